This is an optimization exercise on Yosys and OpenROAD, whose aim is small area, a short achievable clock period and few clock cycles per item, not a production implementation. RTL that was checked went through simulation tests only; none was proved equivalent to the original. The runs stand in the order in which they began. Some may have run side by side, so a run need not build on the results above it, and the first need not be the original design. The series may have gaps, and a smaller design here may also do less where the tests do not look. The RTL of runs 2, 3, 10 to 14, 16 to 19 and 29 was laid out without a check of its function.

--- run.sh ---
#!/bin/bash
# synth_recipe.tcl (not shown) runs the flow's synth.tcl, then flattens the netlist and writes it again
# the make line also repeats each setting of config.mk as NAME=value (left out here)
make -C /OpenROAD-flow-scripts/flow DESIGN_CONFIG=/design/flow/config.mk WORK_HOME=/design/flow/orfs CLKGATE_MAP_FILE= SYNTH_SCRIPT=/design/flow/synth_recipe.tcl finish
--- config.mk ---
export PLATFORM = sky130hd
export DESIGN_NAME = lattice_interp
export DESIGN_NICKNAME = lattice_interp
export VERILOG_FILES = /design/flow/design.v
export SDC_FILE = /design/flow/constraint.sdc
export NUM_CORES = 4
export LEC_CHECK = 0
export CAP_MARGIN = 20
export CORE_MARGIN = 2
export CORE_UTILIZATION = 40
export SLEW_MARGIN = 20
--- constraint.sdc ---
create_clock -name core_clock -period 10.0 [get_ports {clk}]
set_input_delay 2.0000 -clock core_clock [delete_from_list [all_inputs] [get_ports {clk}]]
set_output_delay 2.0000 -clock core_clock [all_outputs]
set_load 0.01 [all_outputs]
--- design.v ---
module lattice_interp (
  input  wire        clk,
  input  wire        rst,
  input  wire        in_valid,
  input  wire [63:0] in_x,         
  output wire        in_ready,
  output reg         mem_rd,
  output reg  [16:0] mem_addr,
  input  wire [15:0] mem_rdata,    
  output reg         out_valid,
  output reg  [15:0] out_y
);
  localparam [2:0] S_IDLE = 3'd0,
                   S_SORT = 3'd1,
                   S_MAC  = 3'd2,
                   S_DIV  = 3'd3;
  function automatic [19:0] cell_frac(input [15:0] x);    
    reg [19:0] t;
    reg [4:0]  q;
    reg [16:0] r;
    begin
      t = {x, 4'b0000};
      q = {1'b0, t[19:16]};
      r = {1'b0, t[15:0]} + {13'd0, t[19:16]};
      if (r >= 17'd65535) begin
        q = q + 5'd1;
        r = r - 17'd65535;
      end
      if (q > 5'd15) begin
        q = 5'd15;
        r = 17'd65535;
      end
      cell_frac = {q[3:0], r[15:0]};
    end
  endfunction
  reg  [2:0]  state;
  reg  [2:0]  step;
  reg  [3:0]  ci   [0:3];    
  reg  [15:0] fr   [0:3];    
  reg  [1:0]  ord  [0:3];    
  reg  [16:0] addr;          
  reg  [16:0] wcur;          
  reg         have_d;        
  reg  [16:0] w_d;           
  reg  [31:0] acc;
  integer d, e;
  assign in_ready = (state == S_IDLE);
  reg [1:0] rank [0:3];
  always @(*) begin
    for (d = 0; d < 4; d = d + 1) begin
      rank[d] = 2'd0;
      for (e = 0; e < 4; e = e + 1)
        if (e != d && (fr[e] > fr[d] || (fr[e] == fr[d] && e < d)))
          rank[d] = rank[d] + 2'd1;
    end
  end
  function automatic [16:0] stride(input [1:0] dd);
    case (dd)
      2'd0: stride = 17'd1;
      2'd1: stride = 17'd17;
      2'd2: stride = 17'd289;
      default: stride = 17'd4913;
    endcase
  endfunction
  wire [31:0] prod = mem_rdata * w_d[15:0] + (w_d[16] ? {mem_rdata, 16'd0} : 32'd0);
  wire [32:0] rnd  = {1'b0, acc} + 33'd32767;
  wire [32:0] quo  = (rnd + {17'd0, rnd[31:16]} + 33'd1) >> 16;
  wire [19:0] cf [0:3];
  assign cf[0] = cell_frac(in_x[15:0]);
  assign cf[1] = cell_frac(in_x[31:16]);
  assign cf[2] = cell_frac(in_x[47:32]);
  assign cf[3] = cell_frac(in_x[63:48]);
  always @(posedge clk) begin
    if (rst) begin
      state     <= S_IDLE;
      step      <= 3'd0;
      mem_rd    <= 1'b0;
      mem_addr  <= 17'd0;
      out_valid <= 1'b0;
      out_y     <= 16'd0;
      have_d    <= 1'b0;
    end else begin
      out_valid <= 1'b0;
      mem_rd    <= 1'b0;
      case (state)
        S_IDLE: if (in_valid) begin
          for (d = 0; d < 4; d = d + 1) begin
            ci[d] <= cf[d][19:16];
            fr[d] <= cf[d][15:0];
          end
          state <= S_SORT;
        end
        S_SORT: begin
          for (d = 0; d < 4; d = d + 1)
            ord[rank[d]] <= d[1:0];
          addr  <= {13'd0, ci[0]} + 17'd17 * {13'd0, ci[1]} +
                   17'd289 * {13'd0, ci[2]} + 17'd4913 * {13'd0, ci[3]};
          acc   <= 32'd0;
          have_d <= 1'b0;
          step  <= 3'd0;
          state <= S_MAC;
        end
        S_MAC: begin
          if (have_d)
            acc <= acc + prod;
          have_d <= mem_rd;
          w_d    <= wcur;
          if (step < 3'd5) begin
            mem_rd   <= 1'b1;
            mem_addr <= addr;
            if (step < 3'd4)
              addr <= addr + stride(ord[step[1:0]]);
            case (step)
              3'd0: wcur <= 17'd65535 - {1'b0, fr[ord[0]]};
              3'd1: wcur <= {1'b0, fr[ord[0]]} - {1'b0, fr[ord[1]]};
              3'd2: wcur <= {1'b0, fr[ord[1]]} - {1'b0, fr[ord[2]]};
              3'd3: wcur <= {1'b0, fr[ord[2]]} - {1'b0, fr[ord[3]]};
              default: wcur <= {1'b0, fr[ord[3]]};
            endcase
          end
          if (step == 3'd6)
            state <= S_DIV;
          else
            step <= step + 3'd1;
        end
        S_DIV: begin
          out_valid <= 1'b1;
          out_y     <= quo[15:0];
          state     <= S_IDLE;
        end
        default: state <= S_IDLE;
      endcase
    end
  end
endmodule
==> results of run 1 <==
-- Yosys cell counts (65+ instances only) --
master    number
inv_1        523
ha_1         371
nand2_1      272
fa_1         259
and2_1       171
edfxtp_1     147
nor2_1       133
a21oi_1      123
clkbuf_1     112
mux4_2        66
o21ai_0       66
xnor2_1       65
-- stage by stage --
| step | setup slack [ns] | std cells |
|---|---|---|
| 2_1_floorplan | 2.09 | 3026 |
| 3_3_place_gp | 1.13 | 3981 |
| 3_5_place_dp | 1.12 | 3981 |
| 4_1_cts | 1.59 | 4013 |
| 5_1_grt | 1.23 | 4013 |
| 6_report | 1.53 | 4013 |
-- logic make-up after synthesis --
| group | Yosys count | synth area share |
|---|---|---|
| AND/OR/NAND/NOR | 876 | 0.159 |
| buffers and inverters | 645 | 0.0866 |
| adder cells (fa/ha/maj) | 630 | 0.350 |
| AO/OA/AOI/OAI | 471 | 0.112 |
| flip-flops | 198 | 0.194 |
| XOR/XNOR | 111 | 0.0349 |
| multiplexers | 95 | 0.0634 |
-- worst paths after layout --
check,start,to,slack (ns)
setup / recovery,mem_rdata[10],acc[30],1.53
hold / removal,wcur[9],w_d[9],0.42
setup reg to reg,w_d[8],acc[31],3.15
hold reg to reg,wcur[9],w_d[9],0.42
-- cell type report --
cell class | instances | area (um^2) | share of cell area
clock buffer | 19 | 433 | 0.0141
timing repair buffer | 137 | 1320 | 0.0430
tap | 940 | 1180 | 0.0383
multi-input combinational | 2183 | 20200 | 0.659
inverter | 523 | 1960 | 0.0640
clock inverter | 13 | 121 | 0.00396
sequential | 198 | 5440 | 0.177
-- layer usage --
layer | share of wire | up-vias | track usage
met5 | 0 | - | 0
met4 | 0.020 | 0 | 0.0544
met3 | 0.041 | 73 | 0.0238
met2 | 0.48 | 516 | 0.358
met1 | 0.46 | 10400 | 0.280
li1 | - | 10300 | -
==> flow_summary.json, run 1 <==
{
  "clkLatencyLatePin_ns": 0.47,
  "cp.required_ns": 10.21,
  "antenna_found_initial": 1,
  "cts_sinks": 198,
  "crit_type": "primary input to flop",
  "design_area_mm2": 0.0307,
  "diodes": 0,
  "ys_warn_count": 4,
  "critical_path.cell_chain": "clkdlybuf4s50_1 > and2_1 > fa_1 > inv_1 > fa_1 > fa_1 > inv_1 > fa_1 > fa_1 > inv_1 > fa_1 > inv_1 > ha_1 > nand4_1 > o41ai_1 > o211ai_1 > a21boi_0 > o22ai_1 > mux2i_1",
  "rsz0062_at_grt": "no",
  "largest_register_ffs": 64,
  "critPathMaxFanout": 17,
  "slowest_delay_ns": 0.83,
  "drtIter0Drc": 1306,
  "cp_slowest_cell": "clkdlybuf4s50_1",
  "ys_types": 79,
  "synth_edf_count": 147,
  "start_kind": "primary input",
  "setup_viol": 0,
  "die_h_um": 269,
  "finalNetCount": 3773,
  "wire_per_inst_um": 18.1,
  "reg_top3": "fr (64), acc (32)",
  "final_antenna_net_count": 0,
  "final_common_cell": "inv_1",
  "period_share": 0.847,
  "coreArea_mm2": 0.0698,
  "synth.largest_area_cell": "fa_1",
  "place_area_mm2": 0.0301,
  "arrival_ns": 8.68,
  "fmax_ghz": 0.118,
  "drc": 0,
  "grt_pass1_vias": 21500,
  "routed_wl_mm": 72.8,
  "synth-async-reset-ratio": 0,
  "status": "no timing/DRC/antenna violations",
  "viasPerCell": 5.29,
  "clock_skew_ns": 0.0172,
  "top_register": "fr",
  "yosysTopAreaCellShare": 0.185,
  "io_pins": 119,
  "post-route-util": 0.439,
  "hold_buffers": 0,
  "area_delta_synth_final_pct": 9.23,
  "cts_buffers": 17,
  "ctsResizeCount": 0,
  "max_slew_margin": 0.378,
  "cpMostUsedCell": "fa_1",
  "crit_path_end_kind": "flop",
  "ys_seq_elements": 198,
  "hold_viol_final": 0,
  "die-area_mm2": 0.0723,
  "cp_num_buf_inv": 5,
  "layout-drive-gt1-share": 0.0498,
  "post-route-min-period_ns": 8.47,
  "grt_max_degree": 65,
  "whs_ns": 0.420,
  "fillCellCount": 6959,
  "firstDrtPassIters": 5,
  "die_w_um": 269,
  "grt_pass1_wl_mm": 118,
  "synth_top_flop_cell": "edfxtp_1",
  "syn_area_per_cell_um2": 9.28,
  "num_rows": 97,
  "synth_area_leaders": "fa_1 (18%), ha_1 (17%), edfxtp_1 (16%)",
  "max-clock-path-buffers": 2,
  "crit_family": "adder cells",
  "synth_cells": 3026,
  "cts_tree": "done",
  "mostFrequentLayoutCells": "inv_1 (523), ha_1 (371), nand2_1 (272)",
  "finalSetupTns_ns": 0,
  "cp.depth": 19,
  "dr_total_vias": 21200,
  "grt_overflow": 0,
  "hold_path_class": "flop to flop",
  "htreeDepth": 4,
  "holdPathStages": 0,
  "place_congestion": 0.923,
  "root_buffer": "clkbuf_16",
  "netlist_area_mm2": 0.0281,
  "post_cts_buffers": 0,
  "worst_pin_slew_ns": 0.925,
  "maxCapViolCount": 0,
  "dp_hpwl_mm": 59.9,
  "clk_pin_slew_ns": 0.07,
  "r2r_cells": 20,
  "start_util": 0.402,
  "io_buffers": 118,
  "report.final.slew_viol_count": 0,
  "ys_seq_area_frac": 0.194,
  "grt_usage": 0.209
}
Testbench counts, summed over its fixed seeds: cycles 20,488, items 2,048.
Power of run 1 is left out: the tool's default activity adds up to more than one toggle a clock period on the data nets, which glitch-free logic cannot reach.
--- run 2: outline of the changes from run 1 ---
design.v: 135 -> 1681 lines; modules unchanged: 0
  lattice_interp: edited, 135 -> 1671 lines, shown in part
  lattice_fa: new, 10 lines
==> module lattice_interp, changes in run 2, first 63 of 1782 lines <==
@@ -4,5 +4,5 @@
   input  wire        in_valid,
   input  wire [63:0] in_x,         
-  output wire        in_ready,
+  output reg         in_ready,
   output reg         mem_rd,
   output reg  [16:0] mem_addr,
@@ -11,124 +11,1660 @@
   output reg  [15:0] out_y
 );
-  localparam [2:0] S_IDLE = 3'd0,
-                   S_SORT = 3'd1,
-                   S_MAC  = 3'd2,
-                   S_DIV  = 3'd3;
-  function automatic [19:0] cell_frac(input [15:0] x);    
-    reg [19:0] t;
-    reg [4:0]  q;
-    reg [16:0] r;
-    begin
-      t = {x, 4'b0000};
-      q = {1'b0, t[19:16]};
-      r = {1'b0, t[15:0]} + {13'd0, t[19:16]};
-      if (r >= 17'd65535) begin
-        q = q + 5'd1;
-        r = r - 17'd65535;
-      end
-      if (q > 5'd15) begin
-        q = 5'd15;
-        r = 17'd65535;
-      end
-      cell_frac = {q[3:0], r[15:0]};
-    end
-  endfunction
-  reg  [2:0]  state;
-  reg  [2:0]  step;
-  reg  [3:0]  ci   [0:3];    
-  reg  [15:0] fr   [0:3];    
-  reg  [1:0]  ord  [0:3];    
-  reg  [16:0] addr;          
-  reg  [16:0] wcur;          
-  reg         have_d;        
-  reg  [16:0] w_d;           
-  reg  [31:0] acc;
-  integer d, e;
-  assign in_ready = (state == S_IDLE);
-  reg [1:0] rank [0:3];
-  always @(*) begin
-    for (d = 0; d < 4; d = d + 1) begin
-      rank[d] = 2'd0;
-      for (e = 0; e < 4; e = e + 1)
-        if (e != d && (fr[e] > fr[d] || (fr[e] == fr[d] && e < d)))
-          rank[d] = rank[d] + 2'd1;
-    end
-  end
-  function automatic [16:0] stride(input [1:0] dd);
-    case (dd)
-      2'd0: stride = 17'd1;
-      2'd1: stride = 17'd17;
-      2'd2: stride = 17'd289;
-      default: stride = 17'd4913;
-    endcase
+  wire [15:0] f0 = {in_x[11:0],  in_x[15:12]};
+  wire [15:0] f1 = {in_x[27:16], in_x[31:28]};
==> module lattice_fa as of run 2 <==
module lattice_fa (
  input  wire a,
  input  wire b,
  input  wire c,
  output wire s,
  output wire co
);
  assign s  = a ^ b ^ c;
  assign co = (a & b) | (a & c) | (b & c);
endmodule
removed: run.sh
==> flow/run.sh (new file) <==
#!/bin/bash
# Standard layout, with plain buffers (buf_2) on the ports instead of the
# delay buffers the port-buffering step picks by default.
set -euo pipefail
bash standard.sh "BUFFER_PORTS_ARGS=-buffer_cell sky130_fd_sc_hd__buf_2" finish > standard.log 2>&1
==> standard.sh (new file) <==
#!/bin/bash
# synth_recipe.tcl (not shown) runs the flow's synth.tcl, then flattens the netlist and writes it again
# the make line also repeats each setting of config.mk as NAME=value (left out here)
make -C /OpenROAD-flow-scripts/flow DESIGN_CONFIG=/design/flow/config.mk WORK_HOME=/design/flow/orfs CLKGATE_MAP_FILE= SYNTH_SCRIPT=/design/flow/synth_recipe.tcl "${@:-finish}"
--- a/config.mk
+++ b/config.mk
@@ -9,3 +9,5 @@
 export CORE_MARGIN = 2
 export CORE_UTILIZATION = 40
+export CTS_BUF_LIST = sky130_fd_sc_hd__clkbuf_4
 export SLEW_MARGIN = 20
+export SYNTH_HIERARCHICAL = 1
==> run 2 against run 1 <==
Utilization rose by 0.56 points. Non-clock buffer count fell by 15. First-iteration DRC count fell by 39%. Clock skew rose by 0.045 ns. Global-route usage fell by 0.49 points. Worst setup slack improved by 3.6 ns. Via count fell by 35%.
==> flow_summary.json, run 2 <==
{
  "synth_area_leaders": "fa_1 (31%), dfxtp_1 (21%), ha_1 (12%)",
  "grt_pass1_vias": 15000,
  "period_share": 0.490,
  "maxCapViolCount": 0,
  "place_ws_ns": 5.17,
  "num_rows": 79,
  "htreeDepth": 3,
  "r2r_setup_slack_ns": 5.10,
  "hold_path_class": "flop to flop",
  "die-area_mm2": 0.0491,
  "r2r-end": "out_y[15]",
  "critPathMaxFanout": 11,
  "cts_sinks": 226,
  "r2r_start": "accn_s[0]",
  "area_delta_synth_final_pct": 9.75,
  "yosysTopAreaCellShare": 0.312,
  "grt_usage": 0.204,
  "clkLatencyLatePin_ns": 0.76,
  "finalSetupTns_ns": 0,
  "whs_ns": 0.274,
  "rsz0062_at_grt": "no",
  "io_buffers": 118,
  "start_util": 0.406,
  "fillCellCount": 4562,
  "synth_cells": 1838,
  "ys_types": 69,
  "antenna_found_initial": 1,
  "coreArea_mm2": 0.0467,
  "synth-async-reset-ratio": 0,
  "yosysMostFrequentCell": "nand2_1",
  "dr_total_vias": 13800,
  "synth_top_flop_cell": "dfxtp_1",
  "drtIter0Drc": 794,
  "clk_pin_slew_ns": 0.06,
  "die_h_um": 221,
  "viasPerCell": 5.30,
  "synth.largest_area_cell": "fa_1",
  "max-clock-path-buffers": 3,
  "firstDrtPassIters": 16,
  "report.final.slew_viol_count": 0,
  "r2r_cells": 21,
  "die_w_um": 221,
  "start_kind": "flop",
  "hold_viol_final": 0,
  "crit_path_end_kind": "flop",
  "io_pins": 119,
  "synth_edf_count": 28,
  "yosys-top-cells-count": "nand2_1 (308), fa_1 (295), dfxtp_1 (198)",
  "netlist_area_mm2": 0.0189,
  "crit_type": "flop to flop",
  "mostFrequentLayoutCells": "nand2_1 (308), fa_1 (295), dfxtp_1 (198)",
  "cp.required_ns": 10.65,
  "grt_max_degree": 63,
  "routed_wl_mm": 48.2,
  "final_common_cell": "nand2_1",
  "post_cts_buffers": 0,
  "ctsResizeCount": 0,
  "place_congestion": 0.905,
  "ys_seq_elements": 226,
  "final_antenna_net_count": 0,
  "reg_top3": "accn_c (32), accn_s (32), mem_addr (17)",
  "post-route-util": 0.445,
  "post-route-min-period_ns": 4.90,
  "status": "no timing/DRC/antenna violations",
  "ys_warn_count": 7,
  "layout-drive-gt1-share": 0.155,
  "cts_buffers": 66,
  "setup_viol": 0,
  "holdPathStages": 0,
  "grt_overflow": 0,
  "holdCritStartpoint": "w_reg[1]",
  "clock_skew_ns": 0.0621,
  "hold_buffers": 0,
  "fin_ws_ns": 5.10,
  "fmax_ghz": 0.204,
  "root_buffer": "clkbuf_4",
  "holdPathEnd": "w2[1]",
  "arrival_ns": 5.55,
  "dp_hpwl_mm": 38.1,
  "drc": 0,
  "worst_pin_slew_ns": 0.942,
  "cts_tree": "done",
  "finalNetCount": 2506,
  "max_slew_margin": 0.366,
  "grt_pass1_wl_mm": 78.6,
  "syn_area_per_cell_um2": 10.3,
  "ys_seq_area_frac": 0.254,
  "wire_per_inst_um": 18.6
}
run 2: final cells by class:
class / count / area [um^2] / area share
multi-input cells: 1365 / 13200 / 0.635
flip-flops and latches: 226 / 4800 / 0.231
well taps: 607 / 759 / 0.0366
clock buffers: 86 / 646 / 0.0311
repair buffers: 122 / 621 / 0.0299
inverters: 165 / 619 / 0.0298
clock inverters: 26 / 121 / 0.00585
diodes: 1 / 2.50 / 0.000121
run 2: worst max-delay path by stage:
stage,from,end,slack [ns],depth (start not counted)
final,accn_s[0],out_y[15],5.10,21
after global routing,accn_s[0],out_y[15],4.62,21
after CTS,accn_s[0],out_y[15],5.11,21
after detailed placement,accn_s[0],out_y[15],5.17,21
after global placement,accn_s[0],out_y[15],5.32,21
after floorplan,accn_s[5],out_y[1],5.81,16
run 2: worst max-delay path, stage by stage, from the launching register on:
cell and delay [ns]:
dfxtp_1 0.29, inv_1 0.07, ha_1 0.14, inv_1 0.05, fa_1 0.40, nand2b_1 0.18
a21oi_1 0.41, o21ai_0 0.21, a21boi_0 0.35, o21a_1 0.21, o21a_1 0.16, o21ai_0 0.09
nor2b_1 0.16, o311ai_0 0.42, ha_1 0.23, nand4_1 0.10, a211o_1 0.27, a22oi_1 0.20
buf_4 0.22, nand3_2 0.19, nor4_2 0.31, xor2_1 0.15
run 2: cell families (layout without fill, tap and decap cells):
group | after synthesis | after routing | synth area share
simple gates | 591 | 591 | 0.149
fa+ha+maj | 477 | 477 | 0.433
flops | 226 | 226 | 0.254
compound gates | 237 | 237 | 0.0870
mux | 6 | 6 | 0.00344
buf+inv | 247 | 399 | 0.0494
xor+xnor | 54 | 54 | 0.0250
other cells | 0 | 1 | 0
run 2: per-module statistics from Yosys, one instance, submodules excluded:
module,flip-flops and latches,cells inside
lattice_interp,226,1556
lattice_fa,0,1
run 2: stage by stage:
stage | instance area [um^2] | instances
after global routing | 20800 | 2598
after detailed placement | 20000 | 2485
final | 20800 | 2598
after global placement | 20000 | 2485
after CTS | 20800 | 2597
after floorplan | 18900 | 1838
run 2: per-layer routing:
metal | vias up | global-route usage | routed length [um]
li1 | 6318 | - | -
met1 | 6866 | 0.253 | 20000
met2 | 494 | 0.346 | 23500
met3 | 100 | 0.0458 | 3420
met4 | 0 | 0.0793 | 1320
met5 | - | 0 | 0
Power of run 2 is not shown: the default activity estimate is doubtful for this run.
==> run 3, diff against run 2 <==
==> run.sh (new file) <==
#!/bin/bash
# synth_recipe.tcl (not shown) runs the flow's synth.tcl, then flattens the netlist and writes it again
# the make line also repeats each setting of config.mk as NAME=value (left out here)
make -C /OpenROAD-flow-scripts/flow DESIGN_CONFIG=/design/flow/config.mk WORK_HOME=/design/flow/orfs CLKGATE_MAP_FILE= SYNTH_SCRIPT=/design/flow/synth_recipe.tcl finish
removed: flow/run.sh
removed: standard.sh
==> run 3 against run 2 <==
Utilization rose by 1.6 points. Hold slack got worse by 0.0015 ns. Die area did not move. Sequential cell count did not move. Critical path type unchanged.
==> flow_summary.json, run 3 <==
{
  "status": "no timing/DRC/antenna violations",
  "place_ws_ns": 4.94,
  "final_antenna_net_count": 0,
  "cts_tree": "done",
  "ys_types": 69,
  "setup_viol": 0,
  "syn_area_per_cell_um2": 10.3,
  "fillCellCount": 4407,
  "hold_path_class": "flop to flop",
  "root_buffer": "clkbuf_4",
  "synth_adder_area_share": 0.433,
  "die-area_mm2": 0.0491,
  "drc": 0,
  "synth_cells": 1838,
  "io_pins": 119,
  "period_share": 0.480,
  "yosysMostFrequentCell": "nand2_1",
  "drtIter0Drc": 698,
  "yosysTopAreaCellShare": 0.312,
  "critical_path.cell_chain": "inv_1 > ha_1 > nand4_1 > o21bai_1 > nor4_4 > a21boi_4 > o21a_2 > a21o_1 > or4_1 > and3_4 > ha_1 > nand4_1 > a211o_1 > a22oi_1 > buf_4 > nand3_2 > nor4_2 > xor2_1",
  "antenna_found_initial": 1,
  "dp_hpwl_mm": 38.8,
  "arrival_ns": 5.43,
  "die_w_um": 221,
  "start_kind": "flop",
  "htreeDepth": 3,
  "yosys-top-cells-count": "nand2_1 (308), fa_1 (295), dfxtp_1 (198)",
  "grt_pass1_wl_mm": 81.1,
  "clock_skew_ns": 0.0750,
  "num_rows": 79,
  "cp_slowest_cell": "nor4_4",
  "synth_area_leaders": "fa_1 (31%), dfxtp_1 (21%), ha_1 (12%)",
  "firstDrtPassIters": 18,
  "report.final.slew_viol_count": 0,
  "hold_viol_final": 0,
  "die_h_um": 221,
  "post-route-util": 0.461,
  "start_util": 0.406,
  "worst_pin_slew_ns": 0.993,
  "netlist_area_mm2": 0.0189,
  "crit_type": "flop to flop",
  "synth_xor_area_frac": 0.0250,
  "finalSetupTns_ns": 0,
  "cp.required_ns": 10.64,
  "grt_usage": 0.210,
  "hold_buffers": 0,
  "synth.largest_area_cell": "fa_1",
  "wire_per_inst_um": 19.1,
  "place_congestion": 0.953,
  "clk_pin_slew_ns": 0.08,
  "synth_edf_count": 28,
  "coreArea_mm2": 0.0467,
  "grt_pass1_vias": 15300,
  "post-route-min-period_ns": 4.80,
  "slowest_delay_ns": 0.51,
  "fin_ws_ns": 5.20,
  "multi_input_area_mm2": 0.0132,
  "cts_sinks": 226,
  "yosys.area_share.simple": 0.149,
  "synth-async-reset-ratio": 0,
  "synth_comb_area_leader": "adder cells",
  "ys_warn_count": 7,
  "crit_path_end_kind": "flop",
  "ys_seq_elements": 226,
  "grt_max_degree": 63,
  "synthMuxAreaShare": 0.00344,
  "max_slew_margin": 0.337,
  "critPathMaxFanout": 11,
  "reg_top3": "accn_c (32), accn_s (32), mem_addr (17)",
  "synth_top_flop_cell": "dfxtp_1",
  "routed_wl_mm": 49.9,
  "finalNetCount": 2513,
  "final_common_cell": "nand2_1",
  "mostFrequentLayoutCells": "nand2_1 (308), fa_1 (295), dfxtp_1 (198)",
  "area_delta_synth_final_pct": 13.6,
  "ys_seq_area_frac": 0.254,
  "regArea_mm2": 0.00480,
  "post_cts_buffers": 0,
  "clkLatencyLatePin_ns": 0.76,
  "dr_total_vias": 13800,
  "viasPerCell": 5.29,
  "rsz0062_at_grt": "no",
  "ctsResizeCount": 0,
  "fmax_ghz": 0.209,
  "grt_overflow": 0,
  "io_buffers": 118,
  "whs_ns": 0.272,
  "maxCapViolCount": 0,
  "max-clock-path-buffers": 3,
  "cts_buffers": 69,
  "synth_compound_area_frac": 0.0870,
  "layout-drive-gt1-share": 0.0999
}
==> run 3: modules after synthesis (local to each module, per instance) <==
module / cells inside / flip-flops and latches / copies in the design
lattice_fa: 1 / 0 / 282
lattice_interp: 1556 / 226 / 1
==> run 3: worst max-delay path, delay by kind of cell, from the launching register on <==
kind	cells	cell delay [ns]
AOI/OAI and AO/OA	6	1.31
xor gates and xnor gates	1	0.16
adders and majority gates	2	0.67
buffers and inverters	2	0.30
DFF	1	0.31
and+or+nand+nor	7	1.93
==> run 3: routing by layer <==
metal / part of all wire / global-route usage / vias up
met5: 0 / 0 / -
li1: - / - / 6342
met2: 0.49 / 0.355 / 494
met4: 0.032 / 0.0850 / 0
met1: 0.41 / 0.260 / 6870
met3: 0.066 / 0.0489 / 114
==> run 3: stage by stage <==
step	instances	cell area, um^2
floorplan	1838	18900
global placement	2489	20600
detailed placement	2489	20600
CTS	2610	21500
global route	2611	21500
finish	2611	21500
==> run 3: path summary, 6_finish.rpt <==
check / from / endpoint / slack, ns / depth (start not counted)
setup / recovery: accn_s[14] / out_y[15] / 5.20 / 18
hold / removal: w_reg[4] / w2[4] / 0.27 / 0
setup reg to reg: accn_s[14] / out_y[15] / 5.20 / 18
hold reg to reg: w_reg[4] / w2[4] / 0.27 / 0
==> run 3: final cells by class <==
cell class | count | area share
Antenna cell | 1 | 0.000116
Clock buffer | 90 | 0.0314
Clock inverter | 31 | 0.00914
Inverter | 165 | 0.0288
Multi-Input combinational cell | 1365 | 0.614
Sequential cell | 226 | 0.224
Tap cell | 607 | 0.0353
Timing Repair Buffer | 126 | 0.0578
==> run 3: cell families after synthesis <==
group	after synthesis
flip-flops	226
buffers and inverters	247
XOR/XNOR	54
AO/OA/AOI/OAI	237
multiplexers	6
AND/OR/NAND/NOR	591
adder cells (fa/ha/maj)	477
Power of run 3 is not shown: the default activity estimate is doubtful for this run.
==> run 4, diff against run 3 <==
--- a/design.v
+++ b/design.v
@@ -4,5 +4,5 @@
   input  wire        in_valid,
   input  wire [63:0] in_x,         
-  output reg         in_ready,
+  output wire        in_ready,
   output reg         mem_rd,
   output reg  [16:0] mem_addr,
@@ -11,21 +11,20 @@
   output reg  [15:0] out_y
 );
-  wire [15:0] f0 = {in_x[11:0],  in_x[15:12]};
-  wire [15:0] f1 = {in_x[27:16], in_x[31:28]};
-  wire [15:0] f2 = {in_x[43:32], in_x[47:44]};
-  wire [15:0] f3 = {in_x[59:48], in_x[63:60]};
-  wire [5:0] cge = {f2 >= f3, f1 >= f3, f1 >= f2, f0 >= f3, f0 >= f2, f0 >= f1};
-  wire [5:0] ceq = {f2 == f3, f1 == f3, f1 == f2, f0 == f3, f0 == f2, f0 == f1};
-  wire [3:0] zm  = {f3 == 16'd0, f2 == 16'd0, f1 == 16'd0, f0 == 16'd0};
-  reg         busy;        
+  reg  [63:0] x_r;         
+  reg         act;         
+  reg         lastc;       
   reg         fc;          
-  reg         tk;          
-  reg  [5:0]  rge, req;    
-  reg  [3:0]  R;           
   reg  [3:0]  done;        
-  reg  [15:0] ib;          
-  wire g01 = rge[0], g02 = rge[1], g03 = rge[2], g12 = rge[3], g13 = rge[4], g23 = rge[5];
-  wire g10 = ~rge[0] | req[0], g20 = ~rge[1] | req[1], g30 = ~rge[2] | req[2];
-  wire g21 = ~rge[3] | req[3], g31 = ~rge[4] | req[4], g32 = ~rge[5] | req[5];
+  assign in_ready = ~act;
+  wire [15:0] f0 = {x_r[11:0],  x_r[15:12]};
+  wire [15:0] f1 = {x_r[27:16], x_r[31:28]};
+  wire [15:0] f2 = {x_r[43:32], x_r[47:44]};
+  wire [15:0] f3 = {x_r[59:48], x_r[63:60]};
+  wire [15:0] ib = {x_r[63:60], x_r[47:44], x_r[31:28], x_r[15:12]};
+  wire g01 = f0 >= f1, g02 = f0 >= f2, g03 = f0 >= f3;
+  wire g12 = f1 >= f2, g13 = f1 >= f3, g23 = f2 >= f3;
+  wire g10 = f1 >= f0, g20 = f2 >= f0, g30 = f3 >= f0;
+  wire g21 = f2 >= f1, g31 = f3 >= f1, g32 = f3 >= f2;
+  wire [3:0] R = ~done & {|f3, |f2, |f1, |f0};
   wire [3:0] top;
   assign top[0] = R[0] & (~R[1] | g01) & (~R[2] | g02) & (~R[3] | g03);
@@ -33,206 +32,207 @@
   assign top[2] = R[2] & (~R[0] | g20) & (~R[1] | g21) & (~R[3] | g23);
   assign top[3] = R[3] & (~R[0] | g30) & (~R[1] | g31) & (~R[2] | g32);
-  wire [3:0] rn = R & ~top;
-  function automatic alleq(input [3:0] m, input [5:0] e);
-    alleq = (~m[0] | ~m[1] | e[0]) & (~m[0] | ~m[2] | e[1]) & (~m[0] | ~m[3] | e[2]) &
-            (~m[1] | ~m[2] | e[3]) & (~m[1] | ~m[3] | e[4]) & (~m[2] | ~m[3] | e[5]);
-  endfunction
+  wire       more = |(R & ~top);
+  reg  [3:0]  tp;          
+  wire [16:0] inc_tp = (tp[0] ? 17'd1 : 17'd0) + (tp[1] ? 17'd17 : 17'd0) +
+                       (tp[2] ? 17'd289 : 17'd0) + (tp[3] ? 17'd4913 : 17'd0);
   wire [16:0] addr_nx;
   wire ad_1s, ad_1c;
-  lattice_fa ad_1u (.a(ib[0]), .b(done[0]), .c(ib[4]), .s(ad_1s), .co(ad_1c));
+  lattice_fa ad_1u (.a(ib[0]), .b(ib[4]), .c(ib[8]), .s(ad_1s), .co(ad_1c));
   wire ad_2s, ad_2c;
-  lattice_fa ad_2u (.a(done[1]), .b(ib[8]), .c(done[2]), .s(ad_2s), .co(ad_2c));
-  wire ad_3s, ad_3c;
-  lattice_fa ad_3u (.a(ib[12]), .b(done[3]), .c(ad_1s), .s(ad_3s), .co(ad_3c));
-  wire ad_4s, ad_4c;
-  lattice_fa ad_4u (.a(ib[1]), .b(ib[5]), .c(ib[9]), .s(ad_4s), .co(ad_4c));
+  lattice_fa ad_2u (.a(ib[1]), .b(ib[5]), .c(ib[9]), .s(ad_2s), .co(ad_2c));
+  wire ad_3 = ib[13] ^ ad_1c;
+  wire ad_4 = ib[13] & ad_1c;
   wire ad_5s, ad_5c;
-  lattice_fa ad_5u (.a(ib[13]), .b(ad_1c), .c(ad_2c), .s(ad_5s), .co(ad_5c));
-  wire ad_6 = ad_4s ^ ad_3c;
-  wire ad_7 = ad_4s & ad_3c;
+  lattice_fa ad_5u (.a(ib[2]), .b(ib[6]), .c(ib[10]), .s(ad_5s), .co(ad_5c));
+  wire ad_6s, ad_6c;
+  lattice_fa ad_6u (.a(ib[14]), .b(ad_2c), .c(ad_5s), .s(ad_6s), .co(ad_6c));
+  wire ad_7s, ad_7c;
+  lattice_fa ad_7u (.a(ib[3]), .b(ib[7]), .c(ib[11]), .s(ad_7s), .co(ad_7c));
   wire ad_8s, ad_8c;
-  lattice_fa ad_8u (.a(ib[2]), .b(ib[6]), .c(ib[10]), .s(ad_8s), .co(ad_8c));
+  lattice_fa ad_8u (.a(ib[15]), .b(ad_5c), .c(ad_7s), .s(ad_8s), .co(ad_8c));
   wire ad_9s, ad_9c;
-  lattice_fa ad_9u (.a(ib[14]), .b(ad_4c), .c(ad_8s), .s(ad_9s), .co(ad_9c));
-  wire ad_10 = ad_5c ^ ad_9s;
-  wire ad_11 = ad_5c & ad_9s;
-  wire ad_12s, ad_12c;
-  lattice_fa ad_12u (.a(ib[3]), .b(ib[7]), .c(ib[11]), .s(ad_12s), .co(ad_12c));
+  lattice_fa ad_9u (.a(ib[4]), .b(ib[12]), .c(ad_7c), .s(ad_9s), .co(ad_9c));
+  wire ad_10s, ad_10c;
+  lattice_fa ad_10u (.a(ib[5]), .b(ib[8]), .c(ib[13]), .s(ad_10s), .co(ad_10c));
+  wire ad_11 = ib[12] ^ ad_10s;
+  wire ad_12 = ib[12] & ad_10s;
   wire ad_13s, ad_13c;
-  lattice_fa ad_13u (.a(ib[15]), .b(ad_8c), .c(ad_12s), .s(ad_13s), .co(ad_13c));
-  wire ad_14 = ad_9c ^ ad_13s;
-  wire ad_15 = ad_9c & ad_13s;
+  lattice_fa ad_13u (.a(ib[6]), .b(ib[9]), .c(ib[14]), .s(ad_13s), .co(ad_13c));
+  wire ad_14s, ad_14c;
+  lattice_fa ad_14u (.a(ib[13]), .b(ad_10c), .c(ad_13s), .s(ad_14s), .co(ad_14c));
+  wire ad_15s, ad_15c;
+  lattice_fa ad_15u (.a(ib[7]), .b(ib[10]), .c(ib[15]), .s(ad_15s), .co(ad_15c));
   wire ad_16s, ad_16c;
-  lattice_fa ad_16u (.a(ib[4]), .b(done[1]), .c(ib[12]), .s(ad_16s), .co(ad_16c));
+  lattice_fa ad_16u (.a(ib[14]), .b(ad_13c), .c(ad_15s), .s(ad_16s), .co(ad_16c));
   wire ad_17s, ad_17c;
-  lattice_fa ad_17u (.a(done[3]), .b(ad_12c), .c(ad_16s), .s(ad_17s), .co(ad_17c));
-  wire ad_18 = ad_13c ^ ad_17s;
-  wire ad_19 = ad_13c & ad_17s;
-  wire ad_20s, ad_20c;
-  lattice_fa ad_20u (.a(ib[5]), .b(ib[8]), .c(done[2]), .s(ad_20s), .co(ad_20c));
-  wire ad_21s, ad_21c;
-  lattice_fa ad_21u (.a(ib[13]), .b(ib[12]), .c(done[3]), .s(ad_21s), .co(ad_21c));
+  lattice_fa ad_17u (.a(ib[11]), .b(ib[8]), .c(ib[15]), .s(ad_17s), .co(ad_17c));
+  wire ad_18s, ad_18c;
+  lattice_fa ad_18u (.a(ib[12]), .b(ad_15c), .c(ad_17s), .s(ad_18s), .co(ad_18c));
+  wire ad_19s, ad_19c;
+  lattice_fa ad_19u (.a(ib[9]), .b(ib[13]), .c(ib[12]), .s(ad_19s), .co(ad_19c));
+  wire ad_20 = ad_17c ^ ad_19s;
+  wire ad_21 = ad_17c & ad_19s;
   wire ad_22s, ad_22c;
-  lattice_fa ad_22u (.a(ad_16c), .b(ad_20s), .c(ad_21s), .s(ad_22s), .co(ad_22c));
-  wire ad_23 = ad_17c ^ ad_22s;
-  wire ad_24 = ad_17c & ad_22s;
+  lattice_fa ad_22u (.a(ib[10]), .b(ib[14]), .c(ib[13]), .s(ad_22s), .co(ad_22c));
+  wire ad_23 = ad_19c ^ ad_22s;
+  wire ad_24 = ad_19c & ad_22s;
   wire ad_25s, ad_25c;
-  lattice_fa ad_25u (.a(ib[6]), .b(ib[9]), .c(ib[14]), .s(ad_25s), .co(ad_25c));
-  wire ad_26s, ad_26c;
-  lattice_fa ad_26u (.a(ib[13]), .b(ad_20c), .c(ad_21c), .s(ad_26s), .co(ad_26c));
-  wire ad_27s, ad_27c;
-  lattice_fa ad_27u (.a(ad_25s), .b(ad_22c), .c(ad_26s), .s(ad_27s), .co(ad_27c));
+  lattice_fa ad_25u (.a(ib[11]), .b(ib[15]), .c(ib[14]), .s(ad_25s), .co(ad_25c));
+  wire ad_26 = ad_22c ^ ad_25s;
+  wire ad_27 = ad_22c & ad_25s;
   wire ad_28s, ad_28c;
-  lattice_fa ad_28u (.a(ib[7]), .b(ib[10]), .c(ib[15]), .s(ad_28s), .co(ad_28c));
-  wire ad_29s, ad_29c;
-  lattice_fa ad_29u (.a(ib[14]), .b(ad_25c), .c(ad_28s), .s(ad_29s), .co(ad_29c));
-  wire ad_30 = ad_26c ^ ad_29s;
-  wire ad_31 = ad_26c & ad_29s;
-  wire ad_32s, ad_32c;
-  lattice_fa ad_32u (.a(ib[11]), .b(ib[8]), .c(done[2]), .s(ad_32s), .co(ad_32c));
-  wire ad_33s, ad_33c;
-  lattice_fa ad_33u (.a(ib[15]), .b(ib[12]), .c(done[3]), .s(ad_33s), .co(ad_33c));
-  wire ad_34s, ad_34c;
-  lattice_fa ad_34u (.a(ad_28c), .b(ad_32s), .c(ad_33s), .s(ad_34s), .co(ad_34c));
-  wire ad_35 = ad_29c ^ ad_34s;
-  wire ad_36 = ad_29c & ad_34s;
-  wire ad_37s, ad_37c;
-  lattice_fa ad_37u (.a(ib[9]), .b(ib[13]), .c(ib[12]), .s(ad_37s), .co(ad_37c));
-  wire ad_38s, ad_38c;
-  lattice_fa ad_38u (.a(done[3]), .b(ad_32c), .c(ad_33c), .s(ad_38s), .co(ad_38c));
-  wire ad_39s, ad_39c;
-  lattice_fa ad_39u (.a(ad_37s), .b(ad_34c), .c(ad_38s), .s(ad_39s), .co(ad_39c));
-  wire ad_40s, ad_40c;
-  lattice_fa ad_40u (.a(ib[10]), .b(ib[14]), .c(ib[13]), .s(ad_40s), .co(ad_40c));
-  wire ad_41s, ad_41c;
-  lattice_fa ad_41u (.a(ad_37c), .b(ad_40s), .c(ad_38c), .s(ad_41s), .co(ad_41c));
-  wire ad_42s, ad_42c;
-  lattice_fa ad_42u (.a(ib[11]), .b(ib[15]), .c(ib[14]), .s(ad_42s), .co(ad_42c));
-  wire ad_43 = ad_40c ^ ad_42s;
-  wire ad_44 = ad_40c & ad_42s;
-  wire ad_45s, ad_45c;
-  lattice_fa ad_45u (.a(ib[15]), .b(ib[12]), .c(done[3]), .s(ad_45s), .co(ad_45c));
-  wire ad_46 = ad_42c ^ ad_45s;
-  wire ad_47 = ad_42c & ad_45s;
-  wire ad_48 = ib[13] ^ ad_45c;
-  wire ad_49 = ib[13] & ad_45c;
-  wire ad_50 = ad_2s ^ ad_3s;
-  wire ad_51 = ad_5s ^ ad_6;
-  wire ad_52 = ad_7 ^ ad_10;
-  wire ad_53 = ad_11 ^ ad_14;
-  wire ad_54 = ad_15 ^ ad_18;
-  wire ad_55 = ad_19 ^ ad_23;
-  wire ad_56 = ad_24 ^ ad_27s;
-  wire ad_57 = ad_27c ^ ad_30;
-  wire ad_58 = ad_31 ^ ad_35;
-  wire ad_59 = ad_36 ^ ad_39s;
-  wire ad_60 = ad_39c ^ ad_41s;
-  wire ad_61 = ad_41c ^ ad_43;
-  wire ad_62 = ad_44 ^ ad_46;
-  wire ad_63 = ad_47 ^ ad_48;
-  wire ad_64 = ib[14] ^ ad_49;
-  wire ad_65 = ib[15] ^ 1'b0;
-  wire ad_66 = 1'b0 ^ 1'b0;
-  wire ad_67 = ad_2s & ad_3s;
-  wire ad_68 = ad_5s & ad_6;
-  wire ad_69 = ad_7 & ad_10;
-  wire ad_70 = ad_11 & ad_14;
-  wire ad_71 = ad_15 & ad_18;
-  wire ad_72 = ad_19 & ad_23;
-  wire ad_73 = ad_24 & ad_27s;
-  wire ad_74 = ad_27c & ad_30;
-  wire ad_75 = ad_31 & ad_35;
-  wire ad_76 = ad_36 & ad_39s;
-  wire ad_77 = ad_39c & ad_41s;
-  wire ad_78 = ad_41c & ad_43;
-  wire ad_79 = ad_44 & ad_46;
-  wire ad_80 = ad_47 & ad_48;
-  wire ad_81 = ib[14] & ad_49;
-  wire ad_82 = ib[15] & 1'b0;
-  wire ad_83 = 1'b0 & 1'b0;
-  wire ad_84 = ad_68 | (ad_51 & ad_67);
-  wire ad_85 = ad_51 & ad_50;
-  wire ad_86 = ad_70 | (ad_53 & ad_69);
-  wire ad_87 = ad_53 & ad_52;
-  wire ad_88 = ad_72 | (ad_55 & ad_71);
-  wire ad_89 = ad_55 & ad_54;
-  wire ad_90 = ad_74 | (ad_57 & ad_73);
-  wire ad_91 = ad_57 & ad_56;
-  wire ad_92 = ad_76 | (ad_59 & ad_75);
-  wire ad_93 = ad_59 & ad_58;
-  wire ad_94 = ad_78 | (ad_61 & ad_77);
-  wire ad_95 = ad_61 & ad_60;
-  wire ad_96 = ad_80 | (ad_63 & ad_79);
-  wire ad_97 = ad_63 & ad_62;
-  wire ad_98 = ad_82 | (ad_65 & ad_81);
-  wire ad_99 = ad_65 & ad_64;
-  wire ad_100 = ad_69 | (ad_52 & ad_84);
-  wire ad_101 = ad_52 & ad_85;
-  wire ad_102 = ad_86 | (ad_87 & ad_84);
-  wire ad_103 = ad_87 & ad_85;
-  wire ad_104 = ad_73 | (ad_56 & ad_88);
-  wire ad_105 = ad_56 & ad_89;
-  wire ad_106 = ad_90 | (ad_91 & ad_88);
-  wire ad_107 = ad_91 & ad_89;
-  wire ad_108 = ad_77 | (ad_60 & ad_92);
-  wire ad_109 = ad_60 & ad_93;
-  wire ad_110 = ad_94 | (ad_95 & ad_92);
-  wire ad_111 = ad_95 & ad_93;
-  wire ad_112 = ad_81 | (ad_64 & ad_96);
-  wire ad_113 = ad_64 & ad_97;
-  wire ad_114 = ad_98 | (ad_99 & ad_96);
-  wire ad_115 = ad_99 & ad_97;
-  wire ad_116 = ad_71 | (ad_54 & ad_102);
-  wire ad_117 = ad_54 & ad_103;
-  wire ad_118 = ad_88 | (ad_89 & ad_102);
-  wire ad_119 = ad_89 & ad_103;
-  wire ad_120 = ad_104 | (ad_105 & ad_102);
-  wire ad_121 = ad_105 & ad_103;
-  wire ad_122 = ad_106 | (ad_107 & ad_102);
-  wire ad_123 = ad_107 & ad_103;
-  wire ad_124 = ad_79 | (ad_62 & ad_110);
-  wire ad_125 = ad_62 & ad_111;
-  wire ad_126 = ad_96 | (ad_97 & ad_110);
-  wire ad_127 = ad_97 & ad_111;
-  wire ad_128 = ad_112 | (ad_113 & ad_110);
-  wire ad_129 = ad_113 & ad_111;
-  wire ad_130 = ad_114 | (ad_115 & ad_110);
-  wire ad_131 = ad_115 & ad_111;
-  wire ad_132 = ad_75 | (ad_58 & ad_122);
-  wire ad_133 = ad_58 & ad_123;
-  wire ad_134 = ad_92 | (ad_93 & ad_122);
-  wire ad_135 = ad_93 & ad_123;
-  wire ad_136 = ad_108 | (ad_109 & ad_122);
-  wire ad_137 = ad_109 & ad_123;
-  wire ad_138 = ad_110 | (ad_111 & ad_122);
-  wire ad_139 = ad_111 & ad_123;
-  wire ad_140 = ad_124 | (ad_125 & ad_122);
-  wire ad_141 = ad_125 & ad_123;
-  wire ad_142 = ad_126 | (ad_127 & ad_122);
-  wire ad_143 = ad_127 & ad_123;
-  wire ad_144 = ad_128 | (ad_129 & ad_122);
-  wire ad_145 = ad_129 & ad_123;
-  wire ad_146 = ad_130 | (ad_131 & ad_122);
-  wire ad_147 = ad_131 & ad_123;
-  wire ad_148 = ad_83 | (ad_66 & ad_146);
-  wire ad_149 = ad_66 & ad_147;
-  wire ad_150 = ad_51 ^ ad_67;
-  wire ad_151 = ad_52 ^ ad_84;
-  wire ad_152 = ad_53 ^ ad_100;
-  wire ad_153 = ad_54 ^ ad_102;
-  wire ad_154 = ad_55 ^ ad_116;
-  wire ad_155 = ad_56 ^ ad_118;
-  wire ad_156 = ad_57 ^ ad_120;
-  wire ad_157 = ad_58 ^ ad_122;
-  wire ad_158 = ad_59 ^ ad_132;
-  wire ad_159 = ad_60 ^ ad_134;
-  wire ad_160 = ad_61 ^ ad_136;
-  wire ad_161 = ad_62 ^ ad_138;
-  wire ad_162 = ad_63 ^ ad_140;
-  wire ad_163 = ad_64 ^ ad_142;
-  wire ad_164 = ad_65 ^ ad_144;
-  wire ad_165 = ad_66 ^ ad_146;
-  assign addr_nx = {ad_165, ad_164, ad_163, ad_162, ad_161, ad_160, ad_159, ad_158, ad_157, ad_156, ad_155, ad_154, ad_153, ad_152, ad_151, ad_150, ad_50};
-  wire [3:0]  bs = busy ? top : 4'd0;
+  lattice_fa ad_28u (.a(ib[15]), .b(ib[12]), .c(ad_25c), .s(ad_28s), .co(ad_28c));
+  wire ad_29 = fc ? ib[12] : mem_addr[0];
+  wire ad_30 = fc ? ad_2s : mem_addr[1];
+  wire ad_31 = fc ? ad_4 : mem_addr[2];
+  wire ad_32 = fc ? ad_6c : mem_addr[3];
+  wire ad_33 = fc ? ad_8c : mem_addr[4];
+  wire ad_34 = fc ? ad_9c : mem_addr[5];
+  wire ad_35 = fc ? ad_12 : mem_addr[6];
+  wire ad_36 = fc ? ad_14c : mem_addr[7];
+  wire ad_37 = fc ? ad_16c : mem_addr[8];
+  wire ad_38 = fc ? ad_18c : mem_addr[9];
+  wire ad_39 = fc ? ad_21 : mem_addr[10];
+  wire ad_40 = fc ? ad_24 : mem_addr[11];
+  wire ad_41 = fc ? ad_27 : mem_addr[12];
+  wire ad_42 = fc ? ib[13] : mem_addr[13];
+  wire ad_43 = fc ? ib[14] : mem_addr[14];
+  wire ad_44 = fc ? ib[15] : mem_addr[15];
+  wire ad_45 = fc ? 1'b0 : mem_addr[16];
+  wire ad_46 = fc ? ad_1s : inc_tp[0];
+  wire ad_47 = fc ? ad_3 : inc_tp[1];
+  wire ad_48 = fc ? ad_6s : inc_tp[2];
+  wire ad_49 = fc ? ad_8s : inc_tp[3];
+  wire ad_50 = fc ? ad_9s : inc_tp[4];
+  wire ad_51 = fc ? ad_11 : inc_tp[5];
+  wire ad_52 = fc ? ad_14s : inc_tp[6];
+  wire ad_53 = fc ? ad_16s : inc_tp[7];
+  wire ad_54 = fc ? ad_18s : inc_tp[8];
+  wire ad_55 = fc ? ad_20 : inc_tp[9];
+  wire ad_56 = fc ? ad_23 : inc_tp[10];
+  wire ad_57 = fc ? ad_26 : inc_tp[11];
+  wire ad_58 = fc ? ad_28s : inc_tp[12];
+  wire ad_59 = fc ? ad_28c : inc_tp[13];
+  wire ad_60 = fc ? 1'b0 : inc_tp[14];
+  wire ad_61 = fc ? 1'b0 : inc_tp[15];
+  wire ad_62 = fc ? 1'b0 : inc_tp[16];
+  wire ad_63 = ad_29 ^ ad_46;
+  wire ad_64 = ad_30 ^ ad_47;
+  wire ad_65 = ad_31 ^ ad_48;
+  wire ad_66 = ad_32 ^ ad_49;
+  wire ad_67 = ad_33 ^ ad_50;
+  wire ad_68 = ad_34 ^ ad_51;
+  wire ad_69 = ad_35 ^ ad_52;
+  wire ad_70 = ad_36 ^ ad_53;
+  wire ad_71 = ad_37 ^ ad_54;
+  wire ad_72 = ad_38 ^ ad_55;
+  wire ad_73 = ad_39 ^ ad_56;
+  wire ad_74 = ad_40 ^ ad_57;
+  wire ad_75 = ad_41 ^ ad_58;
+  wire ad_76 = ad_42 ^ ad_59;
+  wire ad_77 = ad_43 ^ ad_60;
+  wire ad_78 = ad_44 ^ ad_61;
+  wire ad_79 = ad_45 ^ ad_62;
+  wire ad_80 = ad_29 & ad_46;
+  wire ad_81 = ad_30 & ad_47;
+  wire ad_82 = ad_31 & ad_48;
+  wire ad_83 = ad_32 & ad_49;
+  wire ad_84 = ad_33 & ad_50;
+  wire ad_85 = ad_34 & ad_51;
+  wire ad_86 = ad_35 & ad_52;
+  wire ad_87 = ad_36 & ad_53;
+  wire ad_88 = ad_37 & ad_54;
+  wire ad_89 = ad_38 & ad_55;
+  wire ad_90 = ad_39 & ad_56;
+  wire ad_91 = ad_40 & ad_57;
+  wire ad_92 = ad_41 & ad_58;
+  wire ad_93 = ad_42 & ad_59;
+  wire ad_94 = ad_43 & ad_60;
+  wire ad_95 = ad_44 & ad_61;
+  wire ad_96 = ad_45 & ad_62;
+  wire ad_97 = ad_81 | (ad_64 & ad_80);
+  wire ad_98 = ad_64 & ad_63;
+  wire ad_99 = ad_83 | (ad_66 & ad_82);
+  wire ad_100 = ad_66 & ad_65;
+  wire ad_101 = ad_85 | (ad_68 & ad_84);
+  wire ad_102 = ad_68 & ad_67;
+  wire ad_103 = ad_87 | (ad_70 & ad_86);
+  wire ad_104 = ad_70 & ad_69;
+  wire ad_105 = ad_89 | (ad_72 & ad_88);
+  wire ad_106 = ad_72 & ad_71;
+  wire ad_107 = ad_91 | (ad_74 & ad_90);
+  wire ad_108 = ad_74 & ad_73;
+  wire ad_109 = ad_93 | (ad_76 & ad_92);
+  wire ad_110 = ad_76 & ad_75;
+  wire ad_111 = ad_95 | (ad_78 & ad_94);
+  wire ad_112 = ad_78 & ad_77;
+  wire ad_113 = ad_82 | (ad_65 & ad_97);
+  wire ad_114 = ad_65 & ad_98;
+  wire ad_115 = ad_99 | (ad_100 & ad_97);
+  wire ad_116 = ad_100 & ad_98;
+  wire ad_117 = ad_86 | (ad_69 & ad_101);
+  wire ad_118 = ad_69 & ad_102;
+  wire ad_119 = ad_103 | (ad_104 & ad_101);
+  wire ad_120 = ad_104 & ad_102;
+  wire ad_121 = ad_90 | (ad_73 & ad_105);
+  wire ad_122 = ad_73 & ad_106;
+  wire ad_123 = ad_107 | (ad_108 & ad_105);
+  wire ad_124 = ad_108 & ad_106;
+  wire ad_125 = ad_94 | (ad_77 & ad_109);
+  wire ad_126 = ad_77 & ad_110;
+  wire ad_127 = ad_111 | (ad_112 & ad_109);
+  wire ad_128 = ad_112 & ad_110;
+  wire ad_129 = ad_84 | (ad_67 & ad_115);
+  wire ad_130 = ad_67 & ad_116;
+  wire ad_131 = ad_101 | (ad_102 & ad_115);
+  wire ad_132 = ad_102 & ad_116;
+  wire ad_133 = ad_117 | (ad_118 & ad_115);
+  wire ad_134 = ad_118 & ad_116;
+  wire ad_135 = ad_119 | (ad_120 & ad_115);
+  wire ad_136 = ad_120 & ad_116;
+  wire ad_137 = ad_92 | (ad_75 & ad_123);
+  wire ad_138 = ad_75 & ad_124;
+  wire ad_139 = ad_109 | (ad_110 & ad_123);
+  wire ad_140 = ad_110 & ad_124;
+  wire ad_141 = ad_125 | (ad_126 & ad_123);
+  wire ad_142 = ad_126 & ad_124;
+  wire ad_143 = ad_127 | (ad_128 & ad_123);
+  wire ad_144 = ad_128 & ad_124;
+  wire ad_145 = ad_88 | (ad_71 & ad_135);
+  wire ad_146 = ad_71 & ad_136;
+  wire ad_147 = ad_105 | (ad_106 & ad_135);
+  wire ad_148 = ad_106 & ad_136;
+  wire ad_149 = ad_121 | (ad_122 & ad_135);
+  wire ad_150 = ad_122 & ad_136;
+  wire ad_151 = ad_123 | (ad_124 & ad_135);
+  wire ad_152 = ad_124 & ad_136;
+  wire ad_153 = ad_137 | (ad_138 & ad_135);
+  wire ad_154 = ad_138 & ad_136;
+  wire ad_155 = ad_139 | (ad_140 & ad_135);
+  wire ad_156 = ad_140 & ad_136;
+  wire ad_157 = ad_141 | (ad_142 & ad_135);
+  wire ad_158 = ad_142 & ad_136;
+  wire ad_159 = ad_143 | (ad_144 & ad_135);
+  wire ad_160 = ad_144 & ad_136;
+  wire ad_161 = ad_96 | (ad_79 & ad_159);
+  wire ad_162 = ad_79 & ad_160;
+  wire ad_163 = ad_64 ^ ad_80;
+  wire ad_164 = ad_65 ^ ad_97;
+  wire ad_165 = ad_66 ^ ad_113;
+  wire ad_166 = ad_67 ^ ad_115;
+  wire ad_167 = ad_68 ^ ad_129;
+  wire ad_168 = ad_69 ^ ad_131;
+  wire ad_169 = ad_70 ^ ad_133;
+  wire ad_170 = ad_71 ^ ad_135;
+  wire ad_171 = ad_72 ^ ad_145;
+  wire ad_172 = ad_73 ^ ad_147;
+  wire ad_173 = ad_74 ^ ad_149;
+  wire ad_174 = ad_75 ^ ad_151;
+  wire ad_175 = ad_76 ^ ad_153;
+  wire ad_176 = ad_77 ^ ad_155;
+  wire ad_177 = ad_78 ^ ad_157;
+  wire ad_178 = ad_79 ^ ad_159;
+  assign addr_nx = {ad_178, ad_177, ad_176, ad_175, ad_174, ad_173, ad_172, ad_171, ad_170, ad_169, ad_168, ad_167, ad_166, ad_165, ad_164, ad_163, ad_63};
+  wire [3:0]  bs = act ? top : 4'd0;
   wire [15:0] b  = ({16{bs[0]}} & f0) | ({16{bs[1]}} & f1) |
                    ({16{bs[2]}} & f2) | ({16{bs[3]}} & f3);
@@ -1191,299 +1191,301 @@
   assign s_nx[31] = mt_255c;
   assign c_nx[31] = mt_256;
-  wire [31:0] acc_s = ~accn_s;
-  wire [31:0] acc_c = ~accn_c & 32'hffffffff;
+  reg  [15:0] lo_r;
+  reg         fin2;
+  wire [31:0] acc;
   wire        fcy;
-  wire [15:0] fh0, fh1;
-  wire fn_1 = acc_s[0] ^ acc_c[0];
-  wire fn_2 = acc_s[1] ^ acc_c[1];
-  wire fn_3 = acc_s[2] ^ acc_c[2];
-  wire fn_4 = acc_s[3] ^ acc_c[3];
-  wire fn_5 = acc_s[4] ^ acc_c[4];
-  wire fn_6 = acc_s[5] ^ acc_c[5];
-  wire fn_7 = acc_s[6] ^ acc_c[6];
-  wire fn_8 = acc_s[7] ^ acc_c[7];
-  wire fn_9 = acc_s[8] ^ acc_c[8];
-  wire fn_10 = acc_s[9] ^ acc_c[9];
-  wire fn_11 = acc_s[10] ^ acc_c[10];
-  wire fn_12 = acc_s[11] ^ acc_c[11];
-  wire fn_13 = acc_s[12] ^ acc_c[12];
-  wire fn_14 = acc_s[13] ^ acc_c[13];
-  wire fn_15 = acc_s[14] ^ acc_c[14];
-  wire fn_16 = acc_s[15] ^ acc_c[15];
-  wire fn_17 = acc_s[16] ^ acc_c[16];
-  wire fn_18 = acc_s[17] ^ acc_c[17];
-  wire fn_19 = acc_s[18] ^ acc_c[18];
-  wire fn_20 = acc_s[19] ^ acc_c[19];
-  wire fn_21 = acc_s[20] ^ acc_c[20];
-  wire fn_22 = acc_s[21] ^ acc_c[21];
-  wire fn_23 = acc_s[22] ^ acc_c[22];
-  wire fn_24 = acc_s[23] ^ acc_c[23];
-  wire fn_25 = acc_s[24] ^ acc_c[24];
-  wire fn_26 = acc_s[25] ^ acc_c[25];
-  wire fn_27 = acc_s[26] ^ acc_c[26];
-  wire fn_28 = acc_s[27] ^ acc_c[27];
-  wire fn_29 = acc_s[28] ^ acc_c[28];
-  wire fn_30 = acc_s[29] ^ acc_c[29];
-  wire fn_31 = acc_s[30] ^ acc_c[30];
-  wire fn_32 = acc_s[31] ^ acc_c[31];
-  wire fn_33 = acc_s[0] & acc_c[0];
-  wire fn_34 = acc_s[1] & acc_c[1];
-  wire fn_35 = acc_s[2] & acc_c[2];
-  wire fn_36 = acc_s[3] & acc_c[3];
-  wire fn_37 = acc_s[4] & acc_c[4];
-  wire fn_38 = acc_s[5] & acc_c[5];
-  wire fn_39 = acc_s[6] & acc_c[6];
-  wire fn_40 = acc_s[7] & acc_c[7];
-  wire fn_41 = acc_s[8] & acc_c[8];
-  wire fn_42 = acc_s[9] & acc_c[9];
-  wire fn_43 = acc_s[10] & acc_c[10];
-  wire fn_44 = acc_s[11] & acc_c[11];
-  wire fn_45 = acc_s[12] & acc_c[12];
-  wire fn_46 = acc_s[13] & acc_c[13];
-  wire fn_47 = acc_s[14] & acc_c[14];
-  wire fn_48 = acc_s[15] & acc_c[15];
-  wire fn_49 = acc_s[16] & acc_c[16];
-  wire fn_50 = acc_s[17] & acc_c[17];
-  wire fn_51 = acc_s[18] & acc_c[18];
-  wire fn_52 = acc_s[19] & acc_c[19];
-  wire fn_53 = acc_s[20] & acc_c[20];
-  wire fn_54 = acc_s[21] & acc_c[21];
-  wire fn_55 = acc_s[22] & acc_c[22];
-  wire fn_56 = acc_s[23] & acc_c[23];
-  wire fn_57 = acc_s[24] & acc_c[24];
-  wire fn_58 = acc_s[25] & acc_c[25];
-  wire fn_59 = acc_s[26] & acc_c[26];
-  wire fn_60 = acc_s[27] & acc_c[27];
-  wire fn_61 = acc_s[28] & acc_c[28];
-  wire fn_62 = acc_s[29] & acc_c[29];
-  wire fn_63 = acc_s[30] & acc_c[30];
-  wire fn_64 = acc_s[31] & acc_c[31];
-  wire fn_65 = fn_34 | (fn_2 & fn_33);
-  wire fn_66 = fn_2 & fn_1;
-  wire fn_67 = fn_36 | (fn_4 & fn_35);
-  wire fn_68 = fn_4 & fn_3;
-  wire fn_69 = fn_38 | (fn_6 & fn_37);
-  wire fn_70 = fn_6 & fn_5;
-  wire fn_71 = fn_40 | (fn_8 & fn_39);
-  wire fn_72 = fn_8 & fn_7;
-  wire fn_73 = fn_42 | (fn_10 & fn_41);
-  wire fn_74 = fn_10 & fn_9;
-  wire fn_75 = fn_44 | (fn_12 & fn_43);
-  wire fn_76 = fn_12 & fn_11;
-  wire fn_77 = fn_46 | (fn_14 & fn_45);
-  wire fn_78 = fn_14 & fn_13;
-  wire fn_79 = fn_48 | (fn_16 & fn_47);
-  wire fn_80 = fn_16 & fn_15;
-  wire fn_81 = fn_50 | (fn_18 & fn_49);
-  wire fn_82 = fn_18 & fn_17;
-  wire fn_83 = fn_52 | (fn_20 & fn_51);
-  wire fn_84 = fn_20 & fn_19;
-  wire fn_85 = fn_54 | (fn_22 & fn_53);
-  wire fn_86 = fn_22 & fn_21;
-  wire fn_87 = fn_56 | (fn_24 & fn_55);
-  wire fn_88 = fn_24 & fn_23;
-  wire fn_89 = fn_58 | (fn_26 & fn_57);
-  wire fn_90 = fn_26 & fn_25;
-  wire fn_91 = fn_60 | (fn_28 & fn_59);
-  wire fn_92 = fn_28 & fn_27;
-  wire fn_93 = fn_62 | (fn_30 & fn_61);
-  wire fn_94 = fn_30 & fn_29;
-  wire fn_95 = fn_64 | (fn_32 & fn_63);
-  wire fn_96 = fn_32 & fn_31;
-  wire fn_97 = fn_35 | (fn_3 & fn_65);
-  wire fn_98 = fn_3 & fn_66;
-  wire fn_99 = fn_67 | (fn_68 & fn_65);
-  wire fn_100 = fn_68 & fn_66;
-  wire fn_101 = fn_39 | (fn_7 & fn_69);
-  wire fn_102 = fn_7 & fn_70;
-  wire fn_103 = fn_71 | (fn_72 & fn_69);
-  wire fn_104 = fn_72 & fn_70;
-  wire fn_105 = fn_43 | (fn_11 & fn_73);
-  wire fn_106 = fn_11 & fn_74;
-  wire fn_107 = fn_75 | (fn_76 & fn_73);
-  wire fn_108 = fn_76 & fn_74;
-  wire fn_109 = fn_47 | (fn_15 & fn_77);
-  wire fn_110 = fn_15 & fn_78;
-  wire fn_111 = fn_79 | (fn_80 & fn_77);
-  wire fn_112 = fn_80 & fn_78;
-  wire fn_113 = fn_51 | (fn_19 & fn_81);
-  wire fn_114 = fn_19 & fn_82;
-  wire fn_115 = fn_83 | (fn_84 & fn_81);
-  wire fn_116 = fn_84 & fn_82;
-  wire fn_117 = fn_55 | (fn_23 & fn_85);
-  wire fn_118 = fn_23 & fn_86;
-  wire fn_119 = fn_87 | (fn_88 & fn_85);
-  wire fn_120 = fn_88 & fn_86;
-  wire fn_121 = fn_59 | (fn_27 & fn_89);
-  wire fn_122 = fn_27 & fn_90;
-  wire fn_123 = fn_91 | (fn_92 & fn_89);
-  wire fn_124 = fn_92 & fn_90;
-  wire fn_125 = fn_63 | (fn_31 & fn_93);
-  wire fn_126 = fn_31 & fn_94;
-  wire fn_127 = fn_95 | (fn_96 & fn_93);
-  wire fn_128 = fn_96 & fn_94;
-  wire fn_129 = fn_37 | (fn_5 & fn_99);
-  wire fn_130 = fn_5 & fn_100;
-  wire fn_131 = fn_69 | (fn_70 & fn_99);
-  wire fn_132 = fn_70 & fn_100;
-  wire fn_133 = fn_101 | (fn_102 & fn_99);
-  wire fn_134 = fn_102 & fn_100;
-  wire fn_135 = fn_103 | (fn_104 & fn_99);
-  wire fn_136 = fn_104 & fn_100;
-  wire fn_137 = fn_45 | (fn_13 & fn_107);
-  wire fn_138 = fn_13 & fn_108;
-  wire fn_139 = fn_77 | (fn_78 & fn_107);
-  wire fn_140 = fn_78 & fn_108;
-  wire fn_141 = fn_109 | (fn_110 & fn_107);
-  wire fn_142 = fn_110 & fn_108;
-  wire fn_143 = fn_111 | (fn_112 & fn_107);
-  wire fn_144 = fn_112 & fn_108;
-  wire fn_145 = fn_53 | (fn_21 & fn_115);
-  wire fn_146 = fn_21 & fn_116;
-  wire fn_147 = fn_85 | (fn_86 & fn_115);
-  wire fn_148 = fn_86 & fn_116;
-  wire fn_149 = fn_117 | (fn_118 & fn_115);
-  wire fn_150 = fn_118 & fn_116;
-  wire fn_151 = fn_119 | (fn_120 & fn_115);
-  wire fn_152 = fn_120 & fn_116;
-  wire fn_153 = fn_61 | (fn_29 & fn_123);
-  wire fn_154 = fn_29 & fn_124;
-  wire fn_155 = fn_93 | (fn_94 & fn_123);
-  wire fn_156 = fn_94 & fn_124;
-  wire fn_157 = fn_125 | (fn_126 & fn_123);
-  wire fn_158 = fn_126 & fn_124;
-  wire fn_159 = fn_127 | (fn_128 & fn_123);
-  wire fn_160 = fn_128 & fn_124;
-  wire fn_161 = fn_41 | (fn_9 & fn_135);
-  wire fn_162 = fn_9 & fn_136;
-  wire fn_163 = fn_73 | (fn_74 & fn_135);
-  wire fn_164 = fn_74 & fn_136;
-  wire fn_165 = fn_105 | (fn_106 & fn_135);
-  wire fn_166 = fn_106 & fn_136;
-  wire fn_167 = fn_107 | (fn_108 & fn_135);
-  wire fn_168 = fn_108 & fn_136;
-  wire fn_169 = fn_137 | (fn_138 & fn_135);
-  wire fn_170 = fn_138 & fn_136;
-  wire fn_171 = fn_139 | (fn_140 & fn_135);
-  wire fn_172 = fn_140 & fn_136;
-  wire fn_173 = fn_141 | (fn_142 & fn_135);
-  wire fn_174 = fn_142 & fn_136;
-  wire fn_175 = fn_143 | (fn_144 & fn_135);
-  wire fn_176 = fn_144 & fn_136;
-  wire fn_177 = fn_57 | (fn_25 & fn_151);
-  wire fn_178 = fn_25 & fn_152;
-  wire fn_179 = fn_89 | (fn_90 & fn_151);
-  wire fn_180 = fn_90 & fn_152;
-  wire fn_181 = fn_121 | (fn_122 & fn_151);
-  wire fn_182 = fn_122 & fn_152;
-  wire fn_183 = fn_123 | (fn_124 & fn_151);
-  wire fn_184 = fn_124 & fn_152;
-  wire fn_185 = fn_153 | (fn_154 & fn_151);
-  wire fn_186 = fn_154 & fn_152;
-  wire fn_187 = fn_155 | (fn_156 & fn_151);
-  wire fn_188 = fn_156 & fn_152;
-  wire fn_189 = fn_157 | (fn_158 & fn_151);
-  wire fn_190 = fn_158 & fn_152;
-  wire fn_191 = fn_159 | (fn_160 & fn_151);
-  wire fn_192 = fn_160 & fn_152;
-  wire fn_193 = fn_49 | (fn_17 & fn_175);
-  wire fn_194 = fn_17 & fn_176;
-  wire fn_195 = fn_81 | (fn_82 & fn_175);
-  wire fn_196 = fn_82 & fn_176;
-  wire fn_197 = fn_113 | (fn_114 & fn_175);
-  wire fn_198 = fn_114 & fn_176;
-  wire fn_199 = fn_115 | (fn_116 & fn_175);
-  wire fn_200 = fn_116 & fn_176;
-  wire fn_201 = fn_145 | (fn_146 & fn_175);
-  wire fn_202 = fn_146 & fn_176;
-  wire fn_203 = fn_147 | (fn_148 & fn_175);
-  wire fn_204 = fn_148 & fn_176;
-  wire fn_205 = fn_149 | (fn_150 & fn_175);
-  wire fn_206 = fn_150 & fn_176;
-  wire fn_207 = fn_151 | (fn_152 & fn_175);
-  wire fn_208 = fn_152 & fn_176;
-  wire fn_209 = fn_177 | (fn_178 & fn_175);
-  wire fn_210 = fn_178 & fn_176;
-  wire fn_211 = fn_179 | (fn_180 & fn_175);
-  wire fn_212 = fn_180 & fn_176;
-  wire fn_213 = fn_181 | (fn_182 & fn_175);
-  wire fn_214 = fn_182 & fn_176;
-  wire fn_215 = fn_183 | (fn_184 & fn_175);
-  wire fn_216 = fn_184 & fn_176;
-  wire fn_217 = fn_185 | (fn_186 & fn_175);
-  wire fn_218 = fn_186 & fn_176;
-  wire fn_219 = fn_187 | (fn_188 & fn_175);
-  wire fn_220 = fn_188 & fn_176;
-  wire fn_221 = fn_189 | (fn_190 & fn_175);
-  wire fn_222 = fn_190 & fn_176;
-  wire fn_223 = fn_191 | (fn_192 & fn_175);
-  wire fn_224 = fn_192 & fn_176;
-  wire fn_225 = fn_2 ^ fn_33;
-  wire fn_226 = fn_3 ^ fn_65;
-  wire fn_227 = fn_4 ^ fn_97;
-  wire fn_228 = fn_5 ^ fn_99;
-  wire fn_229 = fn_6 ^ fn_129;
-  wire fn_230 = fn_7 ^ fn_131;
-  wire fn_231 = fn_8 ^ fn_133;
-  wire fn_232 = fn_9 ^ fn_135;
-  wire fn_233 = fn_10 ^ fn_161;
-  wire fn_234 = fn_11 ^ fn_163;
-  wire fn_235 = fn_12 ^ fn_165;
-  wire fn_236 = fn_13 ^ fn_167;
-  wire fn_237 = fn_14 ^ fn_169;
-  wire fn_238 = fn_15 ^ fn_171;
-  wire fn_239 = fn_16 ^ fn_173;
-  wire fn_240 = fn_17 ^ fn_175;
-  wire fn_241 = fn_18 ^ fn_193;
-  wire fn_242 = fn_19 ^ fn_195;
-  wire fn_243 = fn_20 ^ fn_197;
-  wire fn_244 = fn_21 ^ fn_199;
-  wire fn_245 = fn_22 ^ fn_201;
-  wire fn_246 = fn_23 ^ fn_203;
-  wire fn_247 = fn_24 ^ fn_205;
-  wire fn_248 = fn_25 ^ fn_207;
-  wire fn_249 = fn_26 ^ fn_209;
-  wire fn_250 = fn_27 ^ fn_211;
-  wire fn_251 = fn_28 ^ fn_213;
-  wire fn_252 = fn_29 ^ fn_215;
-  wire fn_253 = fn_30 ^ fn_217;
-  wire fn_254 = fn_31 ^ fn_219;
-  wire fn_255 = fn_32 ^ fn_221;
-  wire fn_256 = fn_1 ^ fn_240;
-  wire fn_257 = fn_225 ^ fn_241;
-  wire fn_258 = fn_226 ^ fn_242;
-  wire fn_259 = fn_227 ^ fn_243;
-  wire fn_260 = fn_228 ^ fn_244;
-  wire fn_261 = fn_229 ^ fn_245;
-  wire fn_262 = fn_230 ^ fn_246;
-  wire fn_263 = fn_231 ^ fn_247;
-  wire fn_264 = fn_232 ^ fn_248;
-  wire fn_265 = fn_233 ^ fn_249;
-  wire fn_266 = fn_234 ^ fn_250;
-  wire fn_267 = fn_235 ^ fn_251;
-  wire fn_268 = fn_236 ^ fn_252;
-  wire fn_269 = fn_237 ^ fn_253;
-  wire fn_270 = fn_238 ^ fn_254;
-  wire fn_271 = fn_239 ^ fn_255;
-  wire fn_272 = fn_1 & fn_240;
-  wire fn_273 = fn_225 & fn_241;
-  wire fn_274 = fn_226 & fn_242;
-  wire fn_275 = fn_227 & fn_243;
-  wire fn_276 = fn_228 & fn_244;
-  wire fn_277 = fn_229 & fn_245;
-  wire fn_278 = fn_230 & fn_246;
-  wire fn_279 = fn_231 & fn_247;
-  wire fn_280 = fn_232 & fn_248;
-  wire fn_281 = fn_233 & fn_249;
-  wire fn_282 = fn_234 & fn_250;
-  wire fn_283 = fn_235 & fn_251;
-  wire fn_284 = fn_236 & fn_252;
-  wire fn_285 = fn_237 & fn_253;
-  wire fn_286 = fn_238 & fn_254;
-  wire fn_287 = fn_239 & fn_255;
-  wire fn_288 = fn_272 | (fn_256 & 1'b1);
-  wire fn_289 = fn_273 | (fn_257 & fn_288);
-  wire fn_290 = fn_257 & fn_256;
-  wire fn_291 = fn_275 | (fn_259 & fn_274);
+  wire [15:0] fh1;
+  wire fn_1 = accn_s[0] ^ accn_c[0];
+  wire fn_2 = accn_s[1] ^ accn_c[1];
+  wire fn_3 = accn_s[2] ^ accn_c[2];
+  wire fn_4 = accn_s[3] ^ accn_c[3];
+  wire fn_5 = accn_s[4] ^ accn_c[4];
+  wire fn_6 = accn_s[5] ^ accn_c[5];
+  wire fn_7 = accn_s[6] ^ accn_c[6];
+  wire fn_8 = accn_s[7] ^ accn_c[7];
+  wire fn_9 = accn_s[8] ^ accn_c[8];
+  wire fn_10 = accn_s[9] ^ accn_c[9];
+  wire fn_11 = accn_s[10] ^ accn_c[10];
+  wire fn_12 = accn_s[11] ^ accn_c[11];
+  wire fn_13 = accn_s[12] ^ accn_c[12];
+  wire fn_14 = accn_s[13] ^ accn_c[13];
+  wire fn_15 = accn_s[14] ^ accn_c[14];
+  wire fn_16 = accn_s[15] ^ accn_c[15];
+  wire fn_17 = accn_s[16] ^ accn_c[16];
+  wire fn_18 = accn_s[17] ^ accn_c[17];
+  wire fn_19 = accn_s[18] ^ accn_c[18];
+  wire fn_20 = accn_s[19] ^ accn_c[19];
+  wire fn_21 = accn_s[20] ^ accn_c[20];
+  wire fn_22 = accn_s[21] ^ accn_c[21];
+  wire fn_23 = accn_s[22] ^ accn_c[22];
+  wire fn_24 = accn_s[23] ^ accn_c[23];
+  wire fn_25 = accn_s[24] ^ accn_c[24];
+  wire fn_26 = accn_s[25] ^ accn_c[25];
+  wire fn_27 = accn_s[26] ^ accn_c[26];
+  wire fn_28 = accn_s[27] ^ accn_c[27];
+  wire fn_29 = accn_s[28] ^ accn_c[28];
+  wire fn_30 = accn_s[29] ^ accn_c[29];
+  wire fn_31 = accn_s[30] ^ accn_c[30];
+  wire fn_32 = accn_s[31] ^ accn_c[31];
+  wire fn_33 = accn_s[0] & accn_c[0];
+  wire fn_34 = accn_s[1] & accn_c[1];
+  wire fn_35 = accn_s[2] & accn_c[2];
+  wire fn_36 = accn_s[3] & accn_c[3];
+  wire fn_37 = accn_s[4] & accn_c[4];
+  wire fn_38 = accn_s[5] & accn_c[5];
+  wire fn_39 = accn_s[6] & accn_c[6];
+  wire fn_40 = accn_s[7] & accn_c[7];
+  wire fn_41 = accn_s[8] & accn_c[8];
+  wire fn_42 = accn_s[9] & accn_c[9];
+  wire fn_43 = accn_s[10] & accn_c[10];
+  wire fn_44 = accn_s[11] & accn_c[11];
+  wire fn_45 = accn_s[12] & accn_c[12];
+  wire fn_46 = accn_s[13] & accn_c[13];
+  wire fn_47 = accn_s[14] & accn_c[14];
+  wire fn_48 = accn_s[15] & accn_c[15];
+  wire fn_49 = accn_s[16] & accn_c[16];
+  wire fn_50 = accn_s[17] & accn_c[17];
+  wire fn_51 = accn_s[18] & accn_c[18];
+  wire fn_52 = accn_s[19] & accn_c[19];
+  wire fn_53 = accn_s[20] & accn_c[20];
+  wire fn_54 = accn_s[21] & accn_c[21];
+  wire fn_55 = accn_s[22] & accn_c[22];
+  wire fn_56 = accn_s[23] & accn_c[23];
+  wire fn_57 = accn_s[24] & accn_c[24];
+  wire fn_58 = accn_s[25] & accn_c[25];
+  wire fn_59 = accn_s[26] & accn_c[26];
+  wire fn_60 = accn_s[27] & accn_c[27];
+  wire fn_61 = accn_s[28] & accn_c[28];
+  wire fn_62 = accn_s[29] & accn_c[29];
+  wire fn_63 = accn_s[30] & accn_c[30];
+  wire fn_64 = accn_s[31] & accn_c[31];
+  wire fn_65 = fn_33 | (fn_1 & 1'b1);
+  wire fn_66 = fn_34 | (fn_2 & fn_65);
+  wire fn_67 = fn_2 & fn_1;
+  wire fn_68 = fn_36 | (fn_4 & fn_35);
+  wire fn_69 = fn_4 & fn_3;
+  wire fn_70 = fn_38 | (fn_6 & fn_37);
+  wire fn_71 = fn_6 & fn_5;
+  wire fn_72 = fn_40 | (fn_8 & fn_39);
+  wire fn_73 = fn_8 & fn_7;
+  wire fn_74 = fn_42 | (fn_10 & fn_41);
+  wire fn_75 = fn_10 & fn_9;
+  wire fn_76 = fn_44 | (fn_12 & fn_43);
+  wire fn_77 = fn_12 & fn_11;
+  wire fn_78 = fn_46 | (fn_14 & fn_45);
+  wire fn_79 = fn_14 & fn_13;
+  wire fn_80 = fn_48 | (fn_16 & fn_47);
+  wire fn_81 = fn_16 & fn_15;
+  wire fn_82 = fn_50 | (fn_18 & fn_49);
+  wire fn_83 = fn_18 & fn_17;
+  wire fn_84 = fn_52 | (fn_20 & fn_51);
+  wire fn_85 = fn_20 & fn_19;
+  wire fn_86 = fn_54 | (fn_22 & fn_53);
+  wire fn_87 = fn_22 & fn_21;
+  wire fn_88 = fn_56 | (fn_24 & fn_55);
+  wire fn_89 = fn_24 & fn_23;
+  wire fn_90 = fn_58 | (fn_26 & fn_57);
+  wire fn_91 = fn_26 & fn_25;
+  wire fn_92 = fn_60 | (fn_28 & fn_59);
+  wire fn_93 = fn_28 & fn_27;
+  wire fn_94 = fn_62 | (fn_30 & fn_61);
+  wire fn_95 = fn_30 & fn_29;
+  wire fn_96 = fn_64 | (fn_32 & fn_63);
+  wire fn_97 = fn_32 & fn_31;
+  wire fn_98 = fn_35 | (fn_3 & fn_66);
+  wire fn_99 = fn_3 & fn_67;
+  wire fn_100 = fn_68 | (fn_69 & fn_66);
+  wire fn_101 = fn_69 & fn_67;
+  wire fn_102 = fn_39 | (fn_7 & fn_70);
+  wire fn_103 = fn_7 & fn_71;
+  wire fn_104 = fn_72 | (fn_73 & fn_70);
+  wire fn_105 = fn_73 & fn_71;
+  wire fn_106 = fn_43 | (fn_11 & fn_74);
+  wire fn_107 = fn_11 & fn_75;
+  wire fn_108 = fn_76 | (fn_77 & fn_74);
+  wire fn_109 = fn_77 & fn_75;
+  wire fn_110 = fn_47 | (fn_15 & fn_78);
+  wire fn_111 = fn_15 & fn_79;
+  wire fn_112 = fn_80 | (fn_81 & fn_78);
+  wire fn_113 = fn_81 & fn_79;
+  wire fn_114 = fn_51 | (fn_19 & fn_82);
+  wire fn_115 = fn_19 & fn_83;
+  wire fn_116 = fn_84 | (fn_85 & fn_82);
+  wire fn_117 = fn_85 & fn_83;
+  wire fn_118 = fn_55 | (fn_23 & fn_86);
+  wire fn_119 = fn_23 & fn_87;
+  wire fn_120 = fn_88 | (fn_89 & fn_86);
+  wire fn_121 = fn_89 & fn_87;
+  wire fn_122 = fn_59 | (fn_27 & fn_90);
+  wire fn_123 = fn_27 & fn_91;
+  wire fn_124 = fn_92 | (fn_93 & fn_90);
+  wire fn_125 = fn_93 & fn_91;
+  wire fn_126 = fn_63 | (fn_31 & fn_94);
+  wire fn_127 = fn_31 & fn_95;
+  wire fn_128 = fn_96 | (fn_97 & fn_94);
+  wire fn_129 = fn_97 & fn_95;
+  wire fn_130 = fn_37 | (fn_5 & fn_100);
+  wire fn_131 = fn_5 & fn_101;
+  wire fn_132 = fn_70 | (fn_71 & fn_100);
+  wire fn_133 = fn_71 & fn_101;
+  wire fn_134 = fn_102 | (fn_103 & fn_100);
+  wire fn_135 = fn_103 & fn_101;
+  wire fn_136 = fn_104 | (fn_105 & fn_100);
+  wire fn_137 = fn_105 & fn_101;
+  wire fn_138 = fn_45 | (fn_13 & fn_108);
+  wire fn_139 = fn_13 & fn_109;
+  wire fn_140 = fn_78 | (fn_79 & fn_108);
+  wire fn_141 = fn_79 & fn_109;
+  wire fn_142 = fn_110 | (fn_111 & fn_108);
+  wire fn_143 = fn_111 & fn_109;
+  wire fn_144 = fn_112 | (fn_113 & fn_108);
+  wire fn_145 = fn_113 & fn_109;
+  wire fn_146 = fn_53 | (fn_21 & fn_116);
+  wire fn_147 = fn_21 & fn_117;
+  wire fn_148 = fn_86 | (fn_87 & fn_116);
+  wire fn_149 = fn_87 & fn_117;
+  wire fn_150 = fn_118 | (fn_119 & fn_116);
+  wire fn_151 = fn_119 & fn_117;
+  wire fn_152 = fn_120 | (fn_121 & fn_116);
+  wire fn_153 = fn_121 & fn_117;
+  wire fn_154 = fn_61 | (fn_29 & fn_124);
+  wire fn_155 = fn_29 & fn_125;
+  wire fn_156 = fn_94 | (fn_95 & fn_124);
+  wire fn_157 = fn_95 & fn_125;
+  wire fn_158 = fn_126 | (fn_127 & fn_124);
+  wire fn_159 = fn_127 & fn_125;
+  wire fn_160 = fn_128 | (fn_129 & fn_124);
+  wire fn_161 = fn_129 & fn_125;
+  wire fn_162 = fn_41 | (fn_9 & fn_136);
+  wire fn_163 = fn_9 & fn_137;
+  wire fn_164 = fn_74 | (fn_75 & fn_136);
+  wire fn_165 = fn_75 & fn_137;
+  wire fn_166 = fn_106 | (fn_107 & fn_136);
+  wire fn_167 = fn_107 & fn_137;
+  wire fn_168 = fn_108 | (fn_109 & fn_136);
+  wire fn_169 = fn_109 & fn_137;
+  wire fn_170 = fn_138 | (fn_139 & fn_136);
+  wire fn_171 = fn_139 & fn_137;
+  wire fn_172 = fn_140 | (fn_141 & fn_136);
+  wire fn_173 = fn_141 & fn_137;
+  wire fn_174 = fn_142 | (fn_143 & fn_136);
+  wire fn_175 = fn_143 & fn_137;
+  wire fn_176 = fn_144 | (fn_145 & fn_136);
+  wire fn_177 = fn_145 & fn_137;
+  wire fn_178 = fn_57 | (fn_25 & fn_152);
+  wire fn_179 = fn_25 & fn_153;
+  wire fn_180 = fn_90 | (fn_91 & fn_152);
+  wire fn_181 = fn_91 & fn_153;
+  wire fn_182 = fn_122 | (fn_123 & fn_152);
+  wire fn_183 = fn_123 & fn_153;
+  wire fn_184 = fn_124 | (fn_125 & fn_152);
+  wire fn_185 = fn_125 & fn_153;
+  wire fn_186 = fn_154 | (fn_155 & fn_152);
+  wire fn_187 = fn_155 & fn_153;
+  wire fn_188 = fn_156 | (fn_157 & fn_152);
+  wire fn_189 = fn_157 & fn_153;
+  wire fn_190 = fn_158 | (fn_159 & fn_152);
+  wire fn_191 = fn_159 & fn_153;
+  wire fn_192 = fn_160 | (fn_161 & fn_152);
+  wire fn_193 = fn_161 & fn_153;
+  wire fn_194 = fn_49 | (fn_17 & fn_176);
+  wire fn_195 = fn_17 & fn_177;
+  wire fn_196 = fn_82 | (fn_83 & fn_176);
+  wire fn_197 = fn_83 & fn_177;
+  wire fn_198 = fn_114 | (fn_115 & fn_176);
+  wire fn_199 = fn_115 & fn_177;
+  wire fn_200 = fn_116 | (fn_117 & fn_176);
+  wire fn_201 = fn_117 & fn_177;
+  wire fn_202 = fn_146 | (fn_147 & fn_176);
+  wire fn_203 = fn_147 & fn_177;
+  wire fn_204 = fn_148 | (fn_149 & fn_176);
+  wire fn_205 = fn_149 & fn_177;
+  wire fn_206 = fn_150 | (fn_151 & fn_176);
+  wire fn_207 = fn_151 & fn_177;
+  wire fn_208 = fn_152 | (fn_153 & fn_176);
+  wire fn_209 = fn_153 & fn_177;
+  wire fn_210 = fn_178 | (fn_179 & fn_176);
+  wire fn_211 = fn_179 & fn_177;
+  wire fn_212 = fn_180 | (fn_181 & fn_176);
+  wire fn_213 = fn_181 & fn_177;
+  wire fn_214 = fn_182 | (fn_183 & fn_176);
+  wire fn_215 = fn_183 & fn_177;
+  wire fn_216 = fn_184 | (fn_185 & fn_176);
+  wire fn_217 = fn_185 & fn_177;
+  wire fn_218 = fn_186 | (fn_187 & fn_176);
+  wire fn_219 = fn_187 & fn_177;
+  wire fn_220 = fn_188 | (fn_189 & fn_176);
+  wire fn_221 = fn_189 & fn_177;
+  wire fn_222 = fn_190 | (fn_191 & fn_176);
+  wire fn_223 = fn_191 & fn_177;
+  wire fn_224 = fn_192 | (fn_193 & fn_176);
+  wire fn_225 = fn_193 & fn_177;
+  wire fn_226 = fn_1 ^ 1'b1;
+  wire fn_227 = fn_2 ^ fn_65;
+  wire fn_228 = fn_3 ^ fn_66;
+  wire fn_229 = fn_4 ^ fn_98;
+  wire fn_230 = fn_5 ^ fn_100;
+  wire fn_231 = fn_6 ^ fn_130;
+  wire fn_232 = fn_7 ^ fn_132;
+  wire fn_233 = fn_8 ^ fn_134;
+  wire fn_234 = fn_9 ^ fn_136;
+  wire fn_235 = fn_10 ^ fn_162;
+  wire fn_236 = fn_11 ^ fn_164;
+  wire fn_237 = fn_12 ^ fn_166;
+  wire fn_238 = fn_13 ^ fn_168;
+  wire fn_239 = fn_14 ^ fn_170;
+  wire fn_240 = fn_15 ^ fn_172;
+  wire fn_241 = fn_16 ^ fn_174;
+  wire fn_242 = fn_17 ^ fn_176;
+  wire fn_243 = fn_18 ^ fn_194;
+  wire fn_244 = fn_19 ^ fn_196;
+  wire fn_245 = fn_20 ^ fn_198;
+  wire fn_246 = fn_21 ^ fn_200;
+  wire fn_247 = fn_22 ^ fn_202;
+  wire fn_248 = fn_23 ^ fn_204;
+  wire fn_249 = fn_24 ^ fn_206;
+  wire fn_250 = fn_25 ^ fn_208;
+  wire fn_251 = fn_26 ^ fn_210;
+  wire fn_252 = fn_27 ^ fn_212;
+  wire fn_253 = fn_28 ^ fn_214;
+  wire fn_254 = fn_29 ^ fn_216;
+  wire fn_255 = fn_30 ^ fn_218;
+  wire fn_256 = fn_31 ^ fn_220;
+  wire fn_257 = fn_32 ^ fn_222;
+  assign acc = ~{fn_257, fn_256, fn_255, fn_254, fn_253, fn_252, fn_251, fn_250, fn_249, fn_248, fn_247, fn_246, fn_245, fn_244, fn_243, fn_242, fn_241, fn_240, fn_239, fn_238, fn_237, fn_236, fn_235, fn_234, fn_233, fn_232, fn_231, fn_230, fn_229, fn_228, fn_227, fn_226};
+  wire fn_258 = lo_r[0] ^ out_y[0];
+  wire fn_259 = lo_r[1] ^ out_y[1];
+  wire fn_260 = lo_r[2] ^ out_y[2];
+  wire fn_261 = lo_r[3] ^ out_y[3];
+  wire fn_262 = lo_r[4] ^ out_y[4];
+  wire fn_263 = lo_r[5] ^ out_y[5];
+  wire fn_264 = lo_r[6] ^ out_y[6];
+  wire fn_265 = lo_r[7] ^ out_y[7];
+  wire fn_266 = lo_r[8] ^ out_y[8];
+  wire fn_267 = lo_r[9] ^ out_y[9];
+  wire fn_268 = lo_r[10] ^ out_y[10];
+  wire fn_269 = lo_r[11] ^ out_y[11];
+  wire fn_270 = lo_r[12] ^ out_y[12];
+  wire fn_271 = lo_r[13] ^ out_y[13];
+  wire fn_272 = lo_r[14] ^ out_y[14];
+  wire fn_273 = lo_r[15] ^ out_y[15];
+  wire fn_274 = lo_r[0] & out_y[0];
+  wire fn_275 = lo_r[1] & out_y[1];
+  wire fn_276 = lo_r[2] & out_y[2];
+  wire fn_277 = lo_r[3] & out_y[3];
+  wire fn_278 = lo_r[4] & out_y[4];
+  wire fn_279 = lo_r[5] & out_y[5];
+  wire fn_280 = lo_r[6] & out_y[6];
+  wire fn_281 = lo_r[7] & out_y[7];
+  wire fn_282 = lo_r[8] & out_y[8];
+  wire fn_283 = lo_r[9] & out_y[9];
+  wire fn_284 = lo_r[10] & out_y[10];
+  wire fn_285 = lo_r[11] & out_y[11];
+  wire fn_286 = lo_r[12] & out_y[12];
+  wire fn_287 = lo_r[13] & out_y[13];
+  wire fn_288 = lo_r[14] & out_y[14];
+  wire fn_289 = lo_r[15] & out_y[15];
+  wire fn_290 = fn_274 | (fn_258 & 1'b1);
+  wire fn_291 = fn_275 | (fn_259 & fn_290);
   wire fn_292 = fn_259 & fn_258;
   wire fn_293 = fn_277 | (fn_261 & fn_276);
@@ -1499,149 +1501,146 @@
   wire fn_303 = fn_287 | (fn_271 & fn_286);
   wire fn_304 = fn_271 & fn_270;
-  wire fn_305 = fn_274 | (fn_258 & fn_289);
-  wire fn_306 = fn_258 & fn_290;
-  wire fn_307 = fn_291 | (fn_292 & fn_289);
-  wire fn_308 = fn_292 & fn_290;
-  wire fn_309 = fn_278 | (fn_262 & fn_293);
-  wire fn_310 = fn_262 & fn_294;
-  wire fn_311 = fn_295 | (fn_296 & fn_293);
-  wire fn_312 = fn_296 & fn_294;
-  wire fn_313 = fn_282 | (fn_266 & fn_297);
-  wire fn_314 = fn_266 & fn_298;
-  wire fn_315 = fn_299 | (fn_300 & fn_297);
-  wire fn_316 = fn_300 & fn_298;
-  wire fn_317 = fn_286 | (fn_270 & fn_301);
-  wire fn_318 = fn_270 & fn_302;
-  wire fn_319 = fn_303 | (fn_304 & fn_301);
-  wire fn_320 = fn_304 & fn_302;
-  wire fn_321 = fn_276 | (fn_260 & fn_307);
-  wire fn_322 = fn_260 & fn_308;
-  wire fn_323 = fn_293 | (fn_294 & fn_307);
-  wire fn_324 = fn_294 & fn_308;
-  wire fn_325 = fn_309 | (fn_310 & fn_307);
-  wire fn_326 = fn_310 & fn_308;
-  wire fn_327 = fn_311 | (fn_312 & fn_307);
-  wire fn_328 = fn_312 & fn_308;
-  wire fn_329 = fn_284 | (fn_268 & fn_315);
-  wire fn_330 = fn_268 & fn_316;
-  wire fn_331 = fn_301 | (fn_302 & fn_315);
-  wire fn_332 = fn_302 & fn_316;
-  wire fn_333 = fn_317 | (fn_318 & fn_315);
-  wire fn_334 = fn_318 & fn_316;
-  wire fn_335 = fn_319 | (fn_320 & fn_315);
-  wire fn_336 = fn_320 & fn_316;
-  wire fn_337 = fn_280 | (fn_264 & fn_327);
-  wire fn_338 = fn_264 & fn_328;
-  wire fn_339 = fn_297 | (fn_298 & fn_327);
-  wire fn_340 = fn_298 & fn_328;
-  wire fn_341 = fn_313 | (fn_314 & fn_327);
-  wire fn_342 = fn_314 & fn_328;
-  wire fn_343 = fn_315 | (fn_316 & fn_327);
-  wire fn_344 = fn_316 & fn_328;
-  wire fn_345 = fn_329 | (fn_330 & fn_327);
-  wire fn_346 = fn_330 & fn_328;
-  wire fn_347 = fn_331 | (fn_332 & fn_327);
-  wire fn_348 = fn_332 & fn_328;
-  wire fn_349 = fn_333 | (fn_334 & fn_327);
-  wire fn_350 = fn_334 & fn_328;
-  wire fn_351 = fn_335 | (fn_336 & fn_327);
-  wire fn_352 = fn_336 & fn_328;
-  wire fn_353 = fn_256 ^ 1'b1;
-  wire fn_354 = fn_257 ^ fn_288;
-  wire fn_355 = fn_258 ^ fn_289;
-  wire fn_356 = fn_259 ^ fn_305;
-  wire fn_357 = fn_260 ^ fn_307;
-  wire fn_358 = fn_261 ^ fn_321;
-  wire fn_359 = fn_262 ^ fn_323;
-  wire fn_360 = fn_263 ^ fn_325;
-  wire fn_361 = fn_264 ^ fn_327;
-  wire fn_362 = fn_265 ^ fn_337;
-  wire fn_363 = fn_266 ^ fn_339;
-  wire fn_364 = fn_267 ^ fn_341;
-  wire fn_365 = fn_268 ^ fn_343;
-  wire fn_366 = fn_269 ^ fn_345;
-  wire fn_367 = fn_270 ^ fn_347;
-  wire fn_368 = fn_271 ^ fn_349;
-  wire fn_369 = fn_241 & fn_240;
-  wire fn_370 = fn_243 & fn_242;
-  wire fn_371 = fn_245 & fn_244;
-  wire fn_372 = fn_247 & fn_246;
-  wire fn_373 = fn_249 & fn_248;
-  wire fn_374 = fn_251 & fn_250;
-  wire fn_375 = fn_253 & fn_252;
-  wire fn_376 = fn_255 & fn_254;
-  wire fn_377 = fn_242 & fn_369;
-  wire fn_378 = fn_370 & fn_369;
-  wire fn_379 = fn_246 & fn_371;
+  wire fn_305 = fn_289 | (fn_273 & fn_288);
+  wire fn_306 = fn_273 & fn_272;
+  wire fn_307 = fn_276 | (fn_260 & fn_291);
+  wire fn_308 = fn_260 & fn_292;
+  wire fn_309 = fn_293 | (fn_294 & fn_291);
+  wire fn_310 = fn_294 & fn_292;
+  wire fn_311 = fn_280 | (fn_264 & fn_295);
+  wire fn_312 = fn_264 & fn_296;
+  wire fn_313 = fn_297 | (fn_298 & fn_295);
+  wire fn_314 = fn_298 & fn_296;
+  wire fn_315 = fn_284 | (fn_268 & fn_299);
+  wire fn_316 = fn_268 & fn_300;
+  wire fn_317 = fn_301 | (fn_302 & fn_299);
+  wire fn_318 = fn_302 & fn_300;
+  wire fn_319 = fn_288 | (fn_272 & fn_303);
+  wire fn_320 = fn_272 & fn_304;
+  wire fn_321 = fn_305 | (fn_306 & fn_303);
+  wire fn_322 = fn_306 & fn_304;
+  wire fn_323 = fn_278 | (fn_262 & fn_309);
+  wire fn_324 = fn_262 & fn_310;
+  wire fn_325 = fn_295 | (fn_296 & fn_309);
+  wire fn_326 = fn_296 & fn_310;
+  wire fn_327 = fn_311 | (fn_312 & fn_309);
+  wire fn_328 = fn_312 & fn_310;
+  wire fn_329 = fn_313 | (fn_314 & fn_309);
+  wire fn_330 = fn_314 & fn_310;
+  wire fn_331 = fn_286 | (fn_270 & fn_317);
+  wire fn_332 = fn_270 & fn_318;
+  wire fn_333 = fn_303 | (fn_304 & fn_317);
+  wire fn_334 = fn_304 & fn_318;
+  wire fn_335 = fn_319 | (fn_320 & fn_317);
+  wire fn_336 = fn_320 & fn_318;
+  wire fn_337 = fn_321 | (fn_322 & fn_317);
+  wire fn_338 = fn_322 & fn_318;
+  wire fn_339 = fn_282 | (fn_266 & fn_329);
+  wire fn_340 = fn_266 & fn_330;
+  wire fn_341 = fn_299 | (fn_300 & fn_329);
+  wire fn_342 = fn_300 & fn_330;
+  wire fn_343 = fn_315 | (fn_316 & fn_329);
+  wire fn_344 = fn_316 & fn_330;
+  wire fn_345 = fn_317 | (fn_318 & fn_329);
+  wire fn_346 = fn_318 & fn_330;
+  wire fn_347 = fn_331 | (fn_332 & fn_329);
+  wire fn_348 = fn_332 & fn_330;
+  wire fn_349 = fn_333 | (fn_334 & fn_329);
+  wire fn_350 = fn_334 & fn_330;
+  wire fn_351 = fn_335 | (fn_336 & fn_329);
+  wire fn_352 = fn_336 & fn_330;
+  wire fn_353 = fn_337 | (fn_338 & fn_329);
+  wire fn_354 = fn_338 & fn_330;
+  wire fn_355 = fn_258 ^ 1'b1;
+  wire fn_356 = fn_259 ^ fn_290;
+  wire fn_357 = fn_260 ^ fn_291;
+  wire fn_358 = fn_261 ^ fn_307;
+  wire fn_359 = fn_262 ^ fn_309;
+  wire fn_360 = fn_263 ^ fn_323;
+  wire fn_361 = fn_264 ^ fn_325;
+  wire fn_362 = fn_265 ^ fn_327;
+  wire fn_363 = fn_266 ^ fn_329;
+  wire fn_364 = fn_267 ^ fn_339;
+  wire fn_365 = fn_268 ^ fn_341;
+  wire fn_366 = fn_269 ^ fn_343;
+  wire fn_367 = fn_270 ^ fn_345;
+  wire fn_368 = fn_271 ^ fn_347;
+  wire fn_369 = fn_272 ^ fn_349;
+  wire fn_370 = fn_273 ^ fn_351;
+  wire fn_371 = out_y[1] & out_y[0];
+  wire fn_372 = out_y[3] & out_y[2];
+  wire fn_373 = out_y[5] & out_y[4];
+  wire fn_374 = out_y[7] & out_y[6];
+  wire fn_375 = out_y[9] & out_y[8];
+  wire fn_376 = out_y[11] & out_y[10];
+  wire fn_377 = out_y[13] & out_y[12];
+  wire fn_378 = out_y[15] & out_y[14];
+  wire fn_379 = out_y[2] & fn_371;
   wire fn_380 = fn_372 & fn_371;
-  wire fn_381 = fn_250 & fn_373;
+  wire fn_381 = out_y[6] & fn_373;
   wire fn_382 = fn_374 & fn_373;
-  wire fn_383 = fn_254 & fn_375;
+  wire fn_383 = out_y[10] & fn_375;
   wire fn_384 = fn_376 & fn_375;
-  wire fn_385 = fn_244 & fn_378;
-  wire fn_386 = fn_371 & fn_378;
-  wire fn_387 = fn_379 & fn_378;
-  wire fn_388 = fn_380 & fn_378;
-  wire fn_389 = fn_252 & fn_382;
-  wire fn_390 = fn_375 & fn_382;
-  wire fn_391 = fn_383 & fn_382;
-  wire fn_392 = fn_384 & fn_382;
-  wire fn_393 = fn_248 & fn_388;
-  wire fn_394 = fn_373 & fn_388;
-  wire fn_395 = fn_381 & fn_388;
-  wire fn_396 = fn_382 & fn_388;
-  wire fn_397 = fn_389 & fn_388;
-  wire fn_398 = fn_390 & fn_388;
-  wire fn_399 = fn_391 & fn_388;
-  wire fn_400 = fn_392 & fn_388;
-  wire fn_401 = ~fn_240;
-  wire fn_402 = fn_241 ^ fn_240;
-  wire fn_403 = fn_242 ^ fn_369;
-  wire fn_404 = fn_243 ^ fn_377;
-  wire fn_405 = fn_244 ^ fn_378;
-  wire fn_406 = fn_245 ^ fn_385;
-  wire fn_407 = fn_246 ^ fn_386;
-  wire fn_408 = fn_247 ^ fn_387;
-  wire fn_409 = fn_248 ^ fn_388;
-  wire fn_410 = fn_249 ^ fn_393;
-  wire fn_411 = fn_250 ^ fn_394;
-  wire fn_412 = fn_251 ^ fn_395;
-  wire fn_413 = fn_252 ^ fn_396;
-  wire fn_414 = fn_253 ^ fn_397;
-  wire fn_415 = fn_254 ^ fn_398;
-  wire fn_416 = fn_255 ^ fn_399;
-  assign fcy = fn_351;
-  assign fh0 = {fn_255, fn_254, fn_253, fn_252, fn_251, fn_250, fn_249, fn_248, fn_247, fn_246, fn_245, fn_244, fn_243, fn_242, fn_241, fn_240};
-  assign fh1 = {fn_416, fn_415, fn_414, fn_413, fn_412, fn_411, fn_410, fn_409, fn_408, fn_407, fn_406, fn_405, fn_404, fn_403, fn_402, fn_401};
-  wire [15:0] y = fcy ? fh1 : fh0;
+  wire fn_385 = out_y[14] & fn_377;
+  wire fn_386 = fn_378 & fn_377;
+  wire fn_387 = out_y[4] & fn_380;
+  wire fn_388 = fn_373 & fn_380;
+  wire fn_389 = fn_381 & fn_380;
+  wire fn_390 = fn_382 & fn_380;
+  wire fn_391 = out_y[12] & fn_384;
+  wire fn_392 = fn_377 & fn_384;
+  wire fn_393 = fn_385 & fn_384;
+  wire fn_394 = fn_386 & fn_384;
+  wire fn_395 = out_y[8] & fn_390;
+  wire fn_396 = fn_375 & fn_390;
+  wire fn_397 = fn_383 & fn_390;
+  wire fn_398 = fn_384 & fn_390;
+  wire fn_399 = fn_391 & fn_390;
+  wire fn_400 = fn_392 & fn_390;
+  wire fn_401 = fn_393 & fn_390;
+  wire fn_402 = fn_394 & fn_390;
+  wire fn_403 = ~out_y[0];
+  wire fn_404 = out_y[1] ^ out_y[0];
+  wire fn_405 = out_y[2] ^ fn_371;
+  wire fn_406 = out_y[3] ^ fn_379;
+  wire fn_407 = out_y[4] ^ fn_380;
+  wire fn_408 = out_y[5] ^ fn_387;
+  wire fn_409 = out_y[6] ^ fn_388;
+  wire fn_410 = out_y[7] ^ fn_389;
+  wire fn_411 = out_y[8] ^ fn_390;
+  wire fn_412 = out_y[9] ^ fn_395;
+  wire fn_413 = out_y[10] ^ fn_396;
+  wire fn_414 = out_y[11] ^ fn_397;
+  wire fn_415 = out_y[12] ^ fn_398;
+  wire fn_416 = out_y[13] ^ fn_399;
+  wire fn_417 = out_y[14] ^ fn_400;
+  wire fn_418 = out_y[15] ^ fn_401;
+  assign fcy = fn_353;
+  assign fh1 = {fn_418, fn_417, fn_416, fn_415, fn_414, fn_413, fn_412, fn_411, fn_410, fn_409, fn_408, fn_407, fn_406, fn_405, fn_404, fn_403};
   always @(posedge clk) begin
-    b_r    <= b;
-    b_rr   <= b_r;
-    fc_d   <= fc;
-    w_reg  <= wn;
-    w2     <= w_reg;
-    rd_r   <= mem_rdata;
-    accn_s <= s_nx;
-    accn_c <= c_nx;
-    out_y  <= y;
-    first1 <= fc;
-    first2 <= first1;
-    first3 <= first2;
+    b_r      <= b;
+    b_rr     <= b_r;
+    fc_d     <= fc;
+    w_reg    <= wn;
+    w2       <= w_reg;
+    rd_r     <= mem_rdata;
+    accn_s   <= s_nx;
+    accn_c   <= c_nx;
+    lo_r     <= acc[15:0];
+    out_y    <= fin ? acc[31:16] : fcy ? fh1 : out_y;
+    first1   <= fc;
+    first2   <= first1;
+    first3   <= first2;
     mem_addr <= addr_nx;
-    if (!busy) begin
-      rge  <= cge;
-      req  <= ceq;
-      R    <= ~zm;
+    tp       <= bs;
+    if (!act) begin
+      x_r  <= in_x;
       done <= 4'd0;
-      ib   <= {in_x[63:60], in_x[47:44], in_x[31:28], in_x[15:12]};
     end else begin
-      R    <= rn;
       done <= done | top;
     end
     if (rst) begin
-      busy      <= 1'b0;
+      act       <= 1'b0;
+      lastc     <= 1'b0;
       fc        <= 1'b0;
-      tk        <= 1'b0;
-      in_ready  <= 1'b0;
       mem_rd    <= 1'b0;
       last1     <= 1'b0;
@@ -1649,22 +1648,17 @@
       last3     <= 1'b0;
       fin       <= 1'b0;
+      fin2      <= 1'b0;
       out_valid <= 1'b0;
     end else begin
-      mem_rd    <= busy | tk;
-      last1     <= tk;
+      mem_rd    <= act | lastc;
+      last1     <= lastc;
       last2     <= last1;
       last3     <= last2;
       fin       <= last3;
-      out_valid <= fin;
-      tk        <= busy & in_ready;
-      if (!busy) begin
-        busy     <= in_valid;
-        fc       <= in_valid;
-        in_ready <= in_valid & alleq(~zm, ceq);
-      end else begin
-        fc       <= 1'b0;
-        busy     <= ~in_ready;
-        in_ready <= ~in_ready & alleq(rn, req);
-      end
+      fin2      <= fin;
+      out_valid <= fin2;
+      fc        <= ~act & in_valid;
+      lastc     <= act & ~more;
+      act       <= act ? more : in_valid;
     end
   end
==> run 4 against run 3 <==
Still clean. Critical path depth fell by 11. Count of clock-buffer cells in the layout rose by 22. Synthesized cell count decreased by 2.0%. Cell count is 1.9% higher. Register-to-register slack gained 0.64 ns. Global-route usage shrank 1.0 points. Sequential cell count grew 52. Hold slack gained 0.053 ns. Synthesized area increased by 6.4%. Final area grew 6.5%. Critical path type unchanged.
==> flow_summary.json, run 4 <==
{
  "post-route-min-period_ns": 4.15,
  "dp_hpwl_mm": 38.8,
  "wire_per_inst_um": 18.9,
  "yosys-top-cells-count": "fa_1 (286), nand2_1 (285), dfxtp_1 (198)",
  "layout-drive-gt1-share": 0.121,
  "rsz0062_at_grt": "no",
  "io_pins": 119,
  "final_antenna_net_count": 0,
  "finalNetCount": 2475,
  "mostFrequentLayoutCells": "fa_1 (286), nand2_1 (285), dfxtp_1 (198)",
  "coreArea_mm2": 0.0499,
  "io_buffers": 118,
  "syn_area_per_cell_um2": 11.2,
  "cp_slowest_cell": "dfxtp_1",
  "status": "no timing/DRC/antenna violations",
  "maxCapViolCount": 0,
  "start_util": 0.404,
  "dr_total_vias": 13800,
  "die_w_um": 228,
  "routed_wl_mm": 50.3,
  "whs_ns": 0.326,
  "ys_seq_area_frac": 0.316,
  "synth_area_leaders": "fa_1 (28%), dfxtp_1 (20%), edfxtp_1 (12%)",
  "drc": 0,
  "grt_pass1_vias": 15200,
  "synth_cells": 1801,
  "hold_buffers": 0,
  "netlist_area_mm2": 0.0201,
  "post-route-util": 0.459,
  "ys_seq_elements": 278,
  "drtIter0Drc": 799,
  "die-area_mm2": 0.0521,
  "num_rows": 82,
  "slowest_delay_ns": 0.84,
  "clock_skew_ns": 0.0420,
  "synth_top_flop_cell": "dfxtp_1",
  "antenna_found_initial": 4,
  "crit_type": "flop to flop",
  "hold_path_class": "flop to flop",
  "crit_path_end_kind": "flop",
  "reg_top3": "x_r (64), accn_c (32), accn_s (32)",
  "grt_pass1_wl_mm": 81.2,
  "report.final.slew_viol_count": 0,
  "firstDrtPassIters": 5,
  "cts_sinks": 278,
  "root_buffer": "clkbuf_4",
  "fmax_ghz": 0.241,
  "yosysMostFrequentCell": "fa_1",
  "synth.largest_area_cell": "fa_1",
  "htreeDepth": 3,
  "final_common_cell": "fa_1",
  "crit_family": "adder cells",
  "clkLatencyLatePin_ns": 0.81,
  "grt_max_degree": 68,
  "area_delta_synth_final_pct": 13.7,
  "finalSetupTns_ns": 0,
  "critical_path.cell_chain": "nand2_1 > fa_1 > fa_1 > fa_1 > fa_1 > fa_1 > fa_1",
  "hold_viol_final": 0,
  "cp_num_buf_inv": 0,
  "ctsResizeCount": 0,
  "die_h_um": 228,
  "grt_overflow": 0,
  "place_congestion": 0.915,
  "post_cts_buffers": 0,
  "yosysTopAreaCellShare": 0.285,
  "worst_pin_slew_ns": 0.845,
  "critPathMaxFanout": 16,
  "synth_edf_count": 80,
  "ys_warn_count": 7,
  "grt_usage": 0.200,
  "start_kind": "flop",
  "cpMostUsedCell": "fa_1",
  "cp.required_ns": 10.67,
  "clk_pin_slew_ns": 0.06,
  "synth-async-reset-ratio": 0,
  "cts_tree": "done",
  "ys_types": 64,
  "max_slew_margin": 0.436,
  "cts_buffers": 80,
  "max-clock-path-buffers": 3,
  "setup_viol": 0,
  "largest_register_ffs": 64,
  "period_share": 0.415,
  "arrival_ns": 4.82,
  "viasPerCell": 5.17,
  "top_register": "x_r"
}
==> run 4: cell types whose count changed after synthesis, moves of 14 or more <==
cell	change
a21o_1	-16
a221o_1	+19
a22oi_1	-33
edfxtp_1	+52
inv_1	-65
mux2_2	+22
nand2_1	-23
nand4_1	-14
nor2_1	-14
nor2b_1	+16
==> run 4: metrics by stage <==
step | setup slack, ns | area [um^2] | std cells
after floorplan | 6.14 | 20100 | 1801
after global placement | 5.98 | 21800 | 2511
after detailed placement | 5.92 | 21800 | 2511
after CTS | 5.87 | 22900 | 2656
after global routing | 5.66 | 22900 | 2661
final | 5.85 | 22900 | 2661
==> run 4: final timing paths <==
path / startpoint / endpoint / slack, ns / cells after the start
setup / recovery: rd_r[3] / accn_c[18] / 5.85 / 7
hold / removal: w_reg[8] / w2[8] / 0.33 / 0
setup reg to reg: rd_r[3] / accn_c[18] / 5.85 / 7
hold reg to reg: w_reg[8] / w2[8] / 0.33 / 0
==> run 4: final cells by class <==
| class | count | area [um^2] |
|---|---|---|
| clock inverter | 33 | 186 |
| timing repair buffer | 124 | 1230 |
| multi-input combinational | 1337 | 13000 |
| fill | 4674 | 27000 |
| inverter | 100 | 375 |
| clock buffer | 112 | 841 |
| tap | 672 | 841 |
| antenna | 5 | 12.5 |
| sequential | 278 | 6370 |
==> run 4: cells by family after synthesis <==
logic type | share of synthesized area
multiplexers | 0.0165
XOR/XNOR | 0.0244
AND/OR/NAND/NOR | 0.130
AO/OA/AOI/OAI | 0.0774
buffers and inverters | 0.0359
adder cells (fa/ha/maj) | 0.400
flip-flops | 0.316
==> run 4: layer usage <==
layer	GRT usage	share of wire	up-vias
met5	0	0.00040	-
met2	0.334	0.48	467
met3	0.0489	0.065	111
met1	0.251	0.42	6827
li1	-	-	6352
met4	0.0752	0.029	4
==> run 4: per-module statistics from Yosys (local to each module, per instance) <==
module          cells inside  cell area (um^2)  copies in the design  flip-flops and latches
lattice_fa                 1              20.0                   271                       0
lattice_interp          1530             14700                     1                     278
Testbench counts for the RTL of run 4, summed over its fixed seeds: cycles 9,405, items 2,048.
Power of run 4 is not shown: the default activity estimate is doubtful for this run.
==> run 5, diff against run 4 <==
==> flow/run.sh (new file) <==
#!/bin/bash
# Standard layout, with plain buffers (buf_2) on the ports instead of the
# delay buffers the port-buffering step picks by default.
set -euo pipefail
bash standard.sh "BUFFER_PORTS_ARGS=-buffer_cell sky130_fd_sc_hd__buf_2" finish > standard.log 2>&1
==> standard.sh (new file) <==
#!/bin/bash
# synth_recipe.tcl (not shown) runs the flow's synth.tcl, then flattens the netlist and writes it again
# the make line also repeats each setting of config.mk as NAME=value (left out here)
make -C /OpenROAD-flow-scripts/flow DESIGN_CONFIG=/design/flow/config.mk WORK_HOME=/design/flow/orfs CLKGATE_MAP_FILE= SYNTH_SCRIPT=/design/flow/synth_recipe.tcl "${@:-finish}"
removed: run.sh
==> run 5 against run 4 <==
Count of clock-buffer cells in the layout rose by 6. Fmax rose by 1.4%. First-iteration DRC count fell by 9.0%. Synthesized cell count did not move. Register-to-register slack improved by 0.06 ns.
==> flow_summary.json, run 5 <==
{
  "status": "no timing/DRC/antenna violations",
  "holdPathStages": 0,
  "r2r_cells": 7,
  "hold_buffers": 0,
  "io_buffers": 118,
  "yosys-top-cells-count": "fa_1 (286), nand2_1 (285), dfxtp_1 (198)",
  "routed_wl_mm": 49.8,
  "mostFrequentLayoutCells": "fa_1 (286), nand2_1 (285), dfxtp_1 (198)",
  "drtIter0Drc": 727,
  "holdCritStartpoint": "w_reg[10]",
  "rsz0062_at_grt": "no",
  "place_congestion": 0.895,
  "critPathMaxFanout": 16,
  "drc": 0,
  "dp_hpwl_mm": 38.3,
  "synth_edf_count": 80,
  "dr_total_vias": 13800,
  "final_common_cell": "fa_1",
  "place_area_mm2": 0.0212,
  "firstDrtPassIters": 5,
  "hold_viol_final": 0,
  "design_area_mm2": 0.0223,
  "finalSetupTns_ns": 0,
  "num_rows": 82,
  "grt_usage": 0.199,
  "root_buffer": "clkbuf_4",
  "post_cts_buffers": 0,
  "final_antenna_net_count": 0,
  "reg_top3": "x_r (64), accn_c (32), accn_s (32)",
  "cp.required_ns": 10.65,
  "ctsResizeCount": 0,
  "grt_pass1_vias": 15000,
  "die_w_um": 228,
  "die_h_um": 228,
  "crit_path_end_kind": "flop",
  "synth_top_flop_cell": "dfxtp_1",
  "finalNetCount": 2475,
  "hold_path_class": "flop to flop",
  "whs_ns": 0.320,
  "clock_skew_ns": 0.0339,
  "fillCellCount": 4753,
  "grt_pass1_wl_mm": 80.6,
  "report.final.slew_viol_count": 0,
  "period_share": 0.410,
  "yosysTopAreaCellShare": 0.285,
  "clkLatencyLatePin_ns": 0.81,
  "max-clock-path-buffers": 3,
  "r2r_setup_slack_ns": 5.90,
  "r2r-end": "accn_c[18]",
  "ys_seq_elements": 278,
  "holdPathEnd": "w2[10]",
  "top_register": "x_r",
  "coreArea_mm2": 0.0499,
  "synth_cells": 1801,
  "htreeDepth": 3,
  "antenna_found_initial": 2,
  "crit_type": "flop to flop",
  "cts_buffers": 81,
  "maxCapViolCount": 0,
  "netlist_area_mm2": 0.0201,
  "post-route-min-period_ns": 4.10,
  "layout-drive-gt1-share": 0.180,
  "ys_seq_area_frac": 0.316,
  "cts_sinks": 278,
  "worst_pin_slew_ns": 0.879,
  "setup_viol": 0,
  "post-route-util": 0.447,
  "cts_tree": "done",
  "r2r_start": "rd_r[11]",
  "yosysMostFrequentCell": "fa_1",
  "ys_types": 64,
  "wire_per_inst_um": 18.8,
  "grt_overflow": 0,
  "fmax_ghz": 0.244,
  "synth_area_leaders": "fa_1 (28%), dfxtp_1 (20%), edfxtp_1 (12%)",
  "die-area_mm2": 0.0521,
  "clk_pin_slew_ns": 0.06,
  "syn_area_per_cell_um2": 11.2,
  "synth-async-reset-ratio": 0,
  "arrival_ns": 4.75,
  "start_util": 0.404,
  "viasPerCell": 5.20,
  "grt_max_degree": 68,
  "io_pins": 119,
  "synth.largest_area_cell": "fa_1",
  "start_kind": "flop",
  "ys_warn_count": 7,
  "area_delta_synth_final_pct": 10.7,
  "largest_register_ffs": 64,
  "max_slew_margin": 0.413
}
[run 5: changes by cell type in the layout (fill, tap and decap cells not counted), sizes merged]
cell / change
diode: -4
buf: +117
clkinv: -11
clkdlybuf4s50: -118
bufinv: +1
clkinvlp: -2
inv: -2
clkbuf: +6
[run 5: per-stage QoR]
stage	std cells	setup WS (ns)
2_1_floorplan	1801	6.14
3_3_place_gp	2510	6.02
3_5_place_dp	2510	5.94
4_1_cts	2647	5.93
5_1_grt	2648	5.61
6_report	2648	5.90
[run 5: final cells by class]
type	instances	area, um^2	share of cell area
diodes	1	2.50	0.000112
multi-input cells	1337	13000	0.585
clock inverters	19	140	0.00629
inverters	100	375	0.0169
clock buffers	118	886	0.0398
flip-flops and latches	278	6370	0.286
repair buffers	123	628	0.0282
well taps	672	841	0.0378
[run 5: per-layer routing]
metal	part of all wire	global-route usage	vias to the layer above	routed length, um
met5	0.00034	0	-	17
met4	0.033	0.0821	2	1660
met3	0.067	0.0500	112	3350
met2	0.48	0.328	485	23800
met1	0.42	0.249	6833	20900
li1	-	-	6344	-
[run 5: Yosys stat by module (local to each module, per instance)]
module          flip-flops and latches  cells inside
lattice_interp                     278          1530
lattice_fa                           0             1
[run 5: cell families (layout without fill, tap and decap cells)]
logic type,count (synthesis),after routing,share of synthesized area
buf+inv,186,360,0.0359
xor+xnor,56,56,0.0244
simple gates,559,559,0.130
fa+ha+maj,471,471,0.400
flops,278,278,0.316
other cells,0,1,0
mux,30,30,0.0165
compound gates,221,221,0.0774
[run 5: worst max-delay path, cell delays in order (launching register included)]
cell	delay [ns]
dfxtp_1	0.86
nand2_1	0.18
fa_1	0.48
fa_1	0.58
fa_1	0.43
fa_1	0.52
fa_1	0.44
fa_1	0.46
[run 5: worst max path at each step]
stage	cells past startpoint	startpoint	to
final	7	rd_r[11]	accn_c[18]
after global routing	14	x_r[46]	mem_addr[9]
after detailed placement	7	rd_r[2]	accn_c[18]
after CTS	7	w2[11]	accn_c[18]
after global placement	7	rd_r[5]	accn_c[18]
after floorplan	9	w2[15]	accn_c[18]
Power of run 5 is not shown: the default activity estimate is doubtful for this run.
==> run 6, diff against run 5 <==
==> flow/run.sh (replaced) <==
#!/bin/bash
# Standard layout, with plain buffers (buf_2) on the ports instead of the
# delay buffers the port-buffering step picks by default, and timing repair
# aiming at a shorter period than the 10 ns clock.
set -euo pipefail
bash standard.sh "BUFFER_PORTS_ARGS=-buffer_cell sky130_fd_sc_hd__buf_2" SETUP_SLACK_MARGIN=6.3 finish > standard.log 2>&1
==> run 6 against run 5 <==
Global-route usage rose by 0.65 points. Via count rose by 2.6%. First-iteration DRC count increased by 35%. Non-clock buffer count increased by 84. Hold slack better by 0.0033 ns. Count of clock-buffer cells in the layout down 5. Sequential share of layout area decreased by 0.68 points. Fmax up 14%. Critical path depth stayed put. Largest cell class unchanged.
==> flow_summary.json, run 6 <==
{
  "netlist_area_mm2": 0.0201,
  "antenna_found_initial": 4,
  "yosys-top-cells-count": "fa_1 (286), nand2_1 (285), dfxtp_1 (198)",
  "grt_usage": 0.205,
  "drtIter0Drc": 979,
  "die_h_um": 228,
  "place_area_mm2": 0.0212,
  "yosysTopAreaCellShare": 0.285,
  "max-clock-path-buffers": 3,
  "post-route-min-period_ns": 3.61,
  "ys_seq_elements": 278,
  "clk_pin_slew_ns": 0.06,
  "worst_pin_slew_ns": 0.762,
  "place_congestion": 0.911,
  "die_w_um": 228,
  "cts_sinks": 278,
  "max_slew_margin": 0.491,
  "hold_path_class": "flop to flop",
  "routed_wl_mm": 52.0,
  "ys_types": 64,
  "crit_path_end_kind": "flop",
  "post-route-util": 0.466,
  "arrival_ns": 4.27,
  "io_pins": 119,
  "status": "no timing/DRC/antenna violations",
  "dp_hpwl_mm": 38.8,
  "final_antenna_net_count": 0,
  "critPathMaxFanout": 16,
  "synth_top_flop_cell": "dfxtp_1",
  "period_share": 0.361,
  "start_kind": "flop",
  "cp.required_ns": 10.66,
  "synth-async-reset-ratio": 0,
  "synth.largest_area_cell": "fa_1",
  "synth_edf_count": 80,
  "mostFrequentLayoutCells": "nand2_1 (285), fa_1 (282), ha_1 (183)",
  "io_buffers": 118,
  "grt_pass1_vias": 15400,
  "fmax_ghz": 0.277,
  "fillCellCount": 4653,
  "root_buffer": "clkbuf_4",
  "wire_per_inst_um": 19.1,
  "design_area_mm2": 0.0233,
  "finalNetCount": 2555,
  "maxCapViolCount": 0,
  "cp_num_buf_inv": 0,
  "crit_type": "flop to flop",
  "drc": 0,
  "num_rows": 82,
  "final_common_cell": "nand2_1",
  "grt_overflow": 0,
  "grt_max_degree": 63,
  "cts_buffers": 77,
  "grt_pass1_wl_mm": 82.7,
  "syn_area_per_cell_um2": 11.2,
  "synth_cells": 1801,
  "top_register": "x_r",
  "dr_total_vias": 14100,
  "setup_viol": 0,
  "die-area_mm2": 0.0521,
  "report.final.slew_viol_count": 0,
  "htreeDepth": 3,
  "yosysMostFrequentCell": "fa_1",
  "cp_slowest_cell": "fa_1",
  "ys_warn_count": 7,
  "viasPerCell": 5.18,
  "reg_top3": "x_r (64), accn_c (32), accn_s (32)",
  "cts_tree": "done",
  "layout-drive-gt1-share": 0.235,
  "rsz0062_at_grt": "yes",
  "largest_register_ffs": 64,
  "finalSetupTns_ns": 0,
  "slowest_delay_ns": 0.59,
  "area_delta_synth_final_pct": 15.6,
  "start_util": 0.404,
  "coreArea_mm2": 0.0499,
  "cpMostUsedCell": "fa_1",
  "firstDrtPassIters": 5,
  "ys_seq_area_frac": 0.316,
  "synth_area_leaders": "fa_1 (28%), dfxtp_1 (20%), edfxtp_1 (12%)",
  "critical_path.cell_chain": "nand2_1 > fa_1 > fa_1 > fa_1 > fa_1 > fa_1 > fa_1",
  "hold_viol_final": 0,
  "clock_skew_ns": 0.0504,
  "clkLatencyLatePin_ns": 0.79,
  "crit_family": "adder cells"
}
[run 6: cell counts after synthesis]
Identical to the previous run, type by type.
[run 6: modules after synthesis (local to each module, per instance)]
module | area [um^2] | flops+latches | times used
lattice_fa | 20.0 | 0 | 271
lattice_interp | 14700 | 278 | 1
[run 6: final timing paths]
| path | from | end | cells past startpoint | slack, ns |
|---|---|---|---|---|
| max | rd_r[9] | accn_c[18] | 7 | 6.39 |
| min | w_reg[7] | w2[7] | 0 | 0.32 |
| max reg2reg | rd_r[9] | accn_c[18] | 7 | 6.39 |
| min reg2reg | w_reg[7] | w2[7] | 0 | 0.32 |
[run 6: worst register-to-register path, stage by stage (launching register included)]
cell,delay (ns)
dfxtp_4,0.48
nand2_1,0.14
fa_1,0.48
fa_1,0.41
fa_1,0.59
fa_1,0.45
fa_1,0.53
fa_1,0.41
[run 6: per-stage QoR]
step | worst slack (ns) | std cells | hold WS, ns
global route | 6.23 | 2730 | 0.329
floorplan | 6.24 | 1801 | 0.310
finish | 6.39 | 2730 | 0.323
detailed placement | 5.93 | 2510 | 0.312
global placement | 6.01 | 2510 | 0.311
CTS | 6.30 | 2663 | 0.317
[run 6: cell type report]
cell class	instances	area, um^2	share of cell area
clock inverters	20	175	0.00753
repair buffers	207	1420	0.0609
flip-flops and latches	278	6490	0.279
diodes	3	7.51	0.000323
clock buffers	113	848	0.0365
inverters	100	379	0.0163
multi-input cells	1337	13100	0.563
well taps	672	841	0.0362
[run 6: repair_timing]
item                                    in CTS  in global routing
hold buffers                                 0                  0
resized for setup                           68                 29
endpoints found under the setup margin      26                 13
cloned                                       2                  0
endpoints found under the hold margin        0                  0
pin swaps                                    2                 13
setup buffers                               18                 64
[run 6: kinds of logic (layout without fill, tap and decap cells)]
kind of cell,after synthesis,in the layout,share of synthesized area
AOI/OAI and AO/OA,221,221,0.0774
xor gates and xnor gates,56,56,0.0244
muxes,30,30,0.0165
adders and majority gates,471,471,0.400
other,0,3,0
buffers and inverters,186,440,0.0359
and+or+nand+nor,559,559,0.130
DFF,278,278,0.316
[run 6: metal layers]
layer	routed length [um]	GRT usage
met5	23	0
met4	1510	0.0846
met3	3370	0.0485
met2	25400	0.344
met1	21700	0.255
Power of run 6 is not shown: the default activity estimate is doubtful for this run.
==> run 7, diff against run 6 <==
==> flow/run.sh (replaced) <==
#!/bin/bash
# Standard layout, with plain buffers (buf_2) on the ports instead of the
# delay buffers the port-buffering step picks by default, and timing repair
# aiming at a shorter period than the 10 ns clock.
set -euo pipefail
bash standard.sh "BUFFER_PORTS_ARGS=-buffer_cell sky130_fd_sc_hd__buf_2" SETUP_SLACK_MARGIN=6.7 finish > standard.log 2>&1
==> run 7 against run 6 <==
Cell count up 3.9%. Utilization rose by 3.0 points. Worst setup slack better by 0.030 ns. Routed wire length up 6.4%. Non-clock buffer count increased by 99. Largest cell class unchanged. Highest routed layer unchanged.
==> flow_summary.json, run 7 <==
{
  "status": "no timing/DRC/antenna violations",
  "num_rows": 82,
  "top_register": "x_r",
  "ys_seq_elements": 278,
  "largest_register_ffs": 64,
  "synth_compound_area_frac": 0.0773,
  "start_util": 0.404,
  "firstDrtPassIters": 6,
  "syn_area_per_cell_um2": 11.2,
  "start_kind": "flop",
  "regArea_mm2": 0.00652,
  "synth_area_leaders": "fa_1 (28%), dfxtp_1 (20%), edfxtp_1 (12%)",
  "root_buffer": "clkbuf_4",
  "period_share": 0.358,
  "maxCapViolCount": 0,
  "antenna_found_initial": 3,
  "setup_viol": 0,
  "mostFrequentLayoutCells": "nand2_1 (252), fa_1 (184), ha_1 (182)",
  "finalNetCount": 2657,
  "reg_top3": "x_r (64), accn_c (32), accn_s (32)",
  "final_antenna_net_count": 0,
  "cts_tree": "done",
  "worst_pin_slew_ns": 0.821,
  "area_delta_synth_final_pct": 23.1,
  "die_h_um": 228,
  "wire_per_inst_um": 19.5,
  "synth_adder_area_share": 0.400,
  "io_buffers": 118,
  "synth_xor_area_frac": 0.0244,
  "hold_path_class": "flop to flop",
  "dp_hpwl_mm": 39.0,
  "finalSetupTns_ns": 0,
  "final_common_cell": "nand2_1",
  "cts_buffers": 80,
  "io_pins": 119,
  "post-route-min-period_ns": 3.58,
  "cts_sinks": 278,
  "synth_comb_area_leader": "adder cells",
  "yosysTopAreaCellShare": 0.285,
  "viasPerCell": 5.21,
  "report.final.slew_viol_count": 0,
  "grt_max_degree": 68,
  "synth_cells": 1801,
  "routed_wl_mm": 55.3,
  "arrival_ns": 4.25,
  "drc": 0,
  "grt_pass1_wl_mm": 86.6,
  "critPathMaxFanout": 6,
  "hold_viol_final": 0,
  "ys_types": 64,
  "clkLatencyLatePin_ns": 0.81,
  "crit_path_end_kind": "flop",
  "grt_pass1_vias": 16000,
  "die_w_um": 228,
  "fmax_ghz": 0.280,
  "layout-drive-gt1-share": 0.344,
  "clk_pin_slew_ns": 0.07,
  "ys_seq_area_frac": 0.316,
  "grt_overflow": 0,
  "htreeDepth": 3,
  "multi_input_area_mm2": 0.0136,
  "clock_skew_ns": 0.0476,
  "coreArea_mm2": 0.0499,
  "yosysMostFrequentCell": "fa_1",
  "synthMuxAreaShare": 0.0165,
  "max-clock-path-buffers": 3,
  "max_slew_margin": 0.453,
  "yosys.area_share.simple": 0.130,
  "dr_total_vias": 14800,
  "crit_type": "flop to flop",
  "grt_usage": 0.216,
  "rsz0062_at_grt": "yes",
  "synth_top_flop_cell": "dfxtp_1",
  "yosys-top-cells-count": "fa_1 (286), nand2_1 (285), dfxtp_1 (198)",
  "ys_warn_count": 7,
  "drtIter0Drc": 964,
  "netlist_area_mm2": 0.0201,
  "synth.largest_area_cell": "fa_1",
  "place_congestion": 0.898,
  "synth_edf_count": 80,
  "die-area_mm2": 0.0521,
  "synth-async-reset-ratio": 0,
  "fillCellCount": 4459,
  "cp.required_ns": 10.67
}
## run 7: cell counts after synthesis
Identical to the previous run, type by type.
## run 7: stage by stage
step | cells | setup slack, ns | area [um^2] | utilization | hold WS (ns)
after global routing | 2836 | 6.37 | 24800 | 0.497 | 0.319
final | 2836 | 6.42 | 24800 | 0.497 | 0.317
after global placement | 2510 | 6.01 | 21300 | 0.428 | 0.311
after CTS | 2805 | 6.40 | 24200 | 0.484 | 0.323
after floorplan | 1801 | 6.41 | 20700 | - | 0.310
after detailed placement | 2510 | 5.92 | 21300 | 0.428 | 0.312
## run 7: logic make-up after synthesis
group           after synthesis
xor+xnor                     56
buf+inv                     186
mux                          30
compound gates              221
simple gates                559
fa+ha+maj                   471
flops                       278
## run 7: timing repair
item / in CTS / in global routing
pin swaps: 46 / 63
setup buffers: 151 / 30
cloned: 2 / 0
hold buffers: 0 / 0
setup endpoints to repair: 102 / 93
resized for setup: 196 / 112
## run 7: layout make-up
class / count / share of cell area
Timing Repair Buffer: 306 / 0.0996
Multi-Input combinational cell: 1337 / 0.548
Inverter: 100 / 0.0153
Tap cell: 672 / 0.0339
Sequential cell: 278 / 0.263
Antenna cell: 1 / 0.000101
Clock buffer: 114 / 0.0345
Clock inverter: 28 / 0.00495
## run 7: Yosys stat by module, one instance, submodules excluded
module | flip-flops and latches | times used | cells inside | cell area, um^2
lattice_fa | 0 | 271 | 1 | 20.0
lattice_interp | 278 | 1 | 1530 | 14700
## run 7: path summary, 6_finish.rpt
check	from	slack (ns)	cells past startpoint	to
setup / recovery	w2[15]	6.42	7	accn_c[18]
hold / removal	w_reg[9]	0.32	0	w2[9]
setup reg to reg	w2[15]	6.42	7	accn_c[18]
hold reg to reg	w_reg[9]	0.32	0	w2[9]
## run 7: per-layer routing
layer	global-route usage	share of wire	wire [um]	vias to the layer above
met5	0	0.00042	23	-
met4	0.109	0.046	2560	4
met3	0.0553	0.069	3800	178
met2	0.360	0.49	27000	607
met1	0.259	0.40	22000	7266
li1	-	-	-	6707
## run 7: worst max-delay path, cell delays in order, from the launching register on
cell and delay, ns:
dfxtp_4 0.43, nand2_4 0.07, fa_1 0.56, fa_2 0.45
fa_2 0.56, fa_1 0.44, fa_1 0.52, fa_2 0.43
Power of run 7 is not shown: the default activity estimate is doubtful for this run.
==> run 8, diff against run 7 <==
==> flow/run.sh (replaced) <==
#!/bin/bash
# Standard layout, with plain buffers (buf_2) on the ports instead of the
# delay buffers the port-buffering step picks by default, and timing repair
# aiming at a shorter period than the 10 ns clock.
set -euo pipefail
bash standard.sh "BUFFER_PORTS_ARGS=-buffer_cell sky130_fd_sc_hd__buf_2" SETUP_SLACK_MARGIN=6.3 finish > standard.log 2>&1
--- a/config.mk
+++ b/config.mk
@@ -9,5 +9,7 @@
 export CORE_MARGIN = 2
 export CORE_UTILIZATION = 40
-export CTS_BUF_LIST = sky130_fd_sc_hd__clkbuf_4
+export CTS_BUF_LIST = sky130_fd_sc_hd__clkbuf_16
+export CTS_CLUSTER_DIAMETER = 80
+export CTS_CLUSTER_SIZE = 25
 export SLEW_MARGIN = 20
 export SYNTH_HIERARCHICAL = 1
==> run 8 against run 7 <==
Still clean. Die area stayed put. Via count is 7.2% lower. Synthesized cell count stayed put. First-iteration DRC count is 9.6% lower. Clock skew is 0.020 ns lower.
==> flow_summary.json, run 8 <==
{
  "wl_met2_mm": 24.2,
  "ys_seq_area_frac": 0.316,
  "crit_path_end_kind": "output pin",
  "met3WireLength_mm": 3.07,
  "coreArea_mm2": 0.0499,
  "routed_wl_mm": 50.5,
  "syn_area_per_cell_um2": 11.2,
  "start_util": 0.404,
  "regArea_mm2": 0.00649,
  "hold_viol_final": 0,
  "rsz0062_at_grt": "yes",
  "clkLatencyLatePin_ns": 0.56,
  "ys_seq_elements": 278,
  "grt_pass1_vias": 14800,
  "cp.required_ns": 8.00,
  "hold_path_class": "flop to flop",
  "grt_max_degree": 69,
  "netlist_area_mm2": 0.0201,
  "yosys-top-cells-count": "fa_1 (286), nand2_1 (285), dfxtp_1 (198)",
  "dp_hpwl_mm": 38.8,
  "diodes": 0,
  "clock_skew_ns": 0.0278,
  "finalSetupTns_ns": 0,
  "top_layer_used": "met5",
  "setup_viol": 0,
  "viasPerCell": 5.24,
  "critPathMaxFanout": 68,
  "final_antenna_net_count": 0,
  "grt_usage": 0.197,
  "drt-met1-wl_mm": 21.3,
  "ys_warn_count": 7,
  "root_buffer": "clkbuf_16",
  "period_share": 0.361,
  "area_delta_synth_final_pct": 13.3,
  "die_w_um": 228,
  "drtIter0Drc": 871,
  "die-area_mm2": 0.0521,
  "drc": 0,
  "critPathCapture": "in_ready",
  "maxCapViolCount": 0,
  "io_pins": 119,
  "largest_register_ffs": 64,
  "top_register": "x_r",
  "r2r_cells": 7,
  "r2r_setup_slack_ns": 6.40,
  "r2r_start": "w2[12]",
  "cts_tree": "done",
  "yosysMostFrequentCell": "fa_1",
  "io_buffers": 118,
  "grt_overflow": 0,
  "place_congestion": 0.911,
  "antenna_found_initial": 2,
  "hold_buffers": 0,
  "start_kind": "flop",
  "synth_edf_count": 80,
  "reg_top3": "x_r (64), accn_c (32), accn_s (32)",
  "max_slew_margin": 0.492,
  "htreeDepth": 1,
  "num_rows": 82,
  "worst_pin_slew_ns": 0.760,
  "cts_buffers": 21,
  "layout-drive-gt1-share": 0.196,
  "die_h_um": 228,
  "wire_per_inst_um": 19.3,
  "finalNetCount": 2483,
  "post-route-min-period_ns": 3.61,
  "grt_pass1_wl_mm": 80.6,
  "fmax_ghz": 0.277,
  "synth-async-reset-ratio": 0,
  "r2r-end": "accn_c[18]",
  "dr_total_vias": 13700,
  "arrival_ns": 1.61,
  "mostFrequentLayoutCells": "nand2_1 (283), fa_1 (283), ha_1 (183)",
  "cts_sinks": 278,
  "report.final.slew_viol_count": 0,
  "synth_top_flop_cell": "dfxtp_1",
  "startpoint": "act",
  "synth_area_leaders": "fa_1 (28%), dfxtp_1 (20%), edfxtp_1 (12%)",
  "ys_types": 64,
  "multi_input_area_mm2": 0.0131,
  "clk_pin_slew_ns": 0.09,
  "max-clock-path-buffers": 3,
  "yosysTopAreaCellShare": 0.285,
  "fillCellCount": 4672,
  "synth.largest_area_cell": "fa_1",
  "status": "no timing/DRC/antenna violations",
  "crit_type": "flop to output pin",
  "whs_ns": 0.326,
  "firstDrtPassIters": 5,
  "synth_cells": 1801
}
run 8: layer usage:
| metal | up-vias | GRT usage |
|---|---|---|
| li1 | 6302 | - |
| met1 | 6822 | 0.253 |
| met2 | 460 | 0.336 |
| met3 | 116 | 0.0361 |
| met4 | 4 | 0.0627 |
| met5 | - | 0 |
run 8: final cells by class:
type / count / area share
Clock buffer: 21 / 0.0230
Clock inverter: 16 / 0.0104
Inverter: 100 / 0.0166
Multi-Input combinational cell: 1337 / 0.575
Sequential cell: 278 / 0.284
Tap cell: 672 / 0.0369
Timing Repair Buffer: 191 / 0.0534
run 8: cell families (layout without fill, tap and decap cells):
family	Yosys count	after routing	synth area share
and+or+nand+nor	559	559	0.130
adders and majority gates	471	471	0.400
DFF	278	278	0.316
AOI/OAI and AO/OA	221	221	0.0774
buffers and inverters	186	328	0.0359
xor gates and xnor gates	56	56	0.0244
muxes	30	30	0.0165
run 8: critical path: stages (launching register included):
cell,delay [ns]
dfxtp_4,0.40
clkinvlp_4,0.09
buf_12,0.27
buf_2,0.20
run 8: timing repair:
| item | CTS | global route |
|---|---|---|
| setup buffers | 13 | 55 |
| resized for setup | 63 | 32 |
| cloned | 0 | 0 |
| pin swaps | 1 | 18 |
| setup endpoints to repair | 26 | 15 |
run 8: per-stage QoR:
step	util	instances	area (um^2)	setup WS [ns]
after floorplan	-	1801	20100	6.24
after CTS	0.446	2560	22200	6.26
after global routing	0.457	2615	22800	6.22
after global placement	0.426	2510	21200	6.01
final	0.457	2615	22800	6.39
after detailed placement	0.426	2510	21200	5.93
run 8: worst min path at each step:
stage                         start  endpoint  slack (ns)  cells past startpoint
after floorplan              first2    first3        0.31                      0
after global placement    w_reg[10]    w2[10]        0.31                      0
after detailed placement     first2    first3        0.31                      0
after CTS                  w_reg[1]     w2[1]        0.33                      0
after global routing       w_reg[8]     w2[8]        0.33                      0
final                      w_reg[1]     w2[1]        0.33                      0
run 8: Yosys stat by module (local to each module, per instance):
module	flip-flops and latches	area (um^2)
lattice_interp	278	14700
lattice_fa	0	20.0
Power of run 8 is not shown: the default activity estimate is doubtful for this run.
==> run 9, diff against run 8 <==
--- a/config.mk
+++ b/config.mk
@@ -9,7 +9,7 @@
 export CORE_MARGIN = 2
 export CORE_UTILIZATION = 40
-export CTS_BUF_LIST = sky130_fd_sc_hd__clkbuf_16
-export CTS_CLUSTER_DIAMETER = 80
-export CTS_CLUSTER_SIZE = 25
+export CTS_BUF_LIST = sky130_fd_sc_hd__clkbuf_8
+export CTS_CLUSTER_DIAMETER = 60
+export CTS_CLUSTER_SIZE = 16
 export SLEW_MARGIN = 20
 export SYNTH_HIERARCHICAL = 1
==> run 9 against run 8 <==
Fmax down 0.55%. Hold slack better by 0.0015 ns. Critical path type is now flop to flop. Sequential share of layout area down 0.22 points. Non-clock buffer count up 21. Still clean on timing, DRC and antenna. Worst setup slack worse by 0.020 ns.
==> flow_summary.json, run 9 <==
{
  "final_antenna_net_count": 0,
  "layout-drive-gt1-share": 0.210,
  "mostFrequentLayoutCells": "nand2_1 (283), fa_1 (281), ha_1 (183)",
  "grt_usage": 0.198,
  "grt_pass1_vias": 15000,
  "worst_pin_slew_ns": 0.771,
  "stdcell_count": 2650,
  "holdPathEnd": "w2[8]",
  "r2r-end": "accn_c[18]",
  "clkLatencyLatePin_ns": 0.65,
  "area_delta_synth_final_pct": 14.2,
  "cp.required_ns": 10.49,
  "period_share": 0.363,
  "synth_cells": 1801,
  "cts_sinks": 278,
  "synth_top_flop_cell": "dfxtp_1",
  "synth_edf_count": 80,
  "dp_hpwl_mm": 38.8,
  "ys_seq_area_frac": 0.316,
  "dr_total_vias": 13800,
  "yosys-top-cells-count": "fa_1 (286), nand2_1 (285), dfxtp_1 (198)",
  "io_pins": 119,
  "io_buffers": 118,
  "holdCritStartpoint": "w_reg[8]",
  "yosysMostFrequentCell": "fa_1",
  "grt_pass1_wl_mm": 81.1,
  "start_kind": "flop",
  "synth-async-reset-ratio": 0,
  "die_w_um": 228,
  "wire_per_inst_um": 19.2,
  "cp_slowest_cell": "fa_1",
  "slowest_delay_ns": 0.57,
  "yosysTopAreaCellShare": 0.285,
  "hold_buffers": 0,
  "crit_path_end_kind": "flop",
  "synth_area_leaders": "fa_1 (28%), dfxtp_1 (20%), edfxtp_1 (12%)",
  "fmax_ghz": 0.275,
  "r2r_setup_slack_ns": 6.37,
  "report.final.slew_viol_count": 0,
  "clock_skew_ns": 0.0528,
  "place_ws_ns": 5.93,
  "drtIter0Drc": 951,
  "design_area_mm2": 0.0230,
  "maxCapViolCount": 0,
  "finalNetCount": 2511,
  "status": "no timing/DRC/antenna violations",
  "reg_top3": "x_r (64), accn_c (32), accn_s (32)",
  "max-clock-path-buffers": 3,
  "place_area_mm2": 0.0212,
  "r2r_cells": 7,
  "setup_viol": 0,
  "max_slew_margin": 0.484,
  "hold_path_class": "flop to flop",
  "ys_seq_elements": 278,
  "die-area_mm2": 0.0521,
  "synth.largest_area_cell": "fa_1",
  "cts_buffers": 28,
  "critPathMaxFanout": 8,
  "grt_overflow": 0,
  "fin_ws_ns": 6.37,
  "drc": 0,
  "arrival_ns": 4.12,
  "hold_viol_final": 0,
  "holdPathStages": 0,
  "finalSetupTns_ns": 0,
  "viasPerCell": 5.21,
  "num_rows": 82,
  "coreArea_mm2": 0.0499,
  "routed_wl_mm": 50.8,
  "start_util": 0.404,
  "top_register": "x_r",
  "firstDrtPassIters": 5,
  "dp_cells": 2510,
  "netlist_area_mm2": 0.0201,
  "antenna_found_initial": 3,
  "ys_warn_count": 7,
  "grt_max_degree": 63,
  "largest_register_ffs": 64,
  "crit_type": "flop to flop",
  "cts_tree": "done",
  "htreeDepth": 1,
  "post-route-min-period_ns": 3.63,
  "ys_types": 64,
  "rsz0062_at_grt": "yes",
  "final_common_cell": "nand2_1",
  "place_congestion": 0.911,
  "cpMostUsedCell": "fa_1",
  "syn_area_per_cell_um2": 11.2,
  "r2r_start": "w2[12]",
  "root_buffer": "clkbuf_8",
  "clk_pin_slew_ns": 0.09,
  "die_h_um": 228,
  "critical_path.cell_chain": "nand2_1 > fa_1 > fa_1 > fa_1 > fa_1 > fa_1 > fa_1"
}
run 9: stage by stage:
| stage | hold slack, ns | utilization |
|---|---|---|
| 2_1_floorplan | 0.310 | - |
| 3_3_place_gp | 0.311 | 0.426 |
| 4_1_cts | 0.330 | 0.449 |
| 3_5_place_dp | 0.312 | 0.426 |
| 6_report | 0.328 | 0.461 |
| 5_1_grt | 0.332 | 0.461 |
run 9: how the worst max path moves through the flow:
| stage | start | to | slack (ns) | depth (start not counted) |
|---|---|---|---|---|
| 3_5_place_dp | rd_r[6] | accn_c[18] | 5.93 | 7 |
| 5_1_grt | x_r[46] | mem_addr[9] | 6.22 | 14 |
| 6_report | w2[12] | accn_c[18] | 6.37 | 7 |
| 2_1_floorplan | rd_r[10] | accn_c[18] | 6.24 | 9 |
| 3_3_place_gp | rd_r[3] | accn_c[18] | 6.01 | 7 |
| 4_1_cts | x_r[14] | mem_addr[9] | 6.26 | 14 |
run 9: worst max-delay path, delay by kind of cell, from the launching register on:
family / cells / cell delay (ns)
adders and majority gates: 6 / 2.92
DFF: 1 / 0.44
and+or+nand+nor: 1 / 0.11
run 9: layer usage:
layer	wire length [um]	vias up	global-route usage
li1	-	6359	-
met1	21500	6895	0.256
met2	24500	449	0.339
met3	3120	107	0.0354
met4	1660	4	0.0625
met5	23	-	0
run 9: cell families (layout without fill, tap and decap cells):
kind of cell | count (synthesis) | after routing | synth area share
AND/OR/NAND/NOR | 559 | 559 | 0.130
adder cells (fa/ha/maj) | 471 | 471 | 0.400
flip-flops | 278 | 278 | 0.316
AO/OA/AOI/OAI | 221 | 221 | 0.0774
buffers and inverters | 186 | 362 | 0.0359
XOR/XNOR | 56 | 56 | 0.0244
multiplexers | 30 | 30 | 0.0165
other | 0 | 1 | 0
run 9: modules after synthesis, one instance, submodules excluded:
module | times used | cell area [um^2] | flops+latches
lattice_fa | 271 | 20.0 | 0
lattice_interp | 1 | 14700 | 278
run 9: repair_timing:
| action | in CTS | in global routing |
|---|---|---|
| setup endpoints to repair | 26 | 16 |
| gates resized for setup | 70 | 29 |
| gates cloned | 1 | 0 |
| setup buffers | 30 | 58 |
| endpoints found under the hold margin | 0 | 0 |
| pin swaps | 1 | 18 |
run 9: cell type report:
cell class	instances	area (um^2)
fillers	4661	26900
multi-input cells	1337	13100
flip-flops and latches	278	6490
repair buffers	212	1420
well taps	672	841
clock buffers	29	399
inverters	100	379
clock inverters	21	330
diodes	1	2.50
Power of run 9 is not shown: the default activity estimate is doubtful for this run.
==> run 10, diff against run 9 <==
--- a/design.v
+++ b/design.v
@@ -4,5 +4,5 @@
   input  wire        in_valid,
   input  wire [63:0] in_x,         
-  output wire        in_ready,
+  output reg         in_ready,
   output reg         mem_rd,
   output reg  [16:0] mem_addr,
@@ -16,5 +16,5 @@
   reg         fc;          
   reg  [3:0]  done;        
-  assign in_ready = ~act;
+  wire [3:0]  one_x = {&in_x[63:48], &in_x[47:32], &in_x[31:16], &in_x[15:0]};
   wire [15:0] f0 = {x_r[11:0],  x_r[15:12]};
   wire [15:0] f1 = {x_r[27:16], x_r[31:28]};
@@ -52,186 +52,210 @@
   lattice_fa ad_8u (.a(ib[15]), .b(ad_5c), .c(ad_7s), .s(ad_8s), .co(ad_8c));
   wire ad_9s, ad_9c;
-  lattice_fa ad_9u (.a(ib[4]), .b(ib[12]), .c(ad_7c), .s(ad_9s), .co(ad_9c));
+  lattice_fa ad_9u (.a(done[0]), .b(done[1]), .c(done[2]), .s(ad_9s), .co(ad_9c));
   wire ad_10s, ad_10c;
-  lattice_fa ad_10u (.a(ib[5]), .b(ib[8]), .c(ib[13]), .s(ad_10s), .co(ad_10c));
-  wire ad_11 = ib[12] ^ ad_10s;
-  wire ad_12 = ib[12] & ad_10s;
+  lattice_fa ad_10u (.a(done[3]), .b(ib[4]), .c(ib[12]), .s(ad_10s), .co(ad_10c));
+  wire ad_11s, ad_11c;
+  lattice_fa ad_11u (.a(ad_9s), .b(ad_7c), .c(ad_10s), .s(ad_11s), .co(ad_11c));
+  wire ad_12s, ad_12c;
+  lattice_fa ad_12u (.a(ib[5]), .b(ib[8]), .c(ib[13]), .s(ad_12s), .co(ad_12c));
   wire ad_13s, ad_13c;
-  lattice_fa ad_13u (.a(ib[6]), .b(ib[9]), .c(ib[14]), .s(ad_13s), .co(ad_13c));
-  wire ad_14s, ad_14c;
-  lattice_fa ad_14u (.a(ib[13]), .b(ad_10c), .c(ad_13s), .s(ad_14s), .co(ad_14c));
-  wire ad_15s, ad_15c;
-  lattice_fa ad_15u (.a(ib[7]), .b(ib[10]), .c(ib[15]), .s(ad_15s), .co(ad_15c));
+  lattice_fa ad_13u (.a(ib[12]), .b(ad_9c), .c(ad_10c), .s(ad_13s), .co(ad_13c));
+  wire ad_14 = ad_12s ^ ad_13s;
+  wire ad_15 = ad_12s & ad_13s;
   wire ad_16s, ad_16c;
-  lattice_fa ad_16u (.a(ib[14]), .b(ad_13c), .c(ad_15s), .s(ad_16s), .co(ad_16c));
+  lattice_fa ad_16u (.a(ib[6]), .b(ib[9]), .c(ib[14]), .s(ad_16s), .co(ad_16c));
   wire ad_17s, ad_17c;
-  lattice_fa ad_17u (.a(ib[11]), .b(ib[8]), .c(ib[15]), .s(ad_17s), .co(ad_17c));
-  wire ad_18s, ad_18c;
-  lattice_fa ad_18u (.a(ib[12]), .b(ad_15c), .c(ad_17s), .s(ad_18s), .co(ad_18c));
-  wire ad_19s, ad_19c;
-  lattice_fa ad_19u (.a(ib[9]), .b(ib[13]), .c(ib[12]), .s(ad_19s), .co(ad_19c));
-  wire ad_20 = ad_17c ^ ad_19s;
-  wire ad_21 = ad_17c & ad_19s;
-  wire ad_22s, ad_22c;
-  lattice_fa ad_22u (.a(ib[10]), .b(ib[14]), .c(ib[13]), .s(ad_22s), .co(ad_22c));
-  wire ad_23 = ad_19c ^ ad_22s;
-  wire ad_24 = ad_19c & ad_22s;
+  lattice_fa ad_17u (.a(ib[13]), .b(ad_12c), .c(ad_16s), .s(ad_17s), .co(ad_17c));
+  wire ad_18 = ad_13c ^ ad_17s;
+  wire ad_19 = ad_13c & ad_17s;
+  wire ad_20s, ad_20c;
+  lattice_fa ad_20u (.a(ib[7]), .b(ib[10]), .c(ib[15]), .s(ad_20s), .co(ad_20c));
+  wire ad_21s, ad_21c;
+  lattice_fa ad_21u (.a(ib[14]), .b(ad_16c), .c(ad_20s), .s(ad_21s), .co(ad_21c));
+  wire ad_22 = ad_17c ^ ad_21s;
+  wire ad_23 = ad_17c & ad_21s;
+  wire ad_24s, ad_24c;
+  lattice_fa ad_24u (.a(done[1]), .b(done[3]), .c(ib[11]), .s(ad_24s), .co(ad_24c));
   wire ad_25s, ad_25c;
-  lattice_fa ad_25u (.a(ib[11]), .b(ib[15]), .c(ib[14]), .s(ad_25s), .co(ad_25c));
-  wire ad_26 = ad_22c ^ ad_25s;
-  wire ad_27 = ad_22c & ad_25s;
-  wire ad_28s, ad_28c;
-  lattice_fa ad_28u (.a(ib[15]), .b(ib[12]), .c(ad_25c), .s(ad_28s), .co(ad_28c));
-  wire ad_29 = fc ? ib[12] : mem_addr[0];
-  wire ad_30 = fc ? ad_2s : mem_addr[1];
-  wire ad_31 = fc ? ad_4 : mem_addr[2];
-  wire ad_32 = fc ? ad_6c : mem_addr[3];
-  wire ad_33 = fc ? ad_8c : mem_addr[4];
-  wire ad_34 = fc ? ad_9c : mem_addr[5];
-  wire ad_35 = fc ? ad_12 : mem_addr[6];
-  wire ad_36 = fc ? ad_14c : mem_addr[7];
-  wire ad_37 = fc ? ad_16c : mem_addr[8];
-  wire ad_38 = fc ? ad_18c : mem_addr[9];
-  wire ad_39 = fc ? ad_21 : mem_addr[10];
-  wire ad_40 = fc ? ad_24 : mem_addr[11];
-  wire ad_41 = fc ? ad_27 : mem_addr[12];
-  wire ad_42 = fc ? ib[13] : mem_addr[13];
-  wire ad_43 = fc ? ib[14] : mem_addr[14];
-  wire ad_44 = fc ? ib[15] : mem_addr[15];
-  wire ad_45 = fc ? 1'b0 : mem_addr[16];
-  wire ad_46 = fc ? ad_1s : inc_tp[0];
-  wire ad_47 = fc ? ad_3 : inc_tp[1];
-  wire ad_48 = fc ? ad_6s : inc_tp[2];
-  wire ad_49 = fc ? ad_8s : inc_tp[3];
-  wire ad_50 = fc ? ad_9s : inc_tp[4];
-  wire ad_51 = fc ? ad_11 : inc_tp[5];
-  wire ad_52 = fc ? ad_14s : inc_tp[6];
-  wire ad_53 = fc ? ad_16s : inc_tp[7];
-  wire ad_54 = fc ? ad_18s : inc_tp[8];
-  wire ad_55 = fc ? ad_20 : inc_tp[9];
-  wire ad_56 = fc ? ad_23 : inc_tp[10];
-  wire ad_57 = fc ? ad_26 : inc_tp[11];
-  wire ad_58 = fc ? ad_28s : inc_tp[12];
-  wire ad_59 = fc ? ad_28c : inc_tp[13];
-  wire ad_60 = fc ? 1'b0 : inc_tp[14];
-  wire ad_61 = fc ? 1'b0 : inc_tp[15];
-  wire ad_62 = fc ? 1'b0 : inc_tp[16];
-  wire ad_63 = ad_29 ^ ad_46;
-  wire ad_64 = ad_30 ^ ad_47;
-  wire ad_65 = ad_31 ^ ad_48;
-  wire ad_66 = ad_32 ^ ad_49;
-  wire ad_67 = ad_33 ^ ad_50;
-  wire ad_68 = ad_34 ^ ad_51;
-  wire ad_69 = ad_35 ^ ad_52;
-  wire ad_70 = ad_36 ^ ad_53;
-  wire ad_71 = ad_37 ^ ad_54;
-  wire ad_72 = ad_38 ^ ad_55;
-  wire ad_73 = ad_39 ^ ad_56;
-  wire ad_74 = ad_40 ^ ad_57;
-  wire ad_75 = ad_41 ^ ad_58;
-  wire ad_76 = ad_42 ^ ad_59;
+  lattice_fa ad_25u (.a(ib[8]), .b(ib[15]), .c(ib[12]), .s(ad_25s), .co(ad_25c));
+  wire ad_26s, ad_26c;
+  lattice_fa ad_26u (.a(ad_20c), .b(ad_24s), .c(ad_25s), .s(ad_26s), .co(ad_26c));
+  wire ad_27 = ad_21c ^ ad_26s;
+  wire ad_28 = ad_21c & ad_26s;
+  wire ad_29s, ad_29c;
+  lattice_fa ad_29u (.a(done[2]), .b(done[3]), .c(ib[9]), .s(ad_29s), .co(ad_29c));
+  wire ad_30s, ad_30c;
+  lattice_fa ad_30u (.a(ib[13]), .b(ib[12]), .c(ad_24c), .s(ad_30s), .co(ad_30c));
+  wire ad_31s, ad_31c;
+  lattice_fa ad_31u (.a(ad_25c), .b(ad_29s), .c(ad_30s), .s(ad_31s), .co(ad_31c));
+  wire ad_32 = ad_26c ^ ad_28;
+  wire ad_33 = ad_26c & ad_28;
+  wire ad_34s, ad_34c;
+  lattice_fa ad_34u (.a(ib[10]), .b(ib[14]), .c(ib[13]), .s(ad_34s), .co(ad_34c));
+  wire ad_35s, ad_35c;
+  lattice_fa ad_35u (.a(ad_29c), .b(ad_34s), .c(ad_30c), .s(ad_35s), .co(ad_35c));
+  wire ad_36 = ad_35s ^ ad_31c;
+  wire ad_37 = ad_35s & ad_31c;
+  wire ad_38s, ad_38c;
+  lattice_fa ad_38u (.a(ib[11]), .b(ib[15]), .c(ib[14]), .s(ad_38s), .co(ad_38c));
+  wire ad_39s, ad_39c;
+  lattice_fa ad_39u (.a(ad_34c), .b(ad_38s), .c(ad_35c), .s(ad_39s), .co(ad_39c));
+  wire ad_40s, ad_40c;
+  lattice_fa ad_40u (.a(done[2]), .b(done[3]), .c(ib[15]), .s(ad_40s), .co(ad_40c));
+  wire ad_41s, ad_41c;
+  lattice_fa ad_41u (.a(ib[12]), .b(ad_38c), .c(ad_40s), .s(ad_41s), .co(ad_41c));
+  wire ad_42s, ad_42c;
+  lattice_fa ad_42u (.a(done[3]), .b(ib[13]), .c(ad_40c), .s(ad_42s), .co(ad_42c));
+  wire ad_43 = fc ? ib[12] : mem_addr[0];
+  wire ad_44 = fc ? ad_2s : mem_addr[1];
+  wire ad_45 = fc ? ad_4 : mem_addr[2];
+  wire ad_46 = fc ? ad_6c : mem_addr[3];
+  wire ad_47 = fc ? ad_8c : mem_addr[4];
+  wire ad_48 = fc ? ad_11c : mem_addr[5];
+  wire ad_49 = fc ? ad_15 : mem_addr[6];
+  wire ad_50 = fc ? ad_19 : mem_addr[7];
+  wire ad_51 = fc ? ad_23 : mem_addr[8];
+  wire ad_52 = fc ? ad_31s : mem_addr[9];
+  wire ad_53 = fc ? ad_33 : mem_addr[10];
+  wire ad_54 = fc ? ad_37 : mem_addr[11];
+  wire ad_55 = fc ? ad_39c : mem_addr[12];
+  wire ad_56 = fc ? ad_41c : mem_addr[13];
+  wire ad_57 = fc ? ib[14] : mem_addr[14];
+  wire ad_58 = fc ? ib[15] : mem_addr[15];
+  wire ad_59 = fc ? done[3] : mem_addr[16];
+  wire ad_60 = fc ? ad_1s : inc_tp[0];
+  wire ad_61 = fc ? ad_3 : inc_tp[1];
+  wire ad_62 = fc ? ad_6s : inc_tp[2];
+  wire ad_63 = fc ? ad_8s : inc_tp[3];
+  wire ad_64 = fc ? ad_11s : inc_tp[4];
+  wire ad_65 = fc ? ad_14 : inc_tp[5];
+  wire ad_66 = fc ? ad_18 : inc_tp[6];
+  wire ad_67 = fc ? ad_22 : inc_tp[7];
+  wire ad_68 = fc ? ad_27 : inc_tp[8];
+  wire ad_69 = fc ? ad_32 : inc_tp[9];
+  wire ad_70 = fc ? ad_36 : inc_tp[10];
+  wire ad_71 = fc ? ad_39s : inc_tp[11];
+  wire ad_72 = fc ? ad_41s : inc_tp[12];
+  wire ad_73 = fc ? ad_42s : inc_tp[13];
+  wire ad_74 = fc ? ad_42c : inc_tp[14];
+  wire ad_75 = fc ? 1'b0 : inc_tp[15];
+  wire ad_76 = fc ? 1'b0 : inc_tp[16];
   wire ad_77 = ad_43 ^ ad_60;
   wire ad_78 = ad_44 ^ ad_61;
   wire ad_79 = ad_45 ^ ad_62;
-  wire ad_80 = ad_29 & ad_46;
-  wire ad_81 = ad_30 & ad_47;
-  wire ad_82 = ad_31 & ad_48;
-  wire ad_83 = ad_32 & ad_49;
-  wire ad_84 = ad_33 & ad_50;
-  wire ad_85 = ad_34 & ad_51;
-  wire ad_86 = ad_35 & ad_52;
-  wire ad_87 = ad_36 & ad_53;
-  wire ad_88 = ad_37 & ad_54;
-  wire ad_89 = ad_38 & ad_55;
-  wire ad_90 = ad_39 & ad_56;
-  wire ad_91 = ad_40 & ad_57;
-  wire ad_92 = ad_41 & ad_58;
-  wire ad_93 = ad_42 & ad_59;
+  wire ad_80 = ad_46 ^ ad_63;
+  wire ad_81 = ad_47 ^ ad_64;
+  wire ad_82 = ad_48 ^ ad_65;
+  wire ad_83 = ad_49 ^ ad_66;
+  wire ad_84 = ad_50 ^ ad_67;
+  wire ad_85 = ad_51 ^ ad_68;
+  wire ad_86 = ad_52 ^ ad_69;
+  wire ad_87 = ad_53 ^ ad_70;
+  wire ad_88 = ad_54 ^ ad_71;
+  wire ad_89 = ad_55 ^ ad_72;
+  wire ad_90 = ad_56 ^ ad_73;
+  wire ad_91 = ad_57 ^ ad_74;
+  wire ad_92 = ad_58 ^ ad_75;
+  wire ad_93 = ad_59 ^ ad_76;
   wire ad_94 = ad_43 & ad_60;
   wire ad_95 = ad_44 & ad_61;
   wire ad_96 = ad_45 & ad_62;
-  wire ad_97 = ad_81 | (ad_64 & ad_80);
-  wire ad_98 = ad_64 & ad_63;
-  wire ad_99 = ad_83 | (ad_66 & ad_82);
-  wire ad_100 = ad_66 & ad_65;
-  wire ad_101 = ad_85 | (ad_68 & ad_84);
-  wire ad_102 = ad_68 & ad_67;
-  wire ad_103 = ad_87 | (ad_70 & ad_86);
-  wire ad_104 = ad_70 & ad_69;
-  wire ad_105 = ad_89 | (ad_72 & ad_88);
-  wire ad_106 = ad_72 & ad_71;
-  wire ad_107 = ad_91 | (ad_74 & ad_90);
-  wire ad_108 = ad_74 & ad_73;
-  wire ad_109 = ad_93 | (ad_76 & ad_92);
-  wire ad_110 = ad_76 & ad_75;
+  wire ad_97 = ad_46 & ad_63;
+  wire ad_98 = ad_47 & ad_64;
+  wire ad_99 = ad_48 & ad_65;
+  wire ad_100 = ad_49 & ad_66;
+  wire ad_101 = ad_50 & ad_67;
+  wire ad_102 = ad_51 & ad_68;
+  wire ad_103 = ad_52 & ad_69;
+  wire ad_104 = ad_53 & ad_70;
+  wire ad_105 = ad_54 & ad_71;
+  wire ad_106 = ad_55 & ad_72;
+  wire ad_107 = ad_56 & ad_73;
+  wire ad_108 = ad_57 & ad_74;
+  wire ad_109 = ad_58 & ad_75;
+  wire ad_110 = ad_59 & ad_76;
   wire ad_111 = ad_95 | (ad_78 & ad_94);
   wire ad_112 = ad_78 & ad_77;
-  wire ad_113 = ad_82 | (ad_65 & ad_97);
-  wire ad_114 = ad_65 & ad_98;
-  wire ad_115 = ad_99 | (ad_100 & ad_97);
-  wire ad_116 = ad_100 & ad_98;
-  wire ad_117 = ad_86 | (ad_69 & ad_101);
-  wire ad_118 = ad_69 & ad_102;
-  wire ad_119 = ad_103 | (ad_104 & ad_101);
-  wire ad_120 = ad_104 & ad_102;
-  wire ad_121 = ad_90 | (ad_73 & ad_105);
-  wire ad_122 = ad_73 & ad_106;
-  wire ad_123 = ad_107 | (ad_108 & ad_105);
-  wire ad_124 = ad_108 & ad_106;
-  wire ad_125 = ad_94 | (ad_77 & ad_109);
-  wire ad_126 = ad_77 & ad_110;
-  wire ad_127 = ad_111 | (ad_112 & ad_109);
-  wire ad_128 = ad_112 & ad_110;
-  wire ad_129 = ad_84 | (ad_67 & ad_115);
-  wire ad_130 = ad_67 & ad_116;
-  wire ad_131 = ad_101 | (ad_102 & ad_115);
-  wire ad_132 = ad_102 & ad_116;
+  wire ad_113 = ad_97 | (ad_80 & ad_96);
+  wire ad_114 = ad_80 & ad_79;
+  wire ad_115 = ad_99 | (ad_82 & ad_98);
+  wire ad_116 = ad_82 & ad_81;
+  wire ad_117 = ad_101 | (ad_84 & ad_100);
+  wire ad_118 = ad_84 & ad_83;
+  wire ad_119 = ad_103 | (ad_86 & ad_102);
+  wire ad_120 = ad_86 & ad_85;
+  wire ad_121 = ad_105 | (ad_88 & ad_104);
+  wire ad_122 = ad_88 & ad_87;
+  wire ad_123 = ad_107 | (ad_90 & ad_106);
+  wire ad_124 = ad_90 & ad_89;
+  wire ad_125 = ad_109 | (ad_92 & ad_108);
+  wire ad_126 = ad_92 & ad_91;
+  wire ad_127 = ad_96 | (ad_79 & ad_111);
+  wire ad_128 = ad_79 & ad_112;
+  wire ad_129 = ad_113 | (ad_114 & ad_111);
+  wire ad_130 = ad_114 & ad_112;
+  wire ad_131 = ad_100 | (ad_83 & ad_115);
+  wire ad_132 = ad_83 & ad_116;
   wire ad_133 = ad_117 | (ad_118 & ad_115);
   wire ad_134 = ad_118 & ad_116;
-  wire ad_135 = ad_119 | (ad_120 & ad_115);
-  wire ad_136 = ad_120 & ad_116;
-  wire ad_137 = ad_92 | (ad_75 & ad_123);
-  wire ad_138 = ad_75 & ad_124;
-  wire ad_139 = ad_109 | (ad_110 & ad_123);
-  wire ad_140 = ad_110 & ad_124;
+  wire ad_135 = ad_104 | (ad_87 & ad_119);
+  wire ad_136 = ad_87 & ad_120;
+  wire ad_137 = ad_121 | (ad_122 & ad_119);
+  wire ad_138 = ad_122 & ad_120;
+  wire ad_139 = ad_108 | (ad_91 & ad_123);
+  wire ad_140 = ad_91 & ad_124;
   wire ad_141 = ad_125 | (ad_126 & ad_123);
   wire ad_142 = ad_126 & ad_124;
-  wire ad_143 = ad_127 | (ad_128 & ad_123);
-  wire ad_144 = ad_128 & ad_124;
-  wire ad_145 = ad_88 | (ad_71 & ad_135);
-  wire ad_146 = ad_71 & ad_136;
-  wire ad_147 = ad_105 | (ad_106 & ad_135);
-  wire ad_148 = ad_106 & ad_136;
-  wire ad_149 = ad_121 | (ad_122 & ad_135);
-  wire ad_150 = ad_122 & ad_136;
-  wire ad_151 = ad_123 | (ad_124 & ad_135);
-  wire ad_152 = ad_124 & ad_136;
-  wire ad_153 = ad_137 | (ad_138 & ad_135);
-  wire ad_154 = ad_138 & ad_136;
-  wire ad_155 = ad_139 | (ad_140 & ad_135);
-  wire ad_156 = ad_140 & ad_136;
-  wire ad_157 = ad_141 | (ad_142 & ad_135);
-  wire ad_158 = ad_142 & ad_136;
-  wire ad_159 = ad_143 | (ad_144 & ad_135);
-  wire ad_160 = ad_144 & ad_136;
-  wire ad_161 = ad_96 | (ad_79 & ad_159);
-  wire ad_162 = ad_79 & ad_160;
-  wire ad_163 = ad_64 ^ ad_80;
-  wire ad_164 = ad_65 ^ ad_97;
-  wire ad_165 = ad_66 ^ ad_113;
-  wire ad_166 = ad_67 ^ ad_115;
-  wire ad_167 = ad_68 ^ ad_129;
-  wire ad_168 = ad_69 ^ ad_131;
-  wire ad_169 = ad_70 ^ ad_133;
-  wire ad_170 = ad_71 ^ ad_135;
-  wire ad_171 = ad_72 ^ ad_145;
-  wire ad_172 = ad_73 ^ ad_147;
-  wire ad_173 = ad_74 ^ ad_149;
-  wire ad_174 = ad_75 ^ ad_151;
-  wire ad_175 = ad_76 ^ ad_153;
-  wire ad_176 = ad_77 ^ ad_155;
-  wire ad_177 = ad_78 ^ ad_157;
-  wire ad_178 = ad_79 ^ ad_159;
-  assign addr_nx = {ad_178, ad_177, ad_176, ad_175, ad_174, ad_173, ad_172, ad_171, ad_170, ad_169, ad_168, ad_167, ad_166, ad_165, ad_164, ad_163, ad_63};
+  wire ad_143 = ad_98 | (ad_81 & ad_129);
+  wire ad_144 = ad_81 & ad_130;
+  wire ad_145 = ad_115 | (ad_116 & ad_129);
+  wire ad_146 = ad_116 & ad_130;
+  wire ad_147 = ad_131 | (ad_132 & ad_129);
+  wire ad_148 = ad_132 & ad_130;
+  wire ad_149 = ad_133 | (ad_134 & ad_129);
+  wire ad_150 = ad_134 & ad_130;
+  wire ad_151 = ad_106 | (ad_89 & ad_137);
+  wire ad_152 = ad_89 & ad_138;
+  wire ad_153 = ad_123 | (ad_124 & ad_137);
+  wire ad_154 = ad_124 & ad_138;
+  wire ad_155 = ad_139 | (ad_140 & ad_137);
+  wire ad_156 = ad_140 & ad_138;
+  wire ad_157 = ad_141 | (ad_142 & ad_137);
+  wire ad_158 = ad_142 & ad_138;
+  wire ad_159 = ad_102 | (ad_85 & ad_149);
+  wire ad_160 = ad_85 & ad_150;
+  wire ad_161 = ad_119 | (ad_120 & ad_149);
+  wire ad_162 = ad_120 & ad_150;
+  wire ad_163 = ad_135 | (ad_136 & ad_149);
+  wire ad_164 = ad_136 & ad_150;
+  wire ad_165 = ad_137 | (ad_138 & ad_149);
+  wire ad_166 = ad_138 & ad_150;
+  wire ad_167 = ad_151 | (ad_152 & ad_149);
+  wire ad_168 = ad_152 & ad_150;
+  wire ad_169 = ad_153 | (ad_154 & ad_149);
+  wire ad_170 = ad_154 & ad_150;
+  wire ad_171 = ad_155 | (ad_156 & ad_149);
+  wire ad_172 = ad_156 & ad_150;
+  wire ad_173 = ad_157 | (ad_158 & ad_149);
+  wire ad_174 = ad_158 & ad_150;
+  wire ad_175 = ad_110 | (ad_93 & ad_173);
+  wire ad_176 = ad_93 & ad_174;
+  wire ad_177 = ad_78 ^ ad_94;
+  wire ad_178 = ad_79 ^ ad_111;
+  wire ad_179 = ad_80 ^ ad_127;
+  wire ad_180 = ad_81 ^ ad_129;
+  wire ad_181 = ad_82 ^ ad_143;
+  wire ad_182 = ad_83 ^ ad_145;
+  wire ad_183 = ad_84 ^ ad_147;
+  wire ad_184 = ad_85 ^ ad_149;
+  wire ad_185 = ad_86 ^ ad_159;
+  wire ad_186 = ad_87 ^ ad_161;
+  wire ad_187 = ad_88 ^ ad_163;
+  wire ad_188 = ad_89 ^ ad_165;
+  wire ad_189 = ad_90 ^ ad_167;
+  wire ad_190 = ad_91 ^ ad_169;
+  wire ad_191 = ad_92 ^ ad_171;
+  wire ad_192 = ad_93 ^ ad_173;
+  assign addr_nx = {ad_192, ad_191, ad_190, ad_189, ad_188, ad_187, ad_186, ad_185, ad_184, ad_183, ad_182, ad_181, ad_180, ad_179, ad_178, ad_177, ad_77};
   wire [3:0]  bs = act ? top : 4'd0;
   wire [15:0] b  = ({16{bs[0]}} & f0) | ({16{bs[1]}} & f1) |
@@ -1634,6 +1658,9 @@
     tp       <= bs;
     if (!act) begin
-      x_r  <= in_x;
-      done <= 4'd0;
+      x_r  <= {in_x[63:60] & ~{4{one_x[3]}}, in_x[59:48],
+               in_x[47:44] & ~{4{one_x[2]}}, in_x[43:32],
+               in_x[31:28] & ~{4{one_x[1]}}, in_x[27:16],
+               in_x[15:12] & ~{4{one_x[0]}}, in_x[11:0]};
+      done <= one_x;
     end else begin
       done <= done | top;
@@ -1641,4 +1668,5 @@
     if (rst) begin
       act       <= 1'b0;
+      in_ready  <= 1'b1;
       lastc     <= 1'b0;
       fc        <= 1'b0;
@@ -1661,4 +1689,5 @@
       lastc     <= act & ~more;
       act       <= act ? more : in_valid;
+      in_ready  <= act ? ~more : ~in_valid;
     end
   end
==> flow/run.sh (replaced) <==
#!/bin/bash
# Standard layout, with plain buffers (buf_1) on the ports instead of the
# delay buffers the port-buffering step picks by default, and timing repair
# aiming at a shorter period than the 10 ns clock.
set -euo pipefail
bash standard.sh "BUFFER_PORTS_ARGS=-buffer_cell sky130_fd_sc_hd__buf_1" SETUP_SLACK_MARGIN=6.3 finish > standard.log 2>&1
--- a/config.mk
+++ b/config.mk
@@ -9,7 +9,7 @@
 export CORE_MARGIN = 2
 export CORE_UTILIZATION = 40
-export CTS_BUF_LIST = sky130_fd_sc_hd__clkbuf_8
-export CTS_CLUSTER_DIAMETER = 60
-export CTS_CLUSTER_SIZE = 16
+export CTS_BUF_LIST = sky130_fd_sc_hd__clkbuf_16
+export CTS_CLUSTER_DIAMETER = 80
+export CTS_CLUSTER_SIZE = 25
 export SLEW_MARGIN = 20
 export SYNTH_HIERARCHICAL = 1
==> run 10 against run 9 <==
Count of clock-buffer cells in the layout is 5 lower. Fmax is 5.7% lower. Final area is 3.5% higher. Global-route usage is 1.0 points higher. Utilization is 0.093 points higher. Sequential share of layout area is 0.87 points lower. Die area is 3.8% higher. Via count is 7.4% higher. Routed wire length is 9.9% higher. Worst setup slack worse by 0.22 ns. Critical path depth is 5 higher. Register-to-register slack worse by 0.22 ns.
==> flow_summary.json, run 10 <==
{
  "status": "no timing/DRC/antenna violations",
  "critPathMaxFanout": 6,
  "layout-drive-gt1-share": 0.147,
  "grt_pass1_wl_mm": 86.9,
  "setup_viol": 0,
  "io_buffers": 118,
  "r2r_setup_slack_ns": 6.15,
  "worst_pin_slew_ns": 0.881,
  "max_slew_margin": 0.412,
  "hold_path_class": "flop to flop",
  "firstDrtPassIters": 5,
  "arrival_ns": 4.31,
  "max-clock-path-buffers": 3,
  "clkLatencyLatePin_ns": 0.57,
  "finalSetupTns_ns": 0,
  "wire_per_inst_um": 20.2,
  "grt_usage": 0.208,
  "grt_max_degree": 68,
  "synth_edf_count": 80,
  "start_util": 0.406,
  "cp.required_ns": 10.45,
  "slowest_delay_ns": 0.57,
  "critical_path.cell_chain": "fa_1 > fa_1 > ha_4 > mux2_4 > ha_4 > or4_4 > o21ai_2 > a21boi_2 > o31a_1 > o211ai_1 > xor2_1 > mux2i_1",
  "dr_total_vias": 14800,
  "die_w_um": 233,
  "root_buffer": "clkbuf_16",
  "fmax_ghz": 0.260,
  "rsz0062_at_grt": "yes",
  "hold_buffers": 0,
  "report.final.slew_viol_count": 0,
  "ys_seq_area_frac": 0.306,
  "crit_path_end_kind": "flop",
  "clk_pin_slew_ns": 0.10,
  "antenna_found_initial": 2,
  "area_delta_synth_final_pct": 13.8,
  "io_pins": 119,
  "viasPerCell": 5.36,
  "cts_tree": "done",
  "coreArea_mm2": 0.0515,
  "dp_hpwl_mm": 42.2,
  "cts_sinks": 279,
  "yosys-top-cells-count": "nand2_1 (330), fa_1 (296), dfxtp_1 (199)",
  "synth_top_flop_cell": "dfxtp_1",
  "clock_skew_ns": 0.0332,
  "top_register": "x_r",
  "ys_types": 74,
  "synth.largest_area_cell": "fa_1",
  "die-area_mm2": 0.0541,
  "synth_cells": 1909,
  "post-route-util": 0.462,
  "ys_warn_count": 7,
  "drtIter0Drc": 995,
  "start_kind": "flop",
  "grt_pass1_vias": 15600,
  "post-route-min-period_ns": 3.85,
  "netlist_area_mm2": 0.0209,
  "reg_top3": "x_r (64), accn_c (32), accn_s (32)",
  "diodes": 0,
  "mostFrequentLayoutCells": "nand2_1 (329), fa_1 (290), ha_1 (183)",
  "largest_register_ffs": 64,
  "hold_viol_final": 0,
  "ys_seq_elements": 279,
  "multi_input_area_mm2": 0.0139,
  "crit_type": "flop to flop",
  "regArea_mm2": 0.00651,
  "synth-async-reset-ratio": 0,
  "maxCapViolCount": 0,
  "finalNetCount": 2640,
  "yosysMostFrequentCell": "nand2_1",
  "grt_overflow": 0,
  "final_common_cell": "nand2_1",
  "fillCellCount": 4823,
  "num_rows": 83,
  "cp_slowest_cell": "fa_1",
  "drc": 0,
  "die_h_um": 233,
  "htreeDepth": 1,
  "yosysTopAreaCellShare": 0.284,
  "place_congestion": 0.916,
  "synth_area_leaders": "fa_1 (28%), dfxtp_1 (19%), edfxtp_1 (11%)",
  "cts_buffers": 22,
  "period_share": 0.385,
  "syn_area_per_cell_um2": 10.9,
  "routed_wl_mm": 55.9,
  "final_antenna_net_count": 0
}
## run 10: changes by cell type after synthesis, sizes merged, moves of 10 or more
cell,before,now
fa,286,296
nor2b,33,43
nand2,285,330
clkbuf,73,83
o2111ai,1,17
nand4,17,39
a22o,16,1
a221o,19,0
nand3,18,28
## run 10: Yosys stat by module (local to each module, per instance)
module | times used | flops+latches | area, um^2 | cells inside
lattice_fa | 281 | 0 | 20.0 | 1
lattice_interp | 1 | 279 | 15300 | 1628
## run 10: area by class of cell
class                           count  share of cell area
Multi-Input combinational cell   1437               0.582
Sequential cell                   279               0.274
Timing Repair Buffer              229              0.0577
Tap cell                          680              0.0358
Clock buffer                       24              0.0252
Inverter                          104              0.0164
Clock inverter                     16             0.00899
## run 10: what timing repair did
item | 4_1_cts | 5_1_grt
pin swaps | 9 | 6
endpoints found under the setup margin | 27 | 21
setup buffers | 18 | 85
gates resized for setup | 65 | 21
gates cloned | 0 | 1
## run 10: final timing paths
kind,startpoint,end,depth (start not counted)
max reg2reg,x_r[62],mem_addr[16],12
min,w_reg[4],w2[4],0
max,x_r[62],mem_addr[16],12
min reg2reg,w_reg[4],w2[4],0
## run 10: critical path, delay by kind of cell (launching register included)
| kind | cells | cell delay, ns |
|---|---|---|
| fa+ha+maj | 4 | 1.41 |
| compound gates | 4 | 0.78 |
| simple gates | 1 | 0.53 |
| flops | 1 | 0.51 |
| mux | 2 | 0.36 |
| xor+xnor | 1 | 0.17 |
## run 10: logic make-up after synthesis
| family | count (synthesis) | synth area share |
|---|---|---|
| XOR/XNOR | 53 | 0.0222 |
| multiplexers | 29 | 0.0154 |
| buffers and inverters | 193 | 0.0366 |
| AO/OA/AOI/OAI | 219 | 0.0759 |
| AND/OR/NAND/NOR | 652 | 0.148 |
| adder cells (fa/ha/maj) | 484 | 0.396 |
| flip-flops | 279 | 0.306 |
## run 10: per-stage QoR
step	instance area (um^2)	hold slack [ns]	cells	setup WS, ns
2_1_floorplan	21000	0.310	1909	6.13
3_3_place_gp	21900	0.310	2625	5.82
3_5_place_dp	21900	0.312	2625	5.75
4_1_cts	23000	0.330	2683	6.15
5_1_grt	23800	0.333	2769	6.03
6_report	23800	0.328	2769	6.15
## run 10: routing by layer
| metal | share of wire | global-route usage | vias up |
|---|---|---|---|
| met2 | 0.47 | 0.343 | 583 |
| met5 | 0.00020 | 0 | - |
| met1 | 0.41 | 0.264 | 7289 |
| met4 | 0.044 | 0.0864 | 2 |
| li1 | - | - | 6776 |
| met3 | 0.074 | 0.0477 | 180 |
Power of run 10 is not shown: the default activity estimate is doubtful for this run.
==> run 11, diff against run 10 <==
==> flow/run.sh (replaced) <==
#!/bin/bash
# Standard layout, with plain buffers (buf_2) on the ports instead of the
# delay buffers the port-buffering step picks by default, and timing repair
# aiming at a shorter period than the 10 ns clock.
set -euo pipefail
bash standard.sh "BUFFER_PORTS_ARGS=-buffer_cell sky130_fd_sc_hd__buf_2" SETUP_SLACK_MARGIN=6.3 finish > standard.log 2>&1
==> run 11 against run 10 <==
Still clean. Die area unchanged. Non-clock buffer count down 35. Via count shrank 0.91%. Critical path depth unchanged. Sequential share of layout area grew 0.21 points. Synthesized area is the same. Count of clock-buffer cells in the layout is 1 lower. Critical endpoint unchanged.
==> flow_summary.json, run 11 <==
{
  "cp.required_ns": 10.43,
  "cts_buffers": 22,
  "mostFrequentLayoutCells": "nand2_1 (330), fa_1 (294), ha_1 (184)",
  "clkLatencyLatePin_ns": 0.56,
  "firstDrtPassIters": 5,
  "cp_slowest_cell": "fa_1",
  "syn_area_per_cell_um2": 10.9,
  "grt_usage": 0.206,
  "cts_sinks": 279,
  "netlist_area_mm2": 0.0209,
  "crit_path_end_kind": "flop",
  "area_delta_synth_final_pct": 13.0,
  "maxCapViolCount": 0,
  "yosys-top-cells-count": "nand2_1 (330), fa_1 (296), dfxtp_1 (199)",
  "crit_type": "flop to flop",
  "die_h_um": 233,
  "grt_use_met2": 0.343,
  "clk_pin_slew_ns": 0.09,
  "busiest_layer": "met2",
  "reg_top3": "x_r (64), accn_c (32), accn_s (32)",
  "routed_wl_mm": 54.8,
  "diodes": 0,
  "dp_hpwl_mm": 41.7,
  "ys_seq_area_frac": 0.306,
  "synth_top_flop_cell": "dfxtp_1",
  "drc": 0,
  "io_pins": 119,
  "grt_use_met1": 0.269,
  "synth_edf_count": 80,
  "setup_viol": 0,
  "final_common_cell": "nand2_1",
  "layout-drive-gt1-share": 0.187,
  "num_rows": 83,
  "hold_path_class": "flop to flop",
  "top_register": "x_r",
  "hold_viol_final": 0,
  "met3_usage": 0.0363,
  "start_kind": "flop",
  "synth_area_leaders": "fa_1 (28%), dfxtp_1 (19%), edfxtp_1 (11%)",
  "grt_pass1_vias": 15700,
  "cts_tree": "done",
  "grt_pass1_wl_mm": 86.5,
  "ys_types": 74,
  "finalSetupTns_ns": 0,
  "rsz0062_at_grt": "yes",
  "status": "no timing/DRC/antenna violations",
  "grt_overflow": 0,
  "die_w_um": 233,
  "largest_register_ffs": 64,
  "slowest_delay_ns": 0.54,
  "finalNetCount": 2605,
  "yosysTopAreaCellShare": 0.284,
  "synth_cells": 1909,
  "synth.largest_area_cell": "fa_1",
  "io_buffers": 118,
  "coreArea_mm2": 0.0515,
  "clock_skew_ns": 0.0297,
  "htreeDepth": 1,
  "die-area_mm2": 0.0541,
  "worst_pin_slew_ns": 0.845,
  "cpMostUsedCell": "fa_1",
  "critPathMaxFanout": 6,
  "grt_max_degree": 63,
  "max-clock-path-buffers": 3,
  "hold_buffers": 0,
  "post-route-min-period_ns": 3.87,
  "dr_total_vias": 14700,
  "period_share": 0.387,
  "critical_path.cell_chain": "fa_1 > fa_1 > ha_1 > mux2_4 > ha_4 > or4_4 > o21ai_4 > a21boi_2 > o31a_1 > o211ai_1 > xor2_1 > mux2i_1",
  "drtIter0Drc": 1015,
  "fmax_ghz": 0.259,
  "viasPerCell": 5.37,
  "final_antenna_net_count": 0,
  "ys_seq_elements": 279,
  "report.final.slew_viol_count": 0,
  "place_congestion": 0.961,
  "antenna_found_initial": 2,
  "root_buffer": "clkbuf_16",
  "start_util": 0.406,
  "max_slew_margin": 0.432,
  "wire_per_inst_um": 20.0,
  "arrival_ns": 4.30,
  "synth-async-reset-ratio": 0,
  "yosysMostFrequentCell": "nand2_1",
  "ys_warn_count": 7
}
==> run 11: final timing paths <==
kind | slack, ns | depth (start not counted) | start | end
worst max register to register | 6.13 | 12 | x_r[63] | mem_addr[16]
worst min register to register | 0.32 | 0 | w_reg[9] | w2[9]
worst max-delay path | 6.13 | 12 | x_r[63] | mem_addr[16]
worst min-delay path | 0.32 | 0 | w_reg[9] | w2[9]
==> run 11: per-stage QoR <==
stage / area, um^2 / setup WS [ns] / hold slack [ns] / utilization / cells
after floorplan: 21000 / 6.13 / 0.310 / - / 1909
after global placement: 22100 / 5.81 / 0.310 / 0.428 / 2624
after detailed placement: 22100 / 5.79 / 0.312 / 0.428 / 2624
after CTS: 23100 / 6.14 / 0.324 / 0.449 / 2681
after global routing: 23600 / 6.00 / 0.331 / 0.458 / 2734
final: 23600 / 6.13 / 0.325 / 0.458 / 2734
==> run 11: layout make-up <==
cell class / count / area, um^2
inverter: 104 / 390
tap: 680 / 851
clock buffer: 23 / 576
fill: 4825 / 27900
sequential: 279 / 6510
timing repair buffer: 194 / 1240
multi-input combinational: 1437 / 13800
clock inverter: 17 / 201
==> run 11: logic make-up after synthesis <==
group	after synthesis	share of synthesized area
DFF	279	0.306
and+or+nand+nor	652	0.148
muxes	29	0.0154
buffers and inverters	193	0.0366
adders and majority gates	484	0.396
AOI/OAI and AO/OA	219	0.0759
xor gates and xnor gates	53	0.0222
==> run 11: critical path, delay by kind of cell (launching register included) <==
kind	cells	cell delay, ns
DFF	1	0.50
adders and majority gates	4	1.41
and+or+nand+nor	1	0.54
AOI/OAI and AO/OA	4	0.76
xor gates and xnor gates	1	0.16
muxes	2	0.36
==> run 11: timing repair <==
action	4_1_cts	5_1_grt
gates cloned	0	1
setup endpoints to repair	27	20
setup buffers	17	52
resized for setup	62	20
pin swaps	5	7
==> run 11: per-layer routing <==
layer | vias up | wire (um)
met5 | - | 0
met4 | 0 | 2090
met3 | 137 | 3500
met2 | 523 | 25900
met1 | 7325 | 23300
li1 | 6710 | -
==> run 11: Yosys stat by module (local to each module, per instance) <==
module          cells inside  flops+latches  cell area (um^2)  times used
lattice_interp          1628            279             15300           1
lattice_fa                 1              0              20.0         281
Power of run 11 is not shown: the default activity estimate is doubtful for this run.
==> run 12, diff against run 11 <==
--- a/design.v
+++ b/design.v
@@ -21,5 +21,5 @@
   wire [15:0] f2 = {x_r[43:32], x_r[47:44]};
   wire [15:0] f3 = {x_r[59:48], x_r[63:60]};
-  wire [15:0] ib = {x_r[63:60], x_r[47:44], x_r[31:28], x_r[15:12]};
+  reg  [15:0] ib;
   wire g01 = f0 >= f1, g02 = f0 >= f2, g03 = f0 >= f3;
   wire g12 = f1 >= f2, g13 = f1 >= f3, g23 = f2 >= f3;
@@ -52,9 +52,9 @@
   lattice_fa ad_8u (.a(ib[15]), .b(ad_5c), .c(ad_7s), .s(ad_8s), .co(ad_8c));
   wire ad_9s, ad_9c;
-  lattice_fa ad_9u (.a(done[0]), .b(done[1]), .c(done[2]), .s(ad_9s), .co(ad_9c));
+  lattice_fa ad_9u (.a(done[0]), .b(done[1]), .c(ib[4]), .s(ad_9s), .co(ad_9c));
   wire ad_10s, ad_10c;
-  lattice_fa ad_10u (.a(done[3]), .b(ib[4]), .c(ib[12]), .s(ad_10s), .co(ad_10c));
+  lattice_fa ad_10u (.a(done[2]), .b(done[3]), .c(ib[12]), .s(ad_10s), .co(ad_10c));
   wire ad_11s, ad_11c;
-  lattice_fa ad_11u (.a(ad_9s), .b(ad_7c), .c(ad_10s), .s(ad_11s), .co(ad_11c));
+  lattice_fa ad_11u (.a(ad_7c), .b(ad_9s), .c(ad_10s), .s(ad_11s), .co(ad_11c));
   wire ad_12s, ad_12c;
   lattice_fa ad_12u (.a(ib[5]), .b(ib[8]), .c(ib[13]), .s(ad_12s), .co(ad_12c));
@@ -76,7 +76,7 @@
   wire ad_23 = ad_17c & ad_21s;
   wire ad_24s, ad_24c;
-  lattice_fa ad_24u (.a(done[1]), .b(done[3]), .c(ib[11]), .s(ad_24s), .co(ad_24c));
+  lattice_fa ad_24u (.a(done[1]), .b(ib[11]), .c(ib[8]), .s(ad_24s), .co(ad_24c));
   wire ad_25s, ad_25c;
-  lattice_fa ad_25u (.a(ib[8]), .b(ib[15]), .c(ib[12]), .s(ad_25s), .co(ad_25c));
+  lattice_fa ad_25u (.a(done[3]), .b(ib[15]), .c(ib[12]), .s(ad_25s), .co(ad_25c));
   wire ad_26s, ad_26c;
   lattice_fa ad_26u (.a(ad_20c), .b(ad_24s), .c(ad_25s), .s(ad_26s), .co(ad_26c));
@@ -84,5 +84,5 @@
   wire ad_28 = ad_21c & ad_26s;
   wire ad_29s, ad_29c;
-  lattice_fa ad_29u (.a(done[2]), .b(done[3]), .c(ib[9]), .s(ad_29s), .co(ad_29c));
+  lattice_fa ad_29u (.a(done[2]), .b(ib[9]), .c(done[3]), .s(ad_29s), .co(ad_29c));
   wire ad_30s, ad_30c;
   lattice_fa ad_30u (.a(ib[13]), .b(ib[12]), .c(ad_24c), .s(ad_30s), .co(ad_30c));
@@ -1656,10 +1656,9 @@
     first3   <= first2;
     mem_addr <= addr_nx;
+    ib       <= {in_x[63:60] & ~{4{one_x[3]}}, in_x[47:44] & ~{4{one_x[2]}},
+                 in_x[31:28] & ~{4{one_x[1]}}, in_x[15:12] & ~{4{one_x[0]}}};
     tp       <= bs;
     if (!act) begin
-      x_r  <= {in_x[63:60] & ~{4{one_x[3]}}, in_x[59:48],
-               in_x[47:44] & ~{4{one_x[2]}}, in_x[43:32],
-               in_x[31:28] & ~{4{one_x[1]}}, in_x[27:16],
-               in_x[15:12] & ~{4{one_x[0]}}, in_x[11:0]};
+      x_r  <= in_x;
       done <= one_x;
     end else begin
==> run 12 against run 11 <==
Via count shrank 0.91%. Still clean. Critical path depth increased by 3. Fmax up 3.4%. Non-clock buffer count down 33.
==> flow_summary.json, run 12 <==
{
  "status": "no timing/DRC/antenna violations",
  "start_util": 0.404,
  "ys_types": 71,
  "die_w_um": 234,
  "top_register": "x_r",
  "synth_top_flop_cell": "dfxtp_1",
  "finalNetCount": 2563,
  "finalSetupTns_ns": 0,
  "critPathMaxFanout": 6,
  "yosysMostFrequentCell": "fa_1",
  "fin_ws_ns": 6.26,
  "grt_usage": 0.204,
  "routed_wl_mm": 54.6,
  "largest_register_ffs": 64,
  "synth-async-reset-ratio": 0,
  "htreeDepth": 1,
  "clock_skew_ns": 0.0222,
  "fmax_ghz": 0.267,
  "setup_viol": 0,
  "clk_pin_slew_ns": 0.09,
  "max-clock-path-buffers": 3,
  "cts_sinks": 295,
  "io_buffers": 118,
  "num_rows": 84,
  "rsz0062_at_grt": "yes",
  "die-area_mm2": 0.0548,
  "netlist_area_mm2": 0.0212,
  "grt_max_degree": 63,
  "max_slew_margin": 0.268,
  "place_congestion": 0.946,
  "dp_hpwl_mm": 43.3,
  "cp.required_ns": 10.43,
  "place_ws_ns": 5.93,
  "hold_path_class": "flop to flop",
  "synth_area_leaders": "fa_1 (28%), dfxtp_1 (20%), edfxtp_1 (11%)",
  "dr_total_vias": 14600,
  "crit_type": "flop to flop",
  "grt_pass1_vias": 15400,
  "yosys-top-cells-count": "fa_1 (296), nand2_1 (291), dfxtp_1 (215)",
  "die_h_um": 234,
  "wire_per_inst_um": 20.2,
  "yosysTopAreaCellShare": 0.280,
  "syn_area_per_cell_um2": 11.2,
  "final_common_cell": "fa_1",
  "cp_slowest_cell": "fa_1",
  "drtIter0Drc": 971,
  "clkLatencyLatePin_ns": 0.56,
  "io_pins": 119,
  "mostFrequentLayoutCells": "fa_1 (294), nand2_1 (291), ha_1 (185)",
  "drc": 0,
  "post-route-min-period_ns": 3.74,
  "firstDrtPassIters": 5,
  "synth_edf_count": 80,
  "coreArea_mm2": 0.0524,
  "layout-drive-gt1-share": 0.184,
  "maxCapViolCount": 0,
  "period_share": 0.374,
  "reg_top3": "x_r (64), accn_c (32), accn_s (32)",
  "ys_seq_elements": 295,
  "cts_tree": "done",
  "antenna_found_initial": 0,
  "synth_cells": 1899,
  "synth.largest_area_cell": "fa_1",
  "grt_overflow": 0,
  "report.final.slew_viol_count": 0,
  "final_antenna_net_count": 0,
  "area_delta_synth_final_pct": 11.3,
  "start_kind": "flop",
  "slowest_delay_ns": 0.52,
  "diodes": 0,
  "whs_ns": 0.327,
  "viasPerCell": 5.40,
  "critical_path.cell_chain": "buf_4 > fa_1 > fa_1 > ha_1 > ha_1 > mux2_2 > ha_4 > nand2_1 > a21oi_2 > o21ai_4 > a21boi_2 > o31a_1 > o211ai_1 > xor2_1 > mux2i_1",
  "crit_path_end_kind": "flop",
  "worst_pin_slew_ns": 1.09,
  "grt_pass1_wl_mm": 86.0,
  "cts_buffers": 21,
  "crit_family": "adder cells",
  "post-route-util": 0.450,
  "hold_viol_final": 0,
  "root_buffer": "clkbuf_16",
  "arrival_ns": 4.17,
  "ys_warn_count": 7,
  "cp_num_buf_inv": 1,
  "ys_seq_area_frac": 0.317
}
run 12: cell types whose count changed after synthesis, sizes merged, moves of 5 or more:
| cell | before | now |
|---|---|---|
| a221o | 0 | 17 |
| nand3 | 28 | 16 |
| o2111ai | 17 | 1 |
| nand2 | 330 | 293 |
| dfxtp | 199 | 215 |
| and2 | 7 | 22 |
| a21oi | 56 | 61 |
| o21ai | 34 | 29 |
| a21o | 26 | 35 |
| o22ai | 2 | 16 |
run 12: layout make-up:
cell class                 count  area (um^2)
sequential                   295         6850
multi-input combinational   1414        13800
fill                        4874        28900
clock inverter                17          201
timing repair buffer         161          936
tap                          688          861
inverter                     103          387
clock buffer                  21          526
run 12: worst register-to-register path: cells and delay by family (launching register included):
kind / cells / cell delay (ns)
and+or+nand+nor: 1 / 0.06
buffers and inverters: 1 / 0.14
adders and majority gates: 5 / 1.68
DFF: 1 / 0.37
muxes: 2 / 0.38
xor gates and xnor gates: 1 / 0.16
AOI/OAI and AO/OA: 5 / 0.82
run 12: what timing repair did:
| item | in CTS | in global routing |
|---|---|---|
| setup buffers | 9 | 26 |
| hold buffers | 0 | 0 |
| gates cloned | 0 | 0 |
| setup endpoints to repair | 24 | 19 |
| resized for setup | 62 | 34 |
| pin swaps | 7 | 8 |
run 12: per-module statistics from Yosys, one instance, submodules excluded:
module | cells | cell area (um^2)
lattice_interp | 1618 | 15600
lattice_fa | 1 | 20.0
run 12: metal layers:
layer	track usage	vias to the layer above	part of all wire
met5	0	-	0
met4	0.0704	0	0.039
met3	0.0287	105	0.059
met2	0.348	545	0.48
met1	0.267	7261	0.42
li1	-	6651	-
run 12: path summary, 6_finish.rpt:
check,from,end,slack [ns],depth (start not counted)
worst max register to register,ib[15],mem_addr[16],6.26,15
worst min register to register,w_reg[3],w2[3],0.33,0
worst min-delay path,w_reg[3],w2[3],0.33,0
worst max-delay path,ib[15],mem_addr[16],6.26,15
run 12: metrics by stage:
step	area, um^2	cells
after floorplan	21200	1899
after global placement	22300	2626
after detailed placement	22300	2626
after CTS	23300	2673
after global routing	23600	2699
final	23600	2699
run 12: kinds of logic after synthesis:
group                    Yosys count  synth area share
buffers and inverters            190            0.0348
AND/OR/NAND/NOR                  602             0.136
XOR/XNOR                          53            0.0219
AO/OA/AOI/OAI                    246            0.0848
adder cells (fa/ha/maj)          484             0.391
flip-flops                       295             0.317
multiplexers                      29            0.0152
Power of run 12 is not shown: the default activity estimate is doubtful for this run.
==> run 13, diff against run 12 <==
--- a/design.v
+++ b/design.v
@@ -16,10 +16,9 @@
   reg         fc;          
   reg  [3:0]  done;        
-  wire [3:0]  one_x = {&in_x[63:48], &in_x[47:32], &in_x[31:16], &in_x[15:0]};
   wire [15:0] f0 = {x_r[11:0],  x_r[15:12]};
   wire [15:0] f1 = {x_r[27:16], x_r[31:28]};
   wire [15:0] f2 = {x_r[43:32], x_r[47:44]};
   wire [15:0] f3 = {x_r[59:48], x_r[63:60]};
-  reg  [15:0] ib;
+  wire [15:0] ib = {x_r[63:60], x_r[47:44], x_r[31:28], x_r[15:12]};
   wire g01 = f0 >= f1, g02 = f0 >= f2, g03 = f0 >= f3;
   wire g12 = f1 >= f2, g13 = f1 >= f3, g23 = f2 >= f3;
@@ -52,210 +51,186 @@
   lattice_fa ad_8u (.a(ib[15]), .b(ad_5c), .c(ad_7s), .s(ad_8s), .co(ad_8c));
   wire ad_9s, ad_9c;
-  lattice_fa ad_9u (.a(done[0]), .b(done[1]), .c(ib[4]), .s(ad_9s), .co(ad_9c));
+  lattice_fa ad_9u (.a(ib[4]), .b(ib[12]), .c(ad_7c), .s(ad_9s), .co(ad_9c));
   wire ad_10s, ad_10c;
-  lattice_fa ad_10u (.a(done[2]), .b(done[3]), .c(ib[12]), .s(ad_10s), .co(ad_10c));
-  wire ad_11s, ad_11c;
-  lattice_fa ad_11u (.a(ad_7c), .b(ad_9s), .c(ad_10s), .s(ad_11s), .co(ad_11c));
-  wire ad_12s, ad_12c;
-  lattice_fa ad_12u (.a(ib[5]), .b(ib[8]), .c(ib[13]), .s(ad_12s), .co(ad_12c));
+  lattice_fa ad_10u (.a(ib[5]), .b(ib[8]), .c(ib[13]), .s(ad_10s), .co(ad_10c));
+  wire ad_11 = ib[12] ^ ad_10s;
+  wire ad_12 = ib[12] & ad_10s;
   wire ad_13s, ad_13c;
-  lattice_fa ad_13u (.a(ib[12]), .b(ad_9c), .c(ad_10c), .s(ad_13s), .co(ad_13c));
-  wire ad_14 = ad_12s ^ ad_13s;
-  wire ad_15 = ad_12s & ad_13s;
+  lattice_fa ad_13u (.a(ib[6]), .b(ib[9]), .c(ib[14]), .s(ad_13s), .co(ad_13c));
+  wire ad_14s, ad_14c;
+  lattice_fa ad_14u (.a(ib[13]), .b(ad_10c), .c(ad_13s), .s(ad_14s), .co(ad_14c));
+  wire ad_15s, ad_15c;
+  lattice_fa ad_15u (.a(ib[7]), .b(ib[10]), .c(ib[15]), .s(ad_15s), .co(ad_15c));
   wire ad_16s, ad_16c;
-  lattice_fa ad_16u (.a(ib[6]), .b(ib[9]), .c(ib[14]), .s(ad_16s), .co(ad_16c));
+  lattice_fa ad_16u (.a(ib[14]), .b(ad_13c), .c(ad_15s), .s(ad_16s), .co(ad_16c));
   wire ad_17s, ad_17c;
-  lattice_fa ad_17u (.a(ib[13]), .b(ad_12c), .c(ad_16s), .s(ad_17s), .co(ad_17c));
-  wire ad_18 = ad_13c ^ ad_17s;
-  wire ad_19 = ad_13c & ad_17s;
-  wire ad_20s, ad_20c;
-  lattice_fa ad_20u (.a(ib[7]), .b(ib[10]), .c(ib[15]), .s(ad_20s), .co(ad_20c));
-  wire ad_21s, ad_21c;
-  lattice_fa ad_21u (.a(ib[14]), .b(ad_16c), .c(ad_20s), .s(ad_21s), .co(ad_21c));
-  wire ad_22 = ad_17c ^ ad_21s;
-  wire ad_23 = ad_17c & ad_21s;
-  wire ad_24s, ad_24c;
-  lattice_fa ad_24u (.a(done[1]), .b(ib[11]), .c(ib[8]), .s(ad_24s), .co(ad_24c));
+  lattice_fa ad_17u (.a(ib[11]), .b(ib[8]), .c(ib[15]), .s(ad_17s), .co(ad_17c));
+  wire ad_18s, ad_18c;
+  lattice_fa ad_18u (.a(ib[12]), .b(ad_15c), .c(ad_17s), .s(ad_18s), .co(ad_18c));
+  wire ad_19s, ad_19c;
+  lattice_fa ad_19u (.a(ib[9]), .b(ib[13]), .c(ib[12]), .s(ad_19s), .co(ad_19c));
+  wire ad_20 = ad_17c ^ ad_19s;
+  wire ad_21 = ad_17c & ad_19s;
+  wire ad_22s, ad_22c;
+  lattice_fa ad_22u (.a(ib[10]), .b(ib[14]), .c(ib[13]), .s(ad_22s), .co(ad_22c));
+  wire ad_23 = ad_19c ^ ad_22s;
+  wire ad_24 = ad_19c & ad_22s;
   wire ad_25s, ad_25c;
-  lattice_fa ad_25u (.a(done[3]), .b(ib[15]), .c(ib[12]), .s(ad_25s), .co(ad_25c));
-  wire ad_26s, ad_26c;
-  lattice_fa ad_26u (.a(ad_20c), .b(ad_24s), .c(ad_25s), .s(ad_26s), .co(ad_26c));
-  wire ad_27 = ad_21c ^ ad_26s;
-  wire ad_28 = ad_21c & ad_26s;
-  wire ad_29s, ad_29c;
-  lattice_fa ad_29u (.a(done[2]), .b(ib[9]), .c(done[3]), .s(ad_29s), .co(ad_29c));
-  wire ad_30s, ad_30c;
-  lattice_fa ad_30u (.a(ib[13]), .b(ib[12]), .c(ad_24c), .s(ad_30s), .co(ad_30c));
-  wire ad_31s, ad_31c;
-  lattice_fa ad_31u (.a(ad_25c), .b(ad_29s), .c(ad_30s), .s(ad_31s), .co(ad_31c));
-  wire ad_32 = ad_26c ^ ad_28;
-  wire ad_33 = ad_26c & ad_28;
-  wire ad_34s, ad_34c;
-  lattice_fa ad_34u (.a(ib[10]), .b(ib[14]), .c(ib[13]), .s(ad_34s), .co(ad_34c));
-  wire ad_35s, ad_35c;
-  lattice_fa ad_35u (.a(ad_29c), .b(ad_34s), .c(ad_30c), .s(ad_35s), .co(ad_35c));
-  wire ad_36 = ad_35s ^ ad_31c;
-  wire ad_37 = ad_35s & ad_31c;
-  wire ad_38s, ad_38c;
-  lattice_fa ad_38u (.a(ib[11]), .b(ib[15]), .c(ib[14]), .s(ad_38s), .co(ad_38c));
-  wire ad_39s, ad_39c;
-  lattice_fa ad_39u (.a(ad_34c), .b(ad_38s), .c(ad_35c), .s(ad_39s), .co(ad_39c));
-  wire ad_40s, ad_40c;
-  lattice_fa ad_40u (.a(done[2]), .b(done[3]), .c(ib[15]), .s(ad_40s), .co(ad_40c));
-  wire ad_41s, ad_41c;
-  lattice_fa ad_41u (.a(ib[12]), .b(ad_38c), .c(ad_40s), .s(ad_41s), .co(ad_41c));
-  wire ad_42s, ad_42c;
-  lattice_fa ad_42u (.a(done[3]), .b(ib[13]), .c(ad_40c), .s(ad_42s), .co(ad_42c));
-  wire ad_43 = fc ? ib[12] : mem_addr[0];
-  wire ad_44 = fc ? ad_2s : mem_addr[1];
-  wire ad_45 = fc ? ad_4 : mem_addr[2];
-  wire ad_46 = fc ? ad_6c : mem_addr[3];
-  wire ad_47 = fc ? ad_8c : mem_addr[4];
-  wire ad_48 = fc ? ad_11c : mem_addr[5];
-  wire ad_49 = fc ? ad_15 : mem_addr[6];
-  wire ad_50 = fc ? ad_19 : mem_addr[7];
-  wire ad_51 = fc ? ad_23 : mem_addr[8];
-  wire ad_52 = fc ? ad_31s : mem_addr[9];
-  wire ad_53 = fc ? ad_33 : mem_addr[10];
-  wire ad_54 = fc ? ad_37 : mem_addr[11];
-  wire ad_55 = fc ? ad_39c : mem_addr[12];
-  wire ad_56 = fc ? ad_41c : mem_addr[13];
-  wire ad_57 = fc ? ib[14] : mem_addr[14];
-  wire ad_58 = fc ? ib[15] : mem_addr[15];
-  wire ad_59 = fc ? done[3] : mem_addr[16];
-  wire ad_60 = fc ? ad_1s : inc_tp[0];
-  wire ad_61 = fc ? ad_3 : inc_tp[1];
-  wire ad_62 = fc ? ad_6s : inc_tp[2];
-  wire ad_63 = fc ? ad_8s : inc_tp[3];
-  wire ad_64 = fc ? ad_11s : inc_tp[4];
-  wire ad_65 = fc ? ad_14 : inc_tp[5];
-  wire ad_66 = fc ? ad_18 : inc_tp[6];
-  wire ad_67 = fc ? ad_22 : inc_tp[7];
-  wire ad_68 = fc ? ad_27 : inc_tp[8];
-  wire ad_69 = fc ? ad_32 : inc_tp[9];
-  wire ad_70 = fc ? ad_36 : inc_tp[10];
-  wire ad_71 = fc ? ad_39s : inc_tp[11];
-  wire ad_72 = fc ? ad_41s : inc_tp[12];
-  wire ad_73 = fc ? ad_42s : inc_tp[13];
-  wire ad_74 = fc ? ad_42c : inc_tp[14];
-  wire ad_75 = fc ? 1'b0 : inc_tp[15];
-  wire ad_76 = fc ? 1'b0 : inc_tp[16];
+  lattice_fa ad_25u (.a(ib[11]), .b(ib[15]), .c(ib[14]), .s(ad_25s), .co(ad_25c));
+  wire ad_26 = ad_22c ^ ad_25s;
+  wire ad_27 = ad_22c & ad_25s;
+  wire ad_28s, ad_28c;
+  lattice_fa ad_28u (.a(ib[15]), .b(ib[12]), .c(ad_25c), .s(ad_28s), .co(ad_28c));
+  wire ad_29 = fc ? ib[12] : mem_addr[0];
+  wire ad_30 = fc ? ad_2s : mem_addr[1];
+  wire ad_31 = fc ? ad_4 : mem_addr[2];
+  wire ad_32 = fc ? ad_6c : mem_addr[3];
+  wire ad_33 = fc ? ad_8c : mem_addr[4];
+  wire ad_34 = fc ? ad_9c : mem_addr[5];
+  wire ad_35 = fc ? ad_12 : mem_addr[6];
+  wire ad_36 = fc ? ad_14c : mem_addr[7];
+  wire ad_37 = fc ? ad_16c : mem_addr[8];
+  wire ad_38 = fc ? ad_18c : mem_addr[9];
+  wire ad_39 = fc ? ad_21 : mem_addr[10];
+  wire ad_40 = fc ? ad_24 : mem_addr[11];
+  wire ad_41 = fc ? ad_27 : mem_addr[12];
+  wire ad_42 = fc ? ib[13] : mem_addr[13];
+  wire ad_43 = fc ? ib[14] : mem_addr[14];
+  wire ad_44 = fc ? ib[15] : mem_addr[15];
+  wire ad_45 = fc ? 1'b0 : mem_addr[16];
+  wire ad_46 = fc ? ad_1s : inc_tp[0];
+  wire ad_47 = fc ? ad_3 : inc_tp[1];
+  wire ad_48 = fc ? ad_6s : inc_tp[2];
+  wire ad_49 = fc ? ad_8s : inc_tp[3];
+  wire ad_50 = fc ? ad_9s : inc_tp[4];
+  wire ad_51 = fc ? ad_11 : inc_tp[5];
+  wire ad_52 = fc ? ad_14s : inc_tp[6];
+  wire ad_53 = fc ? ad_16s : inc_tp[7];
+  wire ad_54 = fc ? ad_18s : inc_tp[8];
+  wire ad_55 = fc ? ad_20 : inc_tp[9];
+  wire ad_56 = fc ? ad_23 : inc_tp[10];
+  wire ad_57 = fc ? ad_26 : inc_tp[11];
+  wire ad_58 = fc ? ad_28s : inc_tp[12];
+  wire ad_59 = fc ? ad_28c : inc_tp[13];
+  wire ad_60 = fc ? 1'b0 : inc_tp[14];
+  wire ad_61 = fc ? 1'b0 : inc_tp[15];
+  wire ad_62 = fc ? 1'b0 : inc_tp[16];
+  wire ad_63 = ad_29 ^ ad_46;
+  wire ad_64 = ad_30 ^ ad_47;
+  wire ad_65 = ad_31 ^ ad_48;
+  wire ad_66 = ad_32 ^ ad_49;
+  wire ad_67 = ad_33 ^ ad_50;
+  wire ad_68 = ad_34 ^ ad_51;
+  wire ad_69 = ad_35 ^ ad_52;
+  wire ad_70 = ad_36 ^ ad_53;
+  wire ad_71 = ad_37 ^ ad_54;
+  wire ad_72 = ad_38 ^ ad_55;
+  wire ad_73 = ad_39 ^ ad_56;
+  wire ad_74 = ad_40 ^ ad_57;
+  wire ad_75 = ad_41 ^ ad_58;
+  wire ad_76 = ad_42 ^ ad_59;
   wire ad_77 = ad_43 ^ ad_60;
   wire ad_78 = ad_44 ^ ad_61;
   wire ad_79 = ad_45 ^ ad_62;
-  wire ad_80 = ad_46 ^ ad_63;
-  wire ad_81 = ad_47 ^ ad_64;
-  wire ad_82 = ad_48 ^ ad_65;
-  wire ad_83 = ad_49 ^ ad_66;
-  wire ad_84 = ad_50 ^ ad_67;
-  wire ad_85 = ad_51 ^ ad_68;
-  wire ad_86 = ad_52 ^ ad_69;
-  wire ad_87 = ad_53 ^ ad_70;
-  wire ad_88 = ad_54 ^ ad_71;
-  wire ad_89 = ad_55 ^ ad_72;
-  wire ad_90 = ad_56 ^ ad_73;
-  wire ad_91 = ad_57 ^ ad_74;
-  wire ad_92 = ad_58 ^ ad_75;
-  wire ad_93 = ad_59 ^ ad_76;
+  wire ad_80 = ad_29 & ad_46;
+  wire ad_81 = ad_30 & ad_47;
+  wire ad_82 = ad_31 & ad_48;
+  wire ad_83 = ad_32 & ad_49;
+  wire ad_84 = ad_33 & ad_50;
+  wire ad_85 = ad_34 & ad_51;
+  wire ad_86 = ad_35 & ad_52;
+  wire ad_87 = ad_36 & ad_53;
+  wire ad_88 = ad_37 & ad_54;
+  wire ad_89 = ad_38 & ad_55;
+  wire ad_90 = ad_39 & ad_56;
+  wire ad_91 = ad_40 & ad_57;
+  wire ad_92 = ad_41 & ad_58;
+  wire ad_93 = ad_42 & ad_59;
   wire ad_94 = ad_43 & ad_60;
   wire ad_95 = ad_44 & ad_61;
   wire ad_96 = ad_45 & ad_62;
-  wire ad_97 = ad_46 & ad_63;
-  wire ad_98 = ad_47 & ad_64;
-  wire ad_99 = ad_48 & ad_65;
-  wire ad_100 = ad_49 & ad_66;
-  wire ad_101 = ad_50 & ad_67;
-  wire ad_102 = ad_51 & ad_68;
-  wire ad_103 = ad_52 & ad_69;
-  wire ad_104 = ad_53 & ad_70;
-  wire ad_105 = ad_54 & ad_71;
-  wire ad_106 = ad_55 & ad_72;
-  wire ad_107 = ad_56 & ad_73;
-  wire ad_108 = ad_57 & ad_74;
-  wire ad_109 = ad_58 & ad_75;
-  wire ad_110 = ad_59 & ad_76;
+  wire ad_97 = ad_81 | (ad_64 & ad_80);
+  wire ad_98 = ad_64 & ad_63;
+  wire ad_99 = ad_83 | (ad_66 & ad_82);
+  wire ad_100 = ad_66 & ad_65;
+  wire ad_101 = ad_85 | (ad_68 & ad_84);
+  wire ad_102 = ad_68 & ad_67;
+  wire ad_103 = ad_87 | (ad_70 & ad_86);
+  wire ad_104 = ad_70 & ad_69;
+  wire ad_105 = ad_89 | (ad_72 & ad_88);
+  wire ad_106 = ad_72 & ad_71;
+  wire ad_107 = ad_91 | (ad_74 & ad_90);
+  wire ad_108 = ad_74 & ad_73;
+  wire ad_109 = ad_93 | (ad_76 & ad_92);
+  wire ad_110 = ad_76 & ad_75;
   wire ad_111 = ad_95 | (ad_78 & ad_94);
   wire ad_112 = ad_78 & ad_77;
-  wire ad_113 = ad_97 | (ad_80 & ad_96);
-  wire ad_114 = ad_80 & ad_79;
-  wire ad_115 = ad_99 | (ad_82 & ad_98);
-  wire ad_116 = ad_82 & ad_81;
-  wire ad_117 = ad_101 | (ad_84 & ad_100);
-  wire ad_118 = ad_84 & ad_83;
-  wire ad_119 = ad_103 | (ad_86 & ad_102);
-  wire ad_120 = ad_86 & ad_85;
-  wire ad_121 = ad_105 | (ad_88 & ad_104);
-  wire ad_122 = ad_88 & ad_87;
-  wire ad_123 = ad_107 | (ad_90 & ad_106);
-  wire ad_124 = ad_90 & ad_89;
-  wire ad_125 = ad_109 | (ad_92 & ad_108);
-  wire ad_126 = ad_92 & ad_91;
-  wire ad_127 = ad_96 | (ad_79 & ad_111);
-  wire ad_128 = ad_79 & ad_112;
-  wire ad_129 = ad_113 | (ad_114 & ad_111);
-  wire ad_130 = ad_114 & ad_112;
-  wire ad_131 = ad_100 | (ad_83 & ad_115);
-  wire ad_132 = ad_83 & ad_116;
+  wire ad_113 = ad_82 | (ad_65 & ad_97);
+  wire ad_114 = ad_65 & ad_98;
+  wire ad_115 = ad_99 | (ad_100 & ad_97);
+  wire ad_116 = ad_100 & ad_98;
+  wire ad_117 = ad_86 | (ad_69 & ad_101);
+  wire ad_118 = ad_69 & ad_102;
+  wire ad_119 = ad_103 | (ad_104 & ad_101);
+  wire ad_120 = ad_104 & ad_102;
+  wire ad_121 = ad_90 | (ad_73 & ad_105);
+  wire ad_122 = ad_73 & ad_106;
+  wire ad_123 = ad_107 | (ad_108 & ad_105);
+  wire ad_124 = ad_108 & ad_106;
+  wire ad_125 = ad_94 | (ad_77 & ad_109);
+  wire ad_126 = ad_77 & ad_110;
+  wire ad_127 = ad_111 | (ad_112 & ad_109);
+  wire ad_128 = ad_112 & ad_110;
+  wire ad_129 = ad_84 | (ad_67 & ad_115);
+  wire ad_130 = ad_67 & ad_116;
+  wire ad_131 = ad_101 | (ad_102 & ad_115);
+  wire ad_132 = ad_102 & ad_116;
   wire ad_133 = ad_117 | (ad_118 & ad_115);
   wire ad_134 = ad_118 & ad_116;
-  wire ad_135 = ad_104 | (ad_87 & ad_119);
-  wire ad_136 = ad_87 & ad_120;
-  wire ad_137 = ad_121 | (ad_122 & ad_119);
-  wire ad_138 = ad_122 & ad_120;
-  wire ad_139 = ad_108 | (ad_91 & ad_123);
-  wire ad_140 = ad_91 & ad_124;
+  wire ad_135 = ad_119 | (ad_120 & ad_115);
+  wire ad_136 = ad_120 & ad_116;
+  wire ad_137 = ad_92 | (ad_75 & ad_123);
+  wire ad_138 = ad_75 & ad_124;
+  wire ad_139 = ad_109 | (ad_110 & ad_123);
+  wire ad_140 = ad_110 & ad_124;
   wire ad_141 = ad_125 | (ad_126 & ad_123);
   wire ad_142 = ad_126 & ad_124;
-  wire ad_143 = ad_98 | (ad_81 & ad_129);
-  wire ad_144 = ad_81 & ad_130;
-  wire ad_145 = ad_115 | (ad_116 & ad_129);
-  wire ad_146 = ad_116 & ad_130;
-  wire ad_147 = ad_131 | (ad_132 & ad_129);
-  wire ad_148 = ad_132 & ad_130;
-  wire ad_149 = ad_133 | (ad_134 & ad_129);
-  wire ad_150 = ad_134 & ad_130;
-  wire ad_151 = ad_106 | (ad_89 & ad_137);
-  wire ad_152 = ad_89 & ad_138;
-  wire ad_153 = ad_123 | (ad_124 & ad_137);
-  wire ad_154 = ad_124 & ad_138;
-  wire ad_155 = ad_139 | (ad_140 & ad_137);
-  wire ad_156 = ad_140 & ad_138;
-  wire ad_157 = ad_141 | (ad_142 & ad_137);
-  wire ad_158 = ad_142 & ad_138;
-  wire ad_159 = ad_102 | (ad_85 & ad_149);
-  wire ad_160 = ad_85 & ad_150;
-  wire ad_161 = ad_119 | (ad_120 & ad_149);
-  wire ad_162 = ad_120 & ad_150;
-  wire ad_163 = ad_135 | (ad_136 & ad_149);
-  wire ad_164 = ad_136 & ad_150;
-  wire ad_165 = ad_137 | (ad_138 & ad_149);
-  wire ad_166 = ad_138 & ad_150;
-  wire ad_167 = ad_151 | (ad_152 & ad_149);
-  wire ad_168 = ad_152 & ad_150;
-  wire ad_169 = ad_153 | (ad_154 & ad_149);
-  wire ad_170 = ad_154 & ad_150;
-  wire ad_171 = ad_155 | (ad_156 & ad_149);
-  wire ad_172 = ad_156 & ad_150;
-  wire ad_173 = ad_157 | (ad_158 & ad_149);
-  wire ad_174 = ad_158 & ad_150;
-  wire ad_175 = ad_110 | (ad_93 & ad_173);
-  wire ad_176 = ad_93 & ad_174;
-  wire ad_177 = ad_78 ^ ad_94;
-  wire ad_178 = ad_79 ^ ad_111;
-  wire ad_179 = ad_80 ^ ad_127;
-  wire ad_180 = ad_81 ^ ad_129;
-  wire ad_181 = ad_82 ^ ad_143;
-  wire ad_182 = ad_83 ^ ad_145;
-  wire ad_183 = ad_84 ^ ad_147;
-  wire ad_184 = ad_85 ^ ad_149;
-  wire ad_185 = ad_86 ^ ad_159;
-  wire ad_186 = ad_87 ^ ad_161;
-  wire ad_187 = ad_88 ^ ad_163;
-  wire ad_188 = ad_89 ^ ad_165;
-  wire ad_189 = ad_90 ^ ad_167;
-  wire ad_190 = ad_91 ^ ad_169;
-  wire ad_191 = ad_92 ^ ad_171;
-  wire ad_192 = ad_93 ^ ad_173;
-  assign addr_nx = {ad_192, ad_191, ad_190, ad_189, ad_188, ad_187, ad_186, ad_185, ad_184, ad_183, ad_182, ad_181, ad_180, ad_179, ad_178, ad_177, ad_77};
+  wire ad_143 = ad_127 | (ad_128 & ad_123);
+  wire ad_144 = ad_128 & ad_124;
+  wire ad_145 = ad_88 | (ad_71 & ad_135);
+  wire ad_146 = ad_71 & ad_136;
+  wire ad_147 = ad_105 | (ad_106 & ad_135);
+  wire ad_148 = ad_106 & ad_136;
+  wire ad_149 = ad_121 | (ad_122 & ad_135);
+  wire ad_150 = ad_122 & ad_136;
+  wire ad_151 = ad_123 | (ad_124 & ad_135);
+  wire ad_152 = ad_124 & ad_136;
+  wire ad_153 = ad_137 | (ad_138 & ad_135);
+  wire ad_154 = ad_138 & ad_136;
+  wire ad_155 = ad_139 | (ad_140 & ad_135);
+  wire ad_156 = ad_140 & ad_136;
+  wire ad_157 = ad_141 | (ad_142 & ad_135);
+  wire ad_158 = ad_142 & ad_136;
+  wire ad_159 = ad_143 | (ad_144 & ad_135);
+  wire ad_160 = ad_144 & ad_136;
+  wire ad_161 = ad_96 | (ad_79 & ad_159);
+  wire ad_162 = ad_79 & ad_160;
+  wire ad_163 = ad_64 ^ ad_80;
+  wire ad_164 = ad_65 ^ ad_97;
+  wire ad_165 = ad_66 ^ ad_113;
+  wire ad_166 = ad_67 ^ ad_115;
+  wire ad_167 = ad_68 ^ ad_129;
+  wire ad_168 = ad_69 ^ ad_131;
+  wire ad_169 = ad_70 ^ ad_133;
+  wire ad_170 = ad_71 ^ ad_135;
+  wire ad_171 = ad_72 ^ ad_145;
+  wire ad_172 = ad_73 ^ ad_147;
+  wire ad_173 = ad_74 ^ ad_149;
+  wire ad_174 = ad_75 ^ ad_151;
+  wire ad_175 = ad_76 ^ ad_153;
+  wire ad_176 = ad_77 ^ ad_155;
+  wire ad_177 = ad_78 ^ ad_157;
+  wire ad_178 = ad_79 ^ ad_159;
+  assign addr_nx = {ad_178, ad_177, ad_176, ad_175, ad_174, ad_173, ad_172, ad_171, ad_170, ad_169, ad_168, ad_167, ad_166, ad_165, ad_164, ad_163, ad_63};
   wire [3:0]  bs = act ? top : 4'd0;
   wire [15:0] b  = ({16{bs[0]}} & f0) | ({16{bs[1]}} & f1) |
@@ -1656,10 +1631,8 @@
     first3   <= first2;
     mem_addr <= addr_nx;
-    ib       <= {in_x[63:60] & ~{4{one_x[3]}}, in_x[47:44] & ~{4{one_x[2]}},
-                 in_x[31:28] & ~{4{one_x[1]}}, in_x[15:12] & ~{4{one_x[0]}}};
     tp       <= bs;
     if (!act) begin
       x_r  <= in_x;
-      done <= one_x;
+      done <= 4'd0;
     end else begin
       done <= done | top;
==> run 13 against run 12 <==
Worst setup slack gained 0.12 ns. Fmax rose by 3.3%. First-iteration DRC count up 9.1%. Die area shrank 4.3%. Count of clock-buffer cells in the layout stayed put. Global-route usage shrank 1.1 points. Non-clock buffer count rose by 36. Critical path depth is 8 lower. Routed wire length is 7.2% lower. Synthesized area is 4.3% lower.
==> flow_summary.json, run 13 <==
{
  "drtIter0Drc": 1059,
  "ys_warn_count": 7,
  "yosys.area_share.simple": 0.131,
  "die-area_mm2": 0.0525,
  "hold_buffers": 0,
  "grt_max_degree": 71,
  "routed_wl_mm": 50.7,
  "mostFrequentLayoutCells": "nand2_1 (302), fa_1 (284), ha_1 (184)",
  "synth_cells": 1825,
  "place_congestion": 0.935,
  "status": "no timing/DRC/antenna violations",
  "r2r_setup_slack_ns": 6.38,
  "fmax_ghz": 0.276,
  "synth_edf_count": 80,
  "grt_overflow": 0,
  "top_register": "x_r",
  "stdcell_count": 2646,
  "root_buffer": "clkbuf_16",
  "cts_buffers": 21,
  "area_delta_synth_final_pct": 13.3,
  "die_w_um": 229,
  "cp.required_ns": 10.43,
  "finalSetupTns_ns": 0,
  "dr_total_vias": 13900,
  "antenna_found_initial": 2,
  "diodes": 0,
  "clock_skew_ns": 0.0271,
  "start_util": 0.405,
  "grt_pass1_vias": 14400,
  "io_pins": 119,
  "synth_top_flop_cell": "dfxtp_1",
  "yosysMostFrequentCell": "nand2_1",
  "finalNetCount": 2513,
  "die_h_um": 229,
  "synthMuxAreaShare": 0.0157,
  "holdCritStartpoint": "w_reg[8]",
  "cts_sinks": 279,
  "yosysTopAreaCellShare": 0.282,
  "ys_seq_elements": 279,
  "reg_top3": "x_r (64), accn_c (32), accn_s (32)",
  "io_buffers": 118,
  "hold_path_class": "flop to flop",
  "synth_compound_area_frac": 0.0796,
  "syn_area_per_cell_um2": 11.1,
  "final_common_cell": "nand2_1",
  "largest_register_ffs": 64,
  "worst_pin_slew_ns": 1.03,
  "startpoint": "rd_r[6]",
  "arrival_ns": 4.05,
  "synth-async-reset-ratio": 0,
  "critPathMaxFanout": 15,
  "viasPerCell": 5.25,
  "crit_path_end_kind": "flop",
  "drc": 0,
  "yosys-top-cells-count": "nand2_1 (302), fa_1 (286), dfxtp_1 (199)",
  "firstDrtPassIters": 5,
  "synth_area_leaders": "fa_1 (28%), dfxtp_1 (20%), edfxtp_1 (12%)",
  "cts_tree": "done",
  "r2r_start": "rd_r[6]",
  "post-route-min-period_ns": 3.62,
  "maxCapViolCount": 0,
  "synth.largest_area_cell": "fa_1",
  "layout-drive-gt1-share": 0.192,
  "dp_hpwl_mm": 39.1,
  "num_rows": 82,
  "report.final.slew_viol_count": 0,
  "max_slew_margin": 0.305,
  "synth_adder_area_share": 0.397,
  "wire_per_inst_um": 19.2,
  "netlist_area_mm2": 0.0203,
  "setup_viol": 0,
  "grt_usage": 0.194,
  "rsz0062_at_grt": "yes",
  "hold_viol_final": 0,
  "period_share": 0.362,
  "ys_types": 73,
  "grt_pass1_wl_mm": 80.2,
  "synth_xor_area_frac": 0.0242,
  "ys_seq_area_frac": 0.315,
  "synth_comb_area_leader": "adder cells",
  "coreArea_mm2": 0.0501,
  "clkLatencyLatePin_ns": 0.56,
  "clk_pin_slew_ns": 0.09,
  "htreeDepth": 1,
  "start_kind": "flop",
  "max-clock-path-buffers": 3,
  "final_antenna_net_count": 0,
  "crit_type": "flop to flop",
  "dp_cells": 2535
}
-- run 13: changes by cell type after synthesis, moves of 7 or more --
cell / delta
a22oi_1: +33
o22ai_1: -15
nor2b_1: -20
xor2_1: +8
nand2_1: +11
inv_1: +7
a221o_2: -10
nand4_1: -16
and2_1: -16
dfxtp_1: -16
fa_1: -10
-- run 13: cell type report --
| cell class | instances | area, um^2 |
|---|---|---|
| Multi-Input combinational cell | 1349 | 13200 |
| Fill cell | 4714 | 27100 |
| Sequential cell | 279 | 6510 |
| Inverter | 111 | 417 |
| Timing Repair Buffer | 197 | 1230 |
| Clock buffer | 21 | 526 |
| Tap cell | 672 | 841 |
| Clock inverter | 17 | 224 |
-- run 13: through the flow --
step	cell area [um^2]	util	hold WS, ns	setup WS, ns
finish	23000	0.459	0.301	6.38
global route	23000	0.459	0.302	6.28
CTS	22400	0.447	0.304	6.30
detailed placement	21400	0.428	0.312	5.95
global placement	21400	0.428	0.310	6.03
floorplan	20300	-	0.310	6.30
-- run 13: worst max-delay path, cell delays in order, from the launching register on --
cell     delay (ns)
dfxtp_4        0.47
nand2_1        0.12
fa_1           0.49
fa_1           0.43
fa_1           0.58
fa_1           0.45
fa_1           0.52
fa_1           0.42
-- run 13: worst paths after layout --
kind           endpoint  cells past startpoint
min reg2reg       w2[8]                      0
min               w2[8]                      0
max          accn_c[18]                      7
max reg2reg  accn_c[18]                      7
-- run 13: logic make-up after synthesis --
family / Yosys count
buf+inv: 197
simple gates: 562
fa+ha+maj: 471
mux: 29
compound gates: 231
xor+xnor: 56
flops: 279
-- run 13: timing repair --
| action | CTS | global route |
|---|---|---|
| setup buffers | 12 | 60 |
| gates resized for setup | 60 | 28 |
| pin swaps | 0 | 10 |
| endpoints found under the setup margin | 25 | 27 |
| gates cloned | 0 | 1 |
-- run 13: per-module statistics from Yosys, one instance, submodules excluded --
module | area [um^2] | cells | copies in the design | flops+latches
lattice_interp | 14800 | 1554 | 1 | 279
lattice_fa | 20.0 | 1 | 271 | 0
-- run 13: layer usage --
metal / up-vias / GRT usage / part of all wire
li1: 6409 / - / -
met1: 6823 / 0.261 / 0.43
met2: 536 / 0.323 / 0.47
met3: 109 / 0.0320 / 0.065
met4: 4 / 0.0538 / 0.030
met5: - / 0 / 0.00053
Power of run 13 is not shown: the default activity estimate is doubtful for this run.
==> run 14, diff against run 13 <==
--- a/design.v
+++ b/design.v
@@ -16,9 +16,10 @@
   reg         fc;          
   reg  [3:0]  done;        
+  wire [3:0]  one_x = {&in_x[63:48], &in_x[47:32], &in_x[31:16], &in_x[15:0]};
   wire [15:0] f0 = {x_r[11:0],  x_r[15:12]};
   wire [15:0] f1 = {x_r[27:16], x_r[31:28]};
   wire [15:0] f2 = {x_r[43:32], x_r[47:44]};
   wire [15:0] f3 = {x_r[59:48], x_r[63:60]};
-  wire [15:0] ib = {x_r[63:60], x_r[47:44], x_r[31:28], x_r[15:12]};
+  reg  [15:0] ib;
   wire g01 = f0 >= f1, g02 = f0 >= f2, g03 = f0 >= f3;
   wire g12 = f1 >= f2, g13 = f1 >= f3, g23 = f2 >= f3;
@@ -37,200 +38,226 @@
   wire [16:0] addr_nx;
   wire ad_1s, ad_1c;
-  lattice_fa ad_1u (.a(ib[0]), .b(ib[4]), .c(ib[8]), .s(ad_1s), .co(ad_1c));
-  wire ad_2s, ad_2c;
-  lattice_fa ad_2u (.a(ib[1]), .b(ib[5]), .c(ib[9]), .s(ad_2s), .co(ad_2c));
-  wire ad_3 = ib[13] ^ ad_1c;
-  wire ad_4 = ib[13] & ad_1c;
-  wire ad_5s, ad_5c;
-  lattice_fa ad_5u (.a(ib[2]), .b(ib[6]), .c(ib[10]), .s(ad_5s), .co(ad_5c));
-  wire ad_6s, ad_6c;
-  lattice_fa ad_6u (.a(ib[14]), .b(ad_2c), .c(ad_5s), .s(ad_6s), .co(ad_6c));
-  wire ad_7s, ad_7c;
-  lattice_fa ad_7u (.a(ib[3]), .b(ib[7]), .c(ib[11]), .s(ad_7s), .co(ad_7c));
+  lattice_fa ad_1u (.a(done[0]), .b(done[1]), .c(ib[4]), .s(ad_1s), .co(ad_1c));
+  wire ad_2 = ib[5] ^ ib[8];
+  wire ad_3 = ib[5] & ib[8];
+  wire ad_4 = ib[6] ^ ib[9];
+  wire ad_5 = ib[6] & ib[9];
+  wire ad_6 = ib[7] ^ ib[10];
+  wire ad_7 = ib[7] & ib[10];
   wire ad_8s, ad_8c;
-  lattice_fa ad_8u (.a(ib[15]), .b(ad_5c), .c(ad_7s), .s(ad_8s), .co(ad_8c));
-  wire ad_9s, ad_9c;
-  lattice_fa ad_9u (.a(ib[4]), .b(ib[12]), .c(ad_7c), .s(ad_9s), .co(ad_9c));
-  wire ad_10s, ad_10c;
-  lattice_fa ad_10u (.a(ib[5]), .b(ib[8]), .c(ib[13]), .s(ad_10s), .co(ad_10c));
-  wire ad_11 = ib[12] ^ ad_10s;
-  wire ad_12 = ib[12] & ad_10s;
-  wire ad_13s, ad_13c;
-  lattice_fa ad_13u (.a(ib[6]), .b(ib[9]), .c(ib[14]), .s(ad_13s), .co(ad_13c));
-  wire ad_14s, ad_14c;
-  lattice_fa ad_14u (.a(ib[13]), .b(ad_10c), .c(ad_13s), .s(ad_14s), .co(ad_14c));
-  wire ad_15s, ad_15c;
-  lattice_fa ad_15u (.a(ib[7]), .b(ib[10]), .c(ib[15]), .s(ad_15s), .co(ad_15c));
-  wire ad_16s, ad_16c;
-  lattice_fa ad_16u (.a(ib[14]), .b(ad_13c), .c(ad_15s), .s(ad_16s), .co(ad_16c));
-  wire ad_17s, ad_17c;
-  lattice_fa ad_17u (.a(ib[11]), .b(ib[8]), .c(ib[15]), .s(ad_17s), .co(ad_17c));
+  lattice_fa ad_8u (.a(done[1]), .b(ib[11]), .c(ib[8]), .s(ad_8s), .co(ad_8c));
+  wire ad_9 = done[3] ^ ib[15];
+  wire ad_10 = done[3] & ib[15];
+  wire ad_11s, ad_11c;
+  lattice_fa ad_11u (.a(done[2]), .b(ib[9]), .c(done[3]), .s(ad_11s), .co(ad_11c));
+  wire ad_12 = ib[13] ^ ib[12];
+  wire ad_13 = ib[13] & ib[12];
+  wire ad_14 = ib[10] ^ ib[14];
+  wire ad_15 = ib[10] & ib[14];
+  wire ad_16 = ib[0] ^ ib[4];
+  wire ad_17 = ib[0] & ib[4];
   wire ad_18s, ad_18c;
-  lattice_fa ad_18u (.a(ib[12]), .b(ad_15c), .c(ad_17s), .s(ad_18s), .co(ad_18c));
+  lattice_fa ad_18u (.a(ib[1]), .b(ib[5]), .c(ib[9]), .s(ad_18s), .co(ad_18c));
   wire ad_19s, ad_19c;
-  lattice_fa ad_19u (.a(ib[9]), .b(ib[13]), .c(ib[12]), .s(ad_19s), .co(ad_19c));
-  wire ad_20 = ad_17c ^ ad_19s;
-  wire ad_21 = ad_17c & ad_19s;
+  lattice_fa ad_19u (.a(ib[2]), .b(ib[6]), .c(ib[10]), .s(ad_19s), .co(ad_19c));
+  wire ad_20s, ad_20c;
+  lattice_fa ad_20u (.a(ib[3]), .b(ib[7]), .c(ib[11]), .s(ad_20s), .co(ad_20c));
+  wire ad_21s, ad_21c;
+  lattice_fa ad_21u (.a(done[2]), .b(done[3]), .c(ib[12]), .s(ad_21s), .co(ad_21c));
   wire ad_22s, ad_22c;
-  lattice_fa ad_22u (.a(ib[10]), .b(ib[14]), .c(ib[13]), .s(ad_22s), .co(ad_22c));
-  wire ad_23 = ad_19c ^ ad_22s;
-  wire ad_24 = ad_19c & ad_22s;
+  lattice_fa ad_22u (.a(ib[13]), .b(ib[12]), .c(ad_2), .s(ad_22s), .co(ad_22c));
+  wire ad_23s, ad_23c;
+  lattice_fa ad_23u (.a(ib[14]), .b(ib[13]), .c(ad_3), .s(ad_23s), .co(ad_23c));
+  wire ad_24s, ad_24c;
+  lattice_fa ad_24u (.a(ib[15]), .b(ib[14]), .c(ad_5), .s(ad_24s), .co(ad_24c));
   wire ad_25s, ad_25c;
-  lattice_fa ad_25u (.a(ib[11]), .b(ib[15]), .c(ib[14]), .s(ad_25s), .co(ad_25c));
-  wire ad_26 = ad_22c ^ ad_25s;
-  wire ad_27 = ad_22c & ad_25s;
+  lattice_fa ad_25u (.a(ib[12]), .b(ad_7), .c(ad_9), .s(ad_25s), .co(ad_25c));
+  wire ad_26s, ad_26c;
+  lattice_fa ad_26u (.a(ad_10), .b(ad_12), .c(ad_8c), .s(ad_26s), .co(ad_26c));
+  wire ad_27s, ad_27c;
+  lattice_fa ad_27u (.a(ib[13]), .b(ad_13), .c(ad_14), .s(ad_27s), .co(ad_27c));
   wire ad_28s, ad_28c;
-  lattice_fa ad_28u (.a(ib[15]), .b(ib[12]), .c(ad_25c), .s(ad_28s), .co(ad_28c));
-  wire ad_29 = fc ? ib[12] : mem_addr[0];
-  wire ad_30 = fc ? ad_2s : mem_addr[1];
-  wire ad_31 = fc ? ad_4 : mem_addr[2];
-  wire ad_32 = fc ? ad_6c : mem_addr[3];
-  wire ad_33 = fc ? ad_8c : mem_addr[4];
-  wire ad_34 = fc ? ad_9c : mem_addr[5];
-  wire ad_35 = fc ? ad_12 : mem_addr[6];
-  wire ad_36 = fc ? ad_14c : mem_addr[7];
-  wire ad_37 = fc ? ad_16c : mem_addr[8];
-  wire ad_38 = fc ? ad_18c : mem_addr[9];
-  wire ad_39 = fc ? ad_21 : mem_addr[10];
-  wire ad_40 = fc ? ad_24 : mem_addr[11];
-  wire ad_41 = fc ? ad_27 : mem_addr[12];
-  wire ad_42 = fc ? ib[13] : mem_addr[13];
-  wire ad_43 = fc ? ib[14] : mem_addr[14];
-  wire ad_44 = fc ? ib[15] : mem_addr[15];
-  wire ad_45 = fc ? 1'b0 : mem_addr[16];
-  wire ad_46 = fc ? ad_1s : inc_tp[0];
-  wire ad_47 = fc ? ad_3 : inc_tp[1];
-  wire ad_48 = fc ? ad_6s : inc_tp[2];
-  wire ad_49 = fc ? ad_8s : inc_tp[3];
-  wire ad_50 = fc ? ad_9s : inc_tp[4];
-  wire ad_51 = fc ? ad_11 : inc_tp[5];
-  wire ad_52 = fc ? ad_14s : inc_tp[6];
-  wire ad_53 = fc ? ad_16s : inc_tp[7];
-  wire ad_54 = fc ? ad_18s : inc_tp[8];
-  wire ad_55 = fc ? ad_20 : inc_tp[9];
-  wire ad_56 = fc ? ad_23 : inc_tp[10];
-  wire ad_57 = fc ? ad_26 : inc_tp[11];
-  wire ad_58 = fc ? ad_28s : inc_tp[12];
-  wire ad_59 = fc ? ad_28c : inc_tp[13];
-  wire ad_60 = fc ? 1'b0 : inc_tp[14];
-  wire ad_61 = fc ? 1'b0 : inc_tp[15];
-  wire ad_62 = fc ? 1'b0 : inc_tp[16];
-  wire ad_63 = ad_29 ^ ad_46;
-  wire ad_64 = ad_30 ^ ad_47;
-  wire ad_65 = ad_31 ^ ad_48;
-  wire ad_66 = ad_32 ^ ad_49;
-  wire ad_67 = ad_33 ^ ad_50;
-  wire ad_68 = ad_34 ^ ad_51;
-  wire ad_69 = ad_35 ^ ad_52;
-  wire ad_70 = ad_36 ^ ad_53;
-  wire ad_71 = ad_37 ^ ad_54;
-  wire ad_72 = ad_38 ^ ad_55;
-  wire ad_73 = ad_39 ^ ad_56;
-  wire ad_74 = ad_40 ^ ad_57;
-  wire ad_75 = ad_41 ^ ad_58;
-  wire ad_76 = ad_42 ^ ad_59;
-  wire ad_77 = ad_43 ^ ad_60;
-  wire ad_78 = ad_44 ^ ad_61;
+  lattice_fa ad_28u (.a(ib[11]), .b(ib[15]), .c(ib[14]), .s(ad_28s), .co(ad_28c));
+  wire ad_29s, ad_29c;
+  lattice_fa ad_29u (.a(done[2]), .b(done[3]), .c(ib[15]), .s(ad_29s), .co(ad_29c));
+  wire ad_30 = ib[8] ^ ib[12];
+  wire ad_31 = ib[8] & ib[12];
+  wire ad_32s, ad_32c;
+  lattice_fa ad_32u (.a(ib[13]), .b(ad_17), .c(ad_18s), .s(ad_32s), .co(ad_32c));
+  wire ad_33s, ad_33c;
+  lattice_fa ad_33u (.a(ib[14]), .b(ad_18c), .c(ad_19s), .s(ad_33s), .co(ad_33c));
+  wire ad_34s, ad_34c;
+  lattice_fa ad_34u (.a(ib[15]), .b(ad_19c), .c(ad_20s), .s(ad_34s), .co(ad_34c));
+  wire ad_35s, ad_35c;
+  lattice_fa ad_35u (.a(ad_20c), .b(ad_21s), .c(ad_1s), .s(ad_35s), .co(ad_35c));
+  wire ad_36s, ad_36c;
+  lattice_fa ad_36u (.a(ad_21c), .b(ad_1c), .c(ad_22s), .s(ad_36s), .co(ad_36c));
+  wire ad_37s, ad_37c;
+  lattice_fa ad_37u (.a(ad_4), .b(ad_23s), .c(ad_22c), .s(ad_37s), .co(ad_37c));
+  wire ad_38s, ad_38c;
+  lattice_fa ad_38u (.a(ad_6), .b(ad_23c), .c(ad_24s), .s(ad_38s), .co(ad_38c));
+  wire ad_39s, ad_39c;
+  lattice_fa ad_39u (.a(ad_8s), .b(ad_24c), .c(ad_25s), .s(ad_39s), .co(ad_39c));
+  wire ad_40s, ad_40c;
+  lattice_fa ad_40u (.a(ad_11s), .b(ad_25c), .c(ad_26s), .s(ad_40s), .co(ad_40c));
+  wire ad_41s, ad_41c;
+  lattice_fa ad_41u (.a(ad_11c), .b(ad_27s), .c(ad_26c), .s(ad_41s), .co(ad_41c));
+  wire ad_42s, ad_42c;
+  lattice_fa ad_42u (.a(ad_15), .b(ad_28s), .c(ad_27c), .s(ad_42s), .co(ad_42c));
+  wire ad_43s, ad_43c;
+  lattice_fa ad_43u (.a(ib[12]), .b(ad_28c), .c(ad_29s), .s(ad_43s), .co(ad_43c));
+  wire ad_44s, ad_44c;
+  lattice_fa ad_44u (.a(done[3]), .b(ib[13]), .c(ad_29c), .s(ad_44s), .co(ad_44c));
+  wire ad_45 = fc ? ad_30 : mem_addr[0];
+  wire ad_46 = fc ? ad_31 : mem_addr[1];
+  wire ad_47 = fc ? ad_32c : mem_addr[2];
+  wire ad_48 = fc ? ad_33c : mem_addr[3];
+  wire ad_49 = fc ? ad_34c : mem_addr[4];
+  wire ad_50 = fc ? ad_35c : mem_addr[5];
+  wire ad_51 = fc ? ad_36c : mem_addr[6];
+  wire ad_52 = fc ? ad_37c : mem_addr[7];
+  wire ad_53 = fc ? ad_38c : mem_addr[8];
+  wire ad_54 = fc ? ad_39c : mem_addr[9];
+  wire ad_55 = fc ? ad_40c : mem_addr[10];
+  wire ad_56 = fc ? ad_41c : mem_addr[11];
+  wire ad_57 = fc ? ad_42c : mem_addr[12];
+  wire ad_58 = fc ? ad_43c : mem_addr[13];
+  wire ad_59 = fc ? ad_44c : mem_addr[14];
+  wire ad_60 = fc ? ib[15] : mem_addr[15];
+  wire ad_61 = fc ? done[3] : mem_addr[16];
+  wire ad_62 = fc ? ad_16 : inc_tp[0];
+  wire ad_63 = fc ? ad_32s : inc_tp[1];
+  wire ad_64 = fc ? ad_33s : inc_tp[2];
+  wire ad_65 = fc ? ad_34s : inc_tp[3];
+  wire ad_66 = fc ? ad_35s : inc_tp[4];
+  wire ad_67 = fc ? ad_36s : inc_tp[5];
+  wire ad_68 = fc ? ad_37s : inc_tp[6];
+  wire ad_69 = fc ? ad_38s : inc_tp[7];
+  wire ad_70 = fc ? ad_39s : inc_tp[8];
+  wire ad_71 = fc ? ad_40s : inc_tp[9];
+  wire ad_72 = fc ? ad_41s : inc_tp[10];
+  wire ad_73 = fc ? ad_42s : inc_tp[11];
+  wire ad_74 = fc ? ad_43s : inc_tp[12];
+  wire ad_75 = fc ? ad_44s : inc_tp[13];
+  wire ad_76 = fc ? ib[14] : inc_tp[14];
+  wire ad_77 = fc ? 1'b0 : inc_tp[15];
+  wire ad_78 = fc ? 1'b0 : inc_tp[16];
   wire ad_79 = ad_45 ^ ad_62;
-  wire ad_80 = ad_29 & ad_46;
-  wire ad_81 = ad_30 & ad_47;
-  wire ad_82 = ad_31 & ad_48;
-  wire ad_83 = ad_32 & ad_49;
-  wire ad_84 = ad_33 & ad_50;
-  wire ad_85 = ad_34 & ad_51;
-  wire ad_86 = ad_35 & ad_52;
-  wire ad_87 = ad_36 & ad_53;
-  wire ad_88 = ad_37 & ad_54;
-  wire ad_89 = ad_38 & ad_55;
-  wire ad_90 = ad_39 & ad_56;
-  wire ad_91 = ad_40 & ad_57;
-  wire ad_92 = ad_41 & ad_58;
-  wire ad_93 = ad_42 & ad_59;
-  wire ad_94 = ad_43 & ad_60;
-  wire ad_95 = ad_44 & ad_61;
+  wire ad_80 = ad_46 ^ ad_63;
+  wire ad_81 = ad_47 ^ ad_64;
+  wire ad_82 = ad_48 ^ ad_65;
+  wire ad_83 = ad_49 ^ ad_66;
+  wire ad_84 = ad_50 ^ ad_67;
+  wire ad_85 = ad_51 ^ ad_68;
+  wire ad_86 = ad_52 ^ ad_69;
+  wire ad_87 = ad_53 ^ ad_70;
+  wire ad_88 = ad_54 ^ ad_71;
+  wire ad_89 = ad_55 ^ ad_72;
+  wire ad_90 = ad_56 ^ ad_73;
+  wire ad_91 = ad_57 ^ ad_74;
+  wire ad_92 = ad_58 ^ ad_75;
+  wire ad_93 = ad_59 ^ ad_76;
+  wire ad_94 = ad_60 ^ ad_77;
+  wire ad_95 = ad_61 ^ ad_78;
   wire ad_96 = ad_45 & ad_62;
-  wire ad_97 = ad_81 | (ad_64 & ad_80);
-  wire ad_98 = ad_64 & ad_63;
-  wire ad_99 = ad_83 | (ad_66 & ad_82);
-  wire ad_100 = ad_66 & ad_65;
-  wire ad_101 = ad_85 | (ad_68 & ad_84);
-  wire ad_102 = ad_68 & ad_67;
-  wire ad_103 = ad_87 | (ad_70 & ad_86);
-  wire ad_104 = ad_70 & ad_69;
-  wire ad_105 = ad_89 | (ad_72 & ad_88);
-  wire ad_106 = ad_72 & ad_71;
-  wire ad_107 = ad_91 | (ad_74 & ad_90);
-  wire ad_108 = ad_74 & ad_73;
-  wire ad_109 = ad_93 | (ad_76 & ad_92);
-  wire ad_110 = ad_76 & ad_75;
-  wire ad_111 = ad_95 | (ad_78 & ad_94);
-  wire ad_112 = ad_78 & ad_77;
-  wire ad_113 = ad_82 | (ad_65 & ad_97);
-  wire ad_114 = ad_65 & ad_98;
-  wire ad_115 = ad_99 | (ad_100 & ad_97);
-  wire ad_116 = ad_100 & ad_98;
-  wire ad_117 = ad_86 | (ad_69 & ad_101);
-  wire ad_118 = ad_69 & ad_102;
-  wire ad_119 = ad_103 | (ad_104 & ad_101);
-  wire ad_120 = ad_104 & ad_102;
-  wire ad_121 = ad_90 | (ad_73 & ad_105);
-  wire ad_122 = ad_73 & ad_106;
-  wire ad_123 = ad_107 | (ad_108 & ad_105);
-  wire ad_124 = ad_108 & ad_106;
-  wire ad_125 = ad_94 | (ad_77 & ad_109);
-  wire ad_126 = ad_77 & ad_110;
-  wire ad_127 = ad_111 | (ad_112 & ad_109);
-  wire ad_128 = ad_112 & ad_110;
-  wire ad_129 = ad_84 | (ad_67 & ad_115);
-  wire ad_130 = ad_67 & ad_116;
-  wire ad_131 = ad_101 | (ad_102 & ad_115);
-  wire ad_132 = ad_102 & ad_116;
-  wire ad_133 = ad_117 | (ad_118 & ad_115);
-  wire ad_134 = ad_118 & ad_116;
-  wire ad_135 = ad_119 | (ad_120 & ad_115);
-  wire ad_136 = ad_120 & ad_116;
-  wire ad_137 = ad_92 | (ad_75 & ad_123);
-  wire ad_138 = ad_75 & ad_124;
-  wire ad_139 = ad_109 | (ad_110 & ad_123);
-  wire ad_140 = ad_110 & ad_124;
-  wire ad_141 = ad_125 | (ad_126 & ad_123);
-  wire ad_142 = ad_126 & ad_124;
-  wire ad_143 = ad_127 | (ad_128 & ad_123);
-  wire ad_144 = ad_128 & ad_124;
-  wire ad_145 = ad_88 | (ad_71 & ad_135);
-  wire ad_146 = ad_71 & ad_136;
-  wire ad_147 = ad_105 | (ad_106 & ad_135);
-  wire ad_148 = ad_106 & ad_136;
-  wire ad_149 = ad_121 | (ad_122 & ad_135);
-  wire ad_150 = ad_122 & ad_136;
-  wire ad_151 = ad_123 | (ad_124 & ad_135);
-  wire ad_152 = ad_124 & ad_136;
-  wire ad_153 = ad_137 | (ad_138 & ad_135);
-  wire ad_154 = ad_138 & ad_136;
-  wire ad_155 = ad_139 | (ad_140 & ad_135);
-  wire ad_156 = ad_140 & ad_136;
-  wire ad_157 = ad_141 | (ad_142 & ad_135);
-  wire ad_158 = ad_142 & ad_136;
-  wire ad_159 = ad_143 | (ad_144 & ad_135);
-  wire ad_160 = ad_144 & ad_136;
-  wire ad_161 = ad_96 | (ad_79 & ad_159);
-  wire ad_162 = ad_79 & ad_160;
-  wire ad_163 = ad_64 ^ ad_80;
-  wire ad_164 = ad_65 ^ ad_97;
-  wire ad_165 = ad_66 ^ ad_113;
-  wire ad_166 = ad_67 ^ ad_115;
-  wire ad_167 = ad_68 ^ ad_129;
-  wire ad_168 = ad_69 ^ ad_131;
-  wire ad_169 = ad_70 ^ ad_133;
-  wire ad_170 = ad_71 ^ ad_135;
-  wire ad_171 = ad_72 ^ ad_145;
-  wire ad_172 = ad_73 ^ ad_147;
-  wire ad_173 = ad_74 ^ ad_149;
-  wire ad_174 = ad_75 ^ ad_151;
-  wire ad_175 = ad_76 ^ ad_153;
-  wire ad_176 = ad_77 ^ ad_155;
-  wire ad_177 = ad_78 ^ ad_157;
-  wire ad_178 = ad_79 ^ ad_159;
-  assign addr_nx = {ad_178, ad_177, ad_176, ad_175, ad_174, ad_173, ad_172, ad_171, ad_170, ad_169, ad_168, ad_167, ad_166, ad_165, ad_164, ad_163, ad_63};
+  wire ad_97 = ad_46 & ad_63;
+  wire ad_98 = ad_47 & ad_64;
+  wire ad_99 = ad_48 & ad_65;
+  wire ad_100 = ad_49 & ad_66;
+  wire ad_101 = ad_50 & ad_67;
+  wire ad_102 = ad_51 & ad_68;
+  wire ad_103 = ad_52 & ad_69;
+  wire ad_104 = ad_53 & ad_70;
+  wire ad_105 = ad_54 & ad_71;
+  wire ad_106 = ad_55 & ad_72;
+  wire ad_107 = ad_56 & ad_73;
+  wire ad_108 = ad_57 & ad_74;
+  wire ad_109 = ad_58 & ad_75;
+  wire ad_110 = ad_59 & ad_76;
+  wire ad_111 = ad_60 & ad_77;
+  wire ad_112 = ad_61 & ad_78;
+  wire ad_113 = ad_97 | (ad_80 & ad_96);
+  wire ad_114 = ad_80 & ad_79;
+  wire ad_115 = ad_99 | (ad_82 & ad_98);
+  wire ad_116 = ad_82 & ad_81;
+  wire ad_117 = ad_101 | (ad_84 & ad_100);
+  wire ad_118 = ad_84 & ad_83;
+  wire ad_119 = ad_103 | (ad_86 & ad_102);
+  wire ad_120 = ad_86 & ad_85;
+  wire ad_121 = ad_105 | (ad_88 & ad_104);
+  wire ad_122 = ad_88 & ad_87;
+  wire ad_123 = ad_107 | (ad_90 & ad_106);
+  wire ad_124 = ad_90 & ad_89;
+  wire ad_125 = ad_109 | (ad_92 & ad_108);
+  wire ad_126 = ad_92 & ad_91;
+  wire ad_127 = ad_111 | (ad_94 & ad_110);
+  wire ad_128 = ad_94 & ad_93;
+  wire ad_129 = ad_98 | (ad_81 & ad_113);
+  wire ad_130 = ad_81 & ad_114;
+  wire ad_131 = ad_115 | (ad_116 & ad_113);
+  wire ad_132 = ad_116 & ad_114;
+  wire ad_133 = ad_102 | (ad_85 & ad_117);
+  wire ad_134 = ad_85 & ad_118;
+  wire ad_135 = ad_119 | (ad_120 & ad_117);
+  wire ad_136 = ad_120 & ad_118;
+  wire ad_137 = ad_106 | (ad_89 & ad_121);
+  wire ad_138 = ad_89 & ad_122;
+  wire ad_139 = ad_123 | (ad_124 & ad_121);
+  wire ad_140 = ad_124 & ad_122;
+  wire ad_141 = ad_110 | (ad_93 & ad_125);
+  wire ad_142 = ad_93 & ad_126;
+  wire ad_143 = ad_127 | (ad_128 & ad_125);
+  wire ad_144 = ad_128 & ad_126;
+  wire ad_145 = ad_100 | (ad_83 & ad_131);
+  wire ad_146 = ad_83 & ad_132;
+  wire ad_147 = ad_117 | (ad_118 & ad_131);
+  wire ad_148 = ad_118 & ad_132;
+  wire ad_149 = ad_133 | (ad_134 & ad_131);
+  wire ad_150 = ad_134 & ad_132;
+  wire ad_151 = ad_135 | (ad_136 & ad_131);
+  wire ad_152 = ad_136 & ad_132;
+  wire ad_153 = ad_108 | (ad_91 & ad_139);
+  wire ad_154 = ad_91 & ad_140;
+  wire ad_155 = ad_125 | (ad_126 & ad_139);
+  wire ad_156 = ad_126 & ad_140;
+  wire ad_157 = ad_141 | (ad_142 & ad_139);
+  wire ad_158 = ad_142 & ad_140;
+  wire ad_159 = ad_143 | (ad_144 & ad_139);
+  wire ad_160 = ad_144 & ad_140;
+  wire ad_161 = ad_104 | (ad_87 & ad_151);
+  wire ad_162 = ad_87 & ad_152;
+  wire ad_163 = ad_121 | (ad_122 & ad_151);
+  wire ad_164 = ad_122 & ad_152;
+  wire ad_165 = ad_137 | (ad_138 & ad_151);
+  wire ad_166 = ad_138 & ad_152;
+  wire ad_167 = ad_139 | (ad_140 & ad_151);
+  wire ad_168 = ad_140 & ad_152;
+  wire ad_169 = ad_153 | (ad_154 & ad_151);
+  wire ad_170 = ad_154 & ad_152;
+  wire ad_171 = ad_155 | (ad_156 & ad_151);
+  wire ad_172 = ad_156 & ad_152;
+  wire ad_173 = ad_157 | (ad_158 & ad_151);
+  wire ad_174 = ad_158 & ad_152;
+  wire ad_175 = ad_159 | (ad_160 & ad_151);
+  wire ad_176 = ad_160 & ad_152;
+  wire ad_177 = ad_112 | (ad_95 & ad_175);
+  wire ad_178 = ad_95 & ad_176;
+  wire ad_179 = ad_80 ^ ad_96;
+  wire ad_180 = ad_81 ^ ad_113;
+  wire ad_181 = ad_82 ^ ad_129;
+  wire ad_182 = ad_83 ^ ad_131;
+  wire ad_183 = ad_84 ^ ad_145;
+  wire ad_184 = ad_85 ^ ad_147;
+  wire ad_185 = ad_86 ^ ad_149;
+  wire ad_186 = ad_87 ^ ad_151;
+  wire ad_187 = ad_88 ^ ad_161;
+  wire ad_188 = ad_89 ^ ad_163;
+  wire ad_189 = ad_90 ^ ad_165;
+  wire ad_190 = ad_91 ^ ad_167;
+  wire ad_191 = ad_92 ^ ad_169;
+  wire ad_192 = ad_93 ^ ad_171;
+  wire ad_193 = ad_94 ^ ad_173;
+  wire ad_194 = ad_95 ^ ad_175;
+  assign addr_nx = {ad_194, ad_193, ad_192, ad_191, ad_190, ad_189, ad_188, ad_187, ad_186, ad_185, ad_184, ad_183, ad_182, ad_181, ad_180, ad_179, ad_79};
   wire [3:0]  bs = act ? top : 4'd0;
   wire [15:0] b  = ({16{bs[0]}} & f0) | ({16{bs[1]}} & f1) |
@@ -1631,8 +1658,10 @@
     first3   <= first2;
     mem_addr <= addr_nx;
+    ib       <= {in_x[63:60] & ~{4{one_x[3]}}, in_x[47:44] & ~{4{one_x[2]}},
+                 in_x[31:28] & ~{4{one_x[1]}}, in_x[15:12] & ~{4{one_x[0]}}};
     tp       <= bs;
     if (!act) begin
       x_r  <= in_x;
-      done <= 4'd0;
+      done <= one_x;
     end else begin
       done <= done | top;
==> run 14 against run 13 <==
Utilization is 0.54 points lower. Clock skew decreased by 0.0085 ns. Final area grew 3.1%. Via count grew 5.1%. Register-to-register slack gained 0.03 ns. Worst setup slack better by 0.028 ns. Sequential cell count is 16 higher. Critical path type unchanged. Largest cell class unchanged.
==> flow_summary.json, run 14 <==
{
  "post-route-min-period_ns": 3.59,
  "yosysTopAreaCellShare": 0.282,
  "area_delta_synth_final_pct": 12.6,
  "diodes": 0,
  "max_slew_margin": 0.322,
  "multi_input_area_mm2": 0.0136,
  "cp_num_buf_inv": 0,
  "grt_overflow": 0,
  "max-clock-path-buffers": 3,
  "final_common_cell": "nand2_1",
  "start_util": 0.402,
  "ys_seq_area_frac": 0.319,
  "setup_viol": 0,
  "start_kind": "flop",
  "met3WireLength_mm": 3.83,
  "viasPerCell": 5.36,
  "synth_area_leaders": "fa_1 (28%), dfxtp_1 (20%), edfxtp_1 (11%)",
  "clk_pin_slew_ns": 0.09,
  "reg_top3": "x_r (64), accn_c (32), accn_s (32)",
  "synth-async-reset-ratio": 0,
  "dp_hpwl_mm": 43.3,
  "r2r_start": "rd_r[1]",
  "drtIter0Drc": 1202,
  "die_w_um": 233,
  "maxCapViolCount": 0,
  "grt_usage": 0.208,
  "synth_top_flop_cell": "dfxtp_1",
  "layout-drive-gt1-share": 0.180,
  "root_buffer": "clkbuf_16",
  "firstDrtPassIters": 7,
  "routed_wl_mm": 55.1,
  "clkLatencyLatePin_ns": 0.56,
  "fin_ws_ns": 6.41,
  "worst_pin_slew_ns": 1.01,
  "htreeDepth": 1,
  "critical_path.cell_chain": "nand2_1 > fa_1 > fa_1 > fa_1 > fa_1 > fa_1 > fa_1",
  "die_h_um": 233,
  "clock_skew_ns": 0.0186,
  "yosys-top-cells-count": "fa_1 (296), nand2_1 (295), dfxtp_1 (215)",
  "rsz0062_at_grt": "yes",
  "io_buffers": 118,
  "fmax_ghz": 0.278,
  "hold_path_class": "flop to flop",
  "num_rows": 84,
  "largest_register_ffs": 64,
  "dr_total_vias": 14600,
  "hold_buffers": 0,
  "critPathMaxFanout": 16,
  "top_layer_used": "met5",
  "place_ws_ns": 5.91,
  "report.final.slew_viol_count": 0,
  "cts_buffers": 21,
  "synth_cells": 1903,
  "startpoint": "rd_r[1]",
  "ys_warn_count": 7,
  "hold_viol_final": 0,
  "yosysMostFrequentCell": "fa_1",
  "grt_max_degree": 72,
  "arrival_ns": 4.03,
  "ys_seq_elements": 295,
  "antenna_found_initial": 2,
  "mostFrequentLayoutCells": "nand2_1 (295), fa_1 (294), ha_1 (187)",
  "cpMostUsedCell": "fa_1",
  "ys_types": 68,
  "final_antenna_net_count": 0,
  "cp_slowest_cell": "fa_1",
  "coreArea_mm2": 0.0522,
  "wire_per_inst_um": 20.3,
  "crit_path_end_kind": "flop",
  "crit_type": "flop to flop",
  "grt_pass1_wl_mm": 86.9,
  "place_congestion": 0.981,
  "crit_family": "adder cells",
  "synth_edf_count": 80,
  "die-area_mm2": 0.0544,
  "io_pins": 119,
  "grt_pass1_vias": 15400,
  "top_register": "x_r",
  "netlist_area_mm2": 0.0210,
  "fillCellCount": 4812,
  "slowest_delay_ns": 0.58,
  "holdCritStartpoint": "w_reg[12]",
  "drc": 0,
  "period_share": 0.359,
  "finalSetupTns_ns": 0,
  "status": "no timing/DRC/antenna violations",
  "wl_met2_mm": 26.7,
  "finalNetCount": 2588,
  "regArea_mm2": 0.00685,
  "drt-met1-wl_mm": 22.7,
  "cts_sinks": 295,
  "synth.largest_area_cell": "fa_1",
  "cts_tree": "done",
  "cp.required_ns": 10.44,
  "syn_area_per_cell_um2": 11.0
}
## run 14: cell count changes in the layout (fill, tap and decap cells not counted), sizes merged, moves of 9 or more
cell / change
dfxtp: +16
nor2b: +16
buf: -16
xor2: -9
fa: +10
nor2: +9
o21ai: +29
nand4: +11
a22oi: -32
a222oi: +16
## run 14: stage by stage
step	utilization	hold slack [ns]	instances	cell area [um^2]
floorplan	-	0.310	1903	21000
global placement	0.425	0.312	2628	22200
detailed placement	0.425	0.312	2628	22200
CTS	0.442	0.320	2668	23100
global route	0.453	0.330	2723	23700
finish	0.453	0.326	2723	23700
## run 14: worst paths after layout
check	end	slack [ns]	cells past startpoint
worst max-delay path	accn_c[18]	6.41	7
worst min-delay path	w2[12]	0.33	0
worst max register to register	accn_c[18]	6.41	7
worst min register to register	w2[12]	0.33	0
## run 14: cell type report
type,instances,area share
clock buffer,22,0.0233
sequential,295,0.289
tap,688,0.0364
multi-input combinational,1405,0.576
inverter,117,0.0186
clock inverter,16,0.00862
timing repair buffer,180,0.0480
## run 14: Yosys stat by module (local to each module, per instance)
module	copies in the design	flip-flops and latches	cells inside
lattice_interp	1	295	1622
lattice_fa	281	0	1
## run 14: logic make-up after synthesis
group	after synthesis	synth area share
buffers and inverters	203	0.0368
DFF	295	0.319
and+or+nand+nor	600	0.135
adders and majority gates	485	0.394
muxes	28	0.0147
AOI/OAI and AO/OA	238	0.0777
xor gates and xnor gates	54	0.0225
## run 14: per-layer routing
metal | track usage | vias to the layer above
met2 | 0.358 | 589
met4 | 0.0651 | 2
met3 | 0.0322 | 112
met5 | 0 | -
li1 | - | 6679
met1 | 0.269 | 7202
## run 14: timing repair
action / 4_1_cts / 5_1_grt
endpoints found under the hold margin: 0 / 0
setup endpoints to repair: 23 / 34
setup buffers: 2 / 54
pin swaps: 3 / 7
gates cloned: 0 / 1
gates resized for setup: 67 / 33
Power of run 14 is not shown: the default activity estimate is doubtful for this run.
==> run 15, diff against run 14 <==
==> design.v: back to that of run 4 <==
--- a/config.mk
+++ b/config.mk
@@ -8,5 +8,5 @@
 export CAP_MARGIN = 20
 export CORE_MARGIN = 2
-export CORE_UTILIZATION = 40
+export CORE_UTILIZATION = 55
 export CTS_BUF_LIST = sky130_fd_sc_hd__clkbuf_16
 export CTS_CLUSTER_DIAMETER = 80
==> run 15 against run 14 <==
Utilization up 16 points. Final area down 5.2%. Highest routed layer is now met4. Fmax down 1.1%. Critical path depth up 6. Still clean.
==> flow_summary.json, run 15 <==
{
  "status": "no timing/DRC/antenna violations",
  "worst_pin_slew_ns": 0.829,
  "synth_edf_count": 80,
  "final_common_cell": "nand2_1",
  "holdPathStages": 0,
  "ys_types": 64,
  "place_ws_ns": 5.94,
  "slowest_delay_ns": 0.54,
  "cp_slowest_cell": "fa_1",
  "met3_usage": 0.0383,
  "report.final.slew_viol_count": 0,
  "r2r_setup_slack_ns": 6.37,
  "yosysTopAreaCellShare": 0.285,
  "top_register": "x_r",
  "rsz0062_at_grt": "yes",
  "whs_ns": 0.325,
  "synth.largest_area_cell": "fa_1",
  "setup_viol": 0,
  "htreeDepth": 1,
  "busiest_layer": "met2",
  "ys_seq_area_frac": 0.316,
  "drc": 0,
  "arrival_ns": 4.08,
  "final_antenna_net_count": 0,
  "root_buffer": "clkbuf_16",
  "period_share": 0.363,
  "fin_ws_ns": 6.37,
  "wire_per_inst_um": 20.0,
  "cpMostUsedCell": "fa_1",
  "place_congestion": 0.903,
  "synth_cells": 1801,
  "layout-drive-gt1-share": 0.195,
  "r2r_start": "x_r[30]",
  "cts_sinks": 278,
  "hold_buffers": 0,
  "crit_path_end_kind": "flop",
  "cp.depth": 13,
  "synth_top_flop_cell": "dfxtp_1",
  "mostFrequentLayoutCells": "nand2_1 (285), fa_1 (283), ha_1 (183)",
  "hold_viol_final": 0,
  "syn_area_per_cell_um2": 11.2,
  "die_w_um": 195,
  "yosysMostFrequentCell": "fa_1",
  "fillCellCount": 2989,
  "r2r-end": "mem_addr[16]",
  "start_kind": "flop",
  "clk_pin_slew_ns": 0.09,
  "ys_seq_elements": 278,
  "grt_overflow": 0,
  "grt_use_met2": 0.465,
  "largest_register_ffs": 64,
  "grt_pass1_vias": 14300,
  "start_util": 0.554,
  "crit_family": "adder cells",
  "post-route-min-period_ns": 3.63,
  "cts_buffers": 21,
  "antenna_found_initial": 0,
  "grt_use_met1": 0.337,
  "dr_total_vias": 13500,
  "num_rows": 70,
  "cp_num_buf_inv": 0,
  "startpoint": "x_r[30]",
  "max-clock-path-buffers": 3,
  "design_area_mm2": 0.0224,
  "ys_warn_count": 7,
  "place_area_mm2": 0.0210,
  "io_buffers": 118,
  "finalNetCount": 2488,
  "viasPerCell": 5.59,
  "fmax_ghz": 0.275,
  "coreArea_mm2": 0.0363,
  "netlist_area_mm2": 0.0201,
  "diodes": 0,
  "dp_hpwl_mm": 37.8,
  "firstDrtPassIters": 5,
  "synth_area_leaders": "fa_1 (28%), dfxtp_1 (20%), edfxtp_1 (12%)",
  "critPathMaxFanout": 5,
  "grt_max_degree": 68,
  "clock_skew_ns": 0.0301,
  "area_delta_synth_final_pct": 11.5,
  "reg_top3": "x_r (64), accn_c (32), accn_s (32)",
  "yosys-top-cells-count": "fa_1 (286), nand2_1 (285), dfxtp_1 (198)",
  "clkLatencyLatePin_ns": 0.57,
  "r2r_cells": 13,
  "io_pins": 119,
  "die-area_mm2": 0.0381,
  "die_h_um": 195,
  "holdCritStartpoint": "w_reg[1]",
  "hold_path_class": "flop to flop",
  "cp.required_ns": 10.45,
  "critical_path.cell_chain": "fa_1 > fa_1 > mux2_4 > ha_4 > nor2b_1 > o21ai_1 > a21boi_2 > o211ai_1 > a31oi_2 > a31o_2 > nand3_2 > xor2_1 > mux2i_1",
  "drtIter0Drc": 689,
  "routed_wl_mm": 48.4,
  "maxCapViolCount": 0,
  "crit_type": "flop to flop",
  "max_slew_margin": 0.447,
  "grt_usage": 0.263,
  "finalSetupTns_ns": 0,
  "holdPathEnd": "w2[1]",
  "grt_pass1_wl_mm": 77.5,
  "cts_tree": "done",
  "synth-async-reset-ratio": 0
}
[run 15: through the flow]
stage	instances	utilization
global placement	2306	0.578
CTS	2357	0.601
floorplan	1801	-
global route	2417	0.617
finish	2417	0.617
detailed placement	2306	0.578
[run 15: per-layer routing]
metal	vias to the layer above	share of wire	wire (um)
li1	6309	-	-
met1	6671	0.41	19800
met2	434	0.50	24400
met3	89	0.056	2700
met4	0	0.030	1470
met5	-	0	0
[run 15: worst max-delay path by stage]
stage / to / slack [ns]
finish: mem_addr[16] / 6.37
global route: mem_addr[16] / 6.25
CTS: accn_c[18] / 6.26
detailed placement: mem_addr[9] / 5.94
global placement: mem_addr[9] / 5.99
floorplan: accn_c[18] / 6.24
[run 15: cells by family (layout without fill, tap and decap cells)]
logic type | count (synthesis) | after routing | share of synthesized area
adder cells (fa/ha/maj) | 471 | 471 | 0.400
AO/OA/AOI/OAI | 221 | 221 | 0.0774
multiplexers | 30 | 30 | 0.0165
AND/OR/NAND/NOR | 559 | 559 | 0.130
XOR/XNOR | 56 | 56 | 0.0244
flip-flops | 278 | 278 | 0.316
buffers and inverters | 186 | 334 | 0.0359
[run 15: layout make-up]
class / instances / area, um^2 / area share
timing repair buffer: 196 / 1220 / 0.0542
multi-input combinational: 1337 / 13100 / 0.583
sequential: 278 / 6480 / 0.289
clock inverter: 17 / 165 / 0.00736
inverter: 100 / 379 / 0.0169
clock buffer: 21 / 526 / 0.0234
tap: 468 / 586 / 0.0261
[run 15: worst register-to-register path, stage by stage, from the launching register on]
cell      delay [ns]
edfxtp_1        0.46
fa_1            0.54
fa_1            0.49
mux2_4          0.30
ha_4            0.21
nor2b_1         0.12
o21ai_1         0.21
a21boi_2        0.10
o211ai_1        0.28
a31oi_2         0.18
a31o_2          0.31
nand3_2         0.09
xor2_1          0.14
mux2i_1         0.09
[run 15: modules after synthesis, one instance, submodules excluded]
module,cell area (um^2),cells inside
lattice_interp,14700,1530
lattice_fa,20.0,1
[run 15: repair_timing]
action / in CTS / in global routing
pin swaps: 0 / 10
setup buffers: 13 / 60
endpoints found under the setup margin: 26 / 25
resized for setup: 49 / 36
Testbench counts for the RTL of run 15, summed over its fixed seeds: cycles 9,405, items 2,048.
Power of run 15 is not shown: the default activity estimate is doubtful for this run.
--- run 16: outline of the changes from run 15 ---
design.v: 1675 -> 1461 lines; modules unchanged: 1
  lattice_interp: edited, 1665 -> 1451 lines, shown in part
==> module lattice_interp, changes in run 16, first 44 of 1736 lines <==
@@ -4,5 +4,5 @@
   input  wire        in_valid,
   input  wire [63:0] in_x,         
-  output wire        in_ready,
+  output reg         in_ready,
   output reg         mem_rd,
   output reg  [16:0] mem_addr,
@@ -16,10 +16,10 @@
   reg         fc;          
   reg  [3:0]  done;        
-  assign in_ready = ~act;
+  wire [3:0]  one_x = {&in_x[63:48], &in_x[47:32], &in_x[31:16], &in_x[15:0]};
   wire [15:0] f0 = {x_r[11:0],  x_r[15:12]};
   wire [15:0] f1 = {x_r[27:16], x_r[31:28]};
   wire [15:0] f2 = {x_r[43:32], x_r[47:44]};
   wire [15:0] f3 = {x_r[59:48], x_r[63:60]};
-  wire [15:0] ib = {x_r[63:60], x_r[47:44], x_r[31:28], x_r[15:12]};
+  reg  [15:0] ib;
   wire g01 = f0 >= f1, g02 = f0 >= f2, g03 = f0 >= f3;
   wire g12 = f1 >= f2, g13 = f1 >= f3, g23 = f2 >= f3;
@@ -38,200 +38,226 @@
   wire [16:0] addr_nx;
   wire ad_1s, ad_1c;
-  lattice_fa ad_1u (.a(ib[0]), .b(ib[4]), .c(ib[8]), .s(ad_1s), .co(ad_1c));
-  wire ad_2s, ad_2c;
-  lattice_fa ad_2u (.a(ib[1]), .b(ib[5]), .c(ib[9]), .s(ad_2s), .co(ad_2c));
-  wire ad_3 = ib[13] ^ ad_1c;
-  wire ad_4 = ib[13] & ad_1c;
-  wire ad_5s, ad_5c;
-  lattice_fa ad_5u (.a(ib[2]), .b(ib[6]), .c(ib[10]), .s(ad_5s), .co(ad_5c));
-  wire ad_6s, ad_6c;
-  lattice_fa ad_6u (.a(ib[14]), .b(ad_2c), .c(ad_5s), .s(ad_6s), .co(ad_6c));
-  wire ad_7s, ad_7c;
-  lattice_fa ad_7u (.a(ib[3]), .b(ib[7]), .c(ib[11]), .s(ad_7s), .co(ad_7c));
+  lattice_fa ad_1u (.a(done[0]), .b(done[1]), .c(ib[4]), .s(ad_1s), .co(ad_1c));
+  wire ad_2 = ib[5] ^ ib[8];
+  wire ad_3 = ib[5] & ib[8];
+  wire ad_4 = ib[6] ^ ib[9];
+  wire ad_5 = ib[6] & ib[9];
+  wire ad_6 = ib[7] ^ ib[10];
+  wire ad_7 = ib[7] & ib[10];
   wire ad_8s, ad_8c;
-  lattice_fa ad_8u (.a(ib[15]), .b(ad_5c), .c(ad_7s), .s(ad_8s), .co(ad_8c));
-  wire ad_9s, ad_9c;
--- a/config.mk
+++ b/config.mk
@@ -8,5 +8,5 @@
 export CAP_MARGIN = 20
 export CORE_MARGIN = 2
-export CORE_UTILIZATION = 55
+export CORE_UTILIZATION = 40
 export CTS_BUF_LIST = sky130_fd_sc_hd__clkbuf_16
 export CTS_CLUSTER_DIAMETER = 80
==> run 16 against run 15 <==
Clock skew down 0.0045 ns. Final area up 5.8%. Sequential cell count up 25. Register-to-register slack worse by 0.16 ns. Fmax down 4.2%. Synthesized area up 6.3%. Still clean. First-iteration DRC count up 66%. Critical endpoint is now accn_c[18].
==> flow_summary.json, run 16 <==
{
  "yosys-top-cells-count": "dfxtp_1 (223), ha_1 (206), fa_1 (204)",
  "critical_path.cell_chain": "buf_12 > or2_4 > fa_1 > fa_2 > fa_1 > fa_1 > fa_1 > inv_1 > ha_1 > ha_2 > inv_1",
  "grt_pass1_vias": 15300,
  "yosysMostFrequentCell": "dfxtp_1",
  "die_h_um": 235,
  "clock_skew_ns": 0.0256,
  "drtIter0Drc": 1146,
  "place_congestion": 0.925,
  "cts_tree": "done",
  "cts_buffers": 24,
  "area_delta_synth_final_pct": 11.0,
  "yosysTopAreaCellShare": 0.209,
  "reg_top3": "x_r (64), accn_c (32), accn_s (32)",
  "coreArea_mm2": 0.0528,
  "routed_wl_mm": 55.6,
  "largest_register_ffs": 64,
  "netlist_area_mm2": 0.0214,
  "syn_area_per_cell_um2": 11.0,
  "report.final.slew_viol_count": 0,
  "dp_cells": 2663,
  "maxCapViolCount": 0,
  "max_slew_margin": 0.273,
  "ys_seq_elements": 303,
  "slowest_delay_ns": 0.55,
  "start_util": 0.405,
  "rsz0062_at_grt": "yes",
  "synth_edf_count": 80,
  "antenna_found_initial": 0,
  "hold_path_class": "flop to flop",
  "final_common_cell": "ha_1",
  "firstDrtPassIters": 5,
  "cp.required_ns": 10.47,
  "cp_slowest_cell": "fa_1",
  "worst_pin_slew_ns": 1.08,
  "critPathMaxFanout": 9,
  "grt_pass1_wl_mm": 87.5,
  "crit_type": "flop to flop",
  "diodes": 0,
  "mostFrequentLayoutCells": "ha_1 (200), fa_1 (195), dfxtp_1 (176)",
  "synth_area_leaders": "dfxtp_1 (21%), fa_1 (19%), ha_1 (12%)",
  "status": "no timing/DRC/antenna violations",
  "root_buffer": "clkbuf_16",
  "synth_top_flop_cell": "dfxtp_1",
  "setup_viol": 0,
  "finalSetupTns_ns": 0,
  "grt_usage": 0.199,
  "hold_viol_final": 0,
  "cpMostUsedCell": "fa_1",
  "synth-async-reset-ratio": 0,
  "final_antenna_net_count": 0,
  "top_register": "x_r",
  "clkLatencyLatePin_ns": 0.58,
  "synth_cells": 1948,
  "io_buffers": 118,
  "grt_overflow": 0,
  "layout-drive-gt1-share": 0.183,
  "post-route-util": 0.450,
  "cts_sinks": 303,
  "fin_ws_ns": 6.21,
  "htreeDepth": 1,
  "ys_seq_area_frac": 0.321,
  "start_kind": "flop",
  "viasPerCell": 5.44,
  "fillCellCount": 4956,
  "clk_pin_slew_ns": 0.08,
  "wire_per_inst_um": 20.4,
  "die_w_um": 235,
  "place_ws_ns": 6.00,
  "dp_hpwl_mm": 43.0,
  "stdcell_count": 2723,
  "synth.largest_area_cell": "dfxtp_1",
  "post-route-min-period_ns": 3.79,
  "dr_total_vias": 14800,
  "period_share": 0.379,
  "arrival_ns": 4.26,
  "num_rows": 84,
  "drc": 0,
  "ys_types": 82,
  "max-clock-path-buffers": 3,
  "fmax_ghz": 0.264,
  "ys_warn_count": 7,
  "die-area_mm2": 0.0553,
  "io_pins": 119,
  "grt_max_degree": 85,
  "crit_path_end_kind": "flop",
  "finalNetCount": 2511
}
[run 16: critical path, delay by kind of cell (launching register included)]
kind | cells | cell delay (ns)
adder cells (fa/ha/maj) | 7 | 2.88
flip-flops | 1 | 0.36
AND/OR/NAND/NOR | 1 | 0.23
buffers and inverters | 3 | 0.20
[run 16: per-layer routing]
metal  GRT usage  wire [um]
met1       0.265      24300
met3      0.0270       3050
met2       0.339      26400
met5           0          0
met4      0.0596       1860
[run 16: logic make-up after synthesis]
logic type | Yosys count | synth area share
XOR/XNOR | 201 | 0.0823
flip-flops | 303 | 0.321
buffers and inverters | 254 | 0.0477
adder cells (fa/ha/maj) | 410 | 0.311
AO/OA/AOI/OAI | 363 | 0.126
AND/OR/NAND/NOR | 389 | 0.0973
multiplexers | 28 | 0.0145
[run 16: path summary, 6_finish.rpt]
check            from         end  slack (ns)  cells after the start
max            first3  accn_c[18]        6.21                     11
min          w_reg[7]       w2[7]        0.33                      0
max reg2reg    first3  accn_c[18]        6.21                     11
min reg2reg  w_reg[7]       w2[7]        0.33                      0
[run 16: final cells by class]
class	instances	area, um^2	share of cell area
timing repair buffer	143	826	0.0348
clock inverter	18	287	0.0121
tap	688	861	0.0363
inverter	155	592	0.0249
multi-input combinational	1391	13600	0.573
sequential	303	6950	0.293
clock buffer	25	626	0.0263
[run 16: metrics by stage]
stage	hold slack [ns]	instance area (um^2)
after global placement	0.311	22500
after CTS	0.328	23600
final	0.329	23700
after detailed placement	0.312	22500
after floorplan	0.310	21400
after global routing	0.337	23700
[run 16: modules after synthesis, one instance, submodules excluded]
module | flip-flops and latches | cells | times used
lattice_fa | 0 | 1 | 189
lattice_interp | 303 | 1759 | 1
[run 16: repair_timing]
item	in CTS	in global routing
resized for setup	52	30
pin swaps	2	10
hold buffers	0	0
cloned	0	2
setup buffers	8	7
setup endpoints to repair	13	14
Power of run 16 is not shown: the default activity estimate is doubtful for this run.
==> run 17, diff against run 16 <==
--- a/design.v
+++ b/design.v
@@ -542,429 +542,457 @@
   wire bp8_14 = ~(be15 & w2[14]);
   wire bp8_15 = ~(be15 & w2[15]);
-  wire mt_1 = ~(san[0] ^ ~bneg[0]);
-  wire mt_2 = san[0] | ~bneg[0];
-  wire mt_3s, mt_3c;
-  lattice_fa mt_3u (.a(san[1]), .b(can[1]), .c(mt_2), .s(mt_3s), .co(mt_3c));
-  wire mt_4s, mt_4c;
-  lattice_fa mt_4u (.a(san[2]), .b(can[2]), .c(~bneg[1]), .s(mt_4s), .co(mt_4c));
+  wire mt_1 = ~(san[12] ^ can[12]);
+  wire mt_2 = san[12] | can[12];
+  wire mt_3 = ~(san[13] ^ can[13]);
+  wire mt_4 = san[13] | can[13];
   wire mt_5s, mt_5c;
-  lattice_fa mt_5u (.a(bp0_2), .b(bp1_0), .c(mt_4s), .s(mt_5s), .co(mt_5c));
-  wire mt_6s, mt_6c;
-  lattice_fa mt_6u (.a(san[3]), .b(can[3]), .c(bp0_3), .s(mt_6s), .co(mt_6c));
-  wire mt_7s, mt_7c;
-  lattice_fa mt_7u (.a(bp1_1), .b(mt_4c), .c(mt_6s), .s(mt_7s), .co(mt_7c));
+  lattice_fa mt_5u (.a(san[14]), .b(can[14]), .c(~bneg[7]), .s(mt_5s), .co(mt_5c));
+  wire mt_6 = ~(bp0_14 ^ bp1_12);
+  wire mt_7 = bp0_14 | bp1_12;
   wire mt_8s, mt_8c;
-  lattice_fa mt_8u (.a(san[4]), .b(can[4]), .c(~bneg[2]), .s(mt_8s), .co(mt_8c));
-  wire mt_9s, mt_9c;
-  lattice_fa mt_9u (.a(bp0_4), .b(bp1_2), .c(bp2_0), .s(mt_9s), .co(mt_9c));
-  wire mt_10s, mt_10c;
-  lattice_fa mt_10u (.a(mt_8s), .b(mt_6c), .c(mt_9s), .s(mt_10s), .co(mt_10c));
+  lattice_fa mt_8u (.a(san[15]), .b(can[15]), .c(bp0_15), .s(mt_8s), .co(mt_8c));
+  wire mt_9 = ~(bp1_13 ^ bp2_11);
+  wire mt_10 = bp1_13 | bp2_11;
   wire mt_11s, mt_11c;
-  lattice_fa mt_11u (.a(san[5]), .b(can[5]), .c(bp0_5), .s(mt_11s), .co(mt_11c));
+  lattice_fa mt_11u (.a(bp8_0), .b(san[16]), .c(can[16]), .s(mt_11s), .co(mt_11c));
   wire mt_12s, mt_12c;
-  lattice_fa mt_12u (.a(bp1_3), .b(bp2_1), .c(mt_8c), .s(mt_12s), .co(mt_12c));
-  wire mt_13s, mt_13c;
-  lattice_fa mt_13u (.a(mt_9c), .b(mt_11s), .c(mt_12s), .s(mt_13s), .co(mt_13c));
-  wire mt_14s, mt_14c;
-  lattice_fa mt_14u (.a(san[6]), .b(can[6]), .c(~bneg[3]), .s(mt_14s), .co(mt_14c));
+  lattice_fa mt_12u (.a(bp0_16), .b(bp1_14), .c(bp2_12), .s(mt_12s), .co(mt_12c));
+  wire mt_13 = 1'b0 ^ bp8_1 ^ san[17];
+  wire mt_14 = (1'b0 & bp8_1) | (1'b0 & san[17]) | (bp8_1 & san[17]);
   wire mt_15s, mt_15c;
-  lattice_fa mt_15u (.a(bp0_6), .b(bp1_4), .c(bp2_2), .s(mt_15s), .co(mt_15c));
-  wire mt_16s, mt_16c;
-  lattice_fa mt_16u (.a(bp3_0), .b(mt_14s), .c(mt_11c), .s(mt_16s), .co(mt_16c));
-  wire mt_17s, mt_17c;
-  lattice_fa mt_17u (.a(mt_15s), .b(mt_12c), .c(mt_16s), .s(mt_17s), .co(mt_17c));
-  wire mt_18s, mt_18c;
-  lattice_fa mt_18u (.a(san[7]), .b(can[7]), .c(bp0_7), .s(mt_18s), .co(mt_18c));
-  wire mt_19s, mt_19c;
-  lattice_fa mt_19u (.a(bp1_5), .b(bp2_3), .c(bp3_1), .s(mt_19s), .co(mt_19c));
+  lattice_fa mt_15u (.a(can[17]), .b(bneg[0]), .c(bp1_15), .s(mt_15s), .co(mt_15c));
+  wire mt_16 = ~(bp2_13 ^ bp3_11);
+  wire mt_17 = bp2_13 | bp3_11;
+  wire mt_18 = 1'b0 ^ bp8_2 ^ san[18];
+  wire mt_19 = (1'b0 & bp8_2) | (1'b0 & san[18]) | (bp8_2 & san[18]);
   wire mt_20s, mt_20c;
-  lattice_fa mt_20u (.a(mt_14c), .b(mt_15c), .c(mt_18s), .s(mt_20s), .co(mt_20c));
-  wire mt_21s, mt_21c;
-  lattice_fa mt_21u (.a(mt_19s), .b(mt_16c), .c(mt_20s), .s(mt_21s), .co(mt_21c));
-  wire mt_22s, mt_22c;
-  lattice_fa mt_22u (.a(san[8]), .b(can[8]), .c(~bneg[4]), .s(mt_22s), .co(mt_22c));
+  lattice_fa mt_20u (.a(can[18]), .b(bp1_16), .c(bp2_14), .s(mt_20s), .co(mt_20c));
+  wire mt_21 = ~(bp3_12 ^ bp4_10);
+  wire mt_22 = bp3_12 | bp4_10;
   wire mt_23s, mt_23c;
-  lattice_fa mt_23u (.a(bp0_8), .b(bp1_6), .c(bp2_4), .s(mt_23s), .co(mt_23c));
+  lattice_fa mt_23u (.a(bp8_3), .b(san[19]), .c(can[19]), .s(mt_23s), .co(mt_23c));
   wire mt_24s, mt_24c;
-  lattice_fa mt_24u (.a(bp3_2), .b(bp4_0), .c(mt_22s), .s(mt_24s), .co(mt_24c));
-  wire mt_25s, mt_25c;
-  lattice_fa mt_25u (.a(mt_18c), .b(mt_19c), .c(mt_23s), .s(mt_25s), .co(mt_25c));
-  wire mt_26s, mt_26c;
-  lattice_fa mt_26u (.a(mt_24s), .b(mt_20c), .c(mt_25s), .s(mt_26s), .co(mt_26c));
-  wire mt_27s, mt_27c;
-  lattice_fa mt_27u (.a(san[9]), .b(can[9]), .c(bp0_9), .s(mt_27s), .co(mt_27c));
-  wire mt_28s, mt_28c;
-  lattice_fa mt_28u (.a(bp1_7), .b(bp2_5), .c(bp3_3), .s(mt_28s), .co(mt_28c));
+  lattice_fa mt_24u (.a(bneg[1]), .b(bp2_15), .c(bp3_13), .s(mt_24s), .co(mt_24c));
+  wire mt_25 = 1'b0 ^ bp8_4 ^ san[20];
+  wire mt_26 = (1'b0 & bp8_4) | (1'b0 & san[20]) | (bp8_4 & san[20]);
+  wire mt_27 = ~(can[20] ^ bp2_16);
+  wire mt_28 = can[20] | bp2_16;
   wire mt_29s, mt_29c;
-  lattice_fa mt_29u (.a(bp4_1), .b(mt_22c), .c(mt_23c), .s(mt_29s), .co(mt_29c));
-  wire mt_30s, mt_30c;
-  lattice_fa mt_30u (.a(mt_27s), .b(mt_28s), .c(mt_24c), .s(mt_30s), .co(mt_30c));
-  wire mt_31s, mt_31c;
-  lattice_fa mt_31u (.a(mt_25c), .b(mt_29s), .c(mt_30s), .s(mt_31s), .co(mt_31c));
-  wire mt_32s, mt_32c;
-  lattice_fa mt_32u (.a(san[10]), .b(can[10]), .c(~bneg[5]), .s(mt_32s), .co(mt_32c));
-  wire mt_33s, mt_33c;
-  lattice_fa mt_33u (.a(bp0_10), .b(bp1_8), .c(bp2_6), .s(mt_33s), .co(mt_33c));
-  wire mt_34s, mt_34c;
-  lattice_fa mt_34u (.a(bp3_4), .b(bp4_2), .c(bp5_0), .s(mt_34s), .co(mt_34c));
-  wire mt_35s, mt_35c;
-  lattice_fa mt_35u (.a(mt_32s), .b(mt_27c), .c(mt_28c), .s(mt_35s), .co(mt_35c));
+  lattice_fa mt_29u (.a(bp8_5), .b(san[21]), .c(can[21]), .s(mt_29s), .co(mt_29c));
+  wire mt_30 = ~(1'b0 ^ bp8_6);
+  wire mt_31 = 1'b0 | bp8_6;
+  wire mt_32 = ~(san[6] ^ can[6]);
+  wire mt_33 = san[6] | can[6];
+  wire mt_34 = ~(san[7] ^ can[7]);
+  wire mt_35 = san[7] | can[7];
   wire mt_36s, mt_36c;
-  lattice_fa mt_36u (.a(mt_33s), .b(mt_34s), .c(mt_29c), .s(mt_36s), .co(mt_36c));
-  wire mt_37s, mt_37c;
-  lattice_fa mt_37u (.a(mt_35s), .b(mt_30c), .c(mt_36s), .s(mt_37s), .co(mt_37c));
-  wire mt_38s, mt_38c;
-  lattice_fa mt_38u (.a(san[11]), .b(can[11]), .c(bp0_11), .s(mt_38s), .co(mt_38c));
+  lattice_fa mt_36u (.a(san[8]), .b(can[8]), .c(~bneg[4]), .s(mt_36s), .co(mt_36c));
+  wire mt_37 = ~(bp0_8 ^ bp1_6);
+  wire mt_38 = bp0_8 | bp1_6;
   wire mt_39s, mt_39c;
-  lattice_fa mt_39u (.a(bp1_9), .b(bp2_7), .c(bp3_5), .s(mt_39s), .co(mt_39c));
-  wire mt_40s, mt_40c;
-  lattice_fa mt_40u (.a(bp4_3), .b(bp5_1), .c(mt_32c), .s(mt_40s), .co(mt_40c));
-  wire mt_41s, mt_41c;
-  lattice_fa mt_41u (.a(mt_33c), .b(mt_34c), .c(mt_38s), .s(mt_41s), .co(mt_41c));
+  lattice_fa mt_39u (.a(san[9]), .b(can[9]), .c(bp0_9), .s(mt_39s), .co(mt_39c));
+  wire mt_40 = ~(bp1_7 ^ bp2_5);
+  wire mt_41 = bp1_7 | bp2_5;
   wire mt_42s, mt_42c;
-  lattice_fa mt_42u (.a(mt_39s), .b(mt_40s), .c(mt_35c), .s(mt_42s), .co(mt_42c));
+  lattice_fa mt_42u (.a(san[10]), .b(can[10]), .c(~bneg[5]), .s(mt_42s), .co(mt_42c));
   wire mt_43s, mt_43c;
-  lattice_fa mt_43u (.a(mt_41s), .b(mt_36c), .c(mt_42s), .s(mt_43s), .co(mt_43c));
-  wire mt_44s, mt_44c;
-  lattice_fa mt_44u (.a(san[12]), .b(can[12]), .c(~bneg[6]), .s(mt_44s), .co(mt_44c));
-  wire mt_45s, mt_45c;
-  lattice_fa mt_45u (.a(bp0_12), .b(bp1_10), .c(bp2_8), .s(mt_45s), .co(mt_45c));
+  lattice_fa mt_43u (.a(bp0_10), .b(bp1_8), .c(bp2_6), .s(mt_43s), .co(mt_43c));
+  wire mt_44 = ~(bp3_4 ^ bp4_2);
+  wire mt_45 = bp3_4 | bp4_2;
   wire mt_46s, mt_46c;
-  lattice_fa mt_46u (.a(bp3_6), .b(bp4_4), .c(bp5_2), .s(mt_46s), .co(mt_46c));
+  lattice_fa mt_46u (.a(san[11]), .b(can[11]), .c(bp0_11), .s(mt_46s), .co(mt_46c));
   wire mt_47s, mt_47c;
-  lattice_fa mt_47u (.a(bp6_0), .b(mt_44s), .c(mt_38c), .s(mt_47s), .co(mt_47c));
-  wire mt_48s, mt_48c;
-  lattice_fa mt_48u (.a(mt_39c), .b(mt_45s), .c(mt_46s), .s(mt_48s), .co(mt_48c));
-  wire mt_49s, mt_49c;
-  lattice_fa mt_49u (.a(mt_40c), .b(mt_41c), .c(mt_47s), .s(mt_49s), .co(mt_49c));
+  lattice_fa mt_47u (.a(bp1_9), .b(bp2_7), .c(bp3_5), .s(mt_47s), .co(mt_47c));
+  wire mt_48 = ~(bp4_3 ^ bp5_1);
+  wire mt_49 = bp4_3 | bp5_1;
   wire mt_50s, mt_50c;
-  lattice_fa mt_50u (.a(mt_48s), .b(mt_42c), .c(mt_49s), .s(mt_50s), .co(mt_50c));
+  lattice_fa mt_50u (.a(~bneg[6]), .b(mt_1), .c(bp0_12), .s(mt_50s), .co(mt_50c));
   wire mt_51s, mt_51c;
-  lattice_fa mt_51u (.a(san[13]), .b(can[13]), .c(bp0_13), .s(mt_51s), .co(mt_51c));
+  lattice_fa mt_51u (.a(bp1_10), .b(bp2_8), .c(bp3_6), .s(mt_51s), .co(mt_51c));
   wire mt_52s, mt_52c;
-  lattice_fa mt_52u (.a(bp1_11), .b(bp2_9), .c(bp3_7), .s(mt_52s), .co(mt_52c));
+  lattice_fa mt_52u (.a(bp4_4), .b(bp5_2), .c(bp6_0), .s(mt_52s), .co(mt_52c));
   wire mt_53s, mt_53c;
-  lattice_fa mt_53u (.a(bp4_5), .b(bp5_3), .c(bp6_1), .s(mt_53s), .co(mt_53c));
+  lattice_fa mt_53u (.a(mt_2), .b(mt_3), .c(bp0_13), .s(mt_53s), .co(mt_53c));
   wire mt_54s, mt_54c;
-  lattice_fa mt_54u (.a(mt_44c), .b(mt_45c), .c(mt_46c), .s(mt_54s), .co(mt_54c));
+  lattice_fa mt_54u (.a(bp1_11), .b(bp2_9), .c(bp3_7), .s(mt_54s), .co(mt_54c));
   wire mt_55s, mt_55c;
-  lattice_fa mt_55u (.a(mt_51s), .b(mt_52s), .c(mt_53s), .s(mt_55s), .co(mt_55c));
+  lattice_fa mt_55u (.a(bp4_5), .b(bp5_3), .c(bp6_1), .s(mt_55s), .co(mt_55c));
   wire mt_56s, mt_56c;
-  lattice_fa mt_56u (.a(mt_47c), .b(mt_48c), .c(mt_54s), .s(mt_56s), .co(mt_56c));
+  lattice_fa mt_56u (.a(mt_4), .b(bp2_10), .c(bp3_8), .s(mt_56s), .co(mt_56c));
   wire mt_57s, mt_57c;
-  lattice_fa mt_57u (.a(mt_55s), .b(mt_49c), .c(mt_56s), .s(mt_57s), .co(mt_57c));
+  lattice_fa mt_57u (.a(bp4_6), .b(bp5_4), .c(bp6_2), .s(mt_57s), .co(mt_57c));
   wire mt_58s, mt_58c;
-  lattice_fa mt_58u (.a(san[14]), .b(can[14]), .c(~bneg[7]), .s(mt_58s), .co(mt_58c));
+  lattice_fa mt_58u (.a(bp7_0), .b(mt_5s), .c(mt_6), .s(mt_58s), .co(mt_58c));
   wire mt_59s, mt_59c;
-  lattice_fa mt_59u (.a(bp0_14), .b(bp1_12), .c(bp2_10), .s(mt_59s), .co(mt_59c));
+  lattice_fa mt_59u (.a(bp3_9), .b(bp4_7), .c(bp5_5), .s(mt_59s), .co(mt_59c));
   wire mt_60s, mt_60c;
-  lattice_fa mt_60u (.a(bp3_8), .b(bp4_6), .c(bp5_4), .s(mt_60s), .co(mt_60c));
+  lattice_fa mt_60u (.a(bp6_3), .b(bp7_1), .c(mt_5c), .s(mt_60s), .co(mt_60c));
   wire mt_61s, mt_61c;
-  lattice_fa mt_61u (.a(bp6_2), .b(bp7_0), .c(mt_58s), .s(mt_61s), .co(mt_61c));
+  lattice_fa mt_61u (.a(mt_7), .b(mt_9), .c(mt_8s), .s(mt_61s), .co(mt_61c));
   wire mt_62s, mt_62c;
-  lattice_fa mt_62u (.a(mt_51c), .b(mt_52c), .c(mt_53c), .s(mt_62s), .co(mt_62c));
+  lattice_fa mt_62u (.a(bp3_10), .b(bp4_8), .c(bp5_6), .s(mt_62s), .co(mt_62c));
   wire mt_63s, mt_63c;
-  lattice_fa mt_63u (.a(mt_59s), .b(mt_60s), .c(mt_61s), .s(mt_63s), .co(mt_63c));
+  lattice_fa mt_63u (.a(bp6_4), .b(bp7_2), .c(mt_11s), .s(mt_63s), .co(mt_63c));
   wire mt_64s, mt_64c;
-  lattice_fa mt_64u (.a(mt_54c), .b(mt_55c), .c(mt_62s), .s(mt_64s), .co(mt_64c));
+  lattice_fa mt_64u (.a(mt_10), .b(mt_8c), .c(mt_12s), .s(mt_64s), .co(mt_64c));
   wire mt_65s, mt_65c;
-  lattice_fa mt_65u (.a(mt_63s), .b(mt_56c), .c(mt_64s), .s(mt_65s), .co(mt_65c));
+  lattice_fa mt_65u (.a(mt_11c), .b(bp4_9), .c(bp5_7), .s(mt_65s), .co(mt_65c));
   wire mt_66s, mt_66c;
-  lattice_fa mt_66u (.a(san[15]), .b(can[15]), .c(bp0_15), .s(mt_66s), .co(mt_66c));
+  lattice_fa mt_66u (.a(bp6_5), .b(bp7_3), .c(mt_13), .s(mt_66s), .co(mt_66c));
   wire mt_67s, mt_67c;
-  lattice_fa mt_67u (.a(bp1_13), .b(bp2_11), .c(bp3_9), .s(mt_67s), .co(mt_67c));
+  lattice_fa mt_67u (.a(mt_16), .b(mt_12c), .c(mt_15s), .s(mt_67s), .co(mt_67c));
   wire mt_68s, mt_68c;
-  lattice_fa mt_68u (.a(bp4_7), .b(bp5_5), .c(bp6_3), .s(mt_68s), .co(mt_68c));
+  lattice_fa mt_68u (.a(mt_14), .b(bp5_8), .c(bp6_6), .s(mt_68s), .co(mt_68c));
   wire mt_69s, mt_69c;
-  lattice_fa mt_69u (.a(bp7_1), .b(mt_58c), .c(mt_59c), .s(mt_69s), .co(mt_69c));
+  lattice_fa mt_69u (.a(bp7_4), .b(mt_18), .c(mt_17), .s(mt_69s), .co(mt_69c));
   wire mt_70s, mt_70c;
-  lattice_fa mt_70u (.a(mt_60c), .b(mt_66s), .c(mt_67s), .s(mt_70s), .co(mt_70c));
+  lattice_fa mt_70u (.a(mt_21), .b(mt_15c), .c(mt_20s), .s(mt_70s), .co(mt_70c));
   wire mt_71s, mt_71c;
-  lattice_fa mt_71u (.a(mt_68s), .b(mt_61c), .c(mt_62c), .s(mt_71s), .co(mt_71c));
+  lattice_fa mt_71u (.a(mt_19), .b(bp4_11), .c(bp5_9), .s(mt_71s), .co(mt_71c));
   wire mt_72s, mt_72c;
-  lattice_fa mt_72u (.a(mt_69s), .b(mt_70s), .c(mt_63c), .s(mt_72s), .co(mt_72c));
+  lattice_fa mt_72u (.a(bp6_7), .b(bp7_5), .c(mt_23s), .s(mt_72s), .co(mt_72c));
   wire mt_73s, mt_73c;
-  lattice_fa mt_73u (.a(mt_71s), .b(mt_64c), .c(mt_72s), .s(mt_73s), .co(mt_73c));
+  lattice_fa mt_73u (.a(mt_22), .b(mt_20c), .c(mt_24s), .s(mt_73s), .co(mt_73c));
   wire mt_74s, mt_74c;
-  lattice_fa mt_74u (.a(bp8_0), .b(san[16]), .c(can[16]), .s(mt_74s), .co(mt_74c));
+  lattice_fa mt_74u (.a(mt_23c), .b(bp3_14), .c(bp4_12), .s(mt_74s), .co(mt_74c));
   wire mt_75s, mt_75c;
-  lattice_fa mt_75u (.a(bp0_16), .b(bp1_14), .c(bp2_12), .s(mt_75s), .co(mt_75c));
+  lattice_fa mt_75u (.a(bp5_10), .b(bp6_8), .c(bp7_6), .s(mt_75s), .co(mt_75c));
   wire mt_76s, mt_76c;
-  lattice_fa mt_76u (.a(bp3_10), .b(bp4_8), .c(bp5_6), .s(mt_76s), .co(mt_76c));
+  lattice_fa mt_76u (.a(mt_25), .b(mt_27), .c(mt_24c), .s(mt_76s), .co(mt_76c));
   wire mt_77s, mt_77c;
-  lattice_fa mt_77u (.a(bp6_4), .b(bp7_2), .c(mt_74s), .s(mt_77s), .co(mt_77c));
+  lattice_fa mt_77u (.a(bneg[2]), .b(mt_26), .c(bp3_15), .s(mt_77s), .co(mt_77c));
   wire mt_78s, mt_78c;
-  lattice_fa mt_78u (.a(mt_66c), .b(mt_67c), .c(mt_68c), .s(mt_78s), .co(mt_78c));
+  lattice_fa mt_78u (.a(bp4_13), .b(bp5_11), .c(bp6_9), .s(mt_78s), .co(mt_78c));
   wire mt_79s, mt_79c;
-  lattice_fa mt_79u (.a(mt_75s), .b(mt_76s), .c(mt_77s), .s(mt_79s), .co(mt_79c));
+  lattice_fa mt_79u (.a(bp7_7), .b(mt_29s), .c(mt_28), .s(mt_79s), .co(mt_79c));
   wire mt_80s, mt_80c;
-  lattice_fa mt_80u (.a(mt_69c), .b(mt_70c), .c(mt_78s), .s(mt_80s), .co(mt_80c));
+  lattice_fa mt_80u (.a(san[22]), .b(can[22]), .c(mt_30), .s(mt_80s), .co(mt_80c));
   wire mt_81s, mt_81c;
-  lattice_fa mt_81u (.a(mt_79s), .b(mt_71c), .c(mt_80s), .s(mt_81s), .co(mt_81c));
-  wire mt_82 = ~(mt_72c ^ mt_81s);
-  wire mt_83 = mt_72c | mt_81s;
-  wire mt_84 = 1'b0 ^ bp8_1 ^ san[17];
-  wire mt_85 = (1'b0 & bp8_1) | (1'b0 & san[17]) | (bp8_1 & san[17]);
-  wire mt_86s, mt_86c;
-  lattice_fa mt_86u (.a(can[17]), .b(bneg[0]), .c(bp1_15), .s(mt_86s), .co(mt_86c));
-  wire mt_87s, mt_87c;
-  lattice_fa mt_87u (.a(bp2_13), .b(bp3_11), .c(bp4_9), .s(mt_87s), .co(mt_87c));
+  lattice_fa mt_81u (.a(mt_29c), .b(bp3_16), .c(bp4_14), .s(mt_81s), .co(mt_81c));
+  wire mt_82s, mt_82c;
+  lattice_fa mt_82u (.a(bp5_12), .b(bp6_10), .c(bp7_8), .s(mt_82s), .co(mt_82c));
+  wire mt_83s, mt_83c;
+  lattice_fa mt_83u (.a(bp8_7), .b(san[23]), .c(can[23]), .s(mt_83s), .co(mt_83c));
+  wire mt_84s, mt_84c;
+  lattice_fa mt_84u (.a(mt_31), .b(bneg[3]), .c(bp4_15), .s(mt_84s), .co(mt_84c));
+  wire mt_85s, mt_85c;
+  lattice_fa mt_85u (.a(bp5_13), .b(bp6_11), .c(bp7_9), .s(mt_85s), .co(mt_85c));
+  wire mt_86 = 1'b0 ^ bp8_8 ^ san[24];
+  wire mt_87 = (1'b0 & bp8_8) | (1'b0 & san[24]) | (bp8_8 & san[24]);
   wire mt_88s, mt_88c;
-  lattice_fa mt_88u (.a(bp5_7), .b(bp6_5), .c(bp7_3), .s(mt_88s), .co(mt_88c));
-  wire mt_89s, mt_89c;
-  lattice_fa mt_89u (.a(mt_74c), .b(mt_84), .c(mt_75c), .s(mt_89s), .co(mt_89c));
-  wire mt_90s, mt_90c;
-  lattice_fa mt_90u (.a(mt_76c), .b(mt_77c), .c(mt_86s), .s(mt_90s), .co(mt_90c));
+  lattice_fa mt_88u (.a(can[24]), .b(bp4_16), .c(bp5_14), .s(mt_88s), .co(mt_88c));
+  wire mt_89 = ~(bp6_12 ^ bp7_10);
+  wire mt_90 = bp6_12 | bp7_10;
   wire mt_91s, mt_91c;
-  lattice_fa mt_91u (.a(mt_87s), .b(mt_88s), .c(mt_78c), .s(mt_91s), .co(mt_91c));
+  lattice_fa mt_91u (.a(bp8_9), .b(san[25]), .c(can[25]), .s(mt_91s), .co(mt_91c));
   wire mt_92s, mt_92c;
-  lattice_fa mt_92u (.a(mt_89s), .b(mt_90s), .c(mt_79c), .s(mt_92s), .co(mt_92c));
-  wire mt_93s, mt_93c;
-  lattice_fa mt_93u (.a(mt_91s), .b(mt_80c), .c(mt_92s), .s(mt_93s), .co(mt_93c));
-  wire mt_94 = ~(mt_81c ^ mt_93s);
-  wire mt_95 = mt_81c | mt_93s;
-  wire mt_96 = 1'b0 ^ bp8_2 ^ san[18];
-  wire mt_97 = (1'b0 & bp8_2) | (1'b0 & san[18]) | (bp8_2 & san[18]);
-  wire mt_98s, mt_98c;
-  lattice_fa mt_98u (.a(can[18]), .b(bp1_16), .c(bp2_14), .s(mt_98s), .co(mt_98c));
-  wire mt_99s, mt_99c;
-  lattice_fa mt_99u (.a(bp3_12), .b(bp4_10), .c(bp5_8), .s(mt_99s), .co(mt_99c));
-  wire mt_100s, mt_100c;
-  lattice_fa mt_100u (.a(bp6_6), .b(bp7_4), .c(mt_85), .s(mt_100s), .co(mt_100c));
-  wire mt_101s, mt_101c;
-  lattice_fa mt_101u (.a(mt_96), .b(mt_86c), .c(mt_87c), .s(mt_101s), .co(mt_101c));
-  wire mt_102s, mt_102c;
-  lattice_fa mt_102u (.a(mt_88c), .b(mt_98s), .c(mt_99s), .s(mt_102s), .co(mt_102c));
-  wire mt_103s, mt_103c;
-  lattice_fa mt_103u (.a(mt_100s), .b(mt_89c), .c(mt_90c), .s(mt_103s), .co(mt_103c));
+  lattice_fa mt_92u (.a(bneg[4]), .b(bp5_15), .c(bp6_13), .s(mt_92s), .co(mt_92c));
+  wire mt_93 = 1'b0 ^ bp8_10 ^ san[26];
+  wire mt_94 = (1'b0 & bp8_10) | (1'b0 & san[26]) | (bp8_10 & san[26]);
+  wire mt_95 = ~(can[26] ^ bp5_16);
+  wire mt_96 = can[26] | bp5_16;
+  wire mt_97s, mt_97c;
+  lattice_fa mt_97u (.a(bp8_11), .b(san[27]), .c(can[27]), .s(mt_97s), .co(mt_97c));
+  wire mt_98 = ~(1'b0 ^ bp8_12);
+  wire mt_99 = 1'b0 | bp8_12;
+  wire mt_100 = ~(san[2] ^ can[2]);
+  wire mt_101 = san[2] | can[2];
+  wire mt_102 = ~(san[3] ^ can[3]);
+  wire mt_103 = san[3] | can[3];
   wire mt_104s, mt_104c;
-  lattice_fa mt_104u (.a(mt_101s), .b(mt_102s), .c(mt_91c), .s(mt_104s), .co(mt_104c));
-  wire mt_105s, mt_105c;
-  lattice_fa mt_105u (.a(mt_103s), .b(mt_92c), .c(mt_104s), .s(mt_105s), .co(mt_105c));
-  wire mt_106 = ~(mt_93c ^ mt_95);
-  wire mt_107 = mt_93c | mt_95;
-  wire mt_108s, mt_108c;
-  lattice_fa mt_108u (.a(bp8_3), .b(san[19]), .c(can[19]), .s(mt_108s), .co(mt_108c));
-  wire mt_109s, mt_109c;
-  lattice_fa mt_109u (.a(bneg[1]), .b(bp2_15), .c(bp3_13), .s(mt_109s), .co(mt_109c));
+  lattice_fa mt_104u (.a(san[4]), .b(can[4]), .c(~bneg[2]), .s(mt_104s), .co(mt_104c));
+  wire mt_105 = ~(bp0_4 ^ bp1_2);
+  wire mt_106 = bp0_4 | bp1_2;
+  wire mt_107s, mt_107c;
+  lattice_fa mt_107u (.a(san[5]), .b(can[5]), .c(bp0_5), .s(mt_107s), .co(mt_107c));
+  wire mt_108 = ~(bp1_3 ^ bp2_1);
+  wire mt_109 = bp1_3 | bp2_1;
   wire mt_110s, mt_110c;
-  lattice_fa mt_110u (.a(bp4_11), .b(bp5_9), .c(bp6_7), .s(mt_110s), .co(mt_110c));
+  lattice_fa mt_110u (.a(~bneg[3]), .b(mt_32), .c(bp0_6), .s(mt_110s), .co(mt_110c));
   wire mt_111s, mt_111c;
-  lattice_fa mt_111u (.a(bp7_5), .b(mt_97), .c(mt_108s), .s(mt_111s), .co(mt_111c));
+  lattice_fa mt_111u (.a(bp1_4), .b(bp2_2), .c(bp3_0), .s(mt_111s), .co(mt_111c));
   wire mt_112s, mt_112c;
-  lattice_fa mt_112u (.a(mt_98c), .b(mt_99c), .c(mt_100c), .s(mt_112s), .co(mt_112c));
+  lattice_fa mt_112u (.a(mt_33), .b(mt_34), .c(bp0_7), .s(mt_112s), .co(mt_112c));
   wire mt_113s, mt_113c;
-  lattice_fa mt_113u (.a(mt_109s), .b(mt_110s), .c(mt_111s), .s(mt_113s), .co(mt_113c));
+  lattice_fa mt_113u (.a(bp1_5), .b(bp2_3), .c(bp3_1), .s(mt_113s), .co(mt_113c));
   wire mt_114s, mt_114c;
-  lattice_fa mt_114u (.a(mt_101c), .b(mt_102c), .c(mt_112s), .s(mt_114s), .co(mt_114c));
+  lattice_fa mt_114u (.a(mt_35), .b(bp2_4), .c(bp3_2), .s(mt_114s), .co(mt_114c));
   wire mt_115s, mt_115c;
-  lattice_fa mt_115u (.a(mt_113s), .b(mt_103c), .c(mt_114s), .s(mt_115s), .co(mt_115c));
+  lattice_fa mt_115u (.a(bp4_0), .b(mt_36s), .c(mt_37), .s(mt_115s), .co(mt_115c));
   wire mt_116s, mt_116c;
-  lattice_fa mt_116u (.a(mt_104c), .b(mt_115s), .c(mt_105c), .s(mt_116s), .co(mt_116c));
-  wire mt_117 = 1'b0 ^ bp8_4 ^ san[20];
-  wire mt_118 = (1'b0 & bp8_4) | (1'b0 & san[20]) | (bp8_4 & san[20]);
+  lattice_fa mt_116u (.a(bp3_3), .b(bp4_1), .c(mt_36c), .s(mt_116s), .co(mt_116c));
+  wire mt_117s, mt_117c;
+  lattice_fa mt_117u (.a(mt_38), .b(mt_40), .c(mt_39s), .s(mt_117s), .co(mt_117c));
+  wire mt_118s, mt_118c;
+  lattice_fa mt_118u (.a(bp5_0), .b(mt_42s), .c(mt_41), .s(mt_118s), .co(mt_118c));
   wire mt_119s, mt_119c;
-  lattice_fa mt_119u (.a(can[20]), .b(bp2_16), .c(bp3_14), .s(mt_119s), .co(mt_119c));
+  lattice_fa mt_119u (.a(mt_44), .b(mt_39c), .c(mt_43s), .s(mt_119s), .co(mt_119c));
   wire mt_120s, mt_120c;
-  lattice_fa mt_120u (.a(bp4_12), .b(bp5_10), .c(bp6_8), .s(mt_120s), .co(mt_120c));
+  lattice_fa mt_120u (.a(mt_42c), .b(mt_45), .c(mt_48), .s(mt_120s), .co(mt_120c));
   wire mt_121s, mt_121c;
-  lattice_fa mt_121u (.a(bp7_6), .b(mt_108c), .c(mt_117), .s(mt_121s), .co(mt_121c));
+  lattice_fa mt_121u (.a(mt_43c), .b(mt_46s), .c(mt_47s), .s(mt_121s), .co(mt_121c));
   wire mt_122s, mt_122c;
-  lattice_fa mt_122u (.a(mt_109c), .b(mt_110c), .c(mt_111c), .s(mt_122s), .co(mt_122c));
+  lattice_fa mt_122u (.a(mt_49), .b(mt_46c), .c(mt_47c), .s(mt_122s), .co(mt_122c));
   wire mt_123s, mt_123c;
-  lattice_fa mt_123u (.a(mt_119s), .b(mt_120s), .c(mt_121s), .s(mt_123s), .co(mt_123c));
+  lattice_fa mt_123u (.a(mt_50s), .b(mt_51s), .c(mt_52s), .s(mt_123s), .co(mt_123c));
   wire mt_124s, mt_124c;
-  lattice_fa mt_124u (.a(mt_112c), .b(mt_122s), .c(mt_113c), .s(mt_124s), .co(mt_124c));
+  lattice_fa mt_124u (.a(mt_50c), .b(mt_51c), .c(mt_52c), .s(mt_124s), .co(mt_124c));
   wire mt_125s, mt_125c;
-  lattice_fa mt_125u (.a(mt_123s), .b(mt_114c), .c(mt_124s), .s(mt_125s), .co(mt_125c));
-  wire mt_126 = ~(mt_115c ^ mt_125s);
-  wire mt_127 = mt_115c | mt_125s;
+  lattice_fa mt_125u (.a(mt_53s), .b(mt_54s), .c(mt_55s), .s(mt_125s), .co(mt_125c));
+  wire mt_126s, mt_126c;
+  lattice_fa mt_126u (.a(mt_53c), .b(mt_54c), .c(mt_55c), .s(mt_126s), .co(mt_126c));
+  wire mt_127s, mt_127c;
+  lattice_fa mt_127u (.a(mt_56s), .b(mt_57s), .c(mt_58s), .s(mt_127s), .co(mt_127c));
   wire mt_128s, mt_128c;
-  lattice_fa mt_128u (.a(bp8_5), .b(san[21]), .c(can[21]), .s(mt_128s), .co(mt_128c));
+  lattice_fa mt_128u (.a(mt_56c), .b(mt_57c), .c(mt_59s), .s(mt_128s), .co(mt_128c));
   wire mt_129s, mt_129c;
-  lattice_fa mt_129u (.a(bneg[2]), .b(bp3_15), .c(bp4_13), .s(mt_129s), .co(mt_129c));
+  lattice_fa mt_129u (.a(mt_60s), .b(mt_58c), .c(mt_61s), .s(mt_129s), .co(mt_129c));
   wire mt_130s, mt_130c;
-  lattice_fa mt_130u (.a(bp5_11), .b(bp6_9), .c(bp7_7), .s(mt_130s), .co(mt_130c));
+  lattice_fa mt_130u (.a(mt_59c), .b(mt_62s), .c(mt_63s), .s(mt_130s), .co(mt_130c));
   wire mt_131s, mt_131c;
-  lattice_fa mt_131u (.a(mt_118), .b(mt_128s), .c(mt_119c), .s(mt_131s), .co(mt_131c));
+  lattice_fa mt_131u (.a(mt_60c), .b(mt_61c), .c(mt_64s), .s(mt_131s), .co(mt_131c));
   wire mt_132s, mt_132c;
-  lattice_fa mt_132u (.a(mt_120c), .b(mt_121c), .c(mt_129s), .s(mt_132s), .co(mt_132c));
+  lattice_fa mt_132u (.a(mt_62c), .b(mt_63c), .c(mt_65s), .s(mt_132s), .co(mt_132c));
   wire mt_133s, mt_133c;
-  lattice_fa mt_133u (.a(mt_130s), .b(mt_122c), .c(mt_131s), .s(mt_133s), .co(mt_133c));
+  lattice_fa mt_133u (.a(mt_66s), .b(mt_64c), .c(mt_67s), .s(mt_133s), .co(mt_133c));
   wire mt_134s, mt_134c;
-  lattice_fa mt_134u (.a(mt_132s), .b(mt_123c), .c(mt_124c), .s(mt_134s), .co(mt_134c));
+  lattice_fa mt_134u (.a(mt_65c), .b(mt_66c), .c(mt_68s), .s(mt_134s), .co(mt_134c));
   wire mt_135s, mt_135c;
-  lattice_fa mt_135u (.a(mt_133s), .b(mt_125c), .c(mt_134s), .s(mt_135s), .co(mt_135c));
-  wire mt_136 = 1'b0 ^ bp8_6 ^ san[22];
-  wire mt_137 = (1'b0 & bp8_6) | (1'b0 & san[22]) | (bp8_6 & san[22]);
+  lattice_fa mt_135u (.a(mt_69s), .b(mt_67c), .c(mt_70s), .s(mt_135s), .co(mt_135c));
+  wire mt_136s, mt_136c;
+  lattice_fa mt_136u (.a(mt_68c), .b(mt_71s), .c(mt_72s), .s(mt_136s), .co(mt_136c));
+  wire mt_137s, mt_137c;
+  lattice_fa mt_137u (.a(mt_69c), .b(mt_70c), .c(mt_73s), .s(mt_137s), .co(mt_137c));
   wire mt_138s, mt_138c;
-  lattice_fa mt_138u (.a(can[22]), .b(bp3_16), .c(bp4_14), .s(mt_138s), .co(mt_138c));
+  lattice_fa mt_138u (.a(mt_71c), .b(mt_72c), .c(mt_74s), .s(mt_138s), .co(mt_138c));
   wire mt_139s, mt_139c;
-  lattice_fa mt_139u (.a(bp5_12), .b(bp6_10), .c(bp7_8), .s(mt_139s), .co(mt_139c));
+  lattice_fa mt_139u (.a(mt_75s), .b(mt_73c), .c(mt_76s), .s(mt_139s), .co(mt_139c));
   wire mt_140s, mt_140c;
-  lattice_fa mt_140u (.a(mt_128c), .b(mt_136), .c(mt_129c), .s(mt_140s), .co(mt_140c));
+  lattice_fa mt_140u (.a(mt_74c), .b(mt_75c), .c(mt_77s), .s(mt_140s), .co(mt_140c));
   wire mt_141s, mt_141c;
-  lattice_fa mt_141u (.a(mt_130c), .b(mt_138s), .c(mt_139s), .s(mt_141s), .co(mt_141c));
+  lattice_fa mt_141u (.a(mt_78s), .b(mt_79s), .c(mt_76c), .s(mt_141s), .co(mt_141c));
   wire mt_142s, mt_142c;
-  lattice_fa mt_142u (.a(mt_131c), .b(mt_132c), .c(mt_140s), .s(mt_142s), .co(mt_142c));
+  lattice_fa mt_142u (.a(mt_80s), .b(mt_77c), .c(mt_78c), .s(mt_142s), .co(mt_142c));
   wire mt_143s, mt_143c;
-  lattice_fa mt_143u (.a(mt_141s), .b(mt_133c), .c(mt_142s), .s(mt_143s), .co(mt_143c));
-  wire mt_144 = ~(mt_134c ^ mt_143s);
-  wire mt_145 = mt_134c | mt_143s;
+  lattice_fa mt_143u (.a(mt_81s), .b(mt_82s), .c(mt_79c), .s(mt_143s), .co(mt_143c));
+  wire mt_144s, mt_144c;
+  lattice_fa mt_144u (.a(mt_83s), .b(mt_80c), .c(mt_81c), .s(mt_144s), .co(mt_144c));
+  wire mt_145s, mt_145c;
+  lattice_fa mt_145u (.a(mt_82c), .b(mt_84s), .c(mt_85s), .s(mt_145s), .co(mt_145c));
   wire mt_146s, mt_146c;
-  lattice_fa mt_146u (.a(bp8_7), .b(san[23]), .c(can[23]), .s(mt_146s), .co(mt_146c));
+  lattice_fa mt_146u (.a(mt_83c), .b(mt_86), .c(mt_89), .s(mt_146s), .co(mt_146c));
   wire mt_147s, mt_147c;
-  lattice_fa mt_147u (.a(bneg[3]), .b(bp4_15), .c(bp5_13), .s(mt_147s), .co(mt_147c));
+  lattice_fa mt_147u (.a(mt_84c), .b(mt_85c), .c(mt_88s), .s(mt_147s), .co(mt_147c));
   wire mt_148s, mt_148c;
-  lattice_fa mt_148u (.a(bp6_11), .b(bp7_9), .c(mt_137), .s(mt_148s), .co(mt_148c));
+  lattice_fa mt_148u (.a(mt_87), .b(bp7_11), .c(mt_91s), .s(mt_148s), .co(mt_148c));
   wire mt_149s, mt_149c;
-  lattice_fa mt_149u (.a(mt_146s), .b(mt_138c), .c(mt_139c), .s(mt_149s), .co(mt_149c));
+  lattice_fa mt_149u (.a(mt_90), .b(mt_88c), .c(mt_92s), .s(mt_149s), .co(mt_149c));
   wire mt_150s, mt_150c;
-  lattice_fa mt_150u (.a(mt_147s), .b(mt_148s), .c(mt_140c), .s(mt_150s), .co(mt_150c));
+  lattice_fa mt_150u (.a(mt_91c), .b(bp6_14), .c(bp7_12), .s(mt_150s), .co(mt_150c));
   wire mt_151s, mt_151c;
-  lattice_fa mt_151u (.a(mt_141c), .b(mt_149s), .c(mt_150s), .s(mt_151s), .co(mt_151c));
+  lattice_fa mt_151u (.a(mt_93), .b(mt_95), .c(mt_92c), .s(mt_151s), .co(mt_151c));
   wire mt_152s, mt_152c;
-  lattice_fa mt_152u (.a(mt_142c), .b(mt_143c), .c(mt_151s), .s(mt_152s), .co(mt_152c));
-  wire mt_153 = 1'b0 ^ bp8_8 ^ san[24];
-  wire mt_154 = (1'b0 & bp8_8) | (1'b0 & san[24]) | (bp8_8 & san[24]);
+  lattice_fa mt_152u (.a(bneg[5]), .b(mt_94), .c(bp6_15), .s(mt_152s), .co(mt_152c));
+  wire mt_153s, mt_153c;
+  lattice_fa mt_153u (.a(bp7_13), .b(mt_97s), .c(mt_96), .s(mt_153s), .co(mt_153c));
+  wire mt_154s, mt_154c;
+  lattice_fa mt_154u (.a(san[28]), .b(can[28]), .c(mt_98), .s(mt_154s), .co(mt_154c));
   wire mt_155s, mt_155c;
-  lattice_fa mt_155u (.a(can[24]), .b(bp4_16), .c(bp5_14), .s(mt_155s), .co(mt_155c));
+  lattice_fa mt_155u (.a(mt_97c), .b(bp6_16), .c(bp7_14), .s(mt_155s), .co(mt_155c));
   wire mt_156s, mt_156c;
-  lattice_fa mt_156u (.a(bp6_12), .b(bp7_10), .c(mt_146c), .s(mt_156s), .co(mt_156c));
+  lattice_fa mt_156u (.a(bp8_13), .b(san[29]), .c(can[29]), .s(mt_156s), .co(mt_156c));
   wire mt_157s, mt_157c;
-  lattice_fa mt_157u (.a(mt_153), .b(mt_147c), .c(mt_148c), .s(mt_157s), .co(mt_157c));
-  wire mt_158s, mt_158c;
-  lattice_fa mt_158u (.a(mt_155s), .b(mt_156s), .c(mt_149c), .s(mt_158s), .co(mt_158c));
-  wire mt_159s, mt_159c;
-  lattice_fa mt_159u (.a(mt_157s), .b(mt_150c), .c(mt_158s), .s(mt_159s), .co(mt_159c));
-  wire mt_160 = ~(mt_151c ^ mt_159s);
-  wire mt_161 = mt_151c | mt_159s;
-  wire mt_162s, mt_162c;
-  lattice_fa mt_162u (.a(bp8_9), .b(san[25]), .c(can[25]), .s(mt_162s), .co(mt_162c));
-  wire mt_163s, mt_163c;
-  lattice_fa mt_163u (.a(bneg[4]), .b(bp5_15), .c(bp6_13), .s(mt_163s), .co(mt_163c));
-  wire mt_164s, mt_164c;
-  lattice_fa mt_164u (.a(bp7_11), .b(mt_154), .c(mt_162s), .s(mt_164s), .co(mt_164c));
+  lattice_fa mt_157u (.a(mt_99), .b(bneg[6]), .c(bp7_15), .s(mt_157s), .co(mt_157c));
+  wire mt_158 = 1'b0 ^ bp8_14 ^ san[30];
+  wire mt_159 = (1'b0 & bp8_14) | (1'b0 & san[30]) | (bp8_14 & san[30]);
+  wire mt_160 = ~(can[30] ^ bp7_16);
+  wire mt_161 = can[30] | bp7_16;
+  wire mt_162 = bp8_15 ^ san[31] ^ can[31];
+  wire mt_163 = ~(~bneg[1] ^ mt_100);
+  wire mt_164 = ~bneg[1] | mt_100;
   wire mt_165s, mt_165c;
-  lattice_fa mt_165u (.a(mt_155c), .b(mt_156c), .c(mt_163s), .s(mt_165s), .co(mt_165c));
+  lattice_fa mt_165u (.a(mt_101), .b(mt_102), .c(bp0_3), .s(mt_165s), .co(mt_165c));
   wire mt_166s, mt_166c;
-  lattice_fa mt_166u (.a(mt_164s), .b(mt_157c), .c(mt_165s), .s(mt_166s), .co(mt_166c));
+  lattice_fa mt_166u (.a(mt_103), .b(bp2_0), .c(mt_104s), .s(mt_166s), .co(mt_166c));
   wire mt_167s, mt_167c;
-  lattice_fa mt_167u (.a(mt_158c), .b(mt_166s), .c(mt_159c), .s(mt_167s), .co(mt_167c));
-  wire mt_168 = 1'b0 ^ bp8_10 ^ san[26];
-  wire mt_169 = (1'b0 & bp8_10) | (1'b0 & san[26]) | (bp8_10 & san[26]);
+  lattice_fa mt_167u (.a(mt_104c), .b(mt_106), .c(mt_108), .s(mt_167s), .co(mt_167c));
+  wire mt_168s, mt_168c;
+  lattice_fa mt_168u (.a(mt_109), .b(mt_107c), .c(mt_110s), .s(mt_168s), .co(mt_168c));
+  wire mt_169s, mt_169c;
+  lattice_fa mt_169u (.a(mt_110c), .b(mt_111c), .c(mt_112s), .s(mt_169s), .co(mt_169c));
   wire mt_170s, mt_170c;
-  lattice_fa mt_170u (.a(can[26]), .b(bp5_16), .c(bp6_14), .s(mt_170s), .co(mt_170c));
+  lattice_fa mt_170u (.a(mt_112c), .b(mt_113c), .c(mt_114s), .s(mt_170s), .co(mt_170c));
   wire mt_171s, mt_171c;
-  lattice_fa mt_171u (.a(bp7_12), .b(mt_162c), .c(mt_168), .s(mt_171s), .co(mt_171c));
+  lattice_fa mt_171u (.a(mt_114c), .b(mt_116s), .c(mt_115c), .s(mt_171s), .co(mt_171c));
   wire mt_172s, mt_172c;
-  lattice_fa mt_172u (.a(mt_163c), .b(mt_164c), .c(mt_170s), .s(mt_172s), .co(mt_172c));
+  lattice_fa mt_172u (.a(mt_116c), .b(mt_118s), .c(mt_117c), .s(mt_172s), .co(mt_172c));
   wire mt_173s, mt_173c;
-  lattice_fa mt_173u (.a(mt_171s), .b(mt_165c), .c(mt_172s), .s(mt_173s), .co(mt_173c));
-  wire mt_174 = ~(mt_166c ^ mt_173s);
-  wire mt_175 = mt_166c | mt_173s;
+  lattice_fa mt_173u (.a(mt_118c), .b(mt_120s), .c(mt_119c), .s(mt_173s), .co(mt_173c));
+  wire mt_174s, mt_174c;
+  lattice_fa mt_174u (.a(mt_120c), .b(mt_121c), .c(mt_122s), .s(mt_174s), .co(mt_174c));
+  wire mt_175s, mt_175c;
+  lattice_fa mt_175u (.a(mt_122c), .b(mt_123c), .c(mt_124s), .s(mt_175s), .co(mt_175c));
   wire mt_176s, mt_176c;
-  lattice_fa mt_176u (.a(bp8_11), .b(san[27]), .c(can[27]), .s(mt_176s), .co(mt_176c));
+  lattice_fa mt_176u (.a(mt_124c), .b(mt_125c), .c(mt_126s), .s(mt_176s), .co(mt_176c));
   wire mt_177s, mt_177c;
-  lattice_fa mt_177u (.a(bneg[5]), .b(bp6_15), .c(bp7_13), .s(mt_177s), .co(mt_177c));
+  lattice_fa mt_177u (.a(mt_126c), .b(mt_128s), .c(mt_127c), .s(mt_177s), .co(mt_177c));
   wire mt_178s, mt_178c;
-  lattice_fa mt_178u (.a(mt_169), .b(mt_176s), .c(mt_170c), .s(mt_178s), .co(mt_178c));
+  lattice_fa mt_178u (.a(mt_128c), .b(mt_130s), .c(mt_129c), .s(mt_178s), .co(mt_178c));
   wire mt_179s, mt_179c;
-  lattice_fa mt_179u (.a(mt_171c), .b(mt_177s), .c(mt_172c), .s(mt_179s), .co(mt_179c));
+  lattice_fa mt_179u (.a(mt_132s), .b(mt_130c), .c(mt_131c), .s(mt_179s), .co(mt_179c));
   wire mt_180s, mt_180c;
-  lattice_fa mt_180u (.a(mt_178s), .b(mt_179s), .c(mt_173c), .s(mt_180s), .co(mt_180c));
-  wire mt_181 = 1'b0 ^ bp8_12 ^ san[28];
-  wire mt_182 = (1'b0 & bp8_12) | (1'b0 & san[28]) | (bp8_12 & san[28]);
+  lattice_fa mt_180u (.a(mt_132c), .b(mt_134s), .c(mt_133c), .s(mt_180s), .co(mt_180c));
+  wire mt_181s, mt_181c;
+  lattice_fa mt_181u (.a(mt_134c), .b(mt_136s), .c(mt_135c), .s(mt_181s), .co(mt_181c));
+  wire mt_182s, mt_182c;
+  lattice_fa mt_182u (.a(mt_138s), .b(mt_136c), .c(mt_137c), .s(mt_182s), .co(mt_182c));
   wire mt_183s, mt_183c;
-  lattice_fa mt_183u (.a(can[28]), .b(bp6_16), .c(bp7_14), .s(mt_183s), .co(mt_183c));
+  lattice_fa mt_183u (.a(mt_138c), .b(mt_140s), .c(mt_141s), .s(mt_183s), .co(mt_183c));
   wire mt_184s, mt_184c;
-  lattice_fa mt_184u (.a(mt_176c), .b(mt_181), .c(mt_177c), .s(mt_184s), .co(mt_184c));
+  lattice_fa mt_184u (.a(mt_140c), .b(mt_142s), .c(mt_143s), .s(mt_184s), .co(mt_184c));
   wire mt_185s, mt_185c;
-  lattice_fa mt_185u (.a(mt_183s), .b(mt_178c), .c(mt_184s), .s(mt_185s), .co(mt_185c));
-  wire mt_186 = ~(mt_179c ^ mt_185s);
-  wire mt_187 = mt_179c | mt_185s;
+  lattice_fa mt_185u (.a(mt_142c), .b(mt_144s), .c(mt_145s), .s(mt_185s), .co(mt_185c));
+  wire mt_186s, mt_186c;
+  lattice_fa mt_186u (.a(mt_146s), .b(mt_144c), .c(mt_145c), .s(mt_186s), .co(mt_186c));
+  wire mt_187s, mt_187c;
+  lattice_fa mt_187u (.a(mt_148s), .b(mt_146c), .c(mt_147c), .s(mt_187s), .co(mt_187c));
   wire mt_188s, mt_188c;
-  lattice_fa mt_188u (.a(bp8_13), .b(san[29]), .c(can[29]), .s(mt_188s), .co(mt_188c));
+  lattice_fa mt_188u (.a(mt_148c), .b(mt_150s), .c(mt_149c), .s(mt_188s), .co(mt_188c));
   wire mt_189s, mt_189c;
-  lattice_fa mt_189u (.a(bneg[6]), .b(bp7_15), .c(mt_182), .s(mt_189s), .co(mt_189c));
+  lattice_fa mt_189u (.a(mt_150c), .b(mt_152s), .c(mt_153s), .s(mt_189s), .co(mt_189c));
   wire mt_190s, mt_190c;
-  lattice_fa mt_190u (.a(mt_188s), .b(mt_183c), .c(mt_189s), .s(mt_190s), .co(mt_190c));
+  lattice_fa mt_190u (.a(mt_154s), .b(mt_152c), .c(mt_155s), .s(mt_190s), .co(mt_190c));
   wire mt_191s, mt_191c;
-  lattice_fa mt_191u (.a(mt_184c), .b(mt_190s), .c(mt_185c), .s(mt_191s), .co(mt_191c));
-  wire mt_192 = 1'b0 ^ bp8_14 ^ san[30];
-  wire mt_193 = (1'b0 & bp8_14) | (1'b0 & san[30]) | (bp8_14 & san[30]);
-  wire mt_194s, mt_194c;
-  lattice_fa mt_194u (.a(can[30]), .b(bp7_16), .c(mt_188c), .s(mt_194s), .co(mt_194c));
-  wire mt_195s, mt_195c;
-  lattice_fa mt_195u (.a(mt_192), .b(mt_189c), .c(mt_194s), .s(mt_195s), .co(mt_195c));
-  wire mt_196 = ~(mt_190c ^ mt_195s);
-  wire mt_197 = mt_190c | mt_195s;
-  wire mt_198 = bp8_15 ^ san[31] ^ can[31];
-  wire mt_199 = bneg[7] ^ mt_193 ^ mt_198;
-  wire mt_200 = mt_194c ^ mt_199 ^ mt_195c;
-  assign s_nx[0] = bp0_0;
-  assign c_nx[0] = mt_1;
-  assign s_nx[1] = bp0_1;
-  assign c_nx[1] = mt_3s;
-  assign s_nx[2] = mt_3c;
-  assign c_nx[2] = mt_5s;
-  assign s_nx[3] = mt_5c;
-  assign c_nx[3] = mt_7s;
-  assign s_nx[4] = mt_7c;
-  assign c_nx[4] = mt_10s;
-  assign s_nx[5] = mt_10c;
-  assign c_nx[5] = mt_13s;
-  assign s_nx[6] = mt_13c;
-  assign c_nx[6] = mt_17s;
-  assign s_nx[7] = mt_17c;
-  assign c_nx[7] = mt_21s;
-  assign s_nx[8] = mt_21c;
-  assign c_nx[8] = mt_26s;
-  assign s_nx[9] = mt_26c;
-  assign c_nx[9] = mt_31s;
-  assign s_nx[10] = mt_31c;
-  assign c_nx[10] = mt_37s;
-  assign s_nx[11] = mt_37c;
-  assign c_nx[11] = mt_43s;
-  assign s_nx[12] = mt_43c;
-  assign c_nx[12] = mt_50s;
-  assign s_nx[13] = mt_50c;
-  assign c_nx[13] = mt_57s;
-  assign s_nx[14] = mt_57c;
-  assign c_nx[14] = mt_65s;
-  assign s_nx[15] = mt_65c;
-  assign c_nx[15] = mt_73s;
-  assign s_nx[16] = mt_73c;
-  assign c_nx[16] = mt_82;
-  assign s_nx[17] = mt_83;
-  assign c_nx[17] = mt_94;
-  assign s_nx[18] = mt_105s;
-  assign c_nx[18] = mt_106;
-  assign s_nx[19] = mt_107;
-  assign c_nx[19] = mt_116s;
-  assign s_nx[20] = mt_116c;
-  assign c_nx[20] = mt_126;
-  assign s_nx[21] = mt_127;
-  assign c_nx[21] = mt_135s;
-  assign s_nx[22] = mt_135c;
-  assign c_nx[22] = mt_144;
-  assign s_nx[23] = mt_145;
-  assign c_nx[23] = mt_152s;
-  assign s_nx[24] = mt_152c;
-  assign c_nx[24] = mt_160;
-  assign s_nx[25] = mt_161;
-  assign c_nx[25] = mt_167s;
-  assign s_nx[26] = mt_167c;
-  assign c_nx[26] = mt_174;
-  assign s_nx[27] = mt_175;
-  assign c_nx[27] = mt_180s;
-  assign s_nx[28] = mt_180c;
-  assign c_nx[28] = mt_186;
-  assign s_nx[29] = mt_187;
-  assign c_nx[29] = mt_191s;
-  assign s_nx[30] = mt_191c;
-  assign c_nx[30] = mt_196;
-  assign s_nx[31] = mt_197;
-  assign c_nx[31] = mt_200;
+  lattice_fa mt_191u (.a(mt_156s), .b(mt_154c), .c(mt_155c), .s(mt_191s), .co(mt_191c));
+  wire mt_192s, mt_192c;
+  lattice_fa mt_192u (.a(mt_156c), .b(mt_158), .c(mt_160), .s(mt_192s), .co(mt_192c));
+  wire mt_193 = bneg[7] ^ mt_159 ^ mt_162;
+  wire mt_194 = ~(san[0] ^ ~bneg[0]);
+  wire mt_195 = san[0] | ~bneg[0];
+  wire mt_196s, mt_196c;
+  lattice_fa mt_196u (.a(san[1]), .b(can[1]), .c(bp0_1), .s(mt_196s), .co(mt_196c));
+  wire mt_197s, mt_197c;
+  lattice_fa mt_197u (.a(bp0_2), .b(bp1_0), .c(mt_163), .s(mt_197s), .co(mt_197c));
+  wire mt_198s, mt_198c;
+  lattice_fa mt_198u (.a(bp1_1), .b(mt_164), .c(mt_165s), .s(mt_198s), .co(mt_198c));
+  wire mt_199s, mt_199c;
+  lattice_fa mt_199u (.a(mt_105), .b(mt_165c), .c(mt_166s), .s(mt_199s), .co(mt_199c));
+  wire mt_200s, mt_200c;
+  lattice_fa mt_200u (.a(mt_107s), .b(mt_166c), .c(mt_167s), .s(mt_200s), .co(mt_200c));
+  wire mt_201s, mt_201c;
+  lattice_fa mt_201u (.a(mt_111s), .b(mt_167c), .c(mt_168s), .s(mt_201s), .co(mt_201c));
+  wire mt_202s, mt_202c;
+  lattice_fa mt_202u (.a(mt_113s), .b(mt_168c), .c(mt_169s), .s(mt_202s), .co(mt_202c));
+  wire mt_203s, mt_203c;
+  lattice_fa mt_203u (.a(mt_115s), .b(mt_169c), .c(mt_170s), .s(mt_203s), .co(mt_203c));
+  wire mt_204s, mt_204c;
+  lattice_fa mt_204u (.a(mt_170c), .b(mt_117s), .c(mt_171s), .s(mt_204s), .co(mt_204c));
+  wire mt_205s, mt_205c;
+  lattice_fa mt_205u (.a(mt_119s), .b(mt_171c), .c(mt_172s), .s(mt_205s), .co(mt_205c));
+  wire mt_206s, mt_206c;
+  lattice_fa mt_206u (.a(mt_121s), .b(mt_172c), .c(mt_173s), .s(mt_206s), .co(mt_206c));
+  wire mt_207s, mt_207c;
+  lattice_fa mt_207u (.a(mt_123s), .b(mt_173c), .c(mt_174s), .s(mt_207s), .co(mt_207c));
+  wire mt_208s, mt_208c;
+  lattice_fa mt_208u (.a(mt_125s), .b(mt_174c), .c(mt_175s), .s(mt_208s), .co(mt_208c));
+  wire mt_209s, mt_209c;
+  lattice_fa mt_209u (.a(mt_127s), .b(mt_175c), .c(mt_176s), .s(mt_209s), .co(mt_209c));
+  wire mt_210s, mt_210c;
+  lattice_fa mt_210u (.a(mt_176c), .b(mt_129s), .c(mt_177s), .s(mt_210s), .co(mt_210c));
+  wire mt_211s, mt_211c;
+  lattice_fa mt_211u (.a(mt_131s), .b(mt_177c), .c(mt_178s), .s(mt_211s), .co(mt_211c));
+  wire mt_212s, mt_212c;
+  lattice_fa mt_212u (.a(mt_133s), .b(mt_178c), .c(mt_179s), .s(mt_212s), .co(mt_212c));
+  wire mt_213s, mt_213c;
+  lattice_fa mt_213u (.a(mt_135s), .b(mt_179c), .c(mt_180s), .s(mt_213s), .co(mt_213c));
+  wire mt_214s, mt_214c;
+  lattice_fa mt_214u (.a(mt_137s), .b(mt_180c), .c(mt_181s), .s(mt_214s), .co(mt_214c));
+  wire mt_215s, mt_215c;
+  lattice_fa mt_215u (.a(mt_139s), .b(mt_181c), .c(mt_182s), .s(mt_215s), .co(mt_215c));
+  wire mt_216s, mt_216c;
+  lattice_fa mt_216u (.a(mt_139c), .b(mt_182c), .c(mt_183s), .s(mt_216s), .co(mt_216c));
+  wire mt_217s, mt_217c;
+  lattice_fa mt_217u (.a(mt_141c), .b(mt_184s), .c(mt_183c), .s(mt_217s), .co(mt_217c));
+  wire mt_218s, mt_218c;
+  lattice_fa mt_218u (.a(mt_143c), .b(mt_185s), .c(mt_184c), .s(mt_218s), .co(mt_218c));
+  wire mt_219s, mt_219c;
+  lattice_fa mt_219u (.a(mt_147s), .b(mt_186s), .c(mt_185c), .s(mt_219s), .co(mt_219c));
+  wire mt_220s, mt_220c;
+  lattice_fa mt_220u (.a(mt_149s), .b(mt_186c), .c(mt_187s), .s(mt_220s), .co(mt_220c));
+  wire mt_221s, mt_221c;
+  lattice_fa mt_221u (.a(mt_151s), .b(mt_187c), .c(mt_188s), .s(mt_221s), .co(mt_221c));
+  wire mt_222s, mt_222c;
+  lattice_fa mt_222u (.a(mt_151c), .b(mt_189s), .c(mt_188c), .s(mt_222s), .co(mt_222c));
+  wire mt_223s, mt_223c;
+  lattice_fa mt_223u (.a(mt_153c), .b(mt_190s), .c(mt_189c), .s(mt_223s), .co(mt_223c));
+  wire mt_224s, mt_224c;
+  lattice_fa mt_224u (.a(mt_157s), .b(mt_190c), .c(mt_191s), .s(mt_224s), .co(mt_224c));
+  wire mt_225s, mt_225c;
+  lattice_fa mt_225u (.a(mt_157c), .b(mt_192s), .c(mt_191c), .s(mt_225s), .co(mt_225c));
+  wire mt_226 = mt_161 ^ mt_193 ^ mt_192c;
+  assign s_nx[0] = mt_194;
+  assign c_nx[0] = bp0_0;
+  assign s_nx[1] = mt_195;
+  assign c_nx[1] = mt_196s;
+  assign s_nx[2] = mt_196c;
+  assign c_nx[2] = mt_197s;
+  assign s_nx[3] = mt_197c;
+  assign c_nx[3] = mt_198s;
+  assign s_nx[4] = mt_198c;
+  assign c_nx[4] = mt_199s;
+  assign s_nx[5] = mt_199c;
+  assign c_nx[5] = mt_200s;
+  assign s_nx[6] = mt_200c;
+  assign c_nx[6] = mt_201s;
+  assign s_nx[7] = mt_201c;
+  assign c_nx[7] = mt_202s;
+  assign s_nx[8] = mt_202c;
+  assign c_nx[8] = mt_203s;
+  assign s_nx[9] = mt_203c;
+  assign c_nx[9] = mt_204s;
+  assign s_nx[10] = mt_204c;
+  assign c_nx[10] = mt_205s;
+  assign s_nx[11] = mt_205c;
+  assign c_nx[11] = mt_206s;
+  assign s_nx[12] = mt_206c;
+  assign c_nx[12] = mt_207s;
+  assign s_nx[13] = mt_207c;
+  assign c_nx[13] = mt_208s;
+  assign s_nx[14] = mt_208c;
+  assign c_nx[14] = mt_209s;
+  assign s_nx[15] = mt_209c;
+  assign c_nx[15] = mt_210s;
+  assign s_nx[16] = mt_210c;
+  assign c_nx[16] = mt_211s;
+  assign s_nx[17] = mt_211c;
+  assign c_nx[17] = mt_212s;
+  assign s_nx[18] = mt_212c;
+  assign c_nx[18] = mt_213s;
+  assign s_nx[19] = mt_213c;
+  assign c_nx[19] = mt_214s;
+  assign s_nx[20] = mt_214c;
+  assign c_nx[20] = mt_215s;
+  assign s_nx[21] = mt_215c;
+  assign c_nx[21] = mt_216s;
+  assign s_nx[22] = mt_216c;
+  assign c_nx[22] = mt_217s;
+  assign s_nx[23] = mt_217c;
+  assign c_nx[23] = mt_218s;
+  assign s_nx[24] = mt_218c;
+  assign c_nx[24] = mt_219s;
+  assign s_nx[25] = mt_219c;
+  assign c_nx[25] = mt_220s;
+  assign s_nx[26] = mt_220c;
+  assign c_nx[26] = mt_221s;
+  assign s_nx[27] = mt_221c;
+  assign c_nx[27] = mt_222s;
+  assign s_nx[28] = mt_222c;
+  assign c_nx[28] = mt_223s;
+  assign s_nx[29] = mt_223c;
+  assign c_nx[29] = mt_224s;
+  assign s_nx[30] = mt_224c;
+  assign c_nx[30] = mt_225s;
+  assign s_nx[31] = mt_225c;
+  assign c_nx[31] = mt_226;
   reg  [15:0] lo_r;
   reg         fin2;
==> run 17 against run 16 <==
Critical path depth grew 2. Cell count grew 0.11%. Clock skew shrank 0.0067 ns. Critical endpoint is now mem_addr[14]. Count of clock-buffer cells in the layout shrank 2.
==> flow_summary.json, run 17 <==
{
  "syn_area_per_cell_um2": 10.9,
  "largest_register_ffs": 64,
  "post-route-min-period_ns": 3.66,
  "reg_top3": "x_r (64), accn_c (32), accn_s (32)",
  "root_buffer": "clkbuf_16",
  "status": "no timing/DRC/antenna violations",
  "netlist_area_mm2": 0.0214,
  "start_kind": "flop",
  "area_delta_synth_final_pct": 10.2,
  "hold_path_class": "flop to flop",
  "synth.largest_area_cell": "dfxtp_1",
  "drtIter0Drc": 951,
  "dp_hpwl_mm": 45.0,
  "r2r_setup_slack_ns": 6.34,
  "worst_pin_slew_ns": 1.03,
  "r2r-end": "mem_addr[14]",
  "startpoint": "ib[8]",
  "final_common_cell": "ha_1",
  "cts_tree": "done",
  "dp_cells": 2678,
  "drc": 0,
  "crit_path_end_kind": "flop",
  "critical_path.cell_chain": "ha_2 > fa_2 > fa_1 > mux2_2 > ha_4 > or4_4 > o21ai_4 > a21boi_2 > o21a_1 > o21a_1 > o21a_1 > nor2_2 > xnor2_1",
  "synth_cells": 1960,
  "max_slew_margin": 0.308,
  "holdCritStartpoint": "w_reg[12]",
  "cts_sinks": 303,
  "ys_seq_elements": 303,
  "cp.required_ns": 10.48,
  "io_buffers": 118,
  "die_h_um": 235,
  "slowest_delay_ns": 0.53,
  "wire_per_inst_um": 21.0,
  "firstDrtPassIters": 5,
  "max-clock-path-buffers": 3,
  "cts_buffers": 22,
  "start_util": 0.406,
  "r2r_cells": 13,
  "dr_total_vias": 14900,
  "htreeDepth": 1,
  "maxCapViolCount": 0,
  "fmax_ghz": 0.274,
  "die_w_um": 235,
  "period_share": 0.366,
  "ys_types": 72,
  "mostFrequentLayoutCells": "ha_1 (210), fa_1 (204), dfxtp_1 (198)",
  "setup_viol": 0,
  "synth_area_leaders": "dfxtp_1 (21%), fa_1 (19%), ha_1 (13%)",
  "whs_ns": 0.331,
  "antenna_found_initial": 2,
  "hold_buffers": 0,
  "yosys-top-cells-count": "dfxtp_1 (223), ha_1 (216), fa_1 (206)",
  "critPathMaxFanout": 3,
  "coreArea_mm2": 0.0528,
  "grt_pass1_vias": 15500,
  "clock_skew_ns": 0.0189,
  "grt_overflow": 0,
  "yosysTopAreaCellShare": 0.208,
  "hold_viol_final": 0,
  "stdcell_count": 2726,
  "layout-drive-gt1-share": 0.156,
  "arrival_ns": 4.14,
  "clkLatencyLatePin_ns": 0.55,
  "synth_edf_count": 80,
  "place_area_mm2": 0.0226,
  "cpMostUsedCell": "o21a_1",
  "viasPerCell": 5.46,
  "final_antenna_net_count": 0,
  "finalNetCount": 2526,
  "top_register": "x_r",
  "grt_max_degree": 63,
  "report.final.slew_viol_count": 0,
  "r2r_start": "ib[8]",
  "place_congestion": 0.954,
  "design_area_mm2": 0.0236,
  "cp_slowest_cell": "fa_2",
  "routed_wl_mm": 57.3,
  "ys_warn_count": 7,
  "io_pins": 119,
  "grt_usage": 0.207,
  "critPathCapture": "mem_addr[14]",
  "fillCellCount": 4990,
  "grt_pass1_wl_mm": 89.9,
  "num_rows": 84,
  "synth_top_flop_cell": "dfxtp_1",
  "die-area_mm2": 0.0554,
  "clk_pin_slew_ns": 0.09,
  "yosysMostFrequentCell": "dfxtp_1",
  "ys_seq_area_frac": 0.321,
  "crit_type": "flop to flop",
  "finalSetupTns_ns": 0,
  "synth-async-reset-ratio": 0,
  "rsz0062_at_grt": "yes"
}
run 17: cell count changes after synthesis, sizes merged, moves of 4 or more:
cell,previous run,this run
a22o,0,16
inv,154,160
xor2,49,55
o21ai,41,45
xnor2,152,145
nand2b,11,21
nor2,81,69
nand3,15,20
ha,206,216
or2,61,53
a22oi,137,120
run 17: logic make-up (layout without fill, tap and decap cells):
group / after synthesis / count (layout) / synth area share
other: 0 / 1 / 0
AO/OA/AOI/OAI: 368 / 368 / 0.123
adder cells (fa/ha/maj): 422 / 422 / 0.319
multiplexers: 28 / 28 / 0.0145
XOR/XNOR: 200 / 200 / 0.0818
flip-flops: 303 / 303 / 0.321
buffers and inverters: 262 / 339 / 0.0466
AND/OR/NAND/NOR: 377 / 377 / 0.0954
run 17: per-layer routing:
layer | vias to the layer above | GRT usage | share of wire
li1 | 6947 | - | -
met1 | 7399 | 0.268 | 0.43
met2 | 446 | 0.360 | 0.48
met3 | 93 | 0.0247 | 0.054
met4 | 2 | 0.0660 | 0.034
met5 | - | 0 | 0.00023
run 17: worst min path at each step:
stage | to | cells after the start
after global routing | w2[11] | 0
after floorplan | first3 | 0
after global placement | w2[5] | 0
final | w2[12] | 0
after CTS | w2[2] | 0
after detailed placement | w2[12] | 0
run 17: metrics by stage:
| stage | worst slack (ns) | util |
|---|---|---|
| after floorplan | 6.33 | - |
| after global placement | 5.97 | 0.428 |
| after detailed placement | 5.91 | 0.428 |
| after CTS | 6.27 | 0.444 |
| after global routing | 6.21 | 0.448 |
| final | 6.34 | 0.448 |
run 17: modules after synthesis, one instance, submodules excluded:
module / times used / cells / area, um^2
lattice_fa: 191 / 1 / 20.0
lattice_interp: 1 / 1769 / 17600
run 17: critical path, delay by kind of cell, from the launching register on:
kind	cells	cell delay [ns]
AOI/OAI and AO/OA	5	0.87
xor gates and xnor gates	1	0.11
DFF	1	0.37
and+or+nand+nor	2	0.56
adders and majority gates	4	1.38
muxes	1	0.29
run 17: final cells by class:
cell class | instances | area, um^2 | share of cell area
sequential | 303 | 6910 | 0.293
clock buffer | 23 | 576 | 0.0244
antenna | 1 | 2.50 | 0.000106
clock inverter | 17 | 225 | 0.00954
multi-input combinational | 1395 | 13700 | 0.580
timing repair buffer | 137 | 737 | 0.0312
inverter | 162 | 611 | 0.0259
tap | 688 | 861 | 0.0365
run 17: what timing repair did:
item,in CTS,in global routing
setup buffers,0,7
gates resized for setup,13,46
hold endpoints to repair,0,0
pin swaps,0,12
setup endpoints to repair,22,20
Power of run 17 is not shown: the default activity estimate is doubtful for this run.
==> run 18, diff against run 17 <==
==> flow/run.sh (replaced) <==
#!/bin/bash
# Standard layout, with plain buffers (buf_2) on the ports instead of the
# delay buffers the port-buffering step picks by default, and timing repair
# aiming at a shorter period than the 10 ns clock.
set -euo pipefail
bash standard.sh "BUFFER_PORTS_ARGS=-buffer_cell sky130_fd_sc_hd__buf_2" SETUP_SLACK_MARGIN=6.6 finish > standard.log 2>&1
==> run 18 against run 17 <==
Final area increased by 2.6%. Worst setup slack improved by 0.0027 ns. Non-clock buffer count is 33 higher. Routed wire length up 0.82%. Global-route usage grew 0.46 points. Sequential cell count is the same. Via count rose by 1.3%. Cell count is 1.2% higher. Critical path depth up 1. Fmax is essentially flat. First-iteration DRC count is 9.5% higher. Die area is the same. Highest routed layer unchanged.
==> flow_summary.json, run 18 <==
{
  "hold_viol_final": 0,
  "worst_pin_slew_ns": 1.05,
  "multi_input_area_mm2": 0.0138,
  "coreArea_mm2": 0.0528,
  "cts_tree": "done",
  "area_delta_synth_final_pct": 13.1,
  "mostFrequentLayoutCells": "ha_1 (210), fa_1 (189), dfxtp_1 (177)",
  "final_common_cell": "ha_1",
  "synth_area_leaders": "dfxtp_1 (21%), fa_1 (19%), ha_1 (13%)",
  "ys_warn_count": 7,
  "fillCellCount": 4910,
  "crit_path_end_kind": "flop",
  "finalNetCount": 2560,
  "cts_sinks": 303,
  "synthMuxAreaShare": 0.0145,
  "synth_xor_area_frac": 0.0818,
  "post-route-min-period_ns": 3.65,
  "synth-async-reset-ratio": 0,
  "r2r_start": "ib[8]",
  "start_util": 0.406,
  "cts_buffers": 23,
  "r2r_setup_slack_ns": 6.35,
  "grt_overflow": 0,
  "status": "no timing/DRC/antenna violations",
  "wire_per_inst_um": 20.9,
  "die_w_um": 235,
  "grt_max_degree": 54,
  "yosys.area_share.simple": 0.0954,
  "critPathMaxFanout": 3,
  "startpoint": "ib[8]",
  "max-clock-path-buffers": 3,
  "grt_pass1_vias": 15900,
  "drtIter0Drc": 1041,
  "start_kind": "flop",
  "crit_type": "flop to flop",
  "grt_pass1_wl_mm": 92.1,
  "arrival_ns": 4.12,
  "holdCritStartpoint": "w_reg[8]",
  "synth_top_flop_cell": "dfxtp_1",
  "firstDrtPassIters": 7,
  "final_antenna_net_count": 0,
  "yosysTopAreaCellShare": 0.208,
  "ys_types": 72,
  "cp_num_buf_inv": 2,
  "max_slew_margin": 0.290,
  "slowest_delay_ns": 0.53,
  "synth_comb_area_leader": "adder cells",
  "reg_top3": "x_r (64), accn_c (32), accn_s (32)",
  "syn_area_per_cell_um2": 10.9,
  "rsz0062_at_grt": "yes",
  "synth_edf_count": 80,
  "synth_compound_area_frac": 0.123,
  "yosys-top-cells-count": "dfxtp_1 (223), ha_1 (216), fa_1 (206)",
  "synth.largest_area_cell": "dfxtp_1",
  "report.final.slew_viol_count": 0,
  "htreeDepth": 1,
  "cp_slowest_cell": "fa_2",
  "hold_path_class": "flop to flop",
  "antenna_found_initial": 3,
  "die_h_um": 235,
  "routed_wl_mm": 57.8,
  "fmax_ghz": 0.274,
  "io_pins": 119,
  "top_register": "x_r",
  "ys_seq_area_frac": 0.321,
  "diodes": 0,
  "die-area_mm2": 0.0554,
  "root_buffer": "clkbuf_16",
  "cp.required_ns": 10.47,
  "synth_adder_area_share": 0.319,
  "clock_skew_ns": 0.0208,
  "regArea_mm2": 0.00697,
  "layout-drive-gt1-share": 0.194,
  "netlist_area_mm2": 0.0214,
  "viasPerCell": 5.47,
  "yosysMostFrequentCell": "dfxtp_1",
  "period_share": 0.365,
  "synth_cells": 1960,
  "maxCapViolCount": 0,
  "place_congestion": 0.937,
  "critical_path.cell_chain": "ha_4 > fa_2 > fa_2 > mux2_4 > ha_4 > or4_4 > o21ai_4 > a21boi_4 > o21a_1 > o21a_1 > buf_4 > buf_6 > nor3_2 > nor2_1",
  "grt_usage": 0.211,
  "num_rows": 84,
  "dp_cells": 2680,
  "stdcell_count": 2760,
  "drc": 0,
  "dp_hpwl_mm": 43.9,
  "ys_seq_elements": 303,
  "clkLatencyLatePin_ns": 0.58,
  "setup_viol": 0,
  "io_buffers": 118,
  "largest_register_ffs": 64,
  "clk_pin_slew_ns": 0.10,
  "dr_total_vias": 15100,
  "crit_family": "adder cells",
  "finalSetupTns_ns": 0
}
==> run 18: metrics by stage <==
step / area, um^2 / hold slack, ns / utilization / worst slack, ns
5_1_grt: 24200 / 0.332 / 0.459 / 6.25
6_report: 24200 / 0.326 / 0.459 / 6.35
4_1_cts: 23900 / 0.329 / 0.453 / 6.41
3_5_place_dp: 22600 / 0.312 / 0.429 / 5.95
3_3_place_gp: 22600 / 0.310 / 0.428 / 5.81
2_1_floorplan: 21500 / 0.310 / - / 6.51
==> run 18: layer usage <==
metal	GRT usage	wire, um	vias up
li1	-	-	7027
met1	0.275	24700	7505
met2	0.366	28400	476
met3	0.0288	3180	74
met4	0.0602	1480	2
met5	0	13	-
==> run 18: what timing repair did <==
item,in CTS,in global routing
gates cloned,3,0
setup endpoints to repair,43,55
setup buffers,16,19
resized for setup,86,46
pin swaps,32,25
hold buffers,0,0
==> run 18: final timing paths <==
kind | to | cells past startpoint
worst min-delay path | w2[8] | 0
worst max-delay path | mem_addr[13] | 14
worst min register to register | w2[8] | 0
worst max register to register | mem_addr[13] | 14
==> run 18: logic make-up (layout without fill, tap and decap cells) <==
| logic type | after synthesis | in the layout |
|---|---|---|
| compound gates | 368 | 368 |
| xor+xnor | 200 | 200 |
| fa+ha+maj | 422 | 422 |
| buf+inv | 262 | 374 |
| flops | 303 | 303 |
| mux | 28 | 28 |
| simple gates | 377 | 377 |
==> run 18: per-module statistics from Yosys (local to each module, per instance) <==
module          flip-flops and latches  cells  times used  area (um^2)
lattice_interp                     303   1769           1        17600
lattice_fa                           0      1         191         20.0
==> run 18: area by class of cell <==
| cell class | instances | area share |
|---|---|---|
| clock buffer | 23 | 0.0237 |
| inverter | 162 | 0.0255 |
| tap | 688 | 0.0355 |
| clock inverter | 19 | 0.0105 |
| sequential | 303 | 0.287 |
| multi-input combinational | 1395 | 0.571 |
| timing repair buffer | 170 | 0.0462 |
Power of run 18 is not shown: the default activity estimate is doubtful for this run.
==> run 19, diff against run 18 <==
==> flow/run.sh (replaced) <==
#!/bin/bash
# Standard layout, with plain buffers (buf_2) on the ports instead of the
# delay buffers the port-buffering step picks by default, and timing repair
# aiming at a shorter period than the 10 ns clock.
set -euo pipefail
bash standard.sh "BUFFER_PORTS_ARGS=-buffer_cell sky130_fd_sc_hd__buf_2" SETUP_SLACK_MARGIN=6.9 finish > standard.log 2>&1
==> run 19 against run 18 <==
Still clean on timing, DRC and antenna. Non-clock buffer count rose by 70. Utilization rose by 2.0 points. Critical path depth fell by 1. Sequential share of layout area fell by 0.89 points. Synthesized area did not move. Global-route usage rose by 0.11 points. Via count rose by 1.7%. Count of clock-buffer cells in the layout rose by 1. Final area rose by 4.4%. Largest cell class unchanged. Highest routed layer unchanged.
==> flow_summary.json, run 19 <==
{
  "crit_type": "flop to flop",
  "max_slew_margin": 0.335,
  "report.final.slew_viol_count": 0,
  "clkLatencyLatePin_ns": 0.56,
  "synth.largest_area_cell": "dfxtp_1",
  "synth-async-reset-ratio": 0,
  "critPathMaxFanout": 3,
  "hold_viol_final": 0,
  "grt_pass1_wl_mm": 91.7,
  "netlist_area_mm2": 0.0214,
  "worst_pin_slew_ns": 0.988,
  "viasPerCell": 5.43,
  "cts_buffers": 22,
  "final_antenna_net_count": 0,
  "routed_wl_mm": 59.8,
  "top_register": "x_r",
  "cp.required_ns": 10.48,
  "place_congestion": 0.917,
  "setup_viol": 0,
  "wire_per_inst_um": 21.1,
  "diodes": 0,
  "mostFrequentLayoutCells": "ha_1 (205), dfxtp_1 (160), inv_1 (153)",
  "syn_area_per_cell_um2": 10.9,
  "r2r_start": "ib[5]",
  "clock_skew_ns": 0.0220,
  "crit_path_end_kind": "flop",
  "finalNetCount": 2629,
  "die_w_um": 235,
  "largest_register_ffs": 64,
  "rsz0062_at_grt": "yes",
  "grt_pass1_vias": 15900,
  "status": "no timing/DRC/antenna violations",
  "post-route-min-period_ns": 3.60,
  "holdCritStartpoint": "w_reg[13]",
  "final_common_cell": "ha_1",
  "period_share": 0.360,
  "hold_buffers": 0,
  "start_kind": "flop",
  "io_pins": 119,
  "cts_tree": "done",
  "coreArea_mm2": 0.0528,
  "antenna_found_initial": 3,
  "dr_total_vias": 15300,
  "ys_warn_count": 7,
  "ys_seq_area_frac": 0.321,
  "start_util": 0.406,
  "grt_usage": 0.212,
  "finalSetupTns_ns": 0,
  "ys_seq_elements": 303,
  "reg_top3": "x_r (64), accn_c (32), accn_s (32)",
  "yosysMostFrequentCell": "dfxtp_1",
  "die_h_um": 235,
  "fmax_ghz": 0.278,
  "synth_edf_count": 80,
  "drc": 0,
  "maxCapViolCount": 0,
  "yosys-top-cells-count": "dfxtp_1 (223), ha_1 (216), fa_1 (206)",
  "ys_types": 72,
  "io_buffers": 118,
  "root_buffer": "clkbuf_16",
  "cts_sinks": 303,
  "synth_cells": 1960,
  "area_delta_synth_final_pct": 18.1,
  "max-clock-path-buffers": 3,
  "startpoint": "ib[5]",
  "post-route-util": 0.480,
  "drtIter0Drc": 968,
  "whs_ns": 0.328,
  "synth_top_flop_cell": "dfxtp_1",
  "grt_max_degree": 40,
  "hold_path_class": "flop to flop",
  "arrival_ns": 4.08,
  "die-area_mm2": 0.0554,
  "firstDrtPassIters": 5,
  "clk_pin_slew_ns": 0.09,
  "dp_hpwl_mm": 44.6,
  "grt_overflow": 0,
  "yosysTopAreaCellShare": 0.208,
  "layout-drive-gt1-share": 0.270,
  "synth_area_leaders": "dfxtp_1 (21%), fa_1 (19%), ha_1 (13%)",
  "htreeDepth": 1,
  "num_rows": 84
}
==> run 19: cell counts after synthesis <==
Identical to the previous run, type by type.
==> run 19: cell families (layout without fill, tap and decap cells) <==
family | after synthesis | after routing | share of synthesized area
xor gates and xnor gates | 200 | 200 | 0.0818
DFF | 303 | 303 | 0.321
AOI/OAI and AO/OA | 368 | 368 | 0.123
buffers and inverters | 262 | 442 | 0.0466
muxes | 28 | 28 | 0.0145
adders and majority gates | 422 | 422 | 0.319
and+or+nand+nor | 377 | 377 | 0.0954
==> run 19: final cells by class <==
type	count	area (um^2)
Fill cell	4766	27500
Timing Repair Buffer	240	1720
Multi-Input combinational cell	1395	14300
Tap cell	688	861
Sequential cell	303	7050
Clock inverter	16	180
Clock buffer	24	601
Inverter	162	638
==> run 19: Yosys stat by module, one instance, submodules excluded <==
module | flops+latches | cells inside
lattice_fa | 0 | 1
lattice_interp | 303 | 1769
==> run 19: final timing paths <==
path | cells after the start | endpoint | slack [ns]
setup / recovery | 13 | mem_addr[14] | 6.40
hold / removal | 0 | w2[13] | 0.33
setup reg to reg | 13 | mem_addr[14] | 6.40
hold reg to reg | 0 | w2[13] | 0.33
==> run 19: what timing repair did <==
item | 4_1_cts | 5_1_grt
gates resized for setup | 140 | 116
pin swaps | 45 | 63
endpoints found under the setup margin | 100 | 86
setup buffers | 64 | 42
cloned | 3 | 2
==> run 19: routing by layer <==
layer	vias to the layer above	track usage	part of all wire	wire (um)
li1	7177	-	-	-
met5	-	0	0.00027	16
met3	112	0.0284	0.051	3020
met2	519	0.371	0.49	29000
met1	7530	0.268	0.42	25000
met4	4	0.0768	0.045	2700
==> run 19: worst max-delay path, stage by stage (launching register included) <==
cell	delay, ns
dfxtp_4	0.36
ha_4	0.23
fa_1	0.50
fa_2	0.43
mux2_4	0.28
ha_4	0.17
or4_4	0.51
o21ai_4	0.19
a21boi_2	0.09
o21a_1	0.19
o21a_1	0.19
o21a_1	0.19
nor2_2	0.09
xnor2_1	0.12
==> run 19: stage by stage <==
stage | std cells | worst slack (ns) | area, um^2
3_5_place_dp | 2677 | 6.24 | 22800
4_1_cts | 2784 | 6.41 | 24500
6_report | 2828 | 6.40 | 25300
2_1_floorplan | 1960 | 6.55 | 21800
3_3_place_gp | 2676 | 5.76 | 22700
5_1_grt | 2828 | 6.26 | 25300
Power of run 19 is not shown: the default activity estimate is doubtful for this run.
==> run 20, diff against run 19 <==
--- a/design.v
+++ b/design.v
@@ -143,121 +143,7 @@
   wire ad_77 = fc ? 1'b0 : inc_tp[15];
   wire ad_78 = fc ? 1'b0 : inc_tp[16];
-  wire ad_79 = ad_45 ^ ad_62;
-  wire ad_80 = ad_46 ^ ad_63;
-  wire ad_81 = ad_47 ^ ad_64;
-  wire ad_82 = ad_48 ^ ad_65;
-  wire ad_83 = ad_49 ^ ad_66;
-  wire ad_84 = ad_50 ^ ad_67;
-  wire ad_85 = ad_51 ^ ad_68;
-  wire ad_86 = ad_52 ^ ad_69;
-  wire ad_87 = ad_53 ^ ad_70;
-  wire ad_88 = ad_54 ^ ad_71;
-  wire ad_89 = ad_55 ^ ad_72;
-  wire ad_90 = ad_56 ^ ad_73;
-  wire ad_91 = ad_57 ^ ad_74;
-  wire ad_92 = ad_58 ^ ad_75;
-  wire ad_93 = ad_59 ^ ad_76;
-  wire ad_94 = ad_60 ^ ad_77;
-  wire ad_95 = ad_61 ^ ad_78;
-  wire ad_96 = ad_45 & ad_62;
-  wire ad_97 = ad_46 & ad_63;
-  wire ad_98 = ad_47 & ad_64;
-  wire ad_99 = ad_48 & ad_65;
-  wire ad_100 = ad_49 & ad_66;
-  wire ad_101 = ad_50 & ad_67;
-  wire ad_102 = ad_51 & ad_68;
-  wire ad_103 = ad_52 & ad_69;
-  wire ad_104 = ad_53 & ad_70;
-  wire ad_105 = ad_54 & ad_71;
-  wire ad_106 = ad_55 & ad_72;
-  wire ad_107 = ad_56 & ad_73;
-  wire ad_108 = ad_57 & ad_74;
-  wire ad_109 = ad_58 & ad_75;
-  wire ad_110 = ad_59 & ad_76;
-  wire ad_111 = ad_60 & ad_77;
-  wire ad_112 = ad_61 & ad_78;
-  wire ad_113 = ad_97 | (ad_80 & ad_96);
-  wire ad_114 = ad_80 & ad_79;
-  wire ad_115 = ad_99 | (ad_82 & ad_98);
-  wire ad_116 = ad_82 & ad_81;
-  wire ad_117 = ad_101 | (ad_84 & ad_100);
-  wire ad_118 = ad_84 & ad_83;
-  wire ad_119 = ad_103 | (ad_86 & ad_102);
-  wire ad_120 = ad_86 & ad_85;
-  wire ad_121 = ad_105 | (ad_88 & ad_104);
-  wire ad_122 = ad_88 & ad_87;
-  wire ad_123 = ad_107 | (ad_90 & ad_106);
-  wire ad_124 = ad_90 & ad_89;
-  wire ad_125 = ad_109 | (ad_92 & ad_108);
-  wire ad_126 = ad_92 & ad_91;
-  wire ad_127 = ad_111 | (ad_94 & ad_110);
-  wire ad_128 = ad_94 & ad_93;
-  wire ad_129 = ad_98 | (ad_81 & ad_113);
-  wire ad_130 = ad_81 & ad_114;
-  wire ad_131 = ad_115 | (ad_116 & ad_113);
-  wire ad_132 = ad_116 & ad_114;
-  wire ad_133 = ad_102 | (ad_85 & ad_117);
-  wire ad_134 = ad_85 & ad_118;
-  wire ad_135 = ad_119 | (ad_120 & ad_117);
-  wire ad_136 = ad_120 & ad_118;
-  wire ad_137 = ad_106 | (ad_89 & ad_121);
-  wire ad_138 = ad_89 & ad_122;
-  wire ad_139 = ad_123 | (ad_124 & ad_121);
-  wire ad_140 = ad_124 & ad_122;
-  wire ad_141 = ad_110 | (ad_93 & ad_125);
-  wire ad_142 = ad_93 & ad_126;
-  wire ad_143 = ad_127 | (ad_128 & ad_125);
-  wire ad_144 = ad_128 & ad_126;
-  wire ad_145 = ad_100 | (ad_83 & ad_131);
-  wire ad_146 = ad_83 & ad_132;
-  wire ad_147 = ad_117 | (ad_118 & ad_131);
-  wire ad_148 = ad_118 & ad_132;
-  wire ad_149 = ad_133 | (ad_134 & ad_131);
-  wire ad_150 = ad_134 & ad_132;
-  wire ad_151 = ad_135 | (ad_136 & ad_131);
-  wire ad_152 = ad_136 & ad_132;
-  wire ad_153 = ad_108 | (ad_91 & ad_139);
-  wire ad_154 = ad_91 & ad_140;
-  wire ad_155 = ad_125 | (ad_126 & ad_139);
-  wire ad_156 = ad_126 & ad_140;
-  wire ad_157 = ad_141 | (ad_142 & ad_139);
-  wire ad_158 = ad_142 & ad_140;
-  wire ad_159 = ad_143 | (ad_144 & ad_139);
-  wire ad_160 = ad_144 & ad_140;
-  wire ad_161 = ad_104 | (ad_87 & ad_151);
-  wire ad_162 = ad_87 & ad_152;
-  wire ad_163 = ad_121 | (ad_122 & ad_151);
-  wire ad_164 = ad_122 & ad_152;
-  wire ad_165 = ad_137 | (ad_138 & ad_151);
-  wire ad_166 = ad_138 & ad_152;
-  wire ad_167 = ad_139 | (ad_140 & ad_151);
-  wire ad_168 = ad_140 & ad_152;
-  wire ad_169 = ad_153 | (ad_154 & ad_151);
-  wire ad_170 = ad_154 & ad_152;
-  wire ad_171 = ad_155 | (ad_156 & ad_151);
-  wire ad_172 = ad_156 & ad_152;
-  wire ad_173 = ad_157 | (ad_158 & ad_151);
-  wire ad_174 = ad_158 & ad_152;
-  wire ad_175 = ad_159 | (ad_160 & ad_151);
-  wire ad_176 = ad_160 & ad_152;
-  wire ad_177 = ad_112 | (ad_95 & ad_175);
-  wire ad_178 = ad_95 & ad_176;
-  wire ad_179 = ad_80 ^ ad_96;
-  wire ad_180 = ad_81 ^ ad_113;
-  wire ad_181 = ad_82 ^ ad_129;
-  wire ad_182 = ad_83 ^ ad_131;
-  wire ad_183 = ad_84 ^ ad_145;
-  wire ad_184 = ad_85 ^ ad_147;
-  wire ad_185 = ad_86 ^ ad_149;
-  wire ad_186 = ad_87 ^ ad_151;
-  wire ad_187 = ad_88 ^ ad_161;
-  wire ad_188 = ad_89 ^ ad_163;
-  wire ad_189 = ad_90 ^ ad_165;
-  wire ad_190 = ad_91 ^ ad_167;
-  wire ad_191 = ad_92 ^ ad_169;
-  wire ad_192 = ad_93 ^ ad_171;
-  wire ad_193 = ad_94 ^ ad_173;
-  wire ad_194 = ad_95 ^ ad_175;
-  assign addr_nx = {ad_194, ad_193, ad_192, ad_191, ad_190, ad_189, ad_188, ad_187, ad_186, ad_185, ad_184, ad_183, ad_182, ad_181, ad_180, ad_179, ad_79};
+  wire [16:0] ad_x = {ad_61, ad_60, ad_59, ad_58, ad_57, ad_56, ad_55, ad_54, ad_53, ad_52, ad_51, ad_50, ad_49, ad_48, ad_47, ad_46, ad_45};
+  wire [16:0] ad_y = {ad_78, ad_77, ad_76, ad_75, ad_74, ad_73, ad_72, ad_71, ad_70, ad_69, ad_68, ad_67, ad_66, ad_65, ad_64, ad_63, ad_62};
+  lattice_add17 ad_cpa (.a(ad_x), .b(ad_y), .y(addr_nx));
   wire [3:0]  bs = act ? top : 4'd0;
   wire [15:0] b  = ({16{bs[0]}} & f0) | ({16{bs[1]}} & f1) |
@@ -1488,2 +1374,9 @@
   assign co = (a & b) | (a & c) | (b & c);
 endmodule
+module lattice_add17 (
+  input  wire [16:0] a,
+  input  wire [16:0] b,
+  output wire [16:0] y
+);
+  assign y = a + b;
+endmodule
==> flow/run.sh (replaced) <==
#!/bin/bash
# Standard layout, with plain buffers (buf_2) on the ports instead of the
# delay buffers the port-buffering step picks by default, and timing repair
# aiming at a shorter period than the 10 ns clock.
set -euo pipefail
bash standard.sh "BUFFER_PORTS_ARGS=-buffer_cell sky130_fd_sc_hd__buf_2" SETUP_SLACK_MARGIN=6.3 finish > standard.log 2>&1
==> run 20 against run 19 <==
Register-to-register slack improved by 0.02 ns. Largest cell class unchanged. First-iteration DRC count is 5.3% higher. Critical path type unchanged. Still clean. Synthesized area up 1.1%.
==> flow_summary.json, run 20 <==
{
  "status": "no timing/DRC/antenna violations",
  "grt_pass1_wl_mm": 89.6,
  "crit_path_end_kind": "flop",
  "root_buffer": "clkbuf_16",
  "top_layer_used": "met4",
  "ys_types": 71,
  "syn_area_per_cell_um2": 10.8,
  "synthMuxAreaShare": 0.0140,
  "dp_hpwl_mm": 44.4,
  "start_util": 0.403,
  "synth_comb_area_leader": "adder cells",
  "drt-met1-wl_mm": 24.5,
  "drc": 0,
  "yosysTopAreaCellShare": 0.206,
  "layout-drive-gt1-share": 0.136,
  "final_common_cell": "ha_1",
  "cts_sinks": 303,
  "netlist_area_mm2": 0.0217,
  "post-route-min-period_ns": 3.58,
  "die_w_um": 237,
  "synth_compound_area_frac": 0.128,
  "ys_seq_elements": 303,
  "drtIter0Drc": 1019,
  "fmax_ghz": 0.280,
  "finalNetCount": 2566,
  "report.final.slew_viol_count": 0,
  "wire_per_inst_um": 20.2,
  "num_rows": 85,
  "finalSetupTns_ns": 0,
  "grt_usage": 0.203,
  "hold_path_class": "flop to flop",
  "synth_xor_area_frac": 0.0837,
  "coreArea_mm2": 0.0537,
  "post_cts_buffers": 0,
  "reg_top3": "x_r (64), accn_c (32), accn_s (32)",
  "maxCapViolCount": 0,
  "clk_pin_slew_ns": 0.09,
  "top_register": "x_r",
  "whs_ns": 0.330,
  "hold_viol_final": 0,
  "period_share": 0.358,
  "met3WireLength_mm": 2.93,
  "synth_adder_area_share": 0.313,
  "max-clock-path-buffers": 3,
  "largest_register_ffs": 64,
  "yosys-top-cells-count": "dfxtp_1 (223), ha_1 (218), fa_1 (203)",
  "clock_skew_ns": 0.0146,
  "rsz0062_at_grt": "yes",
  "crit_type": "flop to flop",
  "viasPerCell": 5.45,
  "post-route-util": 0.440,
  "start_kind": "flop",
  "yosys.area_share.simple": 0.0975,
  "antenna_found_initial": 3,
  "arrival_ns": 4.02,
  "synth-async-reset-ratio": 0,
  "io_pins": 119,
  "htreeDepth": 1,
  "synth.largest_area_cell": "dfxtp_1",
  "synth_edf_count": 80,
  "ys_seq_area_frac": 0.317,
  "io_buffers": 118,
  "yosysMostFrequentCell": "dfxtp_1",
  "die-area_mm2": 0.0560,
  "routed_wl_mm": 56.1,
  "place_area_mm2": 0.0228,
  "dr_total_vias": 15100,
  "clkLatencyLatePin_ns": 0.56,
  "wl_met2_mm": 26.8,
  "synth_cells": 2013,
  "firstDrtPassIters": 5,
  "synth_area_leaders": "dfxtp_1 (21%), fa_1 (19%), ha_1 (13%)",
  "synth_top_flop_cell": "dfxtp_1",
  "grt_max_degree": 70,
  "grt_pass1_vias": 15800,
  "design_area_mm2": 0.0236,
  "cts_buffers": 23,
  "cts_tree": "done",
  "critPathMaxFanout": 15,
  "die_h_um": 237,
  "ys_warn_count": 7,
  "cp.required_ns": 10.44,
  "grt_overflow": 0,
  "final_antenna_net_count": 0,
  "worst_pin_slew_ns": 1.10,
  "mostFrequentLayoutCells": "ha_1 (218), dfxtp_1 (207), fa_1 (203)",
  "area_delta_synth_final_pct": 9.12,
  "setup_viol": 0,
  "max_slew_margin": 0.263,
  "place_congestion": 0.925
}
==> run 20: cell count changes in the layout (fill, tap and decap cells not counted), moves of 13 or more <==
cell | before | now
or2_2 | 34 | 52
a22oi_1 | 111 | 153
fa_1 | 144 | 203
buf_4 | 101 | 7
nand2_1 | 65 | 94
a22o_1 | 16 | 0
dfxtp_1 | 160 | 207
ha_1 | 205 | 218
or2_4 | 19 | 0
dfxtp_4 | 41 | 0
fa_2 | 62 | 0
==> run 20: per-module statistics from Yosys, one instance, submodules excluded <==
module	flops+latches	cells	times used	cell area, um^2
lattice_add17	0	100	1	762
lattice_fa	0	1	191	20.0
lattice_interp	303	1722	1	17100
==> run 20: repair_timing <==
item / in CTS / in global routing
setup endpoints to repair: 16 / 21
hold buffers: 0 / 0
gates resized for setup: 2 / 19
==> run 20: logic make-up after synthesis <==
logic type / Yosys count
xor+xnor: 207
mux: 27
simple gates: 401
compound gates: 394
flops: 303
fa+ha+maj: 421
other cells: 1
buf+inv: 259
==> run 20: worst max-delay path: stages, from the launching register on <==
cell and delay (ns):
dfxtp_1 0.57, inv_2 0.30, xnor2_1 0.33, fa_1 0.47, fa_1 0.47, fa_1 0.39
fa_1 0.50, fa_1 0.41
==> run 20: path summary, 6_finish.rpt <==
path | start | end | slack [ns] | cells past startpoint
worst min-delay path | w_reg[5] | w2[5] | 0.33 | 0
worst max-delay path | bneg[3] | accn_c[20] | 6.42 | 7
worst min register to register | w_reg[5] | w2[5] | 0.33 | 0
worst max register to register | bneg[3] | accn_c[20] | 6.42 | 7
==> run 20: stage by stage <==
stage,setup WS [ns],instances
final,6.42,2775
after global routing,6.28,2774
after CTS,6.29,2774
after detailed placement,5.99,2733
after global placement,6.06,2733
after floorplan,6.49,2014
==> run 20: area by class of cell <==
type / count / area, um^2
clock buffers: 23 / 576
well taps: 696 / 871
clock inverters: 18 / 251
repair buffers: 126 / 654
flip-flops and latches: 303 / 6890
diodes: 1 / 2.50
fillers: 5057 / 30100
inverters: 156 / 588
multi-input cells: 1452 / 13800
==> run 20: layer usage <==
metal  vias to the layer above  global-route usage
met3                        90              0.0270
met5                         -                   0
met4                         0              0.0692
met2                       444               0.345
met1                      7494               0.267
li1                       7109                   -
Testbench counts for the RTL of run 20, summed over its fixed seeds: cycles 8,968, items 2,048.
Power of run 20 is not shown: the default activity estimate is doubtful for this run.
==> run 21, diff against run 20 <==
==> flow/run.sh (replaced) <==
#!/bin/bash
# Standard layout, with plain buffers (buf_2) on the ports instead of the
# delay buffers the port-buffering step picks by default, and timing repair
# aiming at a shorter period than the 10 ns clock.
set -euo pipefail
bash standard.sh "BUFFER_PORTS_ARGS=-buffer_cell sky130_fd_sc_hd__buf_2" SETUP_SLACK_MARGIN=6.9 finish > standard.log 2>&1
==> run 21 against run 20 <==
Count of clock-buffer cells in the layout unchanged. Synthesized cell count unchanged. Largest cell class unchanged. Fmax up 8.1%. Sequential share of layout area down 1.3 points.
==> flow_summary.json, run 21 <==
{
  "finalNetCount": 2657,
  "area_delta_synth_final_pct": 16.5,
  "ys_seq_elements": 303,
  "ys_types": 71,
  "dr_total_vias": 15700,
  "wire_per_inst_um": 21.0,
  "r2r-end": "accn_c[19]",
  "max_slew_margin": 0.306,
  "ys_warn_count": 7,
  "place_congestion": 0.925,
  "yosys.area_share.simple": 0.0975,
  "synth_top_flop_cell": "dfxtp_1",
  "hold_path_class": "flop to flop",
  "fin_ws_ns": 6.69,
  "r2r_setup_slack_ns": 6.69,
  "yosysMostFrequentCell": "dfxtp_1",
  "cts_buffers": 22,
  "period_share": 0.331,
  "cpMostUsedCell": "fa_1",
  "clock_skew_ns": 0.0313,
  "worst_pin_slew_ns": 1.03,
  "syn_area_per_cell_um2": 10.8,
  "diodes": 0,
  "final_common_cell": "ha_1",
  "holdPathStages": 0,
  "place_ws_ns": 5.98,
  "max-clock-path-buffers": 3,
  "finalSetupTns_ns": 0,
  "reg_top3": "x_r (64), accn_c (32), accn_s (32)",
  "final_antenna_net_count": 0,
  "viasPerCell": 5.46,
  "maxCapViolCount": 0,
  "arrival_ns": 3.74,
  "setup_viol": 0,
  "ys_seq_area_frac": 0.317,
  "synth-async-reset-ratio": 0,
  "mostFrequentLayoutCells": "ha_1 (204), dfxtp_1 (166), a22oi_1 (149)",
  "num_rows": 85,
  "startpoint": "first3",
  "yosysTopAreaCellShare": 0.206,
  "synth_compound_area_frac": 0.128,
  "cp_slowest_cell": "fa_2",
  "critPathMaxFanout": 15,
  "crit_path_end_kind": "flop",
  "post-route-min-period_ns": 3.31,
  "grt_overflow": 0,
  "yosys-top-cells-count": "dfxtp_1 (223), ha_1 (218), fa_1 (203)",
  "fmax_ghz": 0.302,
  "clkLatencyLatePin_ns": 0.57,
  "cp.required_ns": 10.43,
  "htreeDepth": 1,
  "rsz0062_at_grt": "yes",
  "die_h_um": 237,
  "stdcell_count": 2865,
  "crit_family": "adder cells",
  "coreArea_mm2": 0.0537,
  "die_w_um": 237,
  "cts_sinks": 303,
  "clk_pin_slew_ns": 0.09,
  "crit_type": "flop to flop",
  "netlist_area_mm2": 0.0217,
  "hold_viol_final": 0,
  "root_buffer": "clkbuf_16",
  "largest_register_ffs": 64,
  "report.final.slew_viol_count": 0,
  "synthMuxAreaShare": 0.0140,
  "dp_cells": 2733,
  "drtIter0Drc": 784,
  "die-area_mm2": 0.0560,
  "grt_pass1_vias": 16200,
  "drc": 0,
  "synth_adder_area_share": 0.313,
  "synth.largest_area_cell": "dfxtp_1",
  "status": "no timing/DRC/antenna violations",
  "layout-drive-gt1-share": 0.249,
  "start_kind": "flop",
  "synth_edf_count": 80,
  "r2r_start": "first3",
  "grt_pass1_wl_mm": 92.5,
  "routed_wl_mm": 60.0,
  "io_pins": 119,
  "fillCellCount": 4944,
  "synth_cells": 2013,
  "synth_xor_area_frac": 0.0837,
  "grt_max_degree": 69,
  "critical_path.cell_chain": "buf_12 > or2_4 > fa_2 > fa_1 > fa_2 > fa_1 > fa_1",
  "holdPathEnd": "w2[9]",
  "cts_tree": "done",
  "start_util": 0.403,
  "firstDrtPassIters": 5,
  "dp_hpwl_mm": 44.5,
  "synth_area_leaders": "dfxtp_1 (21%), fa_1 (19%), ha_1 (13%)",
  "grt_usage": 0.212,
  "holdCritStartpoint": "w_reg[9]",
  "top_register": "x_r",
  "cp_num_buf_inv": 1,
  "r2r_cells": 7,
  "antenna_found_initial": 3,
  "synth_comb_area_leader": "adder cells",
  "slowest_delay_ns": 0.56,
  "io_buffers": 118
}
## run 21: changes by cell type in the layout (fill, tap and decap cells not counted), sizes merged
cell / delta
clkinv: +4
clkbuf: +3
diode: -1
buf: +85
clkinvlp: +1
bufinv: -2
bufbuf: +1
and2: +3
inv: -4
## run 21: cell families after synthesis
| logic type | after synthesis |
|---|---|
| compound gates | 394 |
| xor+xnor | 207 |
| fa+ha+maj | 421 |
| buf+inv | 259 |
| flops | 303 |
| mux | 27 |
| other cells | 1 |
| simple gates | 401 |
## run 21: repair_timing
action	4_1_cts	5_1_grt
setup buffers	43	41
gates cloned	3	5
hold buffers	0	0
gates resized for setup	141	123
pin swaps	31	91
setup endpoints to repair	98	89
## run 21: through the flow
stage	util	area, um^2	hold slack (ns)
2_1_floorplan	-	21900	0.310
3_3_place_gp	0.425	22800	0.310
3_5_place_dp	0.425	22800	0.312
4_1_cts	0.454	24400	0.330
5_1_grt	0.470	25200	0.332
6_report	0.470	25200	0.329
## run 21: final cells by class
cell class | count | area [um^2] | share of cell area
inverter | 156 | 611 | 0.0242
clock inverter | 17 | 176 | 0.00699
timing repair buffer | 215 | 1480 | 0.0587
clock buffer | 23 | 576 | 0.0228
tap | 696 | 871 | 0.0345
sequential | 303 | 7030 | 0.278
multi-input combinational | 1455 | 14500 | 0.574
## run 21: per-layer routing
layer	share of wire	track usage
met5	0.00053	0
met4	0.043	0.0744
met3	0.058	0.0319
met2	0.49	0.368
met1	0.41	0.267
## run 21: how the worst max path moves through the flow
stage | to | slack [ns] | depth (start not counted)
after floorplan | accn_c[16] | 6.71 | 8
after CTS | accn_c[16] | 6.69 | 7
after global placement | accn_c[19] | 6.00 | 7
final | accn_c[19] | 6.69 | 7
after detailed placement | accn_c[20] | 5.98 | 7
after global routing | accn_c[16] | 6.63 | 7
## run 21: Yosys stat by module (local to each module, per instance)
module | times used | area [um^2] | flops+latches
lattice_add17 | 1 | 762 | 0
lattice_fa | 191 | 20.0 | 0
lattice_interp | 1 | 17100 | 303
Power of run 21 is not shown: the default activity estimate is doubtful for this run.
==> run 22, diff against run 21 <==
==> flow/run.sh (replaced) <==
#!/bin/bash
# Standard layout, with plain buffers (buf_2) on the ports instead of the
# delay buffers the port-buffering step picks by default, and timing repair
# aiming at a shorter period than the 10 ns clock.
set -euo pipefail
bash standard.sh "BUFFER_PORTS_ARGS=-buffer_cell sky130_fd_sc_hd__buf_2" SETUP_SLACK_MARGIN=6.6 finish > standard.log 2>&1
==> run 22 against run 21 <==
Still clean. Die area unchanged. Register-to-register slack about the same. Sequential share of layout area rose by 1.1 points. Via count is 3.0% lower. Final area decreased by 4.4%. Synthesized cell count unchanged. Fmax decreased by 0.16%. Critical path depth unchanged. Worst setup slack worse by 0.0053 ns. Routed wire length shrank 4.1%. First-iteration DRC count up 1.5%. Critical path type unchanged. Critical endpoint is now accn_c[22]. Largest cell class unchanged. Highest routed layer unchanged.
==> flow_summary.json, run 22 <==
{
  "yosysMostFrequentCell": "dfxtp_1",
  "synth-async-reset-ratio": 0,
  "final_antenna_net_count": 0,
  "holdCritStartpoint": "w_reg[6]",
  "start_util": 0.403,
  "synth_top_flop_cell": "dfxtp_1",
  "hold_buffers": 0,
  "cts_tree": "done",
  "die_w_um": 237,
  "ys_seq_area_frac": 0.317,
  "dr_total_vias": 15200,
  "grt_pass1_vias": 15800,
  "num_rows": 85,
  "synth.largest_area_cell": "dfxtp_1",
  "layout-drive-gt1-share": 0.174,
  "dp_hpwl_mm": 44.2,
  "cp.required_ns": 10.45,
  "grt_max_degree": 69,
  "top_register": "x_r",
  "grt_pass1_wl_mm": 89.0,
  "post-route-min-period_ns": 3.32,
  "start_kind": "flop",
  "max-clock-path-buffers": 3,
  "reg_top3": "x_r (64), accn_c (32), accn_s (32)",
  "post-route-util": 0.449,
  "hold_path_class": "flop to flop",
  "synth_cells": 2013,
  "hold_viol_final": 0,
  "area_delta_synth_final_pct": 11.4,
  "holdPathEnd": "w2[6]",
  "root_buffer": "clkbuf_16",
  "place_ws_ns": 5.93,
  "arrival_ns": 3.76,
  "rsz0062_at_grt": "yes",
  "mostFrequentLayoutCells": "ha_1 (213), fa_1 (195), dfxtp_1 (175)",
  "largest_register_ffs": 64,
  "crit_path_end_kind": "flop",
  "critical_path.cell_chain": "buf_12 > or2_2 > fa_2 > fa_1 > fa_1 > fa_1 > fa_1",
  "firstDrtPassIters": 5,
  "synth_area_leaders": "dfxtp_1 (21%), fa_1 (19%), ha_1 (13%)",
  "routed_wl_mm": 57.6,
  "r2r-end": "accn_c[22]",
  "cts_buffers": 23,
  "fmax_ghz": 0.302,
  "die-area_mm2": 0.0560,
  "status": "no timing/DRC/antenna violations",
  "cpMostUsedCell": "fa_1",
  "grt_usage": 0.204,
  "cp_slowest_cell": "fa_1",
  "period_share": 0.332,
  "netlist_area_mm2": 0.0217,
  "clock_skew_ns": 0.0171,
  "worst_pin_slew_ns": 0.865,
  "setup_viol": 0,
  "slowest_delay_ns": 0.60,
  "critPathMaxFanout": 16,
  "finalNetCount": 2587,
  "htreeDepth": 1,
  "io_buffers": 118,
  "antenna_found_initial": 3,
  "r2r_start": "first3",
  "syn_area_per_cell_um2": 10.8,
  "r2r_cells": 7,
  "viasPerCell": 5.43,
  "drtIter0Drc": 796,
  "clkLatencyLatePin_ns": 0.57,
  "die_h_um": 237,
  "ys_types": 71,
  "ys_seq_elements": 303,
  "report.final.slew_viol_count": 0,
  "finalSetupTns_ns": 0,
  "io_pins": 119,
  "ys_warn_count": 7,
  "maxCapViolCount": 0,
  "cts_sinks": 303,
  "fin_ws_ns": 6.68,
  "grt_overflow": 0,
  "yosysTopAreaCellShare": 0.206,
  "place_congestion": 0.908,
  "crit_type": "flop to flop",
  "clk_pin_slew_ns": 0.09,
  "coreArea_mm2": 0.0537,
  "holdPathStages": 0,
  "r2r_setup_slack_ns": 6.68,
  "drc": 0,
  "synth_edf_count": 80,
  "yosys-top-cells-count": "dfxtp_1 (223), ha_1 (218), fa_1 (203)",
  "final_common_cell": "ha_1",
  "wire_per_inst_um": 20.6,
  "max_slew_margin": 0.418
}
[run 22: changes by cell type in the layout (fill, tap and decap cells not counted), moves of 6 or more]
cell	previous run	this run
or2_2	34	49
dfxtp_1	166	175
fa_2	57	8
or2_4	18	3
buf_4	82	24
nor2b_1	31	37
mux2_2	19	26
dfxtp_4	35	22
ha_1	204	213
mux2_4	7	0
fa_1	146	195
ha_4	12	3
[run 22: Yosys stat by module (local to each module, per instance)]
| module | copies in the design | flops+latches |
|---|---|---|
| lattice_fa | 191 | 0 |
| lattice_interp | 1 | 303 |
| lattice_add17 | 1 | 0 |
[run 22: cell families after synthesis]
group / count (synthesis) / synth area share
multiplexers: 27 / 0.0140
AO/OA/AOI/OAI: 394 / 0.128
buffers and inverters: 259 / 0.0460
AND/OR/NAND/NOR: 401 / 0.0975
other: 1 / 0.000173
flip-flops: 303 / 0.317
adder cells (fa/ha/maj): 421 / 0.313
XOR/XNOR: 207 / 0.0837
[run 22: what timing repair did]
action,CTS,global route
setup buffers,0,19
gates resized for setup,54,70
cloned,0,2
endpoints found under the setup margin,45,56
pin swaps,6,22
[run 22: worst max path at each step]
stage | start | end | slack [ns] | depth (start not counted)
global placement | bneg[2] | accn_c[20] | 5.99 | 7
CTS | first3 | accn_c[21] | 6.59 | 7
detailed placement | bneg[2] | accn_c[20] | 5.93 | 7
finish | first3 | accn_c[22] | 6.68 | 7
global route | done[3] | mem_addr[14] | 6.60 | 11
floorplan | bone[2] | accn_c[20] | 6.61 | 9
[run 22: per-stage QoR]
| stage | cells | hold slack [ns] | instance area (um^2) |
|---|---|---|---|
| 6_report | 2796 | 0.322 | 24100 |
| 5_1_grt | 2795 | 0.322 | 24100 |
| 4_1_cts | 2774 | 0.326 | 23700 |
| 3_5_place_dp | 2733 | 0.312 | 22800 |
| 3_3_place_gp | 2733 | 0.311 | 22800 |
| 2_1_floorplan | 2014 | 0.310 | 21700 |
[run 22: cell type report]
cell class	count	area, um^2
diodes	1	2.50
clock buffers	24	601
flip-flops and latches	303	6980
clock inverters	17	239
fillers	5004	29600
repair buffers	147	871
multi-input cells	1452	14000
inverters	156	606
well taps	696	871
[run 22: critical path: cells and delay by family, from the launching register on]
family,cells,cell delay (ns)
adder cells (fa/ha/maj),5,2.37
flip-flops,1,0.36
AND/OR/NAND/NOR,1,0.32
buffers and inverters,1,0.14
[run 22: per-layer routing]
metal	share of wire	global-route usage	up-vias	wire (um)
met3	0.054	0.0289	109	3130
met5	0.00042	0	-	24
met2	0.49	0.350	486	28100
met1	0.42	0.261	7424	24200
met4	0.036	0.0763	4	2100
li1	-	-	7155	-
Power of run 22 is not shown: the default activity estimate is doubtful for this run.
==> run 23, diff against run 22 <==
--- a/config.mk
+++ b/config.mk
@@ -10,6 +10,6 @@
 export CORE_UTILIZATION = 40
 export CTS_BUF_LIST = sky130_fd_sc_hd__clkbuf_16
-export CTS_CLUSTER_DIAMETER = 80
-export CTS_CLUSTER_SIZE = 25
+export CTS_CLUSTER_DIAMETER = 90
+export CTS_CLUSTER_SIZE = 30
 export SLEW_MARGIN = 20
 export SYNTH_HIERARCHICAL = 1
==> run 23 against run 22 <==
Cell count down 0.39%. Fmax down 0.39%. Global-route usage down 0.074 points. Hold slack better by 0.0078 ns. Final area down 0.72%. Clock skew up 0.0031 ns. Register-to-register slack about the same. Highest routed layer unchanged. Routed wire length down 0.49%. Sequential share of layout area up 0.24 points. Worst setup slack worse by 0.013 ns.
==> flow_summary.json, run 23 <==
{
  "place_congestion": 0.908,
  "viasPerCell": 5.45,
  "synth_cells": 2013,
  "clock_skew_ns": 0.0202,
  "setup_viol": 0,
  "grt_pass1_wl_mm": 88.6,
  "yosysMostFrequentCell": "dfxtp_1",
  "die_w_um": 237,
  "post-route-min-period_ns": 3.33,
  "start_util": 0.403,
  "grt_overflow": 0,
  "start_kind": "flop",
  "area_delta_synth_final_pct": 10.6,
  "critical_path.cell_chain": "buf_12 > or2_2 > fa_2 > fa_2 > fa_1 > fa_1 > fa_1",
  "cp_slowest_cell": "fa_2",
  "crit_path_end_kind": "flop",
  "ys_types": 71,
  "ys_seq_elements": 303,
  "synth_area_leaders": "dfxtp_1 (21%), fa_1 (19%), ha_1 (13%)",
  "critPathMaxFanout": 16,
  "crit_family": "adder cells",
  "status": "no timing/DRC/antenna violations",
  "dp_hpwl_mm": 44.2,
  "mostFrequentLayoutCells": "ha_1 (213), fa_1 (191), dfxtp_1 (175)",
  "drt-met1-wl_mm": 24.1,
  "hold_buffers": 0,
  "rsz0062_at_grt": "yes",
  "finalSetupTns_ns": 0,
  "synth_edf_count": 80,
  "grt_pass1_vias": 15700,
  "drc": 0,
  "worst_pin_slew_ns": 0.860,
  "hold_path_class": "flop to flop",
  "crit_type": "flop to flop",
  "slowest_delay_ns": 0.54,
  "yosys-top-cells-count": "dfxtp_1 (223), ha_1 (218), fa_1 (203)",
  "largest_register_ffs": 64,
  "cp.required_ns": 10.44,
  "final_common_cell": "ha_1",
  "firstDrtPassIters": 5,
  "die_h_um": 237,
  "ys_warn_count": 7,
  "synth_top_flop_cell": "dfxtp_1",
  "reg_top3": "x_r (64), accn_c (32), accn_s (32)",
  "cts_tree": "done",
  "wl_met2_mm": 28.0,
  "cp_num_buf_inv": 1,
  "die-area_mm2": 0.0560,
  "routed_wl_mm": 57.3,
  "io_buffers": 118,
  "yosysTopAreaCellShare": 0.206,
  "antenna_found_initial": 3,
  "clk_pin_slew_ns": 0.11,
  "root_buffer": "clkbuf_16",
  "finalNetCount": 2580,
  "max-clock-path-buffers": 3,
  "layout-drive-gt1-share": 0.170,
  "synth.largest_area_cell": "dfxtp_1",
  "period_share": 0.333,
  "final_antenna_net_count": 0,
  "maxCapViolCount": 0,
  "fmax_ghz": 0.300,
  "cts_sinks": 303,
  "clkLatencyLatePin_ns": 0.56,
  "cts_buffers": 19,
  "top_register": "x_r",
  "top_layer_used": "met5",
  "io_pins": 119,
  "arrival_ns": 3.77,
  "ys_seq_area_frac": 0.317,
  "drtIter0Drc": 769,
  "hold_viol_final": 0,
  "r2r_setup_slack_ns": 6.67,
  "grt_usage": 0.203,
  "cpMostUsedCell": "fa_1",
  "synth-async-reset-ratio": 0,
  "htreeDepth": 1,
  "grt_max_degree": 69,
  "max_slew_margin": 0.422,
  "wire_per_inst_um": 20.6,
  "coreArea_mm2": 0.0537,
  "met3WireLength_mm": 3.03,
  "syn_area_per_cell_um2": 10.8,
  "num_rows": 85,
  "dr_total_vias": 15200,
  "netlist_area_mm2": 0.0217,
  "report.final.slew_viol_count": 0
}
[run 23: cell counts after synthesis]
No cell type changed its count.
[run 23: final timing paths]
check | from | to | cells past startpoint
hold reg to reg | w_reg[0] | w2[0] | 0
setup / recovery | first3 | accn_c[21] | 7
setup reg to reg | first3 | accn_c[21] | 7
hold / removal | w_reg[0] | w2[0] | 0
[run 23: per-stage QoR]
step	hold WS (ns)	worst slack (ns)	utilization	std cells	cell area, um^2
global placement	0.311	5.99	0.424	2733	22800
CTS	0.330	6.58	0.439	2766	23600
finish	0.330	6.67	0.446	2785	24000
global route	0.336	6.60	0.446	2784	24000
floorplan	0.310	6.61	-	2014	21700
detailed placement	0.312	5.93	0.424	2733	22800
[run 23: per-layer routing]
layer / vias to the layer above / GRT usage
met3: 93 / 0.0316
met1: 7442 / 0.259
met2: 478 / 0.349
met4: 4 / 0.0733
li1: 7148 / -
met5: - / 0
[run 23: what timing repair did]
action / in CTS / in global routing
gates cloned: 0 / 2
endpoints found under the hold margin: 0 / 0
pin swaps: 6 / 20
setup buffers: 0 / 16
setup endpoints to repair: 48 / 50
resized for setup: 59 / 67
[run 23: logic make-up (layout without fill, tap and decap cells)]
logic type | after synthesis | after routing | share of synthesized area
fa+ha+maj | 421 | 421 | 0.313
xor+xnor | 207 | 207 | 0.0837
compound gates | 394 | 394 | 0.128
flops | 303 | 303 | 0.317
mux | 27 | 27 | 0.0140
simple gates | 401 | 401 | 0.0975
buf+inv | 259 | 333 | 0.0460
other cells | 1 | 3 | 0.000173
[run 23: modules after synthesis, one instance, submodules excluded]
module,flip-flops and latches,times used
lattice_add17,0,1
lattice_interp,303,1
lattice_fa,0,191
[run 23: cell type report]
cell class	instances	area (um^2)
fill	5018	29800
multi-input combinational	1452	14000
sequential	303	6990
tap	696	871
timing repair buffer	144	841
inverter	156	606
clock buffer	19	475
clock inverter	14	218
antenna	1	2.50
Power of run 23 is not shown: the default activity estimate is doubtful for this run.
==> run 24, diff against run 23 <==
==> flow/run.sh (replaced) <==
#!/bin/bash
# Standard layout, with plain buffers (buf_1) on the ports instead of the
# delay buffers the port-buffering step picks by default, and timing repair
# aiming at a shorter period than the 10 ns clock.
set -euo pipefail
bash standard.sh "BUFFER_PORTS_ARGS=-buffer_cell sky130_fd_sc_hd__buf_1" SETUP_SLACK_MARGIN=6.6 finish > standard.log 2>&1
--- a/config.mk
+++ b/config.mk
@@ -10,6 +10,6 @@
 export CORE_UTILIZATION = 40
 export CTS_BUF_LIST = sky130_fd_sc_hd__clkbuf_16
-export CTS_CLUSTER_DIAMETER = 90
-export CTS_CLUSTER_SIZE = 30
+export CTS_CLUSTER_DIAMETER = 80
+export CTS_CLUSTER_SIZE = 25
 export SLEW_MARGIN = 20
 export SYNTH_HIERARCHICAL = 1
==> run 24 against run 23 <==
Still clean on timing, DRC and antenna. Register-to-register slack got worse by 0.04 ns. Die area unchanged. Sequential cell count is the same. Synthesized area unchanged. Routed wire length about the same.
==> flow_summary.json, run 24 <==
{
  "clk_pin_slew_ns": 0.09,
  "cp.depth": 7,
  "status": "no timing/DRC/antenna violations",
  "crit_path_end_kind": "flop",
  "drc": 0,
  "synth.largest_area_cell": "dfxtp_1",
  "ys_seq_elements": 303,
  "cp_num_buf_inv": 1,
  "yosys-top-cells-count": "dfxtp_1 (223), ha_1 (218), fa_1 (203)",
  "r2r-end": "accn_c[19]",
  "dp_cells": 2733,
  "startpoint": "first3",
  "netlist_area_mm2": 0.0217,
  "cts_tree": "done",
  "drtIter0Drc": 886,
  "routed_wl_mm": 57.3,
  "start_kind": "flop",
  "root_buffer": "clkbuf_16",
  "final_common_cell": "ha_1",
  "mostFrequentLayoutCells": "ha_1 (213), fa_1 (194), dfxtp_1 (177)",
  "start_util": 0.403,
  "hold_path_class": "flop to flop",
  "crit_family": "adder cells",
  "slowest_delay_ns": 0.58,
  "die-area_mm2": 0.0560,
  "num_rows": 85,
  "cts_sinks": 303,
  "die_w_um": 237,
  "cp.required_ns": 10.44,
  "synth_edf_count": 80,
  "grt_pass1_vias": 16000,
  "crit_type": "flop to flop",
  "r2r_cells": 7,
  "synth_top_flop_cell": "dfxtp_1",
  "dr_total_vias": 15300,
  "synth-async-reset-ratio": 0,
  "period_share": 0.337,
  "largest_register_ffs": 64,
  "yosysTopAreaCellShare": 0.206,
  "antenna_found_initial": 3,
  "max-clock-path-buffers": 3,
  "setup_viol": 0,
  "fmax_ghz": 0.297,
  "ys_seq_area_frac": 0.317,
  "r2r_start": "first3",
  "grt_usage": 0.205,
  "cpMostUsedCell": "fa_1",
  "area_delta_synth_final_pct": 9.93,
  "synth_cells": 2013,
  "arrival_ns": 3.80,
  "max_slew_margin": 0.318,
  "grt_overflow": 0,
  "firstDrtPassIters": 5,
  "cts_buffers": 21,
  "synth_area_leaders": "dfxtp_1 (21%), fa_1 (19%), ha_1 (13%)",
  "r2r_setup_slack_ns": 6.63,
  "layout-drive-gt1-share": 0.110,
  "critPathCapture": "accn_c[19]",
  "syn_area_per_cell_um2": 10.8,
  "grt_max_degree": 70,
  "htreeDepth": 1,
  "post-route-min-period_ns": 3.37,
  "yosysMostFrequentCell": "dfxtp_1",
  "report.final.slew_viol_count": 0,
  "coreArea_mm2": 0.0537,
  "clock_skew_ns": 0.0297,
  "finalNetCount": 2582,
  "critPathMaxFanout": 16,
  "rsz0062_at_grt": "yes",
  "io_buffers": 118,
  "hold_viol_final": 0,
  "io_pins": 119,
  "cp_slowest_cell": "fa_2",
  "top_register": "x_r",
  "viasPerCell": 5.48,
  "worst_pin_slew_ns": 1.01,
  "dp_hpwl_mm": 44.3,
  "final_antenna_net_count": 0,
  "wire_per_inst_um": 20.5,
  "finalSetupTns_ns": 0,
  "grt_pass1_wl_mm": 90.3,
  "die_h_um": 237,
  "ys_types": 71,
  "stdcell_count": 2790,
  "maxCapViolCount": 0,
  "clkLatencyLatePin_ns": 0.57,
  "critical_path.cell_chain": "buf_12 > or2_2 > fa_2 > fa_1 > fa_1 > fa_1 > fa_1",
  "reg_top3": "x_r (64), accn_c (32), accn_s (32)",
  "place_congestion": 0.903,
  "ys_warn_count": 7
}
==> run 24: per-layer routing <==
layer,vias up,global-route usage,wire [um],part of all wire
li1,7157,-,-,-
met1,7524,0.266,24100,0.42
met2,509,0.349,27600,0.48
met3,109,0.0263,3250,0.057
met4,4,0.0802,2290,0.040
met5,-,0,27,0.00047
==> run 24: repair_timing <==
item	4_1_cts	5_1_grt
hold buffers	0	0
gates resized for setup	50	65
hold endpoints to repair	0	0
setup buffers	2	14
pin swaps	5	24
endpoints found under the setup margin	49	50
gates cloned	2	0
==> run 24: per-stage QoR <==
stage	worst slack, ns	utilization	hold slack, ns	area [um^2]
3_3_place_gp	6.01	0.421	0.310	22600
6_report	6.63	0.443	0.328	23800
3_5_place_dp	5.98	0.421	0.312	22600
4_1_cts	6.60	0.438	0.330	23600
2_1_floorplan	6.61	-	0.310	21700
5_1_grt	6.59	0.443	0.337	23800
==> run 24: cell families after synthesis <==
group | count (synthesis) | share of synthesized area
multiplexers | 27 | 0.0140
AO/OA/AOI/OAI | 394 | 0.128
other | 1 | 0.000173
flip-flops | 303 | 0.317
adder cells (fa/ha/maj) | 421 | 0.313
XOR/XNOR | 207 | 0.0837
buffers and inverters | 259 | 0.0460
AND/OR/NAND/NOR | 401 | 0.0975
==> run 24: layout make-up <==
type	count	area [um^2]
diodes	1	2.50
flip-flops and latches	303	6990
inverters	156	598
well taps	696	871
clock buffers	22	551
fillers	5093	29900
clock inverters	16	194
repair buffers	144	704
multi-input cells	1452	13900
==> run 24: worst min path at each step <==
stage	from	end	slack (ns)	cells after the start
final	w_reg[3]	w2[3]	0.33	0
after global routing	w_reg[6]	w2[6]	0.34	0
after CTS	first2	first3	0.33	0
after detailed placement	first2	first3	0.31	0
after global placement	w_reg[2]	w2[2]	0.31	0
after floorplan	first2	first3	0.31	0
==> run 24: per-module statistics from Yosys, one instance, submodules excluded <==
| module | times used | cell area, um^2 |
|---|---|---|
| lattice_add17 | 1 | 762 |
| lattice_fa | 191 | 20.0 |
| lattice_interp | 1 | 17100 |
Power of run 24 is not shown: the default activity estimate is doubtful for this run.
==> run 25, diff against run 24 <==
==> flow/run.sh (replaced) <==
#!/bin/bash
# Standard layout, with plain buffers (buf_1) on the ports instead of the
# delay buffers the port-buffering step picks by default, and timing repair
# aiming at a shorter period than the 10 ns clock.
set -euo pipefail
bash standard.sh "BUFFER_PORTS_ARGS=-buffer_cell sky130_fd_sc_hd__buf_1" SETUP_SLACK_MARGIN=6.7 finish > standard.log 2>&1
--- a/config.mk
+++ b/config.mk
@@ -10,6 +10,6 @@
 export CORE_UTILIZATION = 40
 export CTS_BUF_LIST = sky130_fd_sc_hd__clkbuf_16
-export CTS_CLUSTER_DIAMETER = 80
-export CTS_CLUSTER_SIZE = 25
+export CTS_CLUSTER_DIAMETER = 90
+export CTS_CLUSTER_SIZE = 30
 export SLEW_MARGIN = 20
 export SYNTH_HIERARCHICAL = 1
==> run 25 against run 24 <==
Still clean on timing, DRC and antenna. Non-clock buffer count grew 24. Routed wire length grew 2.1%. First-iteration DRC count increased by 11%. Die area is the same. Global-route usage rose by 0.45 points. Register-to-register slack improved by 0.03 ns. Largest cell class unchanged.
==> flow_summary.json, run 25 <==
{
  "status": "no timing/DRC/antenna violations",
  "die_w_um": 237,
  "holdCritStartpoint": "w_reg[7]",
  "cpMostUsedCell": "fa_1",
  "period_share": 0.334,
  "setup_viol": 0,
  "max-clock-path-buffers": 3,
  "reg_top3": "x_r (64), accn_c (32), accn_s (32)",
  "synth_top_flop_cell": "dfxtp_1",
  "layout-drive-gt1-share": 0.142,
  "coreArea_mm2": 0.0537,
  "place_congestion": 0.897,
  "cp_slowest_cell": "fa_2",
  "r2r_start": "first3",
  "wire_per_inst_um": 20.8,
  "dr_total_vias": 15300,
  "cts_sinks": 303,
  "diodes": 0,
  "synth-async-reset-ratio": 0,
  "finalSetupTns_ns": 0,
  "critical_path.cell_chain": "buf_12 > or2_4 > fa_1 > fa_2 > fa_1 > fa_1 > fa_1",
  "yosysTopAreaCellShare": 0.206,
  "drtIter0Drc": 982,
  "io_buffers": 118,
  "arrival_ns": 3.78,
  "mostFrequentLayoutCells": "ha_1 (210), fa_1 (171), dfxtp_1 (171)",
  "htreeDepth": 1,
  "holdPathEnd": "w2[7]",
  "hold_path_class": "flop to flop",
  "cp.required_ns": 10.44,
  "die_h_um": 237,
  "io_pins": 119,
  "ys_warn_count": 7,
  "root_buffer": "clkbuf_16",
  "firstDrtPassIters": 6,
  "netlist_area_mm2": 0.0217,
  "ys_seq_area_frac": 0.317,
  "area_delta_synth_final_pct": 12.1,
  "fillCellCount": 4989,
  "ys_types": 71,
  "grt_pass1_vias": 16100,
  "viasPerCell": 5.44,
  "slowest_delay_ns": 0.57,
  "yosysMostFrequentCell": "dfxtp_1",
  "maxCapViolCount": 0,
  "grt_usage": 0.210,
  "max_slew_margin": 0.352,
  "regArea_mm2": 0.00701,
  "ys_seq_elements": 303,
  "start_kind": "flop",
  "crit_path_end_kind": "flop",
  "critPathMaxFanout": 16,
  "grt_pass1_wl_mm": 91.6,
  "antenna_found_initial": 1,
  "holdPathStages": 0,
  "die-area_mm2": 0.0560,
  "drc": 0,
  "final_antenna_net_count": 0,
  "clock_skew_ns": 0.0348,
  "cts_tree": "done",
  "clk_pin_slew_ns": 0.11,
  "r2r-end": "accn_c[21]",
  "synth_cells": 2013,
  "dp_hpwl_mm": 44.9,
  "post-route-min-period_ns": 3.34,
  "report.final.slew_viol_count": 0,
  "finalNetCount": 2604,
  "synth.largest_area_cell": "dfxtp_1",
  "final_common_cell": "ha_1",
  "rsz0062_at_grt": "yes",
  "synth_edf_count": 80,
  "hold_viol_final": 0,
  "grt_max_degree": 70,
  "r2r_cells": 7,
  "start_util": 0.403,
  "worst_pin_slew_ns": 0.963,
  "multi_input_area_mm2": 0.0141,
  "synth_area_leaders": "dfxtp_1 (21%), fa_1 (19%), ha_1 (13%)",
  "yosys-top-cells-count": "dfxtp_1 (223), ha_1 (218), fa_1 (203)",
  "cts_buffers": 19,
  "num_rows": 85,
  "syn_area_per_cell_um2": 10.8,
  "crit_type": "flop to flop",
  "top_register": "x_r",
  "routed_wl_mm": 58.5,
  "clkLatencyLatePin_ns": 0.57,
  "hold_buffers": 0,
  "r2r_setup_slack_ns": 6.66,
  "largest_register_ffs": 64,
  "fmax_ghz": 0.300,
  "grt_overflow": 0
}
## run 25: stage by stage
stage               setup WS [ns]  std cells  hold slack [ns]  instance area, um^2  utilization
global route                 6.60       2809            0.315                24300        0.452
global placement             5.99       2733            0.311                22600        0.422
finish                       6.66       2809            0.315                24300        0.452
floorplan                    6.67       2014            0.310                21800            -
detailed placement           5.96       2733            0.312                22600        0.422
CTS                          6.65       2788            0.319                23900        0.444
## run 25: final cells by class
class / count / share of cell area
inverters: 156 / 0.0250
repair buffers: 168 / 0.0381
multi-input cells: 1452 / 0.582
clock buffers: 20 / 0.0206
flip-flops and latches: 303 / 0.289
clock inverters: 14 / 0.00989
well taps: 696 / 0.0359
## run 25: cells by family (layout without fill, tap and decap cells)
family / count (synthesis) / after routing / share of synthesized area
adder cells (fa/ha/maj): 421 / 421 / 0.313
AO/OA/AOI/OAI: 394 / 394 / 0.128
flip-flops: 303 / 303 / 0.317
AND/OR/NAND/NOR: 401 / 401 / 0.0975
buffers and inverters: 259 / 358 / 0.0460
XOR/XNOR: 207 / 207 / 0.0837
multiplexers: 27 / 27 / 0.0140
other: 1 / 2 / 0.000173
## run 25: worst max-delay path by stage
stage	cells after the start	endpoint	slack, ns	start
after floorplan	8	accn_c[21]	6.67	first3
after global placement	7	accn_c[19]	5.99	bneg[2]
after detailed placement	7	accn_c[19]	5.96	bneg[2]
after CTS	7	accn_c[21]	6.65	first3
after global routing	7	accn_c[21]	6.60	first3
final	7	accn_c[21]	6.66	first3
## run 25: timing repair
| action | in CTS | in global routing |
|---|---|---|
| setup endpoints to repair | 70 | 57 |
| setup buffers | 19 | 21 |
| pin swaps | 18 | 47 |
| resized for setup | 110 | 73 |
| cloned | 2 | 0 |
## run 25: critical path, delay by kind of cell, from the launching register on
kind,cells,cell delay [ns]
adder cells (fa/ha/maj),5,2.45
buffers and inverters,1,0.14
flip-flops,1,0.37
AND/OR/NAND/NOR,1,0.25
## run 25: metal layers
metal / GRT usage / share of wire / vias to the layer above / routed length, um
li1: - / - / 7193 / -
met1: 0.271 / 0.42 / 7499 / 24600
met5: 0 / 0.00014 / - / 8
met3: 0.0245 / 0.051 / 104 / 3010
met2: 0.366 / 0.49 / 472 / 28800
met4: 0.0689 / 0.035 / 2 / 2040
## run 25: Yosys stat by module (local to each module, per instance)
module / cell area, um^2 / cells / flops+latches
lattice_fa: 20.0 / 1 / 0
lattice_interp: 17100 / 1722 / 303
lattice_add17: 762 / 100 / 0
Power of run 25 is not shown: the default activity estimate is doubtful for this run.
==> run 26, diff against run 25 <==
==> flow/run.sh (replaced) <==
#!/bin/bash
# Standard layout, with plain buffers (buf_1) on the ports instead of the
# delay buffers the port-buffering step picks by default, and timing repair
# aiming at a shorter period than the 10 ns clock.
set -euo pipefail
bash standard.sh "BUFFER_PORTS_ARGS=-buffer_cell sky130_fd_sc_hd__buf_1" SETUP_SLACK_MARGIN=6.5 finish > standard.log 2>&1
==> run 26 against run 25 <==
Worst setup slack lost 0.052 ns. Sequential cell count is the same. Die area is the same. Non-clock buffer count shrank 40. Critical endpoint is now accn_c[19].
==> flow_summary.json, run 26 <==
{
  "area_delta_synth_final_pct": 8.37,
  "mostFrequentLayoutCells": "ha_1 (216), fa_1 (201), dfxtp_1 (184)",
  "report.final.slew_viol_count": 0,
  "wire_per_inst_um": 20.4,
  "num_rows": 85,
  "synth_edf_count": 80,
  "grt_usage": 0.201,
  "period_share": 0.339,
  "start_kind": "flop",
  "holdCritStartpoint": "w_reg[0]",
  "maxCapViolCount": 0,
  "crit_path_end_kind": "flop",
  "grt_use_met1": 0.264,
  "ys_types": 71,
  "status": "no timing/DRC/antenna violations",
  "hold_buffers": 0,
  "ys_seq_elements": 303,
  "grt_use_met2": 0.345,
  "drc": 0,
  "clk_pin_slew_ns": 0.10,
  "largest_register_ffs": 64,
  "die_h_um": 237,
  "synth_top_flop_cell": "dfxtp_1",
  "finalSetupTns_ns": 0,
  "hold_path_class": "flop to flop",
  "fillCellCount": 5059,
  "grt_pass1_vias": 15700,
  "yosysMostFrequentCell": "dfxtp_1",
  "synth_area_leaders": "dfxtp_1 (21%), fa_1 (19%), ha_1 (13%)",
  "clock_skew_ns": 0.0221,
  "dp_hpwl_mm": 44.3,
  "max_slew_margin": 0.296,
  "busiest_layer": "met2",
  "clkLatencyLatePin_ns": 0.55,
  "grt_overflow": 0,
  "cp.required_ns": 10.42,
  "synth_cells": 2013,
  "place_congestion": 0.892,
  "grt_pass1_wl_mm": 88.1,
  "htreeDepth": 1,
  "viasPerCell": 5.44,
  "setup_viol": 0,
  "cts_tree": "done",
  "io_buffers": 118,
  "reg_top3": "x_r (64), accn_c (32), accn_s (32)",
  "regArea_mm2": 0.00693,
  "coreArea_mm2": 0.0537,
  "crit_type": "flop to flop",
  "syn_area_per_cell_um2": 10.8,
  "root_buffer": "clkbuf_16",
  "cts_sinks": 303,
  "io_pins": 119,
  "grt_max_degree": 69,
  "fmax_ghz": 0.295,
  "die_w_um": 237,
  "r2r_start": "w2[2]",
  "met3_usage": 0.0233,
  "rsz0062_at_grt": "yes",
  "layout-drive-gt1-share": 0.0903,
  "hold_viol_final": 0,
  "arrival_ns": 3.80,
  "r2r_setup_slack_ns": 6.61,
  "finalNetCount": 2563,
  "ys_warn_count": 7,
  "start_util": 0.403,
  "final_common_cell": "ha_1",
  "multi_input_area_mm2": 0.0139,
  "post-route-min-period_ns": 3.39,
  "ys_seq_area_frac": 0.317,
  "yosysTopAreaCellShare": 0.206,
  "critPathMaxFanout": 17,
  "dr_total_vias": 15000,
  "holdPathEnd": "w2[0]",
  "synth.largest_area_cell": "dfxtp_1",
  "firstDrtPassIters": 5,
  "synth-async-reset-ratio": 0,
  "max-clock-path-buffers": 3,
  "top_register": "x_r",
  "r2r_cells": 6,
  "netlist_area_mm2": 0.0217,
  "cts_buffers": 18,
  "final_antenna_net_count": 0,
  "antenna_found_initial": 1,
  "worst_pin_slew_ns": 1.05,
  "r2r-end": "accn_c[19]",
  "die-area_mm2": 0.0560,
  "yosys-top-cells-count": "dfxtp_1 (223), ha_1 (218), fa_1 (203)",
  "routed_wl_mm": 56.4,
  "drtIter0Drc": 783,
  "holdPathStages": 0
}
==> run 26: metrics by stage <==
stage          instance area (um^2)  utilization  hold WS (ns)  worst slack (ns)  std cells
3_3_place_gp                  22600        0.421         0.310              6.04       2733
5_1_grt                       23500        0.437         0.331              6.49       2766
3_5_place_dp                  22600        0.421         0.312              5.96       2733
6_report                      23500        0.437         0.329              6.61       2767
4_1_cts                       23400        0.435         0.329              6.45       2764
2_1_floorplan                 21700            -         0.310              6.50       2014
==> run 26: kinds of logic (layout without fill, tap and decap cells) <==
group / after synthesis / count (layout) / share of synthesized area
buffers and inverters: 259 / 315 / 0.0460
AND/OR/NAND/NOR: 401 / 401 / 0.0975
multiplexers: 27 / 27 / 0.0140
AO/OA/AOI/OAI: 394 / 394 / 0.128
adder cells (fa/ha/maj): 421 / 421 / 0.313
XOR/XNOR: 207 / 207 / 0.0837
flip-flops: 303 / 303 / 0.317
other: 1 / 3 / 0.000173
==> run 26: worst max path at each step <==
stage	cells after the start	to	slack (ns)	startpoint
floorplan	8	accn_c[22]	6.50	bneg[7]
global placement	7	accn_c[20]	6.04	bneg[2]
detailed placement	7	accn_c[20]	5.96	bneg[2]
CTS	7	accn_c[20]	6.45	btwo[2]
global route	12	mem_addr[16]	6.49	tp[3]
finish	6	accn_c[19]	6.61	w2[2]
==> run 26: repair_timing <==
item / CTS / global route
gates resized for setup: 28 / 34
endpoints found under the setup margin: 34 / 43
pin swaps: 0 / 3
setup buffers: 0 / 1
hold endpoints to repair: 0 / 0
gates cloned: 0 / 1
==> run 26: critical path, cell delays in order (launching register included) <==
cell and delay, ns:
dfxtp_1 0.91, nand2_1 0.13, ha_1 0.27, fa_1 0.57
fa_1 0.45, fa_1 0.54, fa_1 0.41
==> run 26: layout make-up <==
type,count,share of cell area
multi-input combinational,1452,0.590
sequential,303,0.295
tap,696,0.0371
inverter,156,0.0253
timing repair buffer,128,0.0233
clock buffer,19,0.0202
clock inverter,12,0.00901
antenna,1,0.000107
==> run 26: layer usage <==
metal  vias up  routed length, um  part of all wire
li1       7101                  -                 -
met1      7447              24700              0.44
met2       390              27300              0.48
met3       104               2340             0.042
met4         0               2000             0.035
met5         -                  0                 0
==> run 26: modules after synthesis, one instance, submodules excluded <==
module          flip-flops and latches  area (um^2)  times used
lattice_interp                     303        17100           1
lattice_fa                           0         20.0         191
lattice_add17                        0          762           1
Power of run 26 is not shown: the default activity estimate is doubtful for this run.
==> run 27, diff against run 26 <==
--- a/config.mk
+++ b/config.mk
@@ -12,4 +12,5 @@
 export CTS_CLUSTER_DIAMETER = 90
 export CTS_CLUSTER_SIZE = 30
+export GPL_TIMING_DRIVEN = 1
 export SLEW_MARGIN = 20
 export SYNTH_HIERARCHICAL = 1
==> run 27 against run 26 <==
Via count unchanged. Sequential cell count unchanged. Non-clock buffer count stayed put. Critical endpoint unchanged. Critical path depth unchanged. Synthesized area unchanged. Worst setup slack stayed put.
==> flow_summary.json, run 27 <==
{
  "status": "no timing/DRC/antenna violations",
  "post-route-util": 0.437,
  "synth_edf_count": 80,
  "root_buffer": "clkbuf_16",
  "ys_warn_count": 7,
  "io_pins": 119,
  "wire_per_inst_um": 20.4,
  "start_util": 0.403,
  "start_kind": "flop",
  "num_rows": 85,
  "cpMostUsedCell": "fa_1",
  "synth-async-reset-ratio": 0,
  "grt_pass1_vias": 15700,
  "regArea_mm2": 0.00693,
  "rsz0062_at_grt": "yes",
  "coreArea_mm2": 0.0537,
  "reg_top3": "x_r (64), accn_c (32), accn_s (32)",
  "final_common_cell": "ha_1",
  "io_buffers": 118,
  "hold_path_class": "flop to flop",
  "finalNetCount": 2563,
  "grt_max_degree": 69,
  "die-area_mm2": 0.0560,
  "slowest_delay_ns": 0.91,
  "drtIter0Drc": 783,
  "clock_skew_ns": 0.0221,
  "cp_num_buf_inv": 0,
  "dp_hpwl_mm": 44.3,
  "ys_seq_elements": 303,
  "fillCellCount": 5059,
  "grt_overflow": 0,
  "clkLatencyLatePin_ns": 0.55,
  "cts_buffers": 18,
  "area_delta_synth_final_pct": 8.37,
  "cp.required_ns": 10.42,
  "final_antenna_net_count": 0,
  "report.final.slew_viol_count": 0,
  "synth_cells": 2013,
  "synth_area_leaders": "dfxtp_1 (21%), fa_1 (19%), ha_1 (13%)",
  "multi_input_area_mm2": 0.0139,
  "top_register": "x_r",
  "worst_pin_slew_ns": 1.05,
  "crit_path_end_kind": "flop",
  "cts_tree": "done",
  "layout-drive-gt1-share": 0.0903,
  "yosys-top-cells-count": "dfxtp_1 (223), ha_1 (218), fa_1 (203)",
  "largest_register_ffs": 64,
  "die_h_um": 237,
  "critPathMaxFanout": 17,
  "yosysTopAreaCellShare": 0.206,
  "htreeDepth": 1,
  "max-clock-path-buffers": 3,
  "clk_pin_slew_ns": 0.10,
  "ys_types": 71,
  "cts_sinks": 303,
  "syn_area_per_cell_um2": 10.8,
  "post-route-min-period_ns": 3.39,
  "grt_pass1_wl_mm": 88.1,
  "synth_top_flop_cell": "dfxtp_1",
  "critical_path.cell_chain": "nand2_1 > ha_1 > fa_1 > fa_1 > fa_1 > fa_1",
  "cp_slowest_cell": "dfxtp_1",
  "drc": 0,
  "dr_total_vias": 15000,
  "antenna_found_initial": 1,
  "period_share": 0.339,
  "arrival_ns": 3.80,
  "setup_viol": 0,
  "finalSetupTns_ns": 0,
  "hold_viol_final": 0,
  "fmax_ghz": 0.295,
  "max_slew_margin": 0.296,
  "routed_wl_mm": 56.4,
  "maxCapViolCount": 0,
  "die_w_um": 237,
  "place_congestion": 0.892,
  "viasPerCell": 5.44,
  "grt_usage": 0.201,
  "ys_seq_area_frac": 0.317,
  "firstDrtPassIters": 5,
  "yosysMostFrequentCell": "dfxtp_1",
  "hold_buffers": 0,
  "crit_type": "flop to flop",
  "netlist_area_mm2": 0.0217,
  "synth.largest_area_cell": "dfxtp_1",
  "mostFrequentLayoutCells": "ha_1 (216), fa_1 (201), dfxtp_1 (184)",
  "crit_family": "adder cells"
}
## run 27: cell counts after synthesis
No cell type changed its count.
## run 27: kinds of logic after synthesis
| logic type | after synthesis | share of synthesized area |
|---|---|---|
| compound gates | 394 | 0.128 |
| xor+xnor | 207 | 0.0837 |
| fa+ha+maj | 421 | 0.313 |
| simple gates | 401 | 0.0975 |
| other cells | 1 | 0.000173 |
| mux | 27 | 0.0140 |
| buf+inv | 259 | 0.0460 |
| flops | 303 | 0.317 |
## run 27: worst paths after layout
path                            startpoint    endpoint  slack, ns  cells past startpoint
worst max-delay path                 w2[2]  accn_c[19]       6.61                      6
worst min-delay path              w_reg[0]       w2[0]       0.33                      0
worst max register to register       w2[2]  accn_c[19]       6.61                      6
worst min register to register    w_reg[0]       w2[0]       0.33                      0
## run 27: final cells by class
cell class / instances / area share
antenna: 1 / 0.000107
tap: 696 / 0.0371
sequential: 303 / 0.295
multi-input combinational: 1452 / 0.590
timing repair buffer: 128 / 0.0233
clock buffer: 19 / 0.0202
clock inverter: 12 / 0.00901
inverter: 156 / 0.0253
## run 27: per-layer routing
layer | routed length (um) | global-route usage
met5 | 0 | 0
met4 | 2000 | 0.0673
met3 | 2340 | 0.0233
met2 | 27300 | 0.345
met1 | 24700 | 0.264
## run 27: per-stage QoR
step | worst slack (ns) | cells | hold slack [ns] | cell area (um^2)
detailed placement | 5.96 | 2733 | 0.312 | 22600
CTS | 6.45 | 2764 | 0.329 | 23400
floorplan | 6.50 | 2014 | 0.310 | 21700
finish | 6.61 | 2767 | 0.329 | 23500
global route | 6.49 | 2766 | 0.331 | 23500
global placement | 6.04 | 2733 | 0.310 | 22600
## run 27: worst register-to-register path, cell delays in order (launching register included)
cell,delay [ns]
dfxtp_1,0.91
nand2_1,0.13
ha_1,0.27
fa_1,0.57
fa_1,0.45
fa_1,0.54
fa_1,0.41
## run 27: Yosys stat by module (local to each module, per instance)
| module | cells | cell area (um^2) | copies in the design |
|---|---|---|---|
| lattice_fa | 1 | 20.0 | 191 |
| lattice_interp | 1722 | 17100 | 1 |
| lattice_add17 | 100 | 762 | 1 |
## run 27: repair_timing
item,in CTS,in global routing
endpoints found under the hold margin,0,0
pin swaps,0,3
gates resized for setup,28,34
setup buffers,0,1
setup endpoints to repair,34,43
cloned,0,1
Power of run 27 is not shown: the default activity estimate is doubtful for this run.
==> run 28, diff against run 27 <==
--- a/config.mk
+++ b/config.mk
@@ -12,5 +12,5 @@
 export CTS_CLUSTER_DIAMETER = 90
 export CTS_CLUSTER_SIZE = 30
-export GPL_TIMING_DRIVEN = 1
+export PLACE_DENSITY = 0.75
 export SLEW_MARGIN = 20
 export SYNTH_HIERARCHICAL = 1
==> run 28 against run 27 <==
Still clean. Final area up 0.17%. Die area unchanged. First-iteration DRC count up 65%. Routed wire length up 2.0%. Sequential share of layout area about the same. Fmax down 0.70%. Utilization up 0.075 points. Register-to-register slack worse by 0.02 ns. Synthesized cell count unchanged. Via count up 3.4%. Worst setup slack worse by 0.024 ns. Non-clock buffer count up 5. Largest cell class unchanged. Highest routed layer unchanged.
==> flow_summary.json, run 28 <==
{
  "status": "no timing/DRC/antenna violations",
  "post-route-min-period_ns": 3.41,
  "clock_skew_ns": 0.0204,
  "place_ws_ns": 6.06,
  "synth_edf_count": 80,
  "reg_top3": "x_r (64), accn_c (32), accn_s (32)",
  "wire_per_inst_um": 20.7,
  "crit_family": "adder cells",
  "hold_path_class": "flop to flop",
  "synth-async-reset-ratio": 0,
  "slowest_delay_ns": 0.90,
  "crit_type": "flop to flop",
  "synth_top_flop_cell": "dfxtp_1",
  "final_antenna_net_count": 0,
  "firstDrtPassIters": 6,
  "die_h_um": 237,
  "cts_sinks": 303,
  "htreeDepth": 1,
  "critical_path.cell_chain": "a22oi_1 > xnor2_1 > fa_1 > fa_1 > fa_1 > fa_1",
  "clk_pin_slew_ns": 0.10,
  "worst_pin_slew_ns": 1.04,
  "grt_overflow": 0,
  "die-area_mm2": 0.0560,
  "ys_warn_count": 7,
  "finalSetupTns_ns": 0,
  "synth_compound_area_frac": 0.128,
  "io_buffers": 118,
  "clkLatencyLatePin_ns": 0.56,
  "io_pins": 119,
  "ys_seq_elements": 303,
  "max_slew_margin": 0.305,
  "cp_num_buf_inv": 0,
  "place_congestion": 0.942,
  "yosys.area_share.simple": 0.0975,
  "maxCapViolCount": 0,
  "start_util": 0.403,
  "netlist_area_mm2": 0.0217,
  "grt_usage": 0.206,
  "yosysTopAreaCellShare": 0.206,
  "ys_seq_area_frac": 0.317,
  "final_common_cell": "ha_1",
  "num_rows": 85,
  "yosys-top-cells-count": "dfxtp_1 (223), ha_1 (218), fa_1 (203)",
  "synth_cells": 2013,
  "period_share": 0.341,
  "arrival_ns": 3.84,
  "layout-drive-gt1-share": 0.0954,
  "setup_viol": 0,
  "grt_pass1_vias": 16100,
  "grt_max_degree": 69,
  "synth_xor_area_frac": 0.0837,
  "area_delta_synth_final_pct": 8.56,
  "mostFrequentLayoutCells": "ha_1 (216), fa_1 (199), dfxtp_1 (183)",
  "hold_viol_final": 0,
  "coreArea_mm2": 0.0537,
  "finalNetCount": 2568,
  "synth_comb_area_leader": "adder cells",
  "die_w_um": 237,
  "root_buffer": "clkbuf_16",
  "grt_pass1_wl_mm": 90.8,
  "drc": 0,
  "cpMostUsedCell": "fa_1",
  "largest_register_ffs": 64,
  "top_register": "x_r",
  "yosysMostFrequentCell": "dfxtp_1",
  "report.final.slew_viol_count": 0,
  "drtIter0Drc": 1294,
  "fin_ws_ns": 6.59,
  "max-clock-path-buffers": 3,
  "fmax_ghz": 0.293,
  "routed_wl_mm": 57.5,
  "antenna_found_initial": 0,
  "synthMuxAreaShare": 0.0140,
  "synth_adder_area_share": 0.313,
  "cts_buffers": 18,
  "cts_tree": "done",
  "ys_types": 71,
  "rsz0062_at_grt": "yes",
  "start_kind": "flop",
  "fillCellCount": 4933,
  "dp_hpwl_mm": 44.2,
  "synth_area_leaders": "dfxtp_1 (21%), fa_1 (19%), ha_1 (13%)",
  "cp_slowest_cell": "dfxtp_1",
  "cp.required_ns": 10.43,
  "synth.largest_area_cell": "dfxtp_1",
  "crit_path_end_kind": "flop",
  "syn_area_per_cell_um2": 10.8,
  "viasPerCell": 5.61,
  "critPathMaxFanout": 17,
  "dr_total_vias": 15500
}
[run 28: cell count changes in the layout (fill, tap and decap cells not counted), moves of 2 or more]
cell      delta
clkinv_8     -3
buf_4        +5
inv_16       +2
inv_2        +2
fa_2         +2
inv_6        +2
fa_1         -2
dfxtp_4      +2
[run 28: kinds of logic (layout without fill, tap and decap cells)]
family,Yosys count,count (layout)
AOI/OAI and AO/OA,394,394
xor gates and xnor gates,207,207
adders and majority gates,421,421
buffers and inverters,259,321
DFF,303,303
muxes,27,27
other,1,3
and+or+nand+nor,401,401
[run 28: path summary, 6_finish.rpt]
check / startpoint / cells past startpoint / to / slack, ns
worst max register to register: w2[1] / 6 / accn_c[14] / 6.59
worst min register to register: first2 / 0 / first3 / 0.33
worst min-delay path: first2 / 0 / first3 / 0.33
worst max-delay path: w2[1] / 6 / accn_c[14] / 6.59
[run 28: layout make-up]
| class | count | area [um^2] | area share |
|---|---|---|---|
| multi-input cells | 1452 | 13900 | 0.589 |
| flip-flops and latches | 303 | 6930 | 0.295 |
| well taps | 696 | 871 | 0.0370 |
| inverters | 156 | 591 | 0.0251 |
| repair buffers | 133 | 586 | 0.0249 |
| clock buffers | 19 | 475 | 0.0202 |
| clock inverters | 13 | 201 | 0.00856 |
| diodes | 1 | 2.50 | 0.000106 |
[run 28: metal layers]
layer | vias to the layer above | global-route usage | routed length (um)
met5 | - | 0 | 0
met4 | 0 | 0.0687 | 2180
met3 | 133 | 0.0326 | 4210
met2 | 684 | 0.349 | 27500
met1 | 7621 | 0.269 | 23600
li1 | 7111 | - | -
[run 28: per-module statistics from Yosys, one instance, submodules excluded]
module / flops+latches / copies in the design / cells
lattice_add17: 0 / 1 / 100
lattice_fa: 0 / 191 / 1
lattice_interp: 303 / 1 / 1722
[run 28: worst reg2reg max path, cell delays in order (launching register included)]
cell and delay [ns]:
dfxtp_1 0.90, a22oi_1 0.24, xnor2_1 0.24, fa_1 0.50, fa_1 0.44, fa_1 0.56, fa_1 0.43
[run 28: repair_timing]
action / CTS / global route
resized for setup: 27 / 39
setup buffers: 0 / 5
endpoints found under the hold margin: 0 / 0
gates cloned: 0 / 1
pin swaps: 0 / 6
hold buffers: 0 / 0
endpoints found under the setup margin: 38 / 38
[run 28: stage by stage]
step / hold slack (ns) / util / area (um^2) / std cells
2_1_floorplan: 0.310 / - / 21700 / 2014
3_3_place_gp: 0.310 / 0.422 / 22600 / 2734
3_5_place_dp: 0.312 / 0.422 / 22600 / 2734
4_1_cts: 0.332 / 0.435 / 23400 / 2766
5_1_grt: 0.334 / 0.438 / 23500 / 2772
6_report: 0.332 / 0.438 / 23500 / 2773
Power of run 28 is not shown: the default activity estimate is doubtful for this run.
==> run 29, diff against run 28 <==
--- a/design.v
+++ b/design.v
@@ -21,5 +21,5 @@
   wire [15:0] f2 = {x_r[43:32], x_r[47:44]};
   wire [15:0] f3 = {x_r[59:48], x_r[63:60]};
-  reg  [15:0] ib;
+  wire [15:0] ib = {x_r[63:60], x_r[47:44], x_r[31:28], x_r[15:12]};
   wire g01 = f0 >= f1, g02 = f0 >= f2, g03 = f0 >= f3;
   wire g12 = f1 >= f2, g13 = f1 >= f3, g23 = f2 >= f3;
@@ -38,5 +38,5 @@
   wire [16:0] addr_nx;
   wire ad_1s, ad_1c;
-  lattice_fa ad_1u (.a(done[0]), .b(done[1]), .c(ib[4]), .s(ad_1s), .co(ad_1c));
+  lattice_fa ad_1u (.a(done[0]), .b(done[1]), .c(done[2]), .s(ad_1s), .co(ad_1c));
   wire ad_2 = ib[5] ^ ib[8];
   wire ad_3 = ib[5] & ib[8];
@@ -46,9 +46,9 @@
   wire ad_7 = ib[7] & ib[10];
   wire ad_8s, ad_8c;
-  lattice_fa ad_8u (.a(done[1]), .b(ib[11]), .c(ib[8]), .s(ad_8s), .co(ad_8c));
-  wire ad_9 = done[3] ^ ib[15];
-  wire ad_10 = done[3] & ib[15];
+  lattice_fa ad_8u (.a(done[1]), .b(done[3]), .c(ib[11]), .s(ad_8s), .co(ad_8c));
+  wire ad_9 = ib[8] ^ ib[15];
+  wire ad_10 = ib[8] & ib[15];
   wire ad_11s, ad_11c;
-  lattice_fa ad_11u (.a(done[2]), .b(ib[9]), .c(done[3]), .s(ad_11s), .co(ad_11c));
+  lattice_fa ad_11u (.a(done[2]), .b(done[3]), .c(ib[9]), .s(ad_11s), .co(ad_11c));
   wire ad_12 = ib[13] ^ ib[12];
   wire ad_13 = ib[13] & ib[12];
@@ -64,7 +64,7 @@
   lattice_fa ad_20u (.a(ib[3]), .b(ib[7]), .c(ib[11]), .s(ad_20s), .co(ad_20c));
   wire ad_21s, ad_21c;
-  lattice_fa ad_21u (.a(done[2]), .b(done[3]), .c(ib[12]), .s(ad_21s), .co(ad_21c));
+  lattice_fa ad_21u (.a(done[3]), .b(ib[4]), .c(ib[12]), .s(ad_21s), .co(ad_21c));
   wire ad_22s, ad_22c;
-  lattice_fa ad_22u (.a(ib[13]), .b(ib[12]), .c(ad_2), .s(ad_22s), .co(ad_22c));
+  lattice_fa ad_22u (.a(ib[13]), .b(ib[12]), .c(ad_1c), .s(ad_22s), .co(ad_22c));
   wire ad_23s, ad_23c;
   lattice_fa ad_23u (.a(ib[14]), .b(ib[13]), .c(ad_3), .s(ad_23s), .co(ad_23c));
@@ -90,9 +90,9 @@
   lattice_fa ad_34u (.a(ib[15]), .b(ad_19c), .c(ad_20s), .s(ad_34s), .co(ad_34c));
   wire ad_35s, ad_35c;
-  lattice_fa ad_35u (.a(ad_20c), .b(ad_21s), .c(ad_1s), .s(ad_35s), .co(ad_35c));
+  lattice_fa ad_35u (.a(ad_1s), .b(ad_20c), .c(ad_21s), .s(ad_35s), .co(ad_35c));
   wire ad_36s, ad_36c;
-  lattice_fa ad_36u (.a(ad_21c), .b(ad_1c), .c(ad_22s), .s(ad_36s), .co(ad_36c));
+  lattice_fa ad_36u (.a(ad_2), .b(ad_21c), .c(ad_22s), .s(ad_36s), .co(ad_36c));
   wire ad_37s, ad_37c;
-  lattice_fa ad_37u (.a(ad_4), .b(ad_23s), .c(ad_22c), .s(ad_37s), .co(ad_37c));
+  lattice_fa ad_37u (.a(ad_4), .b(ad_22c), .c(ad_23s), .s(ad_37s), .co(ad_37c));
   wire ad_38s, ad_38c;
   lattice_fa ad_38u (.a(ad_6), .b(ad_23c), .c(ad_24s), .s(ad_38s), .co(ad_38c));
@@ -1328,9 +1328,10 @@
     first3   <= first2;
     mem_addr <= addr_nx;
-    ib       <= {in_x[63:60] & ~{4{one_x[3]}}, in_x[47:44] & ~{4{one_x[2]}},
-                 in_x[31:28] & ~{4{one_x[1]}}, in_x[15:12] & ~{4{one_x[0]}}};
     tp       <= bs;
     if (!act) begin
-      x_r  <= in_x;
+      x_r  <= {in_x[63:60] & ~{4{one_x[3]}}, in_x[59:48],
+               in_x[47:44] & ~{4{one_x[2]}}, in_x[43:32],
+               in_x[31:28] & ~{4{one_x[1]}}, in_x[27:16],
+               in_x[15:12] & ~{4{one_x[0]}}, in_x[11:0]};
       done <= one_x;
     end else begin
--- a/config.mk
+++ b/config.mk
@@ -12,5 +12,4 @@
 export CTS_CLUSTER_DIAMETER = 90
 export CTS_CLUSTER_SIZE = 30
-export PLACE_DENSITY = 0.75
 export SLEW_MARGIN = 20
 export SYNTH_HIERARCHICAL = 1
==> run 29 against run 28 <==
Die area decreased by 1.4%. Fmax decreased by 0.50%. Final area decreased by 0.15%. Clock skew about the same. Sequential share of layout area decreased by 1.4 points. Utilization increased by 0.81 points. Via count decreased by 3.5%. Hold slack got worse by 0.0031 ns. Routed wire length decreased by 4.4%. Critical path depth increased by 1. First-iteration DRC count decreased by 24%. Critical path type unchanged.
==> flow_summary.json, run 29 <==
{
  "crit_path_end_kind": "flop",
  "top_register": "x_r",
  "setup_viol": 0,
  "grt_max_degree": 67,
  "final_antenna_net_count": 0,
  "crit_type": "flop to flop",
  "clock_skew_ns": 0.0204,
  "multi_input_area_mm2": 0.0139,
  "dr_total_vias": 15000,
  "io_buffers": 118,
  "ys_seq_area_frac": 0.307,
  "place_ws_ns": 5.93,
  "io_pins": 119,
  "coreArea_mm2": 0.0527,
  "worst_pin_slew_ns": 0.832,
  "cts_buffers": 20,
  "arrival_ns": 3.86,
  "firstDrtPassIters": 5,
  "clkLatencyLatePin_ns": 0.57,
  "ys_warn_count": 7,
  "maxCapViolCount": 0,
  "diodes": 0,
  "antenna_found_initial": 0,
  "die-area_mm2": 0.0552,
  "post-route-min-period_ns": 3.43,
  "synth_cells": 1991,
  "rsz0062_at_grt": "no",
  "grt_pass1_vias": 15600,
  "finalSetupTns_ns": 0,
  "root_buffer": "clkbuf_16",
  "drtIter0Drc": 977,
  "fillCellCount": 4970,
  "clk_pin_slew_ns": 0.09,
  "finalNetCount": 2575,
  "yosysMostFrequentCell": "ha_1",
  "ys_types": 71,
  "critPathMaxFanout": 62,
  "hold_path_class": "flop to flop",
  "fin_ws_ns": 6.57,
  "synth_area_leaders": "dfxtp_1 (19%), fa_1 (19%), ha_1 (13%)",
  "yosys-top-cells-count": "ha_1 (219), dfxtp_1 (207), fa_1 (203)",
  "htreeDepth": 1,
  "whs_ns": 0.329,
  "grt_usage": 0.200,
  "layout-drive-gt1-share": 0.108,
  "die_w_um": 235,
  "final_common_cell": "ha_1",
  "status": "no timing/DRC/antenna violations",
  "max_slew_margin": 0.440,
  "ys_seq_elements": 287,
  "drc": 0,
  "wire_per_inst_um": 19.8,
  "fmax_ghz": 0.292,
  "synth_edf_count": 80,
  "synth.largest_area_cell": "dfxtp_1",
  "cts_sinks": 287,
  "start_util": 0.405,
  "synth-async-reset-ratio": 0,
  "mostFrequentLayoutCells": "ha_1 (212), fa_1 (201), dfxtp_1 (175)",
  "period_share": 0.343,
  "start_kind": "flop",
  "netlist_area_mm2": 0.0213,
  "cp.required_ns": 10.43,
  "grt_overflow": 0,
  "cts_tree": "done",
  "viasPerCell": 5.42,
  "hold_viol_final": 0,
  "num_rows": 84,
  "routed_wl_mm": 55.0,
  "synth_top_flop_cell": "dfxtp_1",
  "yosysTopAreaCellShare": 0.194,
  "dp_hpwl_mm": 43.1,
  "syn_area_per_cell_um2": 10.7,
  "die_h_um": 235,
  "reg_top3": "x_r (64), accn_c (32), accn_s (32)",
  "hold_buffers": 0,
  "max-clock-path-buffers": 3,
  "report.final.slew_viol_count": 0,
  "place_congestion": 0.952,
  "grt_pass1_wl_mm": 87.9,
  "regArea_mm2": 0.00660,
  "area_delta_synth_final_pct": 10.0,
  "largest_register_ffs": 64
}
[run 29: critical path, stage by stage (launching register included)]
cell and delay (ns):
dfxtp_1 0.33, buf_12 0.18, or2_4 0.30, fa_1 0.44, fa_1 0.56, fa_1 0.46
fa_1 0.57, fa_1 0.41
[run 29: final timing paths]
kind / from / end / slack [ns] / cells after the start
worst min-delay path: w_reg[6] / w2[6] / 0.33 / 0
worst min register to register: w_reg[6] / w2[6] / 0.33 / 0
worst max-delay path: first3 / accn_c[20] / 6.57 / 7
worst max register to register: first3 / accn_c[20] / 6.57 / 7
[run 29: logic make-up after synthesis]
kind of cell | share of synthesized area
and+or+nand+nor | 0.101
other | 0.000176
AOI/OAI and AO/OA | 0.129
adders and majority gates | 0.319
muxes | 0.0136
DFF | 0.307
xor gates and xnor gates | 0.0837
buffers and inverters | 0.0473
[run 29: area by class of cell]
cell class | instances | area share
multi-input combinational | 1442 | 0.593
tap | 688 | 0.0367
timing repair buffer | 156 | 0.0322
sequential | 287 | 0.281
inverter | 163 | 0.0263
clock buffer | 20 | 0.0213
clock inverter | 16 | 0.00948
[run 29: layer usage]
layer  vias up  part of all wire  global-route usage
li1       7097                 -                   -
met1      7370              0.43               0.256
met2       425              0.49               0.344
met3       120             0.043              0.0250
met4         0             0.041              0.0742
met5         -                 0                   0
[run 29: timing repair]
action | CTS | global route
pin swaps | 1 | 4
setup endpoints to repair | 37 | 39
gates resized for setup | 30 | 44
setup buffers | 16 | 13
[run 29: per-module statistics from Yosys, one instance, submodules excluded]
| module | cells inside | flip-flops and latches | cell area, um^2 | times used |
|---|---|---|---|---|
| lattice_interp | 1700 | 287 | 16800 | 1 |
| lattice_fa | 1 | 0 | 20.0 | 191 |
| lattice_add17 | 100 | 0 | 762 | 1 |
[run 29: through the flow]
stage / cells / utilization / instance area, um^2
floorplan: 1992 / - / 21400
global placement: 2707 / 0.424 / 22300
detailed placement: 2707 / 0.424 / 22300
CTS: 2759 / 0.441 / 23200
global route: 2772 / 0.446 / 23500
finish: 2772 / 0.446 / 23500
Power of run 29 is not shown: the default activity estimate is doubtful for this run.

-- what the ideal ports hide --
No port has a modelled driver above. Below, the same layouts with a new extraction and two added sets of constraints. Step 1 sets driving cells, clkbuf_16 on the clock port and buf_2 on the other inputs (assumed; they add their load-dependent delay and slew). Step 2 times the ports against the registers' clock, not the clock port: input delays grow and output delays shrink by t, the midpoint of the rising clock arrivals with the driver on. a / b / c = ideal ports / drivers / drivers and shift; a / b = the first two.
| run | shift t [ns] | setup slack, ns | slew at the worst register clock pin (ns) |
|---|---|---|---|
| run 1 | 0.526 | 1.532 / 1.571 / 1.045 | 0.09 / 0.09 |
| run 2 | 0.784 | 5.101 / 5.101 / 5.101 | 0.07 / 0.07 |
| run 3 | 0.777 | 5.205 / 5.205 / 5.195 | 0.08 / 0.08 |
| run 4 | 0.857 | 5.845 / 5.845 / 5.845 | 0.07 / 0.07 |
| run 5 | 0.845 | 5.901 / 5.901 / 5.901 | 0.07 / 0.07 |
| run 6 | 0.828 | 6.393 / 6.393 / 6.393 | 0.07 / 0.07 |
| run 7 | 0.831 | 6.423 / 6.423 / 6.423 | 0.07 / 0.07 |
| run 8 | 0.603 | 6.387 / 6.335 / 6.403 | 0.10 / 0.10 |
| run 9 | 0.676 | 6.367 / 6.343 / 6.367 | 0.10 / 0.10 |
| run 10 | 0.605 | 6.147 / 6.147 / 6.147 | 0.10 / 0.10 |
| run 11 | 0.601 | 6.134 / 6.134 / 6.134 | 0.09 / 0.09 |
| run 12 | 0.605 | 6.260 / 6.260 / 6.260 | 0.10 / 0.10 |
| run 13 | 0.597 | 6.380 / 6.380 / 6.380 | 0.09 / 0.09 |
| run 14 | 0.607 | 6.408 / 6.408 / 6.408 | 0.09 / 0.09 |
| run 15 | 0.607 | 6.369 / 6.369 / 6.369 | 0.10 / 0.10 |
| run 16 | 0.617 | 6.211 / 6.211 / 6.211 | 0.10 / 0.10 |
| run 17 | 0.596 | 6.344 / 6.344 / 6.267 | 0.10 / 0.10 |
| run 18 | 0.621 | 6.347 / 6.347 / 6.347 | 0.10 / 0.10 |
| run 19 | 0.601 | 6.400 / 6.400 / 6.400 | 0.09 / 0.09 |
| run 20 | 0.611 | 6.422 / 6.422 / 6.422 | 0.10 / 0.10 |
| run 21 | 0.611 | 6.690 / 6.690 / 6.499 | 0.09 / 0.09 |
| run 22 | 0.610 | 6.685 / 6.670 / 6.442 | 0.09 / 0.09 |
| run 23 | 0.609 | 6.672 / 6.672 / 6.450 | 0.11 / 0.11 |
| run 24 | 0.611 | 6.634 / 6.634 / 6.438 | 0.09 / 0.09 |
| run 25 | 0.601 | 6.664 / 6.664 / 6.410 | 0.12 / 0.12 |
| run 26 | 0.595 | 6.611 / 6.611 / 6.356 | 0.11 / 0.11 |
| run 27 | 0.595 | 6.611 / 6.611 / 6.356 | 0.11 / 0.11 |
| run 28 | 0.605 | 6.587 / 6.587 / 6.569 | 0.11 / 0.11 |
| run 29 | 0.605 | 6.570 / 6.570 / 6.528 | 0.10 / 0.10 |
After both steps every run listed still meets setup and hold. The setup slack of run 1, which loses most, moves by +0.039 ns with the drivers and by -0.487 ns with both steps.
